Background: an optimization exercise with open tools, aiming at small area, a short achievable clock period and few clock cycles. Do not read the settings as production practice. Only simulation tests tie the RTL to the original design; equivalence was not proved. The runs stand in the order in which they began. Some may have run side by side, so a run need not build on the results above it, and the first need not be the original design. Some runs may be left out. An edit can pass the tests and still lose a function that they never use. Power is estimated from default activity; no workload was simulated.

==> flow/design.v <==
module ce_exec (
    input  wire        clk,
    input  wire        rst,
    input  wire        in_valid,
    input  wire [31:0] in_instr,
    output wire        in_ready,
    output reg         wb_valid,
    output reg  [3:0]  wb_reg,
    output reg  [23:0] wb_data
);
    localparam [5:0] OP_NOP  = 6'h00, OP_LDI  = 6'h03, OP_MOV  = 6'h04,
                     OP_MOVS = 6'h05, OP_ADD  = 6'h08, OP_SUB  = 6'h09,
                     OP_ABS  = 6'h0A, OP_SHF  = 6'h0B, OP_MUL  = 6'h0C,
                     OP_MAC  = 6'h0D, OP_MSU  = 6'h0E, OP_MVA  = 6'h0F,
                     OP_DIV  = 6'h10, OP_PARK = 6'h16, OP_MINS = 6'h1A,
                     OP_MAXS = 6'h1B, OP_FCLR = 6'h2C;
    localparam F_SAT_ADD = 0, F_SAT_MUL = 1, F_SAT_ACC = 2, F_DIV_ZERO = 4;
    localparam signed [23:0] MAX24 = 24'sh7FFFFF;
    localparam signed [23:0] MIN24 = -24'sh800000;
    localparam signed [47:0] MAX48 = 48'sh7FFF_FFFF_FFFF;
    localparam signed [47:0] MIN48 = -48'sh8000_0000_0000;
    localparam signed [48:0] MAX48X = 49'sh0_7FFF_FFFF_FFFF;
    localparam signed [48:0] MIN48X = -49'sh0_8000_0000_0000;
    reg signed [23:0] w   [0:15];
    reg signed [47:0] acc [0:3];
    reg        [5:0]  flags;
    reg        [2:0]  win;
    reg        busy;
    reg [4:0]  step;
    reg [31:0] ir;
    reg signed [23:0] opa, opb, opa1, opb1;    
    reg signed [47:0] tmp;                     
    reg signed [23:0] best;                    
    reg [2:0]  best_pos;
    reg        div_neg;
    reg        div_sat;
    reg [23:0] div_den;
    reg [23:0] div_rem;
    reg [23:0] div_num_lo;
    reg [23:0] div_q;
    assign in_ready = !busy;
    wire [5:0] op  = ir[31:26];
    wire [3:0] rd  = ir[25:22];
    wire [3:0] ra  = ir[21:18];
    wire [1:0] rk  = ir[13:12];
    wire [3:0] sh  = ir[3:0];
    function automatic signed [49:0] rshr(input signed [49:0] x, input [5:0] s);
        reg signed [49:0] half;
        begin
            half = 50'sd1 <<< (s - 6'd1);
            if (x < 0)
                rshr = (x + half - 50'sd1) >>> s;
            else
                rshr = (x + half) >>> s;
        end
    endfunction
    function automatic sat24_ovf(input signed [49:0] x);
        sat24_ovf = (x > 50'sd8388607) || (x < -50'sd8388608);
    endfunction
    function automatic signed [23:0] sat24(input signed [49:0] x);
        if (x > 50'sd8388607)       sat24 = MAX24;
        else if (x < -50'sd8388608) sat24 = MIN24;
        else                        sat24 = x[23:0];
    endfunction
    reg signed [23:0] mul_x, mul_y;
    always @(*) begin
        mul_x = opa;
        mul_y = opb;
        if (op == OP_PARK) begin
            case (step[1:0])
                2'd0: begin mul_x = opa;  mul_y = opb1; end    
                2'd1: begin mul_x = opa1; mul_y = opb;  end    
                2'd2: begin mul_x = opa;  mul_y = opb;  end    
                default: begin mul_x = opa1; mul_y = opb1; end  
            endcase
        end
    end
    wire signed [47:0] prod = mul_x * mul_y;
    wire signed [24:0] add_r = opa + opb;
    wire signed [24:0] sub_r = opa - opb;
    wire signed [24:0] abs_r = (opa < 0) ? -opa : opa;
    wire signed [5:0] shf_n_raw = ir[5:0];
    wire signed [5:0] shf_n = (shf_n_raw > 6'sd23) ? 6'sd23 :
                              (shf_n_raw < -6'sd23) ? -6'sd23 : shf_n_raw;
    wire [5:0] shf_neg = -shf_n;
    wire signed [49:0] shf_l = $signed({{26{opa[23]}}, opa}) <<< shf_n;
    wire signed [49:0] shf_r = rshr({{26{opa[23]}}, opa}, shf_neg);
    wire signed [49:0] shf_r_full = (shf_n >= 0) ? shf_l : shf_r;
    wire [5:0] mul_s = 6'd23 - {2'b0, sh};
    wire signed [49:0] mul_r = rshr({{2{prod[47]}}, prod}, mul_s);
    wire signed [47:0] acc_k = acc[rk];
    wire signed [48:0] mac_base = ir[11] ? 49'sd0 : {acc_k[47], acc_k};
    wire signed [48:0] mac_r = (op == OP_MSU) ? mac_base - {prod[47], prod}
                                              : mac_base + {prod[47], prod};
    wire mac_ovf = (mac_r > MAX48X) || (mac_r < MIN48X);
    wire signed [47:0] mac_sat = (mac_r > MAX48X) ? MAX48 :
                                 (mac_r < MIN48X) ? MIN48 : mac_r[47:0];
    wire signed [49:0] mva_r = rshr({{2{acc_k[47]}}, acc_k}, mul_s);
    wire park_inv = ir[11];
    wire signed [48:0] park_first  = park_inv ? tmp - prod : tmp + prod;
    wire signed [48:0] park_second = park_inv ? tmp + prod : prod - tmp;
    wire signed [48:0] park_sum    = step[1] ? park_second : park_first;
    wire signed [49:0] park_r = rshr({park_sum[48], park_sum}, 6'd23);
    wire [2:0] mm_pos  = step[2:0] + 3'd1;       
    wire [3:0] mm_idx  = ra + {1'b0, mm_pos};
    wire signed [23:0] mm_cand = w[mm_idx];
    wire [2:0] mm_last = ir[13:11];                 
    wire mm_better = (op == OP_MINS) ? (mm_cand < best) : (mm_cand > best);
    wire [24:0] div_s1   = {div_rem, div_num_lo[23]};
    wire [25:0] div_t1   = {1'b0, div_s1} - {2'b0, div_den};
    wire        div_b1   = !div_t1[25];
    wire [23:0] div_r1   = div_b1 ? div_t1[23:0] : div_s1[23:0];
    wire [24:0] div_s2   = {div_r1, div_num_lo[22]};
    wire [25:0] div_t2   = {1'b0, div_s2} - {2'b0, div_den};
    wire        div_b2   = !div_t2[25];
    wire [23:0] div_r2   = div_b2 ? div_t2[23:0] : div_s2[23:0];
    wire [23:0] div_q2   = {div_q[21:0], div_b1, div_b2};
    wire [23:0] div_ua   = opa[23] ? -opa : opa;    
    wire [23:0] div_ub   = opb[23] ? -opb : opb;
    wire [46:0] div_unum = {23'd0, div_ua} << (6'd23 - {2'b0, sh});
    reg        wr_en;
    reg [3:0]  wr_idx;
    reg signed [23:0] wr_val;
    reg        done;
    reg [5:0]  flag_set;
    always @(*) begin
        wr_en    = 1'b0;
        wr_idx   = rd;
        wr_val   = 24'sd0;
        done     = 1'b1;
        flag_set = 6'd0;
        case (op)
            OP_LDI: begin
                wr_en  = 1'b1;
                wr_val = ir[21] ? {ir[20:0], 3'b000} : {{3{ir[20]}}, ir[20:0]};
            end
            OP_MOV: begin
                wr_en  = 1'b1;
                wr_val = opa;
            end
            OP_MOVS: begin
                wr_en  = 1'b1;
                wr_val = (ir[2:0] == 3'd3) ? {21'd0, win} : {18'd0, flags};
            end
            OP_ADD, OP_SUB: begin
                wr_en = 1'b1;
                if (ir[11]) begin
                    wr_val = (op == OP_ADD) ? add_r[23:0] : sub_r[23:0];
                end else begin
                    wr_val = sat24((op == OP_ADD) ? {{25{add_r[24]}}, add_r}
                                                   : {{25{sub_r[24]}}, sub_r});
                    flag_set[F_SAT_ADD] = sat24_ovf((op == OP_ADD) ? {{25{add_r[24]}}, add_r}
                                                                   : {{25{sub_r[24]}}, sub_r});
                end
            end
            OP_ABS: begin
                wr_en  = 1'b1;
                wr_val = sat24({{25{abs_r[24]}}, abs_r});
                flag_set[F_SAT_ADD] = sat24_ovf({{25{abs_r[24]}}, abs_r});
            end
            OP_SHF: begin
                wr_en  = 1'b1;
                wr_val = sat24(shf_r_full);
                flag_set[F_SAT_ADD] = sat24_ovf(shf_r_full);
            end
            OP_MUL: begin
                wr_en  = 1'b1;
                wr_val = sat24(mul_r);
                flag_set[F_SAT_MUL] = sat24_ovf(mul_r);
            end
            OP_MAC, OP_MSU: begin
                flag_set[F_SAT_ACC] = mac_ovf;
            end
            OP_MVA: begin
                wr_en  = 1'b1;
                wr_val = sat24(mva_r);
                flag_set[F_SAT_ACC] = sat24_ovf(mva_r);
            end
            OP_DIV: begin
                done = (step == 5'd12);
                if (step == 5'd12) begin
                    wr_en = 1'b1;
                    if (opb == 24'sd0) begin
                        flag_set[F_DIV_ZERO] = 1'b1;
                        wr_val = (opa > 0) ? MAX24 : (opa < 0) ? MIN24 : 24'sd0;
                    end else if (div_sat || (!div_neg && div_q2[23]) ||
                                 (div_neg && div_q2[23] && div_q2[22:0] != 23'd0)) begin
                        flag_set[F_SAT_MUL] = 1'b1;
                        wr_val = div_neg ? MIN24 : MAX24;
                    end else begin
                        wr_val = div_neg ? -div_q2 : div_q2;
                    end
                end
            end
            OP_PARK: begin
                done = (step == 5'd3);
                if (step[0]) begin
                    wr_en  = 1'b1;
                    wr_idx = step[1] ? rd + 4'd1 : rd;
                    wr_val = sat24(park_r);
                    flag_set[F_SAT_ADD] = sat24_ovf(park_r);
                end
            end
            OP_MINS, OP_MAXS: begin
                done = (mm_pos == mm_last);
                if (done) begin
                    wr_en  = 1'b1;
                    wr_val = mm_better ? mm_cand : best;
                end
            end
            default: ;
        endcase
    end
    integer i;
    always @(posedge clk) begin
        if (rst) begin
            for (i = 0; i < 16; i = i + 1) w[i] <= 24'sd0;
            for (i = 0; i < 4; i = i + 1) acc[i] <= 48'sd0;
            flags    <= 6'd0;
            win      <= 3'd0;
            busy     <= 1'b0;
            step     <= 5'd0;
            ir       <= 32'd0;
            opa      <= 24'sd0;
            opb      <= 24'sd0;
            opa1     <= 24'sd0;
            opb1     <= 24'sd0;
            tmp      <= 48'sd0;
            best     <= 24'sd0;
            best_pos <= 3'd0;
            div_neg  <= 1'b0;
            div_sat  <= 1'b0;
            div_den  <= 24'd0;
            div_rem  <= 24'd0;
            div_num_lo <= 24'd0;
            div_q    <= 24'd0;
            wb_valid <= 1'b0;
            wb_reg   <= 4'd0;
            wb_data  <= 24'd0;
        end else begin
            wb_valid <= 1'b0;
            if (!busy) begin
                if (in_valid) begin
                    ir       <= in_instr;
                    opa      <= w[in_instr[21:18]];
                    opb      <= w[in_instr[17:14]];
                    opa1     <= w[in_instr[21:18] + 4'd1];
                    opb1     <= w[in_instr[17:14] + 4'd1];
                    best     <= w[in_instr[21:18]];
                    best_pos <= 3'd0;
                    step     <= 5'd0;
                    busy     <= 1'b1;
                end
            end else begin
                step  <= step + 5'd1;
                flags <= flags | flag_set;
                if (wr_en) begin
                    w[wr_idx] <= wr_val;
                    wb_valid  <= 1'b1;
                    wb_reg    <= wr_idx;
                    wb_data   <= wr_val;
                end
                case (op)
                    OP_FCLR: flags <= flags & ~ir[5:0];
                    OP_MAC, OP_MSU: acc[rk] <= mac_sat;
                    OP_DIV: begin
                        if (step == 5'd0) begin
                            div_sat    <= (div_unum[46:24] >= div_ub);
                            div_neg    <= opa[23] ^ opb[23];
                            div_den    <= div_ub;
                            div_rem    <= {1'b0, div_unum[46:24]};
                            div_num_lo <= div_unum[23:0];
                            div_q      <= 24'd0;
                        end else begin
                            div_rem    <= div_r2;
                            div_num_lo <= {div_num_lo[21:0], 2'b00};
                            div_q      <= div_q2;
                        end
                    end
                    OP_PARK: if (!step[0]) tmp <= prod;
                    OP_MINS, OP_MAXS: begin
                        if (mm_better) begin
                            best     <= mm_cand;
                            best_pos <= mm_pos;
                        end
                        if (done) win <= mm_better ? mm_pos : best_pos;
                    end
                    default: ;
                endcase
                if (done) busy <= 1'b0;
            end
        end
    end
endmodule
==> flow/run.sh <==
#!/bin/bash
# synth_recipe.tcl (not shown) runs the flow's synth.tcl, then flattens the netlist and writes it again
# the make line also repeats each setting of config.mk as NAME=value (left out here)
make -C /OpenROAD-flow-scripts/flow DESIGN_CONFIG=/design/flow/config.mk WORK_HOME=/design/flow/orfs CLKGATE_MAP_FILE= SYNTH_SCRIPT=/design/flow/synth_recipe.tcl finish
==> flow/config.mk <==
export PLATFORM = sky130hd
export DESIGN_NAME = ce_exec
export DESIGN_NICKNAME = ce_exec
export VERILOG_FILES = /design/flow/design.v
export SDC_FILE = /design/flow/constraint.sdc
export NUM_CORES = 4
export LEC_CHECK = 0
export CAP_MARGIN = 40
export CORE_MARGIN = 2
export CORE_UTILIZATION = 40
export PLACE_DENSITY = 0.6
export SLEW_MARGIN = 30
==> flow/constraint.sdc <==
create_clock -name core_clock -period 16.0 [get_ports {clk}]
set_input_delay 3.2000 -clock core_clock [delete_from_list [all_inputs] [get_ports {clk}]]
set_output_delay 3.2000 -clock core_clock [all_outputs]
set_load 0.01 [all_outputs]
==> results of run 1 <==
-- per-layer routing --
| metal | part of all wire, % | wire, µm |
|---|---|---|
| met4 | 5.4 | 29700 |
| met3 | 14 | 74400 |
| met2 | 40 | 217000 |
| met5 | 0.041 | 224 |
| met1 | 41 | 225000 |
-- synthesized netlist by cell type (all sizes together), types with 48 or more instances --
master / count / area share [%]
a2111oi: 58 / 0.46
a211o: 54 / 0.39
a211oi: 231 / 1.4
a21boi: 52 / 0.33
a21o: 169 / 1.0
a21oi: 1064 / 4.4
a221oi: 51 / 0.37
a22oi: 48 / 0.30
a31oi: 141 / 0.73
and2: 117 / 0.60
and3: 90 / 0.46
buf: 189 / 0.68
clkbuf: 770 / 2.4
dfxtp: 345 / 5.7
edfxtp: 576 / 14
fa: 619 / 10
ha: 608 / 6.3
inv: 1001 / 3.1
mux2: 99 / 0.92
mux2i: 309 / 2.6
mux4: 640 / 12
nand2: 1510 / 4.7
nand2b: 116 / 0.60
nand3: 240 / 1.0
nand4: 145 / 0.75
nor2: 1888 / 5.8
nor2b: 160 / 0.83
nor3: 320 / 1.4
nor4: 116 / 0.64
o211ai: 161 / 1.0
o21a: 128 / 0.79
o21ai: 682 / 2.8
o21bai: 81 / 0.50
o22ai: 63 / 0.33
o31ai: 85 / 0.54
or2: 65 / 0.34
or3: 111 / 0.58
xnor2: 372 / 2.7
xor2: 133 / 0.96
-- layout make-up --
cell class	count	area, µm²
Clock buffer	146	3200
Sequential cell	921	24200
Timing Repair Buffer	753	6300
Multi-Input combinational cell	11400	90500
Tap cell	3978	4980
Clock inverter	65	678
Fill cell	30000	169000
Antenna cell	15	37.5
Inverter	1011	3800
-- power breakdown --
| group | switching [mW] | internal [mW] |
|---|---|---|
| sequential | 0.110 | 2.60 |
| combinational | 5.53 | 2.77 |
| clock | 1.19 | 1.59 |
-- worst max-delay path: cells and delay by family, from the launching register on --
family          cells  cell delay [ns]
compound gates     11             3.46
fa+ha+maj          10             4.54
flops               1             0.43
mux                 2             0.46
xor+xnor            1             0.20
buf+inv            17             3.14
simple gates       13             3.16
-- cell families (layout without fill, tap and decap cells) --
family,after synthesis,count (layout),synth area share [%]
multiplexers,1048,1048,15.4
other,2,45,0.00619
XOR/XNOR,506,506,3.68
AO/OA/AOI/OAI,3518,3518,18.9
AND/OR/NAND/NOR,5104,5104,19.3
adder cells (fa/ha/maj),1236,1236,16.6
buffers and inverters,1970,1975,6.19
flip-flops,921,921,20.0
-- per-stage QoR --
stage	hold slack [ns]	power, mW	std cells	utilization (%)
floorplan	0.426	7.65	14300	-
global placement	0.438	10.7	18000	42.6
detailed placement	0.438	10.7	18100	42.8
CTS	0.451	13.5	18300	44.1
global route	0.475	14.3	18300	44.2
finish	0.454	13.8	18300	44.2
-- what timing repair did --
| item | 4_1_cts | 5_1_grt |
|---|---|---|
| gates resized for setup | 3 | 50 |
| pin swaps | 0 | 3 |
| endpoints found under the setup margin | 37 | 474 |
| gates cloned | 0 | 0 |
| setup buffers | 0 | 9 |
-- path summary, 6_finish.rpt --
| kind | cells after the start | end | slack (ns) |
|---|---|---|---|
| hold reg to reg | 2 | flags[5] | 0.45 |
| hold / removal | 2 | flags[5] | 0.45 |
| setup reg to reg | 54 | w[5][20] | 0.32 |
| setup / recovery | 54 | w[5][20] | 0.32 |
==> results.json, run 1 <==
{
  "die_area_um2": 308000,
  "use_met2_pct": 47.5,
  "initial_core_util_pct": 40.1,
  "first_pass_iters": 9,
  "syn_avg_cell_area_um2": 8.48,
  "regMostFlops": "w",
  "final_cell_mix": "1,879 x nor2_1, 1,506 x nand2_1, 1,057 x a21oi_1",
  "hpwl_mm": 422,
  "clock.fmax_ghz": 0.0638,
  "finalWorstSetupSlack_ns": 0.317,
  "relSlewSlack_pct": 29.9,
  "numCtsBuffers": 118,
  "tritoncts": "built",
  "peakVddDrop_mv": 0.120,
  "hp-start": "flags[5]",
  "worstSetupStartpointType": "flop",
  "syn-cell-area_um2": 121000,
  "status": "complete, no violations",
  "fin_area_um2": 134000,
  "synth-edff-count": 576,
  "drive_gt1_share_pct": 13.6,
  "fin_tns_setup_ns": 0,
  "final_common_cell": "nor2_1",
  "max_stage_delay_ns": 0.73,
  "yosysSeqAreaShare_pct": 20.0,
  "synthFlopType": "edfxtp_1",
  "initialDrtViolationCount": 16200,
  "path_clk_slew_ns": 0.07,
  "port_buffers": 64,
  "finalNetCount": 15500,
  "crit-reg2reg-launch": "step[0]",
  "clk_latency_ns": 0.95,
  "holdBufCountCts": 0,
  "met3_usage_pct": 11.3,
  "p_leak_nw": 52.4,
  "netlist-cell-type-count": 123,
  "grt_pass1_vias": 110000,
  "tightest_slew_ns": 1.04,
  "path_max_fanout": 35,
  "finalMaxSlewViolations": 0,
  "vias": 119000,
  "route.detailed.drc": 0,
  "ios": 65,
  "slowest_stage": "a221oi_1",
  "gp_congestion": 1.06,
  "end_kind": "flop",
  "cts-root-buf": "clkbuf_16",
  "grt_overflow": 0,
  "arrival_ns": 16.35,
  "antenna_found_initial": 44,
  "wl_per_cell_um": 29.8,
  "drv_cap": 0,
  "power.density_nw_per_um2": 103,
  "grt-busiest-layer": "met1",
  "grt_pass1_wl_mm": 787,
  "finalCritPeriodShare_pct": 98.0,
  "syn_inst": 14300,
  "die_x_um": 555,
  "viasPerCell": 6.47,
  "fp.dieH_um": 555,
  "critPathRequiredTime_ns": 16.67,
  "skew_ns": 0.161,
  "path_common_cell": "buf_4",
  "startpoint": "step[0]",
  "ys_warn_count": 1,
  "setup-violations-final": 0,
  "largest_register_ffs": 384,
  "coreArea_um2": 302000,
  "use_met1_pct": 48.7,
  "place_area_um2": 129000,
  "route.antenna.remaining_nets": 0,
  "largestRegisters": "w: 384 flops, acc: 192 flops, tmp: 48 flops",
  "period_minus_slack_ns": 15.68,
  "rows": 202,
  "clk_path_buf_depth": 4,
  "grt_start_max_net_pins": 155,
  "critical_path_class": "flop to flop",
  "ys_seq_elements": 921,
  "wl_mm": 547,
  "hold_violations": 0,
  "hold_path.class": "flop to flop",
  "cts.sinks": 921,
  "syn_to_final_growth_pct": 10.3,
  "place_ws_ns": -0.0368,
  "htreeDepth": 3,
  "grt.total_usage_pct": 34.5,
  "async_flop_share_pct": 0
}
Testbench counts, summed over its fixed seeds: cycles 58,124.
==> run 2, diff against run 1 <==
==> flow/design.v (replaced) <==
module ce_exec (
    input  wire        clk,
    input  wire        rst,
    input  wire        in_valid,
    input  wire [31:0] in_instr,
    output wire        in_ready,
    output reg         wb_valid,
    output reg  [3:0]  wb_reg,
    output reg  [23:0] wb_data
);
    localparam [5:0] OP_NOP  = 6'h00, OP_LDI  = 6'h03, OP_MOV  = 6'h04,
                     OP_MOVS = 6'h05, OP_ADD  = 6'h08, OP_SUB  = 6'h09,
                     OP_ABS  = 6'h0A, OP_SHF  = 6'h0B, OP_MUL  = 6'h0C,
                     OP_MAC  = 6'h0D, OP_MSU  = 6'h0E, OP_MVA  = 6'h0F,
                     OP_DIV  = 6'h10, OP_PARK = 6'h16, OP_MINS = 6'h1A,
                     OP_MAXS = 6'h1B, OP_FCLR = 6'h2C;
    localparam integer DK = 2;
    localparam integer NI = 24 / DK;
    reg [23:0] w   [0:15];
    reg [47:0] acc [0:3];
    reg [5:0]  flags;
    reg [2:0]  win;           
    reg        rdy;           
    reg        e1_v;          
    reg        e1_stale;      
    reg        e1_last;       
    reg [3:0]  e1_step;
    reg [31:0] ir;
    reg [23:0] opa, opb;
    reg        d_neg, d_sat, d_bz, d_an, d_az;
    reg        c_bsel, c_one, c_two, c_sub, c_abs, c_fcacc, c_fcb, c_park;
    reg        c_fctmp;       
    reg        c_first;       
    reg        e2_we;
    reg [3:0]  e2_rd;
    reg [4:0]  e2_t;
    reg        e2_nm, e2_wrap, e2_force;
    reg [1:0]  e2_fk;         
    reg [1:0]  e2_movs;       
    reg [48:0] tmp;
    assign in_ready = rdy;
    wire accept = in_valid & rdy;
    function automatic is_mm(input [5:0] o);
        is_mm = (o == OP_MINS) || (o == OP_MAXS);
    endfunction
    function automatic [3:0] last_step(input [31:0] x);
        case (x[31:26])
            OP_PARK:          last_step = 4'd3;
            OP_DIV:           last_step = NI;
            OP_MINS, OP_MAXS: last_step = {2'b00, x[13:12]};     
            default:          last_step = 4'd0;
        endcase
    endfunction
    function automatic [7:0] src_addr(input [31:0] x);
        reg [3:0] a, b;
        begin
            a = x[21:18];
            b = x[17:14];
            case (x[31:26])
                OP_SUB:           src_addr = {b, a};
                OP_PARK:          src_addr = {a, b + 4'd1};
                OP_MINS, OP_MAXS: src_addr = {a, a + 4'd1};
                default:          src_addr = {a, b};
            endcase
        end
    endfunction
    function automatic reads_reg(input [31:0] x, input [3:0] r);
        reg [3:0] a, b;
        reg [4:0] da;
        begin
            a = x[21:18];
            b = x[17:14];
            da = {1'b0, r} - {1'b0, a};
            case (x[31:26])
                OP_MOV, OP_ABS, OP_SHF: reads_reg = (r == a);
                OP_ADD, OP_SUB, OP_MUL, OP_MAC, OP_MSU, OP_DIV:
                    reads_reg = (r == a) || (r == b);
                OP_PARK: reads_reg = (r == a) || (r == a + 4'd1) || (r == b) || (r == b + 4'd1);
                OP_MINS, OP_MAXS: reads_reg = !da[4] && (da[3:0] <= {1'b0, x[13:11]});
                default: reads_reg = 1'b0;
            endcase
        end
    endfunction
    function automatic writes_reg(input [5:0] o);
        case (o)
            OP_LDI, OP_MOV, OP_MOVS, OP_ADD, OP_SUB, OP_ABS, OP_SHF, OP_MUL,
            OP_MVA, OP_DIV, OP_PARK, OP_MINS, OP_MAXS: writes_reg = 1'b1;
            default: writes_reg = 1'b0;
        endcase
    endfunction
    wire [5:0] op   = ir[31:26];
    wire [3:0] rd   = ir[25:22];
    wire [3:0] ra   = ir[21:18];
    wire [3:0] rb   = ir[17:14];
    wire [1:0] rk   = ir[13:12];
    wire [3:0] sh   = ir[3:0];
    wire       bit11 = ir[11];
    wire       e1_work = e1_v & !e1_stale;
    wire o_mul  = (op == OP_MUL);
    wire o_mac  = (op == OP_MAC);
    wire o_msu  = (op == OP_MSU);
    wire o_mva  = (op == OP_MVA);
    wire o_park = (op == OP_PARK);
    wire o_add  = (op == OP_ADD);
    wire o_sub  = (op == OP_SUB);
    wire o_abs  = (op == OP_ABS);
    wire o_mov  = (op == OP_MOV);
    wire o_shf  = (op == OP_SHF);
    wire o_ldi  = (op == OP_LDI);
    wire o_movs = (op == OP_MOVS);
    wire o_div  = (op == OP_DIV);
    wire o_mm   = is_mm(op);
    wire o_fclr = (op == OP_FCLR);
    wire signed [5:0] shf_raw = ir[5:0];
    wire signed [5:0] shf_n = (shf_raw > 6'sd23) ? 6'sd23 :
                              (shf_raw < -6'sd23) ? -6'sd23 : shf_raw;
    wire shf_left = !shf_n[5];
    wire [4:0] shf_t = shf_left ? (5'd23 - shf_n[4:0]) : (5'd0 - shf_n[4:0]);
    reg  [3:0] addr1, addr2;
    always @(*) begin
        if (rdy)
            {addr1, addr2} = src_addr(in_instr);
        else if (e1_stale)
            {addr1, addr2} = src_addr(ir);
        else if (o_park) begin
            case (e1_step[1:0])
                2'd0:    {addr1, addr2} = {ra + 4'd1, rb};
                2'd1:    {addr1, addr2} = {ra + 4'd1, rb + 4'd1};
                default: {addr1, addr2} = {ra, rb};
            endcase
        end else begin
            addr1 = ra + {e1_step[2:0], 1'b0} + 4'd2;
            addr2 = ra + {e1_step[2:0], 1'b0} + 4'd3;
        end
    end
    wire [23:0] e2_val;
    wire        bypass = rdy | e1_stale;
    wire [23:0] rp1 = (bypass && e2_we && e2_rd == addr1) ? e2_val : w[addr1];
    wire [23:0] rp2 = (bypass && e2_we && e2_rd == addr2) ? e2_val : w[addr2];
    wire [23:0] ldi_imm = in_instr[21] ? {in_instr[20:0], 3'b000}
                                       : {{3{in_instr[20]}}, in_instr[20:0]};
    wire [47:0] acc_k = acc[rk];
    reg  [48:0] fc;
    always @(*) begin
        if (c_fcacc)
            fc = {acc_k[47], acc_k};
        else if (c_fctmp)
            fc = tmp;
        else if (c_fcb)
            fc = {{25{opb[23]}}, opb};
        else
            fc = 49'd0;
    end
    wire f_bsel = c_bsel;
    wire f_one  = c_one;
    wire f_two  = c_two;
    wire f_sub  = c_sub;
    wire [48:0] fr;
    ce_fma u_fma (.a(opa), .b(opb), .c(fc), .sub(f_sub), .bsel(f_bsel),
                  .f1(f_one), .f2(f_two), .r(fr));
    wire        mac_ovf = fr[48] ^ fr[47];
    wire [47:0] mac_sat = mac_ovf ? {fr[48], {47{!fr[48]}}} : fr[47:0];
    wire [23:0] mm_x  = c_first ? opa : tmp[23:0];
    wire [2:0]  mm_px = c_first ? 3'd0 : win;
    wire        mm_max = op[0];
    wire        mm_zv = ({e1_step[1:0], 1'b1} <= ir[13:11]);
    wire        mm_yb = mm_max ? ($signed(opa) > $signed(mm_x)) : ($signed(opa) < $signed(mm_x));
    wire [23:0] mm_m1 = mm_yb ? opa : mm_x;
    wire [2:0]  mm_p1 = mm_yb ? {e1_step[1:0], 1'b0} : mm_px;
    wire        mm_zb = mm_zv & (mm_max ? ($signed(opb) > $signed(mm_m1)) : ($signed(opb) < $signed(mm_m1)));
    wire [23:0] mm_m2 = mm_zb ? opb : mm_m1;
    wire [2:0]  mm_p2 = mm_zb ? {e1_step[1:0], 1'b1} : mm_p1;
    wire [23:0] div_ua   = opa[23] ? -opa : opa;
    wire [23:0] div_ub   = opb[23] ? -opb : opb;
    wire [46:0] div_unum = {23'd0, div_ua} << (5'd23 - {1'b0, sh});
    reg [23:0] dv_rem, dv_lo;
    reg [24:0] dv_s;
    reg [25:0] dv_t;
    integer j;
    always @(*) begin
        dv_rem = tmp[47:24];
        dv_lo  = tmp[23:0];
        for (j = 0; j < DK; j = j + 1) begin
            dv_s   = {dv_rem, dv_lo[23]};
            dv_t   = {1'b0, dv_s} - {2'b0, opa};
            dv_rem = dv_t[25] ? dv_s[23:0] : dv_t[23:0];
            dv_lo  = {dv_lo[22:0], !dv_t[25]};
        end
    end
    wire [24:0] div_mag = d_bz ? {!d_az, 24'd0} : d_sat ? 25'h1000000 : {1'b0, dv_lo};
    wire        div_nm  = d_bz ? d_an : d_neg;
    wire [48:0] div_fin = {{24{1'b0}}, div_mag} ^ {49{div_nm}};
    wire [49:0] e2_u = {tmp, e2_nm};
    wire [49:0] e2_r0 = $signed(e2_u) >>> e2_t;
    wire [49:0] e2_lowmask = ~({50{1'b1}} << e2_t);
    wire        e2_sticky = |(e2_u & e2_lowmask);
    wire        e2_inc = e2_nm | !tmp[48] | e2_sticky;
    wire [49:0] e2_rnd = e2_r0 + {49'd0, e2_inc};
    wire        e2_ovf = (e2_rnd[49:24] != {26{e2_rnd[49]}});
    wire        e2_sat = !e2_wrap & e2_ovf;
    assign e2_val = (e2_movs == 2'd1) ? {18'd0, flags} :
                    (e2_movs == 2'd2) ? {21'd0, win} :
                    e2_sat ? {e2_rnd[49], {23{!e2_rnd[49]}}} : e2_rnd[24:1];
    wire        e2_flag = e2_we & !e2_wrap & (e2_ovf | e2_force);
    wire [5:0]  e2_fset = !e2_flag ? 6'd0 :
                          (e2_fk == 2'd0) ? 6'b000001 :
                          (e2_fk == 2'd1) ? 6'b000010 :
                          (e2_fk == 2'd2) ? 6'b000100 : 6'b010000;
    wire        last_now = e1_last;
    reg         n_we, n_nm, n_wrap, n_force;
    reg  [3:0]  n_rd;
    reg  [4:0]  n_t;
    reg  [1:0]  n_fk, n_movs;
    always @(*) begin
        n_we    = 1'b0;
        n_rd    = rd;
        n_t     = 5'd0;
        n_nm    = 1'b0;
        n_wrap  = 1'b0;
        n_force = 1'b0;
        n_fk    = 2'd0;
        n_movs  = 2'd0;
        case (op)
            OP_LDI, OP_MOV: begin n_we = 1'b1; n_wrap = 1'b1; end
            OP_MOVS: begin n_we = 1'b1; n_wrap = 1'b1; n_movs = (ir[2:0] == 3'd3) ? 2'd2 : 2'd1; end
            OP_ADD, OP_SUB: begin n_we = 1'b1; n_wrap = bit11; end
            OP_ABS: n_we = 1'b1;
            OP_SHF: begin n_we = 1'b1; n_t = shf_t; end
            OP_MUL: begin n_we = 1'b1; n_t = 5'd23 - {1'b0, sh}; n_fk = 2'd1; end
            OP_MVA: begin n_we = 1'b1; n_t = 5'd23 - {1'b0, sh}; n_fk = 2'd2; end
            OP_PARK: begin
                n_we = e1_step[0];
                n_rd = e1_step[1] ? rd + 4'd1 : rd;
                n_t  = 5'd23;
            end
            OP_DIV: begin
                n_we = last_now;
                n_nm = div_nm;
                n_fk = d_bz ? 2'd3 : 2'd1;
                n_force = d_bz;
            end
            OP_MINS, OP_MAXS: begin n_we = last_now; n_wrap = 1'b1; end
            default: ;
        endcase
        n_we = n_we & e1_work;
    end
    wire [5:0] iop = in_instr[31:26];
    wire n_bsel  = (iop == OP_MUL) | (iop == OP_MAC) | (iop == OP_MSU) | (iop == OP_PARK);
    wire n_shl   = (iop == OP_SHF) & !in_instr[5];
    wire n_shr   = (iop == OP_SHF) & in_instr[5];
    wire n_one   = (iop == OP_ADD) | (iop == OP_SUB) | (iop == OP_ABS) | (iop == OP_MOV) | n_shr;
    wire n_sub   = (iop == OP_MSU) | (iop == OP_SUB);
    wire n_fcacc = ((iop == OP_MAC) | (iop == OP_MSU)) & !in_instr[11] | (iop == OP_MVA);
    wire n_fcb   = (iop == OP_ADD) | (iop == OP_SUB) | (iop == OP_LDI);
    wire [3:0] nstep = e1_step + 4'd1;
    wire [3:0] wsel  = e2_rd;
    wire [23:0] w_d  = rst ? 24'd0 : e2_val;
    wire [47:0] a_d  = rst ? 48'd0 : mac_sat;
    wire        mac_we = e1_work & (o_mac | o_msu);
    wire        stale_hit = e1_v & writes_reg(op) & reads_reg(in_instr, o_park ? rd + 4'd1 : rd);
    integer i;
    always @(posedge clk) begin
        for (i = 0; i < 16; i = i + 1)
            if (rst || (e2_we && wsel == i)) w[i] <= w_d;
        for (i = 0; i < 4; i = i + 1)
            if (rst || (mac_we && rk == i)) acc[i] <= a_d;
        wb_reg  <= e2_rd;
        wb_data <= e2_val;
        if (e1_work & o_div & !e1_last) begin
            if (c_first) opa <= div_ub;
        end else
            opa <= rp1;
        opb <= (rdy & (in_instr[31:26] == OP_LDI)) ? ldi_imm : rp2;
        if (e1_stale & c_abs) c_sub <= rp1[23];
        if (o_div & c_first)
            tmp <= {1'b0, 1'b0, div_unum[46:24], div_unum[23:0]};
        else if (o_div)
            tmp <= last_now ? div_fin : {1'b0, dv_rem, dv_lo};
        else if (o_mm)
            tmp <= {{25{mm_m2[23]}}, mm_m2};
        else
            tmp <= fr;
        if (e1_work & o_div & c_first) begin
            d_neg <= opa[23] ^ opb[23];
            d_sat <= (div_unum[46:24] >= div_ub);
            d_bz  <= (opb == 24'd0);
            d_an  <= opa[23];
            d_az  <= (opa == 24'd0);
        end
        e2_rd    <= n_rd;
        e2_t     <= n_t;
        e2_nm    <= n_nm;
        e2_wrap  <= n_wrap;
        e2_force <= n_force;
        e2_fk    <= n_fk;
        e2_movs  <= n_movs;
        if (rst) begin
            flags    <= 6'd0;
            win      <= 3'd0;
            rdy      <= 1'b1;
            e1_v     <= 1'b0;
            e1_stale <= 1'b0;
            e1_last  <= 1'b0;
            e2_we    <= 1'b0;
            wb_valid <= 1'b0;
        end else begin
            wb_valid <= e2_we;
            e2_we    <= n_we;
            flags <= ((flags | e2_fset) & ~((e1_work & o_fclr) ? ir[5:0] : 6'd0)) |
                     {3'b000, mac_we & mac_ovf, 2'b00};
            if (e1_work & o_mm) win <= mm_p2;
            if (accept) begin
                ir       <= in_instr;
                c_bsel   <= n_bsel;
                c_one    <= n_one;
                c_two    <= n_shl;
                c_sub    <= n_sub | ((iop == OP_ABS) & rp1[23]);
                c_abs    <= (iop == OP_ABS);
                c_fcacc  <= n_fcacc;
                c_fcb    <= n_fcb;
                c_park   <= (iop == OP_PARK);
                c_fctmp  <= 1'b0;
                c_first  <= 1'b1;
                e1_v     <= 1'b1;
                e1_step  <= 4'd0;
                e1_stale <= stale_hit;
                e1_last  <= (last_step(in_instr) == 4'd0);
                rdy      <= !stale_hit && (last_step(in_instr) == 4'd0);
            end else if (e1_v) begin
                if (e1_stale) begin
                    e1_stale <= 1'b0;
                    rdy      <= e1_last;
                end else if (e1_last) begin
                    e1_v <= 1'b0;
                    rdy  <= 1'b1;
                end else begin
                    e1_step <= nstep;
                    c_first <= 1'b0;
                    c_sub   <= c_park & nstep[0] & (nstep[1] ^ bit11);
                    c_fctmp <= c_park & nstep[0];
                    e1_last <= (nstep == last_step(ir));
                    rdy     <= (nstep == last_step(ir));
                end
            end else begin
                rdy <= 1'b1;
            end
        end
    end
endmodule
module ce_fma(input [23:0] a, input [23:0] b, input [48:0] c, input sub, input bsel, input f1, input f2, output [48:0] r);
wire bo0;
wire bt0;
wire bn0;
wire p1;
wire p2;
wire p3;
wire p4;
wire p5;
wire p6;
wire p7;
wire p8;
wire p9;
wire p10;
wire p11;
wire p12;
wire p13;
wire p14;
wire p15;
wire p16;
wire p17;
wire p18;
wire p19;
wire p20;
wire p21;
wire p22;
wire p23;
wire p24;
wire p25;
wire ns26;
wire bo1;
wire bt1;
wire bn1;
wire p27;
wire p28;
wire p29;
wire p30;
wire p31;
wire p32;
wire p33;
wire p34;
wire p35;
wire p36;
wire p37;
wire p38;
wire p39;
wire p40;
wire p41;
wire p42;
wire p43;
wire p44;
wire p45;
wire p46;
wire p47;
wire p48;
wire p49;
wire p50;
wire p51;
wire ns52;
wire bo2;
wire bt2;
wire bn2;
wire p53;
wire p54;
wire p55;
wire p56;
wire p57;
wire p58;
wire p59;
wire p60;
wire p61;
wire p62;
wire p63;
wire p64;
wire p65;
wire p66;
wire p67;
wire p68;
wire p69;
wire p70;
wire p71;
wire p72;
wire p73;
wire p74;
wire p75;
wire p76;
wire p77;
wire ns78;
wire bo3;
wire bt3;
wire bn3;
wire p79;
wire p80;
wire p81;
wire p82;
wire p83;
wire p84;
wire p85;
wire p86;
wire p87;
wire p88;
wire p89;
wire p90;
wire p91;
wire p92;
wire p93;
wire p94;
wire p95;
wire p96;
wire p97;
wire p98;
wire p99;
wire p100;
wire p101;
wire p102;
wire p103;
wire ns104;
wire bo4;
wire bt4;
wire bn4;
wire p105;
wire p106;
wire p107;
wire p108;
wire p109;
wire p110;
wire p111;
wire p112;
wire p113;
wire p114;
wire p115;
wire p116;
wire p117;
wire p118;
wire p119;
wire p120;
wire p121;
wire p122;
wire p123;
wire p124;
wire p125;
wire p126;
wire p127;
wire p128;
wire p129;
wire ns130;
wire bo5;
wire bt5;
wire bn5;
wire p131;
wire p132;
wire p133;
wire p134;
wire p135;
wire p136;
wire p137;
wire p138;
wire p139;
wire p140;
wire p141;
wire p142;
wire p143;
wire p144;
wire p145;
wire p146;
wire p147;
wire p148;
wire p149;
wire p150;
wire p151;
wire p152;
wire p153;
wire p154;
wire p155;
wire ns156;
wire bo6;
wire bt6;
wire bn6;
wire p157;
wire p158;
wire p159;
wire p160;
wire p161;
wire p162;
wire p163;
wire p164;
wire p165;
wire p166;
wire p167;
wire p168;
wire p169;
wire p170;
wire p171;
wire p172;
wire p173;
wire p174;
wire p175;
wire p176;
wire p177;
wire p178;
wire p179;
wire p180;
wire p181;
wire ns182;
wire bo7;
wire bt7;
wire bn7;
wire p183;
wire p184;
wire p185;
wire p186;
wire p187;
wire p188;
wire p189;
wire p190;
wire p191;
wire p192;
wire p193;
wire p194;
wire p195;
wire p196;
wire p197;
wire p198;
wire p199;
wire p200;
wire p201;
wire p202;
wire p203;
wire p204;
wire p205;
wire p206;
wire p207;
wire ns208;
wire bo8;
wire bt8;
wire bn8;
wire p209;
wire p210;
wire p211;
wire p212;
wire p213;
wire p214;
wire p215;
wire p216;
wire p217;
wire p218;
wire p219;
wire p220;
wire p221;
wire p222;
wire p223;
wire p224;
wire p225;
wire p226;
wire p227;
wire p228;
wire p229;
wire p230;
wire p231;
wire p232;
wire p233;
wire ns234;
wire bo9;
wire bt9;
wire bn9;
wire p235;
wire p236;
wire p237;
wire p238;
wire p239;
wire p240;
wire p241;
wire p242;
wire p243;
wire p244;
wire p245;
wire p246;
wire p247;
wire p248;
wire p249;
wire p250;
wire p251;
wire p252;
wire p253;
wire p254;
wire p255;
wire p256;
wire p257;
wire p258;
wire p259;
wire ns260;
wire bo10;
wire bt10;
wire bn10;
wire p261;
wire p262;
wire p263;
wire p264;
wire p265;
wire p266;
wire p267;
wire p268;
wire p269;
wire p270;
wire p271;
wire p272;
wire p273;
wire p274;
wire p275;
wire p276;
wire p277;
wire p278;
wire p279;
wire p280;
wire p281;
wire p282;
wire p283;
wire p284;
wire p285;
wire ns286;
wire bo11;
wire bt11;
wire bn11;
wire p287;
wire p288;
wire p289;
wire p290;
wire p291;
wire p292;
wire p293;
wire p294;
wire p295;
wire p296;
wire p297;
wire p298;
wire p299;
wire p300;
wire p301;
wire p302;
wire p303;
wire p304;
wire p305;
wire p306;
wire p307;
wire p308;
wire p309;
wire p310;
wire p311;
wire ns312;
wire s313;
wire co314;
wire s315;
wire co316;
wire s317;
wire co318;
wire s319;
wire co320;
wire s321;
wire co322;
wire s323;
wire co324;
wire s325;
wire co326;
wire s327;
wire co328;
wire s329;
wire co330;
wire s331;
wire co332;
wire s333;
wire co334;
wire s335;
wire co336;
wire s337;
wire co338;
wire s339;
wire co340;
wire s341;
wire co342;
wire s343;
wire co344;
wire s345;
wire co346;
wire s347;
wire co348;
wire s349;
wire co350;
wire s351;
wire co352;
wire s353;
wire co354;
wire s355;
wire co356;
wire s357;
wire co358;
wire s359;
wire co360;
wire s361;
wire co362;
wire s363;
wire co364;
wire s365;
wire co366;
wire s367;
wire co368;
wire s369;
wire co370;
wire s371;
wire co372;
wire s373;
wire co374;
wire s375;
wire co376;
wire s377;
wire co378;
wire s379;
wire co380;
wire s381;
wire co382;
wire s383;
wire co384;
wire s385;
wire co386;
wire s387;
wire co388;
wire s389;
wire co390;
wire s391;
wire co392;
wire s393;
wire co394;
wire s395;
wire co396;
wire s397;
wire co398;
wire s399;
wire co400;
wire s401;
wire co402;
wire s403;
wire co404;
wire s405;
wire co406;
wire s407;
wire co408;
wire s409;
wire co410;
wire s411;
wire co412;
wire s413;
wire co414;
wire s415;
wire co416;
wire s417;
wire co418;
wire s419;
wire co420;
wire s421;
wire co422;
wire s423;
wire co424;
wire s425;
wire co426;
wire s427;
wire co428;
wire s429;
wire co430;
wire s431;
wire co432;
wire s433;
wire co434;
wire s435;
wire co436;
wire s437;
wire co438;
wire s439;
wire co440;
wire s441;
wire co442;
wire s443;
wire co444;
wire s445;
wire co446;
wire s447;
wire co448;
wire s449;
wire co450;
wire s451;
wire co452;
wire s453;
wire co454;
wire s455;
wire co456;
wire s457;
wire co458;
wire s459;
wire co460;
wire s461;
wire co462;
wire s463;
wire co464;
wire s465;
wire co466;
wire s467;
wire co468;
wire s469;
wire co470;
wire s471;
wire co472;
wire s473;
wire co474;
wire s475;
wire co476;
wire s477;
wire co478;
wire s479;
wire co480;
wire s481;
wire co482;
wire s483;
wire co484;
wire s485;
wire co486;
wire s487;
wire co488;
wire s489;
wire co490;
wire s491;
wire co492;
wire s493;
wire co494;
wire s495;
wire co496;
wire s497;
wire co498;
wire s499;
wire co500;
wire s501;
wire co502;
wire s503;
wire co504;
wire s505;
wire co506;
wire s507;
wire co508;
wire s509;
wire co510;
wire s511;
wire co512;
wire s513;
wire co514;
wire s515;
wire co516;
wire s517;
wire co518;
wire s519;
wire co520;
wire s521;
wire co522;
wire s523;
wire co524;
wire s525;
wire co526;
wire s527;
wire co528;
wire s529;
wire co530;
wire s531;
wire co532;
wire s533;
wire co534;
wire s535;
wire co536;
wire s537;
wire co538;
wire s539;
wire co540;
wire s541;
wire co542;
wire s543;
wire co544;
wire s545;
wire co546;
wire s547;
wire co548;
wire s549;
wire co550;
wire s551;
wire co552;
wire s553;
wire co554;
wire s555;
wire co556;
wire s557;
wire co558;
wire s559;
wire co560;
wire s561;
wire co562;
wire s563;
wire co564;
wire s565;
wire co566;
wire s567;
wire co568;
wire s569;
wire co570;
wire s571;
wire co572;
wire s573;
wire co574;
wire s575;
wire co576;
wire s577;
wire co578;
wire s579;
wire co580;
wire s581;
wire co582;
wire s583;
wire co584;
wire s585;
wire co586;
wire s587;
wire co588;
wire s589;
wire co590;
wire s591;
wire co592;
wire s593;
wire co594;
wire s595;
wire co596;
wire s597;
wire co598;
wire s599;
wire co600;
wire s601;
wire co602;
wire s603;
wire co604;
wire s605;
wire co606;
wire s607;
wire co608;
wire s609;
wire co610;
wire s611;
wire co612;
wire s613;
wire co614;
wire s615;
wire co616;
wire s617;
wire co618;
wire s619;
wire co620;
wire s621;
wire co622;
wire s623;
wire co624;
wire s625;
wire co626;
wire s627;
wire co628;
wire s629;
wire co630;
wire s631;
wire co632;
wire s633;
wire co634;
wire s635;
wire co636;
wire s637;
wire co638;
wire s639;
wire co640;
wire s641;
wire co642;
wire s643;
wire co644;
wire s645;
wire co646;
wire s647;
wire co648;
wire s649;
wire co650;
wire s651;
wire co652;
wire s653;
wire co654;
wire s655;
wire co656;
wire s657;
wire co658;
wire s659;
wire co660;
wire s661;
wire co662;
wire s663;
wire co664;
wire s665;
wire co666;
wire s667;
wire co668;
wire s669;
wire co670;
wire s671;
wire co672;
wire s673;
wire co674;
wire s675;
wire co676;
wire s677;
wire co678;
wire s679;
wire co680;
wire s681;
wire co682;
wire s683;
wire co684;
wire s685;
wire co686;
wire s687;
wire co688;
wire s689;
wire co690;
wire s691;
wire co692;
wire s693;
wire co694;
wire s695;
wire co696;
wire s697;
wire co698;
wire s699;
wire co700;
wire s701;
wire co702;
wire s703;
wire co704;
wire s705;
wire co706;
wire s707;
wire co708;
wire s709;
wire co710;
wire s711;
wire co712;
wire s713;
wire co714;
wire s715;
wire co716;
wire s717;
wire co718;
wire s719;
wire co720;
wire s721;
wire co722;
wire s723;
wire co724;
wire s725;
wire co726;
wire s727;
wire co728;
wire s729;
wire co730;
wire s731;
wire co732;
wire s733;
wire co734;
wire s735;
wire co736;
wire s737;
wire co738;
wire s739;
wire co740;
wire s741;
wire co742;
wire s743;
wire co744;
wire s745;
wire co746;
wire s747;
wire co748;
wire s749;
wire co750;
wire s751;
wire co752;
wire s753;
wire co754;
wire s755;
wire co756;
wire s757;
wire co758;
wire s759;
wire co760;
wire s761;
wire co762;
wire s763;
wire co764;
wire s765;
wire co766;
wire s767;
wire co768;
wire s769;
wire co770;
wire s771;
wire co772;
wire s773;
wire co774;
wire s775;
wire co776;
wire s777;
wire co778;
wire s779;
wire co780;
wire s781;
wire co782;
wire s783;
wire co784;
wire s785;
wire co786;
wire s787;
wire co788;
wire s789;
wire co790;
wire s791;
wire co792;
wire s793;
wire co794;
wire s795;
wire co796;
wire s797;
wire co798;
wire s799;
wire co800;
wire s801;
wire co802;
wire s803;
wire co804;
wire s805;
wire co806;
wire s807;
wire co808;
wire s809;
wire co810;
wire s811;
wire co812;
wire s813;
wire co814;
wire s815;
wire co816;
wire s817;
wire co818;
wire s819;
wire co820;
wire s821;
wire co822;
wire s823;
wire co824;
wire s825;
wire co826;
wire s827;
wire co828;
wire s829;
wire co830;
wire s831;
wire co832;
wire s833;
wire co834;
wire s835;
wire co836;
wire s837;
wire co838;
wire s839;
wire co840;
wire s841;
wire co842;
wire s843;
wire co844;
wire s845;
wire co846;
wire s847;
wire co848;
wire s849;
wire co850;
wire s851;
wire co852;
wire s853;
wire co854;
wire s855;
wire co856;
wire s857;
wire co858;
wire s859;
wire co860;
wire s861;
wire co862;
wire s863;
wire co864;
wire s865;
wire co866;
wire s867;
wire co868;
wire s869;
wire co870;
wire s871;
wire co872;
wire s873;
wire co874;
wire s875;
wire co876;
wire s877;
wire co878;
wire s879;
wire co880;
wire s881;
wire co882;
wire s883;
wire co884;
wire s885;
wire co886;
wire s887;
wire co888;
wire s889;
wire co890;
wire s891;
wire co892;
wire s893;
wire co894;
wire s895;
wire co896;
wire s897;
wire co898;
wire s899;
wire co900;
wire s901;
wire co902;
wire s903;
wire co904;
wire s905;
wire co906;
wire s907;
wire co908;
wire s909;
wire co910;
wire s911;
wire co912;
wire s913;
wire co914;
wire s915;
wire co916;
wire s917;
wire co918;
wire s919;
wire co920;
wire s921;
wire co922;
wire s923;
wire co924;
wire s925;
wire co926;
wire s927;
wire co928;
wire s929;
wire co930;
wire s931;
wire co932;
wire s933;
wire co934;
wire s935;
wire co936;
wire s937;
wire co938;
assign bo0 = bsel ? (b[0] ^ 1'b0) : f1;
assign bt0 = bsel ? ((b[1] & ~b[0] & ~1'b0) | (~b[1] & b[0] & 1'b0)) : 1'b0;
assign bn0 = (bsel & b[1]) ^ sub;
assign p1 = ((bo0 & a[0]) | (bt0 & 1'b0)) ^ bn0;
assign p2 = ((bo0 & a[1]) | (bt0 & a[0])) ^ bn0;
assign p3 = ((bo0 & a[2]) | (bt0 & a[1])) ^ bn0;
assign p4 = ((bo0 & a[3]) | (bt0 & a[2])) ^ bn0;
assign p5 = ((bo0 & a[4]) | (bt0 & a[3])) ^ bn0;
assign p6 = ((bo0 & a[5]) | (bt0 & a[4])) ^ bn0;
assign p7 = ((bo0 & a[6]) | (bt0 & a[5])) ^ bn0;
assign p8 = ((bo0 & a[7]) | (bt0 & a[6])) ^ bn0;
assign p9 = ((bo0 & a[8]) | (bt0 & a[7])) ^ bn0;
assign p10 = ((bo0 & a[9]) | (bt0 & a[8])) ^ bn0;
assign p11 = ((bo0 & a[10]) | (bt0 & a[9])) ^ bn0;
assign p12 = ((bo0 & a[11]) | (bt0 & a[10])) ^ bn0;
assign p13 = ((bo0 & a[12]) | (bt0 & a[11])) ^ bn0;
assign p14 = ((bo0 & a[13]) | (bt0 & a[12])) ^ bn0;
assign p15 = ((bo0 & a[14]) | (bt0 & a[13])) ^ bn0;
assign p16 = ((bo0 & a[15]) | (bt0 & a[14])) ^ bn0;
assign p17 = ((bo0 & a[16]) | (bt0 & a[15])) ^ bn0;
assign p18 = ((bo0 & a[17]) | (bt0 & a[16])) ^ bn0;
assign p19 = ((bo0 & a[18]) | (bt0 & a[17])) ^ bn0;
assign p20 = ((bo0 & a[19]) | (bt0 & a[18])) ^ bn0;
assign p21 = ((bo0 & a[20]) | (bt0 & a[19])) ^ bn0;
assign p22 = ((bo0 & a[21]) | (bt0 & a[20])) ^ bn0;
assign p23 = ((bo0 & a[22]) | (bt0 & a[21])) ^ bn0;
assign p24 = ((bo0 & a[23]) | (bt0 & a[22])) ^ bn0;
assign p25 = ((bo0 & a[23]) | (bt0 & a[23])) ^ bn0;
assign ns26 = ~p25;
assign bo1 = bsel ? (b[2] ^ b[1]) : 1'b0;
assign bt1 = bsel ? ((b[3] & ~b[2] & ~b[1]) | (~b[3] & b[2] & b[1])) : 1'b0;
assign bn1 = (bsel & b[3]) ^ sub;
assign p27 = ((bo1 & a[0]) | (bt1 & 1'b0)) ^ bn1;
assign p28 = ((bo1 & a[1]) | (bt1 & a[0])) ^ bn1;
assign p29 = ((bo1 & a[2]) | (bt1 & a[1])) ^ bn1;
assign p30 = ((bo1 & a[3]) | (bt1 & a[2])) ^ bn1;
assign p31 = ((bo1 & a[4]) | (bt1 & a[3])) ^ bn1;
assign p32 = ((bo1 & a[5]) | (bt1 & a[4])) ^ bn1;
assign p33 = ((bo1 & a[6]) | (bt1 & a[5])) ^ bn1;
assign p34 = ((bo1 & a[7]) | (bt1 & a[6])) ^ bn1;
assign p35 = ((bo1 & a[8]) | (bt1 & a[7])) ^ bn1;
assign p36 = ((bo1 & a[9]) | (bt1 & a[8])) ^ bn1;
assign p37 = ((bo1 & a[10]) | (bt1 & a[9])) ^ bn1;
assign p38 = ((bo1 & a[11]) | (bt1 & a[10])) ^ bn1;
assign p39 = ((bo1 & a[12]) | (bt1 & a[11])) ^ bn1;
assign p40 = ((bo1 & a[13]) | (bt1 & a[12])) ^ bn1;
assign p41 = ((bo1 & a[14]) | (bt1 & a[13])) ^ bn1;
assign p42 = ((bo1 & a[15]) | (bt1 & a[14])) ^ bn1;
assign p43 = ((bo1 & a[16]) | (bt1 & a[15])) ^ bn1;
assign p44 = ((bo1 & a[17]) | (bt1 & a[16])) ^ bn1;
assign p45 = ((bo1 & a[18]) | (bt1 & a[17])) ^ bn1;
assign p46 = ((bo1 & a[19]) | (bt1 & a[18])) ^ bn1;
assign p47 = ((bo1 & a[20]) | (bt1 & a[19])) ^ bn1;
assign p48 = ((bo1 & a[21]) | (bt1 & a[20])) ^ bn1;
assign p49 = ((bo1 & a[22]) | (bt1 & a[21])) ^ bn1;
assign p50 = ((bo1 & a[23]) | (bt1 & a[22])) ^ bn1;
assign p51 = ((bo1 & a[23]) | (bt1 & a[23])) ^ bn1;
assign ns52 = ~p51;
assign bo2 = bsel ? (b[4] ^ b[3]) : 1'b0;
assign bt2 = bsel ? ((b[5] & ~b[4] & ~b[3]) | (~b[5] & b[4] & b[3])) : 1'b0;
assign bn2 = (bsel & b[5]) ^ sub;
assign p53 = ((bo2 & a[0]) | (bt2 & 1'b0)) ^ bn2;
assign p54 = ((bo2 & a[1]) | (bt2 & a[0])) ^ bn2;
assign p55 = ((bo2 & a[2]) | (bt2 & a[1])) ^ bn2;
assign p56 = ((bo2 & a[3]) | (bt2 & a[2])) ^ bn2;
assign p57 = ((bo2 & a[4]) | (bt2 & a[3])) ^ bn2;
assign p58 = ((bo2 & a[5]) | (bt2 & a[4])) ^ bn2;
assign p59 = ((bo2 & a[6]) | (bt2 & a[5])) ^ bn2;
assign p60 = ((bo2 & a[7]) | (bt2 & a[6])) ^ bn2;
assign p61 = ((bo2 & a[8]) | (bt2 & a[7])) ^ bn2;
assign p62 = ((bo2 & a[9]) | (bt2 & a[8])) ^ bn2;
assign p63 = ((bo2 & a[10]) | (bt2 & a[9])) ^ bn2;
assign p64 = ((bo2 & a[11]) | (bt2 & a[10])) ^ bn2;
assign p65 = ((bo2 & a[12]) | (bt2 & a[11])) ^ bn2;
assign p66 = ((bo2 & a[13]) | (bt2 & a[12])) ^ bn2;
assign p67 = ((bo2 & a[14]) | (bt2 & a[13])) ^ bn2;
assign p68 = ((bo2 & a[15]) | (bt2 & a[14])) ^ bn2;
assign p69 = ((bo2 & a[16]) | (bt2 & a[15])) ^ bn2;
assign p70 = ((bo2 & a[17]) | (bt2 & a[16])) ^ bn2;
assign p71 = ((bo2 & a[18]) | (bt2 & a[17])) ^ bn2;
assign p72 = ((bo2 & a[19]) | (bt2 & a[18])) ^ bn2;
assign p73 = ((bo2 & a[20]) | (bt2 & a[19])) ^ bn2;
assign p74 = ((bo2 & a[21]) | (bt2 & a[20])) ^ bn2;
assign p75 = ((bo2 & a[22]) | (bt2 & a[21])) ^ bn2;
assign p76 = ((bo2 & a[23]) | (bt2 & a[22])) ^ bn2;
assign p77 = ((bo2 & a[23]) | (bt2 & a[23])) ^ bn2;
assign ns78 = ~p77;
assign bo3 = bsel ? (b[6] ^ b[5]) : 1'b0;
assign bt3 = bsel ? ((b[7] & ~b[6] & ~b[5]) | (~b[7] & b[6] & b[5])) : 1'b0;
assign bn3 = (bsel & b[7]) ^ sub;
assign p79 = ((bo3 & a[0]) | (bt3 & 1'b0)) ^ bn3;
assign p80 = ((bo3 & a[1]) | (bt3 & a[0])) ^ bn3;
assign p81 = ((bo3 & a[2]) | (bt3 & a[1])) ^ bn3;
assign p82 = ((bo3 & a[3]) | (bt3 & a[2])) ^ bn3;
assign p83 = ((bo3 & a[4]) | (bt3 & a[3])) ^ bn3;
assign p84 = ((bo3 & a[5]) | (bt3 & a[4])) ^ bn3;
assign p85 = ((bo3 & a[6]) | (bt3 & a[5])) ^ bn3;
assign p86 = ((bo3 & a[7]) | (bt3 & a[6])) ^ bn3;
assign p87 = ((bo3 & a[8]) | (bt3 & a[7])) ^ bn3;
assign p88 = ((bo3 & a[9]) | (bt3 & a[8])) ^ bn3;
assign p89 = ((bo3 & a[10]) | (bt3 & a[9])) ^ bn3;
assign p90 = ((bo3 & a[11]) | (bt3 & a[10])) ^ bn3;
assign p91 = ((bo3 & a[12]) | (bt3 & a[11])) ^ bn3;
assign p92 = ((bo3 & a[13]) | (bt3 & a[12])) ^ bn3;
assign p93 = ((bo3 & a[14]) | (bt3 & a[13])) ^ bn3;
assign p94 = ((bo3 & a[15]) | (bt3 & a[14])) ^ bn3;
assign p95 = ((bo3 & a[16]) | (bt3 & a[15])) ^ bn3;
assign p96 = ((bo3 & a[17]) | (bt3 & a[16])) ^ bn3;
assign p97 = ((bo3 & a[18]) | (bt3 & a[17])) ^ bn3;
assign p98 = ((bo3 & a[19]) | (bt3 & a[18])) ^ bn3;
assign p99 = ((bo3 & a[20]) | (bt3 & a[19])) ^ bn3;
assign p100 = ((bo3 & a[21]) | (bt3 & a[20])) ^ bn3;
assign p101 = ((bo3 & a[22]) | (bt3 & a[21])) ^ bn3;
assign p102 = ((bo3 & a[23]) | (bt3 & a[22])) ^ bn3;
assign p103 = ((bo3 & a[23]) | (bt3 & a[23])) ^ bn3;
assign ns104 = ~p103;
assign bo4 = bsel ? (b[8] ^ b[7]) : 1'b0;
assign bt4 = bsel ? ((b[9] & ~b[8] & ~b[7]) | (~b[9] & b[8] & b[7])) : 1'b0;
assign bn4 = (bsel & b[9]) ^ sub;
assign p105 = ((bo4 & a[0]) | (bt4 & 1'b0)) ^ bn4;
assign p106 = ((bo4 & a[1]) | (bt4 & a[0])) ^ bn4;
assign p107 = ((bo4 & a[2]) | (bt4 & a[1])) ^ bn4;
assign p108 = ((bo4 & a[3]) | (bt4 & a[2])) ^ bn4;
assign p109 = ((bo4 & a[4]) | (bt4 & a[3])) ^ bn4;
assign p110 = ((bo4 & a[5]) | (bt4 & a[4])) ^ bn4;
assign p111 = ((bo4 & a[6]) | (bt4 & a[5])) ^ bn4;
assign p112 = ((bo4 & a[7]) | (bt4 & a[6])) ^ bn4;
assign p113 = ((bo4 & a[8]) | (bt4 & a[7])) ^ bn4;
assign p114 = ((bo4 & a[9]) | (bt4 & a[8])) ^ bn4;
assign p115 = ((bo4 & a[10]) | (bt4 & a[9])) ^ bn4;
assign p116 = ((bo4 & a[11]) | (bt4 & a[10])) ^ bn4;
assign p117 = ((bo4 & a[12]) | (bt4 & a[11])) ^ bn4;
assign p118 = ((bo4 & a[13]) | (bt4 & a[12])) ^ bn4;
assign p119 = ((bo4 & a[14]) | (bt4 & a[13])) ^ bn4;
assign p120 = ((bo4 & a[15]) | (bt4 & a[14])) ^ bn4;
assign p121 = ((bo4 & a[16]) | (bt4 & a[15])) ^ bn4;
assign p122 = ((bo4 & a[17]) | (bt4 & a[16])) ^ bn4;
assign p123 = ((bo4 & a[18]) | (bt4 & a[17])) ^ bn4;
assign p124 = ((bo4 & a[19]) | (bt4 & a[18])) ^ bn4;
assign p125 = ((bo4 & a[20]) | (bt4 & a[19])) ^ bn4;
assign p126 = ((bo4 & a[21]) | (bt4 & a[20])) ^ bn4;
assign p127 = ((bo4 & a[22]) | (bt4 & a[21])) ^ bn4;
assign p128 = ((bo4 & a[23]) | (bt4 & a[22])) ^ bn4;
assign p129 = ((bo4 & a[23]) | (bt4 & a[23])) ^ bn4;
assign ns130 = ~p129;
assign bo5 = bsel ? (b[10] ^ b[9]) : 1'b0;
assign bt5 = bsel ? ((b[11] & ~b[10] & ~b[9]) | (~b[11] & b[10] & b[9])) : 1'b0;
assign bn5 = (bsel & b[11]) ^ sub;
assign p131 = ((bo5 & a[0]) | (bt5 & 1'b0)) ^ bn5;
assign p132 = ((bo5 & a[1]) | (bt5 & a[0])) ^ bn5;
assign p133 = ((bo5 & a[2]) | (bt5 & a[1])) ^ bn5;
assign p134 = ((bo5 & a[3]) | (bt5 & a[2])) ^ bn5;
assign p135 = ((bo5 & a[4]) | (bt5 & a[3])) ^ bn5;
assign p136 = ((bo5 & a[5]) | (bt5 & a[4])) ^ bn5;
assign p137 = ((bo5 & a[6]) | (bt5 & a[5])) ^ bn5;
assign p138 = ((bo5 & a[7]) | (bt5 & a[6])) ^ bn5;
assign p139 = ((bo5 & a[8]) | (bt5 & a[7])) ^ bn5;
assign p140 = ((bo5 & a[9]) | (bt5 & a[8])) ^ bn5;
assign p141 = ((bo5 & a[10]) | (bt5 & a[9])) ^ bn5;
assign p142 = ((bo5 & a[11]) | (bt5 & a[10])) ^ bn5;
assign p143 = ((bo5 & a[12]) | (bt5 & a[11])) ^ bn5;
assign p144 = ((bo5 & a[13]) | (bt5 & a[12])) ^ bn5;
assign p145 = ((bo5 & a[14]) | (bt5 & a[13])) ^ bn5;
assign p146 = ((bo5 & a[15]) | (bt5 & a[14])) ^ bn5;
assign p147 = ((bo5 & a[16]) | (bt5 & a[15])) ^ bn5;
assign p148 = ((bo5 & a[17]) | (bt5 & a[16])) ^ bn5;
assign p149 = ((bo5 & a[18]) | (bt5 & a[17])) ^ bn5;
assign p150 = ((bo5 & a[19]) | (bt5 & a[18])) ^ bn5;
assign p151 = ((bo5 & a[20]) | (bt5 & a[19])) ^ bn5;
assign p152 = ((bo5 & a[21]) | (bt5 & a[20])) ^ bn5;
assign p153 = ((bo5 & a[22]) | (bt5 & a[21])) ^ bn5;
assign p154 = ((bo5 & a[23]) | (bt5 & a[22])) ^ bn5;
assign p155 = ((bo5 & a[23]) | (bt5 & a[23])) ^ bn5;
assign ns156 = ~p155;
assign bo6 = bsel ? (b[12] ^ b[11]) : 1'b0;
assign bt6 = bsel ? ((b[13] & ~b[12] & ~b[11]) | (~b[13] & b[12] & b[11])) : 1'b0;
assign bn6 = (bsel & b[13]) ^ sub;
assign p157 = ((bo6 & a[0]) | (bt6 & 1'b0)) ^ bn6;
assign p158 = ((bo6 & a[1]) | (bt6 & a[0])) ^ bn6;
assign p159 = ((bo6 & a[2]) | (bt6 & a[1])) ^ bn6;
assign p160 = ((bo6 & a[3]) | (bt6 & a[2])) ^ bn6;
assign p161 = ((bo6 & a[4]) | (bt6 & a[3])) ^ bn6;
assign p162 = ((bo6 & a[5]) | (bt6 & a[4])) ^ bn6;
assign p163 = ((bo6 & a[6]) | (bt6 & a[5])) ^ bn6;
assign p164 = ((bo6 & a[7]) | (bt6 & a[6])) ^ bn6;
assign p165 = ((bo6 & a[8]) | (bt6 & a[7])) ^ bn6;
assign p166 = ((bo6 & a[9]) | (bt6 & a[8])) ^ bn6;
assign p167 = ((bo6 & a[10]) | (bt6 & a[9])) ^ bn6;
assign p168 = ((bo6 & a[11]) | (bt6 & a[10])) ^ bn6;
assign p169 = ((bo6 & a[12]) | (bt6 & a[11])) ^ bn6;
assign p170 = ((bo6 & a[13]) | (bt6 & a[12])) ^ bn6;
assign p171 = ((bo6 & a[14]) | (bt6 & a[13])) ^ bn6;
assign p172 = ((bo6 & a[15]) | (bt6 & a[14])) ^ bn6;
assign p173 = ((bo6 & a[16]) | (bt6 & a[15])) ^ bn6;
assign p174 = ((bo6 & a[17]) | (bt6 & a[16])) ^ bn6;
assign p175 = ((bo6 & a[18]) | (bt6 & a[17])) ^ bn6;
assign p176 = ((bo6 & a[19]) | (bt6 & a[18])) ^ bn6;
assign p177 = ((bo6 & a[20]) | (bt6 & a[19])) ^ bn6;
assign p178 = ((bo6 & a[21]) | (bt6 & a[20])) ^ bn6;
assign p179 = ((bo6 & a[22]) | (bt6 & a[21])) ^ bn6;
assign p180 = ((bo6 & a[23]) | (bt6 & a[22])) ^ bn6;
assign p181 = ((bo6 & a[23]) | (bt6 & a[23])) ^ bn6;
assign ns182 = ~p181;
assign bo7 = bsel ? (b[14] ^ b[13]) : 1'b0;
assign bt7 = bsel ? ((b[15] & ~b[14] & ~b[13]) | (~b[15] & b[14] & b[13])) : 1'b0;
assign bn7 = (bsel & b[15]) ^ sub;
assign p183 = ((bo7 & a[0]) | (bt7 & 1'b0)) ^ bn7;
assign p184 = ((bo7 & a[1]) | (bt7 & a[0])) ^ bn7;
assign p185 = ((bo7 & a[2]) | (bt7 & a[1])) ^ bn7;
assign p186 = ((bo7 & a[3]) | (bt7 & a[2])) ^ bn7;
assign p187 = ((bo7 & a[4]) | (bt7 & a[3])) ^ bn7;
assign p188 = ((bo7 & a[5]) | (bt7 & a[4])) ^ bn7;
assign p189 = ((bo7 & a[6]) | (bt7 & a[5])) ^ bn7;
assign p190 = ((bo7 & a[7]) | (bt7 & a[6])) ^ bn7;
assign p191 = ((bo7 & a[8]) | (bt7 & a[7])) ^ bn7;
assign p192 = ((bo7 & a[9]) | (bt7 & a[8])) ^ bn7;
assign p193 = ((bo7 & a[10]) | (bt7 & a[9])) ^ bn7;
assign p194 = ((bo7 & a[11]) | (bt7 & a[10])) ^ bn7;
assign p195 = ((bo7 & a[12]) | (bt7 & a[11])) ^ bn7;
assign p196 = ((bo7 & a[13]) | (bt7 & a[12])) ^ bn7;
assign p197 = ((bo7 & a[14]) | (bt7 & a[13])) ^ bn7;
assign p198 = ((bo7 & a[15]) | (bt7 & a[14])) ^ bn7;
assign p199 = ((bo7 & a[16]) | (bt7 & a[15])) ^ bn7;
assign p200 = ((bo7 & a[17]) | (bt7 & a[16])) ^ bn7;
assign p201 = ((bo7 & a[18]) | (bt7 & a[17])) ^ bn7;
assign p202 = ((bo7 & a[19]) | (bt7 & a[18])) ^ bn7;
assign p203 = ((bo7 & a[20]) | (bt7 & a[19])) ^ bn7;
assign p204 = ((bo7 & a[21]) | (bt7 & a[20])) ^ bn7;
assign p205 = ((bo7 & a[22]) | (bt7 & a[21])) ^ bn7;
assign p206 = ((bo7 & a[23]) | (bt7 & a[22])) ^ bn7;
assign p207 = ((bo7 & a[23]) | (bt7 & a[23])) ^ bn7;
assign ns208 = ~p207;
assign bo8 = bsel ? (b[16] ^ b[15]) : 1'b0;
assign bt8 = bsel ? ((b[17] & ~b[16] & ~b[15]) | (~b[17] & b[16] & b[15])) : 1'b0;
assign bn8 = (bsel & b[17]) ^ sub;
assign p209 = ((bo8 & a[0]) | (bt8 & 1'b0)) ^ bn8;
assign p210 = ((bo8 & a[1]) | (bt8 & a[0])) ^ bn8;
assign p211 = ((bo8 & a[2]) | (bt8 & a[1])) ^ bn8;
assign p212 = ((bo8 & a[3]) | (bt8 & a[2])) ^ bn8;
assign p213 = ((bo8 & a[4]) | (bt8 & a[3])) ^ bn8;
assign p214 = ((bo8 & a[5]) | (bt8 & a[4])) ^ bn8;
assign p215 = ((bo8 & a[6]) | (bt8 & a[5])) ^ bn8;
assign p216 = ((bo8 & a[7]) | (bt8 & a[6])) ^ bn8;
assign p217 = ((bo8 & a[8]) | (bt8 & a[7])) ^ bn8;
assign p218 = ((bo8 & a[9]) | (bt8 & a[8])) ^ bn8;
assign p219 = ((bo8 & a[10]) | (bt8 & a[9])) ^ bn8;
assign p220 = ((bo8 & a[11]) | (bt8 & a[10])) ^ bn8;
assign p221 = ((bo8 & a[12]) | (bt8 & a[11])) ^ bn8;
assign p222 = ((bo8 & a[13]) | (bt8 & a[12])) ^ bn8;
assign p223 = ((bo8 & a[14]) | (bt8 & a[13])) ^ bn8;
assign p224 = ((bo8 & a[15]) | (bt8 & a[14])) ^ bn8;
assign p225 = ((bo8 & a[16]) | (bt8 & a[15])) ^ bn8;
assign p226 = ((bo8 & a[17]) | (bt8 & a[16])) ^ bn8;
assign p227 = ((bo8 & a[18]) | (bt8 & a[17])) ^ bn8;
assign p228 = ((bo8 & a[19]) | (bt8 & a[18])) ^ bn8;
assign p229 = ((bo8 & a[20]) | (bt8 & a[19])) ^ bn8;
assign p230 = ((bo8 & a[21]) | (bt8 & a[20])) ^ bn8;
assign p231 = ((bo8 & a[22]) | (bt8 & a[21])) ^ bn8;
assign p232 = ((bo8 & a[23]) | (bt8 & a[22])) ^ bn8;
assign p233 = ((bo8 & a[23]) | (bt8 & a[23])) ^ bn8;
assign ns234 = ~p233;
assign bo9 = bsel ? (b[18] ^ b[17]) : 1'b0;
assign bt9 = bsel ? ((b[19] & ~b[18] & ~b[17]) | (~b[19] & b[18] & b[17])) : 1'b0;
assign bn9 = (bsel & b[19]) ^ sub;
assign p235 = ((bo9 & a[0]) | (bt9 & 1'b0)) ^ bn9;
assign p236 = ((bo9 & a[1]) | (bt9 & a[0])) ^ bn9;
assign p237 = ((bo9 & a[2]) | (bt9 & a[1])) ^ bn9;
assign p238 = ((bo9 & a[3]) | (bt9 & a[2])) ^ bn9;
assign p239 = ((bo9 & a[4]) | (bt9 & a[3])) ^ bn9;
assign p240 = ((bo9 & a[5]) | (bt9 & a[4])) ^ bn9;
assign p241 = ((bo9 & a[6]) | (bt9 & a[5])) ^ bn9;
assign p242 = ((bo9 & a[7]) | (bt9 & a[6])) ^ bn9;
assign p243 = ((bo9 & a[8]) | (bt9 & a[7])) ^ bn9;
assign p244 = ((bo9 & a[9]) | (bt9 & a[8])) ^ bn9;
assign p245 = ((bo9 & a[10]) | (bt9 & a[9])) ^ bn9;
assign p246 = ((bo9 & a[11]) | (bt9 & a[10])) ^ bn9;
assign p247 = ((bo9 & a[12]) | (bt9 & a[11])) ^ bn9;
assign p248 = ((bo9 & a[13]) | (bt9 & a[12])) ^ bn9;
assign p249 = ((bo9 & a[14]) | (bt9 & a[13])) ^ bn9;
assign p250 = ((bo9 & a[15]) | (bt9 & a[14])) ^ bn9;
assign p251 = ((bo9 & a[16]) | (bt9 & a[15])) ^ bn9;
assign p252 = ((bo9 & a[17]) | (bt9 & a[16])) ^ bn9;
assign p253 = ((bo9 & a[18]) | (bt9 & a[17])) ^ bn9;
assign p254 = ((bo9 & a[19]) | (bt9 & a[18])) ^ bn9;
assign p255 = ((bo9 & a[20]) | (bt9 & a[19])) ^ bn9;
assign p256 = ((bo9 & a[21]) | (bt9 & a[20])) ^ bn9;
assign p257 = ((bo9 & a[22]) | (bt9 & a[21])) ^ bn9;
assign p258 = ((bo9 & a[23]) | (bt9 & a[22])) ^ bn9;
assign p259 = ((bo9 & a[23]) | (bt9 & a[23])) ^ bn9;
assign ns260 = ~p259;
assign bo10 = bsel ? (b[20] ^ b[19]) : 1'b0;
assign bt10 = bsel ? ((b[21] & ~b[20] & ~b[19]) | (~b[21] & b[20] & b[19])) : 1'b0;
assign bn10 = (bsel & b[21]) ^ sub;
assign p261 = ((bo10 & a[0]) | (bt10 & 1'b0)) ^ bn10;
assign p262 = ((bo10 & a[1]) | (bt10 & a[0])) ^ bn10;
assign p263 = ((bo10 & a[2]) | (bt10 & a[1])) ^ bn10;
assign p264 = ((bo10 & a[3]) | (bt10 & a[2])) ^ bn10;
assign p265 = ((bo10 & a[4]) | (bt10 & a[3])) ^ bn10;
assign p266 = ((bo10 & a[5]) | (bt10 & a[4])) ^ bn10;
assign p267 = ((bo10 & a[6]) | (bt10 & a[5])) ^ bn10;
assign p268 = ((bo10 & a[7]) | (bt10 & a[6])) ^ bn10;
assign p269 = ((bo10 & a[8]) | (bt10 & a[7])) ^ bn10;
assign p270 = ((bo10 & a[9]) | (bt10 & a[8])) ^ bn10;
assign p271 = ((bo10 & a[10]) | (bt10 & a[9])) ^ bn10;
assign p272 = ((bo10 & a[11]) | (bt10 & a[10])) ^ bn10;
assign p273 = ((bo10 & a[12]) | (bt10 & a[11])) ^ bn10;
assign p274 = ((bo10 & a[13]) | (bt10 & a[12])) ^ bn10;
assign p275 = ((bo10 & a[14]) | (bt10 & a[13])) ^ bn10;
assign p276 = ((bo10 & a[15]) | (bt10 & a[14])) ^ bn10;
assign p277 = ((bo10 & a[16]) | (bt10 & a[15])) ^ bn10;
assign p278 = ((bo10 & a[17]) | (bt10 & a[16])) ^ bn10;
assign p279 = ((bo10 & a[18]) | (bt10 & a[17])) ^ bn10;
assign p280 = ((bo10 & a[19]) | (bt10 & a[18])) ^ bn10;
assign p281 = ((bo10 & a[20]) | (bt10 & a[19])) ^ bn10;
assign p282 = ((bo10 & a[21]) | (bt10 & a[20])) ^ bn10;
assign p283 = ((bo10 & a[22]) | (bt10 & a[21])) ^ bn10;
assign p284 = ((bo10 & a[23]) | (bt10 & a[22])) ^ bn10;
assign p285 = ((bo10 & a[23]) | (bt10 & a[23])) ^ bn10;
assign ns286 = ~p285;
assign bo11 = bsel ? (b[22] ^ b[21]) : 1'b0;
assign bt11 = bsel ? ((b[23] & ~b[22] & ~b[21]) | (~b[23] & b[22] & b[21])) : f2;
assign bn11 = (bsel & b[23]) ^ sub;
assign p287 = ((bo11 & a[0]) | (bt11 & 1'b0)) ^ bn11;
assign p288 = ((bo11 & a[1]) | (bt11 & a[0])) ^ bn11;
assign p289 = ((bo11 & a[2]) | (bt11 & a[1])) ^ bn11;
assign p290 = ((bo11 & a[3]) | (bt11 & a[2])) ^ bn11;
assign p291 = ((bo11 & a[4]) | (bt11 & a[3])) ^ bn11;
assign p292 = ((bo11 & a[5]) | (bt11 & a[4])) ^ bn11;
assign p293 = ((bo11 & a[6]) | (bt11 & a[5])) ^ bn11;
assign p294 = ((bo11 & a[7]) | (bt11 & a[6])) ^ bn11;
assign p295 = ((bo11 & a[8]) | (bt11 & a[7])) ^ bn11;
assign p296 = ((bo11 & a[9]) | (bt11 & a[8])) ^ bn11;
assign p297 = ((bo11 & a[10]) | (bt11 & a[9])) ^ bn11;
assign p298 = ((bo11 & a[11]) | (bt11 & a[10])) ^ bn11;
assign p299 = ((bo11 & a[12]) | (bt11 & a[11])) ^ bn11;
assign p300 = ((bo11 & a[13]) | (bt11 & a[12])) ^ bn11;
assign p301 = ((bo11 & a[14]) | (bt11 & a[13])) ^ bn11;
assign p302 = ((bo11 & a[15]) | (bt11 & a[14])) ^ bn11;
assign p303 = ((bo11 & a[16]) | (bt11 & a[15])) ^ bn11;
assign p304 = ((bo11 & a[17]) | (bt11 & a[16])) ^ bn11;
assign p305 = ((bo11 & a[18]) | (bt11 & a[17])) ^ bn11;
assign p306 = ((bo11 & a[19]) | (bt11 & a[18])) ^ bn11;
assign p307 = ((bo11 & a[20]) | (bt11 & a[19])) ^ bn11;
assign p308 = ((bo11 & a[21]) | (bt11 & a[20])) ^ bn11;
assign p309 = ((bo11 & a[22]) | (bt11 & a[21])) ^ bn11;
assign p310 = ((bo11 & a[23]) | (bt11 & a[22])) ^ bn11;
assign p311 = ((bo11 & a[23]) | (bt11 & a[23])) ^ bn11;
assign ns312 = ~p311;
assign s313 = p23 ^ p47;
assign co314 = p23 & p47;
assign s315 = p24 ^ p48;
assign co316 = p24 & p48;
assign s317 = ns26 ^ p49 ^ p73;
assign co318 = (ns26 & p49) | (ns26 & p73) | (p49 & p73);
assign s319 = p50 ^ p74;
assign co320 = p50 & p74;
assign s321 = p15 ^ p39;
assign co322 = p15 & p39;
assign s323 = p16 ^ p40;
assign co324 = p16 & p40;
assign s325 = p17 ^ p41 ^ p65;
assign co326 = (p17 & p41) | (p17 & p65) | (p41 & p65);
assign s327 = p89 ^ p113;
assign co328 = p89 & p113;
assign s329 = p18 ^ p42 ^ p66;
assign co330 = (p18 & p42) | (p18 & p66) | (p42 & p66);
assign s331 = p90 ^ p114;
assign co332 = p90 & p114;
assign s333 = p19 ^ p43 ^ p67;
assign co334 = (p19 & p43) | (p19 & p67) | (p43 & p67);
assign s335 = p91 ^ p115 ^ p139;
assign co336 = (p91 & p115) | (p91 & p139) | (p115 & p139);
assign s337 = p163 ^ p187;
assign co338 = p163 & p187;
assign s339 = p20 ^ p44 ^ p68;
assign co340 = (p20 & p44) | (p20 & p68) | (p44 & p68);
assign s341 = p92 ^ p116 ^ p140;
assign co342 = (p92 & p116) | (p92 & p140) | (p116 & p140);
assign s343 = p164 ^ p188;
assign co344 = p164 & p188;
assign s345 = p21 ^ p45 ^ p69;
assign co346 = (p21 & p45) | (p21 & p69) | (p45 & p69);
assign s347 = p93 ^ p117 ^ p141;
assign co348 = (p93 & p117) | (p93 & p141) | (p117 & p141);
assign s349 = p165 ^ p189 ^ p213;
assign co350 = (p165 & p189) | (p165 & p213) | (p189 & p213);
assign s351 = p237 ^ p261;
assign co352 = p237 & p261;
assign s353 = p22 ^ p46 ^ p70;
assign co354 = (p22 & p46) | (p22 & p70) | (p46 & p70);
assign s355 = p94 ^ p118 ^ p142;
assign co356 = (p94 & p118) | (p94 & p142) | (p118 & p142);
assign s357 = p166 ^ p190 ^ p214;
assign co358 = (p166 & p190) | (p166 & p214) | (p190 & p214);
assign s359 = p238 ^ p262;
assign co360 = p238 & p262;
assign s361 = p71 ^ p95 ^ p119;
assign co362 = (p71 & p95) | (p71 & p119) | (p95 & p119);
assign s363 = p143 ^ p167 ^ p191;
assign co364 = (p143 & p167) | (p143 & p191) | (p167 & p191);
assign s365 = p215 ^ p239 ^ p263;
assign co366 = (p215 & p239) | (p215 & p263) | (p239 & p263);
assign s367 = p287 ^ bn11 ^ c[22];
assign co368 = (p287 & bn11) | (p287 & c[22]) | (bn11 & c[22]);
assign s369 = p72 ^ p96 ^ p120;
assign co370 = (p72 & p96) | (p72 & p120) | (p96 & p120);
assign s371 = p144 ^ p168 ^ p192;
assign co372 = (p144 & p168) | (p144 & p192) | (p168 & p192);
assign s373 = p216 ^ p240 ^ p264;
assign co374 = (p216 & p240) | (p216 & p264) | (p240 & p264);
assign s375 = p288 ^ c[23] ^ s315;
assign co376 = (p288 & c[23]) | (p288 & s315) | (c[23] & s315);
assign s377 = p97 ^ p121 ^ p145;
assign co378 = (p97 & p121) | (p97 & p145) | (p121 & p145);
assign s379 = p169 ^ p193 ^ p217;
assign co380 = (p169 & p193) | (p169 & p217) | (p193 & p217);
assign s381 = p241 ^ p265 ^ p289;
assign co382 = (p241 & p265) | (p241 & p289) | (p265 & p289);
assign s383 = c[24] ^ 1'b1 ^ s317;
assign co384 = (c[24] & 1'b1) | (c[24] & s317) | (1'b1 & s317);
assign s385 = p98 ^ p122 ^ p146;
assign co386 = (p98 & p122) | (p98 & p146) | (p122 & p146);
assign s387 = p170 ^ p194 ^ p218;
assign co388 = (p170 & p194) | (p170 & p218) | (p194 & p218);
assign s389 = p242 ^ p266 ^ p290;
assign co390 = (p242 & p266) | (p242 & p290) | (p266 & p290);
assign s391 = c[25] ^ 1'b1 ^ s319;
assign co392 = (c[25] & 1'b1) | (c[25] & s319) | (1'b1 & s319);
assign s393 = ns52 ^ p75 ^ p99;
assign co394 = (ns52 & p75) | (ns52 & p99) | (p75 & p99);
assign s395 = p123 ^ p147 ^ p171;
assign co396 = (p123 & p147) | (p123 & p171) | (p147 & p171);
assign s397 = p195 ^ p219 ^ p243;
assign co398 = (p195 & p219) | (p195 & p243) | (p219 & p243);
assign s399 = p267 ^ p291 ^ c[26];
assign co400 = (p267 & p291) | (p267 & c[26]) | (p291 & c[26]);
assign s401 = p76 ^ p100 ^ p124;
assign co402 = (p76 & p100) | (p76 & p124) | (p100 & p124);
assign s403 = p148 ^ p172 ^ p196;
assign co404 = (p148 & p172) | (p148 & p196) | (p172 & p196);
assign s405 = p220 ^ p244 ^ p268;
assign co406 = (p220 & p244) | (p220 & p268) | (p244 & p268);
assign s407 = p292 ^ c[27];
assign co408 = p292 & c[27];
assign s409 = ns78 ^ p101 ^ p125;
assign co410 = (ns78 & p101) | (ns78 & p125) | (p101 & p125);
assign s411 = p149 ^ p173 ^ p197;
assign co412 = (p149 & p173) | (p149 & p197) | (p173 & p197);
assign s413 = p221 ^ p245 ^ p269;
assign co414 = (p221 & p245) | (p221 & p269) | (p245 & p269);
assign s415 = p102 ^ p126 ^ p150;
assign co416 = (p102 & p126) | (p102 & p150) | (p126 & p150);
assign s417 = p174 ^ p198 ^ p222;
assign co418 = (p174 & p198) | (p174 & p222) | (p198 & p222);
assign s419 = p246 ^ p270;
assign co420 = p246 & p270;
assign s421 = ns104 ^ p127 ^ p151;
assign co422 = (ns104 & p127) | (ns104 & p151) | (p127 & p151);
assign s423 = p175 ^ p199 ^ p223;
assign co424 = (p175 & p199) | (p175 & p223) | (p199 & p223);
assign s425 = p128 ^ p152 ^ p176;
assign co426 = (p128 & p152) | (p128 & p176) | (p152 & p176);
assign s427 = p200 ^ p224;
assign co428 = p200 & p224;
assign s429 = ns130 ^ p153 ^ p177;
assign co430 = (ns130 & p153) | (ns130 & p177) | (p153 & p177);
assign s431 = p154 ^ p178;
assign co432 = p154 & p178;
assign s433 = p9 ^ p33;
assign co434 = p9 & p33;
assign s435 = p10 ^ p34;
assign co436 = p10 & p34;
assign s437 = p11 ^ p35 ^ p59;
assign co438 = (p11 & p35) | (p11 & p59) | (p35 & p59);
assign s439 = p83 ^ p107;
assign co440 = p83 & p107;
assign s441 = p12 ^ p36 ^ p60;
assign co442 = (p12 & p36) | (p12 & p60) | (p36 & p60);
assign s443 = p84 ^ p108;
assign co444 = p84 & p108;
assign s445 = p13 ^ p37 ^ p61;
assign co446 = (p13 & p37) | (p13 & p61) | (p37 & p61);
assign s447 = p85 ^ p109 ^ p133;
assign co448 = (p85 & p109) | (p85 & p133) | (p109 & p133);
assign s449 = p157 ^ bn6;
assign co450 = p157 & bn6;
assign s451 = p14 ^ p38 ^ p62;
assign co452 = (p14 & p38) | (p14 & p62) | (p38 & p62);
assign s453 = p86 ^ p110 ^ p134;
assign co454 = (p86 & p110) | (p86 & p134) | (p110 & p134);
assign s455 = p158 ^ c[13];
assign co456 = p158 & c[13];
assign s457 = p63 ^ p87 ^ p111;
assign co458 = (p63 & p87) | (p63 & p111) | (p87 & p111);
assign s459 = p135 ^ p159 ^ p183;
assign co460 = (p135 & p159) | (p135 & p183) | (p159 & p183);
assign s461 = bn7 ^ c[14] ^ s321;
assign co462 = (bn7 & c[14]) | (bn7 & s321) | (c[14] & s321);
assign s463 = p64 ^ p88 ^ p112;
assign co464 = (p64 & p88) | (p64 & p112) | (p88 & p112);
assign s465 = p136 ^ p160 ^ p184;
assign co466 = (p136 & p160) | (p136 & p184) | (p160 & p184);
assign s467 = c[15] ^ s323 ^ co322;
assign co468 = (c[15] & s323) | (c[15] & co322) | (s323 & co322);
assign s469 = p137 ^ p161 ^ p185;
assign co470 = (p137 & p161) | (p137 & p185) | (p161 & p185);
assign s471 = p209 ^ bn8 ^ c[16];
assign co472 = (p209 & bn8) | (p209 & c[16]) | (bn8 & c[16]);
assign s473 = s325 ^ s327 ^ co324;
assign co474 = (s325 & s327) | (s325 & co324) | (s327 & co324);
assign s475 = p138 ^ p162 ^ p186;
assign co476 = (p138 & p162) | (p138 & p186) | (p162 & p186);
assign s477 = p210 ^ c[17] ^ s329;
assign co478 = (p210 & c[17]) | (p210 & s329) | (c[17] & s329);
assign s479 = s331 ^ co326 ^ co328;
assign co480 = (s331 & co326) | (s331 & co328) | (co326 & co328);
assign s481 = p211 ^ p235 ^ bn9;
assign co482 = (p211 & p235) | (p211 & bn9) | (p235 & bn9);
assign s483 = c[18] ^ s333 ^ s335;
assign co484 = (c[18] & s333) | (c[18] & s335) | (s333 & s335);
assign s485 = s337 ^ co330 ^ co332;
assign co486 = (s337 & co330) | (s337 & co332) | (co330 & co332);
assign s487 = p212 ^ p236 ^ c[19];
assign co488 = (p212 & p236) | (p212 & c[19]) | (p236 & c[19]);
assign s489 = s339 ^ s341 ^ s343;
assign co490 = (s339 & s341) | (s339 & s343) | (s341 & s343);
assign s491 = co334 ^ co336 ^ co338;
assign co492 = (co334 & co336) | (co334 & co338) | (co336 & co338);
assign s493 = bn10 ^ c[20] ^ s345;
assign co494 = (bn10 & c[20]) | (bn10 & s345) | (c[20] & s345);
assign s495 = s347 ^ s349 ^ s351;
assign co496 = (s347 & s349) | (s347 & s351) | (s349 & s351);
assign s497 = co340 ^ co342 ^ co344;
assign co498 = (co340 & co342) | (co340 & co344) | (co342 & co344);
assign s499 = c[21] ^ s353 ^ s355;
assign co500 = (c[21] & s353) | (c[21] & s355) | (s353 & s355);
assign s501 = s357 ^ s359 ^ co346;
assign co502 = (s357 & s359) | (s357 & co346) | (s359 & co346);
assign s503 = co348 ^ co350 ^ co352;
assign co504 = (co348 & co350) | (co348 & co352) | (co350 & co352);
assign s505 = s313 ^ s361 ^ s363;
assign co506 = (s313 & s361) | (s313 & s363) | (s361 & s363);
assign s507 = s365 ^ s367 ^ co354;
assign co508 = (s365 & s367) | (s365 & co354) | (s367 & co354);
assign s509 = co356 ^ co358 ^ co360;
assign co510 = (co356 & co358) | (co356 & co360) | (co358 & co360);
assign s511 = co314 ^ s369 ^ s371;
assign co512 = (co314 & s369) | (co314 & s371) | (s369 & s371);
assign s513 = s373 ^ s375 ^ co362;
assign co514 = (s373 & s375) | (s373 & co362) | (s375 & co362);
assign s515 = co364 ^ co366 ^ co368;
assign co516 = (co364 & co366) | (co364 & co368) | (co366 & co368);
assign s517 = co316 ^ s377 ^ s379;
assign co518 = (co316 & s377) | (co316 & s379) | (s377 & s379);
assign s519 = s381 ^ s383 ^ co370;
assign co520 = (s381 & s383) | (s381 & co370) | (s383 & co370);
assign s521 = co372 ^ co374 ^ co376;
assign co522 = (co372 & co374) | (co372 & co376) | (co374 & co376);
assign s523 = co318 ^ s385 ^ s387;
assign co524 = (co318 & s385) | (co318 & s387) | (s385 & s387);
assign s525 = s389 ^ s391 ^ co378;
assign co526 = (s389 & s391) | (s389 & co378) | (s391 & co378);
assign s527 = co380 ^ co382 ^ co384;
assign co528 = (co380 & co382) | (co380 & co384) | (co382 & co384);
assign s529 = co320 ^ s393 ^ s395;
assign co530 = (co320 & s393) | (co320 & s395) | (s393 & s395);
assign s531 = s397 ^ s399 ^ co386;
assign co532 = (s397 & s399) | (s397 & co386) | (s399 & co386);
assign s533 = co388 ^ co390 ^ co392;
assign co534 = (co388 & co390) | (co388 & co392) | (co390 & co392);
assign s535 = 1'b1 ^ s401 ^ s403;
assign co536 = (1'b1 & s401) | (1'b1 & s403) | (s401 & s403);
assign s537 = s405 ^ s407 ^ co394;
assign co538 = (s405 & s407) | (s405 & co394) | (s407 & co394);
assign s539 = co396 ^ co398 ^ co400;
assign co540 = (co396 & co398) | (co396 & co400) | (co398 & co400);
assign s541 = p293 ^ c[28] ^ s409;
assign co542 = (p293 & c[28]) | (p293 & s409) | (c[28] & s409);
assign s543 = s411 ^ s413 ^ co402;
assign co544 = (s411 & s413) | (s411 & co402) | (s413 & co402);
assign s545 = co404 ^ co406 ^ co408;
assign co546 = (co404 & co406) | (co404 & co408) | (co406 & co408);
assign s547 = p294 ^ c[29] ^ 1'b1;
assign co548 = (p294 & c[29]) | (p294 & 1'b1) | (c[29] & 1'b1);
assign s549 = s415 ^ s417 ^ s419;
assign co550 = (s415 & s417) | (s415 & s419) | (s417 & s419);
assign s551 = co410 ^ co412 ^ co414;
assign co552 = (co410 & co412) | (co410 & co414) | (co412 & co414);
assign s553 = p247 ^ p271 ^ p295;
assign co554 = (p247 & p271) | (p247 & p295) | (p271 & p295);
assign s555 = c[30] ^ s421 ^ s423;
assign co556 = (c[30] & s421) | (c[30] & s423) | (s421 & s423);
assign s557 = co416 ^ co418 ^ co420;
assign co558 = (co416 & co418) | (co416 & co420) | (co418 & co420);
assign s559 = p248 ^ p272 ^ p296;
assign co560 = (p248 & p272) | (p248 & p296) | (p272 & p296);
assign s561 = c[31] ^ 1'b1 ^ s425;
assign co562 = (c[31] & 1'b1) | (c[31] & s425) | (1'b1 & s425);
assign s563 = s427 ^ co422 ^ co424;
assign co564 = (s427 & co422) | (s427 & co424) | (co422 & co424);
assign s565 = p201 ^ p225 ^ p249;
assign co566 = (p201 & p225) | (p201 & p249) | (p225 & p249);
assign s567 = p273 ^ p297 ^ c[32];
assign co568 = (p273 & p297) | (p273 & c[32]) | (p297 & c[32]);
assign s569 = s429 ^ co426 ^ co428;
assign co570 = (s429 & co426) | (s429 & co428) | (co426 & co428);
assign s571 = p202 ^ p226 ^ p250;
assign co572 = (p202 & p226) | (p202 & p250) | (p226 & p250);
assign s573 = p274 ^ p298 ^ c[33];
assign co574 = (p274 & p298) | (p274 & c[33]) | (p298 & c[33]);
assign s575 = 1'b1 ^ s431 ^ co430;
assign co576 = (1'b1 & s431) | (1'b1 & co430) | (s431 & co430);
assign s577 = ns156 ^ p179 ^ p203;
assign co578 = (ns156 & p179) | (ns156 & p203) | (p179 & p203);
assign s579 = p227 ^ p251 ^ p275;
assign co580 = (p227 & p251) | (p227 & p275) | (p251 & p275);
assign s581 = p299 ^ c[34] ^ co432;
assign co582 = (p299 & c[34]) | (p299 & co432) | (c[34] & co432);
assign s583 = p180 ^ p204 ^ p228;
assign co584 = (p180 & p204) | (p180 & p228) | (p204 & p228);
assign s585 = p252 ^ p276 ^ p300;
assign co586 = (p252 & p276) | (p252 & p300) | (p276 & p300);
assign s587 = c[35] ^ 1'b1;
assign co588 = c[35] & 1'b1;
assign s589 = ns182 ^ p205 ^ p229;
assign co590 = (ns182 & p205) | (ns182 & p229) | (p205 & p229);
assign s591 = p253 ^ p277 ^ p301;
assign co592 = (p253 & p277) | (p253 & p301) | (p277 & p301);
assign s593 = p206 ^ p230 ^ p254;
assign co594 = (p206 & p230) | (p206 & p254) | (p230 & p254);
assign s595 = p278 ^ p302;
assign co596 = p278 & p302;
assign s597 = ns208 ^ p231 ^ p255;
assign co598 = (ns208 & p231) | (ns208 & p255) | (p231 & p255);
assign s599 = p232 ^ p256;
assign co600 = p232 & p256;
assign s601 = p5 ^ p29;
assign co602 = p5 & p29;
assign s603 = p6 ^ p30;
assign co604 = p6 & p30;
assign s605 = p7 ^ p31 ^ p55;
assign co606 = (p7 & p31) | (p7 & p55) | (p31 & p55);
assign s607 = p79 ^ bn3;
assign co608 = p79 & bn3;
assign s609 = p8 ^ p32 ^ p56;
assign co610 = (p8 & p32) | (p8 & p56) | (p32 & p56);
assign s611 = p80 ^ c[7];
assign co612 = p80 & c[7];
assign s613 = p57 ^ p81 ^ p105;
assign co614 = (p57 & p81) | (p57 & p105) | (p81 & p105);
assign s615 = bn4 ^ c[8] ^ s433;
assign co616 = (bn4 & c[8]) | (bn4 & s433) | (c[8] & s433);
assign s617 = p58 ^ p82 ^ p106;
assign co618 = (p58 & p82) | (p58 & p106) | (p82 & p106);
assign s619 = c[9] ^ s435 ^ co434;
assign co620 = (c[9] & s435) | (c[9] & co434) | (s435 & co434);
assign s621 = p131 ^ bn5 ^ c[10];
assign co622 = (p131 & bn5) | (p131 & c[10]) | (bn5 & c[10]);
assign s623 = s437 ^ s439 ^ co436;
assign co624 = (s437 & s439) | (s437 & co436) | (s439 & co436);
assign s625 = p132 ^ c[11] ^ s441;
assign co626 = (p132 & c[11]) | (p132 & s441) | (c[11] & s441);
assign s627 = s443 ^ co438 ^ co440;
assign co628 = (s443 & co438) | (s443 & co440) | (co438 & co440);
assign s629 = c[12] ^ s445 ^ s447;
assign co630 = (c[12] & s445) | (c[12] & s447) | (s445 & s447);
assign s631 = s449 ^ co442 ^ co444;
assign co632 = (s449 & co442) | (s449 & co444) | (co442 & co444);
assign s633 = s451 ^ s453 ^ s455;
assign co634 = (s451 & s453) | (s451 & s455) | (s453 & s455);
assign s635 = co446 ^ co448 ^ co450;
assign co636 = (co446 & co448) | (co446 & co450) | (co448 & co450);
assign s637 = s457 ^ s459 ^ s461;
assign co638 = (s457 & s459) | (s457 & s461) | (s459 & s461);
assign s639 = co452 ^ co454 ^ co456;
assign co640 = (co452 & co454) | (co452 & co456) | (co454 & co456);
assign s641 = s463 ^ s465 ^ s467;
assign co642 = (s463 & s465) | (s463 & s467) | (s465 & s467);
assign s643 = co458 ^ co460 ^ co462;
assign co644 = (co458 & co460) | (co458 & co462) | (co460 & co462);
assign s645 = s469 ^ s471 ^ s473;
assign co646 = (s469 & s471) | (s469 & s473) | (s471 & s473);
assign s647 = co464 ^ co466 ^ co468;
assign co648 = (co464 & co466) | (co464 & co468) | (co466 & co468);
assign s649 = s475 ^ s477 ^ s479;
assign co650 = (s475 & s477) | (s475 & s479) | (s477 & s479);
assign s651 = co470 ^ co472 ^ co474;
assign co652 = (co470 & co472) | (co470 & co474) | (co472 & co474);
assign s653 = s481 ^ s483 ^ s485;
assign co654 = (s481 & s483) | (s481 & s485) | (s483 & s485);
assign s655 = co476 ^ co478 ^ co480;
assign co656 = (co476 & co478) | (co476 & co480) | (co478 & co480);
assign s657 = s487 ^ s489 ^ s491;
assign co658 = (s487 & s489) | (s487 & s491) | (s489 & s491);
assign s659 = co482 ^ co484 ^ co486;
assign co660 = (co482 & co484) | (co482 & co486) | (co484 & co486);
assign s661 = s493 ^ s495 ^ s497;
assign co662 = (s493 & s495) | (s493 & s497) | (s495 & s497);
assign s663 = co488 ^ co490 ^ co492;
assign co664 = (co488 & co490) | (co488 & co492) | (co490 & co492);
assign s665 = s499 ^ s501 ^ s503;
assign co666 = (s499 & s501) | (s499 & s503) | (s501 & s503);
assign s667 = co494 ^ co496 ^ co498;
assign co668 = (co494 & co496) | (co494 & co498) | (co496 & co498);
assign s669 = s505 ^ s507 ^ s509;
assign co670 = (s505 & s507) | (s505 & s509) | (s507 & s509);
assign s671 = co500 ^ co502 ^ co504;
assign co672 = (co500 & co502) | (co500 & co504) | (co502 & co504);
assign s673 = s511 ^ s513 ^ s515;
assign co674 = (s511 & s513) | (s511 & s515) | (s513 & s515);
assign s675 = co506 ^ co508 ^ co510;
assign co676 = (co506 & co508) | (co506 & co510) | (co508 & co510);
assign s677 = s517 ^ s519 ^ s521;
assign co678 = (s517 & s519) | (s517 & s521) | (s519 & s521);
assign s679 = co512 ^ co514 ^ co516;
assign co680 = (co512 & co514) | (co512 & co516) | (co514 & co516);
assign s681 = s523 ^ s525 ^ s527;
assign co682 = (s523 & s525) | (s523 & s527) | (s525 & s527);
assign s683 = co518 ^ co520 ^ co522;
assign co684 = (co518 & co520) | (co518 & co522) | (co520 & co522);
assign s685 = s529 ^ s531 ^ s533;
assign co686 = (s529 & s531) | (s529 & s533) | (s531 & s533);
assign s687 = co524 ^ co526 ^ co528;
assign co688 = (co524 & co526) | (co524 & co528) | (co526 & co528);
assign s689 = s535 ^ s537 ^ s539;
assign co690 = (s535 & s537) | (s535 & s539) | (s537 & s539);
assign s691 = co530 ^ co532 ^ co534;
assign co692 = (co530 & co532) | (co530 & co534) | (co532 & co534);
assign s693 = s541 ^ s543 ^ s545;
assign co694 = (s541 & s543) | (s541 & s545) | (s543 & s545);
assign s695 = co536 ^ co538 ^ co540;
assign co696 = (co536 & co538) | (co536 & co540) | (co538 & co540);
assign s697 = s547 ^ s549 ^ s551;
assign co698 = (s547 & s549) | (s547 & s551) | (s549 & s551);
assign s699 = co542 ^ co544 ^ co546;
assign co700 = (co542 & co544) | (co542 & co546) | (co544 & co546);
assign s701 = s553 ^ s555 ^ s557;
assign co702 = (s553 & s555) | (s553 & s557) | (s555 & s557);
assign s703 = co548 ^ co550 ^ co552;
assign co704 = (co548 & co550) | (co548 & co552) | (co550 & co552);
assign s705 = s559 ^ s561 ^ s563;
assign co706 = (s559 & s561) | (s559 & s563) | (s561 & s563);
assign s707 = co554 ^ co556 ^ co558;
assign co708 = (co554 & co556) | (co554 & co558) | (co556 & co558);
assign s709 = s565 ^ s567 ^ s569;
assign co710 = (s565 & s567) | (s565 & s569) | (s567 & s569);
assign s711 = co560 ^ co562 ^ co564;
assign co712 = (co560 & co562) | (co560 & co564) | (co562 & co564);
assign s713 = s571 ^ s573 ^ s575;
assign co714 = (s571 & s573) | (s571 & s575) | (s573 & s575);
assign s715 = co566 ^ co568 ^ co570;
assign co716 = (co566 & co568) | (co566 & co570) | (co568 & co570);
assign s717 = s577 ^ s579 ^ s581;
assign co718 = (s577 & s579) | (s577 & s581) | (s579 & s581);
assign s719 = co572 ^ co574 ^ co576;
assign co720 = (co572 & co574) | (co572 & co576) | (co574 & co576);
assign s721 = s583 ^ s585 ^ s587;
assign co722 = (s583 & s585) | (s583 & s587) | (s585 & s587);
assign s723 = co578 ^ co580 ^ co582;
assign co724 = (co578 & co580) | (co578 & co582) | (co580 & co582);
assign s725 = c[36] ^ s589 ^ s591;
assign co726 = (c[36] & s589) | (c[36] & s591) | (s589 & s591);
assign s727 = co584 ^ co586 ^ co588;
assign co728 = (co584 & co586) | (co584 & co588) | (co586 & co588);
assign s729 = c[37] ^ 1'b1 ^ s593;
assign co730 = (c[37] & 1'b1) | (c[37] & s593) | (1'b1 & s593);
assign s731 = s595 ^ co590 ^ co592;
assign co732 = (s595 & co590) | (s595 & co592) | (co590 & co592);
assign s733 = p279 ^ p303 ^ c[38];
assign co734 = (p279 & p303) | (p279 & c[38]) | (p303 & c[38]);
assign s735 = s597 ^ co594 ^ co596;
assign co736 = (s597 & co594) | (s597 & co596) | (co594 & co596);
assign s737 = p280 ^ p304 ^ c[39];
assign co738 = (p280 & p304) | (p280 & c[39]) | (p304 & c[39]);
assign s739 = 1'b1 ^ s599 ^ co598;
assign co740 = (1'b1 & s599) | (1'b1 & co598) | (s599 & co598);
assign s741 = ns234 ^ p257 ^ p281;
assign co742 = (ns234 & p257) | (ns234 & p281) | (p257 & p281);
assign s743 = p305 ^ c[40] ^ co600;
assign co744 = (p305 & c[40]) | (p305 & co600) | (c[40] & co600);
assign s745 = p258 ^ p282 ^ p306;
assign co746 = (p258 & p282) | (p258 & p306) | (p282 & p306);
assign s747 = c[41] ^ 1'b1;
assign co748 = c[41] & 1'b1;
assign s749 = ns260 ^ p283 ^ p307;
assign co750 = (ns260 & p283) | (ns260 & p307) | (p283 & p307);
assign s751 = p284 ^ p308;
assign co752 = p284 & p308;
assign s753 = p3 ^ p27;
assign co754 = p3 & p27;
assign s755 = p4 ^ p28;
assign co756 = p4 & p28;
assign s757 = p53 ^ bn2 ^ c[4];
assign co758 = (p53 & bn2) | (p53 & c[4]) | (bn2 & c[4]);
assign s759 = p54 ^ c[5] ^ s603;
assign co760 = (p54 & c[5]) | (p54 & s603) | (c[5] & s603);
assign s761 = c[6] ^ s605 ^ s607;
assign co762 = (c[6] & s605) | (c[6] & s607) | (s605 & s607);
assign s763 = s609 ^ s611 ^ co606;
assign co764 = (s609 & s611) | (s609 & co606) | (s611 & co606);
assign s765 = s613 ^ s615 ^ co610;
assign co766 = (s613 & s615) | (s613 & co610) | (s615 & co610);
assign s767 = s617 ^ s619 ^ co614;
assign co768 = (s617 & s619) | (s617 & co614) | (s619 & co614);
assign s769 = s621 ^ s623 ^ co618;
assign co770 = (s621 & s623) | (s621 & co618) | (s623 & co618);
assign s771 = s625 ^ s627 ^ co622;
assign co772 = (s625 & s627) | (s625 & co622) | (s627 & co622);
assign s773 = s629 ^ s631 ^ co626;
assign co774 = (s629 & s631) | (s629 & co626) | (s631 & co626);
assign s775 = s633 ^ s635 ^ co630;
assign co776 = (s633 & s635) | (s633 & co630) | (s635 & co630);
assign s777 = s637 ^ s639 ^ co634;
assign co778 = (s637 & s639) | (s637 & co634) | (s639 & co634);
assign s779 = s641 ^ s643 ^ co638;
assign co780 = (s641 & s643) | (s641 & co638) | (s643 & co638);
assign s781 = s645 ^ s647 ^ co642;
assign co782 = (s645 & s647) | (s645 & co642) | (s647 & co642);
assign s783 = s649 ^ s651 ^ co646;
assign co784 = (s649 & s651) | (s649 & co646) | (s651 & co646);
assign s785 = s653 ^ s655 ^ co650;
assign co786 = (s653 & s655) | (s653 & co650) | (s655 & co650);
assign s787 = s657 ^ s659 ^ co654;
assign co788 = (s657 & s659) | (s657 & co654) | (s659 & co654);
assign s789 = s661 ^ s663 ^ co658;
assign co790 = (s661 & s663) | (s661 & co658) | (s663 & co658);
assign s791 = s665 ^ s667 ^ co662;
assign co792 = (s665 & s667) | (s665 & co662) | (s667 & co662);
assign s793 = s669 ^ s671 ^ co666;
assign co794 = (s669 & s671) | (s669 & co666) | (s671 & co666);
assign s795 = s673 ^ s675 ^ co670;
assign co796 = (s673 & s675) | (s673 & co670) | (s675 & co670);
assign s797 = s677 ^ s679 ^ co674;
assign co798 = (s677 & s679) | (s677 & co674) | (s679 & co674);
assign s799 = s681 ^ s683 ^ co678;
assign co800 = (s681 & s683) | (s681 & co678) | (s683 & co678);
assign s801 = s685 ^ s687 ^ co682;
assign co802 = (s685 & s687) | (s685 & co682) | (s687 & co682);
assign s803 = s689 ^ s691 ^ co686;
assign co804 = (s689 & s691) | (s689 & co686) | (s691 & co686);
assign s805 = s693 ^ s695 ^ co690;
assign co806 = (s693 & s695) | (s693 & co690) | (s695 & co690);
assign s807 = s697 ^ s699 ^ co694;
assign co808 = (s697 & s699) | (s697 & co694) | (s699 & co694);
assign s809 = s701 ^ s703 ^ co698;
assign co810 = (s701 & s703) | (s701 & co698) | (s703 & co698);
assign s811 = s705 ^ s707 ^ co702;
assign co812 = (s705 & s707) | (s705 & co702) | (s707 & co702);
assign s813 = s709 ^ s711 ^ co706;
assign co814 = (s709 & s711) | (s709 & co706) | (s711 & co706);
assign s815 = s713 ^ s715 ^ co710;
assign co816 = (s713 & s715) | (s713 & co710) | (s715 & co710);
assign s817 = s717 ^ s719 ^ co714;
assign co818 = (s717 & s719) | (s717 & co714) | (s719 & co714);
assign s819 = s721 ^ s723 ^ co718;
assign co820 = (s721 & s723) | (s721 & co718) | (s723 & co718);
assign s821 = s725 ^ s727 ^ co722;
assign co822 = (s725 & s727) | (s725 & co722) | (s727 & co722);
assign s823 = s729 ^ s731 ^ co726;
assign co824 = (s729 & s731) | (s729 & co726) | (s731 & co726);
assign s825 = s733 ^ s735 ^ co730;
assign co826 = (s733 & s735) | (s733 & co730) | (s735 & co730);
assign s827 = s737 ^ s739 ^ co734;
assign co828 = (s737 & s739) | (s737 & co734) | (s739 & co734);
assign s829 = s741 ^ s743 ^ co738;
assign co830 = (s741 & s743) | (s741 & co738) | (s743 & co738);
assign s831 = s745 ^ s747 ^ co742;
assign co832 = (s745 & s747) | (s745 & co742) | (s747 & co742);
assign s833 = c[42] ^ s749 ^ co746;
assign co834 = (c[42] & s749) | (c[42] & co746) | (s749 & co746);
assign s835 = c[43] ^ 1'b1 ^ s751;
assign co836 = (c[43] & 1'b1) | (c[43] & s751) | (1'b1 & s751);
assign s837 = ns286 ^ p309 ^ c[44];
assign co838 = (ns286 & p309) | (ns286 & c[44]) | (p309 & c[44]);
assign s839 = p310 ^ c[45];
assign co840 = p310 & c[45];
assign s841 = p1 ^ bn0;
assign co842 = p1 & bn0;
assign s843 = p2 ^ c[1];
assign co844 = p2 & c[1];
assign s845 = bn1 ^ c[2] ^ s753;
assign co846 = (bn1 & c[2]) | (bn1 & s753) | (c[2] & s753);
assign s847 = c[3] ^ s755 ^ co754;
assign co848 = (c[3] & s755) | (c[3] & co754) | (s755 & co754);
assign s849 = s601 ^ s757 ^ co756;
assign co850 = (s601 & s757) | (s601 & co756) | (s757 & co756);
assign s851 = co602 ^ s759 ^ co758;
assign co852 = (co602 & s759) | (co602 & co758) | (s759 & co758);
assign s853 = co604 ^ s761 ^ co760;
assign co854 = (co604 & s761) | (co604 & co760) | (s761 & co760);
assign s855 = co608 ^ s763 ^ co762;
assign co856 = (co608 & s763) | (co608 & co762) | (s763 & co762);
assign s857 = co612 ^ s765 ^ co764;
assign co858 = (co612 & s765) | (co612 & co764) | (s765 & co764);
assign s859 = co616 ^ s767 ^ co766;
assign co860 = (co616 & s767) | (co616 & co766) | (s767 & co766);
assign s861 = co620 ^ s769 ^ co768;
assign co862 = (co620 & s769) | (co620 & co768) | (s769 & co768);
assign s863 = co624 ^ s771 ^ co770;
assign co864 = (co624 & s771) | (co624 & co770) | (s771 & co770);
assign s865 = co628 ^ s773 ^ co772;
assign co866 = (co628 & s773) | (co628 & co772) | (s773 & co772);
assign s867 = co632 ^ s775 ^ co774;
assign co868 = (co632 & s775) | (co632 & co774) | (s775 & co774);
assign s869 = co636 ^ s777 ^ co776;
assign co870 = (co636 & s777) | (co636 & co776) | (s777 & co776);
assign s871 = co640 ^ s779 ^ co778;
assign co872 = (co640 & s779) | (co640 & co778) | (s779 & co778);
assign s873 = co644 ^ s781 ^ co780;
assign co874 = (co644 & s781) | (co644 & co780) | (s781 & co780);
assign s875 = co648 ^ s783 ^ co782;
assign co876 = (co648 & s783) | (co648 & co782) | (s783 & co782);
assign s877 = co652 ^ s785 ^ co784;
assign co878 = (co652 & s785) | (co652 & co784) | (s785 & co784);
assign s879 = co656 ^ s787 ^ co786;
assign co880 = (co656 & s787) | (co656 & co786) | (s787 & co786);
assign s881 = co660 ^ s789 ^ co788;
assign co882 = (co660 & s789) | (co660 & co788) | (s789 & co788);
assign s883 = co664 ^ s791 ^ co790;
assign co884 = (co664 & s791) | (co664 & co790) | (s791 & co790);
assign s885 = co668 ^ s793 ^ co792;
assign co886 = (co668 & s793) | (co668 & co792) | (s793 & co792);
assign s887 = co672 ^ s795 ^ co794;
assign co888 = (co672 & s795) | (co672 & co794) | (s795 & co794);
assign s889 = co676 ^ s797 ^ co796;
assign co890 = (co676 & s797) | (co676 & co796) | (s797 & co796);
assign s891 = co680 ^ s799 ^ co798;
assign co892 = (co680 & s799) | (co680 & co798) | (s799 & co798);
assign s893 = co684 ^ s801 ^ co800;
assign co894 = (co684 & s801) | (co684 & co800) | (s801 & co800);
assign s895 = co688 ^ s803 ^ co802;
assign co896 = (co688 & s803) | (co688 & co802) | (s803 & co802);
assign s897 = co692 ^ s805 ^ co804;
assign co898 = (co692 & s805) | (co692 & co804) | (s805 & co804);
assign s899 = co696 ^ s807 ^ co806;
assign co900 = (co696 & s807) | (co696 & co806) | (s807 & co806);
assign s901 = co700 ^ s809 ^ co808;
assign co902 = (co700 & s809) | (co700 & co808) | (s809 & co808);
assign s903 = co704 ^ s811 ^ co810;
assign co904 = (co704 & s811) | (co704 & co810) | (s811 & co810);
assign s905 = co708 ^ s813 ^ co812;
assign co906 = (co708 & s813) | (co708 & co812) | (s813 & co812);
assign s907 = co712 ^ s815 ^ co814;
assign co908 = (co712 & s815) | (co712 & co814) | (s815 & co814);
assign s909 = co716 ^ s817 ^ co816;
assign co910 = (co716 & s817) | (co716 & co816) | (s817 & co816);
assign s911 = co720 ^ s819 ^ co818;
assign co912 = (co720 & s819) | (co720 & co818) | (s819 & co818);
assign s913 = co724 ^ s821 ^ co820;
assign co914 = (co724 & s821) | (co724 & co820) | (s821 & co820);
assign s915 = co728 ^ s823 ^ co822;
assign co916 = (co728 & s823) | (co728 & co822) | (s823 & co822);
assign s917 = co732 ^ s825 ^ co824;
assign co918 = (co732 & s825) | (co732 & co824) | (s825 & co824);
assign s919 = co736 ^ s827 ^ co826;
assign co920 = (co736 & s827) | (co736 & co826) | (s827 & co826);
assign s921 = co740 ^ s829 ^ co828;
assign co922 = (co740 & s829) | (co740 & co828) | (s829 & co828);
assign s923 = co744 ^ s831 ^ co830;
assign co924 = (co744 & s831) | (co744 & co830) | (s831 & co830);
assign s925 = co748 ^ s833 ^ co832;
assign co926 = (co748 & s833) | (co748 & co832) | (s833 & co832);
assign s927 = co750 ^ s835 ^ co834;
assign co928 = (co750 & s835) | (co750 & co834) | (s835 & co834);
assign s929 = co752 ^ s837 ^ co836;
assign co930 = (co752 & s837) | (co752 & co836) | (s837 & co836);
assign s931 = 1'b1 ^ s839 ^ co838;
assign co932 = (1'b1 & s839) | (1'b1 & co838) | (s839 & co838);
assign s933 = ns312 ^ c[46] ^ co840;
assign co934 = (ns312 & c[46]) | (ns312 & co840) | (c[46] & co840);
assign s935 = c[47] ^ 1'b1;
assign co936 = c[47] & 1'b1;
assign s937 = c[48] ^ 1'b1;
assign co938 = c[48] & 1'b1;
wire [48:0] x0 = {s937, s935, s933, s931, s929, s927, s925, s923, s921, s919, s917, s915, s913, s911, s909, s907, s905, s903, s901, s899, s897, s895, s893, s891, s889, s887, s885, s883, s881, s879, s877, s875, s873, s871, s869, s867, s865, s863, s861, s859, s857, s855, s853, s851, s849, s847, s845, s843, c[0]};
wire [48:0] x1 = {co936, co934, co932, co930, co928, co926, co924, co922, co920, co918, co916, co914, co912, co910, co908, co906, co904, co902, co900, co898, co896, co894, co892, co890, co888, co886, co884, co882, co880, co878, co876, co874, co872, co870, co868, co866, co864, co862, co860, co858, co856, co854, co852, co850, co848, co846, co844, co842, s841};
assign r = x0 + x1;
endmodule
==> run 2 against run 1 <==
Effect of this change: maximum frequency rose by 43%; synthesized cell count fell by 55%; wire length fell by 53%; critical path type unchanged; sequential share of layout area rose by 13 points; worst setup slack improved by 4.7 ns; flip-flop and latch count fell by 142; non-clock buffer count fell by 475.
==> results.json, run 2 <==
{
  "status": "complete, no violations",
  "path_max_fanout": 40,
  "syn_inst": 6438,
  "grt_start_max_net_pins": 98,
  "syn_avg_cell_area_um2": 9.90,
  "relSlewSlack_pct": 28.1,
  "viasPerCell": 6.56,
  "grt_overflow": 0,
  "setup-violations-final": 0,
  "htreeDepth": 3,
  "async_flop_share_pct": 0,
  "gp_congestion": 0.992,
  "ys_seq_elements": 779,
  "vias": 55400,
  "numCtsBuffers": 87,
  "ys_warn_count": 3,
  "syn-cell-area_um2": 63700,
  "end_kind": "flop",
  "place_ws_ns": 5.19,
  "max_stage_delay_ns": 0.74,
  "syn_to_final_growth_pct": 10.5,
  "cts_setup_buffers": 0,
  "initial_core_util_pct": 40.3,
  "met3_usage_pct": 7.86,
  "skew_ns": 0.0838,
  "worstSetupStartpointType": "flop",
  "yosysSeqAreaShare_pct": 34.6,
  "tritoncts": "built",
  "first_pass_iters": 9,
  "synth_top_area_share_pct": 30.4,
  "hpwl_mm": 173,
  "coreArea_um2": 158000,
  "finalMaxSlewViolations": 0,
  "largest_register_ffs": 384,
  "seqCellArea_um2": 22100,
  "clk_latency_ns": 0.78,
  "cts-root-buf": "clkbuf_16",
  "grt_pass1_wl_mm": 368,
  "route.antenna.remaining_nets": 0,
  "finalNetCount": 6853,
  "synth_area_leaders": "edfxtp_1 30%, fa_1 8.2%, a22oi_1 5.6%",
  "path_clk_slew_ns": 0.06,
  "critical_path_class": "flop to flop",
  "largestRegisters": "w: 384 flops, acc: 192 flops, tmp: 49 flops",
  "drive_gt1_share_pct": 10.8,
  "drv_cap": 0,
  "fin_area_um2": 70400,
  "synth-edff-count": 645,
  "hold_path.class": "flop to flop",
  "ios": 65,
  "place_area_um2": 67100,
  "wl_per_cell_um": 30.1,
  "rows": 146,
  "hold_violations": 0,
  "grt_pass1_vias": 53200,
  "synth_commonest_cells": "645 x edfxtp_1, 478 x a22oi_1, 449 x nand2_1",
  "die_x_um": 403,
  "tightest_slew_ns": 1.07,
  "grt-busiest-layer": "met2",
  "fp.dieH_um": 403,
  "clock.fmax_ghz": 0.0911,
  "rsz0062_at_grt": "no",
  "cts_resized": 0,
  "period_minus_slack_ns": 10.98,
  "netlist-cell-type-count": 104,
  "final_cell_mix": "645 x edfxtp_1, 478 x a22oi_1, 449 x nand2_1",
  "antenna_found_initial": 6,
  "final_common_cell": "edfxtp_1",
  "use_met1_pct": 40.9,
  "initialDrtViolationCount": 8525,
  "use_met2_pct": 45.1,
  "finalWorstSetupSlack_ns": 5.02,
  "n_fill_cell": 15000,
  "critPathRequiredTime_ns": 16.45,
  "fin_tns_setup_ns": 0,
  "synth_top_area_cell": "edfxtp_1",
  "cts.sinks": 779,
  "yosysMostFrequentCell": "edfxtp_1",
  "port_buffers": 64,
  "slowest_stage": "a311oi_1",
  "path_common_cell": "fa_1",
  "wl_mm": 255,
  "holdBufCountCts": 0,
  "route.detailed.drc": 0,
  "clk_path_buf_depth": 3,
  "grt.total_usage_pct": 30.5,
  "multi_input_area_um2": 38700,
  "die_area_um2": 162000,
  "arrival_ns": 11.44,
  "synthFlopType": "edfxtp_1",
  "regMostFlops": "w",
  "finalCritPeriodShare_pct": 68.6
}
==> run 2: worst max-delay path, delay by kind of cell (launching register included) <==
kind                     cells  cell delay (ns)
XOR/XNOR                     2             0.43
flip-flops                   1             0.54
AND/OR/NAND/NOR              3             0.60
buffers and inverters        6             1.04
adder cells (fa/ha/maj)      8             3.79
AO/OA/AOI/OAI               13             4.19
==> run 2: worst paths after layout <==
| kind | from | end | slack, ns | depth (start not counted) |
|---|---|---|---|---|
| max | opb[5] | acc[3][37] | 5.02 | 32 |
| min | e2_rd[1] | wb_reg[1] | 0.47 | 0 |
| max reg2reg | opb[5] | acc[3][37] | 5.02 | 32 |
| min reg2reg | e2_rd[1] | wb_reg[1] | 0.47 | 0 |
==> run 2: per-layer routing <==
metal	routed length [µm]	vias up
li1	-	23600
met1	99300	27300
met2	109000	3746
met3	30900	786
met4	15500	10
met5	73	-
==> run 2: stage by stage <==
step | instances | hold slack, ns | util, %
6_report | 8448 | 0.472 | 44.5
5_1_grt | 8445 | 0.493 | 44.5
4_1_cts | 8431 | 0.470 | 44.4
3_5_place_dp | 8271 | 0.458 | 42.4
3_3_place_gp | 8250 | 0.467 | 42.3
2_1_floorplan | 6438 | 0.329 | -
==> run 2: cell families after synthesis <==
logic type | Yosys count | synth area share (%)
compound gates | 1848 | 20.0
xor+xnor | 539 | 7.41
fa+ha+maj | 516 | 13.2
buf+inv | 926 | 5.67
flops | 779 | 34.6
mux | 357 | 8.00
simple gates | 1473 | 11.1
==> run 2: cell type report <==
| class | count | share of cell area (%) |
|---|---|---|
| inverters | 423 | 2.26 |
| repair buffers | 278 | 3.34 |
| flip-flops and latches | 779 | 31.4 |
| diodes | 3 | 0.0107 |
| clock inverters | 55 | 1.11 |
| well taps | 2072 | 3.68 |
| multi-input cells | 4733 | 55.0 |
| clock buffers | 105 | 3.26 |
Testbench counts for the RTL of run 2, summed over its fixed seeds: cycles 38,101.
Power of run 2 is left out: the tool's default activity adds up to more than one toggle a clock period on the data nets, which glitch-free logic cannot reach.
==> run 3, diff against run 2 <==
--- a/flow/design.v
+++ b/flow/design.v
@@ -17,7 +17,8 @@
     localparam integer DK = 2;
     localparam integer NI = 24 / DK;
     reg [23:0] w   [0:15];
-    reg [47:0] acc [0:3];
+    reg [47:0] acc [0:3];     
+    reg [3:0]  aovf;
     reg [5:0]  flags;
     reg [2:0]  win;           
     reg        rdy;           
@@ -31,6 +32,7 @@
     reg        c_bsel, c_one, c_two, c_sub, c_abs, c_fcacc, c_fcb, c_park;
     reg        c_fctmp;       
     reg        c_first;       
+    reg [11:0] b_one, b_two, b_neg;    
     reg        e2_we;
     reg [3:0]  e2_rd;
     reg [4:0]  e2_t;
@@ -139,7 +141,8 @@
     wire [23:0] rp2 = (bypass && e2_we && e2_rd == addr2) ? e2_val : w[addr2];
     wire [23:0] ldi_imm = in_instr[21] ? {in_instr[20:0], 3'b000}
                                        : {{3{in_instr[20]}}, in_instr[20:0]};
-    wire [47:0] acc_k = acc[rk];
+    wire [47:0] acc_r = acc[rk];
+    wire [47:0] acc_k = aovf[rk] ? {!acc_r[47], {47{acc_r[47]}}} : acc_r;
     reg  [48:0] fc;
     always @(*) begin
         if (c_fcacc)
@@ -151,25 +154,20 @@
         else
             fc = 49'd0;
     end
-    wire f_bsel = c_bsel;
-    wire f_one  = c_one;
-    wire f_two  = c_two;
-    wire f_sub  = c_sub;
     wire [48:0] fr;
-    ce_fma u_fma (.a(opa), .b(opb), .c(fc), .sub(f_sub), .bsel(f_bsel),
-                  .f1(f_one), .f2(f_two), .r(fr));
+    ce_fma u_fma (.a(opa), .bone(b_one), .btwo(b_two), .bneg(b_neg), .c(fc), .r(fr));
     wire        mac_ovf = fr[48] ^ fr[47];
-    wire [47:0] mac_sat = mac_ovf ? {fr[48], {47{!fr[48]}}} : fr[47:0];
-    wire [23:0] mm_x  = c_first ? opa : tmp[23:0];
-    wire [2:0]  mm_px = c_first ? 3'd0 : win;
     wire        mm_max = op[0];
+    wire [23:0] mm_t  = tmp[23:0];
     wire        mm_zv = ({e1_step[1:0], 1'b1} <= ir[13:11]);
-    wire        mm_yb = mm_max ? ($signed(opa) > $signed(mm_x)) : ($signed(opa) < $signed(mm_x));
-    wire [23:0] mm_m1 = mm_yb ? opa : mm_x;
-    wire [2:0]  mm_p1 = mm_yb ? {e1_step[1:0], 1'b0} : mm_px;
-    wire        mm_zb = mm_zv & (mm_max ? ($signed(opb) > $signed(mm_m1)) : ($signed(opb) < $signed(mm_m1)));
-    wire [23:0] mm_m2 = mm_zb ? opb : mm_m1;
-    wire [2:0]  mm_p2 = mm_zb ? {e1_step[1:0], 1'b1} : mm_p1;
+    wire        mm_yt = mm_max ? ($signed(opa) > $signed(mm_t)) : ($signed(opa) < $signed(mm_t));
+    wire        mm_zt = mm_max ? ($signed(opb) > $signed(mm_t)) : ($signed(opb) < $signed(mm_t));
+    wire        mm_zy = mm_max ? ($signed(opb) > $signed(opa))  : ($signed(opb) < $signed(opa));
+    wire        mm_ysel = c_first | mm_yt;            
+    wire        mm_zb = mm_zv & (mm_ysel ? mm_zy : mm_zt);
+    wire [23:0] mm_m2 = mm_zb ? opb : mm_ysel ? opa : mm_t;
+    wire [2:0]  mm_p2 = mm_zb ? {e1_step[1:0], 1'b1} :
+                        mm_ysel ? {e1_step[1:0], 1'b0} : win;
     wire [23:0] div_ua   = opa[23] ? -opa : opa;
     wire [23:0] div_ub   = opb[23] ? -opb : opb;
     wire [46:0] div_unum = {23'd0, div_ua} << (5'd23 - {1'b0, sh});
@@ -252,10 +250,39 @@
     wire n_sub   = (iop == OP_MSU) | (iop == OP_SUB);
     wire n_fcacc = ((iop == OP_MAC) | (iop == OP_MSU)) & !in_instr[11] | (iop == OP_MVA);
     wire n_fcb   = (iop == OP_ADD) | (iop == OP_SUB) | (iop == OP_LDI);
+    reg nc_bsel, nc_one, nc_two, nc_sub;
+    always @(*) begin
+        nc_bsel = c_bsel;
+        nc_one  = c_one;
+        nc_two  = c_two;
+        nc_sub  = c_sub;
+        if (rdy) begin
+            nc_bsel = n_bsel;
+            nc_one  = n_one;
+            nc_two  = n_shl;
+            nc_sub  = n_sub | ((iop == OP_ABS) & rp1[23]);
+        end else if (e1_stale) begin
+            if (c_abs) nc_sub = rp1[23];
+        end else if (e1_v & !e1_last) begin
+            nc_sub = c_park & nstep[0] & (nstep[1] ^ bit11);
+        end
+    end
+    reg [11:0] nb_one, nb_two, nb_neg;
+    reg        bl;
+    integer q;
+    always @(*) begin
+        for (q = 0; q < 12; q = q + 1) begin
+            bl = (q == 0) ? 1'b0 : rp2[2*q-1];
+            nb_one[q] = nc_bsel ? (rp2[2*q] ^ bl) : (nc_one && q == 0);
+            nb_two[q] = nc_bsel ? ((rp2[2*q+1] & !rp2[2*q] & !bl) | (!rp2[2*q+1] & rp2[2*q] & bl))
+                                : (nc_two && q == 11);
+            nb_neg[q] = (nc_bsel & rp2[2*q+1]) ^ nc_sub;
+        end
+    end
     wire [3:0] nstep = e1_step + 4'd1;
     wire [3:0] wsel  = e2_rd;
     wire [23:0] w_d  = rst ? 24'd0 : e2_val;
-    wire [47:0] a_d  = rst ? 48'd0 : mac_sat;
+    wire [47:0] a_d  = rst ? 48'd0 : fr[47:0];
     wire        mac_we = e1_work & (o_mac | o_msu);
     wire        stale_hit = e1_v & writes_reg(op) & reads_reg(in_instr, o_park ? rd + 4'd1 : rd);
     integer i;
@@ -263,7 +290,10 @@
         for (i = 0; i < 16; i = i + 1)
             if (rst || (e2_we && wsel == i)) w[i] <= w_d;
         for (i = 0; i < 4; i = i + 1)
-            if (rst || (mac_we && rk == i)) acc[i] <= a_d;
+            if (rst || (mac_we && rk == i)) begin
+                acc[i]  <= a_d;
+                aovf[i] <= !rst & mac_ovf;
+            end
         wb_reg  <= e2_rd;
         wb_data <= e2_val;
         if (e1_work & o_div & !e1_last) begin
@@ -271,7 +301,10 @@
         end else
             opa <= rp1;
         opb <= (rdy & (in_instr[31:26] == OP_LDI)) ? ldi_imm : rp2;
-        if (e1_stale & c_abs) c_sub <= rp1[23];
+        c_sub <= nc_sub;
+        b_one <= nb_one;
+        b_two <= nb_two;
+        b_neg <= nb_neg;
         if (o_div & c_first)
             tmp <= {1'b0, 1'b0, div_unum[46:24], div_unum[23:0]};
         else if (o_div)
@@ -314,7 +347,6 @@
                 c_bsel   <= n_bsel;
                 c_one    <= n_one;
                 c_two    <= n_shl;
-                c_sub    <= n_sub | ((iop == OP_ABS) & rp1[23]);
                 c_abs    <= (iop == OP_ABS);
                 c_fcacc  <= n_fcacc;
                 c_fcb    <= n_fcb;
@@ -336,7 +368,6 @@
                 end else begin
                     e1_step <= nstep;
                     c_first <= 1'b0;
-                    c_sub   <= c_park & nstep[0] & (nstep[1] ^ bit11);
                     c_fctmp <= c_park & nstep[0];
                     e1_last <= (nstep == last_step(ir));
                     rdy     <= (nstep == last_step(ir));
@@ -347,7 +378,7 @@
         end
     end
 endmodule
-module ce_fma(input [23:0] a, input [23:0] b, input [48:0] c, input sub, input bsel, input f1, input f2, output [48:0] r);
+module ce_fma(input [23:0] a, input [11:0] bone, input [11:0] btwo, input [11:0] bneg, input [48:0] c, output [48:0] r);
 wire bo0;
 wire bt0;
 wire bn0;
@@ -1322,9 +1353,9 @@
 wire co936;
 wire s937;
 wire co938;
-assign bo0 = bsel ? (b[0] ^ 1'b0) : f1;
-assign bt0 = bsel ? ((b[1] & ~b[0] & ~1'b0) | (~b[1] & b[0] & 1'b0)) : 1'b0;
-assign bn0 = (bsel & b[1]) ^ sub;
+assign bo0 = bone[0];
+assign bt0 = btwo[0];
+assign bn0 = bneg[0];
 assign p1 = ((bo0 & a[0]) | (bt0 & 1'b0)) ^ bn0;
 assign p2 = ((bo0 & a[1]) | (bt0 & a[0])) ^ bn0;
 assign p3 = ((bo0 & a[2]) | (bt0 & a[1])) ^ bn0;
@@ -1351,9 +1382,9 @@
 assign p24 = ((bo0 & a[23]) | (bt0 & a[22])) ^ bn0;
 assign p25 = ((bo0 & a[23]) | (bt0 & a[23])) ^ bn0;
 assign ns26 = ~p25;
-assign bo1 = bsel ? (b[2] ^ b[1]) : 1'b0;
-assign bt1 = bsel ? ((b[3] & ~b[2] & ~b[1]) | (~b[3] & b[2] & b[1])) : 1'b0;
-assign bn1 = (bsel & b[3]) ^ sub;
+assign bo1 = bone[1];
+assign bt1 = btwo[1];
+assign bn1 = bneg[1];
 assign p27 = ((bo1 & a[0]) | (bt1 & 1'b0)) ^ bn1;
 assign p28 = ((bo1 & a[1]) | (bt1 & a[0])) ^ bn1;
 assign p29 = ((bo1 & a[2]) | (bt1 & a[1])) ^ bn1;
@@ -1380,9 +1411,9 @@
 assign p50 = ((bo1 & a[23]) | (bt1 & a[22])) ^ bn1;
 assign p51 = ((bo1 & a[23]) | (bt1 & a[23])) ^ bn1;
 assign ns52 = ~p51;
-assign bo2 = bsel ? (b[4] ^ b[3]) : 1'b0;
-assign bt2 = bsel ? ((b[5] & ~b[4] & ~b[3]) | (~b[5] & b[4] & b[3])) : 1'b0;
-assign bn2 = (bsel & b[5]) ^ sub;
+assign bo2 = bone[2];
+assign bt2 = btwo[2];
+assign bn2 = bneg[2];
 assign p53 = ((bo2 & a[0]) | (bt2 & 1'b0)) ^ bn2;
 assign p54 = ((bo2 & a[1]) | (bt2 & a[0])) ^ bn2;
 assign p55 = ((bo2 & a[2]) | (bt2 & a[1])) ^ bn2;
@@ -1409,9 +1440,9 @@
 assign p76 = ((bo2 & a[23]) | (bt2 & a[22])) ^ bn2;
 assign p77 = ((bo2 & a[23]) | (bt2 & a[23])) ^ bn2;
 assign ns78 = ~p77;
-assign bo3 = bsel ? (b[6] ^ b[5]) : 1'b0;
-assign bt3 = bsel ? ((b[7] & ~b[6] & ~b[5]) | (~b[7] & b[6] & b[5])) : 1'b0;
-assign bn3 = (bsel & b[7]) ^ sub;
+assign bo3 = bone[3];
+assign bt3 = btwo[3];
+assign bn3 = bneg[3];
 assign p79 = ((bo3 & a[0]) | (bt3 & 1'b0)) ^ bn3;
 assign p80 = ((bo3 & a[1]) | (bt3 & a[0])) ^ bn3;
 assign p81 = ((bo3 & a[2]) | (bt3 & a[1])) ^ bn3;
@@ -1438,9 +1469,9 @@
 assign p102 = ((bo3 & a[23]) | (bt3 & a[22])) ^ bn3;
 assign p103 = ((bo3 & a[23]) | (bt3 & a[23])) ^ bn3;
 assign ns104 = ~p103;
-assign bo4 = bsel ? (b[8] ^ b[7]) : 1'b0;
-assign bt4 = bsel ? ((b[9] & ~b[8] & ~b[7]) | (~b[9] & b[8] & b[7])) : 1'b0;
-assign bn4 = (bsel & b[9]) ^ sub;
+assign bo4 = bone[4];
+assign bt4 = btwo[4];
+assign bn4 = bneg[4];
 assign p105 = ((bo4 & a[0]) | (bt4 & 1'b0)) ^ bn4;
 assign p106 = ((bo4 & a[1]) | (bt4 & a[0])) ^ bn4;
 assign p107 = ((bo4 & a[2]) | (bt4 & a[1])) ^ bn4;
@@ -1467,9 +1498,9 @@
 assign p128 = ((bo4 & a[23]) | (bt4 & a[22])) ^ bn4;
 assign p129 = ((bo4 & a[23]) | (bt4 & a[23])) ^ bn4;
 assign ns130 = ~p129;
-assign bo5 = bsel ? (b[10] ^ b[9]) : 1'b0;
-assign bt5 = bsel ? ((b[11] & ~b[10] & ~b[9]) | (~b[11] & b[10] & b[9])) : 1'b0;
-assign bn5 = (bsel & b[11]) ^ sub;
+assign bo5 = bone[5];
+assign bt5 = btwo[5];
+assign bn5 = bneg[5];
 assign p131 = ((bo5 & a[0]) | (bt5 & 1'b0)) ^ bn5;
 assign p132 = ((bo5 & a[1]) | (bt5 & a[0])) ^ bn5;
 assign p133 = ((bo5 & a[2]) | (bt5 & a[1])) ^ bn5;
@@ -1496,9 +1527,9 @@
 assign p154 = ((bo5 & a[23]) | (bt5 & a[22])) ^ bn5;
 assign p155 = ((bo5 & a[23]) | (bt5 & a[23])) ^ bn5;
 assign ns156 = ~p155;
-assign bo6 = bsel ? (b[12] ^ b[11]) : 1'b0;
-assign bt6 = bsel ? ((b[13] & ~b[12] & ~b[11]) | (~b[13] & b[12] & b[11])) : 1'b0;
-assign bn6 = (bsel & b[13]) ^ sub;
+assign bo6 = bone[6];
+assign bt6 = btwo[6];
+assign bn6 = bneg[6];
 assign p157 = ((bo6 & a[0]) | (bt6 & 1'b0)) ^ bn6;
 assign p158 = ((bo6 & a[1]) | (bt6 & a[0])) ^ bn6;
 assign p159 = ((bo6 & a[2]) | (bt6 & a[1])) ^ bn6;
@@ -1525,9 +1556,9 @@
 assign p180 = ((bo6 & a[23]) | (bt6 & a[22])) ^ bn6;
 assign p181 = ((bo6 & a[23]) | (bt6 & a[23])) ^ bn6;
 assign ns182 = ~p181;
-assign bo7 = bsel ? (b[14] ^ b[13]) : 1'b0;
-assign bt7 = bsel ? ((b[15] & ~b[14] & ~b[13]) | (~b[15] & b[14] & b[13])) : 1'b0;
-assign bn7 = (bsel & b[15]) ^ sub;
+assign bo7 = bone[7];
+assign bt7 = btwo[7];
+assign bn7 = bneg[7];
 assign p183 = ((bo7 & a[0]) | (bt7 & 1'b0)) ^ bn7;
 assign p184 = ((bo7 & a[1]) | (bt7 & a[0])) ^ bn7;
 assign p185 = ((bo7 & a[2]) | (bt7 & a[1])) ^ bn7;
@@ -1554,9 +1585,9 @@
 assign p206 = ((bo7 & a[23]) | (bt7 & a[22])) ^ bn7;
 assign p207 = ((bo7 & a[23]) | (bt7 & a[23])) ^ bn7;
 assign ns208 = ~p207;
-assign bo8 = bsel ? (b[16] ^ b[15]) : 1'b0;
-assign bt8 = bsel ? ((b[17] & ~b[16] & ~b[15]) | (~b[17] & b[16] & b[15])) : 1'b0;
-assign bn8 = (bsel & b[17]) ^ sub;
+assign bo8 = bone[8];
+assign bt8 = btwo[8];
+assign bn8 = bneg[8];
 assign p209 = ((bo8 & a[0]) | (bt8 & 1'b0)) ^ bn8;
 assign p210 = ((bo8 & a[1]) | (bt8 & a[0])) ^ bn8;
 assign p211 = ((bo8 & a[2]) | (bt8 & a[1])) ^ bn8;
@@ -1583,9 +1614,9 @@
 assign p232 = ((bo8 & a[23]) | (bt8 & a[22])) ^ bn8;
 assign p233 = ((bo8 & a[23]) | (bt8 & a[23])) ^ bn8;
 assign ns234 = ~p233;
-assign bo9 = bsel ? (b[18] ^ b[17]) : 1'b0;
-assign bt9 = bsel ? ((b[19] & ~b[18] & ~b[17]) | (~b[19] & b[18] & b[17])) : 1'b0;
-assign bn9 = (bsel & b[19]) ^ sub;
+assign bo9 = bone[9];
+assign bt9 = btwo[9];
+assign bn9 = bneg[9];
 assign p235 = ((bo9 & a[0]) | (bt9 & 1'b0)) ^ bn9;
 assign p236 = ((bo9 & a[1]) | (bt9 & a[0])) ^ bn9;
 assign p237 = ((bo9 & a[2]) | (bt9 & a[1])) ^ bn9;
@@ -1612,9 +1643,9 @@
 assign p258 = ((bo9 & a[23]) | (bt9 & a[22])) ^ bn9;
 assign p259 = ((bo9 & a[23]) | (bt9 & a[23])) ^ bn9;
 assign ns260 = ~p259;
-assign bo10 = bsel ? (b[20] ^ b[19]) : 1'b0;
-assign bt10 = bsel ? ((b[21] & ~b[20] & ~b[19]) | (~b[21] & b[20] & b[19])) : 1'b0;
-assign bn10 = (bsel & b[21]) ^ sub;
+assign bo10 = bone[10];
+assign bt10 = btwo[10];
+assign bn10 = bneg[10];
 assign p261 = ((bo10 & a[0]) | (bt10 & 1'b0)) ^ bn10;
 assign p262 = ((bo10 & a[1]) | (bt10 & a[0])) ^ bn10;
 assign p263 = ((bo10 & a[2]) | (bt10 & a[1])) ^ bn10;
@@ -1641,9 +1672,9 @@
 assign p284 = ((bo10 & a[23]) | (bt10 & a[22])) ^ bn10;
 assign p285 = ((bo10 & a[23]) | (bt10 & a[23])) ^ bn10;
 assign ns286 = ~p285;
-assign bo11 = bsel ? (b[22] ^ b[21]) : 1'b0;
-assign bt11 = bsel ? ((b[23] & ~b[22] & ~b[21]) | (~b[23] & b[22] & b[21])) : f2;
-assign bn11 = (bsel & b[23]) ^ sub;
+assign bo11 = bone[11];
+assign bt11 = btwo[11];
+assign bn11 = bneg[11];
 assign p287 = ((bo11 & a[0]) | (bt11 & 1'b0)) ^ bn11;
 assign p288 = ((bo11 & a[1]) | (bt11 & a[0])) ^ bn11;
 assign p289 = ((bo11 & a[2]) | (bt11 & a[1])) ^ bn11;
==> run 3 against run 2 <==
Effect of this change: via count grew 0.30%; worst hold slack lost 0.014 ns; final cell count grew 1.5%; first-iteration DRC count down 4.0%; count of clock-buffer cells in the layout up 12; worst setup slack better by 1.3 ns; area after synthesis increased by 1.7%; maximum frequency rose by 14%; critical path depth decreased by 2; utilization shrank 0.24 points; wire length grew 0.81%.
==> results.json, run 3 <==
{
  "gp_congestion": 0.997,
  "grt_pass1_vias": 54000,
  "syn_to_final_growth_pct": 9.77,
  "max_stage_delay_ns": 0.61,
  "grt_pass1_wl_mm": 372,
  "coreArea_um2": 161000,
  "r2r_cells": 30,
  "regMostFlops": "w",
  "synth-edff-count": 672,
  "fin_area_um2": 71100,
  "grt_overflow": 0,
  "ys_warn_count": 3,
  "wl_mm": 257,
  "netlist-cell-type-count": 113,
  "finalCritPeriodShare_pct": 60.4,
  "cts_resized": 0,
  "synth_top_area_share_pct": 31.1,
  "htreeDepth": 3,
  "slowest_stage": "and2_2",
  "hold_violations": 0,
  "yosysMostFrequentCell": "edfxtp_1",
  "synth_commonest_cells": "672 x edfxtp_1, 463 x nand2_1, 432 x a22oi_1",
  "ys_seq_elements": 819,
  "skew_ns": 0.0476,
  "largestRegisters": "w: 384 flops, acc: 192 flops, tmp: 49 flops",
  "hp-start": "flags[3]",
  "numCtsBuffers": 90,
  "status": "complete, no violations",
  "async_flop_share_pct": 0,
  "viasPerCell": 6.48,
  "cts-root-buf": "clkbuf_16",
  "hold_end": "flags[3]",
  "critical_path_class": "flop to flop",
  "ios": 65,
  "end_kind": "flop",
  "place_area_um2": 68000,
  "synth_area_leaders": "edfxtp_1 31%, fa_1 8.2%, ha_1 5.0%",
  "finalNetCount": 6898,
  "period_minus_slack_ns": 9.67,
  "drive_gt1_share_pct": 10.7,
  "path_common_cell": "fa_1",
  "holdBufCountCts": 0,
  "final_common_cell": "edfxtp_1",
  "multi_input_area_um2": 38400,
  "cts.sinks": 819,
  "fp.dieH_um": 406,
  "synth_top_area_cell": "edfxtp_1",
  "arrival_ns": 10.11,
  "grt_start_max_net_pins": 75,
  "regToRegSetupSlack_ns": 6.33,
  "initial_core_util_pct": 40.3,
  "final_cell_mix": "672 x edfxtp_1, 461 x nand2_1, 432 x a22oi_1",
  "clock.fmax_ghz": 0.103,
  "finalMaxSlewViolations": 0,
  "rows": 147,
  "hold_path.class": "flop to flop",
  "syn_inst": 6459,
  "synthFlopType": "edfxtp_1",
  "tritoncts": "built",
  "path_max_fanout": 49,
  "finalWorstSetupSlack_ns": 6.33,
  "path_clk_slew_ns": 0.06,
  "fin_tns_setup_ns": 0,
  "wl_per_cell_um": 29.9,
  "die_area_um2": 165000,
  "route.antenna.remaining_nets": 0,
  "port_buffers": 64,
  "drv_cap": 0,
  "cts_setup_buffers": 0,
  "worstSetupStartpointType": "flop",
  "grt.total_usage_pct": 30.5,
  "r2r-end": "aovf[1]",
  "rsz0062_at_grt": "no",
  "first_pass_iters": 7,
  "crit-reg2reg-launch": "ir[12]",
  "route.detailed.drc": 0,
  "syn-cell-area_um2": 64800,
  "place_ws_ns": 6.38,
  "seqCellArea_um2": 23100,
  "clk_path_buf_depth": 3,
  "critPathRequiredTime_ns": 16.44,
  "setup-violations-final": 0,
  "relSlewSlack_pct": 39.3,
  "clk_latency_ns": 0.74,
  "tightest_slew_ns": 0.911,
  "hold_depth": 2,
  "yosysSeqAreaShare_pct": 35.7,
  "vias": 55600,
  "n_fill_cell": 15300,
  "die_x_um": 406,
  "initialDrtViolationCount": 8185,
  "largest_register_ffs": 384,
  "syn_avg_cell_area_um2": 10.0,
  "antenna_found_initial": 11,
  "hpwl_mm": 174
}
run 3: routing by layer:
metal	track usage, %	wire length [µm]
met1	39.4	97100
met2	47.3	115000
met3	6.58	28300
met4	17.3	16200
met5	0.149	165
run 3: worst max-delay path by stage:
stage | start | to | slack [ns] | cells after the start
2_1_floorplan | opa[1] | tmp[43] | 7.82 | 39
6_report | ir[12] | aovf[1] | 6.33 | 30
3_5_place_dp | ir[12] | aovf[0] | 6.38 | 30
3_3_place_gp | ir[12] | tmp[47] | 6.05 | 31
4_1_cts | ir[12] | aovf[1] | 6.33 | 30
5_1_grt | ir[12] | flags[2] | 5.67 | 31
run 3: cells by family after synthesis:
kind of cell | share of synthesized area (%)
AOI/OAI and AO/OA | 19.4
xor gates and xnor gates | 7.35
adders and majority gates | 13.3
buffers and inverters | 5.69
DFF | 35.7
muxes | 7.10
and+or+nand+nor | 11.5
run 3: layout make-up:
cell class                      instances  area share (%)
Tap cell                             2160            3.80
Inverter                              434            2.29
Timing Repair Buffer                  279            3.28
Multi-Input combinational cell       4713            54.0
Antenna cell                            5          0.0176
Clock inverter                         49           0.595
Sequential cell                       819            32.5
Clock buffer                          117            3.53
run 3: critical path: cells and delay by family (launching register included):
kind	cells	cell delay, ns
AND/OR/NAND/NOR	7	1.31
AO/OA/AOI/OAI	9	2.49
multiplexers	1	0.42
XOR/XNOR	2	0.65
buffers and inverters	5	1.32
adder cells (fa/ha/maj)	6	2.82
flip-flops	1	0.32
run 3: through the flow:
stage / util [%] / hold slack (ns) / std cells
5_1_grt: 44.2 / 0.473 / 8571
3_5_place_dp: 42.3 / 0.443 / 8392
2_1_floorplan: - / 0.385 / 6459
3_3_place_gp: 42.2 / 0.444 / 8379
6_report: 44.2 / 0.458 / 8576
4_1_cts: 44.1 / 0.454 / 8558
Testbench counts for the RTL of run 3, summed over its fixed seeds: cycles 38,101.
Power of run 3 is left out for the same reason.
==> run 4, diff against run 3 <==
--- a/flow/design.v
+++ b/flow/design.v
@@ -28,6 +28,7 @@
     reg [3:0]  e1_step;
     reg [31:0] ir;
     reg [23:0] opa, opb;
+    reg [23:0] opm;           
     reg        d_neg, d_sat, d_bz, d_an, d_az;
     reg        c_bsel, c_one, c_two, c_sub, c_abs, c_fcacc, c_fcb, c_park;
     reg        c_fctmp;       
@@ -155,7 +156,7 @@
             fc = 49'd0;
     end
     wire [48:0] fr;
-    ce_fma u_fma (.a(opa), .bone(b_one), .btwo(b_two), .bneg(b_neg), .c(fc), .r(fr));
+    ce_fma u_fma (.a(opm), .bone(b_one), .btwo(b_two), .bneg(b_neg), .c(fc), .r(fr));
     wire        mac_ovf = fr[48] ^ fr[47];
     wire        mm_max = op[0];
     wire [23:0] mm_t  = tmp[23:0];
@@ -300,6 +301,7 @@
             if (c_first) opa <= div_ub;
         end else
             opa <= rp1;
+        opm <= rp1;
         opb <= (rdy & (in_instr[31:26] == OP_LDI)) ? ldi_imm : rp2;
         c_sub <= nc_sub;
         b_one <= nb_one;
@@ -1701,46 +1703,46 @@
 assign p310 = ((bo11 & a[23]) | (bt11 & a[22])) ^ bn11;
 assign p311 = ((bo11 & a[23]) | (bt11 & a[23])) ^ bn11;
 assign ns312 = ~p311;
-assign s313 = p23 ^ p47;
-assign co314 = p23 & p47;
+assign s313 = bn11 ^ p23;
+assign co314 = bn11 & p23;
 assign s315 = p24 ^ p48;
 assign co316 = p24 & p48;
-assign s317 = ns26 ^ p49 ^ p73;
-assign co318 = (ns26 & p49) | (ns26 & p73) | (p49 & p73);
-assign s319 = p50 ^ p74;
-assign co320 = p50 & p74;
-assign s321 = p15 ^ p39;
-assign co322 = p15 & p39;
+assign s317 = 1'b1 ^ ns26 ^ p49;
+assign co318 = (1'b1 & ns26) | (1'b1 & p49) | (ns26 & p49);
+assign s319 = 1'b1 ^ p50;
+assign co320 = 1'b1 & p50;
+assign s321 = bn7 ^ p15;
+assign co322 = bn7 & p15;
 assign s323 = p16 ^ p40;
 assign co324 = p16 & p40;
-assign s325 = p17 ^ p41 ^ p65;
-assign co326 = (p17 & p41) | (p17 & p65) | (p41 & p65);
-assign s327 = p89 ^ p113;
-assign co328 = p89 & p113;
+assign s325 = bn8 ^ p17 ^ p41;
+assign co326 = (bn8 & p17) | (bn8 & p41) | (p17 & p41);
+assign s327 = p65 ^ p89;
+assign co328 = p65 & p89;
 assign s329 = p18 ^ p42 ^ p66;
 assign co330 = (p18 & p42) | (p18 & p66) | (p42 & p66);
 assign s331 = p90 ^ p114;
 assign co332 = p90 & p114;
-assign s333 = p19 ^ p43 ^ p67;
-assign co334 = (p19 & p43) | (p19 & p67) | (p43 & p67);
-assign s335 = p91 ^ p115 ^ p139;
-assign co336 = (p91 & p115) | (p91 & p139) | (p115 & p139);
-assign s337 = p163 ^ p187;
-assign co338 = p163 & p187;
+assign s333 = bn9 ^ p19 ^ p43;
+assign co334 = (bn9 & p19) | (bn9 & p43) | (p19 & p43);
+assign s335 = p67 ^ p91 ^ p115;
+assign co336 = (p67 & p91) | (p67 & p115) | (p91 & p115);
+assign s337 = p139 ^ p163;
+assign co338 = p139 & p163;
 assign s339 = p20 ^ p44 ^ p68;
 assign co340 = (p20 & p44) | (p20 & p68) | (p44 & p68);
 assign s341 = p92 ^ p116 ^ p140;
 assign co342 = (p92 & p116) | (p92 & p140) | (p116 & p140);
 assign s343 = p164 ^ p188;
 assign co344 = p164 & p188;
-assign s345 = p21 ^ p45 ^ p69;
-assign co346 = (p21 & p45) | (p21 & p69) | (p45 & p69);
-assign s347 = p93 ^ p117 ^ p141;
-assign co348 = (p93 & p117) | (p93 & p141) | (p117 & p141);
-assign s349 = p165 ^ p189 ^ p213;
-assign co350 = (p165 & p189) | (p165 & p213) | (p189 & p213);
-assign s351 = p237 ^ p261;
-assign co352 = p237 & p261;
+assign s345 = bn10 ^ p21 ^ p45;
+assign co346 = (bn10 & p21) | (bn10 & p45) | (p21 & p45);
+assign s347 = p69 ^ p93 ^ p117;
+assign co348 = (p69 & p93) | (p69 & p117) | (p93 & p117);
+assign s349 = p141 ^ p165 ^ p189;
+assign co350 = (p141 & p165) | (p141 & p189) | (p165 & p189);
+assign s351 = p213 ^ p237;
+assign co352 = p213 & p237;
 assign s353 = p22 ^ p46 ^ p70;
 assign co354 = (p22 & p46) | (p22 & p70) | (p46 & p70);
 assign s355 = p94 ^ p118 ^ p142;
@@ -1749,585 +1751,585 @@
 assign co358 = (p166 & p190) | (p166 & p214) | (p190 & p214);
 assign s359 = p238 ^ p262;
 assign co360 = p238 & p262;
-assign s361 = p71 ^ p95 ^ p119;
-assign co362 = (p71 & p95) | (p71 & p119) | (p95 & p119);
-assign s363 = p143 ^ p167 ^ p191;
-assign co364 = (p143 & p167) | (p143 & p191) | (p167 & p191);
-assign s365 = p215 ^ p239 ^ p263;
-assign co366 = (p215 & p239) | (p215 & p263) | (p239 & p263);
-assign s367 = p287 ^ bn11 ^ c[22];
-assign co368 = (p287 & bn11) | (p287 & c[22]) | (bn11 & c[22]);
+assign s361 = p47 ^ p71 ^ p95;
+assign co362 = (p47 & p71) | (p47 & p95) | (p71 & p95);
+assign s363 = p119 ^ p143 ^ p167;
+assign co364 = (p119 & p143) | (p119 & p167) | (p143 & p167);
+assign s365 = p191 ^ p215 ^ p239;
+assign co366 = (p191 & p215) | (p191 & p239) | (p215 & p239);
+assign s367 = p263 ^ p287 ^ s313;
+assign co368 = (p263 & p287) | (p263 & s313) | (p287 & s313);
 assign s369 = p72 ^ p96 ^ p120;
 assign co370 = (p72 & p96) | (p72 & p120) | (p96 & p120);
 assign s371 = p144 ^ p168 ^ p192;
 assign co372 = (p144 & p168) | (p144 & p192) | (p168 & p192);
 assign s373 = p216 ^ p240 ^ p264;
 assign co374 = (p216 & p240) | (p216 & p264) | (p240 & p264);
-assign s375 = p288 ^ c[23] ^ s315;
-assign co376 = (p288 & c[23]) | (p288 & s315) | (c[23] & s315);
-assign s377 = p97 ^ p121 ^ p145;
-assign co378 = (p97 & p121) | (p97 & p145) | (p121 & p145);
-assign s379 = p169 ^ p193 ^ p217;
-assign co380 = (p169 & p193) | (p169 & p217) | (p193 & p217);
-assign s381 = p241 ^ p265 ^ p289;
-assign co382 = (p241 & p265) | (p241 & p289) | (p265 & p289);
-assign s383 = c[24] ^ 1'b1 ^ s317;
-assign co384 = (c[24] & 1'b1) | (c[24] & s317) | (1'b1 & s317);
-assign s385 = p98 ^ p122 ^ p146;
-assign co386 = (p98 & p122) | (p98 & p146) | (p122 & p146);
-assign s387 = p170 ^ p194 ^ p218;
-assign co388 = (p170 & p194) | (p170 & p218) | (p194 & p218);
-assign s389 = p242 ^ p266 ^ p290;
-assign co390 = (p242 & p266) | (p242 & p290) | (p266 & p290);
-assign s391 = c[25] ^ 1'b1 ^ s319;
-assign co392 = (c[25] & 1'b1) | (c[25] & s319) | (1'b1 & s319);
+assign s375 = p288 ^ s315 ^ co314;
+assign co376 = (p288 & s315) | (p288 & co314) | (s315 & co314);
+assign s377 = p73 ^ p97 ^ p121;
+assign co378 = (p73 & p97) | (p73 & p121) | (p97 & p121);
+assign s379 = p145 ^ p169 ^ p193;
+assign co380 = (p145 & p169) | (p145 & p193) | (p169 & p193);
+assign s381 = p217 ^ p241 ^ p265;
+assign co382 = (p217 & p241) | (p217 & p265) | (p241 & p265);
+assign s383 = p289 ^ co316 ^ s317;
+assign co384 = (p289 & co316) | (p289 & s317) | (co316 & s317);
+assign s385 = p74 ^ p98 ^ p122;
+assign co386 = (p74 & p98) | (p74 & p122) | (p98 & p122);
+assign s387 = p146 ^ p170 ^ p194;
+assign co388 = (p146 & p170) | (p146 & p194) | (p170 & p194);
+assign s389 = p218 ^ p242 ^ p266;
+assign co390 = (p218 & p242) | (p218 & p266) | (p242 & p266);
+assign s391 = p290 ^ s319 ^ co318;
+assign co392 = (p290 & s319) | (p290 & co318) | (s319 & co318);
 assign s393 = ns52 ^ p75 ^ p99;
 assign co394 = (ns52 & p75) | (ns52 & p99) | (p75 & p99);
 assign s395 = p123 ^ p147 ^ p171;
 assign co396 = (p123 & p147) | (p123 & p171) | (p147 & p171);
 assign s397 = p195 ^ p219 ^ p243;
 assign co398 = (p195 & p219) | (p195 & p243) | (p219 & p243);
-assign s399 = p267 ^ p291 ^ c[26];
-assign co400 = (p267 & p291) | (p267 & c[26]) | (p291 & c[26]);
-assign s401 = p76 ^ p100 ^ p124;
-assign co402 = (p76 & p100) | (p76 & p124) | (p100 & p124);
-assign s403 = p148 ^ p172 ^ p196;
-assign co404 = (p148 & p172) | (p148 & p196) | (p172 & p196);
-assign s405 = p220 ^ p244 ^ p268;
-assign co406 = (p220 & p244) | (p220 & p268) | (p244 & p268);
-assign s407 = p292 ^ c[27];
-assign co408 = p292 & c[27];
+assign s399 = p267 ^ p291 ^ co320;
+assign co400 = (p267 & p291) | (p267 & co320) | (p291 & co320);
+assign s401 = 1'b1 ^ p76 ^ p100;
+assign co402 = (1'b1 & p76) | (1'b1 & p100) | (p76 & p100);
+assign s403 = p124 ^ p148 ^ p172;
+assign co404 = (p124 & p148) | (p124 & p172) | (p148 & p172);
+assign s405 = p196 ^ p220 ^ p244;
+assign co406 = (p196 & p220) | (p196 & p244) | (p220 & p244);
+assign s407 = p268 ^ p292;
+assign co408 = p268 & p292;
 assign s409 = ns78 ^ p101 ^ p125;
 assign co410 = (ns78 & p101) | (ns78 & p125) | (p101 & p125);
 assign s411 = p149 ^ p173 ^ p197;
 assign co412 = (p149 & p173) | (p149 & p197) | (p173 & p197);
 assign s413 = p221 ^ p245 ^ p269;
 assign co414 = (p221 & p245) | (p221 & p269) | (p245 & p269);
-assign s415 = p102 ^ p126 ^ p150;
-assign co416 = (p102 & p126) | (p102 & p150) | (p126 & p150);
-assign s417 = p174 ^ p198 ^ p222;
-assign co418 = (p174 & p198) | (p174 & p222) | (p198 & p222);
-assign s419 = p246 ^ p270;
-assign co420 = p246 & p270;
+assign s415 = 1'b1 ^ p102 ^ p126;
+assign co416 = (1'b1 & p102) | (1'b1 & p126) | (p102 & p126);
+assign s417 = p150 ^ p174 ^ p198;
+assign co418 = (p150 & p174) | (p150 & p198) | (p174 & p198);
+assign s419 = p222 ^ p246;
+assign co420 = p222 & p246;
 assign s421 = ns104 ^ p127 ^ p151;
 assign co422 = (ns104 & p127) | (ns104 & p151) | (p127 & p151);
 assign s423 = p175 ^ p199 ^ p223;
 assign co424 = (p175 & p199) | (p175 & p223) | (p199 & p223);
-assign s425 = p128 ^ p152 ^ p176;
-assign co426 = (p128 & p152) | (p128 & p176) | (p152 & p176);
-assign s427 = p200 ^ p224;
-assign co428 = p200 & p224;
+assign s425 = 1'b1 ^ p128 ^ p152;
+assign co426 = (1'b1 & p128) | (1'b1 & p152) | (p128 & p152);
+assign s427 = p176 ^ p200;
+assign co428 = p176 & p200;
 assign s429 = ns130 ^ p153 ^ p177;
 assign co430 = (ns130 & p153) | (ns130 & p177) | (p153 & p177);
-assign s431 = p154 ^ p178;
-assign co432 = p154 & p178;
-assign s433 = p9 ^ p33;
-assign co434 = p9 & p33;
+assign s431 = 1'b1 ^ p154;
+assign co432 = 1'b1 & p154;
+assign s433 = bn4 ^ p9;
+assign co434 = bn4 & p9;
 assign s435 = p10 ^ p34;
 assign co436 = p10 & p34;
-assign s437 = p11 ^ p35 ^ p59;
-assign co438 = (p11 & p35) | (p11 & p59) | (p35 & p59);
-assign s439 = p83 ^ p107;
-assign co440 = p83 & p107;
+assign s437 = bn5 ^ p11 ^ p35;
+assign co438 = (bn5 & p11) | (bn5 & p35) | (p11 & p35);
+assign s439 = p59 ^ p83;
+assign co440 = p59 & p83;
 assign s441 = p12 ^ p36 ^ p60;
 assign co442 = (p12 & p36) | (p12 & p60) | (p36 & p60);
 assign s443 = p84 ^ p108;
 assign co444 = p84 & p108;
-assign s445 = p13 ^ p37 ^ p61;
-assign co446 = (p13 & p37) | (p13 & p61) | (p37 & p61);
-assign s447 = p85 ^ p109 ^ p133;
-assign co448 = (p85 & p109) | (p85 & p133) | (p109 & p133);
-assign s449 = p157 ^ bn6;
-assign co450 = p157 & bn6;
+assign s445 = bn6 ^ p13 ^ p37;
+assign co446 = (bn6 & p13) | (bn6 & p37) | (p13 & p37);
+assign s447 = p61 ^ p85 ^ p109;
+assign co448 = (p61 & p85) | (p61 & p109) | (p85 & p109);
+assign s449 = p133 ^ p157;
+assign co450 = p133 & p157;
 assign s451 = p14 ^ p38 ^ p62;
 assign co452 = (p14 & p38) | (p14 & p62) | (p38 & p62);
 assign s453 = p86 ^ p110 ^ p134;
 assign co454 = (p86 & p110) | (p86 & p134) | (p110 & p134);
-assign s455 = p158 ^ c[13];
-assign co456 = p158 & c[13];
-assign s457 = p63 ^ p87 ^ p111;
-assign co458 = (p63 & p87) | (p63 & p111) | (p87 & p111);
-assign s459 = p135 ^ p159 ^ p183;
-assign co460 = (p135 & p159) | (p135 & p183) | (p159 & p183);
-assign s461 = bn7 ^ c[14] ^ s321;
-assign co462 = (bn7 & c[14]) | (bn7 & s321) | (c[14] & s321);
+assign s455 = p158 ^ s451;
+assign co456 = p158 & s451;
+assign s457 = p39 ^ p63 ^ p87;
+assign co458 = (p39 & p63) | (p39 & p87) | (p63 & p87);
+assign s459 = p111 ^ p135 ^ p159;
+assign co460 = (p111 & p135) | (p111 & p159) | (p135 & p159);
+assign s461 = p183 ^ s321 ^ s457;
+assign co462 = (p183 & s321) | (p183 & s457) | (s321 & s457);
 assign s463 = p64 ^ p88 ^ p112;
 assign co464 = (p64 & p88) | (p64 & p112) | (p88 & p112);
 assign s465 = p136 ^ p160 ^ p184;
 assign co466 = (p136 & p160) | (p136 & p184) | (p160 & p184);
-assign s467 = c[15] ^ s323 ^ co322;
-assign co468 = (c[15] & s323) | (c[15] & co322) | (s323 & co322);
-assign s469 = p137 ^ p161 ^ p185;
-assign co470 = (p137 & p161) | (p137 & p185) | (p161 & p185);
-assign s471 = p209 ^ bn8 ^ c[16];
-assign co472 = (p209 & bn8) | (p209 & c[16]) | (bn8 & c[16]);
-assign s473 = s325 ^ s327 ^ co324;
-assign co474 = (s325 & s327) | (s325 & co324) | (s327 & co324);
+assign s467 = s323 ^ co322 ^ s463;
+assign co468 = (s323 & co322) | (s323 & s463) | (co322 & s463);
+assign s469 = p113 ^ p137 ^ p161;
+assign co470 = (p113 & p137) | (p113 & p161) | (p137 & p161);
+assign s471 = p185 ^ p209 ^ s327;
+assign co472 = (p185 & p209) | (p185 & s327) | (p209 & s327);
+assign s473 = co324 ^ s325 ^ s469;
+assign co474 = (co324 & s325) | (co324 & s469) | (s325 & s469);
 assign s475 = p138 ^ p162 ^ p186;
 assign co476 = (p138 & p162) | (p138 & p186) | (p162 & p186);
-assign s477 = p210 ^ c[17] ^ s329;
-assign co478 = (p210 & c[17]) | (p210 & s329) | (c[17] & s329);
-assign s479 = s331 ^ co326 ^ co328;
-assign co480 = (s331 & co326) | (s331 & co328) | (co326 & co328);
-assign s481 = p211 ^ p235 ^ bn9;
-assign co482 = (p211 & p235) | (p211 & bn9) | (p235 & bn9);
-assign s483 = c[18] ^ s333 ^ s335;
-assign co484 = (c[18] & s333) | (c[18] & s335) | (s333 & s335);
-assign s485 = s337 ^ co330 ^ co332;
-assign co486 = (s337 & co330) | (s337 & co332) | (co330 & co332);
-assign s487 = p212 ^ p236 ^ c[19];
-assign co488 = (p212 & p236) | (p212 & c[19]) | (p236 & c[19]);
-assign s489 = s339 ^ s341 ^ s343;
-assign co490 = (s339 & s341) | (s339 & s343) | (s341 & s343);
-assign s491 = co334 ^ co336 ^ co338;
-assign co492 = (co334 & co336) | (co334 & co338) | (co336 & co338);
-assign s493 = bn10 ^ c[20] ^ s345;
-assign co494 = (bn10 & c[20]) | (bn10 & s345) | (c[20] & s345);
-assign s495 = s347 ^ s349 ^ s351;
-assign co496 = (s347 & s349) | (s347 & s351) | (s349 & s351);
-assign s497 = co340 ^ co342 ^ co344;
-assign co498 = (co340 & co342) | (co340 & co344) | (co342 & co344);
-assign s499 = c[21] ^ s353 ^ s355;
-assign co500 = (c[21] & s353) | (c[21] & s355) | (s353 & s355);
-assign s501 = s357 ^ s359 ^ co346;
-assign co502 = (s357 & s359) | (s357 & co346) | (s359 & co346);
-assign s503 = co348 ^ co350 ^ co352;
-assign co504 = (co348 & co350) | (co348 & co352) | (co350 & co352);
-assign s505 = s313 ^ s361 ^ s363;
-assign co506 = (s313 & s361) | (s313 & s363) | (s361 & s363);
-assign s507 = s365 ^ s367 ^ co354;
-assign co508 = (s365 & s367) | (s365 & co354) | (s367 & co354);
-assign s509 = co356 ^ co358 ^ co360;
-assign co510 = (co356 & co358) | (co356 & co360) | (co358 & co360);
-assign s511 = co314 ^ s369 ^ s371;
-assign co512 = (co314 & s369) | (co314 & s371) | (s369 & s371);
-assign s513 = s373 ^ s375 ^ co362;
-assign co514 = (s373 & s375) | (s373 & co362) | (s375 & co362);
-assign s515 = co364 ^ co366 ^ co368;
-assign co516 = (co364 & co366) | (co364 & co368) | (co366 & co368);
-assign s517 = co316 ^ s377 ^ s379;
-assign co518 = (co316 & s377) | (co316 & s379) | (s377 & s379);
-assign s519 = s381 ^ s383 ^ co370;
-assign co520 = (s381 & s383) | (s381 & co370) | (s383 & co370);
-assign s521 = co372 ^ co374 ^ co376;
-assign co522 = (co372 & co374) | (co372 & co376) | (co374 & co376);
-assign s523 = co318 ^ s385 ^ s387;
-assign co524 = (co318 & s385) | (co318 & s387) | (s385 & s387);
-assign s525 = s389 ^ s391 ^ co378;
-assign co526 = (s389 & s391) | (s389 & co378) | (s391 & co378);
-assign s527 = co380 ^ co382 ^ co384;
-assign co528 = (co380 & co382) | (co380 & co384) | (co382 & co384);
-assign s529 = co320 ^ s393 ^ s395;
-assign co530 = (co320 & s393) | (co320 & s395) | (s393 & s395);
-assign s531 = s397 ^ s399 ^ co386;
-assign co532 = (s397 & s399) | (s397 & co386) | (s399 & co386);
-assign s533 = co388 ^ co390 ^ co392;
-assign co534 = (co388 & co390) | (co388 & co392) | (co390 & co392);
-assign s535 = 1'b1 ^ s401 ^ s403;
-assign co536 = (1'b1 & s401) | (1'b1 & s403) | (s401 & s403);
-assign s537 = s405 ^ s407 ^ co394;
-assign co538 = (s405 & s407) | (s405 & co394) | (s407 & co394);
-assign s539 = co396 ^ co398 ^ co400;
-assign co540 = (co396 & co398) | (co396 & co400) | (co398 & co400);
-assign s541 = p293 ^ c[28] ^ s409;
-assign co542 = (p293 & c[28]) | (p293 & s409) | (c[28] & s409);
-assign s543 = s411 ^ s413 ^ co402;
-assign co544 = (s411 & s413) | (s411 & co402) | (s413 & co402);
-assign s545 = co404 ^ co406 ^ co408;
-assign co546 = (co404 & co406) | (co404 & co408) | (co406 & co408);
-assign s547 = p294 ^ c[29] ^ 1'b1;
-assign co548 = (p294 & c[29]) | (p294 & 1'b1) | (c[29] & 1'b1);
-assign s549 = s415 ^ s417 ^ s419;
-assign co550 = (s415 & s417) | (s415 & s419) | (s417 & s419);
-assign s551 = co410 ^ co412 ^ co414;
-assign co552 = (co410 & co412) | (co410 & co414) | (co412 & co414);
+assign s477 = p210 ^ s331 ^ co328;
+assign co478 = (p210 & s331) | (p210 & co328) | (s331 & co328);
+assign s479 = co326 ^ s329 ^ s475;
+assign co480 = (co326 & s329) | (co326 & s475) | (s329 & s475);
+assign s481 = p187 ^ p211 ^ p235;
+assign co482 = (p187 & p211) | (p187 & p235) | (p211 & p235);
+assign s483 = s337 ^ co332 ^ co330;
+assign co484 = (s337 & co332) | (s337 & co330) | (co332 & co330);
+assign s485 = s333 ^ s335 ^ s481;
+assign co486 = (s333 & s335) | (s333 & s481) | (s335 & s481);
+assign s487 = p212 ^ p236 ^ s343;
+assign co488 = (p212 & p236) | (p212 & s343) | (p236 & s343);
+assign s489 = co338 ^ co334 ^ co336;
+assign co490 = (co338 & co334) | (co338 & co336) | (co334 & co336);
+assign s491 = s339 ^ s341 ^ s487;
+assign co492 = (s339 & s341) | (s339 & s487) | (s341 & s487);
+assign s493 = p261 ^ s351 ^ co344;
+assign co494 = (p261 & s351) | (p261 & co344) | (s351 & co344);
+assign s495 = co340 ^ co342 ^ s345;
+assign co496 = (co340 & co342) | (co340 & s345) | (co342 & s345);
+assign s497 = s347 ^ s349 ^ s493;
+assign co498 = (s347 & s349) | (s347 & s493) | (s349 & s493);
+assign s499 = s359 ^ co352 ^ co346;
+assign co500 = (s359 & co352) | (s359 & co346) | (co352 & co346);
+assign s501 = co348 ^ co350 ^ s353;
+assign co502 = (co348 & co350) | (co348 & s353) | (co350 & s353);
+assign s503 = s355 ^ s357 ^ s499;
+assign co504 = (s355 & s357) | (s355 & s499) | (s357 & s499);
+assign s505 = co360 ^ co354 ^ co356;
+assign co506 = (co360 & co354) | (co360 & co356) | (co354 & co356);
+assign s507 = co358 ^ s361 ^ s363;
+assign co508 = (co358 & s361) | (co358 & s363) | (s361 & s363);
+assign s509 = s365 ^ s367 ^ s505;
+assign co510 = (s365 & s367) | (s365 & s505) | (s367 & s505);
+assign s511 = co362 ^ co364 ^ co366;
+assign co512 = (co362 & co364) | (co362 & co366) | (co364 & co366);
+assign s513 = s369 ^ s371 ^ s373;
+assign co514 = (s369 & s371) | (s369 & s373) | (s371 & s373);
+assign s515 = co368 ^ s375 ^ s511;
+assign co516 = (co368 & s375) | (co368 & s511) | (s375 & s511);
+assign s517 = co370 ^ co372 ^ co374;
+assign co518 = (co370 & co372) | (co370 & co374) | (co372 & co374);
+assign s519 = s377 ^ s379 ^ s381;
+assign co520 = (s377 & s379) | (s377 & s381) | (s379 & s381);
+assign s521 = co376 ^ s517 ^ s383;
+assign co522 = (co376 & s517) | (co376 & s383) | (s517 & s383);
+assign s523 = co378 ^ co380 ^ co382;
+assign co524 = (co378 & co380) | (co378 & co382) | (co380 & co382);
+assign s525 = s385 ^ s387 ^ s389;
+assign co526 = (s385 & s387) | (s385 & s389) | (s387 & s389);
+assign s527 = s391 ^ co384 ^ s523;
+assign co528 = (s391 & co384) | (s391 & s523) | (co384 & s523);
+assign s529 = co386 ^ co388 ^ co390;
+assign co530 = (co386 & co388) | (co386 & co390) | (co388 & co390);
+assign s531 = s393 ^ s395 ^ s397;
+assign co532 = (s393 & s395) | (s393 & s397) | (s395 & s397);
+assign s533 = s399 ^ co392 ^ s529;
+assign co534 = (s399 & co392) | (s399 & s529) | (co392 & s529);
+assign s535 = s407 ^ co394 ^ co396;
+assign co536 = (s407 & co394) | (s407 & co396) | (co394 & co396);
+assign s537 = co398 ^ s401 ^ s403;
+assign co538 = (co398 & s401) | (co398 & s403) | (s401 & s403);
+assign s539 = s405 ^ co400 ^ s535;
+assign co540 = (s405 & co400) | (s405 & s535) | (co400 & s535);
+assign s541 = p293 ^ co408 ^ co402;
+assign co542 = (p293 & co408) | (p293 & co402) | (co408 & co402);
+assign s543 = co404 ^ co406 ^ s409;
+assign co544 = (co404 & co406) | (co404 & s409) | (co406 & s409);
+assign s545 = s411 ^ s413 ^ s541;
+assign co546 = (s411 & s413) | (s411 & s541) | (s413 & s541);
+assign s547 = p270 ^ p294 ^ s419;
+assign co548 = (p270 & p294) | (p270 & s419) | (p294 & s419);
+assign s549 = co410 ^ co412 ^ co414;
+assign co550 = (co410 & co412) | (co410 & co414) | (co412 & co414);
+assign s551 = s415 ^ s417 ^ s547;
+assign co552 = (s415 & s417) | (s415 & s547) | (s417 & s547);
 assign s553 = p247 ^ p271 ^ p295;
 assign co554 = (p247 & p271) | (p247 & p295) | (p271 & p295);
-assign s555 = c[30] ^ s421 ^ s423;
-assign co556 = (c[30] & s421) | (c[30] & s423) | (s421 & s423);
-assign s557 = co416 ^ co418 ^ co420;
-assign co558 = (co416 & co418) | (co416 & co420) | (co418 & co420);
-assign s559 = p248 ^ p272 ^ p296;
-assign co560 = (p248 & p272) | (p248 & p296) | (p272 & p296);
-assign s561 = c[31] ^ 1'b1 ^ s425;
-assign co562 = (c[31] & 1'b1) | (c[31] & s425) | (1'b1 & s425);
-assign s563 = s427 ^ co422 ^ co424;
-assign co564 = (s427 & co422) | (s427 & co424) | (co422 & co424);
+assign s555 = co420 ^ co416 ^ co418;
+assign co556 = (co420 & co416) | (co420 & co418) | (co416 & co418);
+assign s557 = s421 ^ s423 ^ s553;
+assign co558 = (s421 & s423) | (s421 & s553) | (s423 & s553);
+assign s559 = p224 ^ p248 ^ p272;
+assign co560 = (p224 & p248) | (p224 & p272) | (p248 & p272);
+assign s561 = p296 ^ s427 ^ co422;
+assign co562 = (p296 & s427) | (p296 & co422) | (s427 & co422);
+assign s563 = co424 ^ s425 ^ s559;
+assign co564 = (co424 & s425) | (co424 & s559) | (s425 & s559);
 assign s565 = p201 ^ p225 ^ p249;
 assign co566 = (p201 & p225) | (p201 & p249) | (p225 & p249);
-assign s567 = p273 ^ p297 ^ c[32];
-assign co568 = (p273 & p297) | (p273 & c[32]) | (p297 & c[32]);
-assign s569 = s429 ^ co426 ^ co428;
-assign co570 = (s429 & co426) | (s429 & co428) | (co426 & co428);
-assign s571 = p202 ^ p226 ^ p250;
-assign co572 = (p202 & p226) | (p202 & p250) | (p226 & p250);
-assign s573 = p274 ^ p298 ^ c[33];
-assign co574 = (p274 & p298) | (p274 & c[33]) | (p298 & c[33]);
-assign s575 = 1'b1 ^ s431 ^ co430;
-assign co576 = (1'b1 & s431) | (1'b1 & co430) | (s431 & co430);
+assign s567 = p273 ^ p297 ^ co428;
+assign co568 = (p273 & p297) | (p273 & co428) | (p297 & co428);
+assign s569 = co426 ^ s429 ^ s565;
+assign co570 = (co426 & s429) | (co426 & s565) | (s429 & s565);
+assign s571 = p178 ^ p202 ^ p226;
+assign co572 = (p178 & p202) | (p178 & p226) | (p202 & p226);
+assign s573 = p250 ^ p274 ^ p298;
+assign co574 = (p250 & p274) | (p250 & p298) | (p274 & p298);
+assign s575 = s431 ^ co430 ^ s571;
+assign co576 = (s431 & co430) | (s431 & s571) | (co430 & s571);
 assign s577 = ns156 ^ p179 ^ p203;
 assign co578 = (ns156 & p179) | (ns156 & p203) | (p179 & p203);
 assign s579 = p227 ^ p251 ^ p275;
 assign co580 = (p227 & p251) | (p227 & p275) | (p251 & p275);
-assign s581 = p299 ^ c[34] ^ co432;
-assign co582 = (p299 & c[34]) | (p299 & co432) | (c[34] & co432);
-assign s583 = p180 ^ p204 ^ p228;
-assign co584 = (p180 & p204) | (p180 & p228) | (p204 & p228);
-assign s585 = p252 ^ p276 ^ p300;
-assign co586 = (p252 & p276) | (p252 & p300) | (p276 & p300);
-assign s587 = c[35] ^ 1'b1;
-assign co588 = c[35] & 1'b1;
+assign s581 = p299 ^ co432 ^ s577;
+assign co582 = (p299 & co432) | (p299 & s577) | (co432 & s577);
+assign s583 = 1'b1 ^ p180 ^ p204;
+assign co584 = (1'b1 & p180) | (1'b1 & p204) | (p180 & p204);
+assign s585 = p228 ^ p252 ^ p276;
+assign co586 = (p228 & p252) | (p228 & p276) | (p252 & p276);
+assign s587 = p300 ^ s583;
+assign co588 = p300 & s583;
 assign s589 = ns182 ^ p205 ^ p229;
 assign co590 = (ns182 & p205) | (ns182 & p229) | (p205 & p229);
 assign s591 = p253 ^ p277 ^ p301;
 assign co592 = (p253 & p277) | (p253 & p301) | (p277 & p301);
-assign s593 = p206 ^ p230 ^ p254;
-assign co594 = (p206 & p230) | (p206 & p254) | (p230 & p254);
-assign s595 = p278 ^ p302;
-assign co596 = p278 & p302;
+assign s593 = 1'b1 ^ p206 ^ p230;
+assign co594 = (1'b1 & p206) | (1'b1 & p230) | (p206 & p230);
+assign s595 = p254 ^ p278;
+assign co596 = p254 & p278;
 assign s597 = ns208 ^ p231 ^ p255;
 assign co598 = (ns208 & p231) | (ns208 & p255) | (p231 & p255);
-assign s599 = p232 ^ p256;
-assign co600 = p232 & p256;
-assign s601 = p5 ^ p29;
-assign co602 = p5 & p29;
+assign s599 = 1'b1 ^ p232;
+assign co600 = 1'b1 & p232;
+assign s601 = bn2 ^ p5;
+assign co602 = bn2 & p5;
 assign s603 = p6 ^ p30;
 assign co604 = p6 & p30;
-assign s605 = p7 ^ p31 ^ p55;
-assign co606 = (p7 & p31) | (p7 & p55) | (p31 & p55);
-assign s607 = p79 ^ bn3;
-assign co608 = p79 & bn3;
+assign s605 = bn3 ^ p7 ^ p31;
+assign co606 = (bn3 & p7) | (bn3 & p31) | (p7 & p31);
+assign s607 = p55 ^ p79;
+assign co608 = p55 & p79;
 assign s609 = p8 ^ p32 ^ p56;
 assign co610 = (p8 & p32) | (p8 & p56) | (p32 & p56);
-assign s611 = p80 ^ c[7];
-assign co612 = p80 & c[7];
-assign s613 = p57 ^ p81 ^ p105;
-assign co614 = (p57 & p81) | (p57 & p105) | (p81 & p105);
-assign s615 = bn4 ^ c[8] ^ s433;
-assign co616 = (bn4 & c[8]) | (bn4 & s433) | (c[8] & s433);
+assign s611 = p80 ^ s609;
+assign co612 = p80 & s609;
+assign s613 = p33 ^ p57 ^ p81;
+assign co614 = (p33 & p57) | (p33 & p81) | (p57 & p81);
+assign s615 = p105 ^ s433 ^ s613;
+assign co616 = (p105 & s433) | (p105 & s613) | (s433 & s613);
 assign s617 = p58 ^ p82 ^ p106;
 assign co618 = (p58 & p82) | (p58 & p106) | (p82 & p106);
-assign s619 = c[9] ^ s435 ^ co434;
-assign co620 = (c[9] & s435) | (c[9] & co434) | (s435 & co434);
-assign s621 = p131 ^ bn5 ^ c[10];
-assign co622 = (p131 & bn5) | (p131 & c[10]) | (bn5 & c[10]);
-assign s623 = s437 ^ s439 ^ co436;
-assign co624 = (s437 & s439) | (s437 & co436) | (s439 & co436);
-assign s625 = p132 ^ c[11] ^ s441;
-assign co626 = (p132 & c[11]) | (p132 & s441) | (c[11] & s441);
-assign s627 = s443 ^ co438 ^ co440;
-assign co628 = (s443 & co438) | (s443 & co440) | (co438 & co440);
-assign s629 = c[12] ^ s445 ^ s447;
-assign co630 = (c[12] & s445) | (c[12] & s447) | (s445 & s447);
-assign s631 = s449 ^ co442 ^ co444;
-assign co632 = (s449 & co442) | (s449 & co444) | (co442 & co444);
-assign s633 = s451 ^ s453 ^ s455;
-assign co634 = (s451 & s453) | (s451 & s455) | (s453 & s455);
-assign s635 = co446 ^ co448 ^ co450;
-assign co636 = (co446 & co448) | (co446 & co450) | (co448 & co450);
-assign s637 = s457 ^ s459 ^ s461;
-assign co638 = (s457 & s459) | (s457 & s461) | (s459 & s461);
-assign s639 = co452 ^ co454 ^ co456;
-assign co640 = (co452 & co454) | (co452 & co456) | (co454 & co456);
-assign s641 = s463 ^ s465 ^ s467;
-assign co642 = (s463 & s465) | (s463 & s467) | (s465 & s467);
-assign s643 = co458 ^ co460 ^ co462;
-assign co644 = (co458 & co460) | (co458 & co462) | (co460 & co462);
-assign s645 = s469 ^ s471 ^ s473;
-assign co646 = (s469 & s471) | (s469 & s473) | (s471 & s473);
-assign s647 = co464 ^ co466 ^ co468;
-assign co648 = (co464 & co466) | (co464 & co468) | (co466 & co468);
-assign s649 = s475 ^ s477 ^ s479;
-assign co650 = (s475 & s477) | (s475 & s479) | (s477 & s479);
-assign s651 = co470 ^ co472 ^ co474;
-assign co652 = (co470 & co472) | (co470 & co474) | (co472 & co474);
-assign s653 = s481 ^ s483 ^ s485;
-assign co654 = (s481 & s483) | (s481 & s485) | (s483 & s485);
-assign s655 = co476 ^ co478 ^ co480;
-assign co656 = (co476 & co478) | (co476 & co480) | (co478 & co480);
-assign s657 = s487 ^ s489 ^ s491;
-assign co658 = (s487 & s489) | (s487 & s491) | (s489 & s491);
-assign s659 = co482 ^ co484 ^ co486;
-assign co660 = (co482 & co484) | (co482 & co486) | (co484 & co486);
-assign s661 = s493 ^ s495 ^ s497;
-assign co662 = (s493 & s495) | (s493 & s497) | (s495 & s497);
-assign s663 = co488 ^ co490 ^ co492;
-assign co664 = (co488 & co490) | (co488 & co492) | (co490 & co492);
-assign s665 = s499 ^ s501 ^ s503;
-assign co666 = (s499 & s501) | (s499 & s503) | (s501 & s503);
-assign s667 = co494 ^ co496 ^ co498;
-assign co668 = (co494 & co496) | (co494 & co498) | (co496 & co498);
-assign s669 = s505 ^ s507 ^ s509;
-assign co670 = (s505 & s507) | (s505 & s509) | (s507 & s509);
-assign s671 = co500 ^ co502 ^ co504;
-assign co672 = (co500 & co502) | (co500 & co504) | (co502 & co504);
-assign s673 = s511 ^ s513 ^ s515;
-assign co674 = (s511 & s513) | (s511 & s515) | (s513 & s515);
-assign s675 = co506 ^ co508 ^ co510;
-assign co676 = (co506 & co508) | (co506 & co510) | (co508 & co510);
-assign s677 = s517 ^ s519 ^ s521;
-assign co678 = (s517 & s519) | (s517 & s521) | (s519 & s521);
-assign s679 = co512 ^ co514 ^ co516;
-assign co680 = (co512 & co514) | (co512 & co516) | (co514 & co516);
-assign s681 = s523 ^ s525 ^ s527;
-assign co682 = (s523 & s525) | (s523 & s527) | (s525 & s527);
-assign s683 = co518 ^ co520 ^ co522;
-assign co684 = (co518 & co520) | (co518 & co522) | (co520 & co522);
-assign s685 = s529 ^ s531 ^ s533;
-assign co686 = (s529 & s531) | (s529 & s533) | (s531 & s533);
-assign s687 = co524 ^ co526 ^ co528;
-assign co688 = (co524 & co526) | (co524 & co528) | (co526 & co528);
-assign s689 = s535 ^ s537 ^ s539;
-assign co690 = (s535 & s537) | (s535 & s539) | (s537 & s539);
-assign s691 = co530 ^ co532 ^ co534;
-assign co692 = (co530 & co532) | (co530 & co534) | (co532 & co534);
-assign s693 = s541 ^ s543 ^ s545;
-assign co694 = (s541 & s543) | (s541 & s545) | (s543 & s545);
-assign s695 = co536 ^ co538 ^ co540;
-assign co696 = (co536 & co538) | (co536 & co540) | (co538 & co540);
-assign s697 = s547 ^ s549 ^ s551;
-assign co698 = (s547 & s549) | (s547 & s551) | (s549 & s551);
-assign s699 = co542 ^ co544 ^ co546;
-assign co700 = (co542 & co544) | (co542 & co546) | (co544 & co546);
-assign s701 = s553 ^ s555 ^ s557;
-assign co702 = (s553 & s555) | (s553 & s557) | (s555 & s557);
-assign s703 = co548 ^ co550 ^ co552;
-assign co704 = (co548 & co550) | (co548 & co552) | (co550 & co552);
-assign s705 = s559 ^ s561 ^ s563;
-assign co706 = (s559 & s561) | (s559 & s563) | (s561 & s563);
-assign s707 = co554 ^ co556 ^ co558;
-assign co708 = (co554 & co556) | (co554 & co558) | (co556 & co558);
-assign s709 = s565 ^ s567 ^ s569;
-assign co710 = (s565 & s567) | (s565 & s569) | (s567 & s569);
-assign s711 = co560 ^ co562 ^ co564;
-assign co712 = (co560 & co562) | (co560 & co564) | (co562 & co564);
-assign s713 = s571 ^ s573 ^ s575;
-assign co714 = (s571 & s573) | (s571 & s575) | (s573 & s575);
-assign s715 = co566 ^ co568 ^ co570;
-assign co716 = (co566 & co568) | (co566 & co570) | (co568 & co570);
-assign s717 = s577 ^ s579 ^ s581;
-assign co718 = (s577 & s579) | (s577 & s581) | (s579 & s581);
-assign s719 = co572 ^ co574 ^ co576;
-assign co720 = (co572 & co574) | (co572 & co576) | (co574 & co576);
-assign s721 = s583 ^ s585 ^ s587;
-assign co722 = (s583 & s585) | (s583 & s587) | (s585 & s587);
-assign s723 = co578 ^ co580 ^ co582;
-assign co724 = (co578 & co580) | (co578 & co582) | (co580 & co582);
-assign s725 = c[36] ^ s589 ^ s591;
-assign co726 = (c[36] & s589) | (c[36] & s591) | (s589 & s591);
-assign s727 = co584 ^ co586 ^ co588;
-assign co728 = (co584 & co586) | (co584 & co588) | (co586 & co588);
-assign s729 = c[37] ^ 1'b1 ^ s593;
-assign co730 = (c[37] & 1'b1) | (c[37] & s593) | (1'b1 & s593);
-assign s731 = s595 ^ co590 ^ co592;
-assign co732 = (s595 & co590) | (s595 & co592) | (co590 & co592);
-assign s733 = p279 ^ p303 ^ c[38];
-assign co734 = (p279 & p303) | (p279 & c[38]) | (p303 & c[38]);
-assign s735 = s597 ^ co594 ^ co596;
-assign co736 = (s597 & co594) | (s597 & co596) | (co594 & co596);
-assign s737 = p280 ^ p304 ^ c[39];
-assign co738 = (p280 & p304) | (p280 & c[39]) | (p304 & c[39]);
-assign s739 = 1'b1 ^ s599 ^ co598;
-assign co740 = (1'b1 & s599) | (1'b1 & co598) | (s599 & co598);
+assign s619 = s435 ^ co434 ^ s617;
+assign co620 = (s435 & co434) | (s435 & s617) | (co434 & s617);
+assign s621 = p107 ^ p131 ^ s439;
+assign co622 = (p107 & p131) | (p107 & s439) | (p131 & s439);
+assign s623 = co436 ^ s437 ^ s621;
+assign co624 = (co436 & s437) | (co436 & s621) | (s437 & s621);
+assign s625 = p132 ^ s443 ^ co440;
+assign co626 = (p132 & s443) | (p132 & co440) | (s443 & co440);
+assign s627 = co438 ^ s441 ^ s625;
+assign co628 = (co438 & s441) | (co438 & s625) | (s441 & s625);
+assign s629 = s449 ^ co444 ^ co442;
+assign co630 = (s449 & co444) | (s449 & co442) | (co444 & co442);
+assign s631 = s445 ^ s447 ^ s629;
+assign co632 = (s445 & s447) | (s445 & s629) | (s447 & s629);
+assign s633 = co450 ^ co446 ^ co448;
+assign co634 = (co450 & co446) | (co450 & co448) | (co446 & co448);
+assign s635 = s453 ^ s455 ^ s633;
+assign co636 = (s453 & s455) | (s453 & s633) | (s455 & s633);
+assign s637 = co452 ^ co454 ^ s459;
+assign co638 = (co452 & co454) | (co452 & s459) | (co454 & s459);
+assign s639 = co456 ^ s461 ^ s637;
+assign co640 = (co456 & s461) | (co456 & s637) | (s461 & s637);
+assign s641 = co458 ^ co460 ^ s465;
+assign co642 = (co458 & co460) | (co458 & s465) | (co460 & s465);
+assign s643 = co462 ^ s467 ^ s641;
+assign co644 = (co462 & s467) | (co462 & s641) | (s467 & s641);
+assign s645 = co464 ^ co466 ^ s471;
+assign co646 = (co464 & co466) | (co464 & s471) | (co466 & s471);
+assign s647 = co468 ^ s473 ^ c[16];
+assign co648 = (co468 & s473) | (co468 & c[16]) | (s473 & c[16]);
+assign s649 = co470 ^ co472 ^ s477;
+assign co650 = (co470 & co472) | (co470 & s477) | (co472 & s477);
+assign s651 = co474 ^ s479 ^ c[17];
+assign co652 = (co474 & s479) | (co474 & c[17]) | (s479 & c[17]);
+assign s653 = co476 ^ co478 ^ s483;
+assign co654 = (co476 & co478) | (co476 & s483) | (co478 & s483);
+assign s655 = co480 ^ s485 ^ c[18];
+assign co656 = (co480 & s485) | (co480 & c[18]) | (s485 & c[18]);
+assign s657 = co482 ^ co484 ^ s489;
+assign co658 = (co482 & co484) | (co482 & s489) | (co484 & s489);
+assign s659 = co486 ^ c[19] ^ s491;
+assign co660 = (co486 & c[19]) | (co486 & s491) | (c[19] & s491);
+assign s661 = co488 ^ co490 ^ s495;
+assign co662 = (co488 & co490) | (co488 & s495) | (co490 & s495);
+assign s663 = co492 ^ c[20] ^ s497;
+assign co664 = (co492 & c[20]) | (co492 & s497) | (c[20] & s497);
+assign s665 = co494 ^ co496 ^ s501;
+assign co666 = (co494 & co496) | (co494 & s501) | (co496 & s501);
+assign s667 = co498 ^ c[21] ^ s503;
+assign co668 = (co498 & c[21]) | (co498 & s503) | (c[21] & s503);
+assign s669 = co500 ^ co502 ^ s507;
+assign co670 = (co500 & co502) | (co500 & s507) | (co502 & s507);
+assign s671 = c[22] ^ co504 ^ s509;
+assign co672 = (c[22] & co504) | (c[22] & s509) | (co504 & s509);
+assign s673 = co506 ^ co508 ^ s513;
+assign co674 = (co506 & co508) | (co506 & s513) | (co508 & s513);
+assign s675 = c[23] ^ co510 ^ s515;
+assign co676 = (c[23] & co510) | (c[23] & s515) | (co510 & s515);
+assign s677 = co512 ^ co514 ^ s519;
+assign co678 = (co512 & co514) | (co512 & s519) | (co514 & s519);
+assign s679 = c[24] ^ co516 ^ s521;
+assign co680 = (c[24] & co516) | (c[24] & s521) | (co516 & s521);
+assign s681 = co518 ^ co520 ^ s525;
+assign co682 = (co518 & co520) | (co518 & s525) | (co520 & s525);
+assign s683 = c[25] ^ s527 ^ co522;
+assign co684 = (c[25] & s527) | (c[25] & co522) | (s527 & co522);
+assign s685 = co524 ^ co526 ^ s531;
+assign co686 = (co524 & co526) | (co524 & s531) | (co526 & s531);
+assign s687 = c[26] ^ co528 ^ s533;
+assign co688 = (c[26] & co528) | (c[26] & s533) | (co528 & s533);
+assign s689 = co530 ^ co532 ^ s537;
+assign co690 = (co530 & co532) | (co530 & s537) | (co532 & s537);
+assign s691 = c[27] ^ co534 ^ s539;
+assign co692 = (c[27] & co534) | (c[27] & s539) | (co534 & s539);
+assign s693 = co536 ^ co538 ^ s543;
+assign co694 = (co536 & co538) | (co536 & s543) | (co538 & s543);
+assign s695 = c[28] ^ co540 ^ s545;
+assign co696 = (c[28] & co540) | (c[28] & s545) | (co540 & s545);
+assign s697 = co542 ^ s549 ^ co544;
+assign co698 = (co542 & s549) | (co542 & co544) | (s549 & co544);
+assign s699 = c[29] ^ s551 ^ co546;
+assign co700 = (c[29] & s551) | (c[29] & co546) | (s551 & co546);
+assign s701 = co548 ^ co550 ^ s555;
+assign co702 = (co548 & co550) | (co548 & s555) | (co550 & s555);
+assign s703 = s557 ^ co552 ^ c[30];
+assign co704 = (s557 & co552) | (s557 & c[30]) | (co552 & c[30]);
+assign s705 = co554 ^ co556 ^ s561;
+assign co706 = (co554 & co556) | (co554 & s561) | (co556 & s561);
+assign s707 = co558 ^ s563 ^ c[31];
+assign co708 = (co558 & s563) | (co558 & c[31]) | (s563 & c[31]);
+assign s709 = co560 ^ s567 ^ co562;
+assign co710 = (co560 & s567) | (co560 & co562) | (s567 & co562);
+assign s711 = co564 ^ s569 ^ c[32];
+assign co712 = (co564 & s569) | (co564 & c[32]) | (s569 & c[32]);
+assign s713 = co566 ^ s573 ^ co568;
+assign co714 = (co566 & s573) | (co566 & co568) | (s573 & co568);
+assign s715 = co570 ^ s575 ^ s713;
+assign co716 = (co570 & s575) | (co570 & s713) | (s575 & s713);
+assign s717 = co572 ^ co574 ^ s579;
+assign co718 = (co572 & co574) | (co572 & s579) | (co574 & s579);
+assign s719 = co576 ^ s581 ^ s717;
+assign co720 = (co576 & s581) | (co576 & s717) | (s581 & s717);
+assign s721 = co578 ^ co580 ^ s585;
+assign co722 = (co578 & co580) | (co578 & s585) | (co580 & s585);
+assign s723 = s587 ^ co582 ^ s721;
+assign co724 = (s587 & co582) | (s587 & s721) | (co582 & s721);
+assign s725 = co584 ^ co586 ^ s589;
+assign co726 = (co584 & co586) | (co584 & s589) | (co586 & s589);
+assign s727 = s591 ^ co588 ^ s725;
+assign co728 = (s591 & co588) | (s591 & s725) | (co588 & s725);
+assign s729 = p302 ^ s595 ^ co590;
+assign co730 = (p302 & s595) | (p302 & co590) | (s595 & co590);
+assign s731 = co592 ^ s593 ^ s729;
+assign co732 = (co592 & s593) | (co592 & s729) | (s593 & s729);
+assign s733 = p279 ^ p303 ^ co596;
+assign co734 = (p279 & p303) | (p279 & co596) | (p303 & co596);
+assign s735 = co594 ^ s597 ^ s733;
+assign co736 = (co594 & s597) | (co594 & s733) | (s597 & s733);
+assign s737 = p256 ^ p280 ^ p304;
+assign co738 = (p256 & p280) | (p256 & p304) | (p280 & p304);
+assign s739 = s599 ^ co598 ^ s737;
+assign co740 = (s599 & co598) | (s599 & s737) | (co598 & s737);
 assign s741 = ns234 ^ p257 ^ p281;
 assign co742 = (ns234 & p257) | (ns234 & p281) | (p257 & p281);
-assign s743 = p305 ^ c[40] ^ co600;
-assign co744 = (p305 & c[40]) | (p305 & co600) | (c[40] & co600);
-assign s745 = p258 ^ p282 ^ p306;
-assign co746 = (p258 & p282) | (p258 & p306) | (p282 & p306);
-assign s747 = c[41] ^ 1'b1;
-assign co748 = c[41] & 1'b1;
+assign s743 = p305 ^ co600 ^ s741;
+assign co744 = (p305 & co600) | (p305 & s741) | (co600 & s741);
+assign s745 = 1'b1 ^ p258 ^ p282;
+assign co746 = (1'b1 & p258) | (1'b1 & p282) | (p258 & p282);
+assign s747 = p306 ^ s745;
+assign co748 = p306 & s745;
 assign s749 = ns260 ^ p283 ^ p307;
 assign co750 = (ns260 & p283) | (ns260 & p307) | (p283 & p307);
-assign s751 = p284 ^ p308;
-assign co752 = p284 & p308;
-assign s753 = p3 ^ p27;
-assign co754 = p3 & p27;
+assign s751 = 1'b1 ^ p284;
+assign co752 = 1'b1 & p284;
+assign s753 = bn1 ^ p3;
+assign co754 = bn1 & p3;
 assign s755 = p4 ^ p28;
 assign co756 = p4 & p28;
-assign s757 = p53 ^ bn2 ^ c[4];
-assign co758 = (p53 & bn2) | (p53 & c[4]) | (bn2 & c[4]);
-assign s759 = p54 ^ c[5] ^ s603;
-assign co760 = (p54 & c[5]) | (p54 & s603) | (c[5] & s603);
-assign s761 = c[6] ^ s605 ^ s607;
-assign co762 = (c[6] & s605) | (c[6] & s607) | (s605 & s607);
-assign s763 = s609 ^ s611 ^ co606;
-assign co764 = (s609 & s611) | (s609 & co606) | (s611 & co606);
-assign s765 = s613 ^ s615 ^ co610;
-assign co766 = (s613 & s615) | (s613 & co610) | (s615 & co610);
-assign s767 = s617 ^ s619 ^ co614;
-assign co768 = (s617 & s619) | (s617 & co614) | (s619 & co614);
-assign s769 = s621 ^ s623 ^ co618;
-assign co770 = (s621 & s623) | (s621 & co618) | (s623 & co618);
-assign s771 = s625 ^ s627 ^ co622;
-assign co772 = (s625 & s627) | (s625 & co622) | (s627 & co622);
-assign s773 = s629 ^ s631 ^ co626;
-assign co774 = (s629 & s631) | (s629 & co626) | (s631 & co626);
-assign s775 = s633 ^ s635 ^ co630;
-assign co776 = (s633 & s635) | (s633 & co630) | (s635 & co630);
-assign s777 = s637 ^ s639 ^ co634;
-assign co778 = (s637 & s639) | (s637 & co634) | (s639 & co634);
-assign s779 = s641 ^ s643 ^ co638;
-assign co780 = (s641 & s643) | (s641 & co638) | (s643 & co638);
-assign s781 = s645 ^ s647 ^ co642;
-assign co782 = (s645 & s647) | (s645 & co642) | (s647 & co642);
-assign s783 = s649 ^ s651 ^ co646;
-assign co784 = (s649 & s651) | (s649 & co646) | (s651 & co646);
-assign s785 = s653 ^ s655 ^ co650;
-assign co786 = (s653 & s655) | (s653 & co650) | (s655 & co650);
-assign s787 = s657 ^ s659 ^ co654;
-assign co788 = (s657 & s659) | (s657 & co654) | (s659 & co654);
-assign s789 = s661 ^ s663 ^ co658;
-assign co790 = (s661 & s663) | (s661 & co658) | (s663 & co658);
-assign s791 = s665 ^ s667 ^ co662;
-assign co792 = (s665 & s667) | (s665 & co662) | (s667 & co662);
-assign s793 = s669 ^ s671 ^ co666;
-assign co794 = (s669 & s671) | (s669 & co666) | (s671 & co666);
-assign s795 = s673 ^ s675 ^ co670;
-assign co796 = (s673 & s675) | (s673 & co670) | (s675 & co670);
-assign s797 = s677 ^ s679 ^ co674;
-assign co798 = (s677 & s679) | (s677 & co674) | (s679 & co674);
-assign s799 = s681 ^ s683 ^ co678;
-assign co800 = (s681 & s683) | (s681 & co678) | (s683 & co678);
-assign s801 = s685 ^ s687 ^ co682;
-assign co802 = (s685 & s687) | (s685 & co682) | (s687 & co682);
-assign s803 = s689 ^ s691 ^ co686;
-assign co804 = (s689 & s691) | (s689 & co686) | (s691 & co686);
-assign s805 = s693 ^ s695 ^ co690;
-assign co806 = (s693 & s695) | (s693 & co690) | (s695 & co690);
-assign s807 = s697 ^ s699 ^ co694;
-assign co808 = (s697 & s699) | (s697 & co694) | (s699 & co694);
-assign s809 = s701 ^ s703 ^ co698;
-assign co810 = (s701 & s703) | (s701 & co698) | (s703 & co698);
-assign s811 = s705 ^ s707 ^ co702;
-assign co812 = (s705 & s707) | (s705 & co702) | (s707 & co702);
-assign s813 = s709 ^ s711 ^ co706;
-assign co814 = (s709 & s711) | (s709 & co706) | (s711 & co706);
-assign s815 = s713 ^ s715 ^ co710;
-assign co816 = (s713 & s715) | (s713 & co710) | (s715 & co710);
-assign s817 = s717 ^ s719 ^ co714;
-assign co818 = (s717 & s719) | (s717 & co714) | (s719 & co714);
-assign s819 = s721 ^ s723 ^ co718;
-assign co820 = (s721 & s723) | (s721 & co718) | (s723 & co718);
-assign s821 = s725 ^ s727 ^ co722;
-assign co822 = (s725 & s727) | (s725 & co722) | (s727 & co722);
-assign s823 = s729 ^ s731 ^ co726;
-assign co824 = (s729 & s731) | (s729 & co726) | (s731 & co726);
-assign s825 = s733 ^ s735 ^ co730;
-assign co826 = (s733 & s735) | (s733 & co730) | (s735 & co730);
-assign s827 = s737 ^ s739 ^ co734;
-assign co828 = (s737 & s739) | (s737 & co734) | (s739 & co734);
-assign s829 = s741 ^ s743 ^ co738;
-assign co830 = (s741 & s743) | (s741 & co738) | (s743 & co738);
-assign s831 = s745 ^ s747 ^ co742;
-assign co832 = (s745 & s747) | (s745 & co742) | (s747 & co742);
-assign s833 = c[42] ^ s749 ^ co746;
-assign co834 = (c[42] & s749) | (c[42] & co746) | (s749 & co746);
-assign s835 = c[43] ^ 1'b1 ^ s751;
-assign co836 = (c[43] & 1'b1) | (c[43] & s751) | (1'b1 & s751);
-assign s837 = ns286 ^ p309 ^ c[44];
-assign co838 = (ns286 & p309) | (ns286 & c[44]) | (p309 & c[44]);
-assign s839 = p310 ^ c[45];
-assign co840 = p310 & c[45];
-assign s841 = p1 ^ bn0;
-assign co842 = p1 & bn0;
+assign s757 = p29 ^ p53 ^ s601;
+assign co758 = (p29 & p53) | (p29 & s601) | (p53 & s601);
+assign s759 = p54 ^ s603 ^ co602;
+assign co760 = (p54 & s603) | (p54 & co602) | (s603 & co602);
+assign s761 = s607 ^ co604 ^ s605;
+assign co762 = (s607 & co604) | (s607 & s605) | (co604 & s605);
+assign s763 = co608 ^ co606 ^ s611;
+assign co764 = (co608 & co606) | (co608 & s611) | (co606 & s611);
+assign s765 = co610 ^ co612 ^ s615;
+assign co766 = (co610 & co612) | (co610 & s615) | (co612 & s615);
+assign s767 = co614 ^ co616 ^ s619;
+assign co768 = (co614 & co616) | (co614 & s619) | (co616 & s619);
+assign s769 = co618 ^ co620 ^ c[10];
+assign co770 = (co618 & co620) | (co618 & c[10]) | (co620 & c[10]);
+assign s771 = co622 ^ co624 ^ c[11];
+assign co772 = (co622 & co624) | (co622 & c[11]) | (co624 & c[11]);
+assign s773 = co626 ^ co628 ^ c[12];
+assign co774 = (co626 & co628) | (co626 & c[12]) | (co628 & c[12]);
+assign s775 = co630 ^ c[13] ^ co632;
+assign co776 = (co630 & c[13]) | (co630 & co632) | (c[13] & co632);
+assign s777 = co634 ^ c[14] ^ co636;
+assign co778 = (co634 & c[14]) | (co634 & co636) | (c[14] & co636);
+assign s779 = co638 ^ c[15] ^ co640;
+assign co780 = (co638 & c[15]) | (co638 & co640) | (c[15] & co640);
+assign s781 = co642 ^ s645 ^ co644;
+assign co782 = (co642 & s645) | (co642 & co644) | (s645 & co644);
+assign s783 = co646 ^ s649 ^ co648;
+assign co784 = (co646 & s649) | (co646 & co648) | (s649 & co648);
+assign s785 = co650 ^ s653 ^ co652;
+assign co786 = (co650 & s653) | (co650 & co652) | (s653 & co652);
+assign s787 = co654 ^ s657 ^ co656;
+assign co788 = (co654 & s657) | (co654 & co656) | (s657 & co656);
+assign s789 = co658 ^ s661 ^ co660;
+assign co790 = (co658 & s661) | (co658 & co660) | (s661 & co660);
+assign s791 = co662 ^ s665 ^ co664;
+assign co792 = (co662 & s665) | (co662 & co664) | (s665 & co664);
+assign s793 = co666 ^ s669 ^ co668;
+assign co794 = (co666 & s669) | (co666 & co668) | (s669 & co668);
+assign s795 = co670 ^ s673 ^ co672;
+assign co796 = (co670 & s673) | (co670 & co672) | (s673 & co672);
+assign s797 = co674 ^ s677 ^ co676;
+assign co798 = (co674 & s677) | (co674 & co676) | (s677 & co676);
+assign s799 = co678 ^ s681 ^ s683;
+assign co800 = (co678 & s681) | (co678 & s683) | (s681 & s683);
+assign s801 = co682 ^ s685 ^ co684;
+assign co802 = (co682 & s685) | (co682 & co684) | (s685 & co684);
+assign s803 = co686 ^ s689 ^ co688;
+assign co804 = (co686 & s689) | (co686 & co688) | (s689 & co688);
+assign s805 = co690 ^ s693 ^ co692;
+assign co806 = (co690 & s693) | (co690 & co692) | (s693 & co692);
+assign s807 = s697 ^ co694 ^ s699;
+assign co808 = (s697 & co694) | (s697 & s699) | (co694 & s699);
+assign s809 = co698 ^ s701 ^ s703;
+assign co810 = (co698 & s701) | (co698 & s703) | (s701 & s703);
+assign s811 = co702 ^ s705 ^ co704;
+assign co812 = (co702 & s705) | (co702 & co704) | (s705 & co704);
+assign s813 = s709 ^ co706 ^ co708;
+assign co814 = (s709 & co706) | (s709 & co708) | (co706 & co708);
+assign s815 = c[33] ^ co710 ^ s715;
+assign co816 = (c[33] & co710) | (c[33] & s715) | (co710 & s715);
+assign s817 = co714 ^ c[34] ^ s719;
+assign co818 = (co714 & c[34]) | (co714 & s719) | (c[34] & s719);
+assign s819 = co718 ^ c[35] ^ co720;
+assign co820 = (co718 & c[35]) | (co718 & co720) | (c[35] & co720);
+assign s821 = co722 ^ c[36] ^ co724;
+assign co822 = (co722 & c[36]) | (co722 & co724) | (c[36] & co724);
+assign s823 = co726 ^ c[37] ^ s731;
+assign co824 = (co726 & c[37]) | (co726 & s731) | (c[37] & s731);
+assign s825 = co730 ^ c[38] ^ s735;
+assign co826 = (co730 & c[38]) | (co730 & s735) | (c[38] & s735);
+assign s827 = co734 ^ s739 ^ co736;
+assign co828 = (co734 & s739) | (co734 & co736) | (s739 & co736);
+assign s829 = co738 ^ co740 ^ s743;
+assign co830 = (co738 & co740) | (co738 & s743) | (co740 & s743);
+assign s831 = co742 ^ s747 ^ co744;
+assign co832 = (co742 & s747) | (co742 & co744) | (s747 & co744);
+assign s833 = co746 ^ s749 ^ co748;
+assign co834 = (co746 & s749) | (co746 & co748) | (s749 & co748);
+assign s835 = p308 ^ s751 ^ co750;
+assign co836 = (p308 & s751) | (p308 & co750) | (s751 & co750);
+assign s837 = ns286 ^ p309 ^ co752;
+assign co838 = (ns286 & p309) | (ns286 & co752) | (p309 & co752);
+assign s839 = 1'b1 ^ p310;
+assign co840 = 1'b1 & p310;
+assign s841 = bn0 ^ p1;
+assign co842 = bn0 & p1;
 assign s843 = p2 ^ c[1];
 assign co844 = p2 & c[1];
-assign s845 = bn1 ^ c[2] ^ s753;
-assign co846 = (bn1 & c[2]) | (bn1 & s753) | (c[2] & s753);
-assign s847 = c[3] ^ s755 ^ co754;
-assign co848 = (c[3] & s755) | (c[3] & co754) | (s755 & co754);
-assign s849 = s601 ^ s757 ^ co756;
-assign co850 = (s601 & s757) | (s601 & co756) | (s757 & co756);
-assign s851 = co602 ^ s759 ^ co758;
-assign co852 = (co602 & s759) | (co602 & co758) | (s759 & co758);
-assign s853 = co604 ^ s761 ^ co760;
-assign co854 = (co604 & s761) | (co604 & co760) | (s761 & co760);
-assign s855 = co608 ^ s763 ^ co762;
-assign co856 = (co608 & s763) | (co608 & co762) | (s763 & co762);
-assign s857 = co612 ^ s765 ^ co764;
-assign co858 = (co612 & s765) | (co612 & co764) | (s765 & co764);
-assign s859 = co616 ^ s767 ^ co766;
-assign co860 = (co616 & s767) | (co616 & co766) | (s767 & co766);
-assign s861 = co620 ^ s769 ^ co768;
-assign co862 = (co620 & s769) | (co620 & co768) | (s769 & co768);
-assign s863 = co624 ^ s771 ^ co770;
-assign co864 = (co624 & s771) | (co624 & co770) | (s771 & co770);
-assign s865 = co628 ^ s773 ^ co772;
-assign co866 = (co628 & s773) | (co628 & co772) | (s773 & co772);
-assign s867 = co632 ^ s775 ^ co774;
-assign co868 = (co632 & s775) | (co632 & co774) | (s775 & co774);
-assign s869 = co636 ^ s777 ^ co776;
-assign co870 = (co636 & s777) | (co636 & co776) | (s777 & co776);
-assign s871 = co640 ^ s779 ^ co778;
-assign co872 = (co640 & s779) | (co640 & co778) | (s779 & co778);
-assign s873 = co644 ^ s781 ^ co780;
-assign co874 = (co644 & s781) | (co644 & co780) | (s781 & co780);
-assign s875 = co648 ^ s783 ^ co782;
-assign co876 = (co648 & s783) | (co648 & co782) | (s783 & co782);
-assign s877 = co652 ^ s785 ^ co784;
-assign co878 = (co652 & s785) | (co652 & co784) | (s785 & co784);
-assign s879 = co656 ^ s787 ^ co786;
-assign co880 = (co656 & s787) | (co656 & co786) | (s787 & co786);
-assign s881 = co660 ^ s789 ^ co788;
-assign co882 = (co660 & s789) | (co660 & co788) | (s789 & co788);
-assign s883 = co664 ^ s791 ^ co790;
-assign co884 = (co664 & s791) | (co664 & co790) | (s791 & co790);
-assign s885 = co668 ^ s793 ^ co792;
-assign co886 = (co668 & s793) | (co668 & co792) | (s793 & co792);
-assign s887 = co672 ^ s795 ^ co794;
-assign co888 = (co672 & s795) | (co672 & co794) | (s795 & co794);
-assign s889 = co676 ^ s797 ^ co796;
-assign co890 = (co676 & s797) | (co676 & co796) | (s797 & co796);
-assign s891 = co680 ^ s799 ^ co798;
-assign co892 = (co680 & s799) | (co680 & co798) | (s799 & co798);
-assign s893 = co684 ^ s801 ^ co800;
-assign co894 = (co684 & s801) | (co684 & co800) | (s801 & co800);
-assign s895 = co688 ^ s803 ^ co802;
-assign co896 = (co688 & s803) | (co688 & co802) | (s803 & co802);
-assign s897 = co692 ^ s805 ^ co804;
-assign co898 = (co692 & s805) | (co692 & co804) | (s805 & co804);
-assign s899 = co696 ^ s807 ^ co806;
-assign co900 = (co696 & s807) | (co696 & co806) | (s807 & co806);
+assign s845 = p27 ^ s753 ^ c[2];
+assign co846 = (p27 & s753) | (p27 & c[2]) | (s753 & c[2]);
+assign s847 = s755 ^ co754 ^ c[3];
+assign co848 = (s755 & co754) | (s755 & c[3]) | (co754 & c[3]);
+assign s849 = co756 ^ s757 ^ c[4];
+assign co850 = (co756 & s757) | (co756 & c[4]) | (s757 & c[4]);
+assign s851 = co758 ^ s759 ^ c[5];
+assign co852 = (co758 & s759) | (co758 & c[5]) | (s759 & c[5]);
+assign s853 = co760 ^ s761 ^ c[6];
+assign co854 = (co760 & s761) | (co760 & c[6]) | (s761 & c[6]);
+assign s855 = co762 ^ c[7] ^ s763;
+assign co856 = (co762 & c[7]) | (co762 & s763) | (c[7] & s763);
+assign s857 = co764 ^ c[8] ^ s765;
+assign co858 = (co764 & c[8]) | (co764 & s765) | (c[8] & s765);
+assign s859 = c[9] ^ co766 ^ s767;
+assign co860 = (c[9] & co766) | (c[9] & s767) | (co766 & s767);
+assign s861 = s623 ^ co768 ^ s769;
+assign co862 = (s623 & co768) | (s623 & s769) | (co768 & s769);
+assign s863 = s627 ^ co770 ^ s771;
+assign co864 = (s627 & co770) | (s627 & s771) | (co770 & s771);
+assign s865 = s631 ^ co772 ^ s773;
+assign co866 = (s631 & co772) | (s631 & s773) | (co772 & s773);
+assign s867 = s635 ^ co774 ^ s775;
+assign co868 = (s635 & co774) | (s635 & s775) | (co774 & s775);
+assign s869 = s639 ^ co776 ^ s777;
+assign co870 = (s639 & co776) | (s639 & s777) | (co776 & s777);
+assign s871 = s643 ^ co778 ^ s779;
+assign co872 = (s643 & co778) | (s643 & s779) | (co778 & s779);
+assign s873 = s647 ^ co780 ^ s781;
+assign co874 = (s647 & co780) | (s647 & s781) | (co780 & s781);
+assign s875 = s651 ^ co782 ^ s783;
+assign co876 = (s651 & co782) | (s651 & s783) | (co782 & s783);
+assign s877 = s655 ^ co784 ^ s785;
+assign co878 = (s655 & co784) | (s655 & s785) | (co784 & s785);
+assign s879 = s659 ^ co786 ^ s787;
+assign co880 = (s659 & co786) | (s659 & s787) | (co786 & s787);
+assign s881 = s663 ^ co788 ^ s789;
+assign co882 = (s663 & co788) | (s663 & s789) | (co788 & s789);
+assign s883 = s667 ^ co790 ^ s791;
+assign co884 = (s667 & co790) | (s667 & s791) | (co790 & s791);
+assign s885 = s671 ^ co792 ^ s793;
+assign co886 = (s671 & co792) | (s671 & s793) | (co792 & s793);
+assign s887 = s675 ^ co794 ^ s795;
+assign co888 = (s675 & co794) | (s675 & s795) | (co794 & s795);
+assign s889 = s679 ^ co796 ^ s797;
+assign co890 = (s679 & co796) | (s679 & s797) | (co796 & s797);
+assign s891 = co680 ^ co798 ^ s799;
+assign co892 = (co680 & co798) | (co680 & s799) | (co798 & s799);
+assign s893 = s687 ^ s801 ^ co800;
+assign co894 = (s687 & s801) | (s687 & co800) | (s801 & co800);
+assign s895 = s691 ^ co802 ^ s803;
+assign co896 = (s691 & co802) | (s691 & s803) | (co802 & s803);
+assign s897 = s695 ^ co804 ^ s805;
+assign co898 = (s695 & co804) | (s695 & s805) | (co804 & s805);
+assign s899 = co696 ^ co806 ^ s807;
+assign co900 = (co696 & co806) | (co696 & s807) | (co806 & s807);
 assign s901 = co700 ^ s809 ^ co808;
 assign co902 = (co700 & s809) | (co700 & co808) | (s809 & co808);
-assign s903 = co704 ^ s811 ^ co810;
-assign co904 = (co704 & s811) | (co704 & co810) | (s811 & co810);
-assign s905 = co708 ^ s813 ^ co812;
-assign co906 = (co708 & s813) | (co708 & co812) | (s813 & co812);
-assign s907 = co712 ^ s815 ^ co814;
-assign co908 = (co712 & s815) | (co712 & co814) | (s815 & co814);
+assign s903 = s707 ^ s811 ^ co810;
+assign co904 = (s707 & s811) | (s707 & co810) | (s811 & co810);
+assign s905 = s711 ^ co812 ^ s813;
+assign co906 = (s711 & co812) | (s711 & s813) | (co812 & s813);
+assign s907 = co712 ^ co814 ^ s815;
+assign co908 = (co712 & co814) | (co712 & s815) | (co814 & s815);
 assign s909 = co716 ^ s817 ^ co816;
 assign co910 = (co716 & s817) | (co716 & co816) | (s817 & co816);
-assign s911 = co720 ^ s819 ^ co818;
-assign co912 = (co720 & s819) | (co720 & co818) | (s819 & co818);
-assign s913 = co724 ^ s821 ^ co820;
-assign co914 = (co724 & s821) | (co724 & co820) | (s821 & co820);
-assign s915 = co728 ^ s823 ^ co822;
-assign co916 = (co728 & s823) | (co728 & co822) | (s823 & co822);
+assign s911 = s723 ^ s819 ^ co818;
+assign co912 = (s723 & s819) | (s723 & co818) | (s819 & co818);
+assign s913 = s727 ^ co820 ^ s821;
+assign co914 = (s727 & co820) | (s727 & s821) | (co820 & s821);
+assign s915 = co728 ^ co822 ^ s823;
+assign co916 = (co728 & co822) | (co728 & s823) | (co822 & s823);
 assign s917 = co732 ^ s825 ^ co824;
 assign co918 = (co732 & s825) | (co732 & co824) | (s825 & co824);
-assign s919 = co736 ^ s827 ^ co826;
-assign co920 = (co736 & s827) | (co736 & co826) | (s827 & co826);
-assign s921 = co740 ^ s829 ^ co828;
-assign co922 = (co740 & s829) | (co740 & co828) | (s829 & co828);
-assign s923 = co744 ^ s831 ^ co830;
-assign co924 = (co744 & s831) | (co744 & co830) | (s831 & co830);
-assign s925 = co748 ^ s833 ^ co832;
-assign co926 = (co748 & s833) | (co748 & co832) | (s833 & co832);
-assign s927 = co750 ^ s835 ^ co834;
-assign co928 = (co750 & s835) | (co750 & co834) | (s835 & co834);
-assign s929 = co752 ^ s837 ^ co836;
-assign co930 = (co752 & s837) | (co752 & co836) | (s837 & co836);
-assign s931 = 1'b1 ^ s839 ^ co838;
-assign co932 = (1'b1 & s839) | (1'b1 & co838) | (s839 & co838);
-assign s933 = ns312 ^ c[46] ^ co840;
-assign co934 = (ns312 & c[46]) | (ns312 & co840) | (c[46] & co840);
-assign s935 = c[47] ^ 1'b1;
-assign co936 = c[47] & 1'b1;
-assign s937 = c[48] ^ 1'b1;
-assign co938 = c[48] & 1'b1;
-wire [48:0] x0 = {s937, s935, s933, s931, s929, s927, s925, s923, s921, s919, s917, s915, s913, s911, s909, s907, s905, s903, s901, s899, s897, s895, s893, s891, s889, s887, s885, s883, s881, s879, s877, s875, s873, s871, s869, s867, s865, s863, s861, s859, s857, s855, s853, s851, s849, s847, s845, s843, c[0]};
-wire [48:0] x1 = {co936, co934, co932, co930, co928, co926, co924, co922, co920, co918, co916, co914, co912, co910, co908, co906, co904, co902, co900, co898, co896, co894, co892, co890, co888, co886, co884, co882, co880, co878, co876, co874, co872, co870, co868, co866, co864, co862, co860, co858, co856, co854, co852, co850, co848, co846, co844, co842, s841};
+assign s919 = c[39] ^ s827 ^ co826;
+assign co920 = (c[39] & s827) | (c[39] & co826) | (s827 & co826);
+assign s921 = c[40] ^ s829 ^ co828;
+assign co922 = (c[40] & s829) | (c[40] & co828) | (s829 & co828);
+assign s923 = c[41] ^ s831 ^ co830;
+assign co924 = (c[41] & s831) | (c[41] & co830) | (s831 & co830);
+assign s925 = c[42] ^ s833 ^ co832;
+assign co926 = (c[42] & s833) | (c[42] & co832) | (s833 & co832);
+assign s927 = s835 ^ co834 ^ c[43];
+assign co928 = (s835 & co834) | (s835 & c[43]) | (co834 & c[43]);
+assign s929 = s837 ^ co836 ^ c[44];
+assign co930 = (s837 & co836) | (s837 & c[44]) | (co836 & c[44]);
+assign s931 = s839 ^ co838 ^ c[45];
+assign co932 = (s839 & co838) | (s839 & c[45]) | (co838 & c[45]);
+assign s933 = ns312 ^ co840 ^ c[46];
+assign co934 = (ns312 & co840) | (ns312 & c[46]) | (co840 & c[46]);
+assign s935 = 1'b1 ^ c[47];
+assign co936 = 1'b1 & c[47];
+assign s937 = 1'b1 ^ c[48];
+assign co938 = 1'b1 & c[48];
+wire [48:0] x0 = {s937, s935, s933, s931, s929, s927, s925, s923, s921, s919, s917, s915, s913, s911, s909, s907, s905, s903, s901, s899, s897, s895, s893, s891, s889, s887, s885, s883, s881, s879, s877, s875, s873, s871, s869, s867, s865, s863, s861, s859, s857, s855, s853, s851, s849, s847, s845, s843, s841};
+wire [48:0] x1 = {co936, co934, co932, co930, co928, co926, co924, co922, co920, co918, co916, co914, co912, co910, co908, co906, co904, co902, co900, co898, co896, co894, co892, co890, co888, co886, co884, co882, co880, co878, co876, co874, co872, co870, co868, co866, co864, co862, co860, co858, co856, co854, co852, co850, co848, co846, co844, co842, c[0]};
 assign r = x0 + x1;
 endmodule
--- a/flow/config.mk
+++ b/flow/config.mk
@@ -7,6 +7,6 @@
 export LEC_CHECK = 0
 export CAP_MARGIN = 40
 export CORE_MARGIN = 2
-export CORE_UTILIZATION = 40
-export PLACE_DENSITY = 0.6
+export CORE_UTILIZATION = 60
+export PLACE_DENSITY = 0.75
 export SLEW_MARGIN = 30
==> run 4 against run 3 <==
Effect of this change: wire length grew 4.6%; first-iteration DRC count increased by 31%; maximum frequency rose by 8.0%; final area rose by 1.7%; critical path type unchanged.
==> results.json, run 4 <==
{
  "regToRegSetupSlack_ns": 7.04,
  "route.antenna.remaining_nets": 0,
  "fp.dieH_um": 337,
  "coreArea_um2": 110000,
  "end_kind": "flop",
  "hold_depth": 1,
  "synth_top_area_share_pct": 30.4,
  "cts-root-buf": "clkbuf_16",
  "max_stage_delay_ns": 0.63,
  "cp.buffers_inverters": 4,
  "path_max_fanout": 40,
  "syn_to_final_growth_pct": 8.84,
  "synthFlopType": "edfxtp_1",
  "gp_congestion": 1.06,
  "period_minus_slack_ns": 8.96,
  "initialDrtViolationCount": 10700,
  "rows": 122,
  "crit-reg2reg-launch": "tmp[23]",
  "numCtsBuffers": 88,
  "antenna_found_initial": 18,
  "finalCritPeriodShare_pct": 56.0,
  "critical_path_class": "flop to flop",
  "relSlewSlack_pct": 34.0,
  "tightest_slew_ns": 0.985,
  "finalMaxSlewViolations": 0,
  "die_x_um": 337,
  "path_common_cell": "o21ai_0",
  "die_area_um2": 113000,
  "synth_commonest_cells": "672 x edfxtp_1, 463 x nand2_1, 451 x inv_1",
  "clk_path_buf_depth": 3,
  "r2r-end": "tmp[28]",
  "dpl.cell_count": 7914,
  "initial_core_util_pct": 60.3,
  "critPathRequiredTime_ns": 16.59,
  "viasPerCell": 7.29,
  "skew_ns": 0.0792,
  "final_cells": 8122,
  "ys_seq_elements": 843,
  "status": "complete, no violations",
  "synth-xor-area-share_pct": 7.29,
  "finalWorstSetupSlack_ns": 7.04,
  "wl_mm": 269,
  "htreeDepth": 3,
  "first_pass_iters": 7,
  "cts.sinks": 843,
  "final_common_cell": "edfxtp_1",
  "ios": 65,
  "place_ws_ns": 7.26,
  "synth_area_leaders": "edfxtp_1 30%, fa_1 8.3%, dfxtp_1 5.1%",
  "clk_latency_ns": 0.75,
  "synth_comb_area_leader": "compound AO/OA/AOI/OAI gates",
  "cts_resized": 0,
  "port_buffers": 64,
  "setup-violations-final": 0,
  "largestRegisters": "w: 384 flops, acc: 192 flops, tmp: 49 flops",
  "hpwl_mm": 187,
  "hp-start": "flags[3]",
  "wl_per_cell_um": 33.1,
  "fin_tns_setup_ns": 0,
  "ys_warn_count": 3,
  "slowest_stage": "dfxtp_1",
  "drive_gt1_share_pct": 11.0,
  "vias": 59200,
  "drv_cap": 0,
  "async_flop_share_pct": 0,
  "synth_fa_ha_area_share_pct": 13.1,
  "netlist-cell-type-count": 115,
  "path_clk_slew_ns": 0.06,
  "cp_top_family": "compound AO/OA/AOI/OAI gates",
  "grt_overflow": 0,
  "tritoncts": "built",
  "finalNetCount": 7120,
  "route.detailed.drc": 0,
  "hold_end": "flags[3]",
  "regMostFlops": "w",
  "grt_pass1_wl_mm": 385,
  "yosysSeqAreaShare_pct": 35.5,
  "post-route-util_pct": 65.7,
  "cts_setup_buffers": 0,
  "n_fill_cell": 8855,
  "largest_register_ffs": 384,
  "synth-edff-count": 672,
  "syn_inst": 6629,
  "synth_top_area_cell": "edfxtp_1",
  "rsz0062_at_grt": "no",
  "yosysMostFrequentCell": "edfxtp_1",
  "clock.fmax_ghz": 0.112,
  "syn-cell-area_um2": 66500,
  "muxShareOfSynthArea_pct": 7.29,
  "grt_start_max_net_pins": 74,
  "holdBufCountCts": 0,
  "grt_pass1_vias": 56300,
  "final_cell_mix": "672 x edfxtp_1, 461 x nand2_1, 450 x inv_1",
  "hold_violations": 0,
  "worstSetupStartpointType": "flop",
  "grt.total_usage_pct": 46.9,
  "synthSimpleGateAreaFrac_pct": 11.8,
  "r2r_cells": 34,
  "syn_avg_cell_area_um2": 10.0,
  "arrival_ns": 9.54,
  "hold_path.class": "flop to flop",
  "synth_compound_area_share_pct": 19.3
}
-- run 4: cell type report --
class                   count  area, µm²  area share (%)
clock buffers             110       2330            3.21
diodes                      8       20.0          0.0277
multi-input cells        4839      39500            54.5
clock inverters            51        612           0.846
repair buffers            323       2730            3.77
well taps                1488       1860            2.57
inverters                 460       1730            2.39
flip-flops and latches    843      23600            32.6
-- run 4: per-layer routing --
layer,share of wire [%],track usage [%],routed length (µm)
met2,42,67.7,112000
met5,0.061,0,163
met4,8.2,31.1,22100
met3,16,18.1,42300
met1,34,58.3,91500
-- run 4: cell families (layout without fill, tap and decap cells) --
kind of cell / count (synthesis) / in the layout
AO/OA/AOI/OAI: 1820 / 1820
AND/OR/NAND/NOR: 1599 / 1599
buffers and inverters: 947 / 944
flip-flops: 843 / 843
XOR/XNOR: 553 / 553
adder cells (fa/ha/maj): 532 / 532
multiplexers: 335 / 335
other: 0 / 8
-- run 4: worst max path at each step --
| stage | start | to | depth (start not counted) |
|---|---|---|---|
| floorplan | opa[1] | tmp[31] | 35 |
| global placement | in_instr[29] | b_two[11] | 14 |
| detailed placement | tmp[23] | tmp[28] | 34 |
| CTS | tmp[23] | tmp[28] | 34 |
| global route | tmp[23] | tmp[30] | 34 |
| finish | tmp[23] | tmp[28] | 34 |
-- run 4: through the flow --
step	area, µm²	hold slack [ns]
3_3_place_gp	68700	0.461
6_report	72400	0.482
2_1_floorplan	66500	0.384
4_1_cts	72000	0.480
5_1_grt	72300	0.487
3_5_place_dp	69100	0.464
-- run 4: worst reg2reg max path: cells and delay by family (launching register included) --
family / cells / cell delay (ns)
flops: 1 / 0.63
simple gates: 5 / 0.92
fa+ha+maj: 2 / 0.54
compound gates: 20 / 4.68
buf+inv: 4 / 1.10
mux: 3 / 0.98
Testbench counts for the RTL of run 4, summed over its fixed seeds: cycles 38,101.
Power of run 4 is left out for the same reason.
==> run 5, diff against run 4 <==
--- a/flow/design.v
+++ b/flow/design.v
@@ -29,10 +29,12 @@
     reg [31:0] ir;
     reg [23:0] opa, opb;
     reg [23:0] opm;           
-    reg        d_neg, d_sat, d_bz, d_an, d_az;
+    reg        d_neg;
     reg        c_bsel, c_one, c_two, c_sub, c_abs, c_fcacc, c_fcb, c_park;
     reg        c_fctmp;       
     reg        c_first;       
+    reg        c_second;      
+    reg        c_div;         
     reg [11:0] b_one, b_two, b_neg;    
     reg        e2_we;
     reg [3:0]  e2_rd;
@@ -41,8 +43,10 @@
     reg [1:0]  e2_fk;         
     reg [1:0]  e2_movs;       
     reg [48:0] tmp;
-    assign in_ready = rdy;
-    wire accept = in_valid & rdy;
+    wire div_early;
+    wire e1_done = e1_last | div_early;      
+    assign in_ready = rdy | div_early;
+    wire accept = in_valid & in_ready;
     function automatic is_mm(input [5:0] o);
         is_mm = (o == OP_MINS) || (o == OP_MAXS);
     endfunction
@@ -121,7 +125,7 @@
     wire [4:0] shf_t = shf_left ? (5'd23 - shf_n[4:0]) : (5'd0 - shf_n[4:0]);
     reg  [3:0] addr1, addr2;
     always @(*) begin
-        if (rdy)
+        if (in_ready)
             {addr1, addr2} = src_addr(in_instr);
         else if (e1_stale)
             {addr1, addr2} = src_addr(ir);
@@ -137,7 +141,7 @@
         end
     end
     wire [23:0] e2_val;
-    wire        bypass = rdy | e1_stale;
+    wire        bypass = in_ready | e1_stale;
     wire [23:0] rp1 = (bypass && e2_we && e2_rd == addr1) ? e2_val : w[addr1];
     wire [23:0] rp2 = (bypass && e2_we && e2_rd == addr2) ? e2_val : w[addr2];
     wire [23:0] ldi_imm = in_instr[21] ? {in_instr[20:0], 3'b000}
@@ -169,9 +173,7 @@
     wire [23:0] mm_m2 = mm_zb ? opb : mm_ysel ? opa : mm_t;
     wire [2:0]  mm_p2 = mm_zb ? {e1_step[1:0], 1'b1} :
                         mm_ysel ? {e1_step[1:0], 1'b0} : win;
-    wire [23:0] div_ua   = opa[23] ? -opa : opa;
     wire [23:0] div_ub   = opb[23] ? -opb : opb;
-    wire [46:0] div_unum = {23'd0, div_ua} << (5'd23 - {1'b0, sh});
     reg [23:0] dv_rem, dv_lo;
     reg [24:0] dv_s;
     reg [25:0] dv_t;
@@ -186,26 +188,37 @@
             dv_lo  = {dv_lo[22:0], !dv_t[25]};
         end
     end
-    wire [24:0] div_mag = d_bz ? {!d_az, 24'd0} : d_sat ? 25'h1000000 : {1'b0, dv_lo};
-    wire        div_nm  = d_bz ? d_an : d_neg;
+    wire        div_bz  = (opb == 24'd0);           
+    wire        div_az  = (opa == 24'd0);
+    wire        div_sat = (tmp[47:24] >= opa);      
+    wire        div_e0  = c_first & (div_bz | div_az);
+    wire        div_e1  = c_second & div_sat;
+    assign div_early = e1_work & o_div & (div_e0 | div_e1);
+    wire [24:0] div_mag = div_e0 ? {div_bz & !div_az, 24'd0} :
+                          div_e1 ? 25'h1000000 : {1'b0, dv_lo};
+    wire        div_nm  = div_e0 ? (div_bz & opa[23]) : d_neg;
     wire [48:0] div_fin = {{24{1'b0}}, div_mag} ^ {49{div_nm}};
     wire [49:0] e2_u = {tmp, e2_nm};
-    wire [49:0] e2_r0 = $signed(e2_u) >>> e2_t;
-    wire [49:0] e2_lowmask = ~({50{1'b1}} << e2_t);
-    wire        e2_sticky = |(e2_u & e2_lowmask);
+    wire [49:0] e2_sh = e2_u >> e2_t;
+    wire [24:0] e2_lo = e2_sh[24:0];
+    wire [22:0] e2_lowmask = ~({23{1'b1}} << e2_t);
+    wire        e2_sticky = |(e2_u[22:0] & e2_lowmask);
     wire        e2_inc = e2_nm | !tmp[48] | e2_sticky;
-    wire [49:0] e2_rnd = e2_r0 + {49'd0, e2_inc};
-    wire        e2_ovf = (e2_rnd[49:24] != {26{e2_rnd[49]}});
+    wire [24:0] e2_hmask = {25{1'b1}} << e2_t;           
+    wire        e2_hi0 = ((e2_u[49:25] & e2_hmask) == 25'd0);
+    wire        e2_hi1 = ((~e2_u[49:25] & e2_hmask) == 25'd0);
+    wire [25:0] e2_s = {1'b0, e2_lo} + {25'd0, e2_inc};
+    wire        e2_ovf = !((e2_hi0 & (e2_s[25:24] == 2'b00)) | (e2_hi1 & (e2_s[25] | e2_s[24])));
     wire        e2_sat = !e2_wrap & e2_ovf;
     assign e2_val = (e2_movs == 2'd1) ? {18'd0, flags} :
                     (e2_movs == 2'd2) ? {21'd0, win} :
-                    e2_sat ? {e2_rnd[49], {23{!e2_rnd[49]}}} : e2_rnd[24:1];
+                    e2_sat ? {tmp[48], {23{!tmp[48]}}} : e2_s[24:1];
     wire        e2_flag = e2_we & !e2_wrap & (e2_ovf | e2_force);
     wire [5:0]  e2_fset = !e2_flag ? 6'd0 :
                           (e2_fk == 2'd0) ? 6'b000001 :
                           (e2_fk == 2'd1) ? 6'b000010 :
                           (e2_fk == 2'd2) ? 6'b000100 : 6'b010000;
-    wire        last_now = e1_last;
+    wire        last_now = e1_done;
     reg         n_we, n_nm, n_wrap, n_force;
     reg  [3:0]  n_rd;
     reg  [4:0]  n_t;
@@ -235,8 +248,8 @@
             OP_DIV: begin
                 n_we = last_now;
                 n_nm = div_nm;
-                n_fk = d_bz ? 2'd3 : 2'd1;
-                n_force = d_bz;
+                n_fk = (c_first & div_bz) ? 2'd3 : 2'd1;
+                n_force = c_first & div_bz;
             end
             OP_MINS, OP_MAXS: begin n_we = last_now; n_wrap = 1'b1; end
             default: ;
@@ -251,20 +264,25 @@
     wire n_sub   = (iop == OP_MSU) | (iop == OP_SUB);
     wire n_fcacc = ((iop == OP_MAC) | (iop == OP_MSU)) & !in_instr[11] | (iop == OP_MVA);
     wire n_fcb   = (iop == OP_ADD) | (iop == OP_SUB) | (iop == OP_LDI);
-    reg nc_bsel, nc_one, nc_two, nc_sub;
+    reg nc_bsel, nc_one, nc_two, nc_sub, nc_div;
+    reg [3:0] nc_sh;
     always @(*) begin
         nc_bsel = c_bsel;
         nc_one  = c_one;
         nc_two  = c_two;
         nc_sub  = c_sub;
-        if (rdy) begin
+        nc_div  = c_div;
+        nc_sh   = sh;
+        if (in_ready) begin
+            nc_div  = (iop == OP_DIV);
+            nc_sh   = in_instr[3:0];
             nc_bsel = n_bsel;
             nc_one  = n_one;
             nc_two  = n_shl;
             nc_sub  = n_sub | ((iop == OP_ABS) & rp1[23]);
         end else if (e1_stale) begin
             if (c_abs) nc_sub = rp1[23];
-        end else if (e1_v & !e1_last) begin
+        end else if (e1_v & !e1_done) begin
             nc_sub = c_park & nstep[0] & (nstep[1] ^ bit11);
         end
     end
@@ -278,6 +296,11 @@
             nb_two[q] = nc_bsel ? ((rp2[2*q+1] & !rp2[2*q] & !bl) | (!rp2[2*q+1] & rp2[2*q] & bl))
                                 : (nc_two && q == 11);
             nb_neg[q] = (nc_bsel & rp2[2*q+1]) ^ nc_sub;
+            if (nc_div) begin
+                nb_one[q] = (q == ((5'd23 - nc_sh) >> 1)) & nc_sh[0];  
+                nb_two[q] = (q == ((5'd23 - nc_sh) >> 1)) & !nc_sh[0];
+                nb_neg[q] = rp1[23];
+            end
         end
     end
     wire [3:0] nstep = e1_step + 4'd1;
@@ -297,19 +320,18 @@
             end
         wb_reg  <= e2_rd;
         wb_data <= e2_val;
-        if (e1_work & o_div & !e1_last) begin
+        if (e1_work & o_div & !e1_done) begin
             if (c_first) opa <= div_ub;
         end else
             opa <= rp1;
         opm <= rp1;
-        opb <= (rdy & (in_instr[31:26] == OP_LDI)) ? ldi_imm : rp2;
+        opb <= (in_ready & (in_instr[31:26] == OP_LDI)) ? ldi_imm : rp2;
         c_sub <= nc_sub;
+        c_div <= nc_div;
         b_one <= nb_one;
         b_two <= nb_two;
         b_neg <= nb_neg;
-        if (o_div & c_first)
-            tmp <= {1'b0, 1'b0, div_unum[46:24], div_unum[23:0]};
-        else if (o_div)
+        if (o_div & (!c_first | div_e0))
             tmp <= last_now ? div_fin : {1'b0, dv_rem, dv_lo};
         else if (o_mm)
             tmp <= {{25{mm_m2[23]}}, mm_m2};
@@ -317,10 +339,6 @@
             tmp <= fr;
         if (e1_work & o_div & c_first) begin
             d_neg <= opa[23] ^ opb[23];
-            d_sat <= (div_unum[46:24] >= div_ub);
-            d_bz  <= (opb == 24'd0);
-            d_an  <= opa[23];
-            d_az  <= (opa == 24'd0);
         end
         e2_rd    <= n_rd;
         e2_t     <= n_t;
@@ -355,6 +373,7 @@
                 c_park   <= (iop == OP_PARK);
                 c_fctmp  <= 1'b0;
                 c_first  <= 1'b1;
+                c_second <= 1'b0;
                 e1_v     <= 1'b1;
                 e1_step  <= 4'd0;
                 e1_stale <= stale_hit;
@@ -364,12 +383,13 @@
                 if (e1_stale) begin
                     e1_stale <= 1'b0;
                     rdy      <= e1_last;
-                end else if (e1_last) begin
+                end else if (e1_done) begin
                     e1_v <= 1'b0;
                     rdy  <= 1'b1;
                 end else begin
                     e1_step <= nstep;
                     c_first <= 1'b0;
+                    c_second <= c_first;
                     c_fctmp <= c_park & nstep[0];
                     e1_last <= (nstep == last_step(ir));
                     rdy     <= (nstep == last_step(ir));
--- a/flow/config.mk
+++ b/flow/config.mk
@@ -7,6 +7,6 @@
 export LEC_CHECK = 0
 export CAP_MARGIN = 40
 export CORE_MARGIN = 2
-export CORE_UTILIZATION = 60
-export PLACE_DENSITY = 0.75
+export CORE_UTILIZATION = 40
+export PLACE_DENSITY = 0.6
 export SLEW_MARGIN = 30
==> run 5 against run 4 <==
Effect of this change: still clean on timing, DRC and antenna; via count down 7.3%; highest routed layer unchanged; worst hold slack better by 0.058 ns; critical endpoint is now b_two[1]; sequential share of layout area up 0.75 points.
==> results.json, run 5 <==
{
  "setup-violations-final": 0,
  "finalCritPeriodShare_pct": 56.5,
  "relSlewSlack_pct": 33.1,
  "rows": 146,
  "regToRegSetupSlack_ns": 7.37,
  "critical_path_class": "primary input to flop",
  "hold_violations": 0,
  "hpwl_mm": 191,
  "period_minus_slack_ns": 9.04,
  "arrival_ns": 9.67,
  "final_cell_mix": "669 x edfxtp_1, 444 x inv_1, 428 x a22oi_1",
  "antenna_found_initial": 7,
  "initial_core_util_pct": 40.3,
  "route.antenna.remaining_nets": 0,
  "cts_resized": 0,
  "grt_pass1_vias": 53200,
  "final_common_cell": "edfxtp_1",
  "first_pass_iters": 9,
  "regMostFlops": "w",
  "rsz0062_at_grt": "no",
  "drv_cap": 0,
  "port_buffers": 64,
  "n_fill_cell": 15000,
  "cts_setup_buffers": 0,
  "async_flop_share_pct": 0,
  "grt_start_max_net_pins": 62,
  "vias": 54900,
  "ios": 65,
  "cp.buffers_inverters": 2,
  "ys_warn_count": 3,
  "grt.total_usage_pct": 32.5,
  "gp_congestion": 1.01,
  "holdBufCountCts": 0,
  "yosysMostFrequentCell": "edfxtp_1",
  "syn_inst": 6200,
  "die_x_um": 403,
  "cp_top_family": "compound AO/OA/AOI/OAI gates",
  "clk_latency_ns": 0.75,
  "route.detailed.drc": 0,
  "tritoncts": "built",
  "finalMaxSlewViolations": 0,
  "syn_to_final_growth_pct": 10.6,
  "synth_top_area_share_pct": 31.5,
  "clk_path_buf_depth": 3,
  "die_area_um2": 163000,
  "cts-root-buf": "clkbuf_16",
  "worstSetupStartpointType": "primary input",
  "viasPerCell": 6.62,
  "synthFlopType": "edfxtp_1",
  "initialDrtViolationCount": 8524,
  "synth_commonest_cells": "669 x edfxtp_1, 447 x inv_1, 428 x a22oi_1",
  "path_cells": "clkdlybuf4s50_1, nor4b_1, nand2_1, a31oi_1, nor2_1, a21oi_1, a211o_1, nand2_1, buf_4, a222oi_1, nand3_1, o22ai_1, o22ai_1, a311o_1, or3_1, a21oi_1",
  "coreArea_um2": 158000,
  "largest_register_ffs": 384,
  "ys_seq_elements": 841,
  "grt_pass1_wl_mm": 385,
  "fin_hold_ws_ns": 0.540,
  "synth_top_area_cell": "edfxtp_1",
  "synth_area_leaders": "edfxtp_1 32%, fa_1 8.6%, dfxtp_1 5.4%",
  "htreeDepth": 3,
  "max_stage_delay_ns": 0.83,
  "end_kind": "flop",
  "path_clk_slew_ns": 0.06,
  "status": "complete, no violations",
  "tightest_slew_ns": 1.00,
  "wl_per_cell_um": 32.7,
  "syn-cell-area_um2": 63800,
  "netlist-cell-type-count": 110,
  "cts.sinks": 841,
  "drive_gt1_share_pct": 11.5,
  "grt_overflow": 0,
  "synth-edff-count": 669,
  "finalNetCount": 6703,
  "clock.fmax_ghz": 0.111,
  "fin_tns_setup_ns": 0,
  "critPathRequiredTime_ns": 16.63,
  "syn_avg_cell_area_um2": 10.3,
  "path_max_fanout": 18,
  "num_antenna_cells": 0,
  "hold_path.class": "flop to flop",
  "yosysSeqAreaShare_pct": 36.9,
  "skew_ns": 0.0634,
  "slowest_stage": "clkdlybuf4s50_1",
  "numCtsBuffers": 94,
  "wl_mm": 271,
  "largestRegisters": "w: 384 flops, acc: 192 flops, tmp: 49 flops",
  "fp.dieH_um": 403
}
run 5: cell types whose count changed in the layout (fill, tap and decap cells not counted), moves of 26 or more:
cell and delta:
a22o_1 -59, a222oi_1 +46, a21oi_1 -31, a31o_2 +26, o22a_1 -51, and3_1 +31, nor2_2 -30, nand4_1 -34
mux2i_1 -48, o211ai_1 +29, a221oi_1 -39, nand3_1 -55, nand2_1 -77, xor2_1 -48
run 5: area by class of cell:
class	count	area [µm²]	share of cell area (%)
Clock buffer	117	2530	3.59
Clock inverter	60	616	0.873
Inverter	454	1700	2.42
Multi-Input combinational cell	4445	37000	52.5
Sequential cell	841	23500	33.4
Tap cell	2072	2590	3.68
Timing Repair Buffer	302	2500	3.55
run 5: per-layer routing:
metal	GRT usage [%]	vias up	routed length (µm)
met3	6.58	944	27900
met1	41.7	27000	103000
met4	20.3	2	20300
li1	-	23000	-
met5	0	-	13
met2	50.3	3856	120000
run 5: path summary, 6_finish.rpt:
| check | startpoint | end | cells after the start |
|---|---|---|---|
| worst max register to register | opa[1] | tmp[35] | 31 |
| worst min register to register | flags[5] | flags[5] | 1 |
| worst min-delay path | flags[5] | flags[5] | 1 |
| worst max-delay path | in_instr[29] | b_two[1] | 16 |
run 5: metrics by stage:
step | worst slack [ns] | instance area (µm²) | util (%) | instances
2_1_floorplan | 9.05 | 63800 | - | 6200
3_3_place_gp | 6.64 | 67000 | 42.3 | 8074
3_5_place_dp | 6.51 | 67200 | 42.4 | 8098
4_1_cts | 7.20 | 70400 | 44.4 | 8275
5_1_grt | 6.75 | 70500 | 44.5 | 8291
6_report | 6.96 | 70500 | 44.5 | 8291
run 5: kinds of logic after synthesis:
group / Yosys count / share of synthesized area (%)
simple gates: 1348 / 10.3
buf+inv: 914 / 5.69
flops: 841 / 36.9
mux: 271 / 6.67
compound gates: 1789 / 19.8
xor+xnor: 506 / 6.97
fa+ha+maj: 531 / 13.6
run 5: worst reg2reg max path, delay by kind of cell (launching register included):
kind	cells	cell delay [ns]
and+or+nand+nor	7	1.24
buffers and inverters	4	0.91
AOI/OAI and AO/OA	18	5.26
adders and majority gates	2	0.55
DFF	1	0.57
Testbench counts for the RTL of run 5, summed over its fixed seeds: cycles 33,620.
Power of run 5 is left out for the same reason.
==> run 6, diff against run 5 <==
--- a/flow/design.v
+++ b/flow/design.v
@@ -29,11 +29,12 @@
     reg [31:0] ir;
     reg [23:0] opa, opb;
     reg [23:0] opm;           
-    reg        d_neg;
-    reg        c_bsel, c_one, c_two, c_sub, c_abs, c_fcacc, c_fcb, c_park;
+    reg        d_neg, d_sat;
+    reg        c_bsel, c_one, c_two, c_sub, c_abs, c_fcacc, c_fcb, c_park, c_addsub;
     reg        c_fctmp;       
     reg        c_first;       
     reg        c_second;      
+    reg        c_third;       
     reg        c_div;         
     reg [11:0] b_one, b_two, b_neg;    
     reg        e2_we;
@@ -64,7 +65,6 @@
             a = x[21:18];
             b = x[17:14];
             case (x[31:26])
-                OP_SUB:           src_addr = {b, a};
                 OP_PARK:          src_addr = {a, b + 4'd1};
                 OP_MINS, OP_MAXS: src_addr = {a, a + 4'd1};
                 default:          src_addr = {a, b};
@@ -155,7 +155,7 @@
         else if (c_fctmp)
             fc = tmp;
         else if (c_fcb)
-            fc = {{25{opb[23]}}, opb};
+            fc = {{25{opa[23]}}, opa};
         else
             fc = 49'd0;
     end
@@ -190,9 +190,8 @@
     end
     wire        div_bz  = (opb == 24'd0);           
     wire        div_az  = (opa == 24'd0);
-    wire        div_sat = (tmp[47:24] >= opa);      
     wire        div_e0  = c_first & (div_bz | div_az);
-    wire        div_e1  = c_second & div_sat;
+    wire        div_e1  = c_third & d_sat;
     assign div_early = e1_work & o_div & (div_e0 | div_e1);
     wire [24:0] div_mag = div_e0 ? {div_bz & !div_az, 24'd0} :
                           div_e1 ? 25'h1000000 : {1'b0, dv_lo};
@@ -323,9 +322,9 @@
         if (e1_work & o_div & !e1_done) begin
             if (c_first) opa <= div_ub;
         end else
-            opa <= rp1;
-        opm <= rp1;
-        opb <= (in_ready & (in_instr[31:26] == OP_LDI)) ? ldi_imm : rp2;
+            opa <= (in_ready & (iop == OP_LDI)) ? ldi_imm : rp1;
+        opm <= (in_ready ? ((iop == OP_ADD) | (iop == OP_SUB)) : c_addsub) ? rp2 : rp1;
+        opb <= rp2;
         c_sub <= nc_sub;
         c_div <= nc_div;
         b_one <= nb_one;
@@ -337,6 +336,8 @@
             tmp <= {{25{mm_m2[23]}}, mm_m2};
         else
             tmp <= fr;
+        if (e1_work & o_div & c_second)
+            d_sat <= (tmp[47:24] >= opa);
         if (e1_work & o_div & c_first) begin
             d_neg <= opa[23] ^ opb[23];
         end
@@ -370,10 +371,12 @@
                 c_abs    <= (iop == OP_ABS);
                 c_fcacc  <= n_fcacc;
                 c_fcb    <= n_fcb;
+                c_addsub <= (iop == OP_ADD) | (iop == OP_SUB);
                 c_park   <= (iop == OP_PARK);
                 c_fctmp  <= 1'b0;
                 c_first  <= 1'b1;
                 c_second <= 1'b0;
+                c_third  <= 1'b0;
                 e1_v     <= 1'b1;
                 e1_step  <= 4'd0;
                 e1_stale <= stale_hit;
@@ -390,6 +393,7 @@
                     e1_step <= nstep;
                     c_first <= 1'b0;
                     c_second <= c_first;
+                    c_third  <= c_second;
                     c_fctmp <= c_park & nstep[0];
                     e1_last <= (nstep == last_step(ir));
                     rdy     <= (nstep == last_step(ir));
--- a/flow/config.mk
+++ b/flow/config.mk
@@ -5,6 +5,7 @@
 export SDC_FILE = /design/flow/constraint.sdc
 export NUM_CORES = 4
 export LEC_CHECK = 0
+export ABC_AREA = 1
 export CAP_MARGIN = 40
 export CORE_MARGIN = 2
 export CORE_UTILIZATION = 40
==> run 6 against run 5 <==
Effect of this change: still clean on timing, DRC and antenna; sequential share of layout area up 0.23 points; final area is 0.35% lower; utilization down 0.11 points; critical path depth grew 13; area after synthesis down 0.28%; flip-flop and latch count grew 3; global-route usage fell by 0.63 points; clock skew decreased by 0.010 ns; worst setup slack better by 0.36 ns; final cell count up 19%; maximum frequency grew 4.2%; wire length shrank 2.1%.
==> results.json, run 6 <==
{
  "status": "complete, no violations",
  "cts.sinks": 844,
  "drive_gt1_share_pct": 6.48,
  "grt_pass1_vias": 56500,
  "synth_commonest_cells": "1,505 x nand2_1, 1,051 x inv_1, 672 x edfxtp_1",
  "syn-cell-area_um2": 63600,
  "largestRegisters": "w: 384 flops, acc: 192 flops, tmp: 49 flops",
  "relSlewSlack_pct": 31.4,
  "slowest_stage": "edfxtp_1",
  "syn_avg_cell_area_um2": 8.18,
  "grt_overflow": 0,
  "htreeDepth": 3,
  "syn_to_final_growth_pct": 10.5,
  "r2r_cells": 29,
  "wl_mm": 265,
  "skew_ns": 0.0532,
  "wl_per_cell_um": 26.8,
  "final_cell_mix": "1,500 x nand2_1, 1,046 x inv_1, 672 x edfxtp_1",
  "die_area_um2": 162000,
  "fin_tns_setup_ns": 0,
  "numCtsBuffers": 93,
  "tritoncts": "built",
  "gp_congestion": 1.02,
  "first_pass_iters": 7,
  "syn_inst": 7770,
  "netlist-cell-type-count": 69,
  "path_common_cell": "inv_1",
  "place_area_um2": 67000,
  "hold_depth": 1,
  "synth-edff-count": 672,
  "synth_area_leaders": "edfxtp_1 32%, nand2_1 8.9%, fa_1 8.6%",
  "async_flop_share_pct": 0,
  "cts_setup_buffers": 0,
  "route.detailed.drc": 0,
  "grt_start_max_net_pins": 59,
  "route.antenna.remaining_nets": 0,
  "initial_core_util_pct": 40.2,
  "finalNetCount": 8308,
  "arrival_ns": 9.16,
  "period_minus_slack_ns": 8.68,
  "grt.total_usage_pct": 31.9,
  "largest_register_ffs": 384,
  "regMostFlops": "w",
  "path_clk_slew_ns": 0.07,
  "post-route-util_pct": 44.4,
  "cts_resized": 0,
  "ys_seq_elements": 844,
  "drv_cap": 0,
  "finalCritPeriodShare_pct": 54.2,
  "synthFlopType": "edfxtp_1",
  "path_max_fanout": 37,
  "ios": 65,
  "die_x_um": 403,
  "viasPerCell": 5.99,
  "port_buffers": 64,
  "clock.fmax_ghz": 0.115,
  "vias": 59300,
  "synth_top_area_cell": "edfxtp_1",
  "rsz0062_at_grt": "no",
  "tightest_slew_ns": 1.03,
  "yosysSeqAreaShare_pct": 37.1,
  "fin_area_um2": 70300,
  "hold_violations": 0,
  "fp.dieH_um": 403,
  "grt_pass1_wl_mm": 382,
  "max_stage_delay_ns": 0.75,
  "dpl.cell_count": 9710,
  "cts-root-buf": "clkbuf_16",
  "critPathRequiredTime_ns": 16.48,
  "final_cells": 9896,
  "final_common_cell": "nand2_1",
  "clk_latency_ns": 0.75,
  "finalMaxSlewViolations": 0,
  "holdBufCountCts": 0,
  "initialDrtViolationCount": 8087,
  "hold_path.class": "flop to flop",
  "critical_path_class": "flop to flop",
  "yosysMostFrequentCell": "nand2_1",
  "antenna_found_initial": 14,
  "clk_path_buf_depth": 3,
  "hpwl_mm": 193,
  "ys_warn_count": 3,
  "rows": 146,
  "worstSetupStartpointType": "flop",
  "synth_top_area_share_pct": 31.7,
  "coreArea_um2": 158000,
  "setup-violations-final": 0,
  "end_kind": "flop"
}
-- run 6: cell types whose count changed in the layout (fill, tap and decap cells not counted), moves of 204 or more --
cell,previous run,this run
a22oi_1,428,3
xnor2_1,341,63
inv_1,444,1046
o22ai_1,56,463
nand2_1,384,1500
xor2_1,163,387
nand3_1,106,588
o21ai_0,226,494
nor2_1,338,542
-- run 6: path summary, 6_finish.rpt --
| check | startpoint | end | slack [ns] |
|---|---|---|---|
| min | ir[2] | e2_movs[1] | 0.46 |
| max reg2reg | ir[12] | aovf[3] | 7.32 |
| min reg2reg | ir[2] | e2_movs[1] | 0.46 |
| max | ir[12] | aovf[3] | 7.32 |
-- run 6: cell families (layout without fill, tap and decap cells) --
group	Yosys count	count (layout)	synth area share, %
buffers and inverters	1474	1526	9.03
adders and majority gates	530	530	13.7
muxes	3	3	0.0472
AOI/OAI and AO/OA	1590	1590	14.8
DFF	844	844	37.1
xor gates and xnor gates	450	450	6.20
other	0	2	0
and+or+nand+nor	2879	2879	19.1
-- run 6: through the flow --
stage,hold WS (ns),setup slack (ns)
final,0.465,7.32
after global routing,0.484,6.91
after CTS,0.471,7.54
after detailed placement,0.433,7.58
after global placement,0.440,7.70
after floorplan,0.376,9.67
-- run 6: critical path, delay by kind of cell, from the launching register on --
family / cells / cell delay, ns
compound gates: 10 / 2.23
xor+xnor: 1 / 0.28
fa+ha+maj: 4 / 1.69
buf+inv: 7 / 2.05
flops: 1 / 0.75
simple gates: 7 / 1.36
-- run 6: per-layer routing --
metal  wire [µm]  track usage (%)
met5          80                0
met4       19500             19.0
met3       29300             7.61
met2      117000             49.6
met1       99600             40.2
-- run 6: area by class of cell --
type                       instances  area [µm²]
antenna                            2        5.00
clock buffer                     135        2690
clock inverter                    39         450
fill                           15700       87900
inverter                        1097        4120
multi-input combinational       5452       34600
sequential                       844       23600
tap                             2072        2590
timing repair buffer             255        2230
Testbench counts for the RTL of run 6, summed over its fixed seeds: cycles 33,723.
Power of run 6 is left out for the same reason.
==> run 7, diff against run 6 <==
--- a/flow/design.v
+++ b/flow/design.v
@@ -41,13 +41,17 @@
     reg [3:0]  e2_rd;
     reg [4:0]  e2_t;
     reg        e2_nm, e2_wrap, e2_force;
+    reg        e2_divq;       
     reg [1:0]  e2_fk;         
     reg [1:0]  e2_movs;       
     reg [48:0] tmp;
     wire div_early;
     wire e1_done = e1_last | div_early;      
-    assign in_ready = rdy | div_early;
-    wire accept = in_valid & in_ready;
+    wire e1_take = rdy | div_early;          
+    reg        f_v;
+    reg [31:0] f_ir;
+    assign in_ready = !f_v | e1_take;
+    wire accept = f_v & e1_take;
     function automatic is_mm(input [5:0] o);
         is_mm = (o == OP_MINS) || (o == OP_MAXS);
     endfunction
@@ -125,8 +129,8 @@
     wire [4:0] shf_t = shf_left ? (5'd23 - shf_n[4:0]) : (5'd0 - shf_n[4:0]);
     reg  [3:0] addr1, addr2;
     always @(*) begin
-        if (in_ready)
-            {addr1, addr2} = src_addr(in_instr);
+        if (e1_take)
+            {addr1, addr2} = src_addr(f_ir);
         else if (e1_stale)
             {addr1, addr2} = src_addr(ir);
         else if (o_park) begin
@@ -141,11 +145,11 @@
         end
     end
     wire [23:0] e2_val;
-    wire        bypass = in_ready | e1_stale;
+    wire        bypass = e1_take | e1_stale;
     wire [23:0] rp1 = (bypass && e2_we && e2_rd == addr1) ? e2_val : w[addr1];
     wire [23:0] rp2 = (bypass && e2_we && e2_rd == addr2) ? e2_val : w[addr2];
-    wire [23:0] ldi_imm = in_instr[21] ? {in_instr[20:0], 3'b000}
-                                       : {{3{in_instr[20]}}, in_instr[20:0]};
+    wire [23:0] ldi_imm = f_ir[21] ? {f_ir[20:0], 3'b000}
+                                   : {{3{f_ir[20]}}, f_ir[20:0]};
     wire [47:0] acc_r = acc[rk];
     wire [47:0] acc_k = aovf[rk] ? {!acc_r[47], {47{acc_r[47]}}} : acc_r;
     reg  [48:0] fc;
@@ -193,16 +197,15 @@
     wire        div_e0  = c_first & (div_bz | div_az);
     wire        div_e1  = c_third & d_sat;
     assign div_early = e1_work & o_div & (div_e0 | div_e1);
-    wire [24:0] div_mag = div_e0 ? {div_bz & !div_az, 24'd0} :
-                          div_e1 ? 25'h1000000 : {1'b0, dv_lo};
+    wire [24:0] div_mag = div_e0 ? {div_bz & !div_az, 24'd0} : 25'h1000000;
     wire        div_nm  = div_e0 ? (div_bz & opa[23]) : d_neg;
-    wire [48:0] div_fin = {{24{1'b0}}, div_mag} ^ {49{div_nm}};
-    wire [49:0] e2_u = {tmp, e2_nm};
+    wire [48:0] e2_v = (e2_divq ? {25'd0, tmp[23:0]} : tmp) ^ {49{e2_nm}};
+    wire [49:0] e2_u = {e2_v, e2_nm};
     wire [49:0] e2_sh = e2_u >> e2_t;
     wire [24:0] e2_lo = e2_sh[24:0];
     wire [22:0] e2_lowmask = ~({23{1'b1}} << e2_t);
     wire        e2_sticky = |(e2_u[22:0] & e2_lowmask);
-    wire        e2_inc = e2_nm | !tmp[48] | e2_sticky;
+    wire        e2_inc = e2_nm | !e2_v[48] | e2_sticky;
     wire [24:0] e2_hmask = {25{1'b1}} << e2_t;           
     wire        e2_hi0 = ((e2_u[49:25] & e2_hmask) == 25'd0);
     wire        e2_hi1 = ((~e2_u[49:25] & e2_hmask) == 25'd0);
@@ -211,14 +214,14 @@
     wire        e2_sat = !e2_wrap & e2_ovf;
     assign e2_val = (e2_movs == 2'd1) ? {18'd0, flags} :
                     (e2_movs == 2'd2) ? {21'd0, win} :
-                    e2_sat ? {tmp[48], {23{!tmp[48]}}} : e2_s[24:1];
+                    e2_sat ? {e2_v[48], {23{!e2_v[48]}}} : e2_s[24:1];
     wire        e2_flag = e2_we & !e2_wrap & (e2_ovf | e2_force);
     wire [5:0]  e2_fset = !e2_flag ? 6'd0 :
                           (e2_fk == 2'd0) ? 6'b000001 :
                           (e2_fk == 2'd1) ? 6'b000010 :
                           (e2_fk == 2'd2) ? 6'b000100 : 6'b010000;
     wire        last_now = e1_done;
-    reg         n_we, n_nm, n_wrap, n_force;
+    reg         n_we, n_nm, n_wrap, n_force, n_divq;
     reg  [3:0]  n_rd;
     reg  [4:0]  n_t;
     reg  [1:0]  n_fk, n_movs;
@@ -227,6 +230,7 @@
         n_rd    = rd;
         n_t     = 5'd0;
         n_nm    = 1'b0;
+        n_divq  = 1'b0;
         n_wrap  = 1'b0;
         n_force = 1'b0;
         n_fk    = 2'd0;
@@ -247,6 +251,7 @@
             OP_DIV: begin
                 n_we = last_now;
                 n_nm = div_nm;
+                n_divq = !div_e0 & !div_e1;
                 n_fk = (c_first & div_bz) ? 2'd3 : 2'd1;
                 n_force = c_first & div_bz;
             end
@@ -255,13 +260,13 @@
         endcase
         n_we = n_we & e1_work;
     end
-    wire [5:0] iop = in_instr[31:26];
+    wire [5:0] iop = f_ir[31:26];
     wire n_bsel  = (iop == OP_MUL) | (iop == OP_MAC) | (iop == OP_MSU) | (iop == OP_PARK);
-    wire n_shl   = (iop == OP_SHF) & !in_instr[5];
-    wire n_shr   = (iop == OP_SHF) & in_instr[5];
+    wire n_shl   = (iop == OP_SHF) & !f_ir[5];
+    wire n_shr   = (iop == OP_SHF) & f_ir[5];
     wire n_one   = (iop == OP_ADD) | (iop == OP_SUB) | (iop == OP_ABS) | (iop == OP_MOV) | n_shr;
     wire n_sub   = (iop == OP_MSU) | (iop == OP_SUB);
-    wire n_fcacc = ((iop == OP_MAC) | (iop == OP_MSU)) & !in_instr[11] | (iop == OP_MVA);
+    wire n_fcacc = ((iop == OP_MAC) | (iop == OP_MSU)) & !f_ir[11] | (iop == OP_MVA);
     wire n_fcb   = (iop == OP_ADD) | (iop == OP_SUB) | (iop == OP_LDI);
     reg nc_bsel, nc_one, nc_two, nc_sub, nc_div;
     reg [3:0] nc_sh;
@@ -272,9 +277,9 @@
         nc_sub  = c_sub;
         nc_div  = c_div;
         nc_sh   = sh;
-        if (in_ready) begin
+        if (e1_take) begin
             nc_div  = (iop == OP_DIV);
-            nc_sh   = in_instr[3:0];
+            nc_sh   = f_ir[3:0];
             nc_bsel = n_bsel;
             nc_one  = n_one;
             nc_two  = n_shl;
@@ -307,7 +312,7 @@
     wire [23:0] w_d  = rst ? 24'd0 : e2_val;
     wire [47:0] a_d  = rst ? 48'd0 : fr[47:0];
     wire        mac_we = e1_work & (o_mac | o_msu);
-    wire        stale_hit = e1_v & writes_reg(op) & reads_reg(in_instr, o_park ? rd + 4'd1 : rd);
+    wire        stale_hit = e1_v & writes_reg(op) & reads_reg(f_ir, o_park ? rd + 4'd1 : rd);
     integer i;
     always @(posedge clk) begin
         for (i = 0; i < 16; i = i + 1)
@@ -322,8 +327,8 @@
         if (e1_work & o_div & !e1_done) begin
             if (c_first) opa <= div_ub;
         end else
-            opa <= (in_ready & (iop == OP_LDI)) ? ldi_imm : rp1;
-        opm <= (in_ready ? ((iop == OP_ADD) | (iop == OP_SUB)) : c_addsub) ? rp2 : rp1;
+            opa <= (e1_take & (iop == OP_LDI)) ? ldi_imm : rp1;
+        opm <= (e1_take ? ((iop == OP_ADD) | (iop == OP_SUB)) : c_addsub) ? rp2 : rp1;
         opb <= rp2;
         c_sub <= nc_sub;
         c_div <= nc_div;
@@ -331,7 +336,7 @@
         b_two <= nb_two;
         b_neg <= nb_neg;
         if (o_div & (!c_first | div_e0))
-            tmp <= last_now ? div_fin : {1'b0, dv_rem, dv_lo};
+            tmp <= (div_e0 | div_e1) ? {24'd0, div_mag} : {1'b0, dv_rem, dv_lo};
         else if (o_mm)
             tmp <= {{25{mm_m2[23]}}, mm_m2};
         else
@@ -344,11 +349,15 @@
         e2_rd    <= n_rd;
         e2_t     <= n_t;
         e2_nm    <= n_nm;
+        e2_divq  <= n_divq;
         e2_wrap  <= n_wrap;
         e2_force <= n_force;
         e2_fk    <= n_fk;
         e2_movs  <= n_movs;
+        if (in_valid & in_ready)
+            f_ir <= in_instr;
         if (rst) begin
+            f_v      <= 1'b0;
             flags    <= 6'd0;
             win      <= 3'd0;
             rdy      <= 1'b1;
@@ -360,11 +369,13 @@
         end else begin
             wb_valid <= e2_we;
             e2_we    <= n_we;
+            if (in_valid & in_ready) f_v <= 1'b1;
+            else if (accept)         f_v <= 1'b0;
             flags <= ((flags | e2_fset) & ~((e1_work & o_fclr) ? ir[5:0] : 6'd0)) |
                      {3'b000, mac_we & mac_ovf, 2'b00};
             if (e1_work & o_mm) win <= mm_p2;
             if (accept) begin
-                ir       <= in_instr;
+                ir       <= f_ir;
                 c_bsel   <= n_bsel;
                 c_one    <= n_one;
                 c_two    <= n_shl;
@@ -380,8 +391,8 @@
                 e1_v     <= 1'b1;
                 e1_step  <= 4'd0;
                 e1_stale <= stale_hit;
-                e1_last  <= (last_step(in_instr) == 4'd0);
-                rdy      <= !stale_hit && (last_step(in_instr) == 4'd0);
+                e1_last  <= (last_step(f_ir) == 4'd0);
+                rdy      <= !stale_hit && (last_step(f_ir) == 4'd0);
             end else if (e1_v) begin
                 if (e1_stale) begin
                     e1_stale <= 1'b0;
==> run 7 against run 6 <==
Effect of this change: register-to-register slack gained 0.42 ns; via count grew 1.7%; clock skew grew 0.072 ns; die area grew 1.6%; first-iteration DRC count grew 7.1%; wire length grew 9.3%; maximum frequency grew 5.1%; largest cell class unchanged.
==> results.json, run 7 <==
{
  "final_cell_mix": "1,523 x nand2_1, 1,020 x inv_1, 704 x edfxtp_1",
  "grt_start_max_net_pins": 57,
  "path_common_cell": "nand2_1",
  "syn-cell-area_um2": 64600,
  "drive_gt1_share_pct": 7.12,
  "cp-endpoint": "aovf[1]",
  "skew_ns": 0.125,
  "clk_latency_ns": 0.80,
  "syn_to_final_growth_pct": 11.1,
  "synth_commonest_cells": "1,527 x nand2_1, 1,024 x inv_1, 704 x edfxtp_1",
  "finalCritPeriodShare_pct": 51.6,
  "crit-reg2reg-launch": "c_fctmp",
  "antenna_found_initial": 15,
  "regMostFlops": "w",
  "critPathRequiredTime_ns": 16.44,
  "netlist-cell-type-count": 69,
  "viasPerCell": 6.00,
  "wl_mm": 290,
  "vias": 60300,
  "largestRegisters": "w: 384 flops, acc: 192 flops, tmp: 49 flops",
  "status": "complete, no violations",
  "max_stage_delay_ns": 0.59,
  "holdBufCountCts": 0,
  "first_pass_iters": 7,
  "yosysMostFrequentCell": "nand2_1",
  "hpwl_mm": 211,
  "initialDrtViolationCount": 8665,
  "setup-violations-final": 0,
  "largest_register_ffs": 384,
  "cts_resized": 0,
  "end_kind": "flop",
  "grt.total_usage_pct": 34.5,
  "clock.fmax_ghz": 0.121,
  "fin_tns_setup_ns": 0,
  "yosysSeqAreaShare_pct": 38.1,
  "path_max_fanout": 35,
  "drv_cap": 0,
  "rows": 147,
  "r2r_cells": 28,
  "clk_path_buf_depth": 3,
  "period_minus_slack_ns": 8.26,
  "numCtsBuffers": 100,
  "path_clk_slew_ns": 0.07,
  "cts.sinks": 878,
  "relSlewSlack_pct": 35.8,
  "synth_area_leaders": "edfxtp_1 33%, nand2_1 8.9%, fa_1 8.5%",
  "die_area_um2": 165000,
  "regToRegSetupSlack_ns": 7.74,
  "syn_avg_cell_area_um2": 8.29,
  "hold_violations": 0,
  "grt_pass1_vias": 57400,
  "synth_top_area_share_pct": 32.7,
  "cts-root-buf": "clkbuf_16",
  "synth-edff-count": 704,
  "finalMaxSlewViolations": 0,
  "grt_pass1_wl_mm": 409,
  "port_buffers": 64,
  "rsz0062_at_grt": "no",
  "syn_inst": 7794,
  "async_flop_share_pct": 0,
  "cts_setup_buffers": 0,
  "initial_core_util_pct": 40.2,
  "wl_per_cell_um": 28.8,
  "synthFlopType": "edfxtp_1",
  "ys_seq_elements": 878,
  "ys_warn_count": 3,
  "die_x_um": 406,
  "worstSetupStartpointType": "flop",
  "coreArea_um2": 161000,
  "grt_overflow": 0,
  "final_common_cell": "nand2_1",
  "fp.dieH_um": 406,
  "slowest_stage": "inv_1",
  "tritoncts": "built",
  "r2r-end": "aovf[1]",
  "hold_path.class": "flop to flop",
  "startpoint": "c_fctmp",
  "critical_path_class": "flop to flop",
  "route.antenna.remaining_nets": 0,
  "ios": 65,
  "synth_top_area_cell": "edfxtp_1",
  "tightest_slew_ns": 0.961,
  "arrival_ns": 8.70,
  "htreeDepth": 3,
  "gp_congestion": 1.05,
  "route.detailed.drc": 0,
  "finalNetCount": 8360
}
==> run 7: changes by cell type after synthesis, sizes merged, moves of 12 or more <==
cell | previous run | this run
a221oi | 45 | 57
nand2 | 1531 | 1559
edfxtp | 672 | 704
a31oi | 41 | 23
inv | 1078 | 1064
nand4 | 65 | 85
a21oi | 284 | 324
nor2 | 579 | 560
nor4 | 31 | 18
==> run 7: final cells by class <==
class | count | area, µm²
Clock buffer | 124 | 2650
Inverter | 1077 | 4050
Timing Repair Buffer | 274 | 2320
Multi-Input combinational cell | 5463 | 34700
Antenna cell | 9 | 22.5
Tap cell | 2160 | 2700
Sequential cell | 878 | 24600
Clock inverter | 65 | 746
Fill cell | 15800 | 88800
==> run 7: metrics by stage <==
| stage | cell area, µm² | std cells | utilization (%) | worst slack [ns] | hold WS [ns] |
|---|---|---|---|---|---|
| final | 71800 | 10100 | 44.7 | 7.74 | 0.398 |
| after global routing | 71800 | 10000 | 44.7 | 6.99 | 0.418 |
| after CTS | 71500 | 10000 | 44.5 | 7.89 | 0.397 |
| after detailed placement | 68100 | 9830 | 42.4 | 7.90 | 0.384 |
| after global placement | 67800 | 9806 | 42.2 | 7.98 | 0.384 |
| after floorplan | 64600 | 7794 | - | 9.44 | 0.329 |
==> run 7: logic make-up after synthesis <==
logic type,after synthesis,share of synthesized area (%)
mux,3,0.0465
buf+inv,1453,8.82
flops,878,38.1
fa+ha+maj,531,13.5
simple gates,2884,19.0
compound gates,1592,14.5
xor+xnor,453,6.14
==> run 7: layer usage <==
metal | global-route usage, % | up-vias | routed length, µm
met5 | 0 | - | 26
met4 | 22.2 | 4 | 22600
met3 | 8.70 | 849 | 33200
met2 | 51.2 | 3950 | 122000
met1 | 44.6 | 29100 | 112000
li1 | - | 26400 | -
==> run 7: worst min path at each step <==
stage | startpoint | endpoint | cells past startpoint
global route | e2_rd[2] | wb_reg[2] | 0
CTS | e2_rd[2] | wb_reg[2] | 0
floorplan | e2_rd[0] | wb_reg[0] | 0
global placement | e2_rd[3] | wb_reg[3] | 0
finish | e2_rd[2] | wb_reg[2] | 0
detailed placement | e2_rd[2] | wb_reg[2] | 0
==> run 7: worst max-delay path: cells and delay by family, from the launching register on <==
family	cells	cell delay, ns
buf+inv	6	2.02
fa+ha+maj	4	1.93
compound gates	8	1.96
flops	1	0.38
simple gates	10	1.63
Testbench counts for the RTL of run 7, summed over its fixed seeds: cycles 33,731.
Power of run 7 is left out for the same reason.
==> run 8, diff against run 7 <==
--- a/flow/design.v
+++ b/flow/design.v
@@ -30,13 +30,14 @@
     reg [23:0] opa, opb;
     reg [23:0] opm;           
     reg        d_neg, d_sat;
-    reg        c_bsel, c_one, c_two, c_sub, c_abs, c_fcacc, c_fcb, c_park, c_addsub;
+    reg        c_bsel, c_one, c_two, c_sub, c_abs, c_park, c_addsub;
     reg        c_fctmp;       
     reg        c_first;       
     reg        c_second;      
     reg        c_third;       
     reg        c_div;         
     reg [11:0] b_one, b_two, b_neg;    
+    reg [48:0] cx;            
     reg        e2_we;
     reg [3:0]  e2_rd;
     reg [4:0]  e2_t;
@@ -150,19 +151,7 @@
     wire [23:0] rp2 = (bypass && e2_we && e2_rd == addr2) ? e2_val : w[addr2];
     wire [23:0] ldi_imm = f_ir[21] ? {f_ir[20:0], 3'b000}
                                    : {{3{f_ir[20]}}, f_ir[20:0]};
-    wire [47:0] acc_r = acc[rk];
-    wire [47:0] acc_k = aovf[rk] ? {!acc_r[47], {47{acc_r[47]}}} : acc_r;
-    reg  [48:0] fc;
-    always @(*) begin
-        if (c_fcacc)
-            fc = {acc_k[47], acc_k};
-        else if (c_fctmp)
-            fc = tmp;
-        else if (c_fcb)
-            fc = {{25{opa[23]}}, opa};
-        else
-            fc = 49'd0;
-    end
+    wire [48:0] fc = c_fctmp ? tmp : cx;
     wire [48:0] fr;
     ce_fma u_fma (.a(opm), .bone(b_one), .btwo(b_two), .bneg(b_neg), .c(fc), .r(fr));
     wire        mac_ovf = fr[48] ^ fr[47];
@@ -266,8 +255,6 @@
     wire n_shr   = (iop == OP_SHF) & f_ir[5];
     wire n_one   = (iop == OP_ADD) | (iop == OP_SUB) | (iop == OP_ABS) | (iop == OP_MOV) | n_shr;
     wire n_sub   = (iop == OP_MSU) | (iop == OP_SUB);
-    wire n_fcacc = ((iop == OP_MAC) | (iop == OP_MSU)) & !f_ir[11] | (iop == OP_MVA);
-    wire n_fcb   = (iop == OP_ADD) | (iop == OP_SUB) | (iop == OP_LDI);
     reg nc_bsel, nc_one, nc_two, nc_sub, nc_div;
     reg [3:0] nc_sh;
     always @(*) begin
@@ -307,12 +294,32 @@
             end
         end
     end
+    wire [31:0] x_ir  = e1_take ? f_ir : ir;
+    wire [5:0]  x_op  = x_ir[31:26];
+    wire [1:0]  x_k   = x_ir[13:12];
+    wire [47:0] x_accr = acc[x_k];
+    wire [47:0] x_acc = aovf[x_k] ? {!x_accr[47], {47{x_accr[47]}}} : x_accr;
+    reg  [48:0] ncx;
+    always @(*) begin
+        if (!(e1_take | e1_stale))
+            ncx = 49'd0;
+        else if (((x_op == OP_MAC) | (x_op == OP_MSU)) & !x_ir[11] | (x_op == OP_MVA))
+            ncx = {x_acc[47], x_acc};
+        else if ((x_op == OP_ADD) | (x_op == OP_SUB))
+            ncx = {{25{rp1[23]}}, rp1};
+        else if (x_op == OP_LDI)
+            ncx = {{25{ldi_imm[23]}}, ldi_imm};
+        else
+            ncx = 49'd0;
+    end
+    wire acc_hit = e1_v & (o_mac | o_msu) & (f_ir[13:12] == rk) &
+                   ((((iop == OP_MAC) | (iop == OP_MSU)) & !f_ir[11]) | (iop == OP_MVA));
     wire [3:0] nstep = e1_step + 4'd1;
     wire [3:0] wsel  = e2_rd;
     wire [23:0] w_d  = rst ? 24'd0 : e2_val;
     wire [47:0] a_d  = rst ? 48'd0 : fr[47:0];
     wire        mac_we = e1_work & (o_mac | o_msu);
-    wire        stale_hit = e1_v & writes_reg(op) & reads_reg(f_ir, o_park ? rd + 4'd1 : rd);
+    wire        stale_hit = e1_v & writes_reg(op) & reads_reg(f_ir, o_park ? rd + 4'd1 : rd) | acc_hit;
     integer i;
     always @(posedge clk) begin
         for (i = 0; i < 16; i = i + 1)
@@ -331,6 +338,7 @@
         opm <= (e1_take ? ((iop == OP_ADD) | (iop == OP_SUB)) : c_addsub) ? rp2 : rp1;
         opb <= rp2;
         c_sub <= nc_sub;
+        cx    <= ncx;
         c_div <= nc_div;
         b_one <= nb_one;
         b_two <= nb_two;
@@ -380,8 +388,6 @@
                 c_one    <= n_one;
                 c_two    <= n_shl;
                 c_abs    <= (iop == OP_ABS);
-                c_fcacc  <= n_fcacc;
-                c_fcb    <= n_fcb;
                 c_addsub <= (iop == OP_ADD) | (iop == OP_SUB);
                 c_park   <= (iop == OP_PARK);
                 c_fctmp  <= 1'b0;
==> run 8 against run 7 <==
Effect of this change: utilization grew 0.098 points; synthesized cell count rose by 1.7%; final cell count rose by 1.7%; sequential share of layout area grew 0.23 points; final area grew 3.0%; via count is 2.3% higher; non-clock buffer count grew 19; largest cell class unchanged; critical path depth fell by 7; maximum frequency shrank 3.5%.
==> results.json, run 8 <==
{
  "htreeDepth": 3,
  "path_clk_slew_ns": 0.06,
  "finalWorstSetupSlack_ns": 7.44,
  "grt_pass1_wl_mm": 419,
  "status": "complete, no violations",
  "finalMaxSlewViolations": 0,
  "finalNetCount": 8507,
  "skew_ns": 0.0672,
  "tritoncts": "built",
  "cts-root-buf": "clkbuf_16",
  "fin_tns_setup_ns": 0,
  "hold_depth": 0,
  "port_buffers": 64,
  "critical_path_class": "flop to flop",
  "grt_start_max_net_pins": 58,
  "syn_avg_cell_area_um2": 8.38,
  "route.antenna.remaining_nets": 0,
  "arrival_ns": 8.97,
  "largest_register_ffs": 384,
  "wl_per_cell_um": 28.9,
  "rsz0062_at_grt": "no",
  "synthFlopType": "edfxtp_1",
  "path_max_fanout": 14,
  "ys_warn_count": 3,
  "grt_pass1_vias": 58500,
  "setup-violations-final": 0,
  "cts_resized": 0,
  "hold_path.class": "flop to flop",
  "clk_latency_ns": 0.79,
  "netlist-cell-type-count": 74,
  "crit-reg2reg-launch": "b_neg[2]",
  "drive_gt1_share_pct": 8.02,
  "regMostFlops": "w",
  "coreArea_um2": 165000,
  "holdBufCountCts": 0,
  "first_pass_iters": 21,
  "ys_seq_elements": 924,
  "antenna_found_initial": 18,
  "end_kind": "flop",
  "gp_congestion": 1.04,
  "synth_area_leaders": "edfxtp_1 32%, nand2_1 9.0%, fa_1 8.3%",
  "finalCritPeriodShare_pct": 53.5,
  "cts_setup_buffers": 0,
  "initialDrtViolationCount": 8990,
  "ios": 65,
  "route.detailed.drc": 0,
  "hpwl_mm": 216,
  "drv_cap": 0,
  "hold_violations": 0,
  "final_common_cell": "nand2_1",
  "numCtsBuffers": 103,
  "initial_core_util_pct": 40.2,
  "synth_top_area_cell": "edfxtp_1",
  "period_minus_slack_ns": 8.56,
  "cp-endpoint": "acc[0][42]",
  "grt.total_usage_pct": 34.2,
  "worstSetupStartpointType": "flop",
  "synth-edff-count": 702,
  "clock.fmax_ghz": 0.117,
  "die_area_um2": 169000,
  "startpoint": "b_neg[2]",
  "grt_overflow": 0,
  "regToRegSetupSlack_ns": 7.44,
  "syn-cell-area_um2": 66400,
  "synth_top_area_share_pct": 31.8,
  "syn_to_final_growth_pct": 11.3,
  "fp.dieH_um": 411,
  "r2r_cells": 21,
  "yosysMostFrequentCell": "nand2_1",
  "place_ws_ns": 7.52,
  "wl_mm": 296,
  "die_x_um": 411,
  "largestRegisters": "w: 384 flops, acc: 192 flops, tmp: 49 flops",
  "clk_path_buf_depth": 3,
  "syn_inst": 7923,
  "critPathRequiredTime_ns": 16.42,
  "r2r-end": "acc[0][42]",
  "cts.sinks": 924,
  "rows": 149,
  "synth_commonest_cells": "1,585 x nand2_1, 972 x inv_1, 702 x edfxtp_1",
  "vias": 61600,
  "tightest_slew_ns": 0.983,
  "n_fill_cell": 16300,
  "viasPerCell": 6.03,
  "relSlewSlack_pct": 33.8,
  "yosysSeqAreaShare_pct": 38.4,
  "final_cell_mix": "1,584 x nand2_1, 971 x inv_1, 702 x edfxtp_1",
  "async_flop_share_pct": 0
}
==> run 8: how the worst min path moves through the flow <==
stage,startpoint,endpoint
after floorplan,e2_rd[1],wb_reg[1]
after global routing,f_ir[25],ir[25]
final,f_ir[24],ir[24]
after CTS,f_ir[24],ir[24]
after detailed placement,f_ir[24],ir[24]
after global placement,f_ir[25],ir[25]
==> run 8: critical path, cell delays in order (launching register included) <==
cell,delay [ns]
dfxtp_1,0.78
clkinv_1,0.89
xor2_1,0.41
fa_1,0.48
fa_1,0.55
inv_1,0.06
fa_1,0.45
fa_1,0.54
inv_1,0.06
fa_1,0.54
inv_1,0.05
ha_1,0.32
a21oi_1,0.14
a21boi_1,0.36
o21ai_0,0.29
a21boi_0,0.50
o21ai_0,0.23
a21boi_0,0.63
o21ai_0,0.26
a21oi_1,0.22
xor2_1,0.33
nor2_1,0.13
==> run 8: final cells by class <==
| type | instances | area [µm²] | area share, % |
|---|---|---|---|
| multi-input combinational | 5587 | 35600 | 48.2 |
| timing repair buffer | 293 | 2620 | 3.55 |
| sequential | 924 | 25500 | 34.5 |
| antenna | 6 | 15.0 | 0.0203 |
| tap | 2189 | 2740 | 3.71 |
| clock inverter | 52 | 621 | 0.840 |
| inverter | 1032 | 3880 | 5.24 |
| clock buffer | 142 | 2880 | 3.89 |
==> run 8: cell families (layout without fill, tap and decap cells) <==
group | Yosys count | after routing | share of synthesized area [%]
other cells | 0 | 6 | 0
flops | 924 | 924 | 38.4
simple gates | 3022 | 3022 | 19.6
compound gates | 1558 | 1558 | 14.2
mux | 21 | 21 | 0.332
xor+xnor | 455 | 455 | 6.01
fa+ha+maj | 531 | 531 | 13.1
buf+inv | 1412 | 1519 | 8.35
==> run 8: stage by stage <==
| stage | instance area, µm² | instances | hold WS [ns] | util [%] |
|---|---|---|---|---|
| 6_report | 73900 | 10200 | 0.418 | 44.8 |
| 5_1_grt | 73900 | 10200 | 0.423 | 44.8 |
| 4_1_cts | 73700 | 10200 | 0.419 | 44.6 |
| 3_5_place_dp | 70200 | 10000 | 0.405 | 42.5 |
| 3_3_place_gp | 69500 | 9955 | 0.404 | 42.1 |
| 2_1_floorplan | 66400 | 7923 | 0.329 | - |
==> run 8: routing by layer <==
| metal | up-vias | GRT usage [%] | routed length (µm) |
|---|---|---|---|
| li1 | 26900 | - | - |
| met1 | 29900 | 44.6 | 114000 |
| met2 | 3915 | 51.1 | 126000 |
| met3 | 843 | 7.45 | 32700 |
| met4 | 14 | 22.4 | 23000 |
| met5 | - | 0 | 80 |
Testbench counts for the RTL of run 8, summed over its fixed seeds: cycles 33,847.
Power of run 8 is left out for the same reason.
==> run 9, diff against run 8 <==
--- a/flow/config.mk
+++ b/flow/config.mk
@@ -6,8 +6,8 @@
 export NUM_CORES = 4
 export LEC_CHECK = 0
 export ABC_AREA = 1
-export CAP_MARGIN = 40
+export CAP_MARGIN = 80
 export CORE_MARGIN = 2
 export CORE_UTILIZATION = 40
 export PLACE_DENSITY = 0.6
-export SLEW_MARGIN = 30
+export SLEW_MARGIN = 80
==> run 9 against run 8 <==
Effect of this change: first-iteration DRC count down 1.0%; critical path type unchanged; still clean on timing, DRC and antenna; wire length rose by 1.1%; worst setup slack improved by 1.5 ns; highest routed layer unchanged.
==> results.json, run 9 <==
{
  "status": "complete, no violations",
  "htreeDepth": 3,
  "max_stage_delay_ns": 0.56,
  "drive_gt1_share_pct": 17.9,
  "gp_congestion": 1.04,
  "async_flop_share_pct": 0,
  "synth_fa_ha_area_share_pct": 13.1,
  "fp.dieH_um": 411,
  "arrival_ns": 7.56,
  "synth_area_leaders": "edfxtp_1 32%, nand2_1 9.0%, fa_1 8.3%",
  "die_area_um2": 169000,
  "clk_path_buf_depth": 3,
  "regToRegSetupSlack_ns": 8.90,
  "synth_comb_area_leader": "simple AND/OR/NAND/NOR gates",
  "end_kind": "flop",
  "path_clk_slew_ns": 0.07,
  "tritoncts": "built",
  "yosysMostFrequentCell": "nand2_1",
  "crit-reg2reg-launch": "b_one[3]",
  "wl_per_cell_um": 28.6,
  "n_fill_cell": 15500,
  "ys_warn_count": 3,
  "cts.sinks": 924,
  "largestRegisters": "w: 384 flops, acc: 192 flops, tmp: 49 flops",
  "cts_setup_buffers": 0,
  "syn-cell-area_um2": 66400,
  "final_cell_mix": "1,538 x nand2_1, 872 x inv_1, 702 x edfxtp_1",
  "syn_avg_cell_area_um2": 8.38,
  "hold_violations": 0,
  "largest_register_ffs": 384,
  "critPathRequiredTime_ns": 16.45,
  "tightest_slew_ns": 0.398,
  "synthFlopType": "edfxtp_1",
  "antenna_found_initial": 20,
  "hpwl_mm": 226,
  "synth-edff-count": 702,
  "worstSetupStartpointType": "flop",
  "critical_path_class": "flop to flop",
  "place_area_um2": 76800,
  "grt_overflow": 0,
  "holdBufCountCts": 0,
  "netlist-cell-type-count": 74,
  "muxShareOfSynthArea_pct": 0.332,
  "port_buffers": 64,
  "drv_cap": 0,
  "numCtsBuffers": 102,
  "initialDrtViolationCount": 8896,
  "r2r-end": "acc[0][45]",
  "regMostFlops": "w",
  "skew_ns": 0.0677,
  "synth_compound_area_share_pct": 14.2,
  "synth_commonest_cells": "1,585 x nand2_1, 972 x inv_1, 702 x edfxtp_1",
  "finalNetCount": 8718,
  "period_minus_slack_ns": 7.10,
  "synth-xor-area-share_pct": 6.01,
  "synth_top_area_cell": "edfxtp_1",
  "synth_top_area_share_pct": 31.8,
  "grt_pass1_vias": 60500,
  "cts_resized": 0,
  "coreArea_um2": 165000,
  "initial_core_util_pct": 40.2,
  "hp-start": "e2_rd[2]",
  "yosysSeqAreaShare_pct": 38.4,
  "vias": 62800,
  "hold_end": "wb_reg[2]",
  "fin_tns_setup_ns": 0,
  "final_common_cell": "nand2_1",
  "ys_seq_elements": 924,
  "setup-violations-final": 0,
  "multi_input_area_um2": 39500,
  "ios": 65,
  "seqCellArea_um2": 25700,
  "viasPerCell": 6.01,
  "r2r_cells": 25,
  "first_pass_iters": 8,
  "route.detailed.drc": 0,
  "wl_mm": 299,
  "finalMaxSlewViolations": 0,
  "clk_latency_ns": 0.78,
  "fin_area_um2": 81200,
  "grt_start_max_net_pins": 47,
  "clock.fmax_ghz": 0.141,
  "grt.total_usage_pct": 34.7,
  "slowest_stage": "clkdlybuf4s50_1",
  "die_x_um": 411,
  "syn_to_final_growth_pct": 22.3,
  "rows": 149,
  "finalCritPeriodShare_pct": 44.4,
  "hold_depth": 0,
  "route.antenna.remaining_nets": 0,
  "syn_inst": 7923,
  "cts-root-buf": "clkbuf_16",
  "synthSimpleGateAreaFrac_pct": 19.6,
  "rsz0062_at_grt": "no",
  "path_common_cell": "fa_1",
  "path_max_fanout": 23,
  "grt_pass1_wl_mm": 428,
  "relSlewSlack_pct": 73.2,
  "hold_path.class": "flop to flop"
}
==> run 9: cell types whose count changed in the layout (fill, tap and decap cells not counted), sizes merged, moves of 4 or more <==
cell	delta
buf	+169
clkbuf	+9
clkdlybuf4s18	+6
clkdlybuf4s25	+5
clkdlybuf4s50	+11
clkinv	+6
clkinvlp	+4
inv	-6
==> run 9: per-stage QoR <==
step	cells	hold slack, ns	util [%]	worst slack (ns)
after floorplan	7923	0.329	-	9.58
after global placement	9955	0.404	42.1	7.55
after detailed placement	10200	0.405	46.5	9.37
after CTS	10400	0.396	48.7	9.21
after global routing	10400	0.388	49.2	8.60
final	10400	0.371	49.2	8.90
==> run 9: worst max-delay path by stage <==
stage / endpoint / depth (start not counted) / from
floorplan: flop / 7 / rst
global placement: aovf[1] / 24 / b_neg[2]
detailed placement: acc[0][43] / 25 / opm[0]
CTS: in_ready / 12 / opb[0]
global route: acc[0][45] / 25 / b_one[3]
finish: acc[0][45] / 25 / b_one[3]
==> run 9: critical path, delay by kind of cell (launching register included) <==
| family | cells | cell delay (ns) |
|---|---|---|
| adder cells (fa/ha/maj) | 7 | 3.25 |
| AO/OA/AOI/OAI | 8 | 1.45 |
| buffers and inverters | 7 | 1.12 |
| flip-flops | 1 | 0.49 |
| XOR/XNOR | 2 | 0.34 |
| AND/OR/NAND/NOR | 1 | 0.11 |
==> run 9: layout make-up <==
type,instances,area share (%)
Sequential cell,924,31.6
Clock inverter,57,0.880
Timing Repair Buffer,505,6.84
Clock buffer,135,3.45
Tap cell,2189,3.37
Inverter,1032,5.19
Antenna cell,8,0.0247
Multi-Input combinational cell,5587,48.6
==> run 9: layer usage <==
layer  GRT usage (%)  routed length (µm)  share of wire, %  vias up
met5               0                 133             0.044        -
met4            23.1               24400               8.2       20
met3            7.58               32400                11     1033
met2            52.0              128000                43     3991
met1            45.1              114000                38    30300
li1                -                   -                 -    27400
==> run 9: cells by family (layout without fill, tap and decap cells) <==
family | count (synthesis) | after routing
and+or+nand+nor | 3022 | 3022
buffers and inverters | 1412 | 1729
adders and majority gates | 531 | 531
DFF | 924 | 924
muxes | 21 | 21
xor gates and xnor gates | 455 | 455
AOI/OAI and AO/OA | 1558 | 1558
other | 0 | 8
Power of run 9 is left out for the same reason.
==> run 10, diff against run 9 <==
==> flow/design.v: back to that of run 7 <==
--- a/flow/config.mk
+++ b/flow/config.mk
@@ -6,7 +6,7 @@
 export NUM_CORES = 4
 export LEC_CHECK = 0
 export ABC_AREA = 1
-export CAP_MARGIN = 80
+export CAP_MARGIN = 40
 export CORE_MARGIN = 2
 export CORE_UTILIZATION = 40
 export PLACE_DENSITY = 0.6
==> run 10 against run 9 <==
Effect of this change: non-clock buffer count up 35; global-route usage up 0.18 points; worst hold slack improved by 0.039 ns; area after synthesis is 2.7% lower; register-to-register slack worse by 0.50 ns; count of clock-buffer cells in the layout fell by 16; via count fell by 2.0%; clock skew increased by 0.019 ns; critical endpoint is now flags[2]; sequential share of layout area decreased by 0.50 points.
==> results.json, run 10 <==
{
  "status": "complete, no violations",
  "wl_per_cell_um": 28.4,
  "initialDrtViolationCount": 8236,
  "viasPerCell": 5.97,
  "hpwl_mm": 222,
  "drv_cap": 0,
  "rsz0062_at_grt": "no",
  "tightest_slew_ns": 0.340,
  "finalNetCount": 8624,
  "grt_overflow": 0,
  "startpoint": "ir[12]",
  "yosysMostFrequentCell": "nand2_1",
  "finalWorstSetupSlack_ns": 8.40,
  "grt.total_usage_pct": 34.9,
  "largestRegisters": "w: 384 flops, acc: 192 flops, tmp: 49 flops",
  "fin_hold_ws_ns": 0.410,
  "hold_violations": 0,
  "cts_resized": 0,
  "critical_path_class": "flop to flop",
  "clk_path_buf_depth": 3,
  "grt_pass1_vias": 59200,
  "skew_ns": 0.0867,
  "die_x_um": 406,
  "final_common_cell": "nand2_1",
  "finalCritPeriodShare_pct": 47.5,
  "finalMaxSlewViolations": 0,
  "drive_gt1_share_pct": 16.9,
  "path_common_cell": "nand2_1",
  "route.detailed.drc": 0,
  "ys_warn_count": 3,
  "fin_tns_setup_ns": 0,
  "synth_area_leaders": "edfxtp_1 33%, nand2_1 8.9%, fa_1 8.5%",
  "grt_start_max_net_pins": 49,
  "clk_latency_ns": 0.79,
  "cts.sinks": 878,
  "synth_top_area_cell": "edfxtp_1",
  "antenna_found_initial": 12,
  "netlist-cell-type-count": 69,
  "syn_to_final_growth_pct": 23.1,
  "vias": 61500,
  "ys_seq_elements": 878,
  "async_flop_share_pct": 0,
  "initial_core_util_pct": 40.2,
  "numCtsBuffers": 98,
  "cts_setup_buffers": 0,
  "synth_top_area_share_pct": 32.7,
  "syn_inst": 7794,
  "crit-reg2reg-launch": "ir[12]",
  "ios": 65,
  "hp-start": "e2_rd[3]",
  "wl_mm": 293,
  "synth_commonest_cells": "1,527 x nand2_1, 1,024 x inv_1, 704 x edfxtp_1",
  "tritoncts": "built",
  "arrival_ns": 8.27,
  "syn-cell-area_um2": 64600,
  "relSlewSlack_pct": 77.2,
  "period_minus_slack_ns": 7.60,
  "coreArea_um2": 161000,
  "gp_congestion": 1.05,
  "grt_pass1_wl_mm": 415,
  "holdBufCountCts": 0,
  "regMostFlops": "w",
  "end_kind": "flop",
  "max_stage_delay_ns": 0.57,
  "syn_avg_cell_area_um2": 8.29,
  "worstSetupStartpointType": "flop",
  "place_ws_ns": 8.43,
  "cts-root-buf": "clkbuf_16",
  "path_clk_slew_ns": 0.06,
  "die_area_um2": 165000,
  "clock.fmax_ghz": 0.132,
  "setup-violations-final": 0,
  "critPathRequiredTime_ns": 16.67,
  "final_cell_mix": "1,466 x nand2_1, 920 x inv_1, 704 x edfxtp_1",
  "largest_register_ffs": 384,
  "first_pass_iters": 8,
  "synthFlopType": "edfxtp_1",
  "post-route-util_pct": 49.5,
  "synth-edff-count": 704,
  "path_max_fanout": 23,
  "yosysSeqAreaShare_pct": 38.1,
  "slowest_stage": "clkdlybuf4s50_1",
  "rows": 147,
  "htreeDepth": 3,
  "hold_path.class": "flop to flop",
  "fp.dieH_um": 406,
  "port_buffers": 64,
  "route.antenna.remaining_nets": 0
}
## run 10: cell types whose count changed in the layout (fill, tap and decap cells not counted), moves of 31 or more
| cell | before | now |
|---|---|---|
| o21ai_0 | 290 | 363 |
| o21ai_2 | 96 | 46 |
| nand2_1 | 1538 | 1466 |
| o22ai_1 | 374 | 438 |
| inv_1 | 872 | 920 |
| dfxtp_1 | 165 | 126 |
| nor2_1 | 485 | 454 |
## run 10: final cells by class
cell class	count	area, µm²
Fill cell	14800	81000
Multi-Input combinational cell	5463	38300
Sequential cell	878	24700
Timing Repair Buffer	540	5830
Inverter	1077	4350
Tap cell	2160	2700
Clock buffer	119	2580
Clock inverter	66	1010
Antenna cell	10	25.0
## run 10: worst paths after layout
path                to  slack (ns)  cells past startpoint
max           flags[2]        8.40                     38
max reg2reg   flags[2]        8.40                     38
min reg2reg  wb_reg[3]        0.41                      0
min          wb_reg[3]        0.41                      0
## run 10: cells by family after synthesis
kind of cell | count (synthesis) | share of synthesized area, %
fa+ha+maj | 531 | 13.5
simple gates | 2884 | 19.0
xor+xnor | 453 | 6.14
mux | 3 | 0.0465
flops | 878 | 38.1
compound gates | 1592 | 14.5
buf+inv | 1453 | 8.82
## run 10: through the flow
step,std cells,cell area (µm²)
after floorplan,7794,64600
after global placement,9806,67800
after detailed placement,10100,75100
after CTS,10300,78700
after global routing,10300,79500
final,10300,79500
## run 10: worst max-delay path: cells and delay by family, from the launching register on
kind	cells	cell delay, ns
buffers and inverters	12	2.21
and+or+nand+nor	13	1.61
AOI/OAI and AO/OA	9	1.45
DFF	1	0.48
adders and majority gates	4	1.74
## run 10: layer usage
layer	vias to the layer above	track usage, %	wire (µm)
li1	27000	-	-
met3	889	8.98	34100
met4	8	22.4	22200
met2	3942	52.4	126000
met1	29700	44.7	111000
met5	-	0	65
Testbench counts for the RTL of run 10, summed over its fixed seeds: cycles 33,731.
Power of run 10 is left out for the same reason.
==> run 11, diff against run 10 <==
==> flow/design.v: back to that of run 8 <==
--- a/flow/config.mk
+++ b/flow/config.mk
@@ -10,4 +10,4 @@
 export CORE_MARGIN = 2
 export CORE_UTILIZATION = 40
 export PLACE_DENSITY = 0.6
-export SLEW_MARGIN = 80
+export SLEW_MARGIN = 70
==> run 11 against run 10 <==
Effect of this change: still clean; global-route usage down 0.61 points; critical path depth down 12; non-clock buffer count down 268; worst setup slack better by 0.30 ns; critical endpoint is now acc[1][45].
==> results.json, run 11 <==
{
  "status": "complete, no violations",
  "drive_gt1_share_pct": 11.2,
  "numCtsBuffers": 102,
  "grt_pass1_vias": 58600,
  "viasPerCell": 6.04,
  "clk_latency_ns": 0.79,
  "worstSetupPathDepth": 26,
  "syn-cell-area_um2": 66400,
  "largestRegisters": "w: 384 flops, acc: 192 flops, tmp: 49 flops",
  "die_x_um": 411,
  "yosysMostFrequentCell": "nand2_1",
  "ys_warn_count": 3,
  "max_stage_delay_ns": 0.54,
  "place_area_um2": 71600,
  "route.antenna.remaining_nets": 0,
  "regMostFlops": "w",
  "initialDrtViolationCount": 8350,
  "antenna_found_initial": 17,
  "final_cell_mix": "1,563 x nand2_1, 923 x inv_1, 702 x edfxtp_1",
  "period_minus_slack_ns": 7.30,
  "coreArea_um2": 165000,
  "finalMaxSlewViolations": 0,
  "finalCritPeriodShare_pct": 45.6,
  "port_buffers": 64,
  "grt_overflow": 0,
  "post-route-util_pct": 45.7,
  "wl_mm": 297,
  "hold_violations": 0,
  "r2r-end": "acc[1][45]",
  "fin_area_um2": 75500,
  "holdBufCountCts": 0,
  "largest_register_ffs": 384,
  "relSlewSlack_pct": 63.7,
  "cts.sinks": 924,
  "path_max_fanout": 23,
  "drv_cap": 0,
  "startpoint": "b_one[3]",
  "yosysSeqAreaShare_pct": 38.4,
  "fin_hold_ws_ns": 0.415,
  "ios": 65,
  "slowest_stage": "fa_1",
  "finalNetCount": 8485,
  "r2r_cells": 26,
  "die_area_um2": 169000,
  "vias": 61600,
  "netlist-cell-type-count": 74,
  "critical_path_class": "flop to flop",
  "cp_top_family": "adder cells",
  "grt_start_max_net_pins": 58,
  "cts-root-buf": "clkbuf_16",
  "fin_tns_setup_ns": 0,
  "initial_core_util_pct": 40.2,
  "synthFlopType": "edfxtp_1",
  "async_flop_share_pct": 0,
  "syn_to_final_growth_pct": 13.7,
  "regToRegSetupSlack_ns": 8.70,
  "path_clk_slew_ns": 0.06,
  "syn_avg_cell_area_um2": 8.38,
  "clock.fmax_ghz": 0.137,
  "critPathRequiredTime_ns": 16.48,
  "first_pass_iters": 16,
  "synth-edff-count": 702,
  "cts_setup_buffers": 0,
  "hpwl_mm": 216,
  "synth_area_leaders": "edfxtp_1 32%, nand2_1 9.0%, fa_1 8.3%",
  "gp_congestion": 1.04,
  "final_common_cell": "nand2_1",
  "cp.buffers_inverters": 6,
  "fp.dieH_um": 411,
  "arrival_ns": 7.78,
  "setup-violations-final": 0,
  "ys_seq_elements": 924,
  "clk_path_buf_depth": 3,
  "route.detailed.drc": 0,
  "wl_per_cell_um": 29.0,
  "worstSetupStartpointType": "flop",
  "hp-start": "f_ir[25]",
  "tightest_slew_ns": 0.541,
  "synth_top_area_cell": "edfxtp_1",
  "crit-reg2reg-launch": "b_one[3]",
  "rows": 149,
  "synth_top_area_share_pct": 31.8,
  "tritoncts": "built",
  "syn_inst": 7923,
  "hold_path.class": "flop to flop",
  "htreeDepth": 3,
  "cp-endpoint": "acc[1][45]",
  "rsz0062_at_grt": "no",
  "cts_resized": 0,
  "synth_commonest_cells": "1,585 x nand2_1, 972 x inv_1, 702 x edfxtp_1",
  "grt.total_usage_pct": 34.3,
  "path_common_cell": "inv_1",
  "end_kind": "flop",
  "grt_pass1_wl_mm": 420,
  "skew_ns": 0.0550
}
-- run 11: stage by stage --
stage	instances	worst slack [ns]
2_1_floorplan	7923	9.58
3_3_place_gp	9955	7.55
3_5_place_dp	9994	8.82
4_1_cts	10200	8.78
5_1_grt	10200	8.45
6_report	10200	8.70
-- run 11: kinds of logic (layout without fill, tap and decap cells) --
group	Yosys count	in the layout	share of synthesized area [%]
xor+xnor	455	455	6.01
mux	21	21	0.332
fa+ha+maj	531	531	13.1
simple gates	3022	3022	19.6
buf+inv	1412	1497	8.35
flops	924	924	38.4
other cells	0	10	0
compound gates	1558	1558	14.2
-- run 11: layout make-up --
| class | count | area [µm²] |
|---|---|---|
| inverters | 1032 | 4030 |
| flip-flops and latches | 924 | 25600 |
| repair buffers | 272 | 2540 |
| clock inverters | 60 | 753 |
| diodes | 10 | 25.0 |
| clock buffers | 133 | 2770 |
| fillers | 16000 | 89500 |
| multi-input cells | 5587 | 37000 |
| well taps | 2189 | 2740 |
-- run 11: layer usage --
| layer | share of wire [%] | up-vias | track usage (%) |
|---|---|---|---|
| met5 | 0.027 | - | 0 |
| met3 | 11 | 928 | 7.95 |
| met2 | 43 | 3987 | 51.1 |
| met4 | 7.8 | 14 | 23.2 |
| li1 | - | 26900 | - |
| met1 | 38 | 29800 | 44.3 |
-- run 11: worst min path at each step --
stage | endpoint | slack, ns | depth (start not counted)
2_1_floorplan | wb_reg[1] | 0.33 | 0
3_3_place_gp | ir[25] | 0.40 | 0
3_5_place_dp | ir[22] | 0.41 | 0
4_1_cts | ir[25] | 0.42 | 0
5_1_grt | ir[25] | 0.42 | 0
6_report | ir[25] | 0.42 | 0
Testbench counts for the RTL of run 11, summed over its fixed seeds: cycles 33,847.
Power of run 11 is left out for the same reason.
==> run 12, diff against run 11 <==
--- a/flow/config.mk
+++ b/flow/config.mk
@@ -10,4 +10,4 @@
 export CORE_MARGIN = 2
 export CORE_UTILIZATION = 40
 export PLACE_DENSITY = 0.6
-export SLEW_MARGIN = 70
+export SLEW_MARGIN = 60
==> run 12 against run 11 <==
Effect of this change: utilization shrank 0.89 points; maximum frequency fell by 6.2%; global-route usage is 0.10 points lower; die area unchanged; critical path type unchanged; worst hold slack better by 0.0020 ns.
==> results.json, run 12 <==
{
  "status": "complete, no violations",
  "r2r_cells": 21,
  "yosysMostFrequentCell": "nand2_1",
  "tritoncts": "built",
  "synth_fa_ha_area_share_pct": 13.1,
  "rows": 149,
  "coreArea_um2": 165000,
  "largest_register_ffs": 384,
  "multi_input_area_um2": 36300,
  "regMostFlops": "w",
  "cts.sinks": 924,
  "synth-edff-count": 702,
  "post-route-util_pct": 44.9,
  "antenna_found_initial": 17,
  "finalMaxSlewViolations": 0,
  "initialDrtViolationCount": 8845,
  "grt.total_usage_pct": 34.2,
  "grt_overflow": 0,
  "initial_core_util_pct": 40.2,
  "gp_congestion": 1.04,
  "period_minus_slack_ns": 7.79,
  "skew_ns": 0.0509,
  "end_kind": "flop",
  "synthFlopType": "edfxtp_1",
  "fin_area_um2": 74000,
  "grt_pass1_vias": 58300,
  "n_fill_cell": 16300,
  "r2r-end": "acc[3][42]",
  "synth_comb_area_leader": "simple AND/OR/NAND/NOR gates",
  "drive_gt1_share_pct": 9.35,
  "synth_commonest_cells": "1,585 x nand2_1, 972 x inv_1, 702 x edfxtp_1",
  "finalNetCount": 8449,
  "ys_warn_count": 3,
  "cts-root-buf": "clkbuf_16",
  "first_pass_iters": 10,
  "final_cell_mix": "1,572 x nand2_1, 936 x inv_1, 702 x edfxtp_1",
  "async_flop_share_pct": 0,
  "cp_top_family": "adder cells",
  "path_common_cell": "fa_1",
  "crit-reg2reg-launch": "b_neg[2]",
  "muxShareOfSynthArea_pct": 0.332,
  "grt_pass1_wl_mm": 419,
  "cts_setup_buffers": 0,
  "finalCritPeriodShare_pct": 48.7,
  "regToRegSetupSlack_ns": 8.21,
  "rsz0062_at_grt": "no",
  "place_area_um2": 70400,
  "grt_start_max_net_pins": 58,
  "critical_path_class": "flop to flop",
  "final_common_cell": "nand2_1",
  "syn_to_final_growth_pct": 11.5,
  "clock.fmax_ghz": 0.128,
  "syn_avg_cell_area_um2": 8.38,
  "relSlewSlack_pct": 56.3,
  "path_max_fanout": 14,
  "hold_path.class": "flop to flop",
  "setup-violations-final": 0,
  "worstSetupStartpointType": "flop",
  "seqCellArea_um2": 25600,
  "clk_latency_ns": 0.79,
  "hold_depth": 0,
  "critPathRequiredTime_ns": 16.48,
  "hold_end": "ir[23]",
  "clk_path_buf_depth": 3,
  "slowest_stage": "dfxtp_2",
  "synthSimpleGateAreaFrac_pct": 19.6,
  "drv_cap": 0,
  "synth_top_area_cell": "edfxtp_1",
  "synth-xor-area-share_pct": 6.01,
  "viasPerCell": 6.02,
  "holdBufCountCts": 0,
  "port_buffers": 64,
  "die_area_um2": 169000,
  "hp-start": "f_ir[23]",
  "synth_compound_area_share_pct": 14.2,
  "arrival_ns": 8.26,
  "numCtsBuffers": 101,
  "wl_mm": 296,
  "hpwl_mm": 214,
  "max_stage_delay_ns": 0.57,
  "fp.dieH_um": 411,
  "syn_inst": 7923,
  "synth_area_leaders": "edfxtp_1 32%, nand2_1 9.0%, fa_1 8.3%",
  "hold_violations": 0,
  "ios": 65,
  "vias": 61200,
  "cp.buffers_inverters": 4,
  "synth_top_area_share_pct": 31.8,
  "cts_resized": 0,
  "route.antenna.remaining_nets": 0,
  "largestRegisters": "w: 384 flops, acc: 192 flops, tmp: 49 flops",
  "fin_tns_setup_ns": 0,
  "htreeDepth": 3,
  "route.detailed.drc": 0,
  "path_cells": "clkinv_2, xor2_1, fa_1, fa_1, inv_1, fa_1, fa_1, inv_1, fa_1, inv_1, ha_1, a21oi_1, a21boi_1, o21ai_0, a21boi_0, o21ai_0, a21boi_1, o21ai_0, a21oi_1, xor2_1, nor2_1",
  "tightest_slew_ns": 0.655,
  "netlist-cell-type-count": 74,
  "syn-cell-area_um2": 66400,
  "wl_per_cell_um": 29.1,
  "ys_seq_elements": 924,
  "yosysSeqAreaShare_pct": 38.4,
  "die_x_um": 411,
  "path_clk_slew_ns": 0.06
}
run 12: cell counts after synthesis:
Identical to the previous run, type by type.
run 12: worst register-to-register path, delay by kind of cell, from the launching register on:
kind                     cells  cell delay [ns]
buffers and inverters        4             0.64
flip-flops                   1             0.57
AND/OR/NAND/NOR              1             0.13
XOR/XNOR                     2             0.65
adder cells (fa/ha/maj)      6             2.89
AO/OA/AOI/OAI                8             2.63
run 12: metrics by stage:
stage / setup WS (ns) / instances / hold WS (ns)
final: 8.21 / 10200 / 0.417
after global routing: 7.90 / 10200 / 0.424
after CTS: 8.14 / 10200 / 0.419
after detailed placement: 8.17 / 9967 / 0.406
after global placement: 7.55 / 9955 / 0.404
after floorplan: 9.58 / 7923 / 0.329
run 12: cells by family (layout without fill, tap and decap cells):
logic type | after synthesis | in the layout
flip-flops | 924 | 924
other | 0 | 8
XOR/XNOR | 455 | 455
multiplexers | 21 | 21
adder cells (fa/ha/maj) | 531 | 531
AO/OA/AOI/OAI | 1558 | 1558
AND/OR/NAND/NOR | 3022 | 3022
buffers and inverters | 1412 | 1460
run 12: final cells by class:
cell class	instances	area share [%]
clock buffers	127	3.63
repair buffers	237	2.81
multi-input cells	5587	49.1
inverters	1032	5.29
well taps	2189	3.70
flip-flops and latches	924	34.5
clock inverters	64	0.955
diodes	8	0.0271
run 12: worst max-delay path by stage:
stage | end | slack (ns) | depth (start not counted) | from
after floorplan | flop | 9.58 | 7 | rst
after global placement | aovf[1] | 7.55 | 24 | b_neg[2]
after detailed placement | aovf[3] | 8.17 | 23 | b_neg[2]
after CTS | aovf[3] | 8.14 | 23 | b_neg[2]
after global routing | aovf[0] | 7.90 | 23 | b_neg[2]
final | acc[3][42] | 8.21 | 21 | b_neg[2]
run 12: layer usage:
layer / GRT usage, % / share of wire, %
met5: 0 / 0.026
met3: 7.42 / 11
met4: 22.2 / 7.8
met1: 44.5 / 39
met2: 51.4 / 43
Power of run 12 is left out for the same reason.
==> run 13, diff against run 12 <==
--- a/flow/config.mk
+++ b/flow/config.mk
@@ -10,4 +10,4 @@
 export CORE_MARGIN = 2
 export CORE_UTILIZATION = 40
 export PLACE_DENSITY = 0.6
-export SLEW_MARGIN = 60
+export SLEW_MARGIN = 65
==> run 13 against run 12 <==
Effect of this change: largest cell class unchanged; still clean on timing, DRC and antenna; count of clock-buffer cells in the layout rose by 33; sequential share of layout area shrank 0.22 points; wire length grew 0.16%; worst hold slack better by 0.0026 ns; via count up 0.55%.
==> results.json, run 13 <==
{
  "synth_area_leaders": "edfxtp_1 32%, nand2_1 9.0%, fa_1 8.3%",
  "finalNetCount": 8464,
  "status": "complete, no violations",
  "synth_fa_ha_area_share_pct": 13.1,
  "grt.total_usage_pct": 34.3,
  "finalMaxSlewViolations": 0,
  "htreeDepth": 3,
  "die_x_um": 411,
  "grt_pass1_wl_mm": 420,
  "coreArea_um2": 165000,
  "synth_comb_area_leader": "simple AND/OR/NAND/NOR gates",
  "vias": 61500,
  "regToRegSetupSlack_ns": 8.37,
  "tritoncts": "built",
  "hpwl_mm": 215,
  "crit-reg2reg-launch": "b_neg[2]",
  "antenna_found_initial": 14,
  "gp_congestion": 1.04,
  "hold_path.class": "flop to flop",
  "first_pass_iters": 8,
  "worstSetupStartpointType": "flop",
  "cp-endpoint": "aovf[3]",
  "route.antenna.remaining_nets": 0,
  "route.detailed.drc": 0,
  "period_minus_slack_ns": 7.63,
  "relSlewSlack_pct": 60.6,
  "clk_latency_ns": 0.78,
  "port_buffers": 64,
  "holdBufCountCts": 0,
  "wl_mm": 296,
  "drive_gt1_share_pct": 9.86,
  "setup-violations-final": 0,
  "initial_core_util_pct": 40.2,
  "ys_warn_count": 3,
  "synth_compound_area_share_pct": 14.2,
  "cts_setup_buffers": 0,
  "path_max_fanout": 14,
  "startpoint": "b_neg[2]",
  "netlist-cell-type-count": 74,
  "synthFlopType": "edfxtp_1",
  "clock.fmax_ghz": 0.131,
  "critPathRequiredTime_ns": 16.51,
  "critical_path_class": "flop to flop",
  "wl_per_cell_um": 29.1,
  "final_common_cell": "nand2_1",
  "synth-xor-area-share_pct": 6.01,
  "cts.sinks": 924,
  "cts-root-buf": "clkbuf_16",
  "clk_path_buf_depth": 3,
  "skew_ns": 0.0662,
  "grt_start_max_net_pins": 58,
  "syn-cell-area_um2": 66400,
  "synth-edff-count": 702,
  "initialDrtViolationCount": 8808,
  "synth_top_area_share_pct": 31.8,
  "largestRegisters": "w: 384 flops, acc: 192 flops, tmp: 49 flops",
  "arrival_ns": 8.14,
  "final_cell_mix": "1,569 x nand2_1, 930 x inv_1, 702 x edfxtp_1",
  "yosysMostFrequentCell": "nand2_1",
  "hold_violations": 0,
  "viasPerCell": 6.04,
  "path_clk_slew_ns": 0.06,
  "die_area_um2": 169000,
  "muxShareOfSynthArea_pct": 0.332,
  "fp.dieH_um": 411,
  "r2r-end": "aovf[3]",
  "syn_avg_cell_area_um2": 8.38,
  "synth_commonest_cells": "1,585 x nand2_1, 972 x inv_1, 702 x edfxtp_1",
  "synth_top_area_cell": "edfxtp_1",
  "syn_to_final_growth_pct": 12.2,
  "drv_cap": 0,
  "grt_overflow": 0,
  "synthSimpleGateAreaFrac_pct": 19.6,
  "ys_seq_elements": 924,
  "end_kind": "flop",
  "numCtsBuffers": 102,
  "cts_resized": 0,
  "regMostFlops": "w",
  "post-route-util_pct": 45.2,
  "async_flop_share_pct": 0,
  "ios": 65,
  "tightest_slew_ns": 0.590,
  "finalCritPeriodShare_pct": 47.7,
  "r2r_cells": 23,
  "syn_inst": 7923,
  "fin_tns_setup_ns": 0,
  "yosysSeqAreaShare_pct": 38.4,
  "largest_register_ffs": 384,
  "rsz0062_at_grt": "no",
  "grt_pass1_vias": 58400,
  "rows": 149
}
## run 13: cell counts after synthesis
Identical to the previous run, type by type.
## run 13: through the flow
stage	worst slack (ns)	std cells	instance area [µm²]	hold slack (ns)
after CTS	8.38	10200	74300	0.420
after floorplan	9.58	7923	66400	0.329
after global placement	7.55	9955	69500	0.404
after global routing	7.91	10200	74500	0.424
after detailed placement	8.42	9978	70900	0.405
final	8.37	10200	74500	0.420
## run 13: worst min path at each step
stage               cells past startpoint  startpoint   endpoint  slack (ns)
floorplan                               0    e2_rd[1]  wb_reg[1]        0.33
global placement                        0    f_ir[25]     ir[25]        0.40
detailed placement                      0    f_ir[22]     ir[22]        0.41
CTS                                     0    f_ir[24]     ir[24]        0.42
global route                            0    f_ir[24]     ir[24]        0.42
finish                                  0    f_ir[24]     ir[24]        0.42
## run 13: area by class of cell
| class | instances | area, µm² |
|---|---|---|
| fillers | 16100 | 90500 |
| multi-input cells | 5587 | 36600 |
| well taps | 2189 | 2740 |
| diodes | 6 | 15.0 |
| flip-flops and latches | 924 | 25600 |
| repair buffers | 251 | 2300 |
| inverters | 1032 | 3960 |
| clock inverters | 27 | 364 |
| clock buffers | 160 | 2990 |
## run 13: layer usage
metal,routed length (µm),vias to the layer above,GRT usage (%)
li1,-,26900,-
met4,23200,10,22.9
met3,32400,900,7.53
met5,51,-,0
met2,127000,3928,51.0
met1,114000,29800,44.7
## run 13: worst max-delay path, cell delays in order, from the launching register on
cell and delay (ns):
dfxtp_2 0.57, clkinv_2 0.46, xor2_1 0.31, fa_1 0.46, fa_1 0.55, inv_1 0.06
fa_1 0.45, fa_1 0.54, inv_1 0.06, fa_1 0.54, inv_1 0.05, ha_1 0.34
nand2_1 0.12, nor2_1 0.12, inv_1 0.04, o21ai_0 0.28, a21boi_1 0.21, o21ai_0 0.45
a21boi_0 0.27, o21ai_1 0.41, a31o_2 0.25, xor2_2 0.34, nor2_1 0.12, nor3_1 0.34
## run 13: kinds of logic after synthesis
| group | count (synthesis) |
|---|---|
| flip-flops | 924 |
| XOR/XNOR | 455 |
| AND/OR/NAND/NOR | 3022 |
| multiplexers | 21 |
| adder cells (fa/ha/maj) | 531 |
| AO/OA/AOI/OAI | 1558 |
| buffers and inverters | 1412 |
Power of run 13 is left out for the same reason.
==> run 14, diff against run 13 <==
--- a/flow/config.mk
+++ b/flow/config.mk
@@ -10,4 +10,4 @@
 export CORE_MARGIN = 2
 export CORE_UTILIZATION = 40
 export PLACE_DENSITY = 0.6
-export SLEW_MARGIN = 65
+export SLEW_MARGIN = 75
==> run 14 against run 13 <==
Effect of this change: still clean; count of clock-buffer cells in the layout is 24 lower; critical path depth decreased by 1; first-iteration DRC count is 5.4% higher; flip-flop and latch count is the same; utilization is 1.5 points higher; final cell count rose by 0.94%; largest cell class unchanged.
==> results.json, run 14 <==
{
  "grt_start_max_net_pins": 53,
  "slowest_stage": "fa_1",
  "cts-root-buf": "clkbuf_16",
  "vias": 62200,
  "netlist-cell-type-count": 74,
  "async_flop_share_pct": 0,
  "finalNetCount": 8556,
  "wl_per_cell_um": 28.9,
  "setup-violations-final": 0,
  "critical_path_class": "flop to flop",
  "final_common_cell": "nand2_1",
  "place_ws_ns": 9.14,
  "worstSetupStartpointType": "flop",
  "die_area_um2": 169000,
  "die_x_um": 411,
  "numCtsBuffers": 102,
  "route.detailed.drc": 0,
  "cts_resized": 0,
  "initialDrtViolationCount": 9280,
  "ys_warn_count": 3,
  "arrival_ns": 7.43,
  "end_kind": "flop",
  "max_stage_delay_ns": 0.53,
  "synth_commonest_cells": "1,585 x nand2_1, 972 x inv_1, 702 x edfxtp_1",
  "yosysSeqAreaShare_pct": 38.4,
  "syn_to_final_growth_pct": 15.9,
  "ys_seq_elements": 924,
  "synth_top_area_share_pct": 31.8,
  "drv_cap": 0,
  "syn_avg_cell_area_um2": 8.38,
  "finalMaxSlewViolations": 0,
  "fin_area_um2": 76900,
  "relSlewSlack_pct": 72.0,
  "largestRegisters": "w: 384 flops, acc: 192 flops, tmp: 49 flops",
  "regMostFlops": "w",
  "first_pass_iters": 8,
  "ios": 65,
  "htreeDepth": 3,
  "fin_tns_setup_ns": 0,
  "initial_core_util_pct": 40.2,
  "cp.buffers_inverters": 4,
  "cts_setup_buffers": 0,
  "yosysMostFrequentCell": "nand2_1",
  "post-route-util_pct": 46.6,
  "synth_top_area_cell": "edfxtp_1",
  "syn_inst": 7923,
  "gp_congestion": 1.04,
  "finalWorstSetupSlack_ns": 9.04,
  "synthFlopType": "edfxtp_1",
  "path_max_fanout": 23,
  "wl_mm": 297,
  "coreArea_um2": 165000,
  "path_common_cell": "fa_1",
  "rows": 149,
  "fp.dieH_um": 411,
  "grt_pass1_wl_mm": 422,
  "path_cells": "inv_4, o22ai_1, xor2_1, ha_1, fa_1, inv_1, fa_1, inv_1, fa_1, fa_1, fa_1, ha_1, a21oi_1, inv_1, a31oi_1, a21boi_2, o21ai_1, a21boi_2, o21ai_0, a21oi_1, xor2_1, nor2_1",
  "finalCritPeriodShare_pct": 43.5,
  "route.antenna.remaining_nets": 0,
  "clock.fmax_ghz": 0.144,
  "status": "complete, no violations",
  "hold_path.class": "flop to flop",
  "period_minus_slack_ns": 6.96,
  "synth-edff-count": 702,
  "holdBufCountCts": 0,
  "tightest_slew_ns": 0.417,
  "largest_register_ffs": 384,
  "clk_path_buf_depth": 3,
  "grt_overflow": 0,
  "synth_area_leaders": "edfxtp_1 32%, nand2_1 9.0%, fa_1 8.3%",
  "port_buffers": 64,
  "critPathRequiredTime_ns": 16.47,
  "place_area_um2": 73100,
  "viasPerCell": 6.06,
  "rsz0062_at_grt": "no",
  "antenna_found_initial": 12,
  "clk_latency_ns": 0.77,
  "syn-cell-area_um2": 66400,
  "path_clk_slew_ns": 0.08,
  "grt.total_usage_pct": 34.4,
  "grt_pass1_vias": 59000,
  "hpwl_mm": 217,
  "tritoncts": "built",
  "skew_ns": 0.0470,
  "drive_gt1_share_pct": 13.3,
  "hold_violations": 0,
  "cts.sinks": 924,
  "cp_top_family": "adder cells",
  "final_cell_mix": "1,556 x nand2_1, 903 x inv_1, 702 x edfxtp_1"
}
==> run 14: cell counts after synthesis <==
No cell type changed its count.
==> run 14: layout make-up <==
type	instances	area, µm²
inverter	1032	4080
fill	15900	88100
clock buffer	136	2780
timing repair buffer	343	3430
multi-input combinational	5587	37700
clock inverter	53	513
tap	2189	2740
antenna	8	20.0
sequential	924	25600
==> run 14: stage by stage <==
| step | instances | hold WS, ns |
|---|---|---|
| after floorplan | 7923 | 0.329 |
| after global placement | 9955 | 0.404 |
| after detailed placement | 10000 | 0.405 |
| after CTS | 10200 | 0.419 |
| after global routing | 10300 | 0.421 |
| final | 10300 | 0.418 |
==> run 14: worst register-to-register path, cell delays in order, from the launching register on <==
cell and delay, ns:
dfxtp_1 0.49, inv_4 0.21, o22ai_1 0.27, xor2_1 0.18
ha_1 0.26, fa_1 0.51, inv_1 0.06, fa_1 0.53
inv_1 0.07, fa_1 0.45, fa_1 0.52, fa_1 0.49
ha_1 0.40, a21oi_1 0.16, inv_1 0.08, a31oi_1 0.15
a21boi_2 0.40, o21ai_1 0.21, a21boi_2 0.37, o21ai_0 0.20
a21oi_1 0.19, xor2_1 0.37, nor2_1 0.14
==> run 14: logic make-up after synthesis <==
family	after synthesis	share of synthesized area, %
and+or+nand+nor	3022	19.6
muxes	21	0.332
AOI/OAI and AO/OA	1558	14.2
xor gates and xnor gates	455	6.01
DFF	924	38.4
adders and majority gates	531	13.1
buffers and inverters	1412	8.35
==> run 14: path summary, 6_finish.rpt <==
check | depth (start not counted) | start | slack, ns | endpoint
setup / recovery | 22 | b_one[8] | 9.04 | acc[1][42]
hold / removal | 0 | f_ir[22] | 0.42 | ir[22]
setup reg to reg | 22 | b_one[8] | 9.04 | acc[1][42]
hold reg to reg | 0 | f_ir[22] | 0.42 | ir[22]
==> run 14: per-layer routing <==
layer  vias to the layer above  global-route usage, %  share of wire [%]
met5                         -                      0              0.027
met2                      4085                   51.3                 42
met3                       915                   6.86                 11
met4                        12                   23.2                8.2
met1                     30200                   45.2                 39
li1                      27000                      -                  -
Power of run 14 is left out for the same reason.

separate check: timing with driven ports:
How much do the figures lean on ideal ports? The routed layouts below were timed once more, with nothing changed but the port constraints.
Step 1: set_driving_cell puts a clkbuf_16 on clk and a buf_2 on each other input, an assumption about the parent block.
Step 2, shift: input delay + t, output delay - t, t = (earliest + latest rising clock arrival at the registers) / 2. This alone moves slack from input paths to output paths.
a / b / c = no drivers / after step 1 / after step 2; a / b = the first two.
run	t (ns)	slack for setup (ns)	worst data-port slew with drivers (ns)	cell pins on the clock port's net
run 1	0.994	0.317 / 0.317 / 0.317	0.08	1
run 2	0.819	5.018 / 5.018 / 5.018	0.05	1
run 3	0.791	6.329 / 6.329 / 6.329	0.07	1
run 4	0.792	7.044 / 7.044 / 7.032	0.07	1
run 5	0.798	6.963 / 7.015 / 6.217	0.07	1
run 6	0.801	7.325 / 7.325 / 7.325	0.09	1
run 7	0.819	7.744 / 7.744 / 7.744	0.07	1
run 8	0.840	7.444 / 7.444 / 7.444	0.05	1
run 9	0.827	8.896 / 8.896 / 8.896	0.05	1
run 10	0.831	8.396 / 8.396 / 8.396	0.06	1
run 11	0.840	8.700 / 8.700 / 8.700	0.05	1
run 12	0.847	8.213 / 8.213 / 8.213	0.05	1
run 13	0.832	8.366 / 8.366 / 8.366	0.05	1
run 14	0.834	9.040 / 9.040 / 9.040	0.05	1
After both steps setup and hold are still met in every run listed. For run 5, which loses most, drivers alone change the setup slack by +0.052 ns; drivers and shift together by -0.746 ns.
